What follows belongs to an exercise in optimizing a design on an open flow for small area, a short achievable clock period and few clock cycles per item; a production flow would make more cautious choices.
At most, simulation tests tie the RTL to the original design; equivalence was not proved.
Order is by start time. A run may have started before the one above it ended, and the first run may already hold edits.
Not every run is shown, and edits may drop behaviour that the tests do not exercise.
The RTL of runs 5 and 6 was laid out without a check of its function.
The clock port is modelled as an ideal driver; clocking choices that lean on that would not hold on a real chip.

### config.mk
export PLATFORM = sky130hd
export DESIGN_NAME = comp_blend
export DESIGN_NICKNAME = comp_blend
export VERILOG_FILES = /design/flow/design.v
export SDC_FILE = /design/flow/constraint.sdc
export NUM_CORES = 4
export LEC_CHECK = 0
export CAP_MARGIN = 20
export CORE_MARGIN = 2
export CORE_UTILIZATION = 40
export SETUP_SLACK_MARGIN = 4
export SLEW_MARGIN = 20
### constraint.sdc
create_clock -name core_clock -period 50.0 [get_ports {clk}]
set_input_delay 10.0000 -clock core_clock [delete_from_list [all_inputs] [get_ports {clk}]]
set_output_delay 10.0000 -clock core_clock [all_outputs]
set_load 0.01 [all_outputs]
### design.v
module comp_blend (
    input  wire         clk,
    input  wire         rst,          
    input  wire         in_valid,
    output wire         in_ready,
    input  wire [7:0]   l_en,         
    input  wire [63:0]  z_order,      
    input  wire [79:0]  g_alpha,      
    input  wire [35:0]  bg_colour,    
    input  wire [9:0]   bg_alpha,     
    input  wire [1:0]   depth_sel,    
    input  wire [1:0]   rot,          
    input  wire [2:0]   x_lo,         
    input  wire [2:0]   y_lo,         
    input  wire [287:0] l_colour,     
    input  wire [79:0]  l_alpha,      
    input  wire [7:0]   l_inside,     
    output wire         out_valid,
    input  wire         out_ready,
    output reg  [11:0]  out_c0,       
    output reg  [11:0]  out_c1,       
    output reg  [11:0]  out_c2,       
    output reg  [9:0]   out_alpha,    
    output reg  [9:0]   out_key       
);
    function [11:0] div1023;
        input [21:0] n;
        reg   [23:0] t;
        begin
            t = {1'b0, n, 1'b0} + 24'd1023;
            div1023 = t / 24'd2046;
        end
    endfunction
    function [5:0] dmat;
        input [2:0] u;
        input [2:0] w;
        reg [47:0] row;
        begin
            case (w)
                3'd0: row = {6'd42, 6'd10, 6'd34, 6'd2,  6'd40, 6'd8,  6'd32, 6'd0 };
                3'd1: row = {6'd26, 6'd58, 6'd18, 6'd50, 6'd24, 6'd56, 6'd16, 6'd48};
                3'd2: row = {6'd38, 6'd6,  6'd46, 6'd14, 6'd36, 6'd4,  6'd44, 6'd12};
                3'd3: row = {6'd22, 6'd54, 6'd30, 6'd62, 6'd20, 6'd52, 6'd28, 6'd60};
                3'd4: row = {6'd41, 6'd9,  6'd33, 6'd1,  6'd43, 6'd11, 6'd35, 6'd3 };
                3'd5: row = {6'd25, 6'd57, 6'd17, 6'd49, 6'd27, 6'd59, 6'd19, 6'd51};
                3'd6: row = {6'd37, 6'd5,  6'd45, 6'd13, 6'd39, 6'd7,  6'd47, 6'd15};
                default: row = {6'd21, 6'd53, 6'd29, 6'd61, 6'd23, 6'd55, 6'd31, 6'd63};
            endcase
            dmat = row[u*6 +: 6];
        end
    endfunction
    function [11:0] reduce;
        input [11:0] v;
        input [3:0]  t;
        input [1:0]  dsel;
        reg   [12:0] s;
        begin
            s = {1'b0, v} + {9'd0, t};
            case (dsel)
                2'd1:    reduce = s[12] ? 12'hFFC : {s[11:2], 2'b00};
                2'd2:    reduce = s[12] ? 12'hFF0 : {s[11:4], 4'b0000};
                default: reduce = v;
            endcase
        end
    endfunction
    localparam S_IDLE  = 2'd0;
    localparam S_BLEND = 2'd1;
    localparam S_FIN   = 2'd2;
    localparam S_OUT   = 2'd3;
    reg [1:0] state;
    reg [2:0] step;
    reg [7:0]   c_en;
    reg [63:0]  c_z;
    reg [79:0]  c_g;
    reg [1:0]   c_dsel;
    reg [1:0]   c_rot;
    reg [2:0]   c_x;
    reg [2:0]   c_y;
    reg [287:0] c_col;
    reg [79:0]  c_p;
    reg [7:0]   c_in;
    reg [11:0] d0, d1, d2;
    reg [9:0]  acc_a;
    assign in_ready  = (state == S_IDLE);
    assign out_valid = (state == S_OUT);
    reg [2:0] rank [0:7];
    integer i, j;
    always @* begin
        for (i = 0; i < 8; i = i + 1) begin
            rank[i] = 3'd0;
            for (j = 0; j < 8; j = j + 1)
                if ((c_z[8*j +: 8] < c_z[8*i +: 8]) ||
                    ((c_z[8*j +: 8] == c_z[8*i +: 8]) && (j < i)))
                    rank[i] = rank[i] + 3'd1;
        end
    end
    reg [2:0] sel;
    integer k;
    always @* begin
        sel = 3'd0;
        for (k = 0; k < 8; k = k + 1)
            if (rank[k] == step)
                sel = k[2:0];
    end
    wire [9:0]  s_g   = c_g[10*sel +: 10];
    wire [9:0]  s_p   = c_p[10*sel +: 10];
    wire [35:0] s_col = c_col[36*sel +: 36];
    wire        s_on  = c_en[sel] & c_in[sel];
    wire [11:0] a_full = div1023(s_p * s_g);
    wire [9:0]  a_k    = s_on ? a_full[9:0] : 10'd0;
    wire [9:0]  na_k   = 10'd1023 - a_k;
    wire [11:0] nd0 = div1023(a_k * s_col[35:24] + na_k * d0);
    wire [11:0] nd1 = div1023(a_k * s_col[23:12] + na_k * d1);
    wire [11:0] nd2 = div1023(a_k * s_col[11:0]  + na_k * d2);
    wire [11:0] na_over = div1023(na_k * acc_a);
    wire [9:0]  nacc = a_k + na_over[9:0];
    reg [2:0] du, dw;
    always @* begin
        case (c_rot)
            2'd0: begin du = c_x;        dw = c_y;        end
            2'd1: begin du = 3'd7 - c_y; dw = c_x;        end
            2'd2: begin du = 3'd7 - c_x; dw = 3'd7 - c_y; end
            default: begin du = c_y;     dw = 3'd7 - c_x; end
        endcase
    end
    wire [5:0] m_val = dmat(du, dw);
    reg  [3:0] thr;
    always @* begin
        case (c_dsel)
            2'd1:    thr = {2'b00, m_val[5:4]};    
            2'd2:    thr = m_val[5:2];             
            default: thr = 4'd0;
        endcase
    end
    wire [11:0] key_full = div1023(10'd876 * acc_a);
    always @(posedge clk) begin
        if (rst) begin
            state <= S_IDLE;
            step  <= 3'd0;
        end else begin
            case (state)
                S_IDLE: if (in_valid) begin
                    c_en   <= l_en;
                    c_z    <= z_order;
                    c_g    <= g_alpha;
                    c_dsel <= depth_sel;
                    c_rot  <= rot;
                    c_x    <= x_lo;
                    c_y    <= y_lo;
                    c_col  <= l_colour;
                    c_p    <= l_alpha;
                    c_in   <= l_inside;
                    d0     <= bg_colour[35:24];
                    d1     <= bg_colour[23:12];
                    d2     <= bg_colour[11:0];
                    acc_a  <= bg_alpha;
                    step   <= 3'd0;
                    state  <= S_BLEND;
                end
                S_BLEND: begin
                    d0    <= nd0;
                    d1    <= nd1;
                    d2    <= nd2;
                    acc_a <= nacc;
                    step  <= step + 3'd1;
                    if (step == 3'd7)
                        state <= S_FIN;
                end
                S_FIN: begin
                    out_c0    <= reduce(d0, thr, c_dsel);
                    out_c1    <= reduce(d1, thr, c_dsel);
                    out_c2    <= reduce(d2, thr, c_dsel);
                    out_alpha <= acc_a;
                    out_key   <= 10'd64 + key_full[9:0];
                    state     <= S_OUT;
                end
                default: if (out_ready)
                    state <= S_IDLE;
            endcase
        end
    end
endmodule
### run.sh
#!/bin/bash
# synth_recipe.tcl (not shown) runs the flow's synth.tcl, then flattens the netlist and writes it again
# the make line also repeats each setting of config.mk as NAME=value (left out here)
make -C /OpenROAD-flow-scripts/flow DESIGN_CONFIG=/design/flow/config.mk WORK_HOME=/design/flow/orfs CLKGATE_MAP_FILE= SYNTH_SCRIPT=/design/flow/synth_recipe.tcl finish
==> results of run 1 <==
kinds of logic after synthesis:
logic type | share of synthesized area (%)
and+or+nand+nor | 20.13
xor gates and xnor gates | 6.549
buffers and inverters | 6.072
DFF | 19.78
muxes | 3.857
AOI/OAI and AO/OA | 18.65
adders and majority gates | 24.96
cells in the final DEF, fill, tap and decap left out, types with 396 or more instances in the layout:
| master | Yosys | final |
|---|---|---|
| xnor2_1 | 466 | 459 |
| nand2_1 | 1130 | 1115 |
| ha_1 | 769 | 767 |
| buf_4 | 20 | 921 |
| a21oi_1 | 492 | 485 |
| edfxtp_1 | 638 | 638 |
| nor2_1 | 957 | 947 |
| inv_1 | 1082 | 1079 |
| clkdlybuf4s50_1 | 0 | 643 |
| fa_1 | 731 | 731 |
| o21ai_0 | 411 | 396 |
area by class of cell:
cell class | instances | area [um2] | area share, %
diodes | 16 | 40.04 | 0.03423
clock buffers | 88 | 1968 | 1.683
clock inverters | 52 | 576.8 | 0.4931
inverters | 1097 | 4125 | 3.527
multi-input cells | 9090 | 73390 | 62.74
flip-flops and latches | 643 | 19260 | 16.46
well taps | 3202 | 4006 | 3.425
repair buffers | 1581 | 13610 | 11.63
layer usage:
metal,vias up,routed length (um),global-route usage [%]
li1,42813,-,-
met1,44920,141500,33.84
met2,3155,169200,47.54
met3,621,24070,4.685
met4,26,16730,11.82
met5,-,178,0
worst max path at each step:
stage | endpoint | from | slack, ns
6_report | d2[0]$_DFFE_PP_ | c_z[61]$_DFFE_PP_ | 5.93
5_1_grt | acc_a[9]$_DFFE_PP_ | c_z[61]$_DFFE_PP_ | 3.79
4_1_cts | d2[0]$_DFFE_PP_ | c_z[57]$_DFFE_PP_ | 4.07
3_5_place_dp | d1[0]$_DFFE_PP_ | c_z[37]$_DFFE_PP_ | 1.97
3_3_place_gp | d1[0]$_DFFE_PP_ | c_z[57]$_DFFE_PP_ | 2.54
2_1_floorplan | d2[0]$_DFFE_PP_ | c_z[9]$_DFFE_PP_ | 7.55
per-stage QoR:
step                      instances  setup slack [ns]
after global placement        15566             2.541
after CTS                     15715             4.071
final                         15769             5.926
after detailed placement      15566             1.968
after floorplan               11256             7.546
after global routing          15757             3.785
registers in the layout, indices dropped and copies added, names as in the netlist, 12 cells and up:
register and flops:
c_p 80, d2 12, d1 12, out_c0 12, c_g 80, out_c2 12, c_col 288, d0 12
c_z 64, out_c1 12
worst max-delay path: cells and delay by family, from the launching register on:
family	cells	cell delay, ns
AO/OA/AOI/OAI	64	15.97
AND/OR/NAND/NOR	41	12.82
adder cells (fa/ha/maj)	21	8.86
buffers and inverters	20	2.78
XOR/XNOR	6	1.54
multiplexers	5	1.39
flip-flops	1	0.37
repair_timing:
| action | 4_1_cts | 5_1_grt |
|---|---|---|
| setup buffers | 9 | 36 |
| gates resized for setup | 29 | 194 |
| hold buffers | 0 | 0 |
| endpoints found under the hold margin | 0 | 0 |
| gates cloned | 0 | 2 |
| endpoints found under the setup margin | 19 | 22 |
| pin swaps | 4 | 16 |
==> results.py, run 1 <==
metrics = {
    "run": {
        "cap_violations": 0,
    },
    "timing": {
        "slew_viol_final": 0,
        "fin_crit_ns": 44.07,
        "rsz0062_at_grt": "true",
        "timing.setup.tns_ns": 0,
        "holdWs_ns": 0.5697,
        "setup_viol": 0,
        "finClkSkew_ns": 0.07355,
        "slew_headroom_pct": 23.54,
        "worst_pin_slew_ns": 1.139,
        "hold_viol": 0,
        "fmax_mhz": 22.69,
        "period_share_pct": 88.15,
    },
    "logic_synthesis": {
        "yosys_warnings": 2,
        "synth_ff_type": "edfxtp_1",
        "yosys.area.top_type": "edfxtp_1",
        "netlist_area_um2": 97340,
        "ys_types": 157,
        "synth.cells.most_frequent": "nand2_1 (1130), inv_1 (1082), nor2_1 (957)",
        "ys_async_sr_fraction_pct": 0,
        "yosysMostFrequentCell": "nand2_1",
        "ys_top_cells_by_area": "edfxtp_1 (20%), fa_1 (15%), ha_1 (9.9%)",
        "yosysSeqAreaShare_pct": 19.78,
        "syn_avg_cell_area_um2": 8.648,
        "syn_inst": 11256,
        "synth_edf_count": 638,
        "ys_ff_latch": 643,
        "synth_top_area_share_pct": 19.68,
        "syn_nets": 13344,
    },
    "floorplanning": {
        "initial_core_util_pct": 40.13,
        "fp.dieW_um": 497.3,
        "dieArea_um2": 247300,
        "core_um2": 242500,
        "die_y_um": 497.3,
        "rows": 181,
        "ios": 646,
    },
    "worst_setup_path": {
        "crit_top_cell": "fa_1",
        "crit_type": "register to register",
        "r2r-start": "c_z[61]$_DFFE_PP_",
        "worstReg2RegEnd": "d2[0]$_DFFE_PP_",
        "worst_setup_path_start_kind": "register",
        "cp-end-kind": "register",
        "r2r_setup_slack_ns": 5.93,
        "max_stage_delay_ns": 0.61,
        "cp.required_ns": 50.50,
        "critPathArrivalTime_ns": 44.57,
        "rr_worst_depth": 157,
        "crit_slowest_cell": "or4_4",
        "crit_fanout": 32,
    },
    "global_routing": {
        "grt_start_max_net_pins": 180,
        "grt_pass1_wl_mm": 538.9,
        "gr-total-overflow": 0,
        "grt_pass1_vias": 93149,
        "antenna_found_initial": 37,
        "track_usage_pct": 27.59,
    },
    "clocking": {
        "cts_tree": "done",
        "clockBufferDepth": 3,
        "clk_latency_ns": 0.76,
        "clk_pin_slew_worst_paths_ns": 0.07,
        "numCtsBuffers": 77,
        "cts-root-buf": "clkbuf_16",
        "ctsHtreeMaxLevel": 3,
        "cts_sinks": 643,
    },
    "drt": {
        "avgRoutedWirePerCell_um": 22.30,
        "drt_iter0_drc": 6853,
        "ant_nets": 0,
        "drtPass1Iterations": 6,
        "drt-total-wl_mm": 351.6,
        "vias": 91535,
        "routed_via_density": 5.805,
        "remaining_drc_errors": 0,
    },
    "min_path": {
        "holdPathStages": 2,
        "min_from": "state[1]$_SDFFE_PP0P_",
        "min_delay_worst_endpoint": "state[1]$_SDFFE_PP0P_",
        "hp-class": "register to register",
    },
    "layout": {
        "area_growth_pct": 20.16,
        "fin_nets": 14578,
        "layout-drive-gt1-share_pct": 13.45,
        "final_cell_area_um2": 117000,
        "final.fill_count": 23115,
        "final_util_pct": 48.23,
    },
    "placed_design": {
        "dp_hpwl_mm": 283.0,
        "gp_congestion": 0.9308,
        "dpl-instance-area_um2": 112900,
        "portBuffers": 643,
    },
    "run_status": {
        "outcome": "complete, no violations",
    },
}
Testbench counts, summed over its fixed seeds: cycles 26,400, items 2,400.
Power of run 1 is left out: the tool's default activity adds up to more than one toggle a clock period on the data nets, which glitch-free logic cannot reach.
==> run 2: changes to the inputs <==
==> design.v (replaced) <==
module comp_blend (
    input  wire         clk,
    input  wire         rst,          
    input  wire         in_valid,
    output wire         in_ready,
    input  wire [7:0]   l_en,         
    input  wire [63:0]  z_order,      
    input  wire [79:0]  g_alpha,      
    input  wire [35:0]  bg_colour,    
    input  wire [9:0]   bg_alpha,     
    input  wire [1:0]   depth_sel,    
    input  wire [1:0]   rot,          
    input  wire [2:0]   x_lo,         
    input  wire [2:0]   y_lo,         
    input  wire [287:0] l_colour,     
    input  wire [79:0]  l_alpha,      
    input  wire [7:0]   l_inside,     
    output wire         out_valid,
    input  wire         out_ready,
    output reg  [11:0]  out_c0,       
    output reg  [11:0]  out_c1,       
    output reg  [11:0]  out_c2,       
    output reg  [9:0]   out_alpha,    
    output reg  [9:0]   out_key       
);
    function [5:0] dmat;
        input [2:0] u;
        input [2:0] w;
        reg [47:0] row;
        begin
            case (w)
                3'd0: row = {6'd42, 6'd10, 6'd34, 6'd2,  6'd40, 6'd8,  6'd32, 6'd0 };
                3'd1: row = {6'd26, 6'd58, 6'd18, 6'd50, 6'd24, 6'd56, 6'd16, 6'd48};
                3'd2: row = {6'd38, 6'd6,  6'd46, 6'd14, 6'd36, 6'd4,  6'd44, 6'd12};
                3'd3: row = {6'd22, 6'd54, 6'd30, 6'd62, 6'd20, 6'd52, 6'd28, 6'd60};
                3'd4: row = {6'd41, 6'd9,  6'd33, 6'd1,  6'd43, 6'd11, 6'd35, 6'd3 };
                3'd5: row = {6'd25, 6'd57, 6'd17, 6'd49, 6'd27, 6'd59, 6'd19, 6'd51};
                3'd6: row = {6'd37, 6'd5,  6'd45, 6'd13, 6'd39, 6'd7,  6'd47, 6'd15};
                default: row = {6'd21, 6'd53, 6'd29, 6'd61, 6'd23, 6'd55, 6'd31, 6'd63};
            endcase
            dmat = row[u*6 +: 6];
        end
    endfunction
    function [11:0] reduce;
        input [11:0] v;
        input [3:0]  t;
        input [1:0]  dsel;
        reg   [12:0] s;
        begin
            s = {1'b0, v} + {9'd0, t};
            case (dsel)
                2'd1:    reduce = s[12] ? 12'hFFC : {s[11:2], 2'b00};
                2'd2:    reduce = s[12] ? 12'hFF0 : {s[11:4], 4'b0000};
                default: reduce = v;
            endcase
        end
    endfunction
    integer ci, cj, mi, ai, si, sj;
    reg        think;         
    reg        rdy;           
    reg        nf;            
    reg [7:0]  act;           
    reg [7:0]  opq;           
    reg [7:0]  done;          
    reg [7:0]  blu [0:7];     
    reg [7:0]  blw [0:7];     
    integer bi, bj;
    always @* begin
        for (bi = 0; bi < 8; bi = bi + 1)
            for (bj = 0; bj < 8; bj = bj + 1)
                blw[bi][bj] = (bi < bj) ? blu[bi][bj] : (bi > bj) ? ~blu[bj][bi] : 1'b0;
    end
    reg        hv;            
    reg [9:0]  hp, hg;
    reg [35:0] hc;
    reg [35:0] bgc;           
    reg [9:0]  bga;
    reg [3:0]  bthr;
    reg [1:0]  bdsel;
    reg        p1v, p1first, p1last;    
    reg [9:0]  p1p, p1g;
    reg [35:0] p1c;
    reg        p2v, p2first, p2last;    
    reg [9:0]  p2a;
    reg [35:0] p2c;
    reg [11:0] d0, d1, d2;    
    reg [9:0]  acc_a;
    reg [3:0]  dthr;
    reg [1:0]  ddsel;
    reg        dv;            
    reg        ov;            
    assign in_ready  = rdy;
    assign out_valid = ov;
    wire stall = dv & ov & p2v & p2first;
    wire mv    = dv & ~ov;
    wire dv_n  = (p2v & p2last & ~stall) | (dv & ~mv);
    wire ov_n  = mv | (ov & ~out_ready);
    wire st_n  = p1v & p1first & dv_n & ov_n;
    reg [7:0] cand, sel, rem, sel2, rem2;
    reg       cov;
    always @* begin
        for (ci = 0; ci < 8; ci = ci + 1) begin
            cov = 1'b0;
            for (cj = 0; cj < 8; cj = cj + 1)
                if (cj != ci && opq[cj] && blw[ci][cj]) cov = 1'b1;
            cand[ci] = act[ci] & ~done[ci] & ~cov;
        end
        for (ci = 0; ci < 8; ci = ci + 1) begin
            sel[ci] = cand[ci] & ~think;
            for (cj = 0; cj < 8; cj = cj + 1)
                if (cj != ci && cand[cj] && !blw[ci][cj]) sel[ci] = 1'b0;
        end
        rem = cand & ~sel;
        for (ci = 0; ci < 8; ci = ci + 1) begin
            sel2[ci] = rem[ci] & ~think;
            for (cj = 0; cj < 8; cj = cj + 1)
                if (cj != ci && rem[cj] && !blw[ci][cj]) sel2[ci] = 1'b0;
        end
        rem2 = rem & ~sel2;
    end
    wire rem_le2 = ((rem2 & (rem2 - 8'd1)) == 8'd0);
    reg [9:0]  s1p, s1g, s2p, s2g;
    reg [35:0] s1c, s2c;
    always @* begin
        s1p = 10'd0; s1g = 10'd0; s1c = 36'd0;
        s2p = 10'd0; s2g = 10'd0; s2c = 36'd0;
        for (mi = 0; mi < 8; mi = mi + 1) begin
            s1p = s1p | ({10{sel[mi]}} & l_alpha[10*mi +: 10]);
            s1g = s1g | ({10{sel[mi]}} & g_alpha[10*mi +: 10]);
            s1c = s1c | ({36{sel[mi]}} & l_colour[36*mi +: 36]);
            s2p = s2p | ({10{sel2[mi]}} & l_alpha[10*mi +: 10]);
            s2g = s2g | ({10{sel2[mi]}} & g_alpha[10*mi +: 10]);
            s2c = s2c | ({36{sel2[mi]}} & l_colour[36*mi +: 36]);
        end
    end
    reg [7:0] act_in, opq_in;
    always @* begin
        for (ai = 0; ai < 8; ai = ai + 1) begin
            act_in[ai] = l_en[ai] & l_inside[ai] &
                        (l_alpha[10*ai +: 10] != 10'd0) & (g_alpha[10*ai +: 10] != 10'd0);
            opq_in[ai] = l_en[ai] & l_inside[ai] &
                        (l_alpha[10*ai +: 10] == 10'd1023) & (g_alpha[10*ai +: 10] == 10'd1023);
        end
    end
    wire [7:0] act_x1 = act_in & (act_in - 8'd1);
    wire [7:0] act_x2 = act_x1 & (act_x1 - 8'd1);
    wire       pred   = (act_x2 == 8'd0);
    reg [2:0] du, dw;
    always @* begin
        case (rot)
            2'd0: begin du = x_lo;        dw = y_lo;        end
            2'd1: begin du = 3'd7 - y_lo; dw = x_lo;        end
            2'd2: begin du = 3'd7 - x_lo; dw = 3'd7 - y_lo; end
            default: begin du = y_lo;     dw = 3'd7 - x_lo; end
        endcase
    end
    wire [5:0] m_val = dmat(du, dw);
    reg  [3:0] thr_in;
    always @* begin
        case (depth_sel)
            2'd1:    thr_in = {2'b00, m_val[5:4]};
            2'd2:    thr_in = m_val[5:2];
            default: thr_in = 4'd0;
        endcase
    end
    wire [9:0]  a_new;
    comp_blend_am u_am (.p(p1p), .g(p1g), .a(a_new));
    wire [11:0] din0 = p2first ? bgc[35:24] : d0;
    wire [11:0] din1 = p2first ? bgc[23:12] : d1;
    wire [11:0] din2 = p2first ? bgc[11:0]  : d2;
    wire [9:0]  ain  = p2first ? bga        : acc_a;
    wire [11:0] nd0, nd1, nd2;
    wire [9:0]  nacc;
    comp_blend_bc u_b0 (.din(din0), .a(p2a), .c(p2c[35:24]), .dn(nd0));
    comp_blend_bc u_b1 (.din(din1), .a(p2a), .c(p2c[23:12]), .dn(nd1));
    comp_blend_bc u_b2 (.din(din2), .a(p2a), .c(p2c[11:0]),  .dn(nd2));
    comp_blend_ba u_ba (.ain(ain), .a(p2a), .an(nacc));
    wire [19:0] ky  = 10'd876 * acc_a + 20'd511;
    wire [10:0] kgs = {1'b0, ky[19:10]} + {1'b0, ky[9:0]} + 11'd1;
    wire [9:0]  key = 10'd64 + ky[19:10] + {9'd0, kgs[10]};
    always @(posedge clk) begin
        if (rst) begin
            think <= 1'b1;
            rdy   <= 1'b0;
            hv    <= 1'b0;
            p1v   <= 1'b0;
            p2v   <= 1'b0;
            dv    <= 1'b0;
            ov    <= 1'b0;
        end else begin
            if (!stall) begin
                if (think) begin
                    p1v   <= hv;
                    hv    <= 1'b0;
                    think <= ~in_valid;
                    rdy   <= in_valid & pred & ~st_n;
                end else begin
                    p1v   <= nf | rdy | (cand != 8'd0);
                    if (rdy) begin
                        think <= 1'b1;
                        rdy   <= 1'b0;
                        hv    <= (rem != 8'd0);
                    end else begin
                        rdy   <= rem_le2 & ~st_n;
                    end
                end
                p2v <= p1v;
            end
            dv <= dv_n;
            if (mv)
                ov <= 1'b1;
            else if (out_ready)
                ov <= 1'b0;
        end
    end
    always @(posedge clk) begin
        if (!stall) begin
            if (think) begin
                p1first <= 1'b0;
                p1last  <= 1'b1;
                p1p     <= hp;
                p1g     <= hg;
                p1c     <= hc;
                nf      <= 1'b1;
                done    <= 8'd0;
                act     <= act_in;
                opq     <= opq_in;
                for (si = 0; si < 8; si = si + 1)
                    for (sj = si + 1; sj < 8; sj = sj + 1)
                        blu[si][sj] <= (z_order[8*si +: 8] <= z_order[8*sj +: 8]);
            end else begin
                p1first <= nf;
                p1last  <= rdy & (rem == 8'd0);
                p1p     <= s1p;
                p1g     <= s1g;
                p1c     <= s1c;
                done    <= done | sel;
                nf      <= 1'b0;
                if (nf) begin
                    bgc   <= bg_colour;
                    bga   <= bg_alpha;
                    bthr  <= thr_in;
                    bdsel <= depth_sel;
                end
                if (rdy) begin
                    hp    <= s2p;
                    hg    <= s2g;
                    hc    <= s2c;
                end
            end
            p2first <= p1first;
            p2last  <= p1last;
            p2a     <= a_new;
            p2c     <= p1c;
            if (p2v) begin
                d0    <= nd0;
                d1    <= nd1;
                d2    <= nd2;
                acc_a <= nacc;
            end
            if (p2v && p2first) begin
                dthr  <= bthr;
                ddsel <= bdsel;
            end
        end
        if (mv) begin
            out_c0    <= reduce(d0, dthr, ddsel);
            out_c1    <= reduce(d1, dthr, ddsel);
            out_c2    <= reduce(d2, dthr, ddsel);
            out_alpha <= acc_a;
            out_key   <= key;
        end
    end
endmodule
module comp_blend_bc (
    input  wire [11:0] din,
    input  wire [9:0]  a,
    input  wire [11:0] c,
    output wire [11:0] dn
);
    wire [11:0] w_0 = ~din;
    wire w_1 = c[0] & w_0[0];
    wire w_2 = c[0] ^ w_0[0];
    wire w_3 = c[1] & w_0[1];
    wire w_4 = c[1] ^ w_0[1];
    wire w_5 = c[2] & w_0[2];
    wire w_6 = c[2] ^ w_0[2];
    wire w_7 = c[3] & w_0[3];
    wire w_8 = c[3] ^ w_0[3];
    wire w_9 = c[4] & w_0[4];
    wire w_10 = c[4] ^ w_0[4];
    wire w_11 = c[5] & w_0[5];
    wire w_12 = c[5] ^ w_0[5];
    wire w_13 = c[6] & w_0[6];
    wire w_14 = c[6] ^ w_0[6];
    wire w_15 = c[7] & w_0[7];
    wire w_16 = c[7] ^ w_0[7];
    wire w_17 = c[8] & w_0[8];
    wire w_18 = c[8] ^ w_0[8];
    wire w_19 = c[9] & w_0[9];
    wire w_20 = c[9] ^ w_0[9];
    wire w_21 = c[10] & w_0[10];
    wire w_22 = c[10] ^ w_0[10];
    wire w_23 = c[11] & w_0[11];
    wire w_24 = c[11] ^ w_0[11];
    wire w_25 = w_1 | (w_2 & 1'b1);
    wire w_26 = w_3 | (w_4 & w_25);
    wire w_27 = w_4 & w_2;
    wire w_28 = w_7 | (w_8 & w_5);
    wire w_29 = w_8 & w_6;
    wire w_30 = w_11 | (w_12 & w_9);
    wire w_31 = w_12 & w_10;
    wire w_32 = w_15 | (w_16 & w_13);
    wire w_33 = w_16 & w_14;
    wire w_34 = w_19 | (w_20 & w_17);
    wire w_35 = w_20 & w_18;
    wire w_36 = w_23 | (w_24 & w_21);
    wire w_37 = w_24 & w_22;
    wire w_38 = w_5 | (w_6 & w_26);
    wire w_39 = w_6 & w_27;
    wire w_40 = w_28 | (w_29 & w_26);
    wire w_41 = w_29 & w_27;
    wire w_42 = w_13 | (w_14 & w_30);
    wire w_43 = w_14 & w_31;
    wire w_44 = w_32 | (w_33 & w_30);
    wire w_45 = w_33 & w_31;
    wire w_46 = w_21 | (w_22 & w_34);
    wire w_47 = w_22 & w_35;
    wire w_48 = w_36 | (w_37 & w_34);
    wire w_49 = w_37 & w_35;
    wire w_50 = w_9 | (w_10 & w_40);
    wire w_51 = w_10 & w_41;
    wire w_52 = w_30 | (w_31 & w_40);
    wire w_53 = w_31 & w_41;
    wire w_54 = w_42 | (w_43 & w_40);
    wire w_55 = w_43 & w_41;
    wire w_56 = w_44 | (w_45 & w_40);
    wire w_57 = w_45 & w_41;
    wire w_58 = 1'b0 | (1'b0 & w_48);
    wire w_59 = 1'b0 & w_49;
    wire w_60 = w_17 | (w_18 & w_56);
    wire w_61 = w_18 & w_57;
    wire w_62 = w_34 | (w_35 & w_56);
    wire w_63 = w_35 & w_57;
    wire w_64 = w_46 | (w_47 & w_56);
    wire w_65 = w_47 & w_57;
    wire w_66 = w_48 | (w_49 & w_56);
    wire w_67 = w_49 & w_57;
    wire w_68 = w_58 | (w_59 & w_56);
    wire w_69 = w_59 & w_57;
    wire w_70 = w_2 ^ 1'b1;
    wire w_71 = w_4 ^ w_25;
    wire w_72 = w_6 ^ w_26;
    wire w_73 = w_8 ^ w_38;
    wire w_74 = w_10 ^ w_40;
    wire w_75 = w_12 ^ w_50;
    wire w_76 = w_14 ^ w_52;
    wire w_77 = w_16 ^ w_54;
    wire w_78 = w_18 ^ w_56;
    wire w_79 = w_20 ^ w_60;
    wire w_80 = w_22 ^ w_62;
    wire w_81 = w_24 ^ w_64;
    wire w_82 = 1'b0 ^ w_66;
    wire w_83 = a[0] & w_70;
    wire w_84 = a[0] & w_71;
    wire w_85 = a[0] & w_72;
    wire w_86 = a[0] & w_73;
    wire w_87 = a[0] & w_74;
    wire w_88 = a[0] & w_75;
    wire w_89 = a[0] & w_76;
    wire w_90 = a[0] & w_77;
    wire w_91 = a[0] & w_78;
    wire w_92 = a[0] & w_79;
    wire w_93 = a[0] & w_80;
    wire w_94 = a[0] & w_81;
    wire w_95 = a[0] & w_82;
    wire w_96 = a[1] & w_70;
    wire w_97 = a[1] & w_71;
    wire w_98 = a[1] & w_72;
    wire w_99 = a[1] & w_73;
    wire w_100 = a[1] & w_74;
    wire w_101 = a[1] & w_75;
    wire w_102 = a[1] & w_76;
    wire w_103 = a[1] & w_77;
    wire w_104 = a[1] & w_78;
    wire w_105 = a[1] & w_79;
    wire w_106 = a[1] & w_80;
    wire w_107 = a[1] & w_81;
    wire w_108 = a[1] & w_82;
    wire w_109 = a[2] & w_70;
    wire w_110 = a[2] & w_71;
    wire w_111 = a[2] & w_72;
    wire w_112 = a[2] & w_73;
    wire w_113 = a[2] & w_74;
    wire w_114 = a[2] & w_75;
    wire w_115 = a[2] & w_76;
    wire w_116 = a[2] & w_77;
    wire w_117 = a[2] & w_78;
    wire w_118 = a[2] & w_79;
    wire w_119 = a[2] & w_80;
    wire w_120 = a[2] & w_81;
    wire w_121 = a[2] & w_82;
    wire w_122 = a[3] & w_70;
    wire w_123 = a[3] & w_71;
    wire w_124 = a[3] & w_72;
    wire w_125 = a[3] & w_73;
    wire w_126 = a[3] & w_74;
    wire w_127 = a[3] & w_75;
    wire w_128 = a[3] & w_76;
    wire w_129 = a[3] & w_77;
    wire w_130 = a[3] & w_78;
    wire w_131 = a[3] & w_79;
    wire w_132 = a[3] & w_80;
    wire w_133 = a[3] & w_81;
    wire w_134 = a[3] & w_82;
    wire w_135 = a[4] & w_70;
    wire w_136 = a[4] & w_71;
    wire w_137 = a[4] & w_72;
    wire w_138 = a[4] & w_73;
    wire w_139 = a[4] & w_74;
    wire w_140 = a[4] & w_75;
    wire w_141 = a[4] & w_76;
    wire w_142 = a[4] & w_77;
    wire w_143 = a[4] & w_78;
    wire w_144 = a[4] & w_79;
    wire w_145 = a[4] & w_80;
    wire w_146 = a[4] & w_81;
    wire w_147 = a[4] & w_82;
    wire w_148 = a[5] & w_70;
    wire w_149 = a[5] & w_71;
    wire w_150 = a[5] & w_72;
    wire w_151 = a[5] & w_73;
    wire w_152 = a[5] & w_74;
    wire w_153 = a[5] & w_75;
    wire w_154 = a[5] & w_76;
    wire w_155 = a[5] & w_77;
    wire w_156 = a[5] & w_78;
    wire w_157 = a[5] & w_79;
    wire w_158 = a[5] & w_80;
    wire w_159 = a[5] & w_81;
    wire w_160 = a[5] & w_82;
    wire w_161 = a[6] & w_70;
    wire w_162 = a[6] & w_71;
    wire w_163 = a[6] & w_72;
    wire w_164 = a[6] & w_73;
    wire w_165 = a[6] & w_74;
    wire w_166 = a[6] & w_75;
    wire w_167 = a[6] & w_76;
    wire w_168 = a[6] & w_77;
    wire w_169 = a[6] & w_78;
    wire w_170 = a[6] & w_79;
    wire w_171 = a[6] & w_80;
    wire w_172 = a[6] & w_81;
    wire w_173 = a[6] & w_82;
    wire w_174 = a[7] & w_70;
    wire w_175 = a[7] & w_71;
    wire w_176 = a[7] & w_72;
    wire w_177 = a[7] & w_73;
    wire w_178 = a[7] & w_74;
    wire w_179 = a[7] & w_75;
    wire w_180 = a[7] & w_76;
    wire w_181 = a[7] & w_77;
    wire w_182 = a[7] & w_78;
    wire w_183 = a[7] & w_79;
    wire w_184 = a[7] & w_80;
    wire w_185 = a[7] & w_81;
    wire w_186 = a[7] & w_82;
    wire w_187 = a[8] & w_70;
    wire w_188 = a[8] & w_71;
    wire w_189 = a[8] & w_72;
    wire w_190 = a[8] & w_73;
    wire w_191 = a[8] & w_74;
    wire w_192 = a[8] & w_75;
    wire w_193 = a[8] & w_76;
    wire w_194 = a[8] & w_77;
    wire w_195 = a[8] & w_78;
    wire w_196 = a[8] & w_79;
    wire w_197 = a[8] & w_80;
    wire w_198 = a[8] & w_81;
    wire w_199 = a[8] & w_82;
    wire w_200 = a[9] & w_70;
    wire w_201 = a[9] & w_71;
    wire w_202 = a[9] & w_72;
    wire w_203 = a[9] & w_73;
    wire w_204 = a[9] & w_74;
    wire w_205 = a[9] & w_75;
    wire w_206 = a[9] & w_76;
    wire w_207 = a[9] & w_77;
    wire w_208 = a[9] & w_78;
    wire w_209 = a[9] & w_79;
    wire w_210 = a[9] & w_80;
    wire w_211 = a[9] & w_81;
    wire w_212 = a[9] & w_82;
    wire w_213 = w_0[1] ^ w_84 ^ w_96;
    wire w_214 = (w_0[1] & w_84) | (w_96 & (w_0[1] ^ w_84));
    wire w_215 = 1'b1 ^ w_0[2] ^ w_85;
    wire w_216 = (1'b1 & w_0[2]) | (w_85 & (1'b1 ^ w_0[2]));
    wire w_217 = w_97 ^ w_109 ^ w_214;
    wire w_218 = (w_97 & w_109) | (w_214 & (w_97 ^ w_109));
    wire w_219 = 1'b1 ^ w_0[3] ^ w_86;
    wire w_220 = (1'b1 & w_0[3]) | (w_86 & (1'b1 ^ w_0[3]));
    wire w_221 = w_98 ^ w_110 ^ w_122;
    wire w_222 = (w_98 & w_110) | (w_122 & (w_98 ^ w_110));
    wire w_223 = w_216 ^ w_219 ^ w_221;
    wire w_224 = (w_216 & w_219) | (w_221 & (w_216 ^ w_219));
    wire w_225 = 1'b1 ^ w_0[4] ^ w_87;
    wire w_226 = (1'b1 & w_0[4]) | (w_87 & (1'b1 ^ w_0[4]));
    wire w_227 = w_99 ^ w_111 ^ w_123;
    wire w_228 = (w_99 & w_111) | (w_123 & (w_99 ^ w_111));
    wire w_229 = w_135 ^ w_220 ^ w_222;
    wire w_230 = (w_135 & w_220) | (w_222 & (w_135 ^ w_220));
    wire w_231 = w_225 ^ w_227 ^ w_224;
    wire w_232 = (w_225 & w_227) | (w_224 & (w_225 ^ w_227));
    wire w_233 = 1'b1 ^ w_0[5] ^ w_88;
    wire w_234 = (1'b1 & w_0[5]) | (w_88 & (1'b1 ^ w_0[5]));
    wire w_235 = w_100 ^ w_112 ^ w_124;
    wire w_236 = (w_100 & w_112) | (w_124 & (w_100 ^ w_112));
    wire w_237 = w_136 ^ w_148 ^ w_226;
    wire w_238 = (w_136 & w_148) | (w_226 & (w_136 ^ w_148));
    wire w_239 = w_228 ^ w_233 ^ w_235;
    wire w_240 = (w_228 & w_233) | (w_235 & (w_228 ^ w_233));
    wire w_241 = w_230 ^ w_237 ^ w_239;
    wire w_242 = (w_230 & w_237) | (w_239 & (w_230 ^ w_237));
    wire w_243 = 1'b1 ^ w_0[6] ^ w_89;
    wire w_244 = (1'b1 & w_0[6]) | (w_89 & (1'b1 ^ w_0[6]));
    wire w_245 = w_101 ^ w_113 ^ w_125;
    wire w_246 = (w_101 & w_113) | (w_125 & (w_101 ^ w_113));
    wire w_247 = w_137 ^ w_149 ^ w_161;
    wire w_248 = (w_137 & w_149) | (w_161 & (w_137 ^ w_149));
    wire w_249 = w_234 ^ w_236 ^ w_243;
    wire w_250 = (w_234 & w_236) | (w_243 & (w_234 ^ w_236));
    wire w_251 = w_245 ^ w_247 ^ w_238;
    wire w_252 = (w_245 & w_247) | (w_238 & (w_245 ^ w_247));
    wire w_253 = w_240 ^ w_249 ^ w_251;
    wire w_254 = (w_240 & w_249) | (w_251 & (w_240 ^ w_249));
    wire w_255 = 1'b1 ^ w_0[7] ^ w_90;
    wire w_256 = (1'b1 & w_0[7]) | (w_90 & (1'b1 ^ w_0[7]));
    wire w_257 = w_102 ^ w_114 ^ w_126;
    wire w_258 = (w_102 & w_114) | (w_126 & (w_102 ^ w_114));
    wire w_259 = w_138 ^ w_150 ^ w_162;
    wire w_260 = (w_138 & w_150) | (w_162 & (w_138 ^ w_150));
    wire w_261 = w_174 ^ w_244 ^ w_246;
    wire w_262 = (w_174 & w_244) | (w_246 & (w_174 ^ w_244));
    wire w_263 = w_248 ^ w_255 ^ w_257;
    wire w_264 = (w_248 & w_255) | (w_257 & (w_248 ^ w_255));
    wire w_265 = w_259 ^ w_250 ^ w_261;
    wire w_266 = (w_259 & w_250) | (w_261 & (w_259 ^ w_250));
    wire w_267 = w_263 ^ w_252 ^ w_265;
    wire w_268 = (w_263 & w_252) | (w_265 & (w_263 ^ w_252));
    wire w_269 = 1'b1 ^ w_0[8] ^ w_91;
    wire w_270 = (1'b1 & w_0[8]) | (w_91 & (1'b1 ^ w_0[8]));
    wire w_271 = w_103 ^ w_115 ^ w_127;
    wire w_272 = (w_103 & w_115) | (w_127 & (w_103 ^ w_115));
    wire w_273 = w_139 ^ w_151 ^ w_163;
    wire w_274 = (w_139 & w_151) | (w_163 & (w_139 ^ w_151));
    wire w_275 = w_175 ^ w_187 ^ w_256;
    wire w_276 = (w_175 & w_187) | (w_256 & (w_175 ^ w_187));
    wire w_277 = w_258 ^ w_260 ^ w_269;
    wire w_278 = (w_258 & w_260) | (w_269 & (w_258 ^ w_260));
    wire w_279 = w_271 ^ w_273 ^ w_262;
    wire w_280 = (w_271 & w_273) | (w_262 & (w_271 ^ w_273));
    wire w_281 = w_264 ^ w_275 ^ w_277;
    wire w_282 = (w_264 & w_275) | (w_277 & (w_264 ^ w_275));
    wire w_283 = w_266 ^ w_279 ^ w_281;
    wire w_284 = (w_266 & w_279) | (w_281 & (w_266 ^ w_279));
    wire w_285 = w_0[9] ^ w_92 ^ w_104;
    wire w_286 = (w_0[9] & w_92) | (w_104 & (w_0[9] ^ w_92));
    wire w_287 = w_116 ^ w_128 ^ w_140;
    wire w_288 = (w_116 & w_128) | (w_140 & (w_116 ^ w_128));
    wire w_289 = w_152 ^ w_164 ^ w_176;
    wire w_290 = (w_152 & w_164) | (w_176 & (w_152 ^ w_164));
    wire w_291 = w_188 ^ w_200 ^ w_270;
    wire w_292 = (w_188 & w_200) | (w_270 & (w_188 ^ w_200));
    wire w_293 = w_272 ^ w_274 ^ w_285;
    wire w_294 = (w_272 & w_274) | (w_285 & (w_272 ^ w_274));
    wire w_295 = w_287 ^ w_289 ^ w_276;
    wire w_296 = (w_287 & w_289) | (w_276 & (w_287 ^ w_289));
    wire w_297 = w_278 ^ w_291 ^ w_293;
    wire w_298 = (w_278 & w_291) | (w_293 & (w_278 ^ w_291));
    wire w_299 = w_280 ^ w_295 ^ w_282;
    wire w_300 = (w_280 & w_295) | (w_282 & (w_280 ^ w_295));
    wire w_301 = w_297 ^ w_284 ^ w_299;
    wire w_302 = (w_297 & w_284) | (w_299 & (w_297 ^ w_284));
    wire w_303 = din[0] ^ w_0[10] ^ w_93;
    wire w_304 = (din[0] & w_0[10]) | (w_93 & (din[0] ^ w_0[10]));
    wire w_305 = w_105 ^ w_117 ^ w_129;
    wire w_306 = (w_105 & w_117) | (w_129 & (w_105 ^ w_117));
    wire w_307 = w_141 ^ w_153 ^ w_165;
    wire w_308 = (w_141 & w_153) | (w_165 & (w_141 ^ w_153));
    wire w_309 = w_177 ^ w_189 ^ w_201;
    wire w_310 = (w_177 & w_189) | (w_201 & (w_177 ^ w_189));
    wire w_311 = w_286 ^ w_288 ^ w_290;
    wire w_312 = (w_286 & w_288) | (w_290 & (w_286 ^ w_288));
    wire w_313 = w_303 ^ w_305 ^ w_307;
    wire w_314 = (w_303 & w_305) | (w_307 & (w_303 ^ w_305));
    wire w_315 = w_309 ^ w_292 ^ w_294;
    wire w_316 = (w_309 & w_292) | (w_294 & (w_309 ^ w_292));
    wire w_317 = w_311 ^ w_313 ^ w_296;
    wire w_318 = (w_311 & w_313) | (w_296 & (w_311 ^ w_313));
    wire w_319 = w_298 ^ w_315 ^ w_317;
    wire w_320 = (w_298 & w_315) | (w_317 & (w_298 ^ w_315));
    wire w_321 = w_300 ^ w_319 ^ w_302;
    wire w_322 = (w_300 & w_319) | (w_302 & (w_300 ^ w_319));
    wire w_323 = din[1] ^ w_0[11] ^ w_94;
    wire w_324 = (din[1] & w_0[11]) | (w_94 & (din[1] ^ w_0[11]));
    wire w_325 = w_106 ^ w_118 ^ w_130;
    wire w_326 = (w_106 & w_118) | (w_130 & (w_106 ^ w_118));
    wire w_327 = w_142 ^ w_154 ^ w_166;
    wire w_328 = (w_142 & w_154) | (w_166 & (w_142 ^ w_154));
    wire w_329 = w_178 ^ w_190 ^ w_202;
    wire w_330 = (w_178 & w_190) | (w_202 & (w_178 ^ w_190));
    wire w_331 = w_304 ^ w_306 ^ w_308;
    wire w_332 = (w_304 & w_306) | (w_308 & (w_304 ^ w_306));
    wire w_333 = w_310 ^ w_323 ^ w_325;
    wire w_334 = (w_310 & w_323) | (w_325 & (w_310 ^ w_323));
    wire w_335 = w_327 ^ w_329 ^ w_312;
    wire w_336 = (w_327 & w_329) | (w_312 & (w_327 ^ w_329));
    wire w_337 = w_314 ^ w_331 ^ w_333;
    wire w_338 = (w_314 & w_331) | (w_333 & (w_314 ^ w_331));
    wire w_339 = w_316 ^ w_335 ^ w_337;
    wire w_340 = (w_316 & w_335) | (w_337 & (w_316 ^ w_335));
    wire w_341 = w_318 ^ w_339 ^ w_320;
    wire w_342 = (w_318 & w_339) | (w_320 & (w_318 ^ w_339));
    wire w_343 = ~a[0] ^ din[2] ^ w_95;
    wire w_344 = (~a[0] & din[2]) | (w_95 & (~a[0] ^ din[2]));
    wire w_345 = w_107 ^ w_119 ^ w_131;
    wire w_346 = (w_107 & w_119) | (w_131 & (w_107 ^ w_119));
    wire w_347 = w_143 ^ w_155 ^ w_167;
    wire w_348 = (w_143 & w_155) | (w_167 & (w_143 ^ w_155));
    wire w_349 = w_179 ^ w_191 ^ w_203;
    wire w_350 = (w_179 & w_191) | (w_203 & (w_179 ^ w_191));
    wire w_351 = w_324 ^ w_326 ^ w_328;
    wire w_352 = (w_324 & w_326) | (w_328 & (w_324 ^ w_326));
    wire w_353 = w_330 ^ w_343 ^ w_345;
    wire w_354 = (w_330 & w_343) | (w_345 & (w_330 ^ w_343));
    wire w_355 = w_347 ^ w_349 ^ w_332;
    wire w_356 = (w_347 & w_349) | (w_332 & (w_347 ^ w_349));
    wire w_357 = w_334 ^ w_351 ^ w_353;
    wire w_358 = (w_334 & w_351) | (w_353 & (w_334 ^ w_351));
    wire w_359 = w_336 ^ w_355 ^ w_338;
    wire w_360 = (w_336 & w_355) | (w_338 & (w_336 ^ w_355));
    wire w_361 = w_357 ^ w_340 ^ w_359;
    wire w_362 = (w_357 & w_340) | (w_359 & (w_357 ^ w_340));
    wire w_363 = ~a[1] ^ din[3] ^ w_108;
    wire w_364 = (~a[1] & din[3]) | (w_108 & (~a[1] ^ din[3]));
    wire w_365 = w_120 ^ w_132 ^ w_144;
    wire w_366 = (w_120 & w_132) | (w_144 & (w_120 ^ w_132));
    wire w_367 = w_156 ^ w_168 ^ w_180;
    wire w_368 = (w_156 & w_168) | (w_180 & (w_156 ^ w_168));
    wire w_369 = w_192 ^ w_204 ^ w_344;
    wire w_370 = (w_192 & w_204) | (w_344 & (w_192 ^ w_204));
    wire w_371 = w_346 ^ w_348 ^ w_350;
    wire w_372 = (w_346 & w_348) | (w_350 & (w_346 ^ w_348));
    wire w_373 = w_363 ^ w_365 ^ w_367;
    wire w_374 = (w_363 & w_365) | (w_367 & (w_363 ^ w_365));
    wire w_375 = w_352 ^ w_354 ^ w_369;
    wire w_376 = (w_352 & w_354) | (w_369 & (w_352 ^ w_354));
    wire w_377 = w_371 ^ w_373 ^ w_356;
    wire w_378 = (w_371 & w_373) | (w_356 & (w_371 ^ w_373));
    wire w_379 = w_358 ^ w_375 ^ w_377;
    wire w_380 = (w_358 & w_375) | (w_377 & (w_358 ^ w_375));
    wire w_381 = w_360 ^ w_379 ^ w_362;
    wire w_382 = (w_360 & w_379) | (w_362 & (w_360 ^ w_379));
    wire w_383 = ~a[2] ^ din[4] ^ w_121;
    wire w_384 = (~a[2] & din[4]) | (w_121 & (~a[2] ^ din[4]));
    wire w_385 = w_133 ^ w_145 ^ w_157;
    wire w_386 = (w_133 & w_145) | (w_157 & (w_133 ^ w_145));
    wire w_387 = w_169 ^ w_181 ^ w_193;
    wire w_388 = (w_169 & w_181) | (w_193 & (w_169 ^ w_181));
    wire w_389 = w_205 ^ w_364 ^ w_366;
    wire w_390 = (w_205 & w_364) | (w_366 & (w_205 ^ w_364));
    wire w_391 = w_368 ^ w_383 ^ w_385;
    wire w_392 = (w_368 & w_383) | (w_385 & (w_368 ^ w_383));
    wire w_393 = w_387 ^ w_370 ^ w_372;
    wire w_394 = (w_387 & w_370) | (w_372 & (w_387 ^ w_370));
    wire w_395 = w_374 ^ w_389 ^ w_391;
    wire w_396 = (w_374 & w_389) | (w_391 & (w_374 ^ w_389));
    wire w_397 = w_376 ^ w_393 ^ w_395;
    wire w_398 = (w_376 & w_393) | (w_395 & (w_376 ^ w_393));
    wire w_399 = w_378 ^ w_397 ^ w_380;
    wire w_400 = (w_378 & w_397) | (w_380 & (w_378 ^ w_397));
    wire w_401 = ~a[3] ^ din[5] ^ w_134;
    wire w_402 = (~a[3] & din[5]) | (w_134 & (~a[3] ^ din[5]));
    wire w_403 = w_146 ^ w_158 ^ w_170;
    wire w_404 = (w_146 & w_158) | (w_170 & (w_146 ^ w_158));
    wire w_405 = w_182 ^ w_194 ^ w_206;
    wire w_406 = (w_182 & w_194) | (w_206 & (w_182 ^ w_194));
    wire w_407 = w_384 ^ w_386 ^ w_388;
    wire w_408 = (w_384 & w_386) | (w_388 & (w_384 ^ w_386));
    wire w_409 = w_401 ^ w_403 ^ w_405;
    wire w_410 = (w_401 & w_403) | (w_405 & (w_401 ^ w_403));
    wire w_411 = w_390 ^ w_392 ^ w_407;
    wire w_412 = (w_390 & w_392) | (w_407 & (w_390 ^ w_392));
    wire w_413 = w_409 ^ w_394 ^ w_396;
    wire w_414 = (w_409 & w_394) | (w_396 & (w_409 ^ w_394));
    wire w_415 = w_411 ^ w_398 ^ w_413;
    wire w_416 = (w_411 & w_398) | (w_413 & (w_411 ^ w_398));
    wire w_417 = ~a[4] ^ din[6] ^ w_147;
    wire w_418 = (~a[4] & din[6]) | (w_147 & (~a[4] ^ din[6]));
    wire w_419 = w_159 ^ w_171 ^ w_183;
    wire w_420 = (w_159 & w_171) | (w_183 & (w_159 ^ w_171));
    wire w_421 = w_195 ^ w_207 ^ w_402;
    wire w_422 = (w_195 & w_207) | (w_402 & (w_195 ^ w_207));
    wire w_423 = w_404 ^ w_406 ^ w_417;
    wire w_424 = (w_404 & w_406) | (w_417 & (w_404 ^ w_406));
    wire w_425 = w_419 ^ w_408 ^ w_410;
    wire w_426 = (w_419 & w_408) | (w_410 & (w_419 ^ w_408));
    wire w_427 = w_421 ^ w_423 ^ w_412;
    wire w_428 = (w_421 & w_423) | (w_412 & (w_421 ^ w_423));
    wire w_429 = w_425 ^ w_414 ^ w_427;
    wire w_430 = (w_425 & w_414) | (w_427 & (w_425 ^ w_414));
    wire w_431 = ~a[5] ^ din[7] ^ w_160;
    wire w_432 = (~a[5] & din[7]) | (w_160 & (~a[5] ^ din[7]));
    wire w_433 = w_172 ^ w_184 ^ w_196;
    wire w_434 = (w_172 & w_184) | (w_196 & (w_172 ^ w_184));
    wire w_435 = w_208 ^ w_418 ^ w_420;
    wire w_436 = (w_208 & w_418) | (w_420 & (w_208 ^ w_418));
    wire w_437 = w_431 ^ w_433 ^ w_422;
    wire w_438 = (w_431 & w_433) | (w_422 & (w_431 ^ w_433));
    wire w_439 = w_424 ^ w_435 ^ w_426;
    wire w_440 = (w_424 & w_435) | (w_426 & (w_424 ^ w_435));
    wire w_441 = w_437 ^ w_428 ^ w_439;
    wire w_442 = (w_437 & w_428) | (w_439 & (w_437 ^ w_428));
    wire w_443 = ~a[6] ^ din[8] ^ w_173;
    wire w_444 = (~a[6] & din[8]) | (w_173 & (~a[6] ^ din[8]));
    wire w_445 = w_185 ^ w_197 ^ w_209;
    wire w_446 = (w_185 & w_197) | (w_209 & (w_185 ^ w_197));
    wire w_447 = w_432 ^ w_434 ^ w_443;
    wire w_448 = (w_432 & w_434) | (w_443 & (w_432 ^ w_434));
    wire w_449 = w_445 ^ w_436 ^ w_447;
    wire w_450 = (w_445 & w_436) | (w_447 & (w_445 ^ w_436));
    wire w_451 = w_438 ^ w_449 ^ w_440;
    wire w_452 = (w_438 & w_449) | (w_440 & (w_438 ^ w_449));
    wire w_453 = ~a[7] ^ din[9] ^ w_186;
    wire w_454 = (~a[7] & din[9]) | (w_186 & (~a[7] ^ din[9]));
    wire w_455 = w_198 ^ w_210 ^ w_444;
    wire w_456 = (w_198 & w_210) | (w_444 & (w_198 ^ w_210));
    wire w_457 = w_446 ^ w_453 ^ w_448;
    wire w_458 = (w_446 & w_453) | (w_448 & (w_446 ^ w_453));
    wire w_459 = w_455 ^ w_450 ^ w_457;
    wire w_460 = (w_455 & w_450) | (w_457 & (w_455 ^ w_450));
    wire w_461 = ~a[8] ^ din[10] ^ w_199;
    wire w_462 = (~a[8] & din[10]) | (w_199 & (~a[8] ^ din[10]));
    wire w_463 = w_211 ^ w_454 ^ w_461;
    wire w_464 = (w_211 & w_454) | (w_461 & (w_211 ^ w_454));
    wire w_465 = w_456 ^ w_463 ^ w_458;
    wire w_466 = (w_456 & w_463) | (w_458 & (w_456 ^ w_463));
    wire w_467 = ~a[9] ^ din[11] ^ w_212;
    wire w_468 = (~a[9] & din[11]) | (w_212 & (~a[9] ^ din[11]));
    wire w_469 = w_462 ^ w_467 ^ w_464;
    wire w_470 = (w_462 & w_467) | (w_464 & (w_462 ^ w_467));
    wire w_471 = w_0[0] & w_83;
    wire w_472 = w_0[0] ^ w_83;
    wire w_473 = w_215 & w_217;
    wire w_474 = w_215 ^ w_217;
    wire w_475 = w_218 & w_223;
    wire w_476 = w_218 ^ w_223;
    wire w_477 = w_229 & w_231;
    wire w_478 = w_229 ^ w_231;
    wire w_479 = w_232 & w_241;
    wire w_480 = w_232 ^ w_241;
    wire w_481 = w_242 & w_253;
    wire w_482 = w_242 ^ w_253;
    wire w_483 = w_254 & w_267;
    wire w_484 = w_254 ^ w_267;
    wire w_485 = w_268 & w_283;
    wire w_486 = w_268 ^ w_283;
    wire w_487 = w_341 & w_322;
    wire w_488 = w_341 ^ w_322;
    wire w_489 = w_361 & w_342;
    wire w_490 = w_361 ^ w_342;
    wire w_491 = w_399 & w_382;
    wire w_492 = w_399 ^ w_382;
    wire w_493 = w_415 & w_400;
    wire w_494 = w_415 ^ w_400;
    wire w_495 = w_416 & w_429;
    wire w_496 = w_416 ^ w_429;
    wire w_497 = w_430 & w_441;
    wire w_498 = w_430 ^ w_441;
    wire w_499 = w_442 & w_451;
    wire w_500 = w_442 ^ w_451;
    wire w_501 = w_459 & w_452;
    wire w_502 = w_459 ^ w_452;
    wire w_503 = w_460 & w_465;
    wire w_504 = w_460 ^ w_465;
    wire w_505 = w_469 & w_466;
    wire w_506 = w_469 ^ w_466;
    wire w_507 = w_468 & w_470;
    wire w_508 = w_468 ^ w_470;
    wire w_509 = 1'b0 | (w_213 & w_471);
    wire w_510 = w_213 & w_472;
    wire w_511 = w_475 | (w_476 & w_473);
    wire w_512 = w_476 & w_474;
    wire w_513 = w_479 | (w_480 & w_477);
    wire w_514 = w_480 & w_478;
    wire w_515 = w_483 | (w_484 & w_481);
    wire w_516 = w_484 & w_482;
    wire w_517 = 1'b0 | (w_301 & w_485);
    wire w_518 = w_301 & w_486;
    wire w_519 = w_488 & w_321;
    wire w_520 = 1'b0 | (w_381 & w_489);
    wire w_521 = w_381 & w_490;
    wire w_522 = w_493 | (w_494 & w_491);
    wire w_523 = w_494 & w_492;
    wire w_524 = w_497 | (w_498 & w_495);
    wire w_525 = w_498 & w_496;
    wire w_526 = w_501 | (w_502 & w_499);
    wire w_527 = w_502 & w_500;
    wire w_528 = w_505 | (w_506 & w_503);
    wire w_529 = w_506 & w_504;
    wire w_530 = w_473 | (w_474 & w_509);
    wire w_531 = w_474 & w_510;
    wire w_532 = w_511 | (w_512 & w_509);
    wire w_533 = w_512 & w_510;
    wire w_534 = w_481 | (w_482 & w_513);
    wire w_535 = w_482 & w_514;
    wire w_536 = w_515 | (w_516 & w_513);
    wire w_537 = w_516 & w_514;
    wire w_538 = 1'b0 | (w_321 & w_517);
    wire w_539 = w_321 & w_518;
    wire w_540 = w_487 | (w_519 & w_517);
    wire w_541 = w_519 & w_518;
    wire w_542 = w_491 | (w_492 & w_520);
    wire w_543 = w_492 & w_521;
    wire w_544 = w_522 | (w_523 & w_520);
    wire w_545 = w_523 & w_521;
    wire w_546 = w_499 | (w_500 & w_524);
    wire w_547 = w_500 & w_525;
    wire w_548 = w_526 | (w_527 & w_524);
    wire w_549 = w_527 & w_525;
    wire w_550 = w_507 | (w_508 & w_528);
    wire w_551 = w_508 & w_529;
    wire w_552 = w_477 | (w_478 & w_532);
    wire w_553 = w_478 & w_533;
    wire w_554 = w_513 | (w_514 & w_532);
    wire w_555 = w_514 & w_533;
    wire w_556 = w_534 | (w_535 & w_532);
    wire w_557 = w_535 & w_533;
    wire w_558 = w_536 | (w_537 & w_532);
    wire w_559 = w_537 & w_533;
    wire w_560 = w_489 | (w_490 & w_540);
    wire w_561 = w_490 & w_541;
    wire w_562 = w_520 | (w_521 & w_540);
    wire w_563 = w_521 & w_541;
    wire w_564 = w_542 | (w_543 & w_540);
    wire w_565 = w_543 & w_541;
    wire w_566 = w_544 | (w_545 & w_540);
    wire w_567 = w_545 & w_541;
    wire w_568 = w_503 | (w_504 & w_548);
    wire w_569 = w_504 & w_549;
    wire w_570 = w_528 | (w_529 & w_548);
    wire w_571 = w_529 & w_549;
    wire w_572 = w_550 | (w_551 & w_548);
    wire w_573 = w_551 & w_549;
    wire w_574 = w_485 | (w_486 & w_558);
    wire w_575 = w_486 & w_559;
    wire w_576 = w_517 | (w_518 & w_558);
    wire w_577 = w_518 & w_559;
    wire w_578 = w_538 | (w_539 & w_558);
    wire w_579 = w_539 & w_559;
    wire w_580 = w_540 | (w_541 & w_558);
    wire w_581 = w_541 & w_559;
    wire w_582 = w_560 | (w_561 & w_558);
    wire w_583 = w_561 & w_559;
    wire w_584 = w_562 | (w_563 & w_558);
    wire w_585 = w_563 & w_559;
    wire w_586 = w_564 | (w_565 & w_558);
    wire w_587 = w_565 & w_559;
    wire w_588 = w_566 | (w_567 & w_558);
    wire w_589 = w_567 & w_559;
    wire w_590 = w_495 | (w_496 & w_588);
    wire w_591 = w_496 & w_589;
    wire w_592 = w_524 | (w_525 & w_588);
    wire w_593 = w_525 & w_589;
    wire w_594 = w_546 | (w_547 & w_588);
    wire w_595 = w_547 & w_589;
    wire w_596 = w_548 | (w_549 & w_588);
    wire w_597 = w_549 & w_589;
    wire w_598 = w_568 | (w_569 & w_588);
    wire w_599 = w_569 & w_589;
    wire w_600 = w_570 | (w_571 & w_588);
    wire w_601 = w_571 & w_589;
    wire w_602 = w_572 | (w_573 & w_588);
    wire w_603 = w_573 & w_589;
    wire w_604 = w_213 ^ w_471;
    wire w_605 = w_474 ^ w_509;
    wire w_606 = w_476 ^ w_530;
    wire w_607 = w_478 ^ w_532;
    wire w_608 = w_480 ^ w_552;
    wire w_609 = w_482 ^ w_554;
    wire w_610 = w_484 ^ w_556;
    wire w_611 = w_486 ^ w_558;
    wire w_612 = w_301 ^ w_574;
    wire w_613 = w_321 ^ w_576;
    wire w_614 = w_488 ^ w_578;
    wire w_615 = w_490 ^ w_580;
    wire w_616 = w_381 ^ w_582;
    wire w_617 = w_492 ^ w_584;
    wire w_618 = w_494 ^ w_586;
    wire w_619 = w_496 ^ w_588;
    wire w_620 = w_498 ^ w_590;
    wire w_621 = w_500 ^ w_592;
    wire w_622 = w_502 ^ w_594;
    wire w_623 = w_504 ^ w_596;
    wire w_624 = w_506 ^ w_598;
    wire w_625 = w_508 ^ w_600;
    wire w_626 = w_613 & w_472;
    wire w_627 = w_613 ^ w_472;
    wire w_628 = w_614 & w_604;
    wire w_629 = w_614 ^ w_604;
    wire w_630 = w_615 & w_605;
    wire w_631 = w_615 ^ w_605;
    wire w_632 = w_616 & w_606;
    wire w_633 = w_616 ^ w_606;
    wire w_634 = w_617 & w_607;
    wire w_635 = w_617 ^ w_607;
    wire w_636 = w_618 & w_608;
    wire w_637 = w_618 ^ w_608;
    wire w_638 = w_619 & w_609;
    wire w_639 = w_619 ^ w_609;
    wire w_640 = w_620 & w_610;
    wire w_641 = w_620 ^ w_610;
    wire w_642 = w_621 & w_611;
    wire w_643 = w_621 ^ w_611;
    wire w_644 = w_622 & w_612;
    wire w_645 = w_622 ^ w_612;
    wire w_646 = w_628 | (w_629 & w_626);
    wire w_647 = w_629 & w_627;
    wire w_648 = w_632 | (w_633 & w_630);
    wire w_649 = w_633 & w_631;
    wire w_650 = w_636 | (w_637 & w_634);
    wire w_651 = w_637 & w_635;
    wire w_652 = w_640 | (w_641 & w_638);
    wire w_653 = w_641 & w_639;
    wire w_654 = w_644 | (w_645 & w_642);
    wire w_655 = w_645 & w_643;
    wire w_656 = w_624 & w_623;
    wire w_657 = 1'b0 & w_625;
    wire w_658 = w_630 | (w_631 & w_646);
    wire w_659 = w_631 & w_647;
    wire w_660 = w_648 | (w_649 & w_646);
    wire w_661 = w_649 & w_647;
    wire w_662 = w_638 | (w_639 & w_650);
    wire w_663 = w_639 & w_651;
    wire w_664 = w_652 | (w_653 & w_650);
    wire w_665 = w_653 & w_651;
    wire w_666 = 1'b0 | (w_623 & w_654);
    wire w_667 = w_623 & w_655;
    wire w_668 = 1'b0 | (w_656 & w_654);
    wire w_669 = w_656 & w_655;
    wire w_670 = w_634 | (w_635 & w_660);
    wire w_671 = w_635 & w_661;
    wire w_672 = w_650 | (w_651 & w_660);
    wire w_673 = w_651 & w_661;
    wire w_674 = w_662 | (w_663 & w_660);
    wire w_675 = w_663 & w_661;
    wire w_676 = w_664 | (w_665 & w_660);
    wire w_677 = w_665 & w_661;
    wire w_678 = 1'b0 | (w_625 & w_668);
    wire w_679 = w_625 & w_669;
    wire w_680 = 1'b0 | (w_657 & w_668);
    wire w_681 = w_657 & w_669;
    wire w_682 = w_642 | (w_643 & w_676);
    wire w_683 = w_643 & w_677;
    wire w_684 = w_654 | (w_655 & w_676);
    wire w_685 = w_655 & w_677;
    wire w_686 = w_666 | (w_667 & w_676);
    wire w_687 = w_667 & w_677;
    wire w_688 = w_668 | (w_669 & w_676);
    wire w_689 = w_669 & w_677;
    wire w_690 = w_678 | (w_679 & w_676);
    wire w_691 = w_679 & w_677;
    wire w_692 = w_680 | (w_681 & w_676);
    wire w_693 = w_681 & w_677;
    wire w_694 = w_629 ^ w_626;
    wire w_695 = w_631 ^ w_646;
    wire w_696 = w_633 ^ w_658;
    wire w_697 = w_635 ^ w_660;
    wire w_698 = w_637 ^ w_670;
    wire w_699 = w_639 ^ w_672;
    wire w_700 = w_641 ^ w_674;
    wire w_701 = w_643 ^ w_676;
    wire w_702 = w_645 ^ w_682;
    wire w_703 = w_623 ^ w_684;
    wire w_704 = w_624 ^ w_686;
    wire w_705 = w_625 ^ w_688;
    wire w_706 = 1'b0 ^ w_690;
    wire [10:0] gsum = {w_702, w_701, w_700, w_699, w_698, w_697, w_696, w_695, w_694, w_627} + {w_706, w_705, w_704, w_703} + 11'd1;
    wire w_707 = w_615 ^ w_705 ^ 1'b1;
    wire w_708 = (w_615 & w_705) | (1'b1 & (w_615 ^ w_705));
    wire w_709 = w_616 ^ w_706 ^ 1'b1;
    wire w_710 = (w_616 & w_706) | (1'b1 & (w_616 ^ w_706));
    wire w_711 = w_617 ^ 1'b1 ^ w_710;
    wire w_712 = (w_617 & 1'b1) | (w_710 & (w_617 ^ 1'b1));
    wire w_713 = w_618 ^ 1'b1 ^ w_712;
    wire w_714 = (w_618 & 1'b1) | (w_712 & (w_618 ^ 1'b1));
    wire w_715 = w_619 ^ 1'b1 ^ w_714;
    wire w_716 = (w_619 & 1'b1) | (w_714 & (w_619 ^ 1'b1));
    wire w_717 = w_620 ^ 1'b1 ^ w_716;
    wire w_718 = (w_620 & 1'b1) | (w_716 & (w_620 ^ 1'b1));
    wire w_719 = w_621 ^ 1'b1 ^ w_718;
    wire w_720 = (w_621 & 1'b1) | (w_718 & (w_621 ^ 1'b1));
    wire w_721 = w_622 ^ 1'b1 ^ w_720;
    wire w_722 = (w_622 & 1'b1) | (w_720 & (w_622 ^ 1'b1));
    wire w_723 = w_623 ^ 1'b1 ^ w_722;
    wire w_724 = (w_623 & 1'b1) | (w_722 & (w_623 ^ 1'b1));
    wire w_725 = w_624 ^ 1'b1 ^ w_724;
    wire w_726 = (w_624 & 1'b1) | (w_724 & (w_624 ^ 1'b1));
    wire w_727 = w_613 & w_703;
    wire w_728 = w_613 ^ w_703;
    wire w_729 = w_614 & w_704;
    wire w_730 = w_614 ^ w_704;
    wire w_731 = w_708 & w_709;
    wire w_732 = w_708 ^ w_709;
    wire w_733 = w_727 | (w_728 & gsum[10]);
    wire w_734 = w_729 | (w_730 & w_733);
    wire w_735 = w_730 & w_728;
    wire w_736 = w_732 & w_707;
    wire w_737 = w_713 & w_711;
    wire w_738 = w_717 & w_715;
    wire w_739 = w_721 & w_719;
    wire w_740 = w_725 & w_723;
    wire w_741 = 1'b0 | (w_707 & w_734);
    wire w_742 = w_707 & w_735;
    wire w_743 = w_731 | (w_736 & w_734);
    wire w_744 = w_736 & w_735;
    wire w_745 = w_715 & w_737;
    wire w_746 = w_738 & w_737;
    wire w_747 = w_723 & w_739;
    wire w_748 = w_740 & w_739;
    wire w_749 = 1'b0 | (w_711 & w_743);
    wire w_750 = w_711 & w_744;
    wire w_751 = 1'b0 | (w_737 & w_743);
    wire w_752 = w_737 & w_744;
    wire w_753 = 1'b0 | (w_745 & w_743);
    wire w_754 = w_745 & w_744;
    wire w_755 = 1'b0 | (w_746 & w_743);
    wire w_756 = w_746 & w_744;
    wire w_757 = 1'b0 | (w_719 & w_755);
    wire w_758 = w_719 & w_756;
    wire w_759 = 1'b0 | (w_739 & w_755);
    wire w_760 = w_739 & w_756;
    wire w_761 = 1'b0 | (w_747 & w_755);
    wire w_762 = w_747 & w_756;
    wire w_763 = 1'b0 | (w_748 & w_755);
    wire w_764 = w_748 & w_756;
    wire w_765 = w_728 ^ gsum[10];
    wire w_766 = w_730 ^ w_733;
    wire w_767 = w_707 ^ w_734;
    wire w_768 = w_732 ^ w_741;
    wire w_769 = w_711 ^ w_743;
    wire w_770 = w_713 ^ w_749;
    wire w_771 = w_715 ^ w_751;
    wire w_772 = w_717 ^ w_753;
    wire w_773 = w_719 ^ w_755;
    wire w_774 = w_721 ^ w_757;
    wire w_775 = w_723 ^ w_759;
    wire w_776 = w_725 ^ w_761;
    assign dn = {w_776, w_775, w_774, w_773, w_772, w_771, w_770, w_769, w_768, w_767, w_766, w_765};
endmodule
module comp_blend_ba (
    input  wire [9:0] ain,
    input  wire [9:0] a,
    output wire [9:0] an
);
    wire w_0 = ~a[0] & ain[0];
    wire w_1 = ~a[0] & ain[1];
    wire w_2 = ~a[0] & ain[2];
    wire w_3 = ~a[0] & ain[3];
    wire w_4 = ~a[0] & ain[4];
    wire w_5 = ~a[0] & ain[5];
    wire w_6 = ~a[0] & ain[6];
    wire w_7 = ~a[0] & ain[7];
    wire w_8 = ~a[0] & ain[8];
    wire w_9 = ~a[0] & ain[9];
    wire w_10 = ~a[1] & ain[0];
    wire w_11 = ~a[1] & ain[1];
    wire w_12 = ~a[1] & ain[2];
    wire w_13 = ~a[1] & ain[3];
    wire w_14 = ~a[1] & ain[4];
    wire w_15 = ~a[1] & ain[5];
    wire w_16 = ~a[1] & ain[6];
    wire w_17 = ~a[1] & ain[7];
    wire w_18 = ~a[1] & ain[8];
    wire w_19 = ~a[1] & ain[9];
    wire w_20 = ~a[2] & ain[0];
    wire w_21 = ~a[2] & ain[1];
    wire w_22 = ~a[2] & ain[2];
    wire w_23 = ~a[2] & ain[3];
    wire w_24 = ~a[2] & ain[4];
    wire w_25 = ~a[2] & ain[5];
    wire w_26 = ~a[2] & ain[6];
    wire w_27 = ~a[2] & ain[7];
    wire w_28 = ~a[2] & ain[8];
    wire w_29 = ~a[2] & ain[9];
    wire w_30 = ~a[3] & ain[0];
    wire w_31 = ~a[3] & ain[1];
    wire w_32 = ~a[3] & ain[2];
    wire w_33 = ~a[3] & ain[3];
    wire w_34 = ~a[3] & ain[4];
    wire w_35 = ~a[3] & ain[5];
    wire w_36 = ~a[3] & ain[6];
    wire w_37 = ~a[3] & ain[7];
    wire w_38 = ~a[3] & ain[8];
    wire w_39 = ~a[3] & ain[9];
    wire w_40 = ~a[4] & ain[0];
    wire w_41 = ~a[4] & ain[1];
    wire w_42 = ~a[4] & ain[2];
    wire w_43 = ~a[4] & ain[3];
    wire w_44 = ~a[4] & ain[4];
    wire w_45 = ~a[4] & ain[5];
    wire w_46 = ~a[4] & ain[6];
    wire w_47 = ~a[4] & ain[7];
    wire w_48 = ~a[4] & ain[8];
    wire w_49 = ~a[4] & ain[9];
    wire w_50 = ~a[5] & ain[0];
    wire w_51 = ~a[5] & ain[1];
    wire w_52 = ~a[5] & ain[2];
    wire w_53 = ~a[5] & ain[3];
    wire w_54 = ~a[5] & ain[4];
    wire w_55 = ~a[5] & ain[5];
    wire w_56 = ~a[5] & ain[6];
    wire w_57 = ~a[5] & ain[7];
    wire w_58 = ~a[5] & ain[8];
    wire w_59 = ~a[5] & ain[9];
    wire w_60 = ~a[6] & ain[0];
    wire w_61 = ~a[6] & ain[1];
    wire w_62 = ~a[6] & ain[2];
    wire w_63 = ~a[6] & ain[3];
    wire w_64 = ~a[6] & ain[4];
    wire w_65 = ~a[6] & ain[5];
    wire w_66 = ~a[6] & ain[6];
    wire w_67 = ~a[6] & ain[7];
    wire w_68 = ~a[6] & ain[8];
    wire w_69 = ~a[6] & ain[9];
    wire w_70 = ~a[7] & ain[0];
    wire w_71 = ~a[7] & ain[1];
    wire w_72 = ~a[7] & ain[2];
    wire w_73 = ~a[7] & ain[3];
    wire w_74 = ~a[7] & ain[4];
    wire w_75 = ~a[7] & ain[5];
    wire w_76 = ~a[7] & ain[6];
    wire w_77 = ~a[7] & ain[7];
    wire w_78 = ~a[7] & ain[8];
    wire w_79 = ~a[7] & ain[9];
    wire w_80 = ~a[8] & ain[0];
    wire w_81 = ~a[8] & ain[1];
    wire w_82 = ~a[8] & ain[2];
    wire w_83 = ~a[8] & ain[3];
    wire w_84 = ~a[8] & ain[4];
    wire w_85 = ~a[8] & ain[5];
    wire w_86 = ~a[8] & ain[6];
    wire w_87 = ~a[8] & ain[7];
    wire w_88 = ~a[8] & ain[8];
    wire w_89 = ~a[8] & ain[9];
    wire w_90 = ~a[9] & ain[0];
    wire w_91 = ~a[9] & ain[1];
    wire w_92 = ~a[9] & ain[2];
    wire w_93 = ~a[9] & ain[3];
    wire w_94 = ~a[9] & ain[4];
    wire w_95 = ~a[9] & ain[5];
    wire w_96 = ~a[9] & ain[6];
    wire w_97 = ~a[9] & ain[7];
    wire w_98 = ~a[9] & ain[8];
    wire w_99 = ~a[9] & ain[9];
    wire w_100 = ~a[1] ^ w_1 ^ w_10;
    wire w_101 = (~a[1] & w_1) | (w_10 & (~a[1] ^ w_1));
    wire w_102 = ~a[2] ^ w_2 ^ w_11;
    wire w_103 = (~a[2] & w_2) | (w_11 & (~a[2] ^ w_2));
    wire w_104 = w_20 ^ w_101 ^ w_102;
    wire w_105 = (w_20 & w_101) | (w_102 & (w_20 ^ w_101));
    wire w_106 = ~a[3] ^ w_3 ^ w_12;
    wire w_107 = (~a[3] & w_3) | (w_12 & (~a[3] ^ w_3));
    wire w_108 = w_21 ^ w_30 ^ w_103;
    wire w_109 = (w_21 & w_30) | (w_103 & (w_21 ^ w_30));
    wire w_110 = w_106 ^ w_105 ^ w_108;
    wire w_111 = (w_106 & w_105) | (w_108 & (w_106 ^ w_105));
    wire w_112 = ~a[4] ^ w_4 ^ w_13;
    wire w_113 = (~a[4] & w_4) | (w_13 & (~a[4] ^ w_4));
    wire w_114 = w_22 ^ w_31 ^ w_40;
    wire w_115 = (w_22 & w_31) | (w_40 & (w_22 ^ w_31));
    wire w_116 = w_107 ^ w_112 ^ w_114;
    wire w_117 = (w_107 & w_112) | (w_114 & (w_107 ^ w_112));
    wire w_118 = w_109 ^ w_116 ^ w_111;
    wire w_119 = (w_109 & w_116) | (w_111 & (w_109 ^ w_116));
    wire w_120 = ~a[5] ^ w_5 ^ w_14;
    wire w_121 = (~a[5] & w_5) | (w_14 & (~a[5] ^ w_5));
    wire w_122 = w_23 ^ w_32 ^ w_41;
    wire w_123 = (w_23 & w_32) | (w_41 & (w_23 ^ w_32));
    wire w_124 = w_50 ^ w_113 ^ w_115;
    wire w_125 = (w_50 & w_113) | (w_115 & (w_50 ^ w_113));
    wire w_126 = w_120 ^ w_122 ^ w_117;
    wire w_127 = (w_120 & w_122) | (w_117 & (w_120 ^ w_122));
    wire w_128 = w_124 ^ w_126 ^ w_119;
    wire w_129 = (w_124 & w_126) | (w_119 & (w_124 ^ w_126));
    wire w_130 = ~a[6] ^ w_6 ^ w_15;
    wire w_131 = (~a[6] & w_6) | (w_15 & (~a[6] ^ w_6));
    wire w_132 = w_24 ^ w_33 ^ w_42;
    wire w_133 = (w_24 & w_33) | (w_42 & (w_24 ^ w_33));
    wire w_134 = w_51 ^ w_60 ^ w_121;
    wire w_135 = (w_51 & w_60) | (w_121 & (w_51 ^ w_60));
    wire w_136 = w_123 ^ w_130 ^ w_132;
    wire w_137 = (w_123 & w_130) | (w_132 & (w_123 ^ w_130));
    wire w_138 = w_125 ^ w_134 ^ w_136;
    wire w_139 = (w_125 & w_134) | (w_136 & (w_125 ^ w_134));
    wire w_140 = w_127 ^ w_138 ^ w_129;
    wire w_141 = (w_127 & w_138) | (w_129 & (w_127 ^ w_138));
    wire w_142 = ~a[7] ^ w_7 ^ w_16;
    wire w_143 = (~a[7] & w_7) | (w_16 & (~a[7] ^ w_7));
    wire w_144 = w_25 ^ w_34 ^ w_43;
    wire w_145 = (w_25 & w_34) | (w_43 & (w_25 ^ w_34));
    wire w_146 = w_52 ^ w_61 ^ w_70;
    wire w_147 = (w_52 & w_61) | (w_70 & (w_52 ^ w_61));
    wire w_148 = w_131 ^ w_133 ^ w_142;
    wire w_149 = (w_131 & w_133) | (w_142 & (w_131 ^ w_133));
    wire w_150 = w_144 ^ w_146 ^ w_135;
    wire w_151 = (w_144 & w_146) | (w_135 & (w_144 ^ w_146));
    wire w_152 = w_137 ^ w_148 ^ w_150;
    wire w_153 = (w_137 & w_148) | (w_150 & (w_137 ^ w_148));
    wire w_154 = w_139 ^ w_152 ^ w_141;
    wire w_155 = (w_139 & w_152) | (w_141 & (w_139 ^ w_152));
    wire w_156 = ~a[8] ^ w_8 ^ w_17;
    wire w_157 = (~a[8] & w_8) | (w_17 & (~a[8] ^ w_8));
    wire w_158 = w_26 ^ w_35 ^ w_44;
    wire w_159 = (w_26 & w_35) | (w_44 & (w_26 ^ w_35));
    wire w_160 = w_53 ^ w_62 ^ w_71;
    wire w_161 = (w_53 & w_62) | (w_71 & (w_53 ^ w_62));
    wire w_162 = w_80 ^ w_143 ^ w_145;
    wire w_163 = (w_80 & w_143) | (w_145 & (w_80 ^ w_143));
    wire w_164 = w_147 ^ w_156 ^ w_158;
    wire w_165 = (w_147 & w_156) | (w_158 & (w_147 ^ w_156));
    wire w_166 = w_160 ^ w_149 ^ w_162;
    wire w_167 = (w_160 & w_149) | (w_162 & (w_160 ^ w_149));
    wire w_168 = w_164 ^ w_151 ^ w_166;
    wire w_169 = (w_164 & w_151) | (w_166 & (w_164 ^ w_151));
    wire w_170 = w_153 ^ w_168 ^ w_155;
    wire w_171 = (w_153 & w_168) | (w_155 & (w_153 ^ w_168));
    wire w_172 = ~a[9] ^ 1'b1 ^ w_9;
    wire w_173 = (~a[9] & 1'b1) | (w_9 & (~a[9] ^ 1'b1));
    wire w_174 = w_18 ^ w_27 ^ w_36;
    wire w_175 = (w_18 & w_27) | (w_36 & (w_18 ^ w_27));
    wire w_176 = w_45 ^ w_54 ^ w_63;
    wire w_177 = (w_45 & w_54) | (w_63 & (w_45 ^ w_54));
    wire w_178 = w_72 ^ w_81 ^ w_90;
    wire w_179 = (w_72 & w_81) | (w_90 & (w_72 ^ w_81));
    wire w_180 = w_157 ^ w_159 ^ w_161;
    wire w_181 = (w_157 & w_159) | (w_161 & (w_157 ^ w_159));
    wire w_182 = w_172 ^ w_174 ^ w_176;
    wire w_183 = (w_172 & w_174) | (w_176 & (w_172 ^ w_174));
    wire w_184 = w_178 ^ w_163 ^ w_165;
    wire w_185 = (w_178 & w_163) | (w_165 & (w_178 ^ w_163));
    wire w_186 = w_180 ^ w_182 ^ w_167;
    wire w_187 = (w_180 & w_182) | (w_167 & (w_180 ^ w_182));
    wire w_188 = w_184 ^ w_169 ^ w_186;
    wire w_189 = (w_184 & w_169) | (w_186 & (w_184 ^ w_169));
    wire w_190 = a[0] ^ 1'b1 ^ w_19;
    wire w_191 = (a[0] & 1'b1) | (w_19 & (a[0] ^ 1'b1));
    wire w_192 = w_28 ^ w_37 ^ w_46;
    wire w_193 = (w_28 & w_37) | (w_46 & (w_28 ^ w_37));
    wire w_194 = w_55 ^ w_64 ^ w_73;
    wire w_195 = (w_55 & w_64) | (w_73 & (w_55 ^ w_64));
    wire w_196 = w_82 ^ w_91 ^ w_173;
    wire w_197 = (w_82 & w_91) | (w_173 & (w_82 ^ w_91));
    wire w_198 = w_175 ^ w_177 ^ w_179;
    wire w_199 = (w_175 & w_177) | (w_179 & (w_175 ^ w_177));
    wire w_200 = w_190 ^ w_192 ^ w_194;
    wire w_201 = (w_190 & w_192) | (w_194 & (w_190 ^ w_192));
    wire w_202 = w_181 ^ w_183 ^ w_196;
    wire w_203 = (w_181 & w_183) | (w_196 & (w_181 ^ w_183));
    wire w_204 = w_198 ^ w_200 ^ w_185;
    wire w_205 = (w_198 & w_200) | (w_185 & (w_198 ^ w_200));
    wire w_206 = w_202 ^ w_187 ^ w_204;
    wire w_207 = (w_202 & w_187) | (w_204 & (w_202 ^ w_187));
    wire w_208 = a[1] ^ 1'b1 ^ w_29;
    wire w_209 = (a[1] & 1'b1) | (w_29 & (a[1] ^ 1'b1));
    wire w_210 = w_38 ^ w_47 ^ w_56;
    wire w_211 = (w_38 & w_47) | (w_56 & (w_38 ^ w_47));
    wire w_212 = w_65 ^ w_74 ^ w_83;
    wire w_213 = (w_65 & w_74) | (w_83 & (w_65 ^ w_74));
    wire w_214 = w_92 ^ w_191 ^ w_193;
    wire w_215 = (w_92 & w_191) | (w_193 & (w_92 ^ w_191));
    wire w_216 = w_195 ^ w_208 ^ w_210;
    wire w_217 = (w_195 & w_208) | (w_210 & (w_195 ^ w_208));
    wire w_218 = w_212 ^ w_197 ^ w_199;
    wire w_219 = (w_212 & w_197) | (w_199 & (w_212 ^ w_197));
    wire w_220 = w_201 ^ w_214 ^ w_216;
    wire w_221 = (w_201 & w_214) | (w_216 & (w_201 ^ w_214));
    wire w_222 = w_218 ^ w_203 ^ w_220;
    wire w_223 = (w_218 & w_203) | (w_220 & (w_218 ^ w_203));
    wire w_224 = w_205 ^ w_222 ^ w_207;
    wire w_225 = (w_205 & w_222) | (w_207 & (w_205 ^ w_222));
    wire w_226 = a[2] ^ 1'b1 ^ w_39;
    wire w_227 = (a[2] & 1'b1) | (w_39 & (a[2] ^ 1'b1));
    wire w_228 = w_48 ^ w_57 ^ w_66;
    wire w_229 = (w_48 & w_57) | (w_66 & (w_48 ^ w_57));
    wire w_230 = w_75 ^ w_84 ^ w_93;
    wire w_231 = (w_75 & w_84) | (w_93 & (w_75 ^ w_84));
    wire w_232 = w_209 ^ w_211 ^ w_213;
    wire w_233 = (w_209 & w_211) | (w_213 & (w_209 ^ w_211));
    wire w_234 = w_226 ^ w_228 ^ w_230;
    wire w_235 = (w_226 & w_228) | (w_230 & (w_226 ^ w_228));
    wire w_236 = w_215 ^ w_217 ^ w_232;
    wire w_237 = (w_215 & w_217) | (w_232 & (w_215 ^ w_217));
    wire w_238 = w_234 ^ w_219 ^ w_221;
    wire w_239 = (w_234 & w_219) | (w_221 & (w_234 ^ w_219));
    wire w_240 = w_236 ^ w_238 ^ w_223;
    wire w_241 = (w_236 & w_238) | (w_223 & (w_236 ^ w_238));
    wire w_242 = a[3] ^ 1'b1 ^ w_49;
    wire w_243 = (a[3] & 1'b1) | (w_49 & (a[3] ^ 1'b1));
    wire w_244 = w_58 ^ w_67 ^ w_76;
    wire w_245 = (w_58 & w_67) | (w_76 & (w_58 ^ w_67));
    wire w_246 = w_85 ^ w_94 ^ w_227;
    wire w_247 = (w_85 & w_94) | (w_227 & (w_85 ^ w_94));
    wire w_248 = w_229 ^ w_231 ^ w_242;
    wire w_249 = (w_229 & w_231) | (w_242 & (w_229 ^ w_231));
    wire w_250 = w_244 ^ w_233 ^ w_235;
    wire w_251 = (w_244 & w_233) | (w_235 & (w_244 ^ w_233));
    wire w_252 = w_246 ^ w_248 ^ w_237;
    wire w_253 = (w_246 & w_248) | (w_237 & (w_246 ^ w_248));
    wire w_254 = w_250 ^ w_239 ^ w_252;
    wire w_255 = (w_250 & w_239) | (w_252 & (w_250 ^ w_239));
    wire w_256 = a[4] ^ 1'b1 ^ w_59;
    wire w_257 = (a[4] & 1'b1) | (w_59 & (a[4] ^ 1'b1));
    wire w_258 = w_68 ^ w_77 ^ w_86;
    wire w_259 = (w_68 & w_77) | (w_86 & (w_68 ^ w_77));
    wire w_260 = w_95 ^ w_243 ^ w_245;
    wire w_261 = (w_95 & w_243) | (w_245 & (w_95 ^ w_243));
    wire w_262 = w_256 ^ w_258 ^ w_247;
    wire w_263 = (w_256 & w_258) | (w_247 & (w_256 ^ w_258));
    wire w_264 = w_249 ^ w_260 ^ w_262;
    wire w_265 = (w_249 & w_260) | (w_262 & (w_249 ^ w_260));
    wire w_266 = w_251 ^ w_253 ^ w_264;
    wire w_267 = (w_251 & w_253) | (w_264 & (w_251 ^ w_253));
    wire w_268 = a[5] ^ 1'b1 ^ w_69;
    wire w_269 = (a[5] & 1'b1) | (w_69 & (a[5] ^ 1'b1));
    wire w_270 = w_78 ^ w_87 ^ w_96;
    wire w_271 = (w_78 & w_87) | (w_96 & (w_78 ^ w_87));
    wire w_272 = w_257 ^ w_259 ^ w_268;
    wire w_273 = (w_257 & w_259) | (w_268 & (w_257 ^ w_259));
    wire w_274 = w_270 ^ w_261 ^ w_272;
    wire w_275 = (w_270 & w_261) | (w_272 & (w_270 ^ w_261));
    wire w_276 = w_263 ^ w_274 ^ w_265;
    wire w_277 = (w_263 & w_274) | (w_265 & (w_263 ^ w_274));
    wire w_278 = a[6] ^ 1'b1 ^ w_79;
    wire w_279 = (a[6] & 1'b1) | (w_79 & (a[6] ^ 1'b1));
    wire w_280 = w_88 ^ w_97 ^ w_269;
    wire w_281 = (w_88 & w_97) | (w_269 & (w_88 ^ w_97));
    wire w_282 = w_271 ^ w_278 ^ w_273;
    wire w_283 = (w_271 & w_278) | (w_273 & (w_271 ^ w_278));
    wire w_284 = w_280 ^ w_275 ^ w_282;
    wire w_285 = (w_280 & w_275) | (w_282 & (w_280 ^ w_275));
    wire w_286 = a[7] ^ 1'b1 ^ w_89;
    wire w_287 = (a[7] & 1'b1) | (w_89 & (a[7] ^ 1'b1));
    wire w_288 = w_98 ^ w_279 ^ w_286;
    wire w_289 = (w_98 & w_279) | (w_286 & (w_98 ^ w_279));
    wire w_290 = w_281 ^ w_288 ^ w_283;
    wire w_291 = (w_281 & w_288) | (w_283 & (w_281 ^ w_288));
    wire w_292 = a[8] ^ 1'b1 ^ w_99;
    wire w_293 = (a[8] & 1'b1) | (w_99 & (a[8] ^ 1'b1));
    wire w_294 = w_287 ^ w_292 ^ w_289;
    wire w_295 = (w_287 & w_292) | (w_289 & (w_287 ^ w_292));
    wire w_296 = a[9] ^ 1'b1 ^ w_293;
    wire w_297 = (a[9] & 1'b1) | (w_293 & (a[9] ^ 1'b1));
    wire w_298 = ~a[0] & w_0;
    wire w_299 = ~a[0] ^ w_0;
    wire w_300 = w_188 & w_171;
    wire w_301 = w_188 ^ w_171;
    wire w_302 = w_189 & w_206;
    wire w_303 = w_189 ^ w_206;
    wire w_304 = w_240 & w_225;
    wire w_305 = w_240 ^ w_225;
    wire w_306 = w_241 & w_254;
    wire w_307 = w_241 ^ w_254;
    wire w_308 = w_255 & w_266;
    wire w_309 = w_255 ^ w_266;
    wire w_310 = w_267 & w_276;
    wire w_311 = w_267 ^ w_276;
    wire w_312 = w_284 & w_277;
    wire w_313 = w_284 ^ w_277;
    wire w_314 = w_285 & w_290;
    wire w_315 = w_285 ^ w_290;
    wire w_316 = w_294 & w_291;
    wire w_317 = w_294 ^ w_291;
    wire w_318 = w_296 & w_295;
    wire w_319 = w_296 ^ w_295;
    wire w_320 = 1'b0 | (w_100 & w_298);
    wire w_321 = w_100 & w_299;
    wire w_322 = w_110 & w_104;
    wire w_323 = w_128 & w_118;
    wire w_324 = w_154 & w_140;
    wire w_325 = w_301 & w_170;
    wire w_326 = 1'b0 | (w_224 & w_302);
    wire w_327 = w_224 & w_303;
    wire w_328 = w_306 | (w_307 & w_304);
    wire w_329 = w_307 & w_305;
    wire w_330 = w_310 | (w_311 & w_308);
    wire w_331 = w_311 & w_309;
    wire w_332 = w_314 | (w_315 & w_312);
    wire w_333 = w_315 & w_313;
    wire w_334 = w_318 | (w_319 & w_316);
    wire w_335 = w_319 & w_317;
    wire w_336 = 1'b0 | (w_104 & w_320);
    wire w_337 = w_104 & w_321;
    wire w_338 = 1'b0 | (w_322 & w_320);
    wire w_339 = w_322 & w_321;
    wire w_340 = w_140 & w_323;
    wire w_341 = w_324 & w_323;
    wire w_342 = w_302 | (w_303 & w_300);
    wire w_343 = w_303 & w_325;
    wire w_344 = w_326 | (w_327 & w_300);
    wire w_345 = w_327 & w_325;
    wire w_346 = w_308 | (w_309 & w_328);
    wire w_347 = w_309 & w_329;
    wire w_348 = w_330 | (w_331 & w_328);
    wire w_349 = w_331 & w_329;
    wire w_350 = w_316 | (w_317 & w_332);
    wire w_351 = w_317 & w_333;
    wire w_352 = w_334 | (w_335 & w_332);
    wire w_353 = w_335 & w_333;
    wire w_354 = 1'b0 | (w_118 & w_338);
    wire w_355 = w_118 & w_339;
    wire w_356 = 1'b0 | (w_323 & w_338);
    wire w_357 = w_323 & w_339;
    wire w_358 = 1'b0 | (w_340 & w_338);
    wire w_359 = w_340 & w_339;
    wire w_360 = 1'b0 | (w_341 & w_338);
    wire w_361 = w_341 & w_339;
    wire w_362 = w_304 | (w_305 & w_344);
    wire w_363 = w_305 & w_345;
    wire w_364 = w_328 | (w_329 & w_344);
    wire w_365 = w_329 & w_345;
    wire w_366 = w_346 | (w_347 & w_344);
    wire w_367 = w_347 & w_345;
    wire w_368 = w_348 | (w_349 & w_344);
    wire w_369 = w_349 & w_345;
    wire w_370 = 1'b0 | (w_170 & w_360);
    wire w_371 = w_170 & w_361;
    wire w_372 = w_300 | (w_325 & w_360);
    wire w_373 = w_325 & w_361;
    wire w_374 = w_342 | (w_343 & w_360);
    wire w_375 = w_343 & w_361;
    wire w_376 = w_344 | (w_345 & w_360);
    wire w_377 = w_345 & w_361;
    wire w_378 = w_362 | (w_363 & w_360);
    wire w_379 = w_363 & w_361;
    wire w_380 = w_364 | (w_365 & w_360);
    wire w_381 = w_365 & w_361;
    wire w_382 = w_366 | (w_367 & w_360);
    wire w_383 = w_367 & w_361;
    wire w_384 = w_368 | (w_369 & w_360);
    wire w_385 = w_369 & w_361;
    wire w_386 = w_312 | (w_313 & w_384);
    wire w_387 = w_313 & w_385;
    wire w_388 = w_332 | (w_333 & w_384);
    wire w_389 = w_333 & w_385;
    wire w_390 = w_350 | (w_351 & w_384);
    wire w_391 = w_351 & w_385;
    wire w_392 = w_352 | (w_353 & w_384);
    wire w_393 = w_353 & w_385;
    wire w_394 = w_100 ^ w_298;
    wire w_395 = w_104 ^ w_320;
    wire w_396 = w_110 ^ w_336;
    wire w_397 = w_118 ^ w_338;
    wire w_398 = w_128 ^ w_354;
    wire w_399 = w_140 ^ w_356;
    wire w_400 = w_154 ^ w_358;
    wire w_401 = w_170 ^ w_360;
    wire w_402 = w_301 ^ w_370;
    wire w_403 = w_303 ^ w_372;
    wire w_404 = w_224 ^ w_374;
    wire w_405 = w_305 ^ w_376;
    wire w_406 = w_307 ^ w_378;
    wire w_407 = w_309 ^ w_380;
    wire w_408 = w_311 ^ w_382;
    wire w_409 = w_313 ^ w_384;
    wire w_410 = w_315 ^ w_386;
    wire w_411 = w_317 ^ w_388;
    wire w_412 = w_319 ^ w_390;
    wire [10:0] gsum = {w_412, w_411, w_410, w_409, w_408, w_407, w_406, w_405, w_404, w_403} + {w_402, w_401, w_400, w_399, w_398, w_397, w_396, w_395, w_394, w_299} + 11'd1;
    wire w_413 = 1'b0 | (w_403 & gsum[10]);
    wire w_414 = 1'b0 | (w_404 & w_413);
    wire w_415 = w_404 & w_403;
    wire w_416 = w_406 & w_405;
    wire w_417 = w_408 & w_407;
    wire w_418 = w_410 & w_409;
    wire w_419 = w_412 & w_411;
    wire w_420 = 1'b0 | (w_405 & w_414);
    wire w_421 = w_405 & w_415;
    wire w_422 = 1'b0 | (w_416 & w_414);
    wire w_423 = w_416 & w_415;
    wire w_424 = w_409 & w_417;
    wire w_425 = w_418 & w_417;
    wire w_426 = 1'b0 | (w_407 & w_422);
    wire w_427 = w_407 & w_423;
    wire w_428 = 1'b0 | (w_417 & w_422);
    wire w_429 = w_417 & w_423;
    wire w_430 = 1'b0 | (w_424 & w_422);
    wire w_431 = w_424 & w_423;
    wire w_432 = 1'b0 | (w_425 & w_422);
    wire w_433 = w_425 & w_423;
    wire w_434 = 1'b0 | (w_411 & w_432);
    wire w_435 = w_411 & w_433;
    wire w_436 = 1'b0 | (w_419 & w_432);
    wire w_437 = w_419 & w_433;
    wire w_438 = w_403 ^ gsum[10];
    wire w_439 = w_404 ^ w_413;
    wire w_440 = w_405 ^ w_414;
    wire w_441 = w_406 ^ w_420;
    wire w_442 = w_407 ^ w_422;
    wire w_443 = w_408 ^ w_426;
    wire w_444 = w_409 ^ w_428;
    wire w_445 = w_410 ^ w_430;
    wire w_446 = w_411 ^ w_432;
    wire w_447 = w_412 ^ w_434;
    assign an = {w_447, w_446, w_445, w_444, w_443, w_442, w_441, w_440, w_439, w_438};
endmodule
module comp_blend_am (
    input  wire [9:0] p,
    input  wire [9:0] g,
    output wire [9:0] a
);
    wire w_0 = p[0] & g[0];
    wire w_1 = p[0] & g[1];
    wire w_2 = p[0] & g[2];
    wire w_3 = p[0] & g[3];
    wire w_4 = p[0] & g[4];
    wire w_5 = p[0] & g[5];
    wire w_6 = p[0] & g[6];
    wire w_7 = p[0] & g[7];
    wire w_8 = p[0] & g[8];
    wire w_9 = p[0] & g[9];
    wire w_10 = p[1] & g[0];
    wire w_11 = p[1] & g[1];
    wire w_12 = p[1] & g[2];
    wire w_13 = p[1] & g[3];
    wire w_14 = p[1] & g[4];
    wire w_15 = p[1] & g[5];
    wire w_16 = p[1] & g[6];
    wire w_17 = p[1] & g[7];
    wire w_18 = p[1] & g[8];
    wire w_19 = p[1] & g[9];
    wire w_20 = p[2] & g[0];
    wire w_21 = p[2] & g[1];
    wire w_22 = p[2] & g[2];
    wire w_23 = p[2] & g[3];
    wire w_24 = p[2] & g[4];
    wire w_25 = p[2] & g[5];
    wire w_26 = p[2] & g[6];
    wire w_27 = p[2] & g[7];
    wire w_28 = p[2] & g[8];
    wire w_29 = p[2] & g[9];
    wire w_30 = p[3] & g[0];
    wire w_31 = p[3] & g[1];
    wire w_32 = p[3] & g[2];
    wire w_33 = p[3] & g[3];
    wire w_34 = p[3] & g[4];
    wire w_35 = p[3] & g[5];
    wire w_36 = p[3] & g[6];
    wire w_37 = p[3] & g[7];
    wire w_38 = p[3] & g[8];
    wire w_39 = p[3] & g[9];
    wire w_40 = p[4] & g[0];
    wire w_41 = p[4] & g[1];
    wire w_42 = p[4] & g[2];
    wire w_43 = p[4] & g[3];
    wire w_44 = p[4] & g[4];
    wire w_45 = p[4] & g[5];
    wire w_46 = p[4] & g[6];
    wire w_47 = p[4] & g[7];
    wire w_48 = p[4] & g[8];
    wire w_49 = p[4] & g[9];
    wire w_50 = p[5] & g[0];
    wire w_51 = p[5] & g[1];
    wire w_52 = p[5] & g[2];
    wire w_53 = p[5] & g[3];
    wire w_54 = p[5] & g[4];
    wire w_55 = p[5] & g[5];
    wire w_56 = p[5] & g[6];
    wire w_57 = p[5] & g[7];
    wire w_58 = p[5] & g[8];
    wire w_59 = p[5] & g[9];
    wire w_60 = p[6] & g[0];
    wire w_61 = p[6] & g[1];
    wire w_62 = p[6] & g[2];
    wire w_63 = p[6] & g[3];
    wire w_64 = p[6] & g[4];
    wire w_65 = p[6] & g[5];
    wire w_66 = p[6] & g[6];
    wire w_67 = p[6] & g[7];
    wire w_68 = p[6] & g[8];
    wire w_69 = p[6] & g[9];
    wire w_70 = p[7] & g[0];
    wire w_71 = p[7] & g[1];
    wire w_72 = p[7] & g[2];
    wire w_73 = p[7] & g[3];
    wire w_74 = p[7] & g[4];
    wire w_75 = p[7] & g[5];
    wire w_76 = p[7] & g[6];
    wire w_77 = p[7] & g[7];
    wire w_78 = p[7] & g[8];
    wire w_79 = p[7] & g[9];
    wire w_80 = p[8] & g[0];
    wire w_81 = p[8] & g[1];
    wire w_82 = p[8] & g[2];
    wire w_83 = p[8] & g[3];
    wire w_84 = p[8] & g[4];
    wire w_85 = p[8] & g[5];
    wire w_86 = p[8] & g[6];
    wire w_87 = p[8] & g[7];
    wire w_88 = p[8] & g[8];
    wire w_89 = p[8] & g[9];
    wire w_90 = p[9] & g[0];
    wire w_91 = p[9] & g[1];
    wire w_92 = p[9] & g[2];
    wire w_93 = p[9] & g[3];
    wire w_94 = p[9] & g[4];
    wire w_95 = p[9] & g[5];
    wire w_96 = p[9] & g[6];
    wire w_97 = p[9] & g[7];
    wire w_98 = p[9] & g[8];
    wire w_99 = p[9] & g[9];
    wire w_100 = 1'b1 ^ w_1 ^ w_10;
    wire w_101 = (1'b1 & w_1) | (w_10 & (1'b1 ^ w_1));
    wire w_102 = 1'b1 ^ w_2 ^ w_11;
    wire w_103 = (1'b1 & w_2) | (w_11 & (1'b1 ^ w_2));
    wire w_104 = w_20 ^ w_101 ^ w_102;
    wire w_105 = (w_20 & w_101) | (w_102 & (w_20 ^ w_101));
    wire w_106 = 1'b1 ^ w_3 ^ w_12;
    wire w_107 = (1'b1 & w_3) | (w_12 & (1'b1 ^ w_3));
    wire w_108 = w_21 ^ w_30 ^ w_103;
    wire w_109 = (w_21 & w_30) | (w_103 & (w_21 ^ w_30));
    wire w_110 = w_106 ^ w_105 ^ w_108;
    wire w_111 = (w_106 & w_105) | (w_108 & (w_106 ^ w_105));
    wire w_112 = 1'b1 ^ w_4 ^ w_13;
    wire w_113 = (1'b1 & w_4) | (w_13 & (1'b1 ^ w_4));
    wire w_114 = w_22 ^ w_31 ^ w_40;
    wire w_115 = (w_22 & w_31) | (w_40 & (w_22 ^ w_31));
    wire w_116 = w_107 ^ w_112 ^ w_114;
    wire w_117 = (w_107 & w_112) | (w_114 & (w_107 ^ w_112));
    wire w_118 = w_109 ^ w_116 ^ w_111;
    wire w_119 = (w_109 & w_116) | (w_111 & (w_109 ^ w_116));
    wire w_120 = 1'b1 ^ w_5 ^ w_14;
    wire w_121 = (1'b1 & w_5) | (w_14 & (1'b1 ^ w_5));
    wire w_122 = w_23 ^ w_32 ^ w_41;
    wire w_123 = (w_23 & w_32) | (w_41 & (w_23 ^ w_32));
    wire w_124 = w_50 ^ w_113 ^ w_115;
    wire w_125 = (w_50 & w_113) | (w_115 & (w_50 ^ w_113));
    wire w_126 = w_120 ^ w_122 ^ w_117;
    wire w_127 = (w_120 & w_122) | (w_117 & (w_120 ^ w_122));
    wire w_128 = w_124 ^ w_126 ^ w_119;
    wire w_129 = (w_124 & w_126) | (w_119 & (w_124 ^ w_126));
    wire w_130 = 1'b1 ^ w_6 ^ w_15;
    wire w_131 = (1'b1 & w_6) | (w_15 & (1'b1 ^ w_6));
    wire w_132 = w_24 ^ w_33 ^ w_42;
    wire w_133 = (w_24 & w_33) | (w_42 & (w_24 ^ w_33));
    wire w_134 = w_51 ^ w_60 ^ w_121;
    wire w_135 = (w_51 & w_60) | (w_121 & (w_51 ^ w_60));
    wire w_136 = w_123 ^ w_130 ^ w_132;
    wire w_137 = (w_123 & w_130) | (w_132 & (w_123 ^ w_130));
    wire w_138 = w_125 ^ w_134 ^ w_136;
    wire w_139 = (w_125 & w_134) | (w_136 & (w_125 ^ w_134));
    wire w_140 = w_127 ^ w_138 ^ w_129;
    wire w_141 = (w_127 & w_138) | (w_129 & (w_127 ^ w_138));
    wire w_142 = 1'b1 ^ w_7 ^ w_16;
    wire w_143 = (1'b1 & w_7) | (w_16 & (1'b1 ^ w_7));
    wire w_144 = w_25 ^ w_34 ^ w_43;
    wire w_145 = (w_25 & w_34) | (w_43 & (w_25 ^ w_34));
    wire w_146 = w_52 ^ w_61 ^ w_70;
    wire w_147 = (w_52 & w_61) | (w_70 & (w_52 ^ w_61));
    wire w_148 = w_131 ^ w_133 ^ w_142;
    wire w_149 = (w_131 & w_133) | (w_142 & (w_131 ^ w_133));
    wire w_150 = w_144 ^ w_146 ^ w_135;
    wire w_151 = (w_144 & w_146) | (w_135 & (w_144 ^ w_146));
    wire w_152 = w_137 ^ w_148 ^ w_150;
    wire w_153 = (w_137 & w_148) | (w_150 & (w_137 ^ w_148));
    wire w_154 = w_139 ^ w_152 ^ w_141;
    wire w_155 = (w_139 & w_152) | (w_141 & (w_139 ^ w_152));
    wire w_156 = 1'b1 ^ w_8 ^ w_17;
    wire w_157 = (1'b1 & w_8) | (w_17 & (1'b1 ^ w_8));
    wire w_158 = w_26 ^ w_35 ^ w_44;
    wire w_159 = (w_26 & w_35) | (w_44 & (w_26 ^ w_35));
    wire w_160 = w_53 ^ w_62 ^ w_71;
    wire w_161 = (w_53 & w_62) | (w_71 & (w_53 ^ w_62));
    wire w_162 = w_80 ^ w_143 ^ w_145;
    wire w_163 = (w_80 & w_143) | (w_145 & (w_80 ^ w_143));
    wire w_164 = w_147 ^ w_156 ^ w_158;
    wire w_165 = (w_147 & w_156) | (w_158 & (w_147 ^ w_156));
    wire w_166 = w_160 ^ w_149 ^ w_162;
    wire w_167 = (w_160 & w_149) | (w_162 & (w_160 ^ w_149));
    wire w_168 = w_164 ^ w_151 ^ w_166;
    wire w_169 = (w_164 & w_151) | (w_166 & (w_164 ^ w_151));
    wire w_170 = w_153 ^ w_168 ^ w_155;
    wire w_171 = (w_153 & w_168) | (w_155 & (w_153 ^ w_168));
    wire w_172 = w_9 ^ w_18 ^ w_27;
    wire w_173 = (w_9 & w_18) | (w_27 & (w_9 ^ w_18));
    wire w_174 = w_36 ^ w_45 ^ w_54;
    wire w_175 = (w_36 & w_45) | (w_54 & (w_36 ^ w_45));
    wire w_176 = w_63 ^ w_72 ^ w_81;
    wire w_177 = (w_63 & w_72) | (w_81 & (w_63 ^ w_72));
    wire w_178 = w_90 ^ w_157 ^ w_159;
    wire w_179 = (w_90 & w_157) | (w_159 & (w_90 ^ w_157));
    wire w_180 = w_161 ^ w_172 ^ w_174;
    wire w_181 = (w_161 & w_172) | (w_174 & (w_161 ^ w_172));
    wire w_182 = w_176 ^ w_163 ^ w_165;
    wire w_183 = (w_176 & w_163) | (w_165 & (w_176 ^ w_163));
    wire w_184 = w_178 ^ w_180 ^ w_167;
    wire w_185 = (w_178 & w_180) | (w_167 & (w_178 ^ w_180));
    wire w_186 = w_182 ^ w_169 ^ w_184;
    wire w_187 = (w_182 & w_169) | (w_184 & (w_182 ^ w_169));
    wire w_188 = w_19 ^ w_28 ^ w_37;
    wire w_189 = (w_19 & w_28) | (w_37 & (w_19 ^ w_28));
    wire w_190 = w_46 ^ w_55 ^ w_64;
    wire w_191 = (w_46 & w_55) | (w_64 & (w_46 ^ w_55));
    wire w_192 = w_73 ^ w_82 ^ w_91;
    wire w_193 = (w_73 & w_82) | (w_91 & (w_73 ^ w_82));
    wire w_194 = w_173 ^ w_175 ^ w_177;
    wire w_195 = (w_173 & w_175) | (w_177 & (w_173 ^ w_175));
    wire w_196 = w_188 ^ w_190 ^ w_192;
    wire w_197 = (w_188 & w_190) | (w_192 & (w_188 ^ w_190));
    wire w_198 = w_179 ^ w_181 ^ w_194;
    wire w_199 = (w_179 & w_181) | (w_194 & (w_179 ^ w_181));
    wire w_200 = w_196 ^ w_183 ^ w_198;
    wire w_201 = (w_196 & w_183) | (w_198 & (w_196 ^ w_183));
    wire w_202 = w_185 ^ w_200 ^ w_187;
    wire w_203 = (w_185 & w_200) | (w_187 & (w_185 ^ w_200));
    wire w_204 = w_29 ^ w_38 ^ w_47;
    wire w_205 = (w_29 & w_38) | (w_47 & (w_29 ^ w_38));
    wire w_206 = w_56 ^ w_65 ^ w_74;
    wire w_207 = (w_56 & w_65) | (w_74 & (w_56 ^ w_65));
    wire w_208 = w_83 ^ w_92 ^ w_189;
    wire w_209 = (w_83 & w_92) | (w_189 & (w_83 ^ w_92));
    wire w_210 = w_191 ^ w_193 ^ w_204;
    wire w_211 = (w_191 & w_193) | (w_204 & (w_191 ^ w_193));
    wire w_212 = w_206 ^ w_195 ^ w_197;
    wire w_213 = (w_206 & w_195) | (w_197 & (w_206 ^ w_195));
    wire w_214 = w_208 ^ w_210 ^ w_199;
    wire w_215 = (w_208 & w_210) | (w_199 & (w_208 ^ w_210));
    wire w_216 = w_212 ^ w_201 ^ w_214;
    wire w_217 = (w_212 & w_201) | (w_214 & (w_212 ^ w_201));
    wire w_218 = w_39 ^ w_48 ^ w_57;
    wire w_219 = (w_39 & w_48) | (w_57 & (w_39 ^ w_48));
    wire w_220 = w_66 ^ w_75 ^ w_84;
    wire w_221 = (w_66 & w_75) | (w_84 & (w_66 ^ w_75));
    wire w_222 = w_93 ^ w_205 ^ w_207;
    wire w_223 = (w_93 & w_205) | (w_207 & (w_93 ^ w_205));
    wire w_224 = w_218 ^ w_220 ^ w_209;
    wire w_225 = (w_218 & w_220) | (w_209 & (w_218 ^ w_220));
    wire w_226 = w_211 ^ w_222 ^ w_224;
    wire w_227 = (w_211 & w_222) | (w_224 & (w_211 ^ w_222));
    wire w_228 = w_213 ^ w_215 ^ w_226;
    wire w_229 = (w_213 & w_215) | (w_226 & (w_213 ^ w_215));
    wire w_230 = w_49 ^ w_58 ^ w_67;
    wire w_231 = (w_49 & w_58) | (w_67 & (w_49 ^ w_58));
    wire w_232 = w_76 ^ w_85 ^ w_94;
    wire w_233 = (w_76 & w_85) | (w_94 & (w_76 ^ w_85));
    wire w_234 = w_219 ^ w_221 ^ w_230;
    wire w_235 = (w_219 & w_221) | (w_230 & (w_219 ^ w_221));
    wire w_236 = w_232 ^ w_223 ^ w_234;
    wire w_237 = (w_232 & w_223) | (w_234 & (w_232 ^ w_223));
    wire w_238 = w_225 ^ w_236 ^ w_227;
    wire w_239 = (w_225 & w_236) | (w_227 & (w_225 ^ w_236));
    wire w_240 = w_59 ^ w_68 ^ w_77;
    wire w_241 = (w_59 & w_68) | (w_77 & (w_59 ^ w_68));
    wire w_242 = w_86 ^ w_95 ^ w_231;
    wire w_243 = (w_86 & w_95) | (w_231 & (w_86 ^ w_95));
    wire w_244 = w_233 ^ w_240 ^ w_235;
    wire w_245 = (w_233 & w_240) | (w_235 & (w_233 ^ w_240));
    wire w_246 = w_242 ^ w_237 ^ w_244;
    wire w_247 = (w_242 & w_237) | (w_244 & (w_242 ^ w_237));
    wire w_248 = w_69 ^ w_78 ^ w_87;
    wire w_249 = (w_69 & w_78) | (w_87 & (w_69 ^ w_78));
    wire w_250 = w_96 ^ w_241 ^ w_248;
    wire w_251 = (w_96 & w_241) | (w_248 & (w_96 ^ w_241));
    wire w_252 = w_243 ^ w_250 ^ w_245;
    wire w_253 = (w_243 & w_250) | (w_245 & (w_243 ^ w_250));
    wire w_254 = w_79 ^ w_88 ^ w_97;
    wire w_255 = (w_79 & w_88) | (w_97 & (w_79 ^ w_88));
    wire w_256 = w_249 ^ w_254 ^ w_251;
    wire w_257 = (w_249 & w_254) | (w_251 & (w_249 ^ w_254));
    wire w_258 = w_89 ^ w_98 ^ w_255;
    wire w_259 = (w_89 & w_98) | (w_255 & (w_89 ^ w_98));
    wire w_260 = 1'b1 & w_0;
    wire w_261 = 1'b1 ^ w_0;
    wire w_262 = w_186 & w_171;
    wire w_263 = w_186 ^ w_171;
    wire w_264 = w_216 & w_203;
    wire w_265 = w_216 ^ w_203;
    wire w_266 = w_217 & w_228;
    wire w_267 = w_217 ^ w_228;
    wire w_268 = w_229 & w_238;
    wire w_269 = w_229 ^ w_238;
    wire w_270 = w_246 & w_239;
    wire w_271 = w_246 ^ w_239;
    wire w_272 = w_247 & w_252;
    wire w_273 = w_247 ^ w_252;
    wire w_274 = w_256 & w_253;
    wire w_275 = w_256 ^ w_253;
    wire w_276 = w_258 & w_257;
    wire w_277 = w_258 ^ w_257;
    wire w_278 = w_99 & w_259;
    wire w_279 = w_99 ^ w_259;
    wire w_280 = 1'b0 | (w_100 & w_260);
    wire w_281 = w_100 & w_261;
    wire w_282 = w_110 & w_104;
    wire w_283 = w_128 & w_118;
    wire w_284 = w_154 & w_140;
    wire w_285 = w_263 & w_170;
    wire w_286 = w_265 & w_202;
    wire w_287 = w_268 | (w_269 & w_266);
    wire w_288 = w_269 & w_267;
    wire w_289 = w_272 | (w_273 & w_270);
    wire w_290 = w_273 & w_271;
    wire w_291 = w_276 | (w_277 & w_274);
    wire w_292 = w_277 & w_275;
    wire w_293 = 1'b0 | (1'b0 & w_278);
    wire w_294 = 1'b0 & w_279;
    wire w_295 = 1'b0 | (w_104 & w_280);
    wire w_296 = w_104 & w_281;
    wire w_297 = 1'b0 | (w_282 & w_280);
    wire w_298 = w_282 & w_281;
    wire w_299 = w_140 & w_283;
    wire w_300 = w_284 & w_283;
    wire w_301 = 1'b0 | (w_202 & w_262);
    wire w_302 = w_202 & w_285;
    wire w_303 = w_264 | (w_286 & w_262);
    wire w_304 = w_286 & w_285;
    wire w_305 = w_270 | (w_271 & w_287);
    wire w_306 = w_271 & w_288;
    wire w_307 = w_289 | (w_290 & w_287);
    wire w_308 = w_290 & w_288;
    wire w_309 = w_278 | (w_279 & w_291);
    wire w_310 = w_279 & w_292;
    wire w_311 = w_293 | (w_294 & w_291);
    wire w_312 = w_294 & w_292;
    wire w_313 = 1'b0 | (w_118 & w_297);
    wire w_314 = w_118 & w_298;
    wire w_315 = 1'b0 | (w_283 & w_297);
    wire w_316 = w_283 & w_298;
    wire w_317 = 1'b0 | (w_299 & w_297);
    wire w_318 = w_299 & w_298;
    wire w_319 = 1'b0 | (w_300 & w_297);
    wire w_320 = w_300 & w_298;
    wire w_321 = w_266 | (w_267 & w_303);
    wire w_322 = w_267 & w_304;
    wire w_323 = w_287 | (w_288 & w_303);
    wire w_324 = w_288 & w_304;
    wire w_325 = w_305 | (w_306 & w_303);
    wire w_326 = w_306 & w_304;
    wire w_327 = w_307 | (w_308 & w_303);
    wire w_328 = w_308 & w_304;
    wire w_329 = 1'b0 | (w_170 & w_319);
    wire w_330 = w_170 & w_320;
    wire w_331 = w_262 | (w_285 & w_319);
    wire w_332 = w_285 & w_320;
    wire w_333 = w_301 | (w_302 & w_319);
    wire w_334 = w_302 & w_320;
    wire w_335 = w_303 | (w_304 & w_319);
    wire w_336 = w_304 & w_320;
    wire w_337 = w_321 | (w_322 & w_319);
    wire w_338 = w_322 & w_320;
    wire w_339 = w_323 | (w_324 & w_319);
    wire w_340 = w_324 & w_320;
    wire w_341 = w_325 | (w_326 & w_319);
    wire w_342 = w_326 & w_320;
    wire w_343 = w_327 | (w_328 & w_319);
    wire w_344 = w_328 & w_320;
    wire w_345 = w_274 | (w_275 & w_343);
    wire w_346 = w_275 & w_344;
    wire w_347 = w_291 | (w_292 & w_343);
    wire w_348 = w_292 & w_344;
    wire w_349 = w_309 | (w_310 & w_343);
    wire w_350 = w_310 & w_344;
    wire w_351 = w_311 | (w_312 & w_343);
    wire w_352 = w_312 & w_344;
    wire w_353 = w_100 ^ w_260;
    wire w_354 = w_104 ^ w_280;
    wire w_355 = w_110 ^ w_295;
    wire w_356 = w_118 ^ w_297;
    wire w_357 = w_128 ^ w_313;
    wire w_358 = w_140 ^ w_315;
    wire w_359 = w_154 ^ w_317;
    wire w_360 = w_170 ^ w_319;
    wire w_361 = w_263 ^ w_329;
    wire w_362 = w_202 ^ w_331;
    wire w_363 = w_265 ^ w_333;
    wire w_364 = w_267 ^ w_335;
    wire w_365 = w_269 ^ w_337;
    wire w_366 = w_271 ^ w_339;
    wire w_367 = w_273 ^ w_341;
    wire w_368 = w_275 ^ w_343;
    wire w_369 = w_277 ^ w_345;
    wire w_370 = w_279 ^ w_347;
    wire w_371 = 1'b0 ^ w_349;
    wire [10:0] gsum = {w_371, w_370, w_369, w_368, w_367, w_366, w_365, w_364, w_363, w_362} + {w_361, w_360, w_359, w_358, w_357, w_356, w_355, w_354, w_353, w_261} + 11'd1;
    wire w_372 = 1'b0 | (w_362 & gsum[10]);
    wire w_373 = 1'b0 | (w_363 & w_372);
    wire w_374 = w_363 & w_362;
    wire w_375 = w_365 & w_364;
    wire w_376 = w_367 & w_366;
    wire w_377 = w_369 & w_368;
    wire w_378 = w_371 & w_370;
    wire w_379 = 1'b0 | (w_364 & w_373);
    wire w_380 = w_364 & w_374;
    wire w_381 = 1'b0 | (w_375 & w_373);
    wire w_382 = w_375 & w_374;
    wire w_383 = w_368 & w_376;
    wire w_384 = w_377 & w_376;
    wire w_385 = 1'b0 | (w_366 & w_381);
    wire w_386 = w_366 & w_382;
    wire w_387 = 1'b0 | (w_376 & w_381);
    wire w_388 = w_376 & w_382;
    wire w_389 = 1'b0 | (w_383 & w_381);
    wire w_390 = w_383 & w_382;
    wire w_391 = 1'b0 | (w_384 & w_381);
    wire w_392 = w_384 & w_382;
    wire w_393 = 1'b0 | (w_370 & w_391);
    wire w_394 = w_370 & w_392;
    wire w_395 = 1'b0 | (w_378 & w_391);
    wire w_396 = w_378 & w_392;
    wire w_397 = w_362 ^ gsum[10];
    wire w_398 = w_363 ^ w_372;
    wire w_399 = w_364 ^ w_373;
    wire w_400 = w_365 ^ w_379;
    wire w_401 = w_366 ^ w_381;
    wire w_402 = w_367 ^ w_385;
    wire w_403 = w_368 ^ w_387;
    wire w_404 = w_369 ^ w_389;
    wire w_405 = w_370 ^ w_391;
    wire w_406 = w_371 ^ w_393;
    assign a = {w_406, w_405, w_404, w_403, w_402, w_401, w_400, w_399, w_398, w_397};
endmodule
==> run 2 against run 1 <==
Net effect:
- utilization fell by 0.16 points
- die area is 46% lower
- fmax grew to 3.2 times the previous value
- critical endpoint is now d2[11]$_DFFE_PP_
- synthesized cell count shrank 52%
- final area down 47%
- global-route usage is 2.6 points higher
- synthesized area down 47%
==> results.py, run 2 <==
metrics = {
    "logic_synthesis": {
        "syn_nets": 7136,
        "synth_top_area_share_pct": 23.03,
        "yosys.area.top_type": "fa_1",
        "yosysMostFrequentCell": "inv_1",
        "synth_ff_type": "edfxtp_1",
        "ys_ff_latch": 382,
        "ys_top_cells_by_area": "fa_1 (23%), edfxtp_1 (22%), ha_1 (13%)",
        "yosysSeqAreaShare_pct": 21.97,
        "yosys_warnings": 3,
        "syn_avg_cell_area_um2": 9.596,
        "netlist_area_um2": 51900,
        "ys_async_sr_fraction_pct": 0,
        "syn_inst": 5408,
        "synth_edf_count": 375,
        "synth.cells.most_frequent": "inv_1 (879), fa_1 (597), ha_1 (543)",
        "ys_types": 86,
    },
    "timing": {
        "timing.setup.tns_ns": 0,
        "hold_viol": 0,
        "setup_viol": 0,
        "slew_viol_final": 0,
        "worst_pin_slew_ns": 1.143,
        "holdWs_ns": 0.3812,
        "period_share_pct": 27.67,
        "rsz0062_at_grt": "false",
        "fin_crit_ns": 13.83,
        "slew_headroom_pct": 23.55,
        "fmax_mhz": 72.29,
        "finClkSkew_ns": 0.03719,
    },
    "drt": {
        "drtPass1Iterations": 9,
        "remaining_drc_errors": 0,
        "drt-total-wl_mm": 202.0,
        "ant_nets": 0,
        "avgRoutedWirePerCell_um": 26.04,
        "drt_iter0_drc": 4194,
        "vias": 45119,
        "routed_via_density": 5.816,
    },
    "placed_design": {
        "portBuffers": 643,
        "gp_congestion": 0.9809,
        "dp_hpwl_mm": 157.4,
    },
    "floorplanning": {
        "fp.dieW_um": 364.2,
        "core_um2": 129200,
        "initial_core_util_pct": 40.18,
        "dieArea_um2": 132600,
        "ios": 646,
        "rows": 132,
        "die_y_um": 364.2,
    },
    "run_status": {
        "outcome": "complete, no violations",
    },
    "clocking": {
        "ctsResizeCount": 0,
        "cts_sinks": 382,
        "postCtsSetupRepairBufs": 0,
        "cts_tree": "done",
        "clk_latency_ns": 0.66,
        "numCtsBuffers": 48,
        "cts-root-buf": "clkbuf_16",
        "clk_pin_slew_worst_paths_ns": 0.06,
        "clockBufferDepth": 3,
        "ctsHtreeMaxLevel": 2,
        "postCtsHoldBufs": 0,
    },
    "global_routing": {
        "grt_pass1_wl_mm": 298.1,
        "track_usage_pct": 30.16,
        "gr-total-overflow": 0,
        "grt_start_max_net_pins": 67,
        "antenna_found_initial": 32,
        "grt_pass1_vias": 46615,
    },
    "layout": {
        "fin_nets": 7693,
        "final_cell_mix": "inv_1 (879), clkdlybuf4s50_1 (643), fa_1 (597)",
        "area_growth_pct": 19.62,
        "final_common_cell": "inv_1",
        "final.fill_count": 12263,
        "layout-drive-gt1-share_pct": 4.882,
    },
    "worst_setup_path": {
        "crit_slowest_cell": "xor2_1",
        "crit_top_cell": "fa_1",
        "crit_type": "register to register",
        "cp-end-kind": "register",
        "r2r-start": "p2first$_DFFE_PN_",
        "critical_path.startpoint": "p2first$_DFFE_PN_",
        "worst_setup_path_start_kind": "register",
        "crit_fanout": 28,
        "critPathArrivalTime_ns": 14.18,
        "cp.required_ns": 50.35,
        "max_stage_delay_ns": 0.82,
    },
    "run": {
        "cap_violations": 0,
    },
    "min_path": {
        "min_from": "bdsel[0]$_DFFE_PP_",
        "hp-class": "register to register",
    },
}
-- run 2: changes by cell type in the layout (fill, tap and decap cells not counted), sizes merged, moves of 226 or more --
cell    previous run  this run
nor3             305        72
edfxtp           638       375
nor2             961       174
xnor2            468       118
ha               769       543
nand2           1131       398
o21ai            483       138
a21oi            504       198
buf              938        84
-- run 2: cells by family after synthesis --
logic type / after synthesis / synth area share (%)
AND/OR/NAND/NOR: 1414 / 13.89
buffers and inverters: 1102 / 8.043
flip-flops: 382 / 21.97
multiplexers: 46 / 0.8944
AO/OA/AOI/OAI: 1117 / 15.55
XOR/XNOR: 205 / 3.489
adder cells (fa/ha/maj): 1142 / 36.16
-- run 2: worst paths after layout --
path / to / slack [ns] / cells after the start
min reg2reg: ddsel[0]$_DFFE_PP_ / 0.38 / 0
min: ddsel[0]$_DFFE_PP_ / 0.38 / 0
max reg2reg: d2[11]$_DFFE_PP_ / 36.17 / 53
max: d2[11]$_DFFE_PP_ / 36.17 / 53
-- run 2: area by class of cell --
class / count / area (um2) / area share [%]
diodes: 14 / 35.03 / 0.05643
clock buffers: 54 / 1245 / 2.005
repair buffers: 727 / 7067 / 11.38
multi-input cells: 3924 / 36420 / 58.67
flip-flops and latches: 382 / 11400 / 18.37
well taps: 1742 / 2180 / 3.511
clock inverters: 33 / 412.9 / 0.6651
inverters: 882 / 3316 / 5.341
-- run 2: layer usage --
layer / share of wire, % / vias to the layer above / wire length (um) / GRT usage, %
met2: 47 / 2101 / 94270 / 49.27
met3: 7.7 / 538 / 15550 / 5.795
met1: 40 / 22470 / 80830 / 38.04
li1: - / 19982 / - / -
met4: 5.5 / 28 / 11180 / 15.30
met5: 0.096 / - / 194 / 0
-- run 2: worst max-delay path, delay by kind of cell, from the launching register on --
kind	cells	cell delay (ns)
xor gates and xnor gates	3	1.08
DFF	1	0.32
AOI/OAI and AO/OA	18	3.61
buffers and inverters	7	1.31
adders and majority gates	14	4.77
and+or+nand+nor	10	2.02
muxes	1	0.38
-- run 2: stage by stage --
stage | util (%) | instances | setup slack, ns | instance area (um2)
after detailed placement | 46.75 | 7657 | 35.61 | 60380
after CTS | 48.04 | 7744 | 36.22 | 62040
after floorplan | - | 5408 | 37.13 | 51900
after global placement | 46.74 | 7657 | 35.58 | 60370
after global routing | 48.06 | 7756 | 35.31 | 62070
final | 48.07 | 7758 | 36.17 | 62080
Testbench counts for the RTL of run 2, summed over its fixed seeds: cycles 6,865, items 2,400.
Power of run 2 is left out for the same reason.
## Run 3: large edit since run 2, in outline
design.v: 1931 -> 2203 lines; modules unchanged: 0
  comp_blend: edited, 274 -> 281 lines
  comp_blend_bc: edited, 786 -> 927 lines, shown in part
  comp_blend_ba: edited, 456 -> 517 lines, not shown
  comp_blend_am: edited, 415 -> 478 lines
==> module comp_blend, changes in run 3 <==
@@ -82,7 +82,7 @@
     reg [35:0] p1c;
     reg        p2v, p2first, p2last;    
     reg [9:0]  p2a;
-    reg [35:0] p2c;
+    reg [12:0] e0, e1, e2;    
     reg [11:0] d0, d1, d2;    
     reg [9:0]  acc_a;
     reg [3:0]  dthr;
@@ -171,9 +171,14 @@
     wire [9:0]  ain  = p2first ? bga        : acc_a;
     wire [11:0] nd0, nd1, nd2;
     wire [9:0]  nacc;
-    comp_blend_bc u_b0 (.din(din0), .a(p2a), .c(p2c[35:24]), .dn(nd0));
-    comp_blend_bc u_b1 (.din(din1), .a(p2a), .c(p2c[23:12]), .dn(nd1));
-    comp_blend_bc u_b2 (.din(din2), .a(p2a), .c(p2c[11:0]),  .dn(nd2));
+    wire [12:0] ne0, ne1, ne2;
+    comp_blend_bc u_b0 (.din(din0), .e(e0), .a(p2a), .cn(p1c[35:24]), .dn(nd0), .en(ne0));
+    comp_blend_bc u_b1 (.din(din1), .e(e1), .a(p2a), .cn(p1c[23:12]), .dn(nd1), .en(ne1));
+    comp_blend_bc u_b2 (.din(din2), .e(e2), .a(p2a), .cn(p1c[11:0]),  .dn(nd2), .en(ne2));
+    wire [12:0] xe0 = {1'b0, p1c[35:24]} - {1'b0, (p1first ? bgc[35:24] : d0)} + 13'd4096;
+    wire [12:0] xe1 = {1'b0, p1c[23:12]} - {1'b0, (p1first ? bgc[23:12] : d1)} + 13'd4096;
+    wire [12:0] xe2 = {1'b0, p1c[11:0]}  - {1'b0, (p1first ? bgc[11:0]  : d2)} + 13'd4096;
+    wire        xsel = p1first | ~p2v;
     comp_blend_ba u_ba (.ain(ain), .a(p2a), .an(nacc));
     wire [19:0] ky  = 10'd876 * acc_a + 20'd511;
     wire [10:0] kgs = {1'b0, ky[19:10]} + {1'b0, ky[9:0]} + 11'd1;
@@ -251,7 +256,9 @@
             p2first <= p1first;
             p2last  <= p1last;
             p2a     <= a_new;
-            p2c     <= p1c;
+            e0      <= xsel ? xe0 : ne0;
+            e1      <= xsel ? xe1 : ne1;
+            e2      <= xsel ? xe2 : ne2;
             if (p2v) begin
                 d0    <= nd0;
                 d1    <= nd1;
==> module comp_blend_bc, changes in run 3, first 57 of 1707 lines <==
@@ -1,786 +1,927 @@
 module comp_blend_bc (
     input  wire [11:0] din,
+    input  wire [12:0] e,
     input  wire [9:0]  a,
-    input  wire [11:0] c,
-    output wire [11:0] dn
+    input  wire [11:0] cn,
+    output wire [11:0] dn,
+    output wire [12:0] en
 );
     wire [11:0] w_0 = ~din;
-    wire w_1 = c[0] & w_0[0];
-    wire w_2 = c[0] ^ w_0[0];
-    wire w_3 = c[1] & w_0[1];
-    wire w_4 = c[1] ^ w_0[1];
-    wire w_5 = c[2] & w_0[2];
-    wire w_6 = c[2] ^ w_0[2];
-    wire w_7 = c[3] & w_0[3];
-    wire w_8 = c[3] ^ w_0[3];
-    wire w_9 = c[4] & w_0[4];
-    wire w_10 = c[4] ^ w_0[4];
-    wire w_11 = c[5] & w_0[5];
-    wire w_12 = c[5] ^ w_0[5];
-    wire w_13 = c[6] & w_0[6];
-    wire w_14 = c[6] ^ w_0[6];
-    wire w_15 = c[7] & w_0[7];
-    wire w_16 = c[7] ^ w_0[7];
-    wire w_17 = c[8] & w_0[8];
-    wire w_18 = c[8] ^ w_0[8];
-    wire w_19 = c[9] & w_0[9];
-    wire w_20 = c[9] ^ w_0[9];
-    wire w_21 = c[10] & w_0[10];
-    wire w_22 = c[10] ^ w_0[10];
-    wire w_23 = c[11] & w_0[11];
-    wire w_24 = c[11] ^ w_0[11];
-    wire w_25 = w_1 | (w_2 & 1'b1);
-    wire w_26 = w_3 | (w_4 & w_25);
-    wire w_27 = w_4 & w_2;
-    wire w_28 = w_7 | (w_8 & w_5);
-    wire w_29 = w_8 & w_6;
-    wire w_30 = w_11 | (w_12 & w_9);
-    wire w_31 = w_12 & w_10;
-    wire w_32 = w_15 | (w_16 & w_13);
-    wire w_33 = w_16 & w_14;
-    wire w_34 = w_19 | (w_20 & w_17);
-    wire w_35 = w_20 & w_18;
-    wire w_36 = w_23 | (w_24 & w_21);
-    wire w_37 = w_24 & w_22;
-    wire w_38 = w_5 | (w_6 & w_26);
-    wire w_39 = w_6 & w_27;
-    wire w_40 = w_28 | (w_29 & w_26);
-    wire w_41 = w_29 & w_27;
-    wire w_42 = w_13 | (w_14 & w_30);
-    wire w_43 = w_14 & w_31;
-    wire w_44 = w_32 | (w_33 & w_30);
-    wire w_45 = w_33 & w_31;
==> module comp_blend_am as of run 3 <==
module comp_blend_am (
    input  wire [9:0] p,
    input  wire [9:0] g,
    output wire [9:0] a
);
    wire w_0 = p[0] & g[0];
    wire w_1 = p[0] & g[1];
    wire w_2 = p[0] & g[2];
    wire w_3 = p[0] & g[3];
    wire w_4 = p[0] & g[4];
    wire w_5 = p[0] & g[5];
    wire w_6 = p[0] & g[6];
    wire w_7 = p[0] & g[7];
    wire w_8 = p[0] & g[8];
    wire w_9 = p[0] & g[9];
    wire w_10 = p[1] & g[0];
    wire w_11 = p[1] & g[1];
    wire w_12 = p[1] & g[2];
    wire w_13 = p[1] & g[3];
    wire w_14 = p[1] & g[4];
    wire w_15 = p[1] & g[5];
    wire w_16 = p[1] & g[6];
    wire w_17 = p[1] & g[7];
    wire w_18 = p[1] & g[8];
    wire w_19 = p[1] & g[9];
    wire w_20 = p[2] & g[0];
    wire w_21 = p[2] & g[1];
    wire w_22 = p[2] & g[2];
    wire w_23 = p[2] & g[3];
    wire w_24 = p[2] & g[4];
    wire w_25 = p[2] & g[5];
    wire w_26 = p[2] & g[6];
    wire w_27 = p[2] & g[7];
    wire w_28 = p[2] & g[8];
    wire w_29 = p[2] & g[9];
    wire w_30 = p[3] & g[0];
    wire w_31 = p[3] & g[1];
    wire w_32 = p[3] & g[2];
    wire w_33 = p[3] & g[3];
    wire w_34 = p[3] & g[4];
    wire w_35 = p[3] & g[5];
    wire w_36 = p[3] & g[6];
    wire w_37 = p[3] & g[7];
    wire w_38 = p[3] & g[8];
    wire w_39 = p[3] & g[9];
    wire w_40 = p[4] & g[0];
    wire w_41 = p[4] & g[1];
    wire w_42 = p[4] & g[2];
    wire w_43 = p[4] & g[3];
    wire w_44 = p[4] & g[4];
    wire w_45 = p[4] & g[5];
    wire w_46 = p[4] & g[6];
    wire w_47 = p[4] & g[7];
    wire w_48 = p[4] & g[8];
    wire w_49 = p[4] & g[9];
    wire w_50 = p[5] & g[0];
    wire w_51 = p[5] & g[1];
    wire w_52 = p[5] & g[2];
    wire w_53 = p[5] & g[3];
    wire w_54 = p[5] & g[4];
    wire w_55 = p[5] & g[5];
    wire w_56 = p[5] & g[6];
    wire w_57 = p[5] & g[7];
    wire w_58 = p[5] & g[8];
    wire w_59 = p[5] & g[9];
    wire w_60 = p[6] & g[0];
    wire w_61 = p[6] & g[1];
    wire w_62 = p[6] & g[2];
    wire w_63 = p[6] & g[3];
    wire w_64 = p[6] & g[4];
    wire w_65 = p[6] & g[5];
    wire w_66 = p[6] & g[6];
    wire w_67 = p[6] & g[7];
    wire w_68 = p[6] & g[8];
    wire w_69 = p[6] & g[9];
    wire w_70 = p[7] & g[0];
    wire w_71 = p[7] & g[1];
    wire w_72 = p[7] & g[2];
    wire w_73 = p[7] & g[3];
    wire w_74 = p[7] & g[4];
    wire w_75 = p[7] & g[5];
    wire w_76 = p[7] & g[6];
    wire w_77 = p[7] & g[7];
    wire w_78 = p[7] & g[8];
    wire w_79 = p[7] & g[9];
    wire w_80 = p[8] & g[0];
    wire w_81 = p[8] & g[1];
    wire w_82 = p[8] & g[2];
    wire w_83 = p[8] & g[3];
    wire w_84 = p[8] & g[4];
    wire w_85 = p[8] & g[5];
    wire w_86 = p[8] & g[6];
    wire w_87 = p[8] & g[7];
    wire w_88 = p[8] & g[8];
    wire w_89 = p[8] & g[9];
    wire w_90 = p[9] & g[0];
    wire w_91 = p[9] & g[1];
    wire w_92 = p[9] & g[2];
    wire w_93 = p[9] & g[3];
    wire w_94 = p[9] & g[4];
    wire w_95 = p[9] & g[5];
    wire w_96 = p[9] & g[6];
    wire w_97 = p[9] & g[7];
    wire w_98 = p[9] & g[8];
    wire w_99 = p[9] & g[9];
    wire w_100 = 1'b1 ^ w_8;
    wire w_101 = 1'b1 & w_8;
    wire w_102 = w_9 ^ w_18 ^ w_27;
    wire w_103 = (w_9 & w_18) | (w_27 & (w_9 ^ w_18));
    wire w_104 = w_19 ^ w_28;
    wire w_105 = w_19 & w_28;
    wire w_106 = 1'b1 ^ w_5;
    wire w_107 = 1'b1 & w_5;
    wire w_108 = 1'b1 ^ w_6 ^ w_15;
    wire w_109 = (1'b1 & w_6) | (w_15 & (1'b1 ^ w_6));
    wire w_110 = w_24 ^ w_33;
    wire w_111 = w_24 & w_33;
    wire w_112 = 1'b1 ^ w_7 ^ w_16;
    wire w_113 = (1'b1 & w_7) | (w_16 & (1'b1 ^ w_7));
    wire w_114 = w_25 ^ w_34 ^ w_43;
    wire w_115 = (w_25 & w_34) | (w_43 & (w_25 ^ w_34));
    wire w_116 = w_52 ^ w_61;
    wire w_117 = w_52 & w_61;
    wire w_118 = w_17 ^ w_26 ^ w_35;
    wire w_119 = (w_17 & w_26) | (w_35 & (w_17 ^ w_26));
    wire w_120 = w_44 ^ w_53 ^ w_62;
    wire w_121 = (w_44 & w_53) | (w_62 & (w_44 ^ w_53));
    wire w_122 = w_71 ^ w_80 ^ w_100;
    wire w_123 = (w_71 & w_80) | (w_100 & (w_71 ^ w_80));
    wire w_124 = w_36 ^ w_45 ^ w_54;
    wire w_125 = (w_36 & w_45) | (w_54 & (w_36 ^ w_45));
    wire w_126 = w_63 ^ w_72 ^ w_81;
    wire w_127 = (w_63 & w_72) | (w_81 & (w_63 ^ w_72));
    wire w_128 = w_90 ^ w_101 ^ w_102;
    wire w_129 = (w_90 & w_101) | (w_102 & (w_90 ^ w_101));
    wire w_130 = w_37 ^ w_46 ^ w_55;
    wire w_131 = (w_37 & w_46) | (w_55 & (w_37 ^ w_46));
    wire w_132 = w_64 ^ w_73 ^ w_82;
    wire w_133 = (w_64 & w_73) | (w_82 & (w_64 ^ w_73));
    wire w_134 = w_91 ^ w_104 ^ w_103;
    wire w_135 = (w_91 & w_104) | (w_103 & (w_91 ^ w_104));
    wire w_136 = w_29 ^ w_38 ^ w_47;
    wire w_137 = (w_29 & w_38) | (w_47 & (w_29 ^ w_38));
    wire w_138 = w_56 ^ w_65 ^ w_74;
    wire w_139 = (w_56 & w_65) | (w_74 & (w_56 ^ w_65));
    wire w_140 = w_83 ^ w_92 ^ w_105;
    wire w_141 = (w_83 & w_92) | (w_105 & (w_83 ^ w_92));
    wire w_142 = w_39 ^ w_48 ^ w_57;
    wire w_143 = (w_39 & w_48) | (w_57 & (w_39 ^ w_48));
    wire w_144 = w_66 ^ w_75 ^ w_84;
    wire w_145 = (w_66 & w_75) | (w_84 & (w_66 ^ w_75));
    wire w_146 = w_49 ^ w_58 ^ w_67;
    wire w_147 = (w_49 & w_58) | (w_67 & (w_49 ^ w_58));
    wire w_148 = 1'b1 ^ w_3;
    wire w_149 = 1'b1 & w_3;
    wire w_150 = 1'b1 ^ w_4 ^ w_13;
    wire w_151 = (1'b1 & w_4) | (w_13 & (1'b1 ^ w_4));
    wire w_152 = w_22 ^ w_31;
    wire w_153 = w_22 & w_31;
    wire w_154 = w_14 ^ w_23 ^ w_32;
    wire w_155 = (w_14 & w_23) | (w_32 & (w_14 ^ w_23));
    wire w_156 = w_41 ^ w_50 ^ w_106;
    wire w_157 = (w_41 & w_50) | (w_106 & (w_41 ^ w_50));
    wire w_158 = w_42 ^ w_51 ^ w_60;
    wire w_159 = (w_42 & w_51) | (w_60 & (w_42 ^ w_51));
    wire w_160 = w_107 ^ w_110 ^ w_108;
    wire w_161 = (w_107 & w_110) | (w_108 & (w_107 ^ w_110));
    wire w_162 = w_70 ^ w_111 ^ w_116;
    wire w_163 = (w_70 & w_111) | (w_116 & (w_70 ^ w_111));
    wire w_164 = w_109 ^ w_112 ^ w_114;
    wire w_165 = (w_109 & w_112) | (w_114 & (w_109 ^ w_112));
    wire w_166 = w_117 ^ w_113 ^ w_115;
    wire w_167 = (w_117 & w_113) | (w_115 & (w_117 ^ w_113));
    wire w_168 = w_118 ^ w_120 ^ w_122;
    wire w_169 = (w_118 & w_120) | (w_122 & (w_118 ^ w_120));
    wire w_170 = w_119 ^ w_121 ^ w_124;
    wire w_171 = (w_119 & w_121) | (w_124 & (w_119 ^ w_121));
    wire w_172 = w_126 ^ w_123 ^ w_128;
    wire w_173 = (w_126 & w_123) | (w_128 & (w_126 ^ w_123));
    wire w_174 = w_125 ^ w_127 ^ w_130;
    wire w_175 = (w_125 & w_127) | (w_130 & (w_125 ^ w_127));
    wire w_176 = w_132 ^ w_134 ^ w_129;
    wire w_177 = (w_132 & w_134) | (w_129 & (w_132 ^ w_134));
    wire w_178 = w_131 ^ w_133 ^ w_136;
    wire w_179 = (w_131 & w_133) | (w_136 & (w_131 ^ w_133));
    wire w_180 = w_138 ^ w_140 ^ w_135;
    wire w_181 = (w_138 & w_140) | (w_135 & (w_138 ^ w_140));
    wire w_182 = w_93 ^ w_137 ^ w_139;
    wire w_183 = (w_93 & w_137) | (w_139 & (w_93 ^ w_137));
    wire w_184 = w_142 ^ w_144 ^ w_141;
    wire w_185 = (w_142 & w_144) | (w_141 & (w_142 ^ w_144));
    wire w_186 = w_76 ^ w_85 ^ w_94;
    wire w_187 = (w_76 & w_85) | (w_94 & (w_76 ^ w_85));
    wire w_188 = w_143 ^ w_145 ^ w_146;
    wire w_189 = (w_143 & w_145) | (w_146 & (w_143 ^ w_145));
    wire w_190 = w_59 ^ w_68 ^ w_77;
    wire w_191 = (w_59 & w_68) | (w_77 & (w_59 ^ w_68));
    wire w_192 = w_86 ^ w_95 ^ w_147;
    wire w_193 = (w_86 & w_95) | (w_147 & (w_86 ^ w_95));
    wire w_194 = w_69 ^ w_78 ^ w_87;
    wire w_195 = (w_69 & w_78) | (w_87 & (w_69 ^ w_78));
    wire w_196 = 1'b1 ^ w_2;
    wire w_197 = 1'b1 & w_2;
    wire w_198 = w_12 ^ w_21 ^ w_30;
    wire w_199 = (w_12 & w_21) | (w_30 & (w_12 ^ w_21));
    wire w_200 = w_40 ^ w_149 ^ w_152;
    wire w_201 = (w_40 & w_149) | (w_152 & (w_40 ^ w_149));
    wire w_202 = w_153 ^ w_151 ^ w_154;
    wire w_203 = (w_153 & w_151) | (w_154 & (w_153 ^ w_151));
    wire w_204 = w_155 ^ w_158 ^ w_157;
    wire w_205 = (w_155 & w_158) | (w_157 & (w_155 ^ w_158));
    wire w_206 = w_159 ^ w_162 ^ w_161;
    wire w_207 = (w_159 & w_162) | (w_161 & (w_159 ^ w_162));
    wire w_208 = w_163 ^ w_166 ^ w_165;
    wire w_209 = (w_163 & w_166) | (w_165 & (w_163 ^ w_166));
    wire w_210 = w_167 ^ w_170 ^ w_169;
    wire w_211 = (w_167 & w_170) | (w_169 & (w_167 ^ w_170));
    wire w_212 = w_171 ^ w_174 ^ w_176;
    wire w_213 = (w_171 & w_174) | (w_176 & (w_171 ^ w_174));
    wire w_214 = w_175 ^ w_178 ^ w_180;
    wire w_215 = (w_175 & w_178) | (w_180 & (w_175 ^ w_178));
    wire w_216 = w_182 ^ w_179 ^ w_184;
    wire w_217 = (w_182 & w_179) | (w_184 & (w_182 ^ w_179));
    wire w_218 = w_186 ^ w_183 ^ w_188;
    wire w_219 = (w_186 & w_183) | (w_188 & (w_186 ^ w_183));
    wire w_220 = w_187 ^ w_190 ^ w_192;
    wire w_221 = (w_187 & w_190) | (w_192 & (w_187 ^ w_190));
    wire w_222 = w_96 ^ w_191 ^ w_194;
    wire w_223 = (w_96 & w_191) | (w_194 & (w_96 ^ w_191));
    wire w_224 = w_79 ^ w_88 ^ w_97;
    wire w_225 = (w_79 & w_88) | (w_97 & (w_79 ^ w_88));
    wire w_226 = 1'b1 ^ w_1;
    wire w_227 = 1'b1 & w_1;
    wire w_228 = w_11 ^ w_20 ^ w_196;
    wire w_229 = (w_11 & w_20) | (w_196 & (w_11 ^ w_20));
    wire w_230 = w_197 ^ w_148 ^ w_198;
    wire w_231 = (w_197 & w_148) | (w_198 & (w_197 ^ w_148));
    wire w_232 = w_199 ^ w_150 ^ w_200;
    wire w_233 = (w_199 & w_150) | (w_200 & (w_199 ^ w_150));
    wire w_234 = w_201 ^ w_156 ^ w_202;
    wire w_235 = (w_201 & w_156) | (w_202 & (w_201 ^ w_156));
    wire w_236 = w_203 ^ w_160 ^ w_204;
    wire w_237 = (w_203 & w_160) | (w_204 & (w_203 ^ w_160));
    wire w_238 = w_164 ^ w_205 ^ w_206;
    wire w_239 = (w_164 & w_205) | (w_206 & (w_164 ^ w_205));
    wire w_240 = w_168 ^ w_207 ^ w_208;
    wire w_241 = (w_168 & w_207) | (w_208 & (w_168 ^ w_207));
    wire w_242 = w_209 ^ w_172 ^ w_210;
    wire w_243 = (w_209 & w_172) | (w_210 & (w_209 ^ w_172));
    wire w_244 = w_173 ^ w_211 ^ w_212;
    wire w_245 = (w_173 & w_211) | (w_212 & (w_173 ^ w_211));
    wire w_246 = w_177 ^ w_214 ^ w_213;
    wire w_247 = (w_177 & w_214) | (w_213 & (w_177 ^ w_214));
    wire w_248 = w_181 ^ w_216 ^ w_215;
    wire w_249 = (w_181 & w_216) | (w_215 & (w_181 ^ w_216));
    wire w_250 = w_185 ^ w_218 ^ w_217;
    wire w_251 = (w_185 & w_218) | (w_217 & (w_185 ^ w_218));
    wire w_252 = w_189 ^ w_220 ^ w_219;
    wire w_253 = (w_189 & w_220) | (w_219 & (w_189 ^ w_220));
    wire w_254 = w_193 ^ w_222 ^ w_221;
    wire w_255 = (w_193 & w_222) | (w_221 & (w_193 ^ w_222));
    wire w_256 = w_195 ^ w_224 ^ w_223;
    wire w_257 = (w_195 & w_224) | (w_223 & (w_195 ^ w_224));
    wire w_258 = w_89 ^ w_98 ^ w_225;
    wire w_259 = (w_89 & w_98) | (w_225 & (w_89 ^ w_98));
    wire w_260 = 1'b1 & w_0;
    wire w_261 = 1'b1 ^ w_0;
    wire w_262 = w_10 & w_226;
    wire w_263 = w_10 ^ w_226;
    wire w_264 = w_228 & w_227;
    wire w_265 = w_228 ^ w_227;
    wire w_266 = w_230 & w_229;
    wire w_267 = w_230 ^ w_229;
    wire w_268 = w_232 & w_231;
    wire w_269 = w_232 ^ w_231;
    wire w_270 = w_234 & w_233;
    wire w_271 = w_234 ^ w_233;
    wire w_272 = w_236 & w_235;
    wire w_273 = w_236 ^ w_235;
    wire w_274 = w_238 & w_237;
    wire w_275 = w_238 ^ w_237;
    wire w_276 = w_240 & w_239;
    wire w_277 = w_240 ^ w_239;
    wire w_278 = w_242 & w_241;
    wire w_279 = w_242 ^ w_241;
    wire w_280 = w_244 & w_243;
    wire w_281 = w_244 ^ w_243;
    wire w_282 = w_246 & w_245;
    wire w_283 = w_246 ^ w_245;
    wire w_284 = w_248 & w_247;
    wire w_285 = w_248 ^ w_247;
    wire w_286 = w_250 & w_249;
    wire w_287 = w_250 ^ w_249;
    wire w_288 = w_252 & w_251;
    wire w_289 = w_252 ^ w_251;
    wire w_290 = w_254 & w_253;
    wire w_291 = w_254 ^ w_253;
    wire w_292 = w_256 & w_255;
    wire w_293 = w_256 ^ w_255;
    wire w_294 = w_258 & w_257;
    wire w_295 = w_258 ^ w_257;
    wire w_296 = w_99 & w_259;
    wire w_297 = w_99 ^ w_259;
    wire w_298 = w_262 | (w_263 & w_260);
    wire w_299 = w_263 & w_261;
    wire w_300 = w_266 | (w_267 & w_264);
    wire w_301 = w_267 & w_265;
    wire w_302 = w_270 | (w_271 & w_268);
    wire w_303 = w_271 & w_269;
    wire w_304 = w_274 | (w_275 & w_272);
    wire w_305 = w_275 & w_273;
    wire w_306 = w_278 | (w_279 & w_276);
    wire w_307 = w_279 & w_277;
    wire w_308 = w_282 | (w_283 & w_280);
    wire w_309 = w_283 & w_281;
    wire w_310 = w_286 | (w_287 & w_284);
    wire w_311 = w_287 & w_285;
    wire w_312 = w_290 | (w_291 & w_288);
    wire w_313 = w_291 & w_289;
    wire w_314 = w_294 | (w_295 & w_292);
    wire w_315 = w_295 & w_293;
    wire w_316 = 1'b0 | (1'b0 & w_296);
    wire w_317 = 1'b0 & w_297;
    wire w_318 = w_264 | (w_265 & w_298);
    wire w_319 = w_265 & w_299;
    wire w_320 = w_300 | (w_301 & w_298);
    wire w_321 = w_301 & w_299;
    wire w_322 = w_272 | (w_273 & w_302);
    wire w_323 = w_273 & w_303;
    wire w_324 = w_304 | (w_305 & w_302);
    wire w_325 = w_305 & w_303;
    wire w_326 = w_280 | (w_281 & w_306);
    wire w_327 = w_281 & w_307;
    wire w_328 = w_308 | (w_309 & w_306);
    wire w_329 = w_309 & w_307;
    wire w_330 = w_288 | (w_289 & w_310);
    wire w_331 = w_289 & w_311;
    wire w_332 = w_312 | (w_313 & w_310);
    wire w_333 = w_313 & w_311;
    wire w_334 = w_296 | (w_297 & w_314);
    wire w_335 = w_297 & w_315;
    wire w_336 = w_316 | (w_317 & w_314);
    wire w_337 = w_317 & w_315;
    wire w_338 = w_268 | (w_269 & w_320);
    wire w_339 = w_269 & w_321;
    wire w_340 = w_302 | (w_303 & w_320);
    wire w_341 = w_303 & w_321;
    wire w_342 = w_322 | (w_323 & w_320);
    wire w_343 = w_323 & w_321;
    wire w_344 = w_324 | (w_325 & w_320);
    wire w_345 = w_325 & w_321;
    wire w_346 = w_284 | (w_285 & w_328);
    wire w_347 = w_285 & w_329;
    wire w_348 = w_310 | (w_311 & w_328);
    wire w_349 = w_311 & w_329;
    wire w_350 = w_330 | (w_331 & w_328);
    wire w_351 = w_331 & w_329;
    wire w_352 = w_332 | (w_333 & w_328);
    wire w_353 = w_333 & w_329;
    wire w_354 = w_276 | (w_277 & w_344);
    wire w_355 = w_277 & w_345;
    wire w_356 = w_306 | (w_307 & w_344);
    wire w_357 = w_307 & w_345;
    wire w_358 = w_326 | (w_327 & w_344);
    wire w_359 = w_327 & w_345;
    wire w_360 = w_328 | (w_329 & w_344);
    wire w_361 = w_329 & w_345;
    wire w_362 = w_346 | (w_347 & w_344);
    wire w_363 = w_347 & w_345;
    wire w_364 = w_348 | (w_349 & w_344);
    wire w_365 = w_349 & w_345;
    wire w_366 = w_350 | (w_351 & w_344);
    wire w_367 = w_351 & w_345;
    wire w_368 = w_352 | (w_353 & w_344);
    wire w_369 = w_353 & w_345;
    wire w_370 = w_292 | (w_293 & w_368);
    wire w_371 = w_293 & w_369;
    wire w_372 = w_314 | (w_315 & w_368);
    wire w_373 = w_315 & w_369;
    wire w_374 = w_334 | (w_335 & w_368);
    wire w_375 = w_335 & w_369;
    wire w_376 = w_336 | (w_337 & w_368);
    wire w_377 = w_337 & w_369;
    wire w_378 = w_263 ^ w_260;
    wire w_379 = w_265 ^ w_298;
    wire w_380 = w_267 ^ w_318;
    wire w_381 = w_269 ^ w_320;
    wire w_382 = w_271 ^ w_338;
    wire w_383 = w_273 ^ w_340;
    wire w_384 = w_275 ^ w_342;
    wire w_385 = w_277 ^ w_344;
    wire w_386 = w_279 ^ w_354;
    wire w_387 = w_281 ^ w_356;
    wire w_388 = w_283 ^ w_358;
    wire w_389 = w_285 ^ w_360;
    wire w_390 = w_287 ^ w_362;
    wire w_391 = w_289 ^ w_364;
    wire w_392 = w_291 ^ w_366;
    wire w_393 = w_293 ^ w_368;
    wire w_394 = w_295 ^ w_370;
    wire w_395 = w_297 ^ w_372;
    wire w_396 = 1'b0 ^ w_374;
    wire w_397 = w_387 & w_261;
    wire w_398 = w_387 | w_261;
    wire w_399 = w_388 & w_378;
    wire w_400 = w_388 | w_378;
    wire w_401 = w_389 & w_379;
    wire w_402 = w_389 | w_379;
    wire w_403 = w_390 & w_380;
    wire w_404 = w_390 | w_380;
    wire w_405 = w_391 & w_381;
    wire w_406 = w_391 | w_381;
    wire w_407 = w_392 & w_382;
    wire w_408 = w_392 | w_382;
    wire w_409 = w_393 & w_383;
    wire w_410 = w_393 | w_383;
    wire w_411 = w_394 & w_384;
    wire w_412 = w_394 | w_384;
    wire w_413 = w_395 & w_385;
    wire w_414 = w_395 | w_385;
    wire w_415 = w_396 & w_386;
    wire w_416 = w_396 | w_386;
    wire w_417 = w_397 | (w_398 & 1'b1);
    wire w_418 = w_399 | (w_400 & w_417);
    wire w_419 = w_400 & w_398;
    wire w_420 = w_403 | (w_404 & w_401);
    wire w_421 = w_404 & w_402;
    wire w_422 = w_407 | (w_408 & w_405);
    wire w_423 = w_408 & w_406;
    wire w_424 = w_411 | (w_412 & w_409);
    wire w_425 = w_412 & w_410;
    wire w_426 = w_415 | (w_416 & w_413);
    wire w_427 = w_416 & w_414;
    wire w_428 = w_420 | (w_421 & w_418);
    wire w_429 = w_421 & w_419;
    wire w_430 = w_424 | (w_425 & w_422);
    wire w_431 = w_425 & w_423;
    wire w_432 = w_430 | (w_431 & w_428);
    wire w_433 = w_431 & w_429;
    wire w_434 = w_426 | (w_427 & w_432);
    wire w_435 = w_427 & w_433;
    wire w_436 = 1'b0 | (w_387 & w_434);
    wire w_437 = 1'b0 | (w_388 & w_436);
    wire w_438 = w_388 & w_387;
    wire w_439 = w_390 & w_389;
    wire w_440 = w_392 & w_391;
    wire w_441 = w_394 & w_393;
    wire w_442 = w_396 & w_395;
    wire w_443 = 1'b0 | (w_389 & w_437);
    wire w_444 = w_389 & w_438;
    wire w_445 = 1'b0 | (w_439 & w_437);
    wire w_446 = w_439 & w_438;
    wire w_447 = w_393 & w_440;
    wire w_448 = w_441 & w_440;
    wire w_449 = 1'b0 | (w_391 & w_445);
    wire w_450 = w_391 & w_446;
    wire w_451 = 1'b0 | (w_440 & w_445);
    wire w_452 = w_440 & w_446;
    wire w_453 = 1'b0 | (w_447 & w_445);
    wire w_454 = w_447 & w_446;
    wire w_455 = 1'b0 | (w_448 & w_445);
    wire w_456 = w_448 & w_446;
    wire w_457 = 1'b0 | (w_395 & w_455);
    wire w_458 = w_395 & w_456;
    wire w_459 = 1'b0 | (w_442 & w_455);
    wire w_460 = w_442 & w_456;
    wire w_461 = w_387 ^ w_434;
    wire w_462 = w_388 ^ w_436;
    wire w_463 = w_389 ^ w_437;
    wire w_464 = w_390 ^ w_443;
    wire w_465 = w_391 ^ w_445;
    wire w_466 = w_392 ^ w_449;
    wire w_467 = w_393 ^ w_451;
    wire w_468 = w_394 ^ w_453;
    wire w_469 = w_395 ^ w_455;
    wire w_470 = w_396 ^ w_457;
    assign a = {w_470, w_469, w_468, w_467, w_466, w_465, w_464, w_463, w_462, w_461};
endmodule
==> run 3 against run 2 <==
Net effect:
- worst hold slack improved by 0.039 ns
- non-clock buffer count fell by 27
- routed wire length up 5.9%
- largest cell class unchanged
==> results.py, run 3 <==
metrics = {
    "min_path": {
        "hp-class": "register to register",
    },
    "drt": {
        "drt_iter0_drc": 3964,
        "vias": 49140,
        "ant_nets": 0,
        "drt-total-wl_mm": 213.9,
        "routed_via_density": 5.782,
        "avgRoutedWirePerCell_um": 25.17,
        "remaining_drc_errors": 0,
        "drtPass1Iterations": 6,
    },
    "global_routing": {
        "track_usage_pct": 29.05,
        "grt_pass1_wl_mm": 319.4,
        "grt_pass1_vias": 50833,
        "antenna_found_initial": 25,
        "gr-total-overflow": 0,
        "grt_start_max_net_pins": 73,
    },
    "timing": {
        "timing.setup.tns_ns": 0,
        "finClkSkew_ns": 0.04248,
        "worst_pin_slew_ns": 1.289,
        "slew_headroom_pct": 13.26,
        "setup_ws_ns": 35.87,
        "setup_viol": 0,
        "fin_crit_ns": 14.13,
        "fmax_mhz": 70.79,
        "rsz0062_at_grt": "false",
        "slew_viol_final": 0,
        "hold_viol": 0,
        "period_share_pct": 28.25,
    },
    "run": {
        "cap_violations": 0,
    },
    "clocking": {
        "ctsResizeCount": 0,
        "clk_latency_ns": 0.67,
        "cts-root-buf": "clkbuf_16",
        "ctsHtreeMaxLevel": 2,
        "postCtsHoldBufs": 0,
        "postCtsSetupRepairBufs": 0,
        "cts_tree": "done",
        "clockBufferDepth": 3,
        "cts_sinks": 385,
        "clk_pin_slew_worst_paths_ns": 0.06,
        "numCtsBuffers": 52,
    },
    "logic_synthesis": {
        "netlist_area_um2": 56820,
        "syn_inst": 6058,
        "synth_top_area_share_pct": 21.49,
        "syn_avg_cell_area_um2": 9.379,
        "synth.cells.most_frequent": "inv_1 (1082), ha_1 (626), fa_1 (610)",
        "syn_nets": 7882,
        "synth_compound_area_share_pct": 16.52,
        "synth_edf_count": 378,
        "ys_types": 93,
        "yosys.area.top_type": "fa_1",
        "yosysSeqAreaShare_pct": 20.22,
        "ys_top_cells_by_area": "fa_1 (21%), edfxtp_1 (20%), ha_1 (14%)",
        "synth_fa_ha_area_share_pct": 35.43,
        "synth_comb_area_leader": "adder cells",
        "ys_ff_latch": 385,
        "synth_xor_area_share_pct": 3.094,
        "ys_async_sr_fraction_pct": 0,
        "yosys_warnings": 3,
        "yosysMostFrequentCell": "inv_1",
        "synthMuxAreaShare_pct": 1.656,
        "synth_simple_gate_area_share_pct": 14.23,
        "synth_ff_type": "edfxtp_1",
    },
    "layout": {
        "fin_nets": 8387,
        "area_growth_pct": 17.74,
        "top_regs": "bgc: 36 flops, hc: 36 flops, p1c: 36 flops",
        "final_common_cell": "inv_1",
        "layout-drive-gt1-share_pct": 4.269,
        "final_cell_mix": "inv_1 (1080), clkdlybuf4s50_1 (643), ha_1 (626)",
        "final_util_pct": 47.37,
        "final.fill_count": 13444,
    },
    "worst_setup_path": {
        "crit_type": "input port to register",
        "cp-end-kind": "register",
        "worst_setup_path_start_kind": "input port",
        "crit_fanout": 4,
        "critPathArrivalTime_ns": 14.72,
        "cp.required_ns": 50.59,
    },
    "floorplanning": {
        "initial_core_util_pct": 40.23,
        "die_y_um": 380.9,
        "fp.dieW_um": 380.9,
        "dieArea_um2": 145100,
        "rows": 138,
        "ios": 646,
        "core_um2": 141200,
    },
    "placed_design": {
        "portBuffers": 643,
        "gp_congestion": 1.045,
        "dp_slack_ns": 35.41,
        "dp_hpwl_mm": 168.7,
    },
    "run_status": {
        "outcome": "complete, no violations",
    },
}
==> run 3: changes by cell type in the layout (fill, tap and decap cells not counted), moves of 59 or more <==
cell,before,now
a221o_1,0,59
a221oi_1,59,169
a222oi_1,64,2
a22oi_1,236,146
and2_1,158,264
ha_1,543,626
inv_1,879,1080
o21ai_0,136,205
==> run 3: logic make-up after synthesis <==
logic type | Yosys count
mux | 92
xor+xnor | 196
fa+ha+maj | 1245
flops | 385
buf+inv | 1334
compound gates | 1268
simple gates | 1538
==> run 3: cell type report <==
| class | instances | area, um2 | share of cell area, % |
|---|---|---|---|
| diodes | 4 | 10.01 | 0.01496 |
| flip-flops and latches | 385 | 11490 | 17.18 |
| clock inverters | 40 | 366.6 | 0.5480 |
| multi-input cells | 4339 | 40410 | 60.40 |
| repair buffers | 700 | 6864 | 10.26 |
| clock buffers | 56 | 1316 | 1.967 |
| well taps | 1890 | 2365 | 3.535 |
| inverters | 1085 | 4078 | 6.095 |
==> run 3: critical path, stage by stage <==
cell and delay [ns]:
clkdlybuf4s50_1 0.66, or4_1 0.63, nor4_1 0.99, nor3_1 0.30
maj3_1 0.44, o21ai_0 0.22, a21oi_1 0.12, o21ai_0 0.14
o21ai_0 0.10, a211oi_1 0.75, nor2_1 0.11, a221oi_2 0.25
==> run 3: path summary, 6_finish.rpt <==
kind	start	end	slack (ns)	depth (start not counted)
setup / recovery	g_alpha[20]	rdy$_SDFFE_PP0N_	35.87	12
hold / removal	p1last$_SDFFCE_PP1N_	p2last$_DFFE_PN_	0.42	0
setup reg to reg	p2a[1]$_DFFE_PN_	e2[12]$_DFFE_PN_	37.79	42
hold reg to reg	p1last$_SDFFCE_PP1N_	p2last$_DFFE_PN_	0.42	0
==> run 3: per-layer routing <==
layer,track usage (%),vias up,routed length [um]
met3,5.553,517,16230
met2,47.78,2198,99300
met4,13.00,20,11250
met5,0,-,124
met1,37.02,24389,87030
li1,-,22016,-
==> run 3: stage by stage <==
| step | cells | cell area, um2 | hold WS [ns] |
|---|---|---|---|
| floorplan | 6058 | 56820 | 0.4003 |
| global placement | 8399 | 65200 | 0.4040 |
| detailed placement | 8399 | 65210 | 0.4075 |
| CTS | 8495 | 66890 | 0.4234 |
| global route | 8497 | 66900 | 0.4302 |
| finish | 8499 | 66900 | 0.4207 |
Testbench counts for the RTL of run 3, summed over its fixed seeds: cycles 6,865, items 2,400.
Power of run 3 is left out for the same reason.
==> run 4: changes to the inputs <==
==> flow/run.sh (new file) <==
#!/bin/bash
# The standard layout, with every port buffered by a plain buf_1 instead of
# the buffer buffer_ports picks by itself (a slow delay cell).
set -euo pipefail
export BUFFER_PORTS_ARGS="-buffer_cell sky130_fd_sc_hd__buf_1"
bash standard.sh finish > standard.log 2>&1
==> standard.sh (new file) <==
#!/bin/bash
# synth_recipe.tcl (not shown) runs the flow's synth.tcl, then flattens the netlist and writes it again
# the make line also repeats each setting of config.mk as NAME=value (left out here)
make -C /OpenROAD-flow-scripts/flow DESIGN_CONFIG=/design/flow/config.mk WORK_HOME=/design/flow/orfs CLKGATE_MAP_FILE= SYNTH_SCRIPT=/design/flow/synth_recipe.tcl "${@:-finish}"
removed: run.sh
==> run 4 against run 3 <==
Net effect:
- sequential share of layout area up 1.0 points
- global-route usage about the same
- sequential cell count unchanged
- clock-buffer cell count up 2
- first-iteration DRC count is 9.9% higher
- clock skew shrank 0.012 ns
==> results.py, run 4 <==
metrics = {
    "clocking": {
        "cts_tree": "done",
        "clk_pin_slew_worst_paths_ns": 0.06,
        "clockBufferDepth": 3,
        "cts-root-buf": "clkbuf_16",
        "ctsHtreeMaxLevel": 2,
        "cts_sinks": 385,
        "ctsResizeCount": 0,
        "postCtsSetupRepairBufs": 0,
        "numCtsBuffers": 54,
        "postCtsHoldBufs": 0,
        "clk_latency_ns": 0.68,
    },
    "layout": {
        "final.fill_count": 13982,
        "top_regs": "bgc: 36 flops, hc: 36 flops, p1c: 36 flops",
        "multi_input_area_um2": 40410,
        "fin_nets": 8389,
        "layout-drive-gt1-share_pct": 4.342,
        "ff_latch_area_um2": 11490,
        "final_cell_mix": "inv_1 (1080), buf_1 (643), ha_1 (626)",
        "area_growth_pct": 11.11,
        "final_common_cell": "inv_1",
    },
    "run_status": {
        "outcome": "complete, no violations",
    },
    "worst_setup_path": {
        "rr_worst_depth": 43,
        "path_buf_inv": 1,
        "worstSetupPathDepth": 12,
        "cp.required_ns": 50.58,
        "cp-end-kind": "register",
        "crit_fanout": 4,
        "critPathArrivalTime_ns": 14.18,
        "crit_family": "simple AND/OR/NAND/NOR gates",
        "crit_slowest_cell": "nor4_1",
        "max_stage_delay_ns": 0.91,
        "worst_setup_path_start_kind": "input port",
        "crit_top_cell": "o21ai_0",
        "crit_type": "input port to register",
        "worstPathCellList": "buf_1, or4_1, nor4_1, nor3_1, maj3_1, o21ai_0, a21oi_1, o21ai_0, o21ai_0, a211oi_1, nor2_1, a221oi_2",
    },
    "logic_synthesis": {
        "synth_ff_type": "edfxtp_1",
        "synth_top_area_share_pct": 21.49,
        "syn_nets": 7882,
        "yosys.area.top_type": "fa_1",
        "yosys_warnings": 3,
        "yosysSeqAreaShare_pct": 20.22,
        "synth.cells.most_frequent": "inv_1 (1082), ha_1 (626), fa_1 (610)",
        "ys_types": 93,
        "ys_async_sr_fraction_pct": 0,
        "netlist_area_um2": 56820,
        "ys_top_cells_by_area": "fa_1 (21%), edfxtp_1 (20%), ha_1 (14%)",
        "synth_edf_count": 378,
        "yosysMostFrequentCell": "inv_1",
        "syn_inst": 6058,
        "ys_ff_latch": 385,
        "syn_avg_cell_area_um2": 9.379,
    },
    "drt": {
        "drt_iter0_drc": 4358,
        "routed_via_density": 5.807,
        "ant_nets": 0,
        "drtPass1Iterations": 6,
        "remaining_drc_errors": 0,
        "vias": 49407,
        "drt-total-wl_mm": 214.2,
        "avgRoutedWirePerCell_um": 25.18,
    },
    "timing": {
        "hold_viol": 0,
        "fmax_mhz": 73.53,
        "setup_viol": 0,
        "period_share_pct": 27.20,
        "slew_viol_final": 0,
        "fin_crit_ns": 13.60,
        "worst_pin_slew_ns": 1.183,
        "slew_headroom_pct": 20.38,
        "timing.setup.tns_ns": 0,
        "rsz0062_at_grt": "false",
        "finClkSkew_ns": 0.03093,
    },
    "run": {
        "cap_violations": 0,
    },
    "floorplanning": {
        "fp.dieW_um": 380.9,
        "core_um2": 141200,
        "rows": 138,
        "die_y_um": 380.9,
        "dieArea_um2": 145100,
        "ios": 646,
        "initial_core_util_pct": 40.23,
    },
    "global_routing": {
        "grt_pass1_wl_mm": 318.7,
        "grt_start_max_net_pins": 65,
        "grt_pass1_vias": 50420,
        "antenna_found_initial": 31,
        "gr-total-overflow": 0,
        "track_usage_pct": 29.05,
    },
    "placed_design": {
        "portBuffers": 643,
        "dp_hpwl_mm": 167.6,
        "gp_congestion": 0.9695,
    },
    "min_path": {
        "hp-class": "register to register",
        "holdPathStages": 0,
    },
}
[run 4: through the flow]
| stage | instance area [um2] | util [%] | setup slack (ns) | hold WS [ns] | instances |
|---|---|---|---|---|---|
| 5_1_grt | 63120 | 44.69 | 36.39 | 0.4358 | 8504 |
| 3_5_place_dp | 61180 | 43.31 | 35.80 | 0.4071 | 8399 |
| 2_1_floorplan | 56820 | - | 37.71 | 0.4003 | 6058 |
| 4_1_cts | 63100 | 44.67 | 36.50 | 0.4189 | 8500 |
| 3_3_place_gp | 61170 | 43.31 | 35.86 | 0.4046 | 8399 |
| 6_report | 63130 | 44.70 | 36.40 | 0.4180 | 8508 |
[run 4: metal layers]
layer,wire length [um],GRT usage (%),up-vias
met2,99940,47.96,2140
met3,16060,5.607,513
met5,161,0,-
li1,-,-,22030
met4,10080,11.87,26
met1,87970,37.26,24698
[run 4: final timing paths]
kind	startpoint	to	slack (ns)
worst max-delay path	g_alpha[10]	rdy$_SDFFE_PP0N_	36.40
worst max register to register	p2first$_DFFE_PN_	e0[11]$_DFFE_PN_	37.70
worst min-delay path	bthr[2]$_DFFE_PP_	dthr[2]$_DFFE_PP_	0.42
worst min register to register	bthr[2]$_DFFE_PP_	dthr[2]$_DFFE_PP_	0.42
[run 4: cell families after synthesis]
kind of cell,count (synthesis),share of synthesized area [%]
compound gates,1268,16.52
xor+xnor,196,3.094
fa+ha+maj,1245,35.43
buf+inv,1334,8.850
flops,385,20.22
mux,92,1.656
simple gates,1538,14.23
[run 4: layout make-up]
cell class,instances,area share (%)
multi-input combinational,4339,64.01
sequential,385,18.21
inverter,1085,6.459
timing repair buffer,700,4.501
tap,1890,3.746
clock buffer,58,2.198
clock inverter,43,0.8443
antenna,8,0.03171
Power of run 4 is left out for the same reason.
==> run 5: changes to the inputs <==
--- a/design.v
+++ b/design.v
@@ -58,6 +58,8 @@
     integer ci, cj, mi, ai, si, sj;
     reg        think;         
     reg        rdy;           
+    reg        sf;            
+    reg [2:0]  hca, hcb;      
     reg        nf;            
     reg [7:0]  act;           
     reg [7:0]  opq;           
@@ -89,13 +91,16 @@
     reg [1:0]  ddsel;
     reg        dv;            
     reg        ov;            
-    assign in_ready  = rdy;
+    wire acc = rdy | (nf & ~think & sf &
+                      ((hca[0] & hcb[2]) | (hca[1] & hcb[1]) | (hca[2] & hcb[0])));
+    assign in_ready  = acc;
     assign out_valid = ov;
     wire stall = dv & ov & p2v & p2first;
     wire mv    = dv & ~ov;
     wire dv_n  = (p2v & p2last & ~stall) | (dv & ~mv);
     wire ov_n  = mv | (ov & ~out_ready);
     wire st_n  = p1v & p1first & dv_n & ov_n;
+    wire st_g  = dv_n & ov_n & (stall ? (p2v & p2first) : (p1v & p1first));
     reg [7:0] cand, sel, rem, sel2, rem2;
     reg       cov;
     always @* begin
@@ -142,9 +147,14 @@
                         (l_alpha[10*ai +: 10] == 10'd1023) & (g_alpha[10*ai +: 10] == 10'd1023);
         end
     end
-    wire [7:0] act_x1 = act_in & (act_in - 8'd1);
-    wire [7:0] act_x2 = act_x1 & (act_x1 - 8'd1);
-    wire       pred   = (act_x2 == 8'd0);
+    function [2:0] le012;
+        input [3:0] x;
+        begin
+            le012[0] = (x == 4'd0);
+            le012[1] = ((x & (x - 4'd1)) == 4'd0);
+            le012[2] = ~((x[0] & x[1] & (x[2] | x[3])) | (x[2] & x[3] & (x[0] | x[1])));
+        end
+    endfunction
     reg [2:0] du, dw;
     always @* begin
         case (rot)
@@ -187,6 +197,7 @@
         if (rst) begin
             think <= 1'b1;
             rdy   <= 1'b0;
+            sf    <= 1'b0;
             hv    <= 1'b0;
             p1v   <= 1'b0;
             p2v   <= 1'b0;
@@ -198,10 +209,10 @@
                     p1v   <= hv;
                     hv    <= 1'b0;
                     think <= ~in_valid;
-                    rdy   <= in_valid & pred & ~st_n;
+                    rdy   <= 1'b0;
                 end else begin
-                    p1v   <= nf | rdy | (cand != 8'd0);
-                    if (rdy) begin
+                    p1v   <= nf | acc | (cand != 8'd0);
+                    if (acc) begin
                         think <= 1'b1;
                         rdy   <= 1'b0;
                         hv    <= (rem != 8'd0);
@@ -212,6 +223,7 @@
                 p2v <= p1v;
             end
             dv <= dv_n;
+            sf <= ~st_g;
             if (mv)
                 ov <= 1'b1;
             else if (out_ready)
@@ -229,13 +241,15 @@
                 nf      <= 1'b1;
                 done    <= 8'd0;
                 act     <= act_in;
+                hca     <= le012(act_in[3:0]);
+                hcb     <= le012(act_in[7:4]);
                 opq     <= opq_in;
                 for (si = 0; si < 8; si = si + 1)
                     for (sj = si + 1; sj < 8; sj = sj + 1)
                         blu[si][sj] <= (z_order[8*si +: 8] <= z_order[8*sj +: 8]);
             end else begin
                 p1first <= nf;
-                p1last  <= rdy & (rem == 8'd0);
+                p1last  <= acc & (rem == 8'd0);
                 p1p     <= s1p;
                 p1g     <= s1g;
                 p1c     <= s1c;
@@ -247,7 +261,7 @@
                     bthr  <= thr_in;
                     bdsel <= depth_sel;
                 end
-                if (rdy) begin
+                if (acc) begin
                     hp    <= s2p;
                     hg    <= s2g;
                     hc    <= s2c;
@@ -690,521 +704,522 @@
     wire w_400 = (w_318 & w_357) | (w_356 & (w_318 ^ w_357));
     wire w_401 = w_320 ^ w_359 ^ w_358;
     wire w_402 = (w_320 & w_359) | (w_358 & (w_320 ^ w_359));
-    wire w_403 = w_1 & w_0[0];
-    wire w_404 = w_1 ^ w_0[0];
-    wire w_405 = w_0[1] & w_361;
-    wire w_406 = w_0[1] ^ w_361;
-    wire w_407 = w_363 & w_362;
-    wire w_408 = w_363 ^ w_362;
-    wire w_409 = w_365 & w_364;
-    wire w_410 = w_365 ^ w_364;
-    wire w_411 = w_367 & w_366;
-    wire w_412 = w_367 ^ w_366;
-    wire w_413 = w_369 & w_368;
-    wire w_414 = w_369 ^ w_368;
-    wire w_415 = w_371 & w_370;
-    wire w_416 = w_371 ^ w_370;
-    wire w_417 = w_373 & w_372;
-    wire w_418 = w_373 ^ w_372;
-    wire w_419 = w_375 & w_374;
-    wire w_420 = w_375 ^ w_374;
-    wire w_421 = w_377 & w_376;
-    wire w_422 = w_377 ^ w_376;
-    wire w_423 = w_379 & w_378;
-    wire w_424 = w_379 ^ w_378;
-    wire w_425 = w_381 & w_380;
-    wire w_426 = w_381 ^ w_380;
-    wire w_427 = w_383 & w_382;
-    wire w_428 = w_383 ^ w_382;
-    wire w_429 = w_385 & w_384;
-    wire w_430 = w_385 ^ w_384;
-    wire w_431 = w_387 & w_386;
-    wire w_432 = w_387 ^ w_386;
-    wire w_433 = w_389 & w_388;
-    wire w_434 = w_389 ^ w_388;
-    wire w_435 = w_391 & w_390;
-    wire w_436 = w_391 ^ w_390;
-    wire w_437 = w_393 & w_392;
-    wire w_438 = w_393 ^ w_392;
-    wire w_439 = w_395 & w_394;
-    wire w_440 = w_395 ^ w_394;
-    wire w_441 = w_397 & w_396;
-    wire w_442 = w_397 ^ w_396;
-    wire w_443 = w_399 & w_398;
-    wire w_444 = w_399 ^ w_398;
-    wire w_445 = w_401 & w_400;
-    wire w_446 = w_401 ^ w_400;
-    wire w_447 = w_360 & w_402;
-    wire w_448 = w_360 ^ w_402;
-    wire w_449 = w_405 | (w_406 & w_403);
-    wire w_450 = w_406 & w_404;
-    wire w_451 = w_409 | (w_410 & w_407);
-    wire w_452 = w_410 & w_408;
-    wire w_453 = w_413 | (w_414 & w_411);
-    wire w_454 = w_414 & w_412;
-    wire w_455 = w_417 | (w_418 & w_415);
-    wire w_456 = w_418 & w_416;
-    wire w_457 = w_421 | (w_422 & w_419);
-    wire w_458 = w_422 & w_420;
-    wire w_459 = w_425 | (w_426 & w_423);
-    wire w_460 = w_426 & w_424;
-    wire w_461 = w_429 | (w_430 & w_427);
-    wire w_462 = w_430 & w_428;
-    wire w_463 = w_433 | (w_434 & w_431);
-    wire w_464 = w_434 & w_432;
-    wire w_465 = w_437 | (w_438 & w_435);
-    wire w_466 = w_438 & w_436;
-    wire w_467 = w_441 | (w_442 & w_439);
-    wire w_468 = w_442 & w_440;
-    wire w_469 = w_445 | (w_446 & w_443);
-    wire w_470 = w_446 & w_444;
-    wire w_471 = w_407 | (w_408 & w_449);
-    wire w_472 = w_408 & w_450;
-    wire w_473 = w_451 | (w_452 & w_449);
-    wire w_474 = w_452 & w_450;
-    wire w_475 = w_415 | (w_416 & w_453);
-    wire w_476 = w_416 & w_454;
-    wire w_477 = w_455 | (w_456 & w_453);
-    wire w_478 = w_456 & w_454;
-    wire w_479 = w_423 | (w_424 & w_457);
-    wire w_480 = w_424 & w_458;
-    wire w_481 = w_459 | (w_460 & w_457);
-    wire w_482 = w_460 & w_458;
-    wire w_483 = w_431 | (w_432 & w_461);
-    wire w_484 = w_432 & w_462;
-    wire w_485 = w_463 | (w_464 & w_461);
-    wire w_486 = w_464 & w_462;
-    wire w_487 = w_439 | (w_440 & w_465);
-    wire w_488 = w_440 & w_466;
-    wire w_489 = w_467 | (w_468 & w_465);
-    wire w_490 = w_468 & w_466;
-    wire w_491 = w_447 | (w_448 & w_469);
-    wire w_492 = w_448 & w_470;
-    wire w_493 = w_411 | (w_412 & w_473);
-    wire w_494 = w_412 & w_474;
-    wire w_495 = w_453 | (w_454 & w_473);
-    wire w_496 = w_454 & w_474;
-    wire w_497 = w_475 | (w_476 & w_473);
-    wire w_498 = w_476 & w_474;
-    wire w_499 = w_477 | (w_478 & w_473);
-    wire w_500 = w_478 & w_474;
-    wire w_501 = w_427 | (w_428 & w_481);
-    wire w_502 = w_428 & w_482;
-    wire w_503 = w_461 | (w_462 & w_481);
-    wire w_504 = w_462 & w_482;
-    wire w_505 = w_483 | (w_484 & w_481);
-    wire w_506 = w_484 & w_482;
-    wire w_507 = w_485 | (w_486 & w_481);
-    wire w_508 = w_486 & w_482;
-    wire w_509 = w_443 | (w_444 & w_489);
-    wire w_510 = w_444 & w_490;
-    wire w_511 = w_469 | (w_470 & w_489);
-    wire w_512 = w_470 & w_490;
-    wire w_513 = w_491 | (w_492 & w_489);
-    wire w_514 = w_492 & w_490;
-    wire w_515 = w_419 | (w_420 & w_499);
-    wire w_516 = w_420 & w_500;
-    wire w_517 = w_457 | (w_458 & w_499);
-    wire w_518 = w_458 & w_500;
-    wire w_519 = w_479 | (w_480 & w_499);
-    wire w_520 = w_480 & w_500;
-    wire w_521 = w_481 | (w_482 & w_499);
-    wire w_522 = w_482 & w_500;
-    wire w_523 = w_501 | (w_502 & w_499);
-    wire w_524 = w_502 & w_500;
-    wire w_525 = w_503 | (w_504 & w_499);
-    wire w_526 = w_504 & w_500;
-    wire w_527 = w_505 | (w_506 & w_499);
-    wire w_528 = w_506 & w_500;
-    wire w_529 = w_507 | (w_508 & w_499);
-    wire w_530 = w_508 & w_500;
-    wire w_531 = w_435 | (w_436 & w_529);
-    wire w_532 = w_436 & w_530;
-    wire w_533 = w_465 | (w_466 & w_529);
-    wire w_534 = w_466 & w_530;
-    wire w_535 = w_487 | (w_488 & w_529);
-    wire w_536 = w_488 & w_530;
-    wire w_537 = w_489 | (w_490 & w_529);
-    wire w_538 = w_490 & w_530;
-    wire w_539 = w_509 | (w_510 & w_529);
-    wire w_540 = w_510 & w_530;
-    wire w_541 = w_511 | (w_512 & w_529);
-    wire w_542 = w_512 & w_530;
-    wire w_543 = w_513 | (w_514 & w_529);
-    wire w_544 = w_514 & w_530;
-    wire w_545 = w_406 ^ w_403;
-    wire w_546 = w_408 ^ w_449;
-    wire w_547 = w_410 ^ w_471;
-    wire w_548 = w_412 ^ w_473;
-    wire w_549 = w_414 ^ w_493;
-    wire w_550 = w_416 ^ w_495;
-    wire w_551 = w_418 ^ w_497;
-    wire w_552 = w_420 ^ w_499;
-    wire w_553 = w_422 ^ w_515;
-    wire w_554 = w_424 ^ w_517;
-    wire w_555 = w_426 ^ w_519;
-    wire w_556 = w_428 ^ w_521;
-    wire w_557 = w_430 ^ w_523;
-    wire w_558 = w_432 ^ w_525;
-    wire w_559 = w_434 ^ w_527;
-    wire w_560 = w_436 ^ w_529;
-    wire w_561 = w_438 ^ w_531;
-    wire w_562 = w_440 ^ w_533;
-    wire w_563 = w_442 ^ w_535;
-    wire w_564 = w_444 ^ w_537;
-    wire w_565 = w_446 ^ w_539;
-    wire w_566 = w_448 ^ w_541;
-    wire w_567 = w_554 & w_404;
-    wire w_568 = w_554 ^ w_404;
-    wire w_569 = w_555 & w_545;
-    wire w_570 = w_555 ^ w_545;
-    wire w_571 = w_556 & w_546;
-    wire w_572 = w_556 ^ w_546;
-    wire w_573 = w_557 & w_547;
-    wire w_574 = w_557 ^ w_547;
-    wire w_575 = w_558 & w_548;
-    wire w_576 = w_558 ^ w_548;
-    wire w_577 = w_559 & w_549;
-    wire w_578 = w_559 ^ w_549;
-    wire w_579 = w_560 & w_550;
-    wire w_580 = w_560 ^ w_550;
-    wire w_581 = w_561 & w_551;
-    wire w_582 = w_561 ^ w_551;
-    wire w_583 = w_562 & w_552;
-    wire w_584 = w_562 ^ w_552;
-    wire w_585 = w_563 & w_553;
-    wire w_586 = w_563 ^ w_553;
-    wire w_587 = w_569 | (w_570 & w_567);
-    wire w_588 = w_570 & w_568;
-    wire w_589 = w_573 | (w_574 & w_571);
-    wire w_590 = w_574 & w_572;
-    wire w_591 = w_577 | (w_578 & w_575);
-    wire w_592 = w_578 & w_576;
-    wire w_593 = w_581 | (w_582 & w_579);
-    wire w_594 = w_582 & w_580;
-    wire w_595 = w_585 | (w_586 & w_583);
-    wire w_596 = w_586 & w_584;
-    wire w_597 = w_565 & w_564;
-    wire w_598 = 1'b0 & w_566;
-    wire w_599 = w_571 | (w_572 & w_587);
-    wire w_600 = w_572 & w_588;
-    wire w_601 = w_589 | (w_590 & w_587);
-    wire w_602 = w_590 & w_588;
-    wire w_603 = w_579 | (w_580 & w_591);
-    wire w_604 = w_580 & w_592;
-    wire w_605 = w_593 | (w_594 & w_591);
-    wire w_606 = w_594 & w_592;
-    wire w_607 = 1'b0 | (w_564 & w_595);
-    wire w_608 = w_564 & w_596;
-    wire w_609 = 1'b0 | (w_597 & w_595);
-    wire w_610 = w_597 & w_596;
-    wire w_611 = w_575 | (w_576 & w_601);
-    wire w_612 = w_576 & w_602;
-    wire w_613 = w_591 | (w_592 & w_601);
-    wire w_614 = w_592 & w_602;
-    wire w_615 = w_603 | (w_604 & w_601);
-    wire w_616 = w_604 & w_602;
-    wire w_617 = w_605 | (w_606 & w_601);
-    wire w_618 = w_606 & w_602;
-    wire w_619 = 1'b0 | (w_566 & w_609);
-    wire w_620 = w_566 & w_610;
-    wire w_621 = 1'b0 | (w_598 & w_609);
-    wire w_622 = w_598 & w_610;
-    wire w_623 = w_583 | (w_584 & w_617);
-    wire w_624 = w_584 & w_618;
-    wire w_625 = w_595 | (w_596 & w_617);
-    wire w_626 = w_596 & w_618;
-    wire w_627 = w_607 | (w_608 & w_617);
-    wire w_628 = w_608 & w_618;
-    wire w_629 = w_609 | (w_610 & w_617);
-    wire w_630 = w_610 & w_618;
-    wire w_631 = w_619 | (w_620 & w_617);
-    wire w_632 = w_620 & w_618;
-    wire w_633 = w_621 | (w_622 & w_617);
-    wire w_634 = w_622 & w_618;
-    wire w_635 = w_570 ^ w_567;
-    wire w_636 = w_572 ^ w_587;
-    wire w_637 = w_574 ^ w_599;
-    wire w_638 = w_576 ^ w_601;
-    wire w_639 = w_578 ^ w_611;
-    wire w_640 = w_580 ^ w_613;
-    wire w_641 = w_582 ^ w_615;
-    wire w_642 = w_584 ^ w_617;
-    wire w_643 = w_586 ^ w_623;
-    wire w_644 = w_564 ^ w_625;
-    wire w_645 = w_565 ^ w_627;
-    wire w_646 = w_566 ^ w_629;
-    wire w_647 = 1'b0 ^ w_631;
-    wire w_648 = w_568 & w_644;
-    wire w_649 = w_568 | w_644;
-    wire w_650 = w_635 & w_645;
-    wire w_651 = w_635 | w_645;
-    wire w_652 = w_636 & w_646;
-    wire w_653 = w_636 | w_646;
-    wire w_654 = w_637 & w_647;
-    wire w_655 = w_637 | w_647;
-    wire w_656 = w_638 & 1'b0;
-    wire w_657 = w_638 | 1'b0;
-    wire w_658 = w_639 & 1'b0;
-    wire w_659 = w_639 | 1'b0;
-    wire w_660 = w_640 & 1'b0;
-    wire w_661 = w_640 | 1'b0;
-    wire w_662 = w_641 & 1'b0;
-    wire w_663 = w_641 | 1'b0;
-    wire w_664 = w_642 & 1'b0;
-    wire w_665 = w_642 | 1'b0;
-    wire w_666 = w_643 & 1'b0;
-    wire w_667 = w_643 | 1'b0;
-    wire w_668 = w_648 | (w_649 & 1'b1);
-    wire w_669 = w_650 | (w_651 & w_668);
-    wire w_670 = w_651 & w_649;
-    wire w_671 = w_654 | (w_655 & w_652);
-    wire w_672 = w_655 & w_653;
-    wire w_673 = w_658 | (w_659 & w_656);
-    wire w_674 = w_659 & w_657;
-    wire w_675 = w_662 | (w_663 & w_660);
-    wire w_676 = w_663 & w_661;
-    wire w_677 = w_666 | (w_667 & w_664);
-    wire w_678 = w_667 & w_665;
-    wire w_679 = w_671 | (w_672 & w_669);
-    wire w_680 = w_672 & w_670;
-    wire w_681 = w_675 | (w_676 & w_673);
-    wire w_682 = w_676 & w_674;
-    wire w_683 = w_681 | (w_682 & w_679);
-    wire w_684 = w_682 & w_680;
-    wire w_685 = w_677 | (w_678 & w_683);
-    wire w_686 = w_678 & w_684;
-    wire w_687 = w_556 ^ 1'b1;
-    wire w_688 = w_556 & 1'b1;
-    wire w_689 = w_557 ^ 1'b1 ^ w_647;
-    wire w_690 = (w_557 & 1'b1) | (w_647 & (w_557 ^ 1'b1));
-    wire w_691 = w_558 ^ 1'b1;
-    wire w_692 = w_558 & 1'b1;
-    wire w_693 = w_559 ^ 1'b1;
-    wire w_694 = w_559 & 1'b1;
-    wire w_695 = w_560 ^ 1'b1;
-    wire w_696 = w_560 & 1'b1;
-    wire w_697 = w_561 ^ 1'b1;
-    wire w_698 = w_561 & 1'b1;
-    wire w_699 = w_562 ^ 1'b1;
-    wire w_700 = w_562 & 1'b1;
-    wire w_701 = w_563 ^ 1'b1;
-    wire w_702 = w_563 & 1'b1;
-    wire w_703 = w_564 ^ 1'b1;
-    wire w_704 = w_564 & 1'b1;
-    wire w_705 = w_565 ^ 1'b1;
-    wire w_706 = w_554 & w_644;
-    wire w_707 = w_554 ^ w_644;
-    wire w_708 = w_555 & w_645;
-    wire w_709 = w_555 ^ w_645;
-    wire w_710 = w_646 & w_687;
-    wire w_711 = w_646 ^ w_687;
-    wire w_712 = w_689 & w_688;
-    wire w_713 = w_689 ^ w_688;
-    wire w_714 = w_691 & w_690;
-    wire w_715 = w_691 ^ w_690;
-    wire w_716 = w_693 & w_692;
-    wire w_717 = w_693 ^ w_692;
-    wire w_718 = w_695 & w_694;
-    wire w_719 = w_695 ^ w_694;
-    wire w_720 = w_697 & w_696;
-    wire w_721 = w_697 ^ w_696;
-    wire w_722 = w_699 & w_698;
-    wire w_723 = w_699 ^ w_698;
-    wire w_724 = w_701 & w_700;
-    wire w_725 = w_701 ^ w_700;
-    wire w_726 = w_703 & w_702;
-    wire w_727 = w_703 ^ w_702;
-    wire w_728 = w_705 & w_704;
-    wire w_729 = w_705 ^ w_704;
-    wire w_730 = w_706 | (w_707 & w_685);
-    wire w_731 = w_708 | (w_709 & w_730);
-    wire w_732 = w_709 & w_707;
-    wire w_733 = w_712 | (w_713 & w_710);
-    wire w_734 = w_713 & w_711;
-    wire w_735 = w_716 | (w_717 & w_714);
-    wire w_736 = w_717 & w_715;
-    wire w_737 = w_720 | (w_721 & w_718);
-    wire w_738 = w_721 & w_719;
-    wire w_739 = w_724 | (w_725 & w_722);
-    wire w_740 = w_725 & w_723;
-    wire w_741 = w_728 | (w_729 & w_726);
-    wire w_742 = w_729 & w_727;
-    wire w_743 = w_710 | (w_711 & w_731);
-    wire w_744 = w_711 & w_732;
-    wire w_745 = w_733 | (w_734 & w_731);
-    wire w_746 = w_734 & w_732;
-    wire w_747 = w_718 | (w_719 & w_735);
-    wire w_748 = w_719 & w_736;
-    wire w_749 = w_737 | (w_738 & w_735);
-    wire w_750 = w_738 & w_736;
-    wire w_751 = w_726 | (w_727 & w_739);
-    wire w_752 = w_727 & w_740;
-    wire w_753 = w_741 | (w_742 & w_739);
-    wire w_754 = w_742 & w_740;
-    wire w_755 = w_714 | (w_715 & w_745);
-    wire w_756 = w_715 & w_746;
-    wire w_757 = w_735 | (w_736 & w_745);
-    wire w_758 = w_736 & w_746;
-    wire w_759 = w_747 | (w_748 & w_745);
-    wire w_760 = w_748 & w_746;
-    wire w_761 = w_749 | (w_750 & w_745);
-    wire w_762 = w_750 & w_746;
-    wire w_763 = w_722 | (w_723 & w_761);
-    wire w_764 = w_723 & w_762;
-    wire w_765 = w_739 | (w_740 & w_761);
-    wire w_766 = w_740 & w_762;
-    wire w_767 = w_751 | (w_752 & w_761);
-    wire w_768 = w_752 & w_762;
-    wire w_769 = w_753 | (w_754 & w_761);
-    wire w_770 = w_754 & w_762;
-    wire w_771 = w_707 ^ w_685;
-    wire w_772 = w_709 ^ w_730;
-    wire w_773 = w_711 ^ w_731;
-    wire w_774 = w_713 ^ w_743;
-    wire w_775 = w_715 ^ w_745;
-    wire w_776 = w_717 ^ w_755;
-    wire w_777 = w_719 ^ w_757;
-    wire w_778 = w_721 ^ w_759;
-    wire w_779 = w_723 ^ w_761;
-    wire w_780 = w_725 ^ w_763;
-    wire w_781 = w_727 ^ w_765;
-    wire w_782 = w_729 ^ w_767;
-    wire w_783 = cn[0] ^ 1'b1;
-    wire w_784 = cn[0] & 1'b1;
-    wire w_785 = cn[1] ^ ~w_555;
-    wire w_786 = cn[1] & ~w_555;
-    wire w_787 = cn[2] ^ 1'b1 ^ ~w_556;
-    wire w_788 = (cn[2] & 1'b1) | (~w_556 & (cn[2] ^ 1'b1));
-    wire w_789 = cn[3] ^ ~w_557;
-    wire w_790 = cn[3] & ~w_557;
-    wire w_791 = cn[4] ^ 1'b1;
-    wire w_792 = cn[4] & 1'b1;
-    wire w_793 = cn[5] ^ 1'b1;
-    wire w_794 = cn[5] & 1'b1;
-    wire w_795 = cn[6] ^ 1'b1;
-    wire w_796 = cn[6] & 1'b1;
-    wire w_797 = cn[7] ^ 1'b1;
-    wire w_798 = cn[7] & 1'b1;
-    wire w_799 = cn[8] ^ 1'b1;
-    wire w_800 = cn[8] & 1'b1;
-    wire w_801 = cn[9] ^ 1'b1;
-    wire w_802 = cn[9] & 1'b1;
-    wire w_803 = cn[10] ^ 1'b1;
-    wire w_804 = cn[10] & 1'b1;
-    wire w_805 = cn[11] ^ 1'b1;
-    wire w_806 = cn[11] & 1'b1;
-    wire w_807 = ~w_554 ^ w_783;
-    wire w_808 = ~w_554 & w_783;
-    wire w_809 = w_784 ^ w_785 ^ ~w_645;
-    wire w_810 = (w_784 & w_785) | (~w_645 & (w_784 ^ w_785));
-    wire w_811 = w_786 ^ w_787 ^ ~w_646;
-    wire w_812 = (w_786 & w_787) | (~w_646 & (w_786 ^ w_787));
-    wire w_813 = w_789 ^ w_788 ^ ~w_647;
-    wire w_814 = (w_789 & w_788) | (~w_647 & (w_789 ^ w_788));
-    wire w_815 = ~w_558 ^ w_791 ^ w_790;
-    wire w_816 = (~w_558 & w_791) | (w_790 & (~w_558 ^ w_791));
-    wire w_817 = ~w_559 ^ w_792 ^ w_793;
-    wire w_818 = (~w_559 & w_792) | (w_793 & (~w_559 ^ w_792));
-    wire w_819 = ~w_560 ^ w_794 ^ w_795;
-    wire w_820 = (~w_560 & w_794) | (w_795 & (~w_560 ^ w_794));
-    wire w_821 = ~w_561 ^ w_796 ^ w_797;
-    wire w_822 = (~w_561 & w_796) | (w_797 & (~w_561 ^ w_796));
-    wire w_823 = ~w_562 ^ w_798 ^ w_799;
-    wire w_824 = (~w_562 & w_798) | (w_799 & (~w_562 ^ w_798));
-    wire w_825 = ~w_563 ^ w_800 ^ w_801;
-    wire w_826 = (~w_563 & w_800) | (w_801 & (~w_563 ^ w_800));
-    wire w_827 = ~w_564 ^ w_802 ^ w_803;
-    wire w_828 = (~w_564 & w_802) | (w_803 & (~w_564 ^ w_802));
-    wire w_829 = ~w_565 ^ w_804 ^ w_805;
-    wire w_830 = (~w_565 & w_804) | (w_805 & (~w_565 ^ w_804));
-    wire w_831 = 1'b1 ^ ~w_566 ^ w_806;
-    wire w_832 = ~w_644 & w_807;
-    wire w_833 = ~w_644 ^ w_807;
-    wire w_834 = w_809 & w_808;
-    wire w_835 = w_809 ^ w_808;
-    wire w_836 = w_811 & w_810;
-    wire w_837 = w_811 ^ w_810;
-    wire w_838 = w_813 & w_812;
-    wire w_839 = w_813 ^ w_812;
-    wire w_840 = w_815 & w_814;
-    wire w_841 = w_815 ^ w_814;
-    wire w_842 = w_817 & w_816;
-    wire w_843 = w_817 ^ w_816;
-    wire w_844 = w_819 & w_818;
-    wire w_845 = w_819 ^ w_818;
-    wire w_846 = w_821 & w_820;
-    wire w_847 = w_821 ^ w_820;
-    wire w_848 = w_823 & w_822;
-    wire w_849 = w_823 ^ w_822;
-    wire w_850 = w_825 & w_824;
-    wire w_851 = w_825 ^ w_824;
-    wire w_852 = w_827 & w_826;
-    wire w_853 = w_827 ^ w_826;
-    wire w_854 = w_829 & w_828;
-    wire w_855 = w_829 ^ w_828;
-    wire w_856 = w_831 & w_830;
-    wire w_857 = w_831 ^ w_830;
-    wire w_858 = w_832 | (w_833 & ~w_685);
-    wire w_859 = w_834 | (w_835 & w_858);
-    wire w_860 = w_835 & w_833;
-    wire w_861 = w_838 | (w_839 & w_836);
-    wire w_862 = w_839 & w_837;
-    wire w_863 = w_842 | (w_843 & w_840);
-    wire w_864 = w_843 & w_841;
-    wire w_865 = w_846 | (w_847 & w_844);
-    wire w_866 = w_847 & w_845;
-    wire w_867 = w_850 | (w_851 & w_848);
-    wire w_868 = w_851 & w_849;
-    wire w_869 = w_854 | (w_855 & w_852);
-    wire w_870 = w_855 & w_853;
-    wire w_871 = w_836 | (w_837 & w_859);
-    wire w_872 = w_837 & w_860;
-    wire w_873 = w_861 | (w_862 & w_859);
-    wire w_874 = w_862 & w_860;
-    wire w_875 = w_844 | (w_845 & w_863);
-    wire w_876 = w_845 & w_864;
-    wire w_877 = w_865 | (w_866 & w_863);
-    wire w_878 = w_866 & w_864;
-    wire w_879 = w_852 | (w_853 & w_867);
-    wire w_880 = w_853 & w_868;
-    wire w_881 = w_869 | (w_870 & w_867);
-    wire w_882 = w_870 & w_868;
-    wire w_883 = w_840 | (w_841 & w_873);
-    wire w_884 = w_841 & w_874;
-    wire w_885 = w_863 | (w_864 & w_873);
-    wire w_886 = w_864 & w_874;
-    wire w_887 = w_875 | (w_876 & w_873);
-    wire w_888 = w_876 & w_874;
-    wire w_889 = w_877 | (w_878 & w_873);
-    wire w_890 = w_878 & w_874;
-    wire w_891 = w_856 | (w_857 & w_881);
-    wire w_892 = w_857 & w_882;
-    wire w_893 = w_848 | (w_849 & w_889);
-    wire w_894 = w_849 & w_890;
-    wire w_895 = w_867 | (w_868 & w_889);
-    wire w_896 = w_868 & w_890;
-    wire w_897 = w_879 | (w_880 & w_889);
-    wire w_898 = w_880 & w_890;
-    wire w_899 = w_881 | (w_882 & w_889);
-    wire w_900 = w_882 & w_890;
-    wire w_901 = w_891 | (w_892 & w_889);
-    wire w_902 = w_892 & w_890;
-    wire w_903 = w_833 ^ ~w_685;
-    wire w_904 = w_835 ^ w_858;
-    wire w_905 = w_837 ^ w_859;
-    wire w_906 = w_839 ^ w_871;
-    wire w_907 = w_841 ^ w_873;
-    wire w_908 = w_843 ^ w_883;
-    wire w_909 = w_845 ^ w_885;
-    wire w_910 = w_847 ^ w_887;
-    wire w_911 = w_849 ^ w_889;
-    wire w_912 = w_851 ^ w_893;
-    wire w_913 = w_853 ^ w_895;
-    wire w_914 = w_855 ^ w_897;
-    wire w_915 = w_857 ^ w_899;
-    assign dn = {w_782, w_781, w_780, w_779, w_778, w_777, w_776, w_775, w_774, w_773, w_772, w_771};
-    assign en = {w_915, w_914, w_913, w_912, w_911, w_910, w_909, w_908, w_907, w_906, w_905, w_904, w_903};
+    wire w_403 = w_379 & w_378;
+    wire w_404 = w_379 ^ w_378;
+    wire w_405 = w_381 & w_380;
+    wire w_406 = w_381 ^ w_380;
+    wire w_407 = w_383 & w_382;
+    wire w_408 = w_383 ^ w_382;
+    wire w_409 = w_385 & w_384;
+    wire w_410 = w_385 ^ w_384;
+    wire w_411 = w_387 & w_386;
+    wire w_412 = w_387 ^ w_386;
+    wire w_413 = w_389 & w_388;
+    wire w_414 = w_389 ^ w_388;
+    wire w_415 = w_391 & w_390;
+    wire w_416 = w_391 ^ w_390;
+    wire w_417 = w_393 & w_392;
+    wire w_418 = w_393 ^ w_392;
+    wire w_419 = w_395 & w_394;
+    wire w_420 = w_395 ^ w_394;
+    wire w_421 = w_397 & w_396;
+    wire w_422 = w_397 ^ w_396;
+    wire w_423 = w_399 & w_398;
+    wire w_424 = w_399 ^ w_398;
+    wire w_425 = w_401 & w_400;
+    wire w_426 = w_401 ^ w_400;
+    wire w_427 = w_360 & w_402;
+    wire w_428 = w_360 ^ w_402;
+    wire w_429 = w_405 | (w_406 & w_403);
+    wire w_430 = w_406 & w_404;
+    wire w_431 = w_409 | (w_410 & w_407);
+    wire w_432 = w_410 & w_408;
+    wire w_433 = w_413 | (w_414 & w_411);
+    wire w_434 = w_414 & w_412;
+    wire w_435 = w_417 | (w_418 & w_415);
+    wire w_436 = w_418 & w_416;
+    wire w_437 = w_421 | (w_422 & w_419);
+    wire w_438 = w_422 & w_420;
+    wire w_439 = w_425 | (w_426 & w_423);
+    wire w_440 = w_426 & w_424;
+    wire w_441 = w_407 | (w_408 & w_429);
+    wire w_442 = w_408 & w_430;
+    wire w_443 = w_431 | (w_432 & w_429);
+    wire w_444 = w_432 & w_430;
+    wire w_445 = w_415 | (w_416 & w_433);
+    wire w_446 = w_416 & w_434;
+    wire w_447 = w_435 | (w_436 & w_433);
+    wire w_448 = w_436 & w_434;
+    wire w_449 = w_423 | (w_424 & w_437);
+    wire w_450 = w_424 & w_438;
+    wire w_451 = w_439 | (w_440 & w_437);
+    wire w_452 = w_440 & w_438;
+    wire w_453 = w_411 | (w_412 & w_443);
+    wire w_454 = w_412 & w_444;
+    wire w_455 = w_433 | (w_434 & w_443);
+    wire w_456 = w_434 & w_444;
+    wire w_457 = w_445 | (w_446 & w_443);
+    wire w_458 = w_446 & w_444;
+    wire w_459 = w_447 | (w_448 & w_443);
+    wire w_460 = w_448 & w_444;
+    wire w_461 = w_427 | (w_428 & w_451);
+    wire w_462 = w_428 & w_452;
+    wire w_463 = w_419 | (w_420 & w_459);
+    wire w_464 = w_420 & w_460;
+    wire w_465 = w_437 | (w_438 & w_459);
+    wire w_466 = w_438 & w_460;
+    wire w_467 = w_449 | (w_450 & w_459);
+    wire w_468 = w_450 & w_460;
+    wire w_469 = w_451 | (w_452 & w_459);
+    wire w_470 = w_452 & w_460;
+    wire w_471 = w_461 | (w_462 & w_459);
+    wire w_472 = w_462 & w_460;
+    wire w_473 = w_406 ^ w_403;
+    wire w_474 = w_408 ^ w_429;
+    wire w_475 = w_410 ^ w_441;
+    wire w_476 = w_412 ^ w_443;
+    wire w_477 = w_414 ^ w_453;
+    wire w_478 = w_416 ^ w_455;
+    wire w_479 = w_418 ^ w_457;
+    wire w_480 = w_420 ^ w_459;
+    wire w_481 = w_422 ^ w_463;
+    wire w_482 = w_424 ^ w_465;
+    wire w_483 = w_426 ^ w_467;
+    wire w_484 = w_428 ^ w_469;
+    wire w_485 = w_379 ^ w_378;
+    wire w_486 = w_379 & w_378;
+    wire w_487 = w_381 ^ w_380 ^ w_0[1];
+    wire w_488 = (w_381 & w_380) | (w_0[1] & (w_381 ^ w_380));
+    wire w_489 = w_383 ^ w_382 ^ w_363;
+    wire w_490 = (w_383 & w_382) | (w_363 & (w_383 ^ w_382));
+    wire w_491 = w_385 ^ w_384 ^ w_365;
+    wire w_492 = (w_385 & w_384) | (w_365 & (w_385 ^ w_384));
+    wire w_493 = w_387 ^ w_386 ^ w_367;
+    wire w_494 = (w_387 & w_386) | (w_367 & (w_387 ^ w_386));
+    wire w_495 = w_389 ^ w_388 ^ w_369;
+    wire w_496 = (w_389 & w_388) | (w_369 & (w_389 ^ w_388));
+    wire w_497 = w_391 ^ w_390 ^ w_371;
+    wire w_498 = (w_391 & w_390) | (w_371 & (w_391 ^ w_390));
+    wire w_499 = w_393 ^ w_392 ^ w_373;
+    wire w_500 = (w_393 & w_392) | (w_373 & (w_393 ^ w_392));
+    wire w_501 = w_395 ^ w_394 ^ w_375;
+    wire w_502 = (w_395 & w_394) | (w_375 & (w_395 ^ w_394));
+    wire w_503 = w_397 ^ w_396 ^ w_377;
+    wire w_504 = (w_397 & w_396) | (w_377 & (w_397 ^ w_396));
+    wire w_505 = w_1 ^ w_0[0];
+    wire w_506 = w_1 & w_0[0];
+    wire w_507 = w_361 ^ w_486 ^ w_487;
+    wire w_508 = (w_361 & w_486) | (w_487 & (w_361 ^ w_486));
+    wire w_509 = w_362 ^ w_488 ^ w_489;
+    wire w_510 = (w_362 & w_488) | (w_489 & (w_362 ^ w_488));
+    wire w_511 = w_364 ^ w_490 ^ w_491;
+    wire w_512 = (w_364 & w_490) | (w_491 & (w_364 ^ w_490));
+    wire w_513 = w_366 ^ w_492 ^ w_493;
+    wire w_514 = (w_366 & w_492) | (w_493 & (w_366 ^ w_492));
+    wire w_515 = w_368 ^ w_494 ^ w_495;
+    wire w_516 = (w_368 & w_494) | (w_495 & (w_368 ^ w_494));
+    wire w_517 = w_370 ^ w_496 ^ w_497;
+    wire w_518 = (w_370 & w_496) | (w_497 & (w_370 ^ w_496));
+    wire w_519 = w_372 ^ w_498 ^ w_499;
+    wire w_520 = (w_372 & w_498) | (w_499 & (w_372 ^ w_498));
+    wire w_521 = w_374 ^ w_500 ^ w_501;
+    wire w_522 = (w_374 & w_500) | (w_501 & (w_374 ^ w_500));
+    wire w_523 = w_376 ^ w_502 ^ w_503;
+    wire w_524 = (w_376 & w_502) | (w_503 & (w_376 ^ w_502));
+    wire w_525 = w_399 ^ w_398 ^ w_504;
+    wire w_526 = (w_399 & w_398) | (w_504 & (w_399 ^ w_398));
+    wire w_527 = w_401 ^ w_400;
+    wire w_528 = w_401 & w_400;
+    wire w_529 = w_360 ^ w_402;
+    wire w_530 = w_360 & w_402;
+    wire w_531 = w_485 & w_505;
+    wire w_532 = w_485 ^ w_505;
+    wire w_533 = w_507 & w_506;
+    wire w_534 = w_507 ^ w_506;
+    wire w_535 = w_509 & w_508;
+    wire w_536 = w_509 ^ w_508;
+    wire w_537 = w_511 & w_510;
+    wire w_538 = w_511 ^ w_510;
+    wire w_539 = w_513 & w_512;
+    wire w_540 = w_513 ^ w_512;
+    wire w_541 = w_515 & w_514;
+    wire w_542 = w_515 ^ w_514;
+    wire w_543 = w_517 & w_516;
+    wire w_544 = w_517 ^ w_516;
+    wire w_545 = w_519 & w_518;
+    wire w_546 = w_519 ^ w_518;
+    wire w_547 = w_521 & w_520;
+    wire w_548 = w_521 ^ w_520;
+    wire w_549 = w_523 & w_522;
+    wire w_550 = w_523 ^ w_522;
+    wire w_551 = w_525 & w_524;
+    wire w_552 = w_525 ^ w_524;
+    wire w_553 = w_527 & w_526;
+    wire w_554 = w_527 ^ w_526;
+    wire w_555 = w_529 & w_528;
+    wire w_556 = w_529 ^ w_528;
+    wire w_557 = w_533 | (w_534 & w_531);
+    wire w_558 = w_534 & w_532;
+    wire w_559 = w_537 | (w_538 & w_535);
+    wire w_560 = w_538 & w_536;
+    wire w_561 = w_541 | (w_542 & w_539);
+    wire w_562 = w_542 & w_540;
+    wire w_563 = w_545 | (w_546 & w_543);
+    wire w_564 = w_546 & w_544;
+    wire w_565 = w_549 | (w_550 & w_547);
+    wire w_566 = w_550 & w_548;
+    wire w_567 = w_553 | (w_554 & w_551);
+    wire w_568 = w_554 & w_552;
+    wire w_569 = 1'b0 | (w_530 & w_555);
+    wire w_570 = w_530 & w_556;
+    wire w_571 = w_535 | (w_536 & w_557);
+    wire w_572 = w_536 & w_558;
+    wire w_573 = w_559 | (w_560 & w_557);
+    wire w_574 = w_560 & w_558;
+    wire w_575 = w_543 | (w_544 & w_561);
+    wire w_576 = w_544 & w_562;
+    wire w_577 = w_563 | (w_564 & w_561);
+    wire w_578 = w_564 & w_562;
+    wire w_579 = w_551 | (w_552 & w_565);
+    wire w_580 = w_552 & w_566;
+    wire w_581 = w_567 | (w_568 & w_565);
+    wire w_582 = w_568 & w_566;
+    wire w_583 = w_539 | (w_540 & w_573);
+    wire w_584 = w_540 & w_574;
+    wire w_585 = w_561 | (w_562 & w_573);
+    wire w_586 = w_562 & w_574;
+    wire w_587 = w_575 | (w_576 & w_573);
+    wire w_588 = w_576 & w_574;
+    wire w_589 = w_577 | (w_578 & w_573);
+    wire w_590 = w_578 & w_574;
+    wire w_591 = w_555 | (w_556 & w_581);
+    wire w_592 = w_556 & w_582;
+    wire w_593 = w_569 | (w_570 & w_581);
+    wire w_594 = w_570 & w_582;
+    wire w_595 = w_547 | (w_548 & w_589);
+    wire w_596 = w_548 & w_590;
+    wire w_597 = w_565 | (w_566 & w_589);
+    wire w_598 = w_566 & w_590;
+    wire w_599 = w_579 | (w_580 & w_589);
+    wire w_600 = w_580 & w_590;
+    wire w_601 = w_581 | (w_582 & w_589);
+    wire w_602 = w_582 & w_590;
+    wire w_603 = w_591 | (w_592 & w_589);
+    wire w_604 = w_592 & w_590;
+    wire w_605 = w_593 | (w_594 & w_589);
+    wire w_606 = w_594 & w_590;
+    wire w_607 = w_534 ^ w_531;
+    wire w_608 = w_536 ^ w_557;
+    wire w_609 = w_538 ^ w_571;
+    wire w_610 = w_540 ^ w_573;
+    wire w_611 = w_542 ^ w_583;
+    wire w_612 = w_544 ^ w_585;
+    wire w_613 = w_546 ^ w_587;
+    wire w_614 = w_548 ^ w_589;
+    wire w_615 = w_550 ^ w_595;
+    wire w_616 = w_552 ^ w_597;
+    wire w_617 = w_554 ^ w_599;
+    wire w_618 = w_556 ^ w_601;
+    wire w_619 = w_530 ^ w_603;
+    wire w_620 = w_532 & w_616;
+    wire w_621 = w_532 | w_616;
+    wire w_622 = w_607 & w_617;
+    wire w_623 = w_607 | w_617;
+    wire w_624 = w_608 & w_618;
+    wire w_625 = w_608 | w_618;
+    wire w_626 = w_609 & w_619;
+    wire w_627 = w_609 | w_619;
+    wire w_628 = w_610 & 1'b0;
+    wire w_629 = w_610 | 1'b0;
+    wire w_630 = w_611 & 1'b0;
+    wire w_631 = w_611 | 1'b0;
+    wire w_632 = w_612 & 1'b0;
+    wire w_633 = w_612 | 1'b0;
+    wire w_634 = w_613 & 1'b0;
+    wire w_635 = w_613 | 1'b0;
+    wire w_636 = w_614 & 1'b0;
+    wire w_637 = w_614 | 1'b0;
+    wire w_638 = w_615 & 1'b0;
+    wire w_639 = w_615 | 1'b0;
+    wire w_640 = w_620 | (w_621 & 1'b1);
+    wire w_641 = w_622 | (w_623 & w_640);
+    wire w_642 = w_623 & w_621;
+    wire w_643 = w_626 | (w_627 & w_624);
+    wire w_644 = w_627 & w_625;
+    wire w_645 = w_630 | (w_631 & w_628);
+    wire w_646 = w_631 & w_629;
+    wire w_647 = w_634 | (w_635 & w_632);
+    wire w_648 = w_635 & w_633;
+    wire w_649 = w_638 | (w_639 & w_636);
+    wire w_650 = w_639 & w_637;
+    wire w_651 = w_643 | (w_644 & w_641);
+    wire w_652 = w_644 & w_642;
+    wire w_653 = w_647 | (w_648 & w_645);
+    wire w_654 = w_648 & w_646;
+    wire w_655 = w_653 | (w_654 & w_651);
+    wire w_656 = w_654 & w_652;
+    wire w_657 = w_649 | (w_650 & w_655);
+    wire w_658 = w_650 & w_656;
+    wire [4:0] sm1 = {1'b0, w_619, w_618, w_617, w_616} + 5'd28;
+    wire w_659 = w_404 & sm1[0];
+    wire w_660 = w_404 ^ sm1[0];
+    wire w_661 = w_473 & sm1[1];
+    wire w_662 = w_473 ^ sm1[1];
+    wire w_663 = w_474 & sm1[2];
+    wire w_664 = w_474 ^ sm1[2];
+    wire w_665 = w_475 & sm1[3];
+    wire w_666 = w_475 ^ sm1[3];
+    wire w_667 = w_476 & sm1[4];
+    wire w_668 = w_476 ^ sm1[4];
+    wire w_669 = w_477 & sm1[4];
+    wire w_670 = w_477 ^ sm1[4];
+    wire w_671 = w_478 & sm1[4];
+    wire w_672 = w_478 ^ sm1[4];
+    wire w_673 = w_479 & sm1[4];
+    wire w_674 = w_479 ^ sm1[4];
+    wire w_675 = w_480 & sm1[4];
+    wire w_676 = w_480 ^ sm1[4];
+    wire w_677 = w_481 & sm1[4];
+    wire w_678 = w_481 ^ sm1[4];
+    wire w_679 = w_482 & sm1[4];
+    wire w_680 = w_482 ^ sm1[4];
+    wire w_681 = w_483 & sm1[4];
+    wire w_682 = w_483 ^ sm1[4];
+    wire w_683 = w_659 | (w_660 & w_657);
+    wire w_684 = w_661 | (w_662 & w_683);
+    wire w_685 = w_662 & w_660;
+    wire w_686 = w_665 | (w_666 & w_663);
+    wire w_687 = w_666 & w_664;
+    wire w_688 = w_669 | (w_670 & w_667);
+    wire w_689 = w_670 & w_668;
+    wire w_690 = w_673 | (w_674 & w_671);
+    wire w_691 = w_674 & w_672;
+    wire w_692 = w_677 | (w_678 & w_675);
+    wire w_693 = w_678 & w_676;
+    wire w_694 = w_681 | (w_682 & w_679);
+    wire w_695 = w_682 & w_680;
+    wire w_696 = w_663 | (w_664 & w_684);
+    wire w_697 = w_664 & w_685;
+    wire w_698 = w_686 | (w_687 & w_684);
+    wire w_699 = w_687 & w_685;
+    wire w_700 = w_671 | (w_672 & w_688);
+    wire w_701 = w_672 & w_689;
+    wire w_702 = w_690 | (w_691 & w_688);
+    wire w_703 = w_691 & w_689;
+    wire w_704 = w_679 | (w_680 & w_692);
+    wire w_705 = w_680 & w_693;
+    wire w_706 = w_694 | (w_695 & w_692);
+    wire w_707 = w_695 & w_693;
+    wire w_708 = w_667 | (w_668 & w_698);
+    wire w_709 = w_668 & w_699;
+    wire w_710 = w_688 | (w_689 & w_698);
+    wire w_711 = w_689 & w_699;
+    wire w_712 = w_700 | (w_701 & w_698);
+    wire w_713 = w_701 & w_699;
+    wire w_714 = w_702 | (w_703 & w_698);
+    wire w_715 = w_703 & w_699;
+    wire w_716 = w_675 | (w_676 & w_714);
+    wire w_717 = w_676 & w_715;
+    wire w_718 = w_692 | (w_693 & w_714);
+    wire w_719 = w_693 & w_715;
+    wire w_720 = w_704 | (w_705 & w_714);
+    wire w_721 = w_705 & w_715;
+    wire w_722 = w_706 | (w_707 & w_714);
+    wire w_723 = w_707 & w_715;
+    wire w_724 = w_660 ^ w_657;
+    wire w_725 = w_662 ^ w_683;
+    wire w_726 = w_664 ^ w_684;
+    wire w_727 = w_666 ^ w_696;
+    wire w_728 = w_668 ^ w_698;
+    wire w_729 = w_670 ^ w_708;
+    wire w_730 = w_672 ^ w_710;
+    wire w_731 = w_674 ^ w_712;
+    wire w_732 = w_676 ^ w_714;
+    wire w_733 = w_678 ^ w_716;
+    wire w_734 = w_680 ^ w_718;
+    wire w_735 = w_682 ^ w_720;
+    wire w_736 = ~w_404;
+    wire w_737 = ~w_473;
+    wire w_738 = ~w_474;
+    wire w_739 = ~w_475;
+    wire w_740 = ~w_476;
+    wire w_741 = ~w_477;
+    wire w_742 = ~w_478;
+    wire w_743 = ~w_479;
+    wire w_744 = ~w_480;
+    wire w_745 = ~w_481;
+    wire w_746 = ~w_482;
+    wire w_747 = ~w_483;
+    wire w_748 = ~w_484;
+    wire w_749 = cn[0] & w_736;
+    wire w_750 = cn[0] ^ w_736;
+    wire w_751 = cn[1] & w_737;
+    wire w_752 = cn[1] ^ w_737;
+    wire w_753 = cn[2] & w_738;
+    wire w_754 = cn[2] ^ w_738;
+    wire w_755 = cn[3] & w_739;
+    wire w_756 = cn[3] ^ w_739;
+    wire w_757 = cn[4] & w_740;
+    wire w_758 = cn[4] ^ w_740;
+    wire w_759 = cn[5] & w_741;
+    wire w_760 = cn[5] ^ w_741;
+    wire w_761 = cn[6] & w_742;
+    wire w_762 = cn[6] ^ w_742;
+    wire w_763 = cn[7] & w_743;
+    wire w_764 = cn[7] ^ w_743;
+    wire w_765 = cn[8] & w_744;
+    wire w_766 = cn[8] ^ w_744;
+    wire w_767 = cn[9] & w_745;
+    wire w_768 = cn[9] ^ w_745;
+    wire w_769 = cn[10] & w_746;
+    wire w_770 = cn[10] ^ w_746;
+    wire w_771 = cn[11] & w_747;
+    wire w_772 = cn[11] ^ w_747;
+    wire w_773 = w_749 | (w_750 & 1'b1);
+    wire w_774 = w_751 | (w_752 & w_773);
+    wire w_775 = w_752 & w_750;
+    wire w_776 = w_755 | (w_756 & w_753);
+    wire w_777 = w_756 & w_754;
+    wire w_778 = w_759 | (w_760 & w_757);
+    wire w_779 = w_760 & w_758;
+    wire w_780 = w_763 | (w_764 & w_761);
+    wire w_781 = w_764 & w_762;
+    wire w_782 = w_767 | (w_768 & w_765);
+    wire w_783 = w_768 & w_766;
+    wire w_784 = w_771 | (w_772 & w_769);
+    wire w_785 = w_772 & w_770;
+    wire w_786 = w_753 | (w_754 & w_774);
+    wire w_787 = w_754 & w_775;
+    wire w_788 = w_776 | (w_777 & w_774);
+    wire w_789 = w_777 & w_775;
+    wire w_790 = w_761 | (w_762 & w_778);
+    wire w_791 = w_762 & w_779;
+    wire w_792 = w_780 | (w_781 & w_778);
+    wire w_793 = w_781 & w_779;
+    wire w_794 = w_769 | (w_770 & w_782);
+    wire w_795 = w_770 & w_783;
+    wire w_796 = w_784 | (w_785 & w_782);
+    wire w_797 = w_785 & w_783;
+    wire w_798 = w_757 | (w_758 & w_788);
+    wire w_799 = w_758 & w_789;
+    wire w_800 = w_778 | (w_779 & w_788);
+    wire w_801 = w_779 & w_789;
+    wire w_802 = w_790 | (w_791 & w_788);
+    wire w_803 = w_791 & w_789;
+    wire w_804 = w_792 | (w_793 & w_788);
+    wire w_805 = w_793 & w_789;
+    wire w_806 = 1'b0 | (w_748 & w_796);
+    wire w_807 = w_748 & w_797;
+    wire w_808 = w_765 | (w_766 & w_804);
+    wire w_809 = w_766 & w_805;
+    wire w_810 = w_782 | (w_783 & w_804);
+    wire w_811 = w_783 & w_805;
+    wire w_812 = w_794 | (w_795 & w_804);
+    wire w_813 = w_795 & w_805;
+    wire w_814 = w_796 | (w_797 & w_804);
+    wire w_815 = w_797 & w_805;
+    wire w_816 = w_806 | (w_807 & w_804);
+    wire w_817 = w_807 & w_805;
+    wire w_818 = w_750 ^ 1'b1;
+    wire w_819 = w_752 ^ w_773;
+    wire w_820 = w_754 ^ w_774;
+    wire w_821 = w_756 ^ w_786;
+    wire w_822 = w_758 ^ w_788;
+    wire w_823 = w_760 ^ w_798;
+    wire w_824 = w_762 ^ w_800;
+    wire w_825 = w_764 ^ w_802;
+    wire w_826 = w_766 ^ w_804;
+    wire w_827 = w_768 ^ w_808;
+    wire w_828 = w_770 ^ w_810;
+    wire w_829 = w_772 ^ w_812;
+    wire w_830 = w_748 ^ w_814;
+    wire [4:0] sm2 = 5'd3 - {1'b0, w_619, w_618, w_617, w_616};
+    wire w_831 = w_818 & sm2[0];
+    wire w_832 = w_818 ^ sm2[0];
+    wire w_833 = w_819 & sm2[1];
+    wire w_834 = w_819 ^ sm2[1];
+    wire w_835 = w_820 & sm2[2];
+    wire w_836 = w_820 ^ sm2[2];
+    wire w_837 = w_821 & sm2[3];
+    wire w_838 = w_821 ^ sm2[3];
+    wire w_839 = w_822 & sm2[4];
+    wire w_840 = w_822 ^ sm2[4];
+    wire w_841 = w_823 & sm2[4];
+    wire w_842 = w_823 ^ sm2[4];
+    wire w_843 = w_824 & sm2[4];
+    wire w_844 = w_824 ^ sm2[4];
+    wire w_845 = w_825 & sm2[4];
+    wire w_846 = w_825 ^ sm2[4];
+    wire w_847 = w_826 & sm2[4];
+    wire w_848 = w_826 ^ sm2[4];
+    wire w_849 = w_827 & sm2[4];
+    wire w_850 = w_827 ^ sm2[4];
+    wire w_851 = w_828 & sm2[4];
+    wire w_852 = w_828 ^ sm2[4];
+    wire w_853 = w_829 & sm2[4];
+    wire w_854 = w_829 ^ sm2[4];
+    wire w_855 = w_830 & sm2[4];
+    wire w_856 = w_830 ^ sm2[4];
+    wire w_857 = w_831 | (w_832 & ~w_657);
+    wire w_858 = w_833 | (w_834 & w_857);
+    wire w_859 = w_834 & w_832;
+    wire w_860 = w_837 | (w_838 & w_835);
+    wire w_861 = w_838 & w_836;
+    wire w_862 = w_841 | (w_842 & w_839);
+    wire w_863 = w_842 & w_840;
+    wire w_864 = w_845 | (w_846 & w_843);
+    wire w_865 = w_846 & w_844;
+    wire w_866 = w_849 | (w_850 & w_847);
+    wire w_867 = w_850 & w_848;
+    wire w_868 = w_853 | (w_854 & w_851);
+    wire w_869 = w_854 & w_852;
+    wire w_870 = w_835 | (w_836 & w_858);
+    wire w_871 = w_836 & w_859;
+    wire w_872 = w_860 | (w_861 & w_858);
+    wire w_873 = w_861 & w_859;
+    wire w_874 = w_843 | (w_844 & w_862);
+    wire w_875 = w_844 & w_863;
+    wire w_876 = w_864 | (w_865 & w_862);
+    wire w_877 = w_865 & w_863;
+    wire w_878 = w_851 | (w_852 & w_866);
+    wire w_879 = w_852 & w_867;
+    wire w_880 = w_868 | (w_869 & w_866);
+    wire w_881 = w_869 & w_867;
+    wire w_882 = w_839 | (w_840 & w_872);
+    wire w_883 = w_840 & w_873;
+    wire w_884 = w_862 | (w_863 & w_872);
+    wire w_885 = w_863 & w_873;
+    wire w_886 = w_874 | (w_875 & w_872);
+    wire w_887 = w_875 & w_873;
+    wire w_888 = w_876 | (w_877 & w_872);
+    wire w_889 = w_877 & w_873;
+    wire w_890 = w_855 | (w_856 & w_880);
+    wire w_891 = w_856 & w_881;
+    wire w_892 = w_847 | (w_848 & w_888);
+    wire w_893 = w_848 & w_889;
+    wire w_894 = w_866 | (w_867 & w_888);
+    wire w_895 = w_867 & w_889;
+    wire w_896 = w_878 | (w_879 & w_888);
+    wire w_897 = w_879 & w_889;
+    wire w_898 = w_880 | (w_881 & w_888);
+    wire w_899 = w_881 & w_889;
+    wire w_900 = w_890 | (w_891 & w_888);
+    wire w_901 = w_891 & w_889;
+    wire w_902 = w_832 ^ ~w_657;
+    wire w_903 = w_834 ^ w_857;
+    wire w_904 = w_836 ^ w_858;
+    wire w_905 = w_838 ^ w_870;
+    wire w_906 = w_840 ^ w_872;
+    wire w_907 = w_842 ^ w_882;
+    wire w_908 = w_844 ^ w_884;
+    wire w_909 = w_846 ^ w_886;
+    wire w_910 = w_848 ^ w_888;
+    wire w_911 = w_850 ^ w_892;
+    wire w_912 = w_852 ^ w_894;
+    wire w_913 = w_854 ^ w_896;
+    wire w_914 = w_856 ^ w_898;
+    assign dn = {w_735, w_734, w_733, w_732, w_731, w_730, w_729, w_728, w_727, w_726, w_725, w_724};
+    assign en = {w_914, w_913, w_912, w_911, w_910, w_909, w_908, w_907, w_906, w_905, w_904, w_903, w_902};
 endmodule
 module comp_blend_ba (
     input  wire [9:0] ain,
==> run 5 against run 4 <==
Net effect:
- highest routed layer unchanged
- critical path depth down 7
- routed wire length down 0.72%
- die area up 0.16%
==> results.py, run 5 <==
metrics = {
    "run_status": {
        "outcome": "complete, no violations",
    },
    "global_routing": {
        "antenna_found_initial": 56,
        "track_usage_pct": 28.92,
        "grt_start_max_net_pins": 66,
        "gr-total-overflow": 0,
        "grtUsageMet1_pct": 37.02,
        "grt_pass1_wl_mm": 317.8,
        "grt_pass1_vias": 50794,
        "grt_use_met2_pct": 46.43,
        "grt_use_met3_pct": 6.068,
        "busiest_layer": "met2",
    },
    "logic_synthesis": {
        "synth_ff_type": "edfxtp_1",
        "ys_ff_latch": 392,
        "synth_top_area_share_pct": 22.62,
        "syn_inst": 6064,
        "synth_xor_area_share_pct": 2.904,
        "yosys_warnings": 3,
        "yosysMostFrequentCell": "inv_1",
        "synth_simple_gate_area_share_pct": 14.05,
        "synth.cells.most_frequent": "inv_1 (1051), fa_1 (643), ha_1 (632)",
        "netlist_area_um2": 56910,
        "syn_nets": 7927,
        "ys_types": 91,
        "syn_avg_cell_area_um2": 9.385,
        "synth_comb_area_leader": "adder cells",
        "synth_fa_ha_area_share_pct": 36.65,
        "ys_async_sr_fraction_pct": 0,
        "yosys.area.top_type": "fa_1",
        "synth_edf_count": 384,
        "yosysSeqAreaShare_pct": 20.54,
        "synth_compound_area_share_pct": 15.81,
        "synthMuxAreaShare_pct": 1.398,
        "ys_top_cells_by_area": "fa_1 (23%), edfxtp_1 (20%), ha_1 (14%)",
    },
    "timing": {
        "finClkSkew_ns": 0.05715,
        "slew_viol_final": 0,
        "rsz0062_at_grt": "false",
        "hold_viol": 0,
        "setup_viol": 0,
        "fin_crit_ns": 12.33,
        "slew_headroom_pct": 24.57,
        "timing.setup.tns_ns": 0,
        "worst_pin_slew_ns": 1.132,
        "fmax_mhz": 81.08,
        "period_share_pct": 24.67,
    },
    "layout": {
        "final_cell_mix": "inv_1 (1050), fa_1 (643), buf_1 (643)",
        "final_common_cell": "inv_1",
        "layout-drive-gt1-share_pct": 4.157,
        "top_regs": "bgc: 36 flops, hc: 36 flops, p1c: 36 flops",
        "fin_nets": 8434,
        "area_growth_pct": 11.07,
    },
    "worst_setup_path": {
        "crit_type": "register to output pin",
        "worstPathCellList": "a22oi_1, nand2_1, a31oi_1, inv_1, buf_1",
        "crit_family": "compound AO/OA/AOI/OAI gates",
        "cp.required_ns": 40.00,
        "r2r_setup_slack_ns": 38.11,
        "worst_setup_path_start_kind": "register",
        "critPathArrivalTime_ns": 2.33,
        "critical_path.startpoint": "hca[1]$_DFFE_PP_",
        "max_stage_delay_ns": 0.55,
        "cp-end-kind": "output pin",
        "rr_worst_depth": 38,
        "r2r-start": "p2first$_DFFE_PN_",
        "crit_slowest_cell": "a31oi_1",
        "worstReg2RegEnd": "e0[12]$_DFFE_PN_",
        "crit_fanout": 6,
        "path_buf_inv": 2,
    },
    "clocking": {
        "numCtsBuffers": 53,
        "clockBufferDepth": 3,
        "ctsHtreeMaxLevel": 2,
        "cts-root-buf": "clkbuf_16",
        "clk_latency_ns": 0.68,
        "postCtsSetupRepairBufs": 0,
        "cts_sinks": 392,
        "clk_pin_slew_worst_paths_ns": 0.06,
        "ctsResizeCount": 0,
        "postCtsHoldBufs": 0,
        "cts_tree": "done",
    },
    "drt": {
        "vias": 49371,
        "remaining_drc_errors": 0,
        "avgRoutedWirePerCell_um": 24.94,
        "drtPass1Iterations": 9,
        "drt-total-wl_mm": 212.7,
        "ant_nets": 0,
        "drt_iter0_drc": 4659,
        "routed_via_density": 5.790,
    },
    "placed_design": {
        "portBuffers": 643,
        "dp_hpwl_mm": 167.8,
        "gp_congestion": 0.9894,
    },
    "run": {
        "cap_violations": 0,
    },
    "floorplanning": {
        "rows": 138,
        "initial_core_util_pct": 40.24,
        "fp.dieW_um": 381.2,
        "core_um2": 141400,
        "dieArea_um2": 145300,
        "ios": 646,
        "die_y_um": 381.2,
    },
    "min_path": {
        "min_delay_worst_endpoint": "p2last$_DFFE_PN_",
        "min_from": "p1last$_SDFFCE_PP1N_",
        "holdPathStages": 0,
        "hp-class": "register to register",
    },
}
[run 5: cell count changes after synthesis, moves of 30 or more]
cell	before	now
a211oi_1	18	71
a21oi_1	176	206
a221o_1	59	3
a221oi_1	169	65
a222oi_1	2	60
a22o_1	114	64
a22oi_1	146	244
a2bb2oi_1	58	0
fa_1	610	643
inv_1	1082	1051
nand3_1	151	209
[run 5: worst max-delay path by stage]
stage	end	slack (ns)	depth (start not counted)
after CTS	in_ready	37.67	5
final	in_ready	37.67	5
after floorplan	hca[2]$_DFFE_PP_	38.40	4
after global placement	hcb[2]$_DFFE_PP_	37.49	7
after detailed placement	hcb[2]$_DFFE_PP_	37.45	7
after global routing	e0[12]$_DFFE_PN_	37.32	38
[run 5: per-stage QoR]
step	cells	instance area (um2)	hold WS [ns]	worst slack, ns	util (%)
finish	8527	63210	0.4273	37.67	44.70
global route	8516	63180	0.4336	37.32	44.68
CTS	8505	63150	0.4273	37.67	44.66
detailed placement	8406	61350	0.4075	37.45	43.38
global placement	8406	61340	0.4025	37.49	43.38
floorplan	6064	56910	0.4003	38.40	-
[run 5: routing by layer]
layer	part of all wire, %	up-vias	routed length, um
met1	40	24435	85380
met3	8.4	572	17960
li1	-	21982	-
met2	46	2336	97220
met4	5.5	46	11780
met5	0.15	-	321
[run 5: logic make-up (layout without fill, tap and decap cells)]
kind of cell	Yosys count	count (layout)
flops	392	392
buf+inv	1308	1859
other cells	0	22
simple gates	1547	1547
mux	78	78
xor+xnor	184	184
compound gates	1272	1272
fa+ha+maj	1283	1283
[run 5: area by class of cell]
class | instances | area [um2]
Clock inverter | 39 | 452.9
Inverter | 1052 | 3954
Multi-Input combinational cell | 4364 | 40430
Tap cell | 1890 | 2365
Antenna cell | 22 | 55.05
Sequential cell | 392 | 11700
Clock buffer | 60 | 1353
Fill cell | 13852 | 78210
Timing Repair Buffer | 708 | 2902
Power of run 5 is left out for the same reason.
==> run 6: changes to the inputs <==
==> flow/run.sh (replaced) <==
#!/bin/bash
set -euo pipefail
here=$(cd "$(dirname "$0")" && pwd)
export BUFFER_PORTS_ARGS="-buffer_cell sky130_fd_sc_hd__buf_1"
export POST_CTS_TCL="$here/post_cts.tcl"
bash standard.sh finish > standard.log 2>&1
==> flow/post_cts.tcl (new file) <==
# Extra setup repair after clock tree synthesis (sourced by ORFS's cts.tcl).
estimate_parasitics -placement
puts "post_cts: worst slack before [sta::worst_slack -max]"
repair_timing -setup -setup_margin 39 -skip_last_gasp -verbose
set result [catch { detailed_placement } msg]
if { $result != 0 } {
  error "Detailed placement failed after the extra repair: $msg"
}
check_placement -verbose
estimate_parasitics -placement
puts "post_cts: worst slack after [sta::worst_slack -max]"
==> run 6 against run 5 <==
Net effect:
- register-to-register slack gained 0.97 ns
- fmax increased by 4.2%
- non-clock buffer count increased by 14
- first-iteration DRC count down 5.8%
- synthesized cell count did not move
- largest cell class unchanged
- sequential share of layout area down 0.18 points
- sequential cell count did not move
- utilization up 0.44 points
==> results.py, run 6 <==
metrics = {
    "global_routing": {
        "track_usage_pct": 29.00,
        "grt_pass1_wl_mm": 318.8,
        "gr-total-overflow": 0,
        "antenna_found_initial": 58,
        "grt_start_max_net_pins": 66,
        "grt_pass1_vias": 51018,
    },
    "timing": {
        "rsz0062_at_grt": "false",
        "worst_pin_slew_ns": 1.149,
        "slew_viol_final": 0,
        "slew_headroom_pct": 23.37,
        "setup_viol": 0,
        "period_share_pct": 23.68,
        "fmax_mhz": 84.47,
        "hold_viol": 0,
        "fin_crit_ns": 11.84,
        "timing.setup.tns_ns": 0,
        "finClkSkew_ns": 0.05774,
    },
    "worst_setup_path": {
        "r2r-start": "p2a[2]$_DFFE_PN_",
        "max_stage_delay_ns": 0.39,
        "crit_slowest_cell": "edfxtp_1",
        "r2r_setup_slack_ns": 39.08,
        "worst_setup_path_start_kind": "register",
        "critPathArrivalTime_ns": 1.84,
        "crit_type": "register to output pin",
        "rr_worst_depth": 43,
        "worstReg2RegEnd": "e0[12]$_DFFE_PN_",
        "cp.required_ns": 40.00,
        "worstPathCellList": "a22oi_2, nand2_2, a31oi_4, inv_2, buf_6",
        "crit_fanout": 2,
        "cp-end-kind": "output pin",
    },
    "layout": {
        "final_cells": 8542,
        "multi_input_area_um2": 40740,
        "ff_latch_area_um2": 11700,
        "final.fill_count": 13803,
        "top_regs": "bgc: 36 flops, hc: 36 flops, p1c: 36 flops",
        "fin_nets": 8448,
        "area_growth_pct": 12.16,
        "final_cell_mix": "inv_1 (1042), fa_1 (643), ha_1 (629)",
        "layout-drive-gt1-share_pct": 6.200,
        "final_common_cell": "inv_1",
    },
    "logic_synthesis": {
        "syn_avg_cell_area_um2": 9.385,
        "synth_edf_count": 384,
        "syn_nets": 7927,
        "synth.cells.most_frequent": "inv_1 (1051), fa_1 (643), ha_1 (632)",
        "ys_top_cells_by_area": "fa_1 (23%), edfxtp_1 (20%), ha_1 (14%)",
        "yosysSeqAreaShare_pct": 20.54,
        "yosys_warnings": 3,
        "yosys.area.top_type": "fa_1",
        "ys_types": 91,
        "ys_ff_latch": 392,
        "yosysMostFrequentCell": "inv_1",
        "syn_inst": 6064,
        "netlist_area_um2": 56910,
        "synth_ff_type": "edfxtp_1",
        "ys_async_sr_fraction_pct": 0,
        "synth_top_area_share_pct": 22.62,
    },
    "min_path": {
        "min_delay_worst_endpoint": "p2last$_DFFE_PN_",
        "holdPathStages": 0,
        "hp-class": "register to register",
        "min_from": "p1last$_SDFFCE_PP1N_",
    },
    "floorplanning": {
        "fp.dieW_um": 381.2,
        "rows": 138,
        "initial_core_util_pct": 40.24,
        "ios": 646,
        "core_um2": 141400,
        "dieArea_um2": 145300,
        "die_y_um": 381.2,
    },
    "run_status": {
        "outcome": "complete, no violations",
    },
    "drt": {
        "vias": 49489,
        "met2_length_mm": 97.52,
        "avgRoutedWirePerCell_um": 24.93,
        "remaining_drc_errors": 0,
        "ant_nets": 0,
        "highest_layer": "met5",
        "drt-total-wl_mm": 213.0,
        "drt_iter0_drc": 4387,
        "wl_met1_mm": 85.09,
        "met3RoutedLength_mm": 18.36,
        "drtPass1Iterations": 9,
        "routed_via_density": 5.794,
    },
    "clocking": {
        "clk_pin_slew_worst_paths_ns": 0.06,
        "cts_tree": "done",
        "cts_sinks": 392,
        "clk_latency_ns": 0.68,
    },
    "placed_design": {
        "dp_hpwl_mm": 167.8,
        "dp_cells": 8406,
        "portBuffers": 643,
        "gp_congestion": 0.9894,
    },
    "run": {
        "cap_violations": 0,
    },
}
==> run 6: final cells by class <==
| class | count | area share (%) |
|---|---|---|
| multi-input combinational | 4364 | 63.82 |
| sequential | 392 | 18.33 |
| inverter | 1052 | 6.194 |
| timing repair buffer | 722 | 5.038 |
| tap | 1890 | 3.705 |
| clock buffer | 60 | 2.119 |
| clock inverter | 39 | 0.7096 |
| antenna | 23 | 0.09017 |
==> run 6: cell families (layout without fill, tap and decap cells) <==
family                   count (synthesis)  after routing  synth area share (%)
AND/OR/NAND/NOR                       1547           1547                 14.05
buffers and inverters                 1308           1873                 8.645
adder cells (fa/ha/maj)               1283           1283                 36.65
AO/OA/AOI/OAI                         1272           1272                 15.81
flip-flops                             392            392                 20.54
XOR/XNOR                               184            184                 2.904
multiplexers                            78             78                 1.398
other                                    0             23                     0
==> run 6: worst max-delay path by stage <==
stage | end | slack (ns) | startpoint
2_1_floorplan | hca[2]$_DFFE_PP_ | 38.40 | g_alpha[12]
3_3_place_gp | hcb[2]$_DFFE_PP_ | 37.49 | g_alpha[45]
3_5_place_dp | hcb[2]$_DFFE_PP_ | 37.45 | g_alpha[45]
5_1_grt | in_ready | 38.08 | hcb[1]$_DFFE_PP_
6_report | in_ready | 38.16 | hcb[1]$_DFFE_PP_
==> run 6: critical path, delay by kind of cell, from the launching register on <==
family,cells,cell delay [ns]
buf+inv,2,0.19
flops,1,0.39
compound gates,2,0.43
simple gates,1,0.15
==> run 6: per-layer routing <==
metal  track usage, %  vias to the layer above
met2            46.58                     2398
met4            14.16                       48
met5                0                        -
met3            6.188                      577
li1                 -                    22005
met1            37.00                    24461
==> run 6: stage by stage <==
stage	instance area (um2)	setup WS (ns)	hold slack [ns]	util, %
global route	63800	38.08	0.4334	45.12
detailed placement	61350	37.45	0.4075	43.38
global placement	61340	37.49	0.4025	43.38
finish	63830	38.16	0.4274	45.14
floorplan	56910	38.40	0.4003	-
Power of run 6 is left out for the same reason.
==> run 7: changes to the inputs <==
--- a/design.v
+++ b/design.v
@@ -155,6 +155,20 @@
             le012[2] = ~((x[0] & x[1] & (x[2] | x[3])) | (x[2] & x[3] & (x[0] | x[1])));
         end
     endfunction
+    reg [7:0] cnd_in;
+    reg       cv_in;
+    integer   ki, kj;
+    always @* begin
+        for (ki = 0; ki < 8; ki = ki + 1) begin
+            cv_in = 1'b0;
+            for (kj = 0; kj < 8; kj = kj + 1)
+                if (kj != ki && opq_in[kj] &&
+                    ((ki < kj) ? (z_order[8*ki +: 8] <= z_order[8*kj +: 8])
+                               : (z_order[8*ki +: 8] <  z_order[8*kj +: 8])))
+                    cv_in = 1'b1;
+            cnd_in[ki] = act_in[ki] & ~cv_in;
+        end
+    end
     reg [2:0] du, dw;
     always @* begin
         case (rot)
@@ -241,8 +255,8 @@
                 nf      <= 1'b1;
                 done    <= 8'd0;
                 act     <= act_in;
-                hca     <= le012(act_in[3:0]);
-                hcb     <= le012(act_in[7:4]);
+                hca     <= le012(cnd_in[3:0]);
+                hcb     <= le012(cnd_in[7:4]);
                 opq     <= opq_in;
                 for (si = 0; si < 8; si = si + 1)
                     for (sj = si + 1; sj < 8; sj = sj + 1)
==> run 7 against run 6 <==
Net effect:
- final cell count up 0.41%
- utilization up 0.18 points
- clock skew down 0.036 ns
- register-to-register slack worse by 0.09 ns
- routed wire length up 2.3%
- sequential share of layout area down 0.14 points
- largest cell class unchanged
- die area up 0.68%
- via count up 1.3%
- synthesized cell count up 0.82%
- fmax down 1.1%
- worst hold slack worse by 0.0078 ns
==> results.py, run 7 <==
metrics = {
    "run_status": {
        "outcome": "complete, no violations",
    },
    "clocking": {
        "cts_tree": "done",
        "cts_sinks": 392,
        "clk_latency_ns": 0.67,
        "clk_pin_slew_worst_paths_ns": 0.06,
    },
    "logic_synthesis": {
        "syn_avg_cell_area_um2": 9.372,
        "synth_simple_gate_area_share_pct": 14.76,
        "ys_async_sr_fraction_pct": 0,
        "netlist_area_um2": 57300,
        "yosys_warnings": 3,
        "ys_ff_latch": 392,
        "syn_inst": 6114,
        "synth.cells.most_frequent": "inv_1 (1026), fa_1 (643), ha_1 (631)",
        "yosysMostFrequentCell": "inv_1",
        "ys_top_cells_by_area": "fa_1 (22%), edfxtp_1 (20%), ha_1 (14%)",
        "synth_ff_type": "edfxtp_1",
        "synth_fa_ha_area_share_pct": 36.36,
        "synth_compound_area_share_pct": 15.28,
        "synth_edf_count": 384,
        "syn_nets": 7976,
        "ys_types": 92,
        "synthMuxAreaShare_pct": 1.476,
        "yosys.area.top_type": "fa_1",
        "yosysSeqAreaShare_pct": 20.40,
        "synth_top_area_share_pct": 22.46,
        "synth_xor_area_share_pct": 3.013,
        "synth_comb_area_leader": "adder cells",
    },
    "drt": {
        "met2_length_mm": 99.94,
        "wl_met1_mm": 89.32,
        "met3RoutedLength_mm": 16.55,
        "ant_nets": 0,
        "highest_layer": "met5",
        "drtPass1Iterations": 12,
        "remaining_drc_errors": 0,
        "routed_via_density": 5.846,
        "drt_iter0_drc": 5381,
        "drt-total-wl_mm": 217.8,
        "avgRoutedWirePerCell_um": 25.39,
        "vias": 50145,
    },
    "min_path": {
        "hp-class": "register to register",
    },
    "timing": {
        "rsz0062_at_grt": "false",
        "hold_viol": 0,
        "fmax_mhz": 83.53,
        "fin_crit_ns": 11.97,
        "holdWs_ns": 0.4196,
        "slew_viol_final": 0,
        "period_share_pct": 23.94,
        "timing.setup.tns_ns": 0,
        "finClkSkew_ns": 0.02199,
        "slew_headroom_pct": 19.88,
        "worst_pin_slew_ns": 1.189,
        "setup_viol": 0,
    },
    "layout": {
        "top_regs": "bgc: 36 flops, hc: 36 flops, p1c: 36 flops",
        "final_cell_area_um2": 64320,
        "final_cell_mix": "inv_1 (1006), fa_1 (643), ha_1 (618)",
        "final_common_cell": "inv_1",
        "area_growth_pct": 12.25,
        "fin_nets": 8489,
        "layout-drive-gt1-share_pct": 7.123,
        "final_util_pct": 45.32,
    },
    "worst_setup_path": {
        "worst_setup_path_start_kind": "input port",
        "cp-end-kind": "register",
        "critPathArrivalTime_ns": 12.38,
        "crit_fanout": 7,
        "cp.required_ns": 50.41,
        "crit_type": "input port to register",
    },
    "global_routing": {
        "grt_start_max_net_pins": 69,
        "antenna_found_initial": 37,
        "track_usage_pct": 29.35,
        "grt_pass1_vias": 51447,
        "grt_pass1_wl_mm": 324.2,
        "gr-total-overflow": 0,
    },
    "floorplanning": {
        "core_um2": 141900,
        "fp.dieW_um": 382.5,
        "ios": 646,
        "die_y_um": 382.5,
        "dieArea_um2": 146300,
        "rows": 138,
        "initial_core_util_pct": 40.37,
    },
    "placed_design": {
        "gp_congestion": 1.013,
        "dp_hpwl_mm": 169.5,
        "portBuffers": 643,
        "dpl-instance-area_um2": 61490,
    },
    "run": {
        "cap_violations": 0,
    },
}
## run 7: changes by cell type after synthesis, sizes merged, moves of 17 or more
| cell | previous run | this run |
|---|---|---|
| nand4 | 50 | 124 |
| nor2 | 217 | 256 |
| o21ai | 218 | 162 |
| inv | 1052 | 1029 |
| a222oi | 60 | 113 |
| nand2 | 352 | 413 |
| o21a | 70 | 87 |
| a22o | 64 | 25 |
| or4 | 25 | 2 |
| nand3 | 209 | 143 |
| buf | 35 | 66 |
| a221oi | 65 | 20 |
| nor3 | 88 | 71 |
## run 7: final timing paths
| path | startpoint | endpoint | slack, ns | cells past startpoint |
|---|---|---|---|---|
| setup / recovery | z_order[9] | hca[2]$_DFFE_PP_ | 38.03 | 15 |
| setup reg to reg | p2first$_DFFE_PN_ | e0[12]$_DFFE_PN_ | 38.99 | 41 |
| hold / removal | p1last$_SDFFCE_PP1N_ | p2last$_DFFE_PN_ | 0.42 | 0 |
| hold reg to reg | p1last$_SDFFCE_PP1N_ | p2last$_DFFE_PN_ | 0.42 | 0 |
## run 7: final cells by class
cell class,count,area [um2]
Fill cell,13800,77610
Multi-Input combinational cell,4421,41140
Sequential cell,392,11700
Inverter,1030,3908
Timing Repair Buffer,730,3334
Tap cell,1890,2365
Clock buffer,55,1313
Clock inverter,41,514.2
Antenna cell,18,45.04
## run 7: through the flow
step,worst slack [ns],cells
2_1_floorplan,37.68,6114
3_3_place_gp,36.65,8436
3_5_place_dp,36.62,8436
5_1_grt,37.94,8570
6_report,38.03,8577
## run 7: logic make-up (layout without fill, tap and decap cells)
family,count (synthesis),in the layout
AOI/OAI and AO/OA,1216,1216
xor gates and xnor gates,194,194
and+or+nand+nor,1647,1647
muxes,83,83
adders and majority gates,1281,1281
DFF,392,392
buffers and inverters,1301,1856
other,0,18
## run 7: per-layer routing
layer,up-vias,track usage [%]
met5,-,0
met2,2362,47.49
met1,24962,37.73
met3,603,5.655
met4,28,13.91
li1,22190,-
## run 7: worst max-delay path, cell delays in order
cell	delay, ns
buf_6	0.17
inv_1	0.07
ha_1	0.28
nor2b_1	0.14
o21a_1	0.16
o21ai_0	0.15
nand2b_1	0.07
a21oi_1	0.17
o21ai_1	0.09
o21ai_2	0.15
nor2_1	0.09
a21oi_1	0.13
nand4_1	0.17
buf_4	0.19
o32a_1	0.34
Testbench counts for the RTL of run 7, summed over its fixed seeds: cycles 6,242, items 2,400.
Power of run 7 is left out for the same reason.
==> run 8: changes to the inputs <==
--- a/design.v
+++ b/design.v
@@ -61,9 +61,7 @@
     reg        sf;            
     reg [2:0]  hca, hcb;      
     reg        nf;            
-    reg [7:0]  act;           
-    reg [7:0]  opq;           
-    reg [7:0]  done;          
+    reg [7:0]  cnd;           
     reg [7:0]  blu [0:7];     
     reg [7:0]  blw [0:7];     
     integer bi, bj;
@@ -102,14 +100,8 @@
     wire st_n  = p1v & p1first & dv_n & ov_n;
     wire st_g  = dv_n & ov_n & (stall ? (p2v & p2first) : (p1v & p1first));
     reg [7:0] cand, sel, rem, sel2, rem2;
-    reg       cov;
     always @* begin
-        for (ci = 0; ci < 8; ci = ci + 1) begin
-            cov = 1'b0;
-            for (cj = 0; cj < 8; cj = cj + 1)
-                if (cj != ci && opq[cj] && blw[ci][cj]) cov = 1'b1;
-            cand[ci] = act[ci] & ~done[ci] & ~cov;
-        end
+        cand = cnd;
         for (ci = 0; ci < 8; ci = ci + 1) begin
             sel[ci] = cand[ci] & ~think;
             for (cj = 0; cj < 8; cj = cj + 1)
@@ -204,7 +196,8 @@
     wire [12:0] xe2 = {1'b0, p1c[11:0]}  - {1'b0, (p1first ? bgc[11:0]  : d2)} + 13'd4096;
     wire        xsel = p1first | ~p2v;
     comp_blend_ba u_ba (.ain(ain), .a(p2a), .an(nacc));
-    wire [19:0] ky  = 10'd876 * acc_a + 20'd511;
+    wire [19:0] ky  = {acc_a, 10'd0} - {3'd0, acc_a, 7'd0} - {6'd0, acc_a, 4'd0}
+                      - {8'd0, acc_a, 2'd0} + 20'd511;
     wire [10:0] kgs = {1'b0, ky[19:10]} + {1'b0, ky[9:0]} + 11'd1;
     wire [9:0]  key = 10'd64 + ky[19:10] + {9'd0, kgs[10]};
     always @(posedge clk) begin
@@ -253,11 +246,9 @@
                 p1g     <= hg;
                 p1c     <= hc;
                 nf      <= 1'b1;
-                done    <= 8'd0;
-                act     <= act_in;
+                cnd     <= cnd_in;
                 hca     <= le012(cnd_in[3:0]);
                 hcb     <= le012(cnd_in[7:4]);
-                opq     <= opq_in;
                 for (si = 0; si < 8; si = si + 1)
                     for (sj = si + 1; sj < 8; sj = sj + 1)
                         blu[si][sj] <= (z_order[8*si +: 8] <= z_order[8*sj +: 8]);
@@ -267,7 +258,7 @@
                 p1p     <= s1p;
                 p1g     <= s1g;
                 p1c     <= s1c;
-                done    <= done | sel;
+                cnd     <= cnd & ~sel;
                 nf      <= 1'b0;
                 if (nf) begin
                     bgc   <= bg_colour;
==> run 8 against run 7 <==
Net effect:
- still clean on timing, DRC and antenna
- synthesized cell count decreased by 3.4%
- global-route usage decreased by 0.073 points
- final area decreased by 0.97%
- routed wire length decreased by 3.0%
- non-clock buffer count increased by 26
- critical endpoint is now hcb[2]$_DFFE_PP_
==> results.py, run 8 <==
metrics = {
    "global_routing": {
        "track_usage_pct": 29.28,
        "grt_pass1_wl_mm": 314.3,
        "grt_start_max_net_pins": 68,
        "grt_pass1_vias": 50681,
        "antenna_found_initial": 37,
        "gr-total-overflow": 0,
    },
    "logic_synthesis": {
        "netlist_area_um2": 56020,
        "ys_types": 96,
        "ys_ff_latch": 376,
        "synth_ff_type": "edfxtp_1",
        "synth_edf_count": 368,
        "yosys_warnings": 3,
        "synth_top_area_share_pct": 22.37,
        "yosysSeqAreaShare_pct": 20.01,
        "syn_nets": 7740,
        "ys_async_sr_fraction_pct": 0,
        "yosysMostFrequentCell": "inv_1",
        "synth.cells.most_frequent": "inv_1 (940), fa_1 (626), ha_1 (618)",
        "yosys.area.top_type": "fa_1",
        "syn_inst": 5908,
        "ys_top_cells_by_area": "fa_1 (22%), edfxtp_1 (20%), ha_1 (14%)",
        "syn_avg_cell_area_um2": 9.482,
    },
    "worst_setup_path": {
        "rr_worst_depth": 40,
        "crit_fanout": 7,
        "r2r-start": "p2a[7]$_DFFE_PN_",
        "cp.required_ns": 50.40,
        "cp-end-kind": "register",
        "critPathArrivalTime_ns": 12.63,
        "crit_type": "input port to register",
        "worstReg2RegEnd": "e2[12]$_DFFE_PN_",
        "r2r_setup_slack_ns": 38.96,
        "critical_path.startpoint": "z_order[57]",
        "worst_setup_path_start_kind": "input port",
    },
    "drt": {
        "drt-total-wl_mm": 211.3,
        "drtPass1Iterations": 7,
        "routed_via_density": 5.842,
        "avgRoutedWirePerCell_um": 25.22,
        "remaining_drc_errors": 0,
        "drt_iter0_drc": 4207,
        "ant_nets": 0,
        "vias": 48936,
    },
    "timing": {
        "timing.setup.tns_ns": 0,
        "worst_pin_slew_ns": 1.108,
        "holdWs_ns": 0.4186,
        "slew_viol_final": 0,
        "hold_viol": 0,
        "slew_headroom_pct": 25.38,
        "finClkSkew_ns": 0.03136,
        "fin_crit_ns": 12.22,
        "rsz0062_at_grt": "false",
        "setup_viol": 0,
        "fmax_mhz": 81.80,
        "period_share_pct": 24.45,
    },
    "layout": {
        "area_growth_pct": 13.70,
        "layout-drive-gt1-share_pct": 8.924,
        "fin_nets": 8283,
        "top_regs": "bgc: 36 flops, hc: 36 flops, p1c: 36 flops",
        "final_common_cell": "inv_1",
        "final_cell_mix": "inv_1 (921), fa_1 (626), ha_1 (594)",
    },
    "floorplanning": {
        "rows": 137,
        "ios": 646,
        "die_y_um": 378.2,
        "initial_core_util_pct": 40.25,
        "fp.dieW_um": 378.2,
        "dieArea_um2": 143100,
        "core_um2": 139200,
    },
    "clocking": {
        "cts_sinks": 376,
        "clk_latency_ns": 0.67,
        "clk_pin_slew_worst_paths_ns": 0.06,
        "cts_tree": "done",
    },
    "min_path": {
        "min_delay_worst_endpoint": "dthr[2]$_DFFE_PP_",
        "hp-class": "register to register",
        "holdPathStages": 0,
        "min_from": "bthr[2]$_DFFE_PP_",
    },
    "run_status": {
        "outcome": "complete, no violations",
    },
    "placed_design": {
        "portBuffers": 643,
        "dp_hpwl_mm": 163.3,
        "gp_congestion": 0.9673,
    },
    "run": {
        "cap_violations": 0,
    },
}
==> run 8: changes by cell type after synthesis, moves of 54 or more <==
cell	delta
a22oi_1	+194
a222oi_1	-112
inv_1	-86
mux2_2	+58
a211oi_1	-57
nand2_1	-54
==> run 8: area by class of cell <==
type | instances | area, um2
Fill cell | 13594 | 75490
Multi-Input combinational cell | 4322 | 41110
Sequential cell | 376 | 11210
Timing Repair Buffer | 756 | 3674
Inverter | 945 | 3618
Tap cell | 1876 | 2347
Clock buffer | 52 | 1259
Clock inverter | 37 | 440.4
Antenna cell | 13 | 32.53
==> run 8: metal layers <==
metal  track usage, %  wire [um]  vias to the layer above  share of wire, %
li1                 -          -                    21570                 -
met1            36.96      83780                    24265                40
met2            46.86      96380                     2404                46
met3            5.872      17340                      671               8.2
met4            16.33      13610                       26               6.4
met5                0        151                        -             0.071
==> run 8: worst max path at each step <==
stage	endpoint	depth (start not counted)
2_1_floorplan	hcb[2]$_DFFE_PP_	13
3_3_place_gp	hcb[2]$_DFFE_PP_	13
3_5_place_dp	hcb[2]$_DFFE_PP_	13
5_1_grt	hcb[2]$_DFFE_PP_	14
6_report	hcb[2]$_DFFE_PP_	14
==> run 8: kinds of logic after synthesis <==
logic type      count (synthesis)  share of synthesized area, %
mux                           152                         2.872
xor+xnor                      207                         3.386
compound gates               1215                         15.37
flops                         376                         20.01
buf+inv                      1210                         8.161
simple gates                 1501                         13.97
fa+ha+maj                    1247                         36.23
==> run 8: through the flow <==
stage	util (%)	cell area [um2]	cells	setup WS, ns
2_1_floorplan	-	56020	5908	37.34
3_3_place_gp	43.33	60310	8221	36.09
3_5_place_dp	43.34	60320	8222	36.09
5_1_grt	45.76	63690	8375	37.71
6_report	45.76	63690	8377	37.78
==> run 8: critical path, stage by stage <==
cell and delay, ns:
buf_8 0.09, clkinv_8 0.08, ha_4 0.25, nor2b_4 0.12, o21a_1 0.17, o21a_1 0.17
o21a_1 0.16, o21bai_1 0.17, a22oi_2 0.14, a32o_1 0.23, or4_4 0.59, nor2_4 0.15
a21oi_2 0.04, o2bb2a_2 0.26
Testbench counts for the RTL of run 8, summed over its fixed seeds: cycles 6,242, items 2,400.
Power of run 8 is left out for the same reason.
==> run 9: changes to the inputs <==
--- a/config.mk
+++ b/config.mk
@@ -7,6 +7,8 @@
 export LEC_CHECK = 0
 export CAP_MARGIN = 20
 export CORE_MARGIN = 2
-export CORE_UTILIZATION = 40
+export CORE_UTILIZATION = 50
+export CTS_CLUSTER_DIAMETER = 60
+export CTS_CLUSTER_SIZE = 24
 export SETUP_SLACK_MARGIN = 4
 export SLEW_MARGIN = 20
==> run 9 against run 8 <==
Net effect:
- still clean on timing, DRC and antenna
- final cell count shrank 4.1%
- worst hold slack gained 0.0062 ns
- synthesized area unchanged
- via count about the same
- clock skew grew 0.0066 ns
- non-clock buffer count is 11 higher
- fmax is 0.17% lower
- routed wire length is 2.7% higher
- global-route usage increased by 8.2 points
- final area is 0.47% lower
- synthesized cell count unchanged
- utilization is 11 points higher
- largest cell class unchanged
==> results.py, run 9 <==
metrics = {
    "run_status": {
        "outcome": "complete, no violations",
    },
    "logic_synthesis": {
        "ys_ff_latch": 376,
        "netlist_area_um2": 56020,
        "synth_ff_type": "edfxtp_1",
        "synth_top_area_share_pct": 22.37,
        "ys_async_sr_fraction_pct": 0,
        "synth_simple_gate_area_share_pct": 13.97,
        "ys_top_cells_by_area": "fa_1 (22%), edfxtp_1 (20%), ha_1 (14%)",
        "synth.cells.most_frequent": "inv_1 (940), fa_1 (626), ha_1 (618)",
        "yosysSeqAreaShare_pct": 20.01,
        "synthMuxAreaShare_pct": 2.872,
        "yosys.area.top_type": "fa_1",
        "syn_inst": 5908,
        "synth_xor_area_share_pct": 3.386,
        "synth_compound_area_share_pct": 15.37,
        "yosys_warnings": 3,
        "synth_fa_ha_area_share_pct": 36.23,
        "syn_avg_cell_area_um2": 9.482,
        "syn_nets": 7740,
        "synth_comb_area_leader": "adder cells",
        "ys_types": 96,
        "yosysMostFrequentCell": "inv_1",
        "synth_edf_count": 368,
    },
    "floorplanning": {
        "ios": 646,
        "fp.dieW_um": 338.7,
        "dieArea_um2": 114700,
        "initial_core_util_pct": 50.48,
        "core_um2": 111000,
        "rows": 122,
        "die_y_um": 338.7,
    },
    "worst_setup_path": {
        "cp.required_ns": 50.40,
        "crit_type": "input port to register",
        "worstPathCellList": "buf_8, clkinv_8, ha_1, nor2b_1, o21a_1, o21ai_0, nand2b_1, a21oi_2, o21ai_2, a32o_1, or4_4, nor2_4, a21oi_2, o2bb2a_2",
        "cp-end-kind": "register",
        "r2r-start": "p2a[8]$_DFFE_PN_",
        "worst_setup_path_start_kind": "input port",
        "crit_fanout": 7,
        "max_stage_delay_ns": 0.61,
        "critical_path.startpoint": "z_order[57]",
        "crit_slowest_cell": "or4_4",
        "critPathArrivalTime_ns": 12.65,
        "crit_top_cell": "a21oi_2",
    },
    "min_path": {
        "hp-class": "register to register",
        "min_from": "bthr[0]$_DFFE_PP_",
    },
    "global_routing": {
        "antenna_found_initial": 66,
        "grt_use_met2_pct": 59.52,
        "busiest_layer": "met2",
        "gr-total-overflow": 0,
        "grt_pass1_vias": 50162,
        "grtUsageMet1_pct": 46.44,
        "grt_use_met3_pct": 6.808,
        "track_usage_pct": 37.49,
        "grt_pass1_wl_mm": 321.5,
        "grt_start_max_net_pins": 68,
    },
    "placed_design": {
        "portBuffers": 643,
        "gp_congestion": 1.039,
        "dp_hpwl_mm": 171.1,
    },
    "layout": {
        "area_growth_pct": 13.17,
        "fin_nets": 8292,
        "final_cell_mix": "inv_1 (916), fa_1 (626), ha_1 (598)",
        "layout-drive-gt1-share_pct": 9.108,
        "final_common_cell": "inv_1",
        "top_regs": "bgc: 36 flops, hc: 36 flops, p1c: 36 flops",
    },
    "drt": {
        "avgRoutedWirePerCell_um": 27.02,
        "routed_via_density": 6.095,
        "vias": 48946,
        "ant_nets": 0,
        "drt_iter0_drc": 4214,
        "drt-total-wl_mm": 217.0,
        "drtPass1Iterations": 9,
        "remaining_drc_errors": 0,
    },
    "clocking": {
        "cts_sinks": 376,
        "clk_latency_ns": 0.67,
        "cts_tree": "done",
        "clk_pin_slew_worst_paths_ns": 0.07,
    },
    "run": {
        "cap_violations": 0,
    },
    "timing": {
        "hold_viol": 0,
        "slew_headroom_pct": 21.51,
        "worst_pin_slew_ns": 1.177,
        "setup_viol": 0,
        "timing.setup.tns_ns": 0,
        "period_share_pct": 24.49,
        "rsz0062_at_grt": "false",
        "fmax_mhz": 81.66,
        "slew_viol_final": 0,
        "finClkSkew_ns": 0.03798,
        "fin_crit_ns": 12.25,
    },
}
[run 9: kinds of logic after synthesis]
family	after synthesis
simple gates	1501
fa+ha+maj	1247
compound gates	1215
buf+inv	1210
flops	376
xor+xnor	207
mux	152
[run 9: metrics by stage]
step           hold slack, ns  util (%)  instances  instance area (um2)  worst slack [ns]
2_1_floorplan          0.4003         -       5908                56020             37.34
3_3_place_gp           0.4031     53.96       7840                59880             35.95
3_5_place_dp           0.4045     53.96       7840                59880             35.95
5_1_grt                0.4390     57.12       8028                63390             37.67
6_report               0.4248     57.13       8031                63390             37.75
[run 9: cell type report]
type / instances / area, um2
fill: 10042 / 47580
multi-input combinational: 4322 / 41030
sequential: 376 / 11210
timing repair buffer: 767 / 3856
inverter: 945 / 3612
tap: 1488 / 1862
clock buffer: 48 / 1201
clock inverter: 42 / 515.5
antenna: 43 / 107.6
[run 9: metal layers]
metal	routed length (um)	vias up
li1	-	21604
met1	82760	24102
met2	98160	2518
met3	17820	690
met4	18020	32
met5	210	-
[run 9: worst paths after layout]
check / end / slack, ns / cells after the start
max: hcb[2]$_DFFE_PP_ / 37.75 / 14
min: dthr[0]$_DFFE_PP_ / 0.42 / 0
max reg2reg: d1[11]$_DFFE_PP_ / 39.01 / 42
min reg2reg: dthr[0]$_DFFE_PP_ / 0.42 / 0
[run 9: worst max-delay path, delay by kind of cell]
kind	cells	cell delay, ns
fa+ha+maj	1	0.30
compound gates	7	1.19
buf+inv	2	0.17
simple gates	4	1.00
Power of run 9 is left out for the same reason.
==> run 10: too many edits to list; what changed since run 9 <==
design.v: 2223 -> 2115 lines; modules unchanged: 2
  comp_blend: edited, 300 -> 293 lines
  comp_blend_bc: edited, 928 -> 827 lines, shown in part
==> module comp_blend, changes in run 10 <==
@@ -82,7 +82,7 @@
     reg [35:0] p1c;
     reg        p2v, p2first, p2last;    
     reg [9:0]  p2a;
-    reg [12:0] e0, e1, e2;    
+    reg [35:0] p2c;
     reg [11:0] d0, d1, d2;    
     reg [9:0]  acc_a;
     reg [3:0]  dthr;
@@ -187,14 +187,9 @@
     wire [9:0]  ain  = p2first ? bga        : acc_a;
     wire [11:0] nd0, nd1, nd2;
     wire [9:0]  nacc;
-    wire [12:0] ne0, ne1, ne2;
-    comp_blend_bc u_b0 (.din(din0), .e(e0), .a(p2a), .cn(p1c[35:24]), .dn(nd0), .en(ne0));
-    comp_blend_bc u_b1 (.din(din1), .e(e1), .a(p2a), .cn(p1c[23:12]), .dn(nd1), .en(ne1));
-    comp_blend_bc u_b2 (.din(din2), .e(e2), .a(p2a), .cn(p1c[11:0]),  .dn(nd2), .en(ne2));
-    wire [12:0] xe0 = {1'b0, p1c[35:24]} - {1'b0, (p1first ? bgc[35:24] : d0)} + 13'd4096;
-    wire [12:0] xe1 = {1'b0, p1c[23:12]} - {1'b0, (p1first ? bgc[23:12] : d1)} + 13'd4096;
-    wire [12:0] xe2 = {1'b0, p1c[11:0]}  - {1'b0, (p1first ? bgc[11:0]  : d2)} + 13'd4096;
-    wire        xsel = p1first | ~p2v;
+    comp_blend_bc u_b0 (.din(din0), .c(p2c[35:24]), .a(p2a), .dn(nd0));
+    comp_blend_bc u_b1 (.din(din1), .c(p2c[23:12]), .a(p2a), .dn(nd1));
+    comp_blend_bc u_b2 (.din(din2), .c(p2c[11:0]),  .a(p2a), .dn(nd2));
     comp_blend_ba u_ba (.ain(ain), .a(p2a), .an(nacc));
     wire [19:0] ky  = {acc_a, 10'd0} - {3'd0, acc_a, 7'd0} - {6'd0, acc_a, 4'd0}
                       - {8'd0, acc_a, 2'd0} + 20'd511;
@@ -275,9 +270,7 @@
             p2first <= p1first;
             p2last  <= p1last;
             p2a     <= a_new;
-            e0      <= xsel ? xe0 : ne0;
-            e1      <= xsel ? xe1 : ne1;
-            e2      <= xsel ? xe2 : ne2;
+            p2c     <= p1c;
             if (p2v) begin
                 d0    <= nd0;
                 d1    <= nd1;
==> module comp_blend_bc as of run 10, first 58 of 827 lines <==
module comp_blend_bc (
    input  wire [11:0] din,
    input  wire [11:0] c,
    input  wire [9:0]  a,
    output wire [11:0] dn
);
    wire [11:0] w_0 = ~din;
    wire w_1 = c[0] & w_0[0];
    wire w_2 = c[0] ^ w_0[0];
    wire w_3 = c[1] & w_0[1];
    wire w_4 = c[1] ^ w_0[1];
    wire w_5 = c[2] & w_0[2];
    wire w_6 = c[2] ^ w_0[2];
    wire w_7 = c[3] & w_0[3];
    wire w_8 = c[3] ^ w_0[3];
    wire w_9 = c[4] & w_0[4];
    wire w_10 = c[4] ^ w_0[4];
    wire w_11 = c[5] & w_0[5];
    wire w_12 = c[5] ^ w_0[5];
    wire w_13 = c[6] & w_0[6];
    wire w_14 = c[6] ^ w_0[6];
    wire w_15 = c[7] & w_0[7];
    wire w_16 = c[7] ^ w_0[7];
    wire w_17 = c[8] & w_0[8];
    wire w_18 = c[8] ^ w_0[8];
    wire w_19 = c[9] & w_0[9];
    wire w_20 = c[9] ^ w_0[9];
    wire w_21 = c[10] & w_0[10];
    wire w_22 = c[10] ^ w_0[10];
    wire w_23 = c[11] & w_0[11];
    wire w_24 = c[11] ^ w_0[11];
    wire w_25 = w_1 | (w_2 & 1'b1);
    wire w_26 = w_3 | (w_4 & w_25);
    wire w_27 = w_4 & w_2;
    wire w_28 = w_7 | (w_8 & w_5);
    wire w_29 = w_8 & w_6;
    wire w_30 = w_11 | (w_12 & w_9);
    wire w_31 = w_12 & w_10;
    wire w_32 = w_15 | (w_16 & w_13);
    wire w_33 = w_16 & w_14;
    wire w_34 = w_19 | (w_20 & w_17);
    wire w_35 = w_20 & w_18;
    wire w_36 = w_23 | (w_24 & w_21);
    wire w_37 = w_24 & w_22;
    wire w_38 = w_5 | (w_6 & w_26);
    wire w_39 = w_6 & w_27;
    wire w_40 = w_28 | (w_29 & w_26);
    wire w_41 = w_29 & w_27;
    wire w_42 = w_13 | (w_14 & w_30);
    wire w_43 = w_14 & w_31;
    wire w_44 = w_32 | (w_33 & w_30);
    wire w_45 = w_33 & w_31;
    wire w_46 = w_21 | (w_22 & w_34);
    wire w_47 = w_22 & w_35;
    wire w_48 = w_36 | (w_37 & w_34);
    wire w_49 = w_37 & w_35;
    wire w_50 = w_9 | (w_10 & w_40);
    wire w_51 = w_10 & w_41;
--- a/config.mk
+++ b/config.mk
@@ -7,8 +7,6 @@
 export LEC_CHECK = 0
 export CAP_MARGIN = 20
 export CORE_MARGIN = 2
-export CORE_UTILIZATION = 50
-export CTS_CLUSTER_DIAMETER = 60
-export CTS_CLUSTER_SIZE = 24
+export CORE_UTILIZATION = 40
 export SETUP_SLACK_MARGIN = 4
 export SLEW_MARGIN = 20
==> run 10 against run 9 <==
Net effect:
- register-to-register slack worse by 0.84 ns
- critical path depth is 1 lower
- final cell count increased by 1.8%
- still clean on timing, DRC and antenna
- routed wire length decreased by 5.7%
- die area rose by 20%
- non-clock buffer count up 80
==> results.py, run 10 <==
metrics = {
    "run_status": {
        "outcome": "complete, no violations",
    },
    "placed_design": {
        "gp_congestion": 0.9618,
        "portBuffers": 643,
        "dp_slack_ns": 36.04,
        "dp_hpwl_mm": 155.5,
        "dp_cells": 7938,
        "dpl-instance-area_um2": 58090,
    },
    "worst_setup_path": {
        "max_stage_delay_ns": 0.42,
        "rr_worst_depth": 54,
        "cp-end-kind": "register",
        "r2r-start": "p2first$_DFFE_PN_",
        "worst_setup_path_start_kind": "input port",
        "crit_type": "input port to register",
        "crit_slowest_cell": "or4_1",
        "crit_fanout": 5,
        "worstPathCellList": "buf_12, clkinv_8, ha_4, nor2b_1, o21a_1, o21a_1, o21ai_1, a21oi_2, o31ai_4, o22ai_2, or4_1, maj3_2, o2bb2a_4",
        "critPathArrivalTime_ns": 12.64,
        "worstReg2RegEnd": "d2[9]$_DFFE_PP_",
        "r2r_setup_slack_ns": 38.17,
        "cp.required_ns": 50.38,
        "crit_top_cell": "o21a_1",
    },
    "global_routing": {
        "busiest_layer": "met2",
        "gr-total-overflow": 0,
        "grt_pass1_wl_mm": 303.5,
        "grtUsageMet1_pct": 36.76,
        "antenna_found_initial": 40,
        "grt_pass1_vias": 49813,
        "track_usage_pct": 29.28,
        "grt_use_met2_pct": 47.14,
        "grt_use_met3_pct": 6.420,
        "grt_start_max_net_pins": 62,
    },
    "logic_synthesis": {
        "ys_ff_latch": 373,
        "syn_inst": 5710,
        "ys_async_sr_fraction_pct": 0,
        "yosys_warnings": 3,
        "yosysMostFrequentCell": "inv_1",
        "yosys.area.top_type": "fa_1",
        "netlist_area_um2": 53800,
        "syn_nets": 7446,
        "yosysSeqAreaShare_pct": 20.67,
        "synth_ff_type": "edfxtp_1",
        "syn_avg_cell_area_um2": 9.423,
        "synth_top_area_share_pct": 23.63,
        "ys_top_cells_by_area": "fa_1 (24%), edfxtp_1 (20%), ha_1 (12%)",
        "ys_types": 88,
        "synth_edf_count": 365,
        "synth.cells.most_frequent": "inv_1 (940), fa_1 (635), ha_1 (513)",
    },
    "floorplanning": {
        "ios": 646,
        "rows": 134,
        "die_y_um": 370.8,
        "dieArea_um2": 137500,
        "core_um2": 133500,
        "fp.dieW_um": 370.8,
        "initial_core_util_pct": 40.31,
    },
    "layout": {
        "layout-drive-gt1-share_pct": 11.21,
        "final_cell_mix": "inv_1 (901), fa_1 (616), buf_1 (576)",
        "multi_input_area_um2": 39620,
        "fin_nets": 8087,
        "final_common_cell": "inv_1",
        "area_growth_pct": 16.54,
        "final_cells": 8176,
        "final_cell_area_um2": 62700,
        "final.fill_count": 12939,
        "ff_latch_area_um2": 11120,
    },
    "drt": {
        "ant_nets": 0,
        "drtPass1Iterations": 10,
        "drt-total-wl_mm": 204.6,
        "remaining_drc_errors": 0,
        "drt_iter0_drc": 4520,
        "routed_via_density": 5.880,
        "vias": 48076,
        "avgRoutedWirePerCell_um": 25.03,
    },
    "clocking": {
        "clk_pin_slew_worst_paths_ns": 0.05,
        "clk_latency_ns": 0.64,
        "cts_tree": "done",
        "cts_sinks": 373,
    },
    "timing": {
        "finClkSkew_ns": 0.03584,
        "slew_viol_final": 0,
        "period_share_pct": 24.51,
        "slew_headroom_pct": 20.54,
        "timing.setup.tns_ns": 0,
        "worst_pin_slew_ns": 1.192,
        "setup_ws_ns": 37.74,
        "rsz0062_at_grt": "false",
        "fmax_mhz": 81.60,
        "hold_viol": 0,
        "fin_crit_ns": 12.26,
        "setup_viol": 0,
    },
    "min_path": {
        "hp-class": "register to register",
        "min_delay_worst_endpoint": "p2c[10]$_DFFE_PN_",
        "holdPathStages": 0,
        "min_from": "p1c[10]$_DFFE_PN_",
    },
    "run": {
        "cap_violations": 0,
    },
}
-- run 10: cell types whose count changed after synthesis, moves of 20 or more --
| cell | previous run | this run |
|---|---|---|
| a222oi_1 | 1 | 57 |
| a22oi_1 | 433 | 282 |
| and2_1 | 274 | 234 |
| ha_1 | 618 | 513 |
| mux2i_1 | 82 | 45 |
| nand2_1 | 359 | 467 |
| nand3_1 | 92 | 115 |
| nand4_1 | 166 | 146 |
| nor2_1 | 245 | 222 |
| nor3_1 | 29 | 54 |
| o21ai_0 | 133 | 103 |
| xnor2_1 | 121 | 86 |
-- run 10: worst max path at each step --
| stage | start | endpoint | slack (ns) | depth (start not counted) |
|---|---|---|---|---|
| floorplan | z_order[41] | hcb[2]$_DFFE_PP_ | 37.19 | 12 |
| global placement | z_order[9] | hcb[2]$_DFFE_PP_ | 36.03 | 12 |
| detailed placement | z_order[9] | hcb[2]$_DFFE_PP_ | 36.04 | 12 |
| global route | p2first$_DFFE_PN_ | d2[9]$_DFFE_PP_ | 37.57 | 54 |
| finish | z_order[41] | hcb[2]$_DFFE_PP_ | 37.74 | 13 |
-- run 10: area by class of cell --
type                       count  share of cell area (%)
multi-input combinational   4136                   63.19
clock inverter                37                  0.7303
tap                         1768                   3.528
inverter                     945                   5.767
sequential                   373                   17.74
antenna                       18                 0.07184
timing repair buffer         847                   7.000
clock buffer                  52                   1.974
-- run 10: cell families after synthesis --
group,Yosys count,share of synthesized area (%)
DFF,373,20.67
and+or+nand+nor,1561,14.75
xor gates and xnor gates,160,2.630
adders and majority gates,1157,35.73
muxes,104,2.072
buffers and inverters,1201,8.481
AOI/OAI and AO/OA,1154,15.67
-- run 10: per-layer routing --
metal / part of all wire, % / wire length, um / vias to the layer above
li1: - / - / 21210
met1: 40 / 81300 / 23706
met2: 45 / 92940 / 2490
met3: 8.9 / 18110 / 640
met4: 5.9 / 12050 / 30
met5: 0.097 / 199 / -
-- run 10: stage by stage --
step / hold slack, ns / util [%]
after detailed placement: 0.4057 / 43.53
after global placement: 0.4029 / 43.52
final: 0.4156 / 46.98
after global routing: 0.4216 / 46.98
after floorplan: 0.4003 / -
-- run 10: worst max-delay path: cells and delay by family --
family	cells	cell delay [ns]
and+or+nand+nor	2	0.55
AOI/OAI and AO/OA	7	1.31
buffers and inverters	2	0.19
adders and majority gates	2	0.57
Testbench counts for the RTL of run 10, summed over its fixed seeds: cycles 6,242, items 2,400.
Power of run 10 is left out for the same reason.
==> run 11: changes to the inputs <==
==> flow/post_cts.tcl (replaced) <==
# Extra setup repair after clock tree synthesis (sourced by ORFS's cts.tcl).
estimate_parasitics -placement
puts "post_cts: worst slack before [sta::worst_slack -max]"
repair_timing -setup -setup_margin 38 -skip_last_gasp -verbose
set result [catch { detailed_placement } msg]
if { $result != 0 } {
  error "Detailed placement failed after the extra repair: $msg"
}
check_placement -verbose
estimate_parasitics -placement
puts "post_cts: worst slack after [sta::worst_slack -max]"
==> run 11 against run 10 <==
Net effect:
- critical path type unchanged
- sequential cell count unchanged
- fmax shrank 0.17%
- first-iteration DRC count fell by 2.1%
- register-to-register slack got worse by 0.32 ns
==> results.py, run 11 <==
metrics = {
    "run": {
        "cap_violations": 0,
    },
    "timing": {
        "slew_headroom_pct": 18.04,
        "holdWs_ns": 0.4169,
        "fin_crit_ns": 12.28,
        "rsz0062_at_grt": "false",
        "period_share_pct": 24.55,
        "setup_ws_ns": 37.72,
        "fmax_mhz": 81.46,
        "finClkSkew_ns": 0.04032,
        "setup_viol": 0,
        "hold_viol": 0,
        "worst_pin_slew_ns": 1.229,
        "slew_viol_final": 0,
        "timing.setup.tns_ns": 0,
    },
    "logic_synthesis": {
        "yosysSeqAreaShare_pct": 20.67,
        "synth_top_area_share_pct": 23.63,
        "syn_avg_cell_area_um2": 9.423,
        "netlist_area_um2": 53800,
        "synth_ff_type": "edfxtp_1",
        "ys_async_sr_fraction_pct": 0,
        "yosys.area.top_type": "fa_1",
        "syn_inst": 5710,
        "yosys_warnings": 3,
        "syn_nets": 7446,
        "ys_top_cells_by_area": "fa_1 (24%), edfxtp_1 (20%), ha_1 (12%)",
        "ys_ff_latch": 373,
        "synth_edf_count": 365,
        "ys_types": 88,
        "synth.cells.most_frequent": "inv_1 (940), fa_1 (635), ha_1 (513)",
        "yosysMostFrequentCell": "inv_1",
    },
    "global_routing": {
        "grt_start_max_net_pins": 62,
        "grtUsageMet1_pct": 36.47,
        "grt_use_met2_pct": 46.47,
        "grt_pass1_wl_mm": 300.5,
        "grt_pass1_vias": 49195,
        "busiest_layer": "met2",
        "gr-total-overflow": 0,
        "grt_use_met3_pct": 6.609,
        "track_usage_pct": 29.00,
        "antenna_found_initial": 40,
    },
    "layout": {
        "final_common_cell": "inv_1",
        "layout-drive-gt1-share_pct": 8.588,
        "fin_nets": 8020,
        "final_cells": 8109,
        "final_cell_mix": "inv_1 (916), fa_1 (629), buf_1 (602)",
        "area_growth_pct": 14.35,
    },
    "drt": {
        "remaining_drc_errors": 0,
        "drt-total-wl_mm": 202.6,
        "avgRoutedWirePerCell_um": 24.99,
        "routed_via_density": 5.887,
        "ant_nets": 0,
        "vias": 47734,
        "drt_iter0_drc": 4426,
        "drtPass1Iterations": 10,
    },
    "worst_setup_path": {
        "r2r-start": "p2first$_DFFE_PN_",
        "critPathArrivalTime_ns": 12.66,
        "max_stage_delay_ns": 0.43,
        "worstPathCellList": "buf_12, clkinv_8, ha_4, nor2b_1, o21a_1, o21a_1, o21ai_1, a21oi_2, o31ai_4, o22ai_2, or4_1, maj3_2, o2bb2a_4",
        "crit_fanout": 5,
        "cp-end-kind": "register",
        "crit_top_cell": "o21a_1",
        "worst_setup_path_start_kind": "input port",
        "crit_type": "input port to register",
        "worstReg2RegEnd": "d2[9]$_DFFE_PP_",
        "crit_family": "compound AO/OA/AOI/OAI gates",
        "path_buf_inv": 2,
        "rr_worst_depth": 53,
        "cp.required_ns": 50.38,
        "r2r_setup_slack_ns": 37.85,
        "crit_slowest_cell": "or4_1",
    },
    "placed_design": {
        "dp_cells": 7938,
        "portBuffers": 643,
        "dp_hpwl_mm": 155.5,
        "dp_slack_ns": 36.04,
        "gp_congestion": 0.9618,
    },
    "min_path": {
        "hp-class": "register to register",
        "min_from": "p1c[10]$_DFFE_PN_",
        "holdPathStages": 0,
        "min_delay_worst_endpoint": "p2c[10]$_DFFE_PN_",
    },
    "run_status": {
        "outcome": "complete, no violations",
    },
    "floorplanning": {
        "ios": 646,
        "dieArea_um2": 137500,
        "core_um2": 133500,
        "die_y_um": 370.8,
        "rows": 134,
        "fp.dieW_um": 370.8,
        "initial_core_util_pct": 40.31,
    },
    "clocking": {
        "clk_latency_ns": 0.64,
        "clk_pin_slew_worst_paths_ns": 0.05,
        "cts_sinks": 373,
        "cts_tree": "done",
    },
}
## run 11: cell type report
cell class / instances / area [um2]
Fill cell: 13050 / 71940
Multi-Input combinational cell: 4136 / 39170
Sequential cell: 373 / 11120
Timing Repair Buffer: 780 / 3690
Inverter: 945 / 3587
Tap cell: 1768 / 2212
Clock buffer: 52 / 1237
Clock inverter: 37 / 457.9
Antenna cell: 18 / 45.04
## run 11: kinds of logic (layout without fill, tap and decap cells)
| group | count (synthesis) | count (layout) | share of synthesized area [%] |
|---|---|---|---|
| other cells | 0 | 18 | 0 |
| compound gates | 1154 | 1154 | 15.67 |
| xor+xnor | 160 | 160 | 2.630 |
| mux | 104 | 104 | 2.072 |
| flops | 373 | 373 | 20.67 |
| simple gates | 1561 | 1561 | 14.75 |
| fa+ha+maj | 1157 | 1157 | 35.73 |
| buf+inv | 1201 | 1814 | 8.481 |
## run 11: worst register-to-register path: cells and delay by family (launching register included)
kind | cells | cell delay (ns)
AND/OR/NAND/NOR | 6 | 0.86
XOR/XNOR | 2 | 0.35
AO/OA/AOI/OAI | 19 | 3.64
adder cells (fa/ha/maj) | 13 | 5.10
flip-flops | 1 | 0.43
buffers and inverters | 12 | 1.22
multiplexers | 1 | 0.29
## run 11: worst max path at each step
stage / startpoint / end / slack, ns / cells after the start
final: z_order[41] / hcb[2]$_DFFE_PP_ / 37.72 / 13
after global routing: p2first$_DFFE_PN_ / d2[9]$_DFFE_PP_ / 37.31 / 53
after detailed placement: z_order[9] / hcb[2]$_DFFE_PP_ / 36.04 / 12
after floorplan: z_order[41] / hcb[2]$_DFFE_PP_ / 37.19 / 12
after global placement: z_order[9] / hcb[2]$_DFFE_PP_ / 36.03 / 12
## run 11: stage by stage
stage          utilization, %  area [um2]
6_report                46.10       61520
5_1_grt                 46.10       61520
3_5_place_dp            43.53       58090
3_3_place_gp            43.52       58080
2_1_floorplan               -       53800
## run 11: routing by layer
metal	vias up	wire length (um)	share of wire [%]
li1	21066	-	-
met1	23508	80410	40
met2	2499	91320	45
met3	629	18490	9.1
met4	32	12220	6.0
met5	-	207	0.10
Power of run 11 is left out for the same reason.
## Run 12: large edit since run 11, in outline
design.v: 2115 -> 2106 lines; modules unchanged: 2
  comp_blend_bc: edited, 827 -> 831 lines, shown in part
  comp_blend_ba: edited, 517 -> 504 lines
==> module comp_blend_bc as of run 12, first 58 of 831 lines <==
module comp_blend_bc (
    input  wire [11:0] din,
    input  wire [11:0] c,
    input  wire [9:0]  a,
    output wire [11:0] dn
);
    wire [11:0] w_0 = ~din;
    wire w_1 = c[0] & w_0[0];
    wire w_2 = c[0] ^ w_0[0];
    wire w_3 = c[1] & w_0[1];
    wire w_4 = c[1] ^ w_0[1];
    wire w_5 = c[2] & w_0[2];
    wire w_6 = c[2] ^ w_0[2];
    wire w_7 = c[3] & w_0[3];
    wire w_8 = c[3] ^ w_0[3];
    wire w_9 = c[4] & w_0[4];
    wire w_10 = c[4] ^ w_0[4];
    wire w_11 = c[5] & w_0[5];
    wire w_12 = c[5] ^ w_0[5];
    wire w_13 = c[6] & w_0[6];
    wire w_14 = c[6] ^ w_0[6];
    wire w_15 = c[7] & w_0[7];
    wire w_16 = c[7] ^ w_0[7];
    wire w_17 = c[8] & w_0[8];
    wire w_18 = c[8] ^ w_0[8];
    wire w_19 = c[9] & w_0[9];
    wire w_20 = c[9] ^ w_0[9];
    wire w_21 = c[10] & w_0[10];
    wire w_22 = c[10] ^ w_0[10];
    wire w_23 = c[11] & w_0[11];
    wire w_24 = c[11] ^ w_0[11];
    wire w_25 = w_1 | (w_2 & 1'b1);
    wire w_26 = w_3 | (w_4 & w_25);
    wire w_27 = w_4 & w_2;
    wire w_28 = w_7 | (w_8 & w_5);
    wire w_29 = w_8 & w_6;
    wire w_30 = w_11 | (w_12 & w_9);
    wire w_31 = w_12 & w_10;
    wire w_32 = w_15 | (w_16 & w_13);
    wire w_33 = w_16 & w_14;
    wire w_34 = w_19 | (w_20 & w_17);
    wire w_35 = w_20 & w_18;
    wire w_36 = w_23 | (w_24 & w_21);
    wire w_37 = w_24 & w_22;
    wire w_38 = w_5 | (w_6 & w_26);
    wire w_39 = w_6 & w_27;
    wire w_40 = w_28 | (w_29 & w_26);
    wire w_41 = w_29 & w_27;
    wire w_42 = w_13 | (w_14 & w_30);
    wire w_43 = w_14 & w_31;
    wire w_44 = w_32 | (w_33 & w_30);
    wire w_45 = w_33 & w_31;
    wire w_46 = w_21 | (w_22 & w_34);
    wire w_47 = w_22 & w_35;
    wire w_48 = w_36 | (w_37 & w_34);
    wire w_49 = w_37 & w_35;
    wire w_50 = w_9 | (w_10 & w_40);
    wire w_51 = w_10 & w_41;
==> module comp_blend_ba as of run 12 <==
module comp_blend_ba (
    input  wire [9:0] ain,
    input  wire [9:0] a,
    output wire [9:0] an
);
    wire w_0 = ~a[0] & ain[0];
    wire w_1 = ~a[0] & ain[1];
    wire w_2 = ~a[0] & ain[2];
    wire w_3 = ~a[0] & ain[3];
    wire w_4 = ~a[0] & ain[4];
    wire w_5 = ~a[0] & ain[5];
    wire w_6 = ~a[0] & ain[6];
    wire w_7 = ~a[0] & ain[7];
    wire w_8 = ~a[0] & ain[8];
    wire w_9 = ~a[0] & ain[9];
    wire w_10 = ~a[1] & ain[0];
    wire w_11 = ~a[1] & ain[1];
    wire w_12 = ~a[1] & ain[2];
    wire w_13 = ~a[1] & ain[3];
    wire w_14 = ~a[1] & ain[4];
    wire w_15 = ~a[1] & ain[5];
    wire w_16 = ~a[1] & ain[6];
    wire w_17 = ~a[1] & ain[7];
    wire w_18 = ~a[1] & ain[8];
    wire w_19 = ~a[1] & ain[9];
    wire w_20 = ~a[2] & ain[0];
    wire w_21 = ~a[2] & ain[1];
    wire w_22 = ~a[2] & ain[2];
    wire w_23 = ~a[2] & ain[3];
    wire w_24 = ~a[2] & ain[4];
    wire w_25 = ~a[2] & ain[5];
    wire w_26 = ~a[2] & ain[6];
    wire w_27 = ~a[2] & ain[7];
    wire w_28 = ~a[2] & ain[8];
    wire w_29 = ~a[2] & ain[9];
    wire w_30 = ~a[3] & ain[0];
    wire w_31 = ~a[3] & ain[1];
    wire w_32 = ~a[3] & ain[2];
    wire w_33 = ~a[3] & ain[3];
    wire w_34 = ~a[3] & ain[4];
    wire w_35 = ~a[3] & ain[5];
    wire w_36 = ~a[3] & ain[6];
    wire w_37 = ~a[3] & ain[7];
    wire w_38 = ~a[3] & ain[8];
    wire w_39 = ~a[3] & ain[9];
    wire w_40 = ~a[4] & ain[0];
    wire w_41 = ~a[4] & ain[1];
    wire w_42 = ~a[4] & ain[2];
    wire w_43 = ~a[4] & ain[3];
    wire w_44 = ~a[4] & ain[4];
    wire w_45 = ~a[4] & ain[5];
    wire w_46 = ~a[4] & ain[6];
    wire w_47 = ~a[4] & ain[7];
    wire w_48 = ~a[4] & ain[8];
    wire w_49 = ~a[4] & ain[9];
    wire w_50 = ~a[5] & ain[0];
    wire w_51 = ~a[5] & ain[1];
    wire w_52 = ~a[5] & ain[2];
    wire w_53 = ~a[5] & ain[3];
    wire w_54 = ~a[5] & ain[4];
    wire w_55 = ~a[5] & ain[5];
    wire w_56 = ~a[5] & ain[6];
    wire w_57 = ~a[5] & ain[7];
    wire w_58 = ~a[5] & ain[8];
    wire w_59 = ~a[5] & ain[9];
    wire w_60 = ~a[6] & ain[0];
    wire w_61 = ~a[6] & ain[1];
    wire w_62 = ~a[6] & ain[2];
    wire w_63 = ~a[6] & ain[3];
    wire w_64 = ~a[6] & ain[4];
    wire w_65 = ~a[6] & ain[5];
    wire w_66 = ~a[6] & ain[6];
    wire w_67 = ~a[6] & ain[7];
    wire w_68 = ~a[6] & ain[8];
    wire w_69 = ~a[6] & ain[9];
    wire w_70 = ~a[7] & ain[0];
    wire w_71 = ~a[7] & ain[1];
    wire w_72 = ~a[7] & ain[2];
    wire w_73 = ~a[7] & ain[3];
    wire w_74 = ~a[7] & ain[4];
    wire w_75 = ~a[7] & ain[5];
    wire w_76 = ~a[7] & ain[6];
    wire w_77 = ~a[7] & ain[7];
    wire w_78 = ~a[7] & ain[8];
    wire w_79 = ~a[7] & ain[9];
    wire w_80 = ~a[8] & ain[0];
    wire w_81 = ~a[8] & ain[1];
    wire w_82 = ~a[8] & ain[2];
    wire w_83 = ~a[8] & ain[3];
    wire w_84 = ~a[8] & ain[4];
    wire w_85 = ~a[8] & ain[5];
    wire w_86 = ~a[8] & ain[6];
    wire w_87 = ~a[8] & ain[7];
    wire w_88 = ~a[8] & ain[8];
    wire w_89 = ~a[8] & ain[9];
    wire w_90 = ~a[9] & ain[0];
    wire w_91 = ~a[9] & ain[1];
    wire w_92 = ~a[9] & ain[2];
    wire w_93 = ~a[9] & ain[3];
    wire w_94 = ~a[9] & ain[4];
    wire w_95 = ~a[9] & ain[5];
    wire w_96 = ~a[9] & ain[6];
    wire w_97 = ~a[9] & ain[7];
    wire w_98 = ~a[9] & ain[8];
    wire w_99 = ~a[9] & ain[9];
    wire w_100 = 1'b1 ^ w_8;
    wire w_101 = 1'b1 & w_8;
    wire w_102 = w_9 ^ w_18 ^ w_27;
    wire w_103 = (w_9 & w_18) | (w_27 & (w_9 ^ w_18));
    wire w_104 = w_19 ^ w_28;
    wire w_105 = w_19 & w_28;
    wire w_106 = 1'b1 ^ w_5;
    wire w_107 = 1'b1 & w_5;
    wire w_108 = 1'b1 ^ w_6 ^ w_15;
    wire w_109 = (1'b1 & w_6) | (w_15 & (1'b1 ^ w_6));
    wire w_110 = w_24 ^ w_33;
    wire w_111 = w_24 & w_33;
    wire w_112 = 1'b1 ^ w_7 ^ w_16;
    wire w_113 = (1'b1 & w_7) | (w_16 & (1'b1 ^ w_7));
    wire w_114 = w_25 ^ w_34 ^ w_43;
    wire w_115 = (w_25 & w_34) | (w_43 & (w_25 ^ w_34));
    wire w_116 = w_52 ^ w_61;
    wire w_117 = w_52 & w_61;
    wire w_118 = w_17 ^ w_26 ^ w_35;
    wire w_119 = (w_17 & w_26) | (w_35 & (w_17 ^ w_26));
    wire w_120 = w_44 ^ w_53 ^ w_62;
    wire w_121 = (w_44 & w_53) | (w_62 & (w_44 ^ w_53));
    wire w_122 = w_71 ^ w_80 ^ w_100;
    wire w_123 = (w_71 & w_80) | (w_100 & (w_71 ^ w_80));
    wire w_124 = w_36 ^ w_45 ^ w_54;
    wire w_125 = (w_36 & w_45) | (w_54 & (w_36 ^ w_45));
    wire w_126 = w_63 ^ w_72 ^ w_81;
    wire w_127 = (w_63 & w_72) | (w_81 & (w_63 ^ w_72));
    wire w_128 = w_90 ^ w_101 ^ w_102;
    wire w_129 = (w_90 & w_101) | (w_102 & (w_90 ^ w_101));
    wire w_130 = w_37 ^ w_46 ^ w_55;
    wire w_131 = (w_37 & w_46) | (w_55 & (w_37 ^ w_46));
    wire w_132 = w_64 ^ w_73 ^ w_82;
    wire w_133 = (w_64 & w_73) | (w_82 & (w_64 ^ w_73));
    wire w_134 = w_91 ^ w_104 ^ w_103;
    wire w_135 = (w_91 & w_104) | (w_103 & (w_91 ^ w_104));
    wire w_136 = w_29 ^ w_38 ^ w_47;
    wire w_137 = (w_29 & w_38) | (w_47 & (w_29 ^ w_38));
    wire w_138 = w_56 ^ w_65 ^ w_74;
    wire w_139 = (w_56 & w_65) | (w_74 & (w_56 ^ w_65));
    wire w_140 = w_83 ^ w_92 ^ w_105;
    wire w_141 = (w_83 & w_92) | (w_105 & (w_83 ^ w_92));
    wire w_142 = w_39 ^ w_48 ^ w_57;
    wire w_143 = (w_39 & w_48) | (w_57 & (w_39 ^ w_48));
    wire w_144 = w_66 ^ w_75 ^ w_84;
    wire w_145 = (w_66 & w_75) | (w_84 & (w_66 ^ w_75));
    wire w_146 = w_49 ^ w_58 ^ w_67;
    wire w_147 = (w_49 & w_58) | (w_67 & (w_49 ^ w_58));
    wire w_148 = 1'b1 ^ w_3;
    wire w_149 = 1'b1 & w_3;
    wire w_150 = 1'b1 ^ w_4 ^ w_13;
    wire w_151 = (1'b1 & w_4) | (w_13 & (1'b1 ^ w_4));
    wire w_152 = w_22 ^ w_31;
    wire w_153 = w_22 & w_31;
    wire w_154 = w_14 ^ w_23 ^ w_32;
    wire w_155 = (w_14 & w_23) | (w_32 & (w_14 ^ w_23));
    wire w_156 = w_41 ^ w_50 ^ w_106;
    wire w_157 = (w_41 & w_50) | (w_106 & (w_41 ^ w_50));
    wire w_158 = w_42 ^ w_51 ^ w_60;
    wire w_159 = (w_42 & w_51) | (w_60 & (w_42 ^ w_51));
    wire w_160 = w_107 ^ w_110 ^ w_108;
    wire w_161 = (w_107 & w_110) | (w_108 & (w_107 ^ w_110));
    wire w_162 = w_70 ^ w_111 ^ w_116;
    wire w_163 = (w_70 & w_111) | (w_116 & (w_70 ^ w_111));
    wire w_164 = w_109 ^ w_112 ^ w_114;
    wire w_165 = (w_109 & w_112) | (w_114 & (w_109 ^ w_112));
    wire w_166 = w_117 ^ w_113 ^ w_115;
    wire w_167 = (w_117 & w_113) | (w_115 & (w_117 ^ w_113));
    wire w_168 = w_118 ^ w_120 ^ w_122;
    wire w_169 = (w_118 & w_120) | (w_122 & (w_118 ^ w_120));
    wire w_170 = w_119 ^ w_121 ^ w_124;
    wire w_171 = (w_119 & w_121) | (w_124 & (w_119 ^ w_121));
    wire w_172 = w_126 ^ w_123 ^ w_128;
    wire w_173 = (w_126 & w_123) | (w_128 & (w_126 ^ w_123));
    wire w_174 = w_125 ^ w_127 ^ w_130;
    wire w_175 = (w_125 & w_127) | (w_130 & (w_125 ^ w_127));
    wire w_176 = w_132 ^ w_134 ^ w_129;
    wire w_177 = (w_132 & w_134) | (w_129 & (w_132 ^ w_134));
    wire w_178 = w_131 ^ w_133 ^ w_136;
    wire w_179 = (w_131 & w_133) | (w_136 & (w_131 ^ w_133));
    wire w_180 = w_138 ^ w_140 ^ w_135;
    wire w_181 = (w_138 & w_140) | (w_135 & (w_138 ^ w_140));
    wire w_182 = w_93 ^ w_137 ^ w_139;
    wire w_183 = (w_93 & w_137) | (w_139 & (w_93 ^ w_137));
    wire w_184 = w_142 ^ w_144 ^ w_141;
    wire w_185 = (w_142 & w_144) | (w_141 & (w_142 ^ w_144));
    wire w_186 = w_76 ^ w_85 ^ w_94;
    wire w_187 = (w_76 & w_85) | (w_94 & (w_76 ^ w_85));
    wire w_188 = w_143 ^ w_145 ^ w_146;
    wire w_189 = (w_143 & w_145) | (w_146 & (w_143 ^ w_145));
    wire w_190 = w_59 ^ w_68 ^ w_77;
    wire w_191 = (w_59 & w_68) | (w_77 & (w_59 ^ w_68));
    wire w_192 = w_86 ^ w_95 ^ w_147;
    wire w_193 = (w_86 & w_95) | (w_147 & (w_86 ^ w_95));
    wire w_194 = w_69 ^ w_78 ^ w_87;
    wire w_195 = (w_69 & w_78) | (w_87 & (w_69 ^ w_78));
    wire w_196 = 1'b1 ^ w_2;
    wire w_197 = 1'b1 & w_2;
    wire w_198 = w_12 ^ w_21 ^ w_30;
    wire w_199 = (w_12 & w_21) | (w_30 & (w_12 ^ w_21));
    wire w_200 = w_40 ^ w_149 ^ w_152;
    wire w_201 = (w_40 & w_149) | (w_152 & (w_40 ^ w_149));
    wire w_202 = w_153 ^ w_151 ^ w_154;
    wire w_203 = (w_153 & w_151) | (w_154 & (w_153 ^ w_151));
    wire w_204 = w_155 ^ w_158 ^ w_157;
    wire w_205 = (w_155 & w_158) | (w_157 & (w_155 ^ w_158));
    wire w_206 = w_159 ^ w_162 ^ w_161;
    wire w_207 = (w_159 & w_162) | (w_161 & (w_159 ^ w_162));
    wire w_208 = w_163 ^ w_166 ^ w_165;
    wire w_209 = (w_163 & w_166) | (w_165 & (w_163 ^ w_166));
    wire w_210 = w_167 ^ w_170 ^ w_169;
    wire w_211 = (w_167 & w_170) | (w_169 & (w_167 ^ w_170));
    wire w_212 = w_171 ^ w_174 ^ w_176;
    wire w_213 = (w_171 & w_174) | (w_176 & (w_171 ^ w_174));
    wire w_214 = w_175 ^ w_178 ^ w_180;
    wire w_215 = (w_175 & w_178) | (w_180 & (w_175 ^ w_178));
    wire w_216 = w_182 ^ w_179 ^ w_184;
    wire w_217 = (w_182 & w_179) | (w_184 & (w_182 ^ w_179));
    wire w_218 = w_186 ^ w_183 ^ w_188;
    wire w_219 = (w_186 & w_183) | (w_188 & (w_186 ^ w_183));
    wire w_220 = w_187 ^ w_190 ^ w_192;
    wire w_221 = (w_187 & w_190) | (w_192 & (w_187 ^ w_190));
    wire w_222 = w_96 ^ w_191 ^ w_194;
    wire w_223 = (w_96 & w_191) | (w_194 & (w_96 ^ w_191));
    wire w_224 = w_79 ^ w_88 ^ w_97;
    wire w_225 = (w_79 & w_88) | (w_97 & (w_79 ^ w_88));
    wire w_226 = 1'b1 ^ w_1;
    wire w_227 = 1'b1 & w_1;
    wire w_228 = w_11 ^ w_20 ^ w_196;
    wire w_229 = (w_11 & w_20) | (w_196 & (w_11 ^ w_20));
    wire w_230 = w_197 ^ w_148 ^ w_198;
    wire w_231 = (w_197 & w_148) | (w_198 & (w_197 ^ w_148));
    wire w_232 = w_199 ^ w_150 ^ w_200;
    wire w_233 = (w_199 & w_150) | (w_200 & (w_199 ^ w_150));
    wire w_234 = w_201 ^ w_156 ^ w_202;
    wire w_235 = (w_201 & w_156) | (w_202 & (w_201 ^ w_156));
    wire w_236 = w_203 ^ w_160 ^ w_204;
    wire w_237 = (w_203 & w_160) | (w_204 & (w_203 ^ w_160));
    wire w_238 = w_164 ^ w_205 ^ w_206;
    wire w_239 = (w_164 & w_205) | (w_206 & (w_164 ^ w_205));
    wire w_240 = w_168 ^ w_207 ^ w_208;
    wire w_241 = (w_168 & w_207) | (w_208 & (w_168 ^ w_207));
    wire w_242 = w_209 ^ w_172 ^ w_210;
    wire w_243 = (w_209 & w_172) | (w_210 & (w_209 ^ w_172));
    wire w_244 = w_173 ^ w_211 ^ w_212;
    wire w_245 = (w_173 & w_211) | (w_212 & (w_173 ^ w_211));
    wire w_246 = w_177 ^ w_214 ^ w_213;
    wire w_247 = (w_177 & w_214) | (w_213 & (w_177 ^ w_214));
    wire w_248 = w_181 ^ w_216 ^ w_215;
    wire w_249 = (w_181 & w_216) | (w_215 & (w_181 ^ w_216));
    wire w_250 = w_185 ^ w_218 ^ w_217;
    wire w_251 = (w_185 & w_218) | (w_217 & (w_185 ^ w_218));
    wire w_252 = w_189 ^ w_220 ^ w_219;
    wire w_253 = (w_189 & w_220) | (w_219 & (w_189 ^ w_220));
    wire w_254 = w_193 ^ w_222 ^ w_221;
    wire w_255 = (w_193 & w_222) | (w_221 & (w_193 ^ w_222));
    wire w_256 = w_195 ^ w_224 ^ w_223;
    wire w_257 = (w_195 & w_224) | (w_223 & (w_195 ^ w_224));
    wire w_258 = w_89 ^ w_98 ^ w_225;
    wire w_259 = (w_89 & w_98) | (w_225 & (w_89 ^ w_98));
    wire w_260 = 1'b1 & w_0;
    wire w_261 = 1'b1 ^ w_0;
    wire w_262 = w_10 & w_226;
    wire w_263 = w_10 ^ w_226;
    wire w_264 = w_228 & w_227;
    wire w_265 = w_228 ^ w_227;
    wire w_266 = w_230 & w_229;
    wire w_267 = w_230 ^ w_229;
    wire w_268 = w_232 & w_231;
    wire w_269 = w_232 ^ w_231;
    wire w_270 = w_234 & w_233;
    wire w_271 = w_234 ^ w_233;
    wire w_272 = w_236 & w_235;
    wire w_273 = w_236 ^ w_235;
    wire w_274 = w_238 & w_237;
    wire w_275 = w_238 ^ w_237;
    wire w_276 = w_240 & w_239;
    wire w_277 = w_240 ^ w_239;
    wire w_278 = w_242 & w_241;
    wire w_279 = w_242 ^ w_241;
    wire w_280 = w_244 & w_243;
    wire w_281 = w_244 ^ w_243;
    wire w_282 = w_246 & w_245;
    wire w_283 = w_246 ^ w_245;
    wire w_284 = w_248 & w_247;
    wire w_285 = w_248 ^ w_247;
    wire w_286 = w_250 & w_249;
    wire w_287 = w_250 ^ w_249;
    wire w_288 = w_252 & w_251;
    wire w_289 = w_252 ^ w_251;
    wire w_290 = w_254 & w_253;
    wire w_291 = w_254 ^ w_253;
    wire w_292 = w_256 & w_255;
    wire w_293 = w_256 ^ w_255;
    wire w_294 = w_258 & w_257;
    wire w_295 = w_258 ^ w_257;
    wire w_296 = w_99 & w_259;
    wire w_297 = w_99 ^ w_259;
    wire w_298 = w_262 | (w_263 & w_260);
    wire w_299 = w_263 & w_261;
    wire w_300 = w_266 | (w_267 & w_264);
    wire w_301 = w_267 & w_265;
    wire w_302 = w_270 | (w_271 & w_268);
    wire w_303 = w_271 & w_269;
    wire w_304 = w_274 | (w_275 & w_272);
    wire w_305 = w_275 & w_273;
    wire w_306 = w_278 | (w_279 & w_276);
    wire w_307 = w_279 & w_277;
    wire w_308 = w_282 | (w_283 & w_280);
    wire w_309 = w_283 & w_281;
    wire w_310 = w_286 | (w_287 & w_284);
    wire w_311 = w_287 & w_285;
    wire w_312 = w_290 | (w_291 & w_288);
    wire w_313 = w_291 & w_289;
    wire w_314 = w_294 | (w_295 & w_292);
    wire w_315 = w_295 & w_293;
    wire w_316 = 1'b0 | (1'b0 & w_296);
    wire w_317 = 1'b0 & w_297;
    wire w_318 = w_264 | (w_265 & w_298);
    wire w_319 = w_265 & w_299;
    wire w_320 = w_300 | (w_301 & w_298);
    wire w_321 = w_301 & w_299;
    wire w_322 = w_272 | (w_273 & w_302);
    wire w_323 = w_273 & w_303;
    wire w_324 = w_304 | (w_305 & w_302);
    wire w_325 = w_305 & w_303;
    wire w_326 = w_280 | (w_281 & w_306);
    wire w_327 = w_281 & w_307;
    wire w_328 = w_308 | (w_309 & w_306);
    wire w_329 = w_309 & w_307;
    wire w_330 = w_288 | (w_289 & w_310);
    wire w_331 = w_289 & w_311;
    wire w_332 = w_312 | (w_313 & w_310);
    wire w_333 = w_313 & w_311;
    wire w_334 = w_296 | (w_297 & w_314);
    wire w_335 = w_297 & w_315;
    wire w_336 = w_316 | (w_317 & w_314);
    wire w_337 = w_317 & w_315;
    wire w_338 = w_268 | (w_269 & w_320);
    wire w_339 = w_269 & w_321;
    wire w_340 = w_302 | (w_303 & w_320);
    wire w_341 = w_303 & w_321;
    wire w_342 = w_322 | (w_323 & w_320);
    wire w_343 = w_323 & w_321;
    wire w_344 = w_324 | (w_325 & w_320);
    wire w_345 = w_325 & w_321;
    wire w_346 = w_284 | (w_285 & w_328);
    wire w_347 = w_285 & w_329;
    wire w_348 = w_310 | (w_311 & w_328);
    wire w_349 = w_311 & w_329;
    wire w_350 = w_330 | (w_331 & w_328);
    wire w_351 = w_331 & w_329;
    wire w_352 = w_332 | (w_333 & w_328);
    wire w_353 = w_333 & w_329;
    wire w_354 = w_276 | (w_277 & w_344);
    wire w_355 = w_277 & w_345;
    wire w_356 = w_306 | (w_307 & w_344);
    wire w_357 = w_307 & w_345;
    wire w_358 = w_326 | (w_327 & w_344);
    wire w_359 = w_327 & w_345;
    wire w_360 = w_328 | (w_329 & w_344);
    wire w_361 = w_329 & w_345;
    wire w_362 = w_346 | (w_347 & w_344);
    wire w_363 = w_347 & w_345;
    wire w_364 = w_348 | (w_349 & w_344);
    wire w_365 = w_349 & w_345;
    wire w_366 = w_350 | (w_351 & w_344);
    wire w_367 = w_351 & w_345;
    wire w_368 = w_352 | (w_353 & w_344);
    wire w_369 = w_353 & w_345;
    wire w_370 = w_292 | (w_293 & w_368);
    wire w_371 = w_293 & w_369;
    wire w_372 = w_314 | (w_315 & w_368);
    wire w_373 = w_315 & w_369;
    wire w_374 = w_334 | (w_335 & w_368);
    wire w_375 = w_335 & w_369;
    wire w_376 = w_336 | (w_337 & w_368);
    wire w_377 = w_337 & w_369;
    wire w_378 = w_263 ^ w_260;
    wire w_379 = w_265 ^ w_298;
    wire w_380 = w_267 ^ w_318;
    wire w_381 = w_269 ^ w_320;
    wire w_382 = w_271 ^ w_338;
    wire w_383 = w_273 ^ w_340;
    wire w_384 = w_275 ^ w_342;
    wire w_385 = w_277 ^ w_344;
    wire w_386 = w_279 ^ w_354;
    wire w_387 = w_281 ^ w_356;
    wire w_388 = w_283 ^ w_358;
    wire w_389 = w_285 ^ w_360;
    wire w_390 = w_287 ^ w_362;
    wire w_391 = w_289 ^ w_364;
    wire w_392 = w_291 ^ w_366;
    wire w_393 = w_293 ^ w_368;
    wire w_394 = w_295 ^ w_370;
    wire w_395 = w_297 ^ w_372;
    wire w_396 = 1'b0 ^ w_374;
    wire w_397 = w_387 & w_261;
    wire w_398 = w_387 | w_261;
    wire w_399 = w_388 & w_378;
    wire w_400 = w_388 | w_378;
    wire w_401 = w_389 & w_379;
    wire w_402 = w_389 | w_379;
    wire w_403 = w_390 & w_380;
    wire w_404 = w_390 | w_380;
    wire w_405 = w_391 & w_381;
    wire w_406 = w_391 | w_381;
    wire w_407 = w_392 & w_382;
    wire w_408 = w_392 | w_382;
    wire w_409 = w_393 & w_383;
    wire w_410 = w_393 | w_383;
    wire w_411 = w_394 & w_384;
    wire w_412 = w_394 | w_384;
    wire w_413 = w_395 & w_385;
    wire w_414 = w_395 | w_385;
    wire w_415 = w_396 & w_386;
    wire w_416 = w_396 | w_386;
    wire w_417 = w_397 | (w_398 & 1'b1);
    wire w_418 = w_399 | (w_400 & w_417);
    wire w_419 = w_400 & w_398;
    wire w_420 = w_403 | (w_404 & w_401);
    wire w_421 = w_404 & w_402;
    wire w_422 = w_407 | (w_408 & w_405);
    wire w_423 = w_408 & w_406;
    wire w_424 = w_411 | (w_412 & w_409);
    wire w_425 = w_412 & w_410;
    wire w_426 = w_415 | (w_416 & w_413);
    wire w_427 = w_416 & w_414;
    wire w_428 = w_420 | (w_421 & w_418);
    wire w_429 = w_421 & w_419;
    wire w_430 = w_424 | (w_425 & w_422);
    wire w_431 = w_425 & w_423;
    wire w_432 = w_430 | (w_431 & w_428);
    wire w_433 = w_431 & w_429;
    wire w_434 = w_426 | (w_427 & w_432);
    wire w_435 = w_427 & w_433;
    wire w_436 = w_387 & a[0];
    wire w_437 = w_387 ^ a[0];
    wire w_438 = w_388 & a[1];
    wire w_439 = w_388 ^ a[1];
    wire w_440 = w_389 & a[2];
    wire w_441 = w_389 ^ a[2];
    wire w_442 = w_390 & a[3];
    wire w_443 = w_390 ^ a[3];
    wire w_444 = w_391 & a[4];
    wire w_445 = w_391 ^ a[4];
    wire w_446 = w_392 & a[5];
    wire w_447 = w_392 ^ a[5];
    wire w_448 = w_393 & a[6];
    wire w_449 = w_393 ^ a[6];
    wire w_450 = w_394 & a[7];
    wire w_451 = w_394 ^ a[7];
    wire w_452 = w_395 & a[8];
    wire w_453 = w_395 ^ a[8];
    wire w_454 = w_396 & a[9];
    wire w_455 = w_396 ^ a[9];
    wire w_456 = w_436 | (w_437 & w_434);
    wire w_457 = w_438 | (w_439 & w_456);
    wire w_458 = w_439 & w_437;
    wire w_459 = w_442 | (w_443 & w_440);
    wire w_460 = w_443 & w_441;
    wire w_461 = w_446 | (w_447 & w_444);
    wire w_462 = w_447 & w_445;
    wire w_463 = w_450 | (w_451 & w_448);
    wire w_464 = w_451 & w_449;
    wire w_465 = w_454 | (w_455 & w_452);
    wire w_466 = w_455 & w_453;
    wire w_467 = w_440 | (w_441 & w_457);
    wire w_468 = w_441 & w_458;
    wire w_469 = w_459 | (w_460 & w_457);
    wire w_470 = w_460 & w_458;
    wire w_471 = w_448 | (w_449 & w_461);
    wire w_472 = w_449 & w_462;
    wire w_473 = w_463 | (w_464 & w_461);
    wire w_474 = w_464 & w_462;
    wire w_475 = w_444 | (w_445 & w_469);
    wire w_476 = w_445 & w_470;
    wire w_477 = w_461 | (w_462 & w_469);
    wire w_478 = w_462 & w_470;
    wire w_479 = w_471 | (w_472 & w_469);
    wire w_480 = w_472 & w_470;
    wire w_481 = w_473 | (w_474 & w_469);
    wire w_482 = w_474 & w_470;
    wire w_483 = w_452 | (w_453 & w_481);
    wire w_484 = w_453 & w_482;
    wire w_485 = w_465 | (w_466 & w_481);
    wire w_486 = w_466 & w_482;
    wire w_487 = w_437 ^ w_434;
    wire w_488 = w_439 ^ w_456;
    wire w_489 = w_441 ^ w_457;
    wire w_490 = w_443 ^ w_467;
    wire w_491 = w_445 ^ w_469;
    wire w_492 = w_447 ^ w_475;
    wire w_493 = w_449 ^ w_477;
    wire w_494 = w_451 ^ w_479;
    wire w_495 = w_453 ^ w_481;
    wire w_496 = w_455 ^ w_483;
    assign an = {w_496, w_495, w_494, w_493, w_492, w_491, w_490, w_489, w_488, w_487};
endmodule
==> flow/post_cts.tcl (replaced) <==
# Extra setup repair after clock tree synthesis (sourced by ORFS's cts.tcl).
estimate_parasitics -placement
puts "post_cts: worst slack before [sta::worst_slack -max]"
repair_timing -setup -setup_margin 39 -skip_last_gasp -verbose
set result [catch { detailed_placement } msg]
if { $result != 0 } {
  error "Detailed placement failed after the extra repair: $msg"
}
check_placement -verbose
estimate_parasitics -placement
puts "post_cts: worst slack after [sta::worst_slack -max]"
==> run 12 against run 11 <==
Net effect:
- clock skew is 0.010 ns lower
- still clean on timing, DRC and antenna
- global-route usage is 0.86 points higher
- die area is 5.3% lower
- non-clock buffer count is 53 higher
- highest routed layer unchanged
- synthesized cell count is 6.0% lower
- critical path depth is 10 lower
==> results.py, run 12 <==
metrics = {
    "drt": {
        "remaining_drc_errors": 0,
        "ant_nets": 0,
        "vias": 45009,
        "routed_via_density": 5.820,
        "drt_iter0_drc": 4304,
        "drt-total-wl_mm": 196.6,
        "drtPass1Iterations": 7,
        "avgRoutedWirePerCell_um": 25.42,
    },
    "logic_synthesis": {
        "ys_types": 89,
        "yosysSeqAreaShare_pct": 21.85,
        "ys_ff_latch": 373,
        "synth.cells.most_frequent": "inv_1 (814), fa_1 (545), ha_1 (532)",
        "synth_ff_type": "edfxtp_1",
        "synth_top_area_share_pct": 21.53,
        "ys_top_cells_by_area": "edfxtp_1 (22%), fa_1 (21%), ha_1 (13%)",
        "syn_inst": 5366,
        "yosys.area.top_type": "edfxtp_1",
        "syn_nets": 7031,
        "synth_edf_count": 365,
        "yosysMostFrequentCell": "inv_1",
        "yosys_warnings": 3,
        "netlist_area_um2": 50900,
        "ys_async_sr_fraction_pct": 0,
        "syn_avg_cell_area_um2": 9.485,
    },
    "timing": {
        "worst_pin_slew_ns": 1.064,
        "fin_crit_ns": 12.09,
        "setup_viol": 0,
        "slew_headroom_pct": 27.04,
        "hold_viol": 0,
        "setup_ws_ns": 37.91,
        "finClkSkew_ns": 0.03035,
        "rsz0062_at_grt": "false",
        "slew_viol_final": 0,
        "period_share_pct": 24.19,
        "timing.setup.tns_ns": 0,
        "fmax_mhz": 82.69,
    },
    "clocking": {
        "cts_tree": "done",
        "clk_pin_slew_worst_paths_ns": 0.06,
        "clk_latency_ns": 0.65,
        "cts_sinks": 373,
    },
    "layout": {
        "layout-drive-gt1-share_pct": 11.70,
        "fin_nets": 7685,
        "final_common_cell": "inv_1",
        "final.fill_count": 12019,
        "ff_latch_area_um2": 11120,
        "area_growth_pct": 16.59,
        "final_cell_area_um2": 59340,
        "final_cell_mix": "inv_1 (782), buf_1 (563), fa_1 (523)",
        "multi_input_area_um2": 37110,
    },
    "floorplanning": {
        "ios": 646,
        "initial_core_util_pct": 40.43,
        "rows": 130,
        "fp.dieW_um": 360.7,
        "dieArea_um2": 130100,
        "core_um2": 125900,
        "die_y_um": 360.7,
    },
    "worst_setup_path": {
        "worst_setup_path_start_kind": "register",
        "crit_slowest_cell": "a222oi_1",
        "worstSetupPathDepth": 3,
        "worstPathCellList": "a222oi_1, o21bai_2, buf_6",
        "crit_family": "compound AO/OA/AOI/OAI gates",
        "max_stage_delay_ns": 0.76,
        "crit_fanout": 2,
        "cp.required_ns": 40.00,
        "path_buf_inv": 1,
        "critPathArrivalTime_ns": 2.09,
        "cp-end-kind": "output pin",
        "crit_type": "register to output pin",
        "rr_worst_depth": 48,
    },
    "placed_design": {
        "dp_hpwl_mm": 150.7,
        "gp_congestion": 1.020,
        "portBuffers": 643,
        "dpl-instance-area_um2": 55080,
        "dp_slack_ns": 36.23,
    },
    "global_routing": {
        "antenna_found_initial": 41,
        "grt_start_max_net_pins": 77,
        "track_usage_pct": 29.86,
        "grt_pass1_wl_mm": 293.3,
        "grt_pass1_vias": 46734,
        "gr-total-overflow": 0,
    },
    "run_status": {
        "outcome": "complete, no violations",
    },
    "min_path": {
        "hp-class": "register to register",
        "holdPathStages": 0,
    },
    "run": {
        "cap_violations": 0,
    },
}
## run 12: cell types whose count changed after synthesis, moves of 36 or more
| cell | change |
|---|---|
| a21oi_1 | -36 |
| fa_1 | -90 |
| inv_1 | -126 |
| nand2_1 | -77 |
| nand2b_1 | +40 |
| o21ai_0 | +45 |
## run 12: layout make-up
class                      instances  area share (%)
antenna                           26          0.1096
clock buffer                      58           2.172
clock inverter                    30          0.5313
inverter                         816           5.260
multi-input combinational       3948           62.53
sequential                       373           18.75
tap                             1650           3.479
timing repair buffer             833           7.171
## run 12: stage by stage
| step | std cells | util (%) | hold slack, ns |
|---|---|---|---|
| 5_1_grt | 7731 | 47.13 | 0.4195 |
| 3_5_place_dp | 7494 | 43.75 | 0.4045 |
| 6_report | 7734 | 47.14 | 0.4149 |
| 3_3_place_gp | 7494 | 43.75 | 0.4043 |
| 2_1_floorplan | 5366 | - | 0.4003 |
## run 12: metal layers
layer  up-vias  wire length [um]  track usage (%)  share of wire, %
met5         -               157                0             0.080
met4        26             13090            17.53               6.7
met3       541             14200            5.418               7.2
met2      2046             94560            50.48                48
met1     22317             74580            35.51                38
li1      20079                 -                -                 -
## run 12: worst register-to-register path, delay by kind of cell, from the launching register on
kind	cells	cell delay [ns]
xor+xnor	2	0.44
fa+ha+maj	13	5.14
compound gates	19	3.58
mux	1	0.23
flops	1	0.40
simple gates	5	0.79
buf+inv	8	0.65
## run 12: path summary, 6_finish.rpt
path,from,endpoint,slack (ns)
worst max-delay path,hcb[2]$_DFFE_PP_,in_ready,37.91
worst min-delay path,p1c[20]$_DFFE_PN_,p2c[20]$_DFFE_PN_,0.41
worst max register to register,p2first$_DFFE_PN_,d0[7]$_DFFE_PP_,38.52
worst min register to register,p1c[20]$_DFFE_PN_,p2c[20]$_DFFE_PN_,0.41
## run 12: cells by family after synthesis
logic type                 Yosys count  share of synthesized area [%]
AOI/OAI and AO/OA                 1071                          15.17
buffers and inverters             1045                          7.805
muxes                              100                          2.112
xor gates and xnor gates           171                          2.943
DFF                                373                          21.85
adders and majority gates         1086                          34.69
and+or+nand+nor                   1520                          15.43
Testbench counts for the RTL of run 12, summed over its fixed seeds: cycles 6,242, items 2,400.
Power of run 12 is left out for the same reason.
==> run 13: changes to the inputs <==
==> flow/post_cts.tcl (replaced) <==
# Extra setup repair after clock tree synthesis (sourced by ORFS's cts.tcl).
estimate_parasitics -placement
puts "post_cts: worst slack before [sta::worst_slack -max]"
repair_timing -setup -setup_margin 37.8 -skip_last_gasp -verbose
set result [catch { detailed_placement } msg]
if { $result != 0 } {
  error "Detailed placement failed after the extra repair: $msg"
}
check_placement -verbose
estimate_parasitics -placement
puts "post_cts: worst slack after [sta::worst_slack -max]"
==> run 13 against run 12 <==
Net effect:
- utilization down 1.6 points
- critical path depth is 6 higher
- final area down 3.5%
- worst hold slack improved by 0.0013 ns
- highest routed layer unchanged
- via count fell by 1.3%
- critical endpoint is now hca[1]$_DFFE_PP_
- setup slack got worse by 0.42 ns
- synthesized area stayed put
- critical path type is now input port to register
- register-to-register slack got worse by 0.74 ns
- global-route usage decreased by 0.58 points
==> results.py, run 13 <==
metrics = {
    "drt": {
        "vias": 44404,
        "drtPass1Iterations": 10,
        "avgRoutedWirePerCell_um": 25.27,
        "remaining_drc_errors": 0,
        "highest_layer": "met5",
        "wl_met1_mm": 73.50,
        "routed_via_density": 5.822,
        "met2_length_mm": 92.20,
        "drt_iter0_drc": 4254,
        "drt-total-wl_mm": 192.7,
        "ant_nets": 0,
        "met3RoutedLength_mm": 14.61,
    },
    "worst_setup_path": {
        "r2r_setup_slack_ns": 37.78,
        "cp-end-kind": "register",
        "crit_type": "input port to register",
        "max_stage_delay_ns": 0.81,
        "crit_fanout": 5,
        "crit_slowest_cell": "nor4_1",
        "worst_setup_path_start_kind": "input port",
        "critPathArrivalTime_ns": 12.98,
        "rr_worst_depth": 47,
        "cp.required_ns": 50.47,
        "crit_top_cell": "nand4_1",
        "cp-endpoint": "hca[1]$_DFFE_PP_",
        "worstReg2RegEnd": "d0[11]$_DFFE_PP_",
        "r2r-start": "p2first$_DFFE_PN_",
        "worstPathCellList": "buf_1, nand4_1, nor4_1, nand4_1, inv_1, a221oi_1, and4b_1, maj3_2, o21ai_0",
        "critical_path.startpoint": "g_alpha[36]",
    },
    "logic_synthesis": {
        "ys_types": 89,
        "yosysMostFrequentCell": "inv_1",
        "synth.cells.most_frequent": "inv_1 (814), fa_1 (545), ha_1 (532)",
        "synth_edf_count": 365,
        "yosys_warnings": 3,
        "ys_top_cells_by_area": "edfxtp_1 (22%), fa_1 (21%), ha_1 (13%)",
        "syn_avg_cell_area_um2": 9.485,
        "syn_nets": 7031,
        "ys_async_sr_fraction_pct": 0,
        "netlist_area_um2": 50900,
        "syn_inst": 5366,
        "synth_ff_type": "edfxtp_1",
        "yosysSeqAreaShare_pct": 21.85,
        "yosys.area.top_type": "edfxtp_1",
        "synth_top_area_share_pct": 21.53,
        "ys_ff_latch": 373,
    },
    "timing": {
        "fmax_mhz": 79.94,
        "worst_pin_slew_ns": 1.313,
        "timing.setup.tns_ns": 0,
        "period_share_pct": 25.02,
        "rsz0062_at_grt": "false",
        "holdWs_ns": 0.4162,
        "hold_viol": 0,
        "fin_crit_ns": 12.51,
        "finClkSkew_ns": 0.03256,
        "setup_viol": 0,
        "slew_headroom_pct": 11.68,
        "slew_viol_final": 0,
    },
    "layout": {
        "layout-drive-gt1-share_pct": 6.404,
        "final_common_cell": "inv_1",
        "final_util_pct": 45.50,
        "area_growth_pct": 12.55,
        "fin_nets": 7576,
        "final_cell_mix": "inv_1 (810), buf_1 (631), fa_1 (544)",
    },
    "global_routing": {
        "grt_pass1_wl_mm": 288.0,
        "grt_pass1_vias": 45813,
        "gr-total-overflow": 0,
        "track_usage_pct": 29.29,
        "grt_start_max_net_pins": 77,
        "antenna_found_initial": 44,
    },
    "min_path": {
        "hp-class": "register to register",
    },
    "clocking": {
        "cts_sinks": 373,
        "clk_latency_ns": 0.65,
        "clk_pin_slew_worst_paths_ns": 0.06,
        "cts_tree": "done",
    },
    "floorplanning": {
        "dieArea_um2": 130100,
        "initial_core_util_pct": 40.43,
        "core_um2": 125900,
        "rows": 130,
        "ios": 646,
        "die_y_um": 360.7,
        "fp.dieW_um": 360.7,
    },
    "run": {
        "cap_violations": 0,
    },
    "run_status": {
        "outcome": "complete, no violations",
    },
    "placed_design": {
        "portBuffers": 643,
        "gp_congestion": 1.020,
        "dp_hpwl_mm": 150.7,
    },
}
-- run 13: stage by stage --
stage	area, um2	setup slack, ns	cells
global route	57270	36.99	7621
global placement	55080	36.28	7494
floorplan	50900	37.32	5366
detailed placement	55080	36.23	7494
finish	57290	37.49	7627
-- run 13: worst min-delay path by stage --
| stage | cells after the start | from | endpoint | slack, ns |
|---|---|---|---|---|
| 2_1_floorplan | 0 | bdsel[0]$_DFFE_PP_ | ddsel[0]$_DFFE_PP_ | 0.40 |
| 3_3_place_gp | 0 | p1c[18]$_DFFE_PN_ | p2c[18]$_DFFE_PN_ | 0.40 |
| 3_5_place_dp | 0 | bdsel[0]$_DFFE_PP_ | ddsel[0]$_DFFE_PP_ | 0.40 |
| 5_1_grt | 0 | p1c[22]$_DFFE_PN_ | p2c[22]$_DFFE_PN_ | 0.42 |
| 6_report | 0 | p1c[20]$_DFFE_PN_ | p2c[20]$_DFFE_PN_ | 0.42 |
-- run 13: critical path, delay by kind of cell --
family                     cells  cell delay [ns]
and+or+nand+nor                4             1.83
adders and majority gates      1             0.34
buffers and inverters          2             0.51
AOI/OAI and AO/OA              2             0.31
-- run 13: per-layer routing --
| metal | up-vias | track usage, % |
|---|---|---|
| li1 | 19852 | - |
| met3 | 521 | 5.517 |
| met2 | 2006 | 49.08 |
| met1 | 22001 | 35.12 |
| met5 | - | 0 |
| met4 | 24 | 17.02 |
-- run 13: area by class of cell --
cell class | instances | area, um2
antenna | 28 | 70.07
timing repair buffer | 724 | 3074
fill | 12251 | 68610
tap | 1650 | 2064
clock buffer | 58 | 1289
multi-input combinational | 3948 | 36280
inverter | 816 | 3072
sequential | 373 | 11120
clock inverter | 30 | 315.3
-- run 13: logic make-up (layout without fill, tap and decap cells) --
family | count (synthesis) | count (layout) | synth area share, %
other | 0 | 28 | 0
xor gates and xnor gates | 171 | 171 | 2.943
and+or+nand+nor | 1520 | 1520 | 15.43
buffers and inverters | 1045 | 1628 | 7.805
DFF | 373 | 373 | 21.85
AOI/OAI and AO/OA | 1071 | 1071 | 15.17
muxes | 100 | 100 | 2.112
adders and majority gates | 1086 | 1086 | 34.69
Power of run 13 is left out for the same reason.
==> run 14: changes to the inputs <==
==> flow/post_cts.tcl (replaced) <==
# Extra setup repair after clock tree synthesis (sourced by ORFS's cts.tcl).
estimate_parasitics -placement
puts "post_cts: worst slack before [sta::worst_slack -max]"
repair_timing -setup -setup_margin 38.4 -skip_last_gasp -verbose
set result [catch { detailed_placement } msg]
if { $result != 0 } {
  error "Detailed placement failed after the extra repair: $msg"
}
check_placement -verbose
estimate_parasitics -placement
puts "post_cts: worst slack after [sta::worst_slack -max]"
==> run 14 against run 13 <==
Net effect:
- synthesized area stayed put
- critical path type unchanged
- sequential cell count stayed put
- still clean on timing, DRC and antenna
- synthesized cell count stayed put
==> results.py, run 14 <==
metrics = {
    "drt": {
        "ant_nets": 0,
        "routed_via_density": 5.829,
        "drt-total-wl_mm": 194.5,
        "drtPass1Iterations": 9,
        "remaining_drc_errors": 0,
        "vias": 44775,
        "drt_iter0_drc": 4331,
        "avgRoutedWirePerCell_um": 25.32,
    },
    "run_status": {
        "outcome": "complete, no violations",
    },
    "floorplanning": {
        "ios": 646,
        "die_y_um": 360.7,
        "initial_core_util_pct": 40.43,
        "core_um2": 125900,
        "fp.dieW_um": 360.7,
        "dieArea_um2": 130100,
        "rows": 130,
    },
    "timing": {
        "setup_viol": 0,
        "worst_pin_slew_ns": 1.055,
        "slew_headroom_pct": 27.64,
        "finClkSkew_ns": 0.03152,
        "hold_viol": 0,
        "period_share_pct": 24.25,
        "holdWs_ns": 0.4158,
        "timing.setup.tns_ns": 0,
        "setup_ws_ns": 37.88,
        "fin_crit_ns": 12.12,
        "slew_viol_final": 0,
        "rsz0062_at_grt": "false",
        "fmax_mhz": 82.48,
    },
    "global_routing": {
        "grt_pass1_vias": 46281,
        "track_usage_pct": 29.49,
        "gr-total-overflow": 0,
        "antenna_found_initial": 40,
        "grt_start_max_net_pins": 77,
        "grt_pass1_wl_mm": 290.1,
    },
    "clocking": {
        "clk_latency_ns": 0.65,
        "clk_pin_slew_worst_paths_ns": 0.06,
        "cts_sinks": 373,
        "cts_tree": "done",
    },
    "placed_design": {
        "dp_cells": 7494,
        "gp_congestion": 1.020,
        "dp_hpwl_mm": 150.7,
        "dp_slack_ns": 36.23,
        "portBuffers": 643,
    },
    "worst_setup_path": {
        "cp.required_ns": 50.38,
        "critPathArrivalTime_ns": 12.51,
        "cp-end-kind": "register",
        "worstPathCellList": "buf_6, clkinvlp_4, buf_12, ha_4, nor2b_1, o21a_1, o21a_1, o21ai_1, a21oi_1, o31ai_2, buf_4, a222oi_1, nor4b_4, maj3_2, a32oi_1",
        "max_stage_delay_ns": 0.40,
        "crit_top_cell": "o21a_1",
        "worst_setup_path_start_kind": "input port",
        "crit_family": "compound AO/OA/AOI/OAI gates",
        "crit_type": "input port to register",
        "path_buf_inv": 4,
        "crit_slowest_cell": "nor4b_4",
        "crit_fanout": 4,
    },
    "logic_synthesis": {
        "synth_top_area_share_pct": 21.53,
        "synth_ff_type": "edfxtp_1",
        "synth.cells.most_frequent": "inv_1 (814), fa_1 (545), ha_1 (532)",
        "synth_edf_count": 365,
        "yosys.area.top_type": "edfxtp_1",
        "ys_top_cells_by_area": "edfxtp_1 (22%), fa_1 (21%), ha_1 (13%)",
        "ys_types": 89,
        "syn_nets": 7031,
        "netlist_area_um2": 50900,
        "ys_async_sr_fraction_pct": 0,
        "yosys_warnings": 3,
        "yosysMostFrequentCell": "inv_1",
        "yosysSeqAreaShare_pct": 21.85,
        "syn_inst": 5366,
        "syn_avg_cell_area_um2": 9.485,
        "ys_ff_latch": 373,
    },
    "layout": {
        "final_common_cell": "inv_1",
        "layout-drive-gt1-share_pct": 9.376,
        "fin_nets": 7632,
        "area_growth_pct": 14.82,
        "final_cells": 7682,
        "final_cell_mix": "inv_1 (793), buf_1 (599), fa_1 (535)",
    },
    "run": {
        "cap_violations": 0,
    },
    "min_path": {
        "hp-class": "register to register",
    },
}
## run 14: cell counts after synthesis
Identical to the previous run, type by type.
## run 14: metal layers
layer	GRT usage [%]	up-vias	wire length, um
met4	16.97	24	12450
met3	5.413	532	14180
met2	49.68	2025	93210
met1	35.29	22228	74520
met5	0	-	146
li1	-	19966	-
## run 14: metrics by stage
step                util (%)  cell area [um2]
floorplan                  -            50900
global placement       43.75            55080
detailed placement     43.75            55080
global route           46.41            58430
finish                 46.42            58440
## run 14: cells by family after synthesis
kind of cell               count (synthesis)  synth area share (%)
and+or+nand+nor                         1520                 15.43
adders and majority gates               1086                 34.69
AOI/OAI and AO/OA                       1071                 15.17
buffers and inverters                   1045                 7.805
DFF                                      373                 21.85
xor gates and xnor gates                 171                 2.943
muxes                                    100                 2.112
## run 14: path summary, 6_finish.rpt
| check | from | to | slack, ns | cells past startpoint |
|---|---|---|---|---|
| worst min-delay path | p1c[20]$_DFFE_PN_ | p2c[20]$_DFFE_PN_ | 0.42 | 0 |
| worst min register to register | p1c[20]$_DFFE_PN_ | p2c[20]$_DFFE_PN_ | 0.42 | 0 |
| worst max register to register | p2first$_DFFE_PN_ | d0[7]$_DFFE_PP_ | 38.28 | 48 |
| worst max-delay path | z_order[0] | hca[2]$_DFFE_PP_ | 37.88 | 15 |
## run 14: layout make-up
type / count / area, um2
Clock buffer: 58 / 1289
Multi-Input combinational cell: 3948 / 36790
Sequential cell: 373 / 11120
Timing Repair Buffer: 780 / 3681
Inverter: 816 / 3107
Antenna cell: 27 / 67.56
Fill cell: 12106 / 67460
Tap cell: 1650 / 2064
Clock inverter: 30 / 315.3
Power of run 14 is left out for the same reason.
==> run 15: changes to the inputs <==
--- a/design.v
+++ b/design.v
@@ -58,10 +58,11 @@
     integer ci, cj, mi, ai, si, sj;
     reg        think;         
     reg        rdy;           
-    reg        sf;            
+    reg        g1;            
     reg [2:0]  hca, hcb;      
     reg        nf;            
-    reg [7:0]  cnd;           
+    reg [7:0]  cnr;           
+    reg [7:0]  done;          
     reg [7:0]  blu [0:7];     
     reg [7:0]  blw [0:7];     
     integer bi, bj;
@@ -89,8 +90,7 @@
     reg [1:0]  ddsel;
     reg        dv;            
     reg        ov;            
-    wire acc = rdy | (nf & ~think & sf &
-                      ((hca[0] & hcb[2]) | (hca[1] & hcb[1]) | (hca[2] & hcb[0])));
+    wire acc = rdy | (g1 & ((hca[0] & hcb[2]) | (hca[1] & hcb[1]) | (hca[2] & hcb[0])));
     assign in_ready  = acc;
     assign out_valid = ov;
     wire stall = dv & ov & p2v & p2first;
@@ -101,7 +101,7 @@
     wire st_g  = dv_n & ov_n & (stall ? (p2v & p2first) : (p1v & p1first));
     reg [7:0] cand, sel, rem, sel2, rem2;
     always @* begin
-        cand = cnd;
+        cand = cnr & ~done;
         for (ci = 0; ci < 8; ci = ci + 1) begin
             sel[ci] = cand[ci] & ~think;
             for (cj = 0; cj < 8; cj = cj + 1)
@@ -199,7 +199,7 @@
         if (rst) begin
             think <= 1'b1;
             rdy   <= 1'b0;
-            sf    <= 1'b0;
+            g1    <= 1'b0;
             hv    <= 1'b0;
             p1v   <= 1'b0;
             p2v   <= 1'b0;
@@ -225,7 +225,7 @@
                 p2v <= p1v;
             end
             dv <= dv_n;
-            sf <= ~st_g;
+            g1 <= ~stall & think & in_valid & ~st_g;
             if (mv)
                 ov <= 1'b1;
             else if (out_ready)
@@ -233,6 +233,14 @@
         end
     end
     always @(posedge clk) begin
+        cnr <= cnd_in;
+        hca <= le012(cnd_in[3:0]);
+        hcb <= le012(cnd_in[7:4]);
+        for (si = 0; si < 8; si = si + 1)
+            for (sj = si + 1; sj < 8; sj = sj + 1)
+                blu[si][sj] <= (z_order[8*si +: 8] <= z_order[8*sj +: 8]);
+    end
+    always @(posedge clk) begin
         if (!stall) begin
             if (think) begin
                 p1first <= 1'b0;
@@ -241,19 +249,14 @@
                 p1g     <= hg;
                 p1c     <= hc;
                 nf      <= 1'b1;
-                cnd     <= cnd_in;
-                hca     <= le012(cnd_in[3:0]);
-                hcb     <= le012(cnd_in[7:4]);
-                for (si = 0; si < 8; si = si + 1)
-                    for (sj = si + 1; sj < 8; sj = sj + 1)
-                        blu[si][sj] <= (z_order[8*si +: 8] <= z_order[8*sj +: 8]);
+                done    <= 8'd0;
             end else begin
                 p1first <= nf;
                 p1last  <= acc & (rem == 8'd0);
                 p1p     <= s1p;
                 p1g     <= s1g;
                 p1c     <= s1c;
-                cnd     <= cnd & ~sel;
+                done    <= done | sel;
                 nf      <= 1'b0;
                 if (nf) begin
                     bgc   <= bg_colour;
==> run 15 against run 14 <==
Net effect:
- utilization up 0.064 points
- critical path type is now register to output pin
- fmax barely moved
- critical path depth fell by 12
- first-iteration DRC count increased by 25%
- worst hold slack gained 0.0021 ns
- clock skew up 0.0015 ns
- final cell count down 0.69%
- global-route usage is 0.88 points higher
- die area down 1.5%
- still clean on timing, DRC and antenna
- synthesized area is 1.5% lower
==> results.py, run 15 <==
metrics = {
    "run_status": {
        "outcome": "complete, no violations",
    },
    "global_routing": {
        "track_usage_pct": 30.37,
        "grt_start_max_net_pins": 80,
        "grt_pass1_wl_mm": 290.9,
        "gr-total-overflow": 0,
        "grt_pass1_vias": 45782,
        "antenna_found_initial": 42,
    },
    "drt": {
        "ant_nets": 0,
        "remaining_drc_errors": 0,
        "drt_iter0_drc": 5412,
        "vias": 44995,
        "avgRoutedWirePerCell_um": 25.86,
        "drt-total-wl_mm": 197.3,
        "drtPass1Iterations": 13,
        "routed_via_density": 5.898,
    },
    "logic_synthesis": {
        "yosys_warnings": 3,
        "synth_top_area_share_pct": 21.76,
        "ys_async_sr_fraction_pct": 0,
        "ys_types": 86,
        "yosysMostFrequentCell": "inv_1",
        "yosysSeqAreaShare_pct": 21.82,
        "synth_edf_count": 331,
        "ys_top_cells_by_area": "fa_1 (22%), edfxtp_1 (20%), ha_1 (13%)",
        "synth_ff_type": "edfxtp_1",
        "syn_inst": 5320,
        "syn_avg_cell_area_um2": 9.426,
        "netlist_area_um2": 50140,
        "synth.cells.most_frequent": "inv_1 (821), fa_1 (545), ha_1 (532)",
        "yosys.area.top_type": "fa_1",
        "syn_nets": 6985,
        "ys_ff_latch": 381,
    },
    "worst_setup_path": {
        "crit_fanout": 2,
        "cp-end-kind": "output pin",
        "cp.required_ns": 40.00,
        "worst_setup_path_start_kind": "register",
        "crit_type": "register to output pin",
        "critPathArrivalTime_ns": 2.12,
    },
    "placed_design": {
        "dp_slack_ns": 36.22,
        "gp_congestion": 0.9936,
        "dp_hpwl_mm": 151.7,
        "portBuffers": 643,
    },
    "layout": {
        "final.fill_count": 11962,
        "final_common_cell": "inv_1",
        "fin_nets": 7597,
        "layout-drive-gt1-share_pct": 8.424,
        "area_growth_pct": 15.06,
        "final_util_pct": 46.48,
        "final_cell_mix": "inv_1 (791), buf_1 (606), fa_1 (535)",
    },
    "min_path": {
        "hp-class": "register to register",
    },
    "clocking": {
        "cts_tree": "done",
        "clk_latency_ns": 0.65,
        "clk_pin_slew_worst_paths_ns": 0.06,
        "cts_sinks": 381,
    },
    "timing": {
        "hold_viol": 0,
        "fmax_mhz": 82.50,
        "fin_crit_ns": 12.12,
        "timing.setup.tns_ns": 0,
        "finClkSkew_ns": 0.03302,
        "rsz0062_at_grt": "false",
        "setup_viol": 0,
        "worst_pin_slew_ns": 1.156,
        "slew_viol_final": 0,
        "setup_ws_ns": 37.88,
        "period_share_pct": 24.24,
        "slew_headroom_pct": 22.70,
    },
    "run": {
        "cap_violations": 0,
    },
    "floorplanning": {
        "core_um2": 124100,
        "initial_core_util_pct": 40.40,
        "fp.dieW_um": 358.1,
        "rows": 129,
        "ios": 646,
        "dieArea_um2": 128200,
        "die_y_um": 358.1,
    },
}
run 15: cell count changes in the layout (fill, tap and decap cells not counted), sizes merged, moves of 34 or more:
cell    before  now
mux2        59    4
edfxtp     365  331
nor2       235  317
a22o        48    5
a41oi        0   60
a222oi      61  180
a22oi      265  157
nand3      110   70
dfxtp        8   50
a221oi      47    4
run 15: cells by family after synthesis:
group,after synthesis,synth area share (%)
fa+ha+maj,1090,35.29
buf+inv,1049,7.907
compound gates,1043,15.45
mux,41,0.8284
xor+xnor,165,2.882
simple gates,1551,15.82
flops,381,21.82
run 15: per-stage QoR:
stage	std cells	hold WS [ns]	cell area [um2]
2_1_floorplan	5320	0.4003	50140
3_3_place_gp	7441	0.4027	54350
3_5_place_dp	7441	0.4045	54350
5_1_grt	7622	0.4261	57680
6_report	7629	0.4179	57690
run 15: final timing paths:
check | endpoint | cells after the start | slack, ns | startpoint
max | in_ready | 3 | 37.88 | hcb[2]$_DFF_P_
min | ddsel[1]$_DFFE_PP_ | 0 | 0.42 | bdsel[1]$_DFFE_PP_
max reg2reg | d0[11]$_DFFE_PP_ | 54 | 38.29 | p2first$_DFFE_PN_
min reg2reg | ddsel[1]$_DFFE_PP_ | 0 | 0.42 | bdsel[1]$_DFFE_PP_
run 15: worst max-delay path, cell delays in order, from the launching register on:
cell	delay [ns]
dfxtp_1	0.30
a222oi_1	0.78
o21bai_2	0.21
buf_6	0.20
run 15: cell type report:
cell class,instances,area [um2],area share [%]
Multi-Input combinational cell,3891,36120,62.60
Sequential cell,381,10940,18.96
Timing Repair Buffer,790,3735,6.474
Inverter,821,3131,5.426
Tap cell,1637,2048,3.550
Clock buffer,53,1199,2.078
Clock inverter,35,470.5,0.8154
Antenna cell,21,52.55,0.09108
run 15: metal layers:
layer	GRT usage [%]	vias up	wire [um]
li1	-	19917	-
met1	37.61	22301	76780
met2	50.60	2235	93960
met3	5.461	518	15120
met4	15.70	24	11280
met5	0	-	147
Testbench counts for the RTL of run 15, summed over its fixed seeds: cycles 6,242, items 2,400.
Power of run 15 is left out for the same reason.
==> run 16: changes to the inputs <==
--- a/design.v
+++ b/design.v
@@ -59,7 +59,7 @@
     reg        think;         
     reg        rdy;           
     reg        g1;            
-    reg [2:0]  hca, hcb;      
+    reg [3:0]  pra, prb;      
     reg        nf;            
     reg [7:0]  cnr;           
     reg [7:0]  done;          
@@ -90,7 +90,10 @@
     reg [1:0]  ddsel;
     reg        dv;            
     reg        ov;            
-    wire acc = rdy | (g1 & ((hca[0] & hcb[2]) | (hca[1] & hcb[1]) | (hca[2] & hcb[0])));
+    wire ge3 = (pra[0] & pra[1] & (pra[2] | pra[3])) | (pra[2] & pra[3] & (pra[0] | pra[1])) |
+               (prb[0] & (pra[1] | pra[2] | pra[3])) | (prb[1] & (pra[0] | pra[2] | pra[3])) |
+               (prb[2] & (pra[0] | pra[1] | pra[3])) | (prb[3] & (pra[0] | pra[1] | pra[2]));
+    wire acc = rdy | (g1 & ~ge3);
     assign in_ready  = acc;
     assign out_valid = ov;
     wire stall = dv & ov & p2v & p2first;
@@ -234,8 +237,10 @@
     end
     always @(posedge clk) begin
         cnr <= cnd_in;
-        hca <= le012(cnd_in[3:0]);
-        hcb <= le012(cnd_in[7:4]);
+        for (si = 0; si < 4; si = si + 1) begin
+            pra[si] <= cnd_in[2*si] | cnd_in[2*si+1];
+            prb[si] <= cnd_in[2*si] & cnd_in[2*si+1];
+        end
         for (si = 0; si < 8; si = si + 1)
             for (sj = si + 1; sj < 8; sj = sj + 1)
                 blu[si][sj] <= (z_order[8*si +: 8] <= z_order[8*sj +: 8]);
==> run 16 against run 15 <==
Net effect:
- synthesized cell count rose by 2.5%
- fmax rose by 0.80%
- routed wire length fell by 0.13%
- final cell count rose by 1.7%
- die area rose by 1.7%
- sequential share of layout area rose by 0.051 points
- global-route usage fell by 0.58 points
- critical path type unchanged
- highest routed layer unchanged
==> results.py, run 16 <==
metrics = {
    "global_routing": {
        "grt_pass1_wl_mm": 293.7,
        "antenna_found_initial": 41,
        "track_usage_pct": 29.79,
        "grt_pass1_vias": 46837,
        "grt_start_max_net_pins": 77,
        "gr-total-overflow": 0,
    },
    "timing": {
        "slew_viol_final": 0,
        "slew_headroom_pct": 18.92,
        "worst_pin_slew_ns": 1.205,
        "fin_crit_ns": 12.03,
        "fmax_mhz": 83.16,
        "rsz0062_at_grt": "false",
        "setup_viol": 0,
        "period_share_pct": 24.05,
        "hold_viol": 0,
        "timing.setup.tns_ns": 0,
        "finClkSkew_ns": 0.03066,
    },
    "run_status": {
        "outcome": "complete, no violations",
    },
    "worst_setup_path": {
        "crit_fanout": 2,
        "worstPathCellList": "a22oi_1, and3_1, nand3_2, a221oi_4, or2_4, buf_6",
        "r2r-start": "p2first$_DFFE_PN_",
        "crit_type": "register to output pin",
        "cp.required_ns": 40.00,
        "worstReg2RegEnd": "d0[7]$_DFFE_PP_",
        "crit_slowest_cell": "dfxtp_1",
        "cp-end-kind": "output pin",
        "worst_setup_path_start_kind": "register",
        "max_stage_delay_ns": 0.32,
        "rr_worst_depth": 54,
        "r2r_setup_slack_ns": 38.10,
        "critPathArrivalTime_ns": 2.03,
    },
    "drt": {
        "remaining_drc_errors": 0,
        "avgRoutedWirePerCell_um": 25.39,
        "drtPass1Iterations": 14,
        "vias": 45361,
        "routed_via_density": 5.846,
        "drt-total-wl_mm": 197.0,
        "drt_iter0_drc": 4106,
        "ant_nets": 0,
    },
    "clocking": {
        "cts_sinks": 383,
        "cts_tree": "done",
        "clk_pin_slew_worst_paths_ns": 0.06,
        "clk_latency_ns": 0.64,
    },
    "layout": {
        "ff_latch_area_um2": 10990,
        "final_common_cell": "inv_1",
        "final_cell_mix": "inv_1 (863), buf_1 (612), fa_1 (533)",
        "area_growth_pct": 13.31,
        "layout-drive-gt1-share_pct": 7.329,
        "fin_nets": 7699,
        "final.fill_count": 12376,
        "multi_input_area_um2": 36350,
    },
    "min_path": {
        "min_delay_worst_endpoint": "p2c[34]$_DFFE_PN_",
        "min_from": "p1c[34]$_DFFE_PN_",
        "holdPathStages": 0,
        "hp-class": "register to register",
    },
    "logic_synthesis": {
        "netlist_area_um2": 51000,
        "ys_ff_latch": 383,
        "synth_top_area_share_pct": 21.40,
        "syn_nets": 7118,
        "yosys.area.top_type": "fa_1",
        "yosysMostFrequentCell": "inv_1",
        "ys_async_sr_fraction_pct": 0,
        "syn_inst": 5453,
        "yosys_warnings": 3,
        "synth_ff_type": "edfxtp_1",
        "ys_types": 98,
        "syn_avg_cell_area_um2": 9.352,
        "synth_edf_count": 331,
        "yosysSeqAreaShare_pct": 21.53,
        "ys_top_cells_by_area": "fa_1 (21%), edfxtp_1 (19%), ha_1 (13%)",
        "synth.cells.most_frequent": "inv_1 (876), fa_1 (545), ha_1 (532)",
    },
    "floorplanning": {
        "dieArea_um2": 130400,
        "fp.dieW_um": 361.1,
        "die_y_um": 361.1,
        "core_um2": 127000,
        "rows": 131,
        "initial_core_util_pct": 40.14,
        "ios": 646,
    },
    "placed_design": {
        "gp_congestion": 1.067,
        "portBuffers": 643,
        "dp_hpwl_mm": 151.0,
    },
    "run": {
        "cap_violations": 0,
    },
}
-- run 16: cell types whose count changed in the layout (fill, tap and decap cells not counted), moves of 59 or more --
| cell | before | now |
|---|---|---|
| inv_1 | 791 | 863 |
| nand3_1 | 70 | 153 |
| nand2_1 | 375 | 307 |
| nor2_1 | 310 | 242 |
| a41oi_1 | 60 | 1 |
| a211oi_1 | 9 | 77 |
| a22oi_1 | 157 | 317 |
| a222oi_1 | 180 | 57 |
-- run 16: layout make-up --
class                      count  area share [%]
antenna                       25          0.1083
clock buffer                  57           2.165
clock inverter                31          0.4764
inverter                     876           5.717
multi-input combinational   3962           62.92
sequential                   383           19.01
tap                         1662           3.599
timing repair buffer         763           6.005
-- run 16: logic make-up after synthesis --
group | synth area share, %
adder cells (fa/ha/maj) | 34.59
multiplexers | 0.9593
XOR/XNOR | 2.885
buffers and inverters | 8.249
AO/OA/AOI/OAI | 16.23
flip-flops | 21.53
AND/OR/NAND/NOR | 15.55
-- run 16: worst max path at each step --
stage                       from          endpoint  slack, ns
3_3_place_gp   p2first$_DFFE_PN_  d0[11]$_DFFE_PP_      36.14
3_5_place_dp   p2first$_DFFE_PN_  d0[11]$_DFFE_PP_      35.99
2_1_floorplan  p2first$_DFFE_PN_  d0[11]$_DFFE_PP_      37.30
6_report          prb[1]$_DFF_P_          in_ready      37.97
5_1_grt        p2first$_DFFE_PN_  d1[11]$_DFFE_PP_      37.59
-- run 16: per-layer routing --
layer | GRT usage (%) | share of wire, % | up-vias
met5 | 0 | 0.090 | -
met2 | 50.29 | 48 | 2132
li1 | - | - | 20177
met3 | 5.809 | 7.6 | 562
met4 | 15.93 | 6.2 | 28
met1 | 35.84 | 38 | 22462
-- run 16: through the flow --
| step | setup slack [ns] | hold WS, ns | std cells | cell area, um2 | utilization, % |
|---|---|---|---|---|---|
| 2_1_floorplan | 37.30 | 0.4003 | 5453 | 51000 | - |
| 3_3_place_gp | 36.14 | 0.4023 | 7588 | 55150 | 43.41 |
| 3_5_place_dp | 35.99 | 0.4045 | 7590 | 55170 | 43.43 |
| 5_1_grt | 37.59 | 0.4240 | 7752 | 57760 | 45.47 |
| 6_report | 37.97 | 0.4174 | 7759 | 57780 | 45.49 |
-- run 16: worst max-delay path: cells and delay by family, from the launching register on --
kind | cells | cell delay (ns)
AOI/OAI and AO/OA | 2 | 0.45
buffers and inverters | 1 | 0.13
DFF | 1 | 0.32
and+or+nand+nor | 3 | 0.50
Testbench counts for the RTL of run 16, summed over its fixed seeds: cycles 6,242, items 2,400.
Power of run 16 is left out for the same reason.
==> run 17: changes to the inputs <==
--- a/design.v
+++ b/design.v
@@ -59,7 +59,7 @@
     reg        think;         
     reg        rdy;           
     reg        g1;            
-    reg [3:0]  pra, prb;      
+    reg [2:0]  hca, hcb;      
     reg        nf;            
     reg [7:0]  cnr;           
     reg [7:0]  done;          
@@ -90,10 +90,7 @@
     reg [1:0]  ddsel;
     reg        dv;            
     reg        ov;            
-    wire ge3 = (pra[0] & pra[1] & (pra[2] | pra[3])) | (pra[2] & pra[3] & (pra[0] | pra[1])) |
-               (prb[0] & (pra[1] | pra[2] | pra[3])) | (prb[1] & (pra[0] | pra[2] | pra[3])) |
-               (prb[2] & (pra[0] | pra[1] | pra[3])) | (prb[3] & (pra[0] | pra[1] | pra[2]));
-    wire acc = rdy | (g1 & ~ge3);
+    wire acc = rdy | (g1 & ((hca[0] & hcb[2]) | (hca[1] & hcb[1]) | (hca[2] & hcb[0])));
     assign in_ready  = acc;
     assign out_valid = ov;
     wire stall = dv & ov & p2v & p2first;
@@ -237,10 +234,8 @@
     end
     always @(posedge clk) begin
         cnr <= cnd_in;
-        for (si = 0; si < 4; si = si + 1) begin
-            pra[si] <= cnd_in[2*si] | cnd_in[2*si+1];
-            prb[si] <= cnd_in[2*si] & cnd_in[2*si+1];
-        end
+        hca <= le012(cnd_in[3:0]);
+        hcb <= le012(cnd_in[7:4]);
         for (si = 0; si < 8; si = si + 1)
             for (sj = si + 1; sj < 8; sj = sj + 1)
                 blu[si][sj] <= (z_order[8*si +: 8] <= z_order[8*sj +: 8]);
==> flow/run.sh (replaced) <==
#!/bin/bash
# The standard layout, with these changes in how it is made:
# - every port is buffered by a plain buf_1 (buffer_ports otherwise picks a
#   slow delay cell);
set -euo pipefail
here=$(cd "$(dirname "$0")" && pwd)
export BUFFER_PORTS_ARGS="-buffer_cell sky130_fd_sc_hd__buf_1"
export POST_CTS_TCL="$here/post_cts.tcl"
export POST_GLOBAL_ROUTE_TCL="$here/post_grt.tcl"
bash standard.sh finish > standard.log 2>&1
==> flow/post_grt.tcl (new file) <==
# Extra setup repair with global-route parasitics (sourced by ORFS's
# global_route.tcl after its own repair), then the incremental reroute and
# the route guides again, as global_route.tcl does after its repairs.
estimate_parasitics -global_routing
puts "post_grt: worst slack before [sta::worst_slack -max]"
global_route -start_incremental
repair_timing -setup -setup_margin 38.4 -skip_last_gasp -verbose
detailed_placement
global_route -end_incremental
check_placement -verbose
estimate_parasitics -global_routing
puts "post_grt: worst slack after [sta::worst_slack -max]"
write_guides $::env(RESULTS_DIR)/route.guide
==> run 17 against run 16 <==
Net effect:
- worst hold slack better by 0.0020 ns
- final cell count decreased by 0.61%
- register-to-register slack gained 0.53 ns
- final area grew 2.2%
- critical endpoint unchanged
- critical path depth down 3
- critical path type unchanged
- global-route usage is 0.58 points higher
- die area down 1.6%
- synthesized cell count fell by 2.4%
- largest cell class unchanged
- routed wire length up 1.1%
- setup slack lost 0.10 ns
==> results.py, run 17 <==
metrics = {
    "placed_design": {
        "dp_hpwl_mm": 151.7,
        "gp_congestion": 0.9936,
        "dp_slack_ns": 36.22,
        "portBuffers": 643,
    },
    "timing": {
        "timing.setup.tns_ns": 0,
        "period_share_pct": 24.25,
        "worst_pin_slew_ns": 1.180,
        "setup_viol": 0,
        "setup_ws_ns": 37.87,
        "slew_headroom_pct": 21.09,
        "fmax_mhz": 82.46,
        "fin_crit_ns": 12.13,
        "finClkSkew_ns": 0.02921,
        "slew_viol_final": 0,
        "hold_viol": 0,
    },
    "global_routing": {
        "grt_pass1_vias": 45782,
        "gr-total-overflow": 0,
        "track_usage_pct": 30.37,
        "antenna_found_initial": 42,
        "grt_pass1_wl_mm": 290.9,
        "grt_start_max_net_pins": 80,
    },
    "drt": {
        "remaining_drc_errors": 0,
        "routed_via_density": 5.903,
        "ant_nets": 0,
        "drt-total-wl_mm": 199.2,
        "avgRoutedWirePerCell_um": 25.83,
        "vias": 45521,
        "drtPass1Iterations": 12,
        "drt_iter0_drc": 5264,
    },
    "logic_synthesis": {
        "ys_ff_latch": 381,
        "syn_nets": 6985,
        "synth_ff_type": "edfxtp_1",
        "syn_inst": 5320,
        "synth_edf_count": 331,
        "synth.cells.most_frequent": "inv_1 (821), fa_1 (545), ha_1 (532)",
        "yosys_warnings": 3,
        "synth_top_area_share_pct": 21.76,
        "syn_avg_cell_area_um2": 9.426,
        "ys_async_sr_fraction_pct": 0,
        "yosys.area.top_type": "fa_1",
        "netlist_area_um2": 50140,
        "ys_types": 86,
        "yosysMostFrequentCell": "inv_1",
        "yosysSeqAreaShare_pct": 21.82,
        "ys_top_cells_by_area": "fa_1 (22%), edfxtp_1 (20%), ha_1 (13%)",
    },
    "layout": {
        "final_common_cell": "inv_1",
        "final_util_pct": 47.59,
        "final.fill_count": 11838,
        "final_cell_mix": "inv_1 (773), buf_1 (598), fa_1 (522)",
        "ff_latch_area_um2": 10940,
        "multi_input_area_um2": 36770,
        "area_growth_pct": 17.81,
        "layout-drive-gt1-share_pct": 11.66,
        "fin_nets": 7681,
    },
    "clocking": {
        "clk_pin_slew_worst_paths_ns": 0.06,
        "cts_sinks": 381,
        "cts_tree": "done",
        "clk_latency_ns": 0.65,
    },
    "floorplanning": {
        "core_um2": 124100,
        "ios": 646,
        "initial_core_util_pct": 40.40,
        "dieArea_um2": 128200,
        "die_y_um": 358.1,
        "rows": 129,
        "fp.dieW_um": 358.1,
    },
    "worst_setup_path": {
        "worstPathCellList": "a222oi_1, o21bai_2, buf_6",
        "cp.required_ns": 40.00,
        "worst_setup_path_start_kind": "register",
        "critPathArrivalTime_ns": 2.13,
        "crit_type": "register to output pin",
        "max_stage_delay_ns": 0.80,
        "crit_fanout": 2,
        "crit_slowest_cell": "a222oi_1",
        "cp-end-kind": "output pin",
    },
    "min_path": {
        "hp-class": "register to register",
    },
    "run": {
        "cap_violations": 0,
    },
    "run_status": {
        "outcome": "complete, no violations",
    },
}
[run 17: per-layer routing]
metal,part of all wire [%],vias up,track usage [%]
met4,5.8,24,15.70
met3,7.7,518,5.461
met2,48,2264,50.60
met5,0.070,-,0
li1,-,20097,-
met1,39,22618,37.61
[run 17: cell families (layout without fill, tap and decap cells)]
logic type,count (synthesis),in the layout,share of synthesized area [%]
simple gates,1551,1551,15.82
fa+ha+maj,1090,1090,35.29
buf+inv,1049,1780,7.907
compound gates,1043,1043,15.45
flops,381,381,21.82
xor+xnor,165,169,2.882
mux,41,41,0.8284
other cells,0,20,0
[run 17: final timing paths]
check / endpoint / slack [ns] / from / cells after the start
max: in_ready / 37.87 / hca[0]$_DFF_P_ / 3
min: dthr[0]$_DFFE_PP_ / 0.42 / bthr[0]$_DFFE_PP_ / 0
max reg2reg: d0[11]$_DFFE_PP_ / 38.63 / p2first$_DFFE_PN_ / 51
min reg2reg: dthr[0]$_DFFE_PP_ / 0.42 / bthr[0]$_DFFE_PP_ / 0
[run 17: through the flow]
step | instance area (um2) | hold WS [ns] | std cells
6_report | 59070 | 0.4194 | 7712
3_5_place_dp | 54350 | 0.4045 | 7441
2_1_floorplan | 50140 | 0.4003 | 5320
3_3_place_gp | 54350 | 0.4027 | 7441
[run 17: final cells by class]
cell class | count | share of cell area (%)
Antenna cell | 20 | 0.08472
Clock buffer | 53 | 2.029
Timing Repair Buffer | 871 | 7.540
Clock inverter | 35 | 0.7964
Sequential cell | 381 | 18.52
Multi-Input combinational cell | 3894 | 62.24
Inverter | 821 | 5.320
Tap cell | 1637 | 3.467
[run 17: worst max-delay path: cells and delay by family (launching register included)]
| family | cells | cell delay [ns] |
|---|---|---|
| flip-flops | 1 | 0.31 |
| AO/OA/AOI/OAI | 2 | 0.98 |
| buffers and inverters | 1 | 0.20 |
Testbench counts for the RTL of run 17, summed over its fixed seeds: cycles 6,242, items 2,400.
Power of run 17 is left out for the same reason.
==> run 18: changes to the inputs <==
--- a/design.v
+++ b/design.v
@@ -41,25 +41,11 @@
             dmat = row[u*6 +: 6];
         end
     endfunction
-    function [11:0] reduce;
-        input [11:0] v;
-        input [3:0]  t;
-        input [1:0]  dsel;
-        reg   [12:0] s;
-        begin
-            s = {1'b0, v} + {9'd0, t};
-            case (dsel)
-                2'd1:    reduce = s[12] ? 12'hFFC : {s[11:2], 2'b00};
-                2'd2:    reduce = s[12] ? 12'hFF0 : {s[11:4], 4'b0000};
-                default: reduce = v;
-            endcase
-        end
-    endfunction
     integer ci, cj, mi, ai, si, sj;
     reg        think;         
     reg        rdy;           
     reg        g1;            
-    reg [2:0]  hca, hcb;      
+    reg [3:0]  pra, prb;      
     reg        nf;            
     reg [7:0]  cnr;           
     reg [7:0]  done;          
@@ -90,7 +76,10 @@
     reg [1:0]  ddsel;
     reg        dv;            
     reg        ov;            
-    wire acc = rdy | (g1 & ((hca[0] & hcb[2]) | (hca[1] & hcb[1]) | (hca[2] & hcb[0])));
+    wire ge3 = (pra[0] & pra[1] & (pra[2] | pra[3])) | (pra[2] & pra[3] & (pra[0] | pra[1])) |
+               (prb[0] & (pra[1] | pra[2] | pra[3])) | (prb[1] & (pra[0] | pra[2] | pra[3])) |
+               (prb[2] & (pra[0] | pra[1] | pra[3])) | (prb[3] & (pra[0] | pra[1] | pra[2]));
+    wire acc = rdy | (g1 & ~ge3);
     assign in_ready  = acc;
     assign out_valid = ov;
     wire stall = dv & ov & p2v & p2first;
@@ -191,10 +180,12 @@
     comp_blend_bc u_b1 (.din(din1), .c(p2c[23:12]), .a(p2a), .dn(nd1));
     comp_blend_bc u_b2 (.din(din2), .c(p2c[11:0]),  .a(p2a), .dn(nd2));
     comp_blend_ba u_ba (.ain(ain), .a(p2a), .an(nacc));
-    wire [19:0] ky  = {acc_a, 10'd0} - {3'd0, acc_a, 7'd0} - {6'd0, acc_a, 4'd0}
-                      - {8'd0, acc_a, 2'd0} + 20'd511;
-    wire [10:0] kgs = {1'b0, ky[19:10]} + {1'b0, ky[9:0]} + 11'd1;
-    wire [9:0]  key = 10'd64 + ky[19:10] + {9'd0, kgs[10]};
+    wire [9:0]  key;
+    comp_blend_key u_key (.acc(acc_a), .key(key));
+    wire [11:0] dt0, dt1, dt2;
+    comp_blend_dt u_dt0 (.v(d0), .t(dthr), .dsel(ddsel), .o(dt0));
+    comp_blend_dt u_dt1 (.v(d1), .t(dthr), .dsel(ddsel), .o(dt1));
+    comp_blend_dt u_dt2 (.v(d2), .t(dthr), .dsel(ddsel), .o(dt2));
     always @(posedge clk) begin
         if (rst) begin
             think <= 1'b1;
@@ -234,8 +225,10 @@
     end
     always @(posedge clk) begin
         cnr <= cnd_in;
-        hca <= le012(cnd_in[3:0]);
-        hcb <= le012(cnd_in[7:4]);
+        for (si = 0; si < 4; si = si + 1) begin
+            pra[si] <= cnd_in[2*si] | cnd_in[2*si+1];
+            prb[si] <= cnd_in[2*si] & cnd_in[2*si+1];
+        end
         for (si = 0; si < 8; si = si + 1)
             for (sj = si + 1; sj < 8; sj = sj + 1)
                 blu[si][sj] <= (z_order[8*si +: 8] <= z_order[8*sj +: 8]);
@@ -286,9 +279,9 @@
             end
         end
         if (mv) begin
-            out_c0    <= reduce(d0, dthr, ddsel);
-            out_c1    <= reduce(d1, dthr, ddsel);
-            out_c2    <= reduce(d2, dthr, ddsel);
+            out_c0    <= dt0;
+            out_c1    <= dt1;
+            out_c2    <= dt2;
             out_alpha <= acc_a;
             out_key   <= key;
         end
@@ -2107,3 +2100,266 @@
     wire w_470 = w_396 ^ w_457;
     assign a = {w_470, w_469, w_468, w_467, w_466, w_465, w_464, w_463, w_462, w_461};
 endmodule
+module comp_blend_key (
+    input  wire [9:0] acc,
+    output wire [9:0] key
+);
+    wire w_0 = ~acc[0] ^ ~acc[3];
+    wire w_1 = ~acc[0] & ~acc[3];
+    wire w_2 = ~acc[1] ^ ~acc[4];
+    wire w_3 = ~acc[1] & ~acc[4];
+    wire w_4 = ~acc[2] ^ ~acc[5] ^ ~acc[7];
+    wire w_5 = (~acc[2] & ~acc[5]) | (~acc[7] & (~acc[2] ^ ~acc[5]));
+    wire w_6 = acc[0] ^ ~acc[3] ^ ~acc[6];
+    wire w_7 = (acc[0] & ~acc[3]) | (~acc[6] & (acc[0] ^ ~acc[3]));
+    wire w_8 = acc[1] ^ ~acc[4] ^ ~acc[7];
+    wire w_9 = (acc[1] & ~acc[4]) | (~acc[7] & (acc[1] ^ ~acc[4]));
+    wire w_10 = acc[2] ^ ~acc[5] ^ ~acc[8];
+    wire w_11 = (acc[2] & ~acc[5]) | (~acc[8] & (acc[2] ^ ~acc[5]));
+    wire w_12 = acc[3] ^ ~acc[6] ^ ~acc[9];
+    wire w_13 = (acc[3] & ~acc[6]) | (~acc[9] & (acc[3] ^ ~acc[6]));
+    wire w_14 = ~acc[0] ^ ~acc[2];
+    wire w_15 = ~acc[0] & ~acc[2];
+    wire w_16 = ~acc[1] ^ ~acc[3];
+    wire w_17 = ~acc[1] & ~acc[3];
+    wire w_18 = ~acc[2] ^ ~acc[4];
+    wire w_19 = ~acc[2] & ~acc[4];
+    wire w_20 = ~acc[5] ^ 1'b1 ^ w_0;
+    wire w_21 = (~acc[5] & 1'b1) | (w_0 & (~acc[5] ^ 1'b1));
+    wire w_22 = ~acc[6] ^ w_1 ^ w_2;
+    wire w_23 = (~acc[6] & w_1) | (w_2 & (~acc[6] ^ w_1));
+    wire w_24 = 1'b1 ^ w_3 ^ w_4;
+    wire w_25 = (1'b1 & w_3) | (w_4 & (1'b1 ^ w_3));
+    wire w_26 = ~acc[8] ^ w_5 ^ w_6;
+    wire w_27 = (~acc[8] & w_5) | (w_6 & (~acc[8] ^ w_5));
+    wire w_28 = ~acc[9] ^ w_7 ^ w_8;
+    wire w_29 = (~acc[9] & w_7) | (w_8 & (~acc[9] ^ w_7));
+    wire w_30 = 1'b1 ^ w_9 ^ w_10;
+    wire w_31 = (1'b1 & w_9) | (w_10 & (1'b1 ^ w_9));
+    wire w_32 = 1'b1 ^ w_11 ^ w_12;
+    wire w_33 = (1'b1 & w_11) | (w_12 & (1'b1 ^ w_11));
+    wire w_34 = acc[4] ^ ~acc[7] ^ w_13;
+    wire w_35 = (acc[4] & ~acc[7]) | (w_13 & (acc[4] ^ ~acc[7]));
+    wire w_36 = acc[5] ^ ~acc[8] ^ 1'b1;
+    wire w_37 = (acc[5] & ~acc[8]) | (1'b1 & (acc[5] ^ ~acc[8]));
+    wire w_38 = acc[6] ^ ~acc[9] ^ 1'b1;
+    wire w_39 = (acc[6] & ~acc[9]) | (1'b1 & (acc[6] ^ ~acc[9]));
+    wire w_40 = 1'b1 & w_14;
+    wire w_41 = 1'b1 ^ w_14;
+    wire w_42 = w_16 & w_15;
+    wire w_43 = w_16 ^ w_15;
+    wire w_44 = w_18 & w_17;
+    wire w_45 = w_18 ^ w_17;
+    wire w_46 = w_20 & w_19;
+    wire w_47 = w_20 ^ w_19;
+    wire w_48 = w_22 & w_21;
+    wire w_49 = w_22 ^ w_21;
+    wire w_50 = w_24 & w_23;
+    wire w_51 = w_24 ^ w_23;
+    wire w_52 = w_26 & w_25;
+    wire w_53 = w_26 ^ w_25;
+    wire w_54 = w_28 & w_27;
+    wire w_55 = w_28 ^ w_27;
+    wire w_56 = w_30 & w_29;
+    wire w_57 = w_30 ^ w_29;
+    wire w_58 = w_32 & w_31;
+    wire w_59 = w_32 ^ w_31;
+    wire w_60 = w_34 & w_33;
+    wire w_61 = w_34 ^ w_33;
+    wire w_62 = w_36 & w_35;
+    wire w_63 = w_36 ^ w_35;
+    wire w_64 = w_38 & w_37;
+    wire w_65 = w_38 ^ w_37;
+    wire w_66 = acc[7] & w_39;
+    wire w_67 = acc[7] ^ w_39;
+    wire w_68 = acc[8] & 1'b1;
+    wire w_69 = acc[8] ^ 1'b1;
+    wire w_70 = acc[9] & 1'b1;
+    wire w_71 = acc[9] ^ 1'b1;
+    wire w_72 = 1'b1 & 1'b1;
+    wire w_73 = ~acc[1] & ~acc[0];
+    wire w_74 = w_42 | (w_43 & w_40);
+    wire w_75 = w_43 & w_41;
+    wire w_76 = w_46 | (w_47 & w_44);
+    wire w_77 = w_47 & w_45;
+    wire w_78 = w_50 | (w_51 & w_48);
+    wire w_79 = w_51 & w_49;
+    wire w_80 = w_54 | (w_55 & w_52);
+    wire w_81 = w_55 & w_53;
+    wire w_82 = w_58 | (w_59 & w_56);
+    wire w_83 = w_59 & w_57;
+    wire w_84 = w_62 | (w_63 & w_60);
+    wire w_85 = w_63 & w_61;
+    wire w_86 = w_66 | (w_67 & w_64);
+    wire w_87 = w_67 & w_65;
+    wire w_88 = w_70 | (w_71 & w_68);
+    wire w_89 = w_71 & w_69;
+    wire w_90 = ~acc[0] & w_72;
+    wire w_91 = w_73 & w_72;
+    wire w_92 = w_44 | (w_45 & w_74);
+    wire w_93 = w_45 & w_75;
+    wire w_94 = w_76 | (w_77 & w_74);
+    wire w_95 = w_77 & w_75;
+    wire w_96 = w_52 | (w_53 & w_78);
+    wire w_97 = w_53 & w_79;
+    wire w_98 = w_80 | (w_81 & w_78);
+    wire w_99 = w_81 & w_79;
+    wire w_100 = w_60 | (w_61 & w_82);
+    wire w_101 = w_61 & w_83;
+    wire w_102 = w_84 | (w_85 & w_82);
+    wire w_103 = w_85 & w_83;
+    wire w_104 = w_68 | (w_69 & w_86);
+    wire w_105 = w_69 & w_87;
+    wire w_106 = w_88 | (w_89 & w_86);
+    wire w_107 = w_89 & w_87;
+    wire w_108 = w_41 & w_91;
+    wire w_109 = w_75 & w_91;
+    wire w_110 = w_93 & w_91;
+    wire w_111 = w_95 & w_91;
+    wire w_112 = w_56 | (w_57 & w_98);
+    wire w_113 = w_57 & w_99;
+    wire w_114 = w_82 | (w_83 & w_98);
+    wire w_115 = w_83 & w_99;
+    wire w_116 = w_100 | (w_101 & w_98);
+    wire w_117 = w_101 & w_99;
+    wire w_118 = w_102 | (w_103 & w_98);
+    wire w_119 = w_103 & w_99;
+    wire w_120 = w_48 | (w_49 & w_94);
+    wire w_121 = w_49 & w_111;
+    wire w_122 = w_78 | (w_79 & w_94);
+    wire w_123 = w_79 & w_111;
+    wire w_124 = w_96 | (w_97 & w_94);
+    wire w_125 = w_97 & w_111;
+    wire w_126 = w_98 | (w_99 & w_94);
+    wire w_127 = w_99 & w_111;
+    wire w_128 = w_112 | (w_113 & w_94);
+    wire w_129 = w_113 & w_111;
+    wire w_130 = w_114 | (w_115 & w_94);
+    wire w_131 = w_115 & w_111;
+    wire w_132 = w_116 | (w_117 & w_94);
+    wire w_133 = w_117 & w_111;
+    wire w_134 = w_118 | (w_119 & w_94);
+    wire w_135 = w_119 & w_111;
+    wire w_136 = w_64 | (w_65 & w_134);
+    wire w_137 = w_65 & w_135;
+    wire w_138 = w_86 | (w_87 & w_134);
+    wire w_139 = w_87 & w_135;
+    wire w_140 = w_104 | (w_105 & w_134);
+    wire w_141 = w_105 & w_135;
+    wire w_142 = w_106 | (w_107 & w_134);
+    wire w_143 = w_107 & w_135;
+    wire w_144 = w_43 ^ w_40;
+    wire w_145 = w_45 ^ w_74;
+    wire w_146 = w_47 ^ w_92;
+    wire w_147 = w_49 ^ w_94;
+    wire w_148 = w_51 ^ w_120;
+    wire w_149 = w_53 ^ w_122;
+    wire w_150 = w_55 ^ w_124;
+    wire w_151 = w_57 ^ w_126;
+    wire w_152 = w_59 ^ w_128;
+    wire w_153 = w_61 ^ w_130;
+    wire w_154 = w_63 ^ w_132;
+    wire w_155 = w_65 ^ w_134;
+    wire w_156 = w_67 ^ w_136;
+    wire w_157 = w_69 ^ w_138;
+    wire w_158 = w_71 ^ w_140;
+    wire w_159 = w_149 & 1'b1;
+    wire w_160 = w_149 | 1'b1;
+    wire w_161 = w_150 & 1'b1;
+    wire w_162 = w_150 | 1'b1;
+    wire w_163 = w_151 & ~acc[0];
+    wire w_164 = w_151 | ~acc[0];
+    wire w_165 = w_152 & ~acc[1];
+    wire w_166 = w_152 | ~acc[1];
+    wire w_167 = w_153 & w_41;
+    wire w_168 = w_153 | w_41;
+    wire w_169 = w_154 & w_144;
+    wire w_170 = w_154 | w_144;
+    wire w_171 = w_155 & w_145;
+    wire w_172 = w_155 | w_145;
+    wire w_173 = w_156 & w_146;
+    wire w_174 = w_156 | w_146;
+    wire w_175 = w_157 & w_147;
+    wire w_176 = w_157 | w_147;
+    wire w_177 = w_158 & w_148;
+    wire w_178 = w_158 | w_148;
+    wire w_179 = w_159 | (w_160 & 1'b1);
+    wire w_180 = w_161 | (w_162 & w_179);
+    wire w_181 = w_162 & w_160;
+    wire w_182 = w_165 | (w_166 & w_163);
+    wire w_183 = w_166 & w_164;
+    wire w_184 = w_169 | (w_170 & w_167);
+    wire w_185 = w_170 & w_168;
+    wire w_186 = w_173 | (w_174 & w_171);
+    wire w_187 = w_174 & w_172;
+    wire w_188 = w_177 | (w_178 & w_175);
+    wire w_189 = w_178 & w_176;
+    wire w_190 = w_182 | (w_183 & w_180);
+    wire w_191 = w_183 & w_181;
+    wire w_192 = w_186 | (w_187 & w_184);
+    wire w_193 = w_187 & w_185;
+    wire w_194 = w_192 | (w_193 & w_190);
+    wire w_195 = w_193 & w_191;
+    wire w_196 = w_188 | (w_189 & w_194);
+    wire w_197 = w_189 & w_195;
+    wire w_198 = w_149 ^ w_196;
+    wire w_199 = w_149 & w_196;
+    wire w_200 = w_150 ^ w_199;
+    wire w_201 = w_150 & w_199;
+    wire w_202 = w_151 ^ w_201;
+    wire w_203 = w_151 & w_201;
+    wire w_204 = w_152 ^ w_203;
+    wire w_205 = w_152 & w_203;
+    wire w_206 = w_153 ^ w_205;
+    wire w_207 = w_153 & w_205;
+    wire w_208 = w_154 ^ w_207;
+    wire w_209 = w_154 & w_207;
+    wire w_210 = w_155 ^ 1'b1 ^ w_209;
+    wire w_211 = (w_155 & 1'b1) | (w_209 & (w_155 ^ 1'b1));
+    wire w_212 = w_156 ^ w_211;
+    wire w_213 = w_156 & w_211;
+    wire w_214 = w_157 ^ w_213;
+    wire w_215 = w_157 & w_213;
+    wire w_216 = w_158 ^ w_215;
+    wire w_217 = w_158 & w_215;
+    assign key = {w_216, w_214, w_212, w_210, w_208, w_206, w_204, w_202, w_200, w_198};
+endmodule
+module comp_blend_dt (
+    input  wire [11:0] v,
+    input  wire [3:0]  t,
+    input  wire [1:0]  dsel,
+    output reg  [11:0] o
+);
+    wire w_0 = v[0] ^ t[0];
+    wire w_1 = v[0] & t[0];
+    wire w_2 = v[1] ^ t[1] ^ w_1;
+    wire w_3 = (v[1] & t[1]) | (w_1 & (v[1] ^ t[1]));
+    wire w_4 = v[2] ^ t[2] ^ w_3;
+    wire w_5 = (v[2] & t[2]) | (w_3 & (v[2] ^ t[2]));
+    wire w_6 = v[3] ^ t[3] ^ w_5;
+    wire w_7 = (v[3] & t[3]) | (w_5 & (v[3] ^ t[3]));
+    wire w_8 = v[4] ^ w_7;
+    wire w_9 = v[4] & w_7;
+    wire w_10 = v[5] ^ w_9;
+    wire w_11 = v[5] & w_9;
+    wire w_12 = v[6] ^ w_11;
+    wire w_13 = v[6] & w_11;
+    wire w_14 = v[7] ^ w_13;
+    wire w_15 = v[7] & w_13;
+    wire w_16 = v[8] ^ w_15;
+    wire w_17 = v[8] & w_15;
+    wire w_18 = v[9] ^ w_17;
+    wire w_19 = v[9] & w_17;
+    wire w_20 = v[10] ^ w_19;
+    wire w_21 = v[10] & w_19;
+    wire w_22 = v[11] ^ w_21;
+    wire w_23 = v[11] & w_21;
+    wire [12:0] s = {w_23, w_22, w_20, w_18, w_16, w_14, w_12, w_10, w_8, w_6, w_4, w_2, w_0};
+    always @* begin
+        case (dsel)
+            2'd1:    o = s[12] ? 12'hFFC : {s[11:2], 2'b00};
+            2'd2:    o = s[12] ? 12'hFF0 : {s[11:4], 4'b0000};
+            default: o = v;
+        endcase
+    end
+endmodule
==> flow/run.sh (replaced) <==
#!/bin/bash
set -euo pipefail
here=$(cd "$(dirname "$0")" && pwd)
export BUFFER_PORTS_ARGS="-buffer_cell sky130_fd_sc_hd__buf_1"
export POST_CTS_TCL="$here/post_cts.tcl"
bash standard.sh finish > standard.log 2>&1
removed: flow/post_grt.tcl
==> run 18 against run 17 <==
Net effect:
- still clean
- critical path depth grew 4
- final cell count is 2.1% lower
- via count fell by 3.7%
- worst hold slack lost 0.017 ns
- largest cell class unchanged
==> results.py, run 18 <==
metrics = {
    "run_status": {
        "outcome": "complete, no violations",
    },
    "timing": {
        "slew_headroom_pct": 20.02,
        "hold_viol": 0,
        "fmax_mhz": 83.05,
        "finClkSkew_ns": 0.02964,
        "setup_viol": 0,
        "holdWs_ns": 0.4026,
        "worst_pin_slew_ns": 1.189,
        "period_share_pct": 24.08,
        "rsz0062_at_grt": "false",
        "slew_viol_final": 0,
        "fin_crit_ns": 12.04,
        "timing.setup.tns_ns": 0,
    },
    "floorplanning": {
        "fp.dieW_um": 357.7,
        "rows": 129,
        "ios": 646,
        "initial_core_util_pct": 40.36,
        "core_um2": 124000,
        "dieArea_um2": 127900,
        "die_y_um": 357.7,
    },
    "drt": {
        "drtPass1Iterations": 12,
        "remaining_drc_errors": 0,
        "avgRoutedWirePerCell_um": 25.29,
        "routed_via_density": 5.803,
        "drt-total-wl_mm": 191.0,
        "drt_iter0_drc": 5109,
        "vias": 43815,
        "ant_nets": 0,
    },
    "logic_synthesis": {
        "syn_avg_cell_area_um2": 9.499,
        "synth_ff_type": "edfxtp_1",
        "ys_types": 82,
        "synth_top_area_share_pct": 22.17,
        "syn_nets": 6950,
        "yosysMostFrequentCell": "inv_1",
        "yosysSeqAreaShare_pct": 21.95,
        "syn_inst": 5267,
        "ys_async_sr_fraction_pct": 0,
        "yosys_warnings": 4,
        "netlist_area_um2": 50030,
        "yosys.area.top_type": "fa_1",
        "synth.cells.most_frequent": "inv_1 (861), fa_1 (554), ha_1 (541)",
        "ys_top_cells_by_area": "fa_1 (22%), edfxtp_1 (20%), ha_1 (14%)",
        "ys_ff_latch": 383,
        "synth_edf_count": 331,
    },
    "min_path": {
        "min_from": "p1c[17]$_DFFE_PN_",
        "hp-class": "register to register",
        "holdPathStages": 0,
    },
    "layout": {
        "fin_nets": 7537,
        "final.fill_count": 12066,
        "final_cell_area_um2": 57000,
        "layout-drive-gt1-share_pct": 7.470,
        "area_growth_pct": 13.93,
        "final_cell_mix": "inv_1 (847), buf_1 (603), fa_1 (546)",
        "final_common_cell": "inv_1",
        "final_util_pct": 45.98,
    },
    "global_routing": {
        "grt_pass1_vias": 45615,
        "grt_use_met3_pct": 6.336,
        "grt_use_met2_pct": 48.21,
        "grt_pass1_wl_mm": 281.8,
        "gr-total-overflow": 0,
        "grt_start_max_net_pins": 76,
        "track_usage_pct": 29.48,
        "grtUsageMet1_pct": 34.94,
        "antenna_found_initial": 43,
        "busiest_layer": "met2",
    },
    "worst_setup_path": {
        "cp.required_ns": 40.00,
        "r2r-start": "p2first$_DFFE_PN_",
        "worst_setup_path_start_kind": "register",
        "cp-end-kind": "output pin",
        "crit_fanout": 4,
        "critPathArrivalTime_ns": 2.04,
        "critical_path.startpoint": "pra[2]$_DFF_P_",
        "crit_type": "register to output pin",
        "rr_worst_depth": 50,
    },
    "run": {
        "cap_violations": 0,
    },
    "clocking": {
        "cts_sinks": 383,
        "clk_pin_slew_worst_paths_ns": 0.06,
        "cts_tree": "done",
        "clk_latency_ns": 0.64,
    },
    "placed_design": {
        "dp_hpwl_mm": 147.0,
        "dpl-instance-area_um2": 54290,
        "gp_congestion": 1.009,
        "portBuffers": 643,
    },
}
## run 18: cell types whose count changed in the layout (fill, tap and decap cells not counted), moves of 39 or more
cell / before / now
nand4_1: 143 / 62
buf_4: 205 / 114
nand2_1: 372 / 311
a21oi_1: 134 / 173
a41oi_1: 60 / 0
a211oi_1: 9 / 66
nor2_1: 307 / 220
inv_1: 773 / 847
nand3_1: 66 / 185
## run 18: final cells by class
cell class / instances / area (um2) / area share (%)
Antenna cell: 23 / 57.56 / 0.1010
Tap cell: 1637 / 2048 / 3.593
Inverter: 861 / 3247 / 5.696
Sequential cell: 383 / 10990 / 19.27
Clock inverter: 32 / 334.1 / 0.5861
Multi-Input combinational cell: 3799 / 35610 / 62.47
Timing Repair Buffer: 762 / 3481 / 6.107
Clock buffer: 53 / 1240 / 2.175
## run 18: worst max-delay path: stages (launching register included)
cell      delay (ns)
dfxtp_2         0.34
a22oi_2         0.17
and3_1          0.19
nand3_2         0.10
a221oi_4        0.34
nor2_4          0.09
inv_2           0.07
buf_6           0.12
## run 18: per-stage QoR
step | setup WS [ns] | instances
finish | 37.96 | 7550
global route | 37.65 | 7544
detailed placement | 36.99 | 7395
global placement | 37.02 | 7395
floorplan | 37.79 | 5267
## run 18: kinds of logic (layout without fill, tap and decap cells)
| family | after synthesis | after routing | share of synthesized area, % |
|---|---|---|---|
| AO/OA/AOI/OAI | 1065 | 1065 | 15.41 |
| buffers and inverters | 1085 | 1708 | 8.203 |
| AND/OR/NAND/NOR | 1423 | 1423 | 14.79 |
| other | 0 | 23 | 0 |
| flip-flops | 383 | 383 | 21.95 |
| XOR/XNOR | 153 | 153 | 2.679 |
| adder cells (fa/ha/maj) | 1102 | 1102 | 35.84 |
| multiplexers | 56 | 56 | 1.133 |
## run 18: layer usage
| layer | routed length [um] | vias up |
|---|---|---|
| met4 | 14100 | 34 |
| met5 | 227 | - |
| met3 | 15790 | 608 |
| met1 | 71670 | 21360 |
| met2 | 89190 | 2222 |
| li1 | - | 19591 |
## run 18: worst paths after layout
check	to	slack [ns]
worst max register to register	d1[11]$_DFFE_PP_	38.30
worst min-delay path	p2c[17]$_DFFE_PN_	0.40
worst min register to register	p2c[17]$_DFFE_PN_	0.40
worst max-delay path	in_ready	37.96
Testbench counts for the RTL of run 18, summed over its fixed seeds: cycles 6,242, items 2,400.
Power of run 18 is left out for the same reason.

-- afterwards: timing with drivers on the ports --
Ports are ideal in the flow. The routed layouts listed here were re-timed in OpenROAD. Step 1 assumes that a clkbuf_16 drives the clock port and a buf_2 every other input. Step 2 adds t to the input delays and takes it off the output delays; t is the mean of the earliest and latest rising clock arrival at the registers after step 1. Input paths then give back, and output paths get back, about the clock's delay inside the block. a / b / c = ideal ports / drivers / drivers and shift; a / b = the first two.
run | shift t [ns] | slack for setup (ns) | worst setup path after step 2 | slew at the worst register clock pin (ns)
run 1 | 0.823 | 5.926 / 5.926 / 5.926 | register to register | 0.07 / 0.07
run 2 | 0.724 | 36.167 / 36.167 / 35.581 | input to register | 0.07 / 0.07
run 3 | 0.744 | 35.874 / 35.942 / 35.198 | input to register | 0.07 / 0.07
run 4 | 0.747 | 36.399 / 36.467 / 35.720 | input to register | 0.07 / 0.07
run 5 | 0.748 | 37.666 / 37.576 / 37.338 | input to register | 0.07 / 0.07
run 6 | 0.746 | 38.161 / 38.072 / 38.138 | input to register | 0.07 / 0.07
run 7 | 0.738 | 38.028 / 38.067 / 37.334 | input to register | 0.07 / 0.07
run 8 | 0.746 | 37.775 / 37.815 / 37.071 | input to register | 0.07 / 0.07
run 9 | 0.723 | 37.754 / 37.773 / 37.051 | input to register | 0.08 / 0.08
run 10 | 0.708 | 37.744 / 37.767 / 37.059 | input to register | 0.06 / 0.06
run 11 | 0.706 | 37.724 / 37.745 / 37.039 | input to register | 0.06 / 0.06
run 12 | 0.725 | 37.907 / 37.815 / 37.240 | input to register | 0.06 / 0.06
run 13 | 0.722 | 37.491 / 37.558 / 36.836 | input to register | 0.06 / 0.06
run 14 | 0.722 | 37.875 / 37.793 / 37.207 | input to register | 0.06 / 0.06
run 15 | 0.720 | 37.878 / 37.785 / 37.375 | input to register | 0.07 / 0.07
run 16 | 0.696 | 37.975 / 37.899 / 37.548 | input to register | 0.07 / 0.07
run 17 | 0.721 | 37.873 / 37.777 / 37.397 | input to register | 0.07 / 0.07
run 18 | 0.714 | 37.959 / 37.871 / 37.537 | input to register | 0.06 / 0.06
After both steps every run listed still meets setup and hold. For run 8, which loses most, drivers alone change the setup slack by +0.040 ns; drivers and shift together by -0.704 ns.
